From an optimization exercise on the open Yosys and OpenROAD flow, aimed at small area and a short achievable clock period; shortcuts taken in it are not production practice.
Where RTL was checked, it was by simulation tests only, not by an equivalence proof against the original.
The runs stand in the order in which they began. Some may have run side by side, so a run need not build on the results above it, and the first need not be the original design.
Some runs may be left out. An edit can pass the tests and still lose a function that they never use.
Function not checked in runs 4 to 14, 17 to 20, 22 to 25 and 28 to 31: the RTL went through the layout flow alone.
Power is estimated from default activity; no workload was simulated.

### flow/design.v
module fmul36 (
    input  wire        clk,
    input  wire        rst,
    input  wire        in_valid,
    input  wire [35:0] a,
    input  wire [35:0] b,
    input  wire [2:0]  rm,
    input  wire        ftz,
    output reg         out_valid,
    output reg  [35:0] result,
    output reg         iv,
    output reg         of,
    output reg         uf,
    output reg         nx
);
    localparam [35:0] QNAN = 36'h7FE000000;
    reg        v1;
    reg [35:0] a1, b1;
    reg [2:0]  rm1;
    reg        ftz1;
    always @(posedge clk) begin
        if (rst)
            v1 <= 1'b0;
        else
            v1 <= in_valid;
        a1   <= a;
        b1   <= b;
        rm1  <= rm;
        ftz1 <= ftz;
    end
    wire        sa = a1[35];
    wire        sb = b1[35];
    wire [8:0]  ea = a1[34:26];
    wire [8:0]  eb = b1[34:26];
    wire [25:0] fa = a1[25:0];
    wire [25:0] fb = b1[25:0];
    wire a_nan  = (ea == 9'h1FF) && (fa != 26'd0);
    wire b_nan  = (eb == 9'h1FF) && (fb != 26'd0);
    wire a_snan = a_nan && !fa[25];
    wire b_snan = b_nan && !fb[25];
    wire a_inf  = (ea == 9'h1FF) && (fa == 26'd0);
    wire b_inf  = (eb == 9'h1FF) && (fb == 26'd0);
    wire a_zero = (ea == 9'd0) && ((fa == 26'd0) || ftz1);
    wire b_zero = (eb == 9'd0) && ((fb == 26'd0) || ftz1);
    wire        s  = sa ^ sb;
    wire [26:0] ma = {ea != 9'd0, fa};
    wire [26:0] mb = {eb != 9'd0, fb};
    wire [9:0]  xa = (ea == 9'd0) ? 10'd1 : {1'b0, ea};
    wire [9:0]  xb = (eb == 9'd0) ? 10'd1 : {1'b0, eb};
    wire [53:0] prod = ma * mb;
    reg [5:0] msb;
    integer i;
    always @(*) begin
        msb = 6'd0;
        for (i = 0; i < 54; i = i + 1)
            if (prod[i]) msb = i[5:0];
    end
    wire [53:0] pn = prod << (6'd53 - msb);
    wire signed [11:0] be = $signed({6'd0, msb}) + $signed({2'b00, xa}) +
                            $signed({2'b00, xb}) - 12'sd307;
    function automatic rnd_inc(input [2:0] mode, input sgn, input lsb, input g, input st);
        begin
            case (mode)
                3'd0:    rnd_inc = g & (st | lsb);       
                3'd1:    rnd_inc = 1'b0;                 
                3'd2:    rnd_inc = !sgn & (g | st);      
                3'd3:    rnd_inc = sgn & (g | st);       
                default: rnd_inc = g;                    
            endcase
        end
    endfunction
    wire [26:0] m_t   = pn[53:27];
    wire        m_g   = pn[26];
    wire        m_st  = |pn[25:0];
    wire        m_inc = rnd_inc(rm1, s, m_t[0], m_g, m_st);
    wire [27:0] m_r   = {1'b0, m_t} + {27'd0, m_inc};
    wire        m_cy  = m_r[27];
    wire [26:0] m_fin = m_cy ? m_r[27:1] : m_r[26:0];
    wire signed [11:0] be_r = be + (m_cy ? 12'sd1 : 12'sd0);
    wire        m_inexact = m_g | m_st;
    wire overflow = (be_r > 12'sd510);
    wire tiny     = (be_r < 12'sd1);
    wire signed [11:0] sh_s = 12'sd28 - be;
    wire [6:0]   sh = (sh_s > 12'sd60) ? 7'd60 : sh_s[6:0];
    wire [113:0] sub_wide = {pn, 60'd0} >> sh;
    wire [53:0]  sub_int  = sub_wide[113:60];
    wire         sub_g    = sub_wide[59];
    wire         sub_st   = |sub_wide[58:0];
    wire         sub_inc  = rnd_inc(rm1, s, sub_int[0], sub_g, sub_st);
    wire [26:0]  sub_m    = sub_int[26:0] + {26'd0, sub_inc};
    wire         sub_inexact = sub_g | sub_st;
    reg [35:0] r_res;
    reg        r_iv, r_of, r_uf, r_nx;
    wire       ovf_to_inf = (rm1 == 3'd0) || (rm1 == 3'd4) ||
                            ((rm1 == 3'd2) && !s) || ((rm1 == 3'd3) && s);
    always @(*) begin
        r_iv = 1'b0; r_of = 1'b0; r_uf = 1'b0; r_nx = 1'b0;
        if (a_snan || b_snan) begin
            r_res = QNAN;
            r_iv  = 1'b1;
        end else if (a_nan || b_nan) begin
            r_res = QNAN;
        end else if ((a_inf && b_zero) || (b_inf && a_zero)) begin
            r_res = QNAN;
            r_iv  = 1'b1;
        end else if (a_inf || b_inf) begin
            r_res = {s, 9'h1FF, 26'd0};
        end else if (a_zero || b_zero) begin
            r_res = {s, 35'd0};
        end else if (overflow) begin
            r_res = ovf_to_inf ? {s, 9'h1FF, 26'd0} : {s, 9'h1FE, {26{1'b1}}};
            r_of  = 1'b1;
            r_nx  = 1'b1;
        end else if (tiny) begin
            if (ftz1) begin
                r_res = {s, 35'd0};
                r_uf  = 1'b1;
                r_nx  = 1'b1;
            end else begin
                r_res = {s, 8'd0, sub_m};
                r_uf  = sub_inexact;
                r_nx  = sub_inexact;
            end
        end else begin
            r_res = {s, be_r[8:0], m_fin[25:0]};
            r_nx  = m_inexact;
        end
    end
    always @(posedge clk) begin
        if (rst)
            out_valid <= 1'b0;
        else
            out_valid <= v1;
        result <= r_res;
        iv     <= r_iv;
        of     <= r_of;
        uf     <= r_uf;
        nx     <= r_nx;
    end
endmodule
### flow/run.sh
#!/bin/bash
# synth_recipe.tcl (not shown) runs the flow's synth.tcl, then flattens the netlist and writes it again
# the make line also repeats each setting of config.mk as NAME=value (left out here)
make -C /OpenROAD-flow-scripts/flow DESIGN_CONFIG=/design/flow/config.mk WORK_HOME=/design/flow/orfs CLKGATE_MAP_FILE= SYNTH_SCRIPT=/design/flow/synth_recipe.tcl finish
### flow/config.mk
export PLATFORM = sky130hd
export DESIGN_NAME = fmul36
export DESIGN_NICKNAME = fmul36
export VERILOG_FILES = /design/flow/design.v
export SDC_FILE = /design/flow/constraint.sdc
export NUM_CORES = 4
export LEC_CHECK = 0
export CAP_MARGIN = 20
export CORE_MARGIN = 2
export CORE_UTILIZATION = 40
export SLEW_MARGIN = 20
### flow/constraint.sdc
create_clock -name core_clock -period 16.5 [get_ports {clk}]
set_input_delay 3.3000 -clock core_clock [delete_from_list [all_inputs] [get_ports {clk}]]
set_output_delay 3.3000 -clock core_clock [all_outputs]
set_load 0.01 [all_outputs]
==> impl_metrics.py, run 1 <==
metrics = {
    "cells_and_area": {
        "drive_above_1_share_pct": 18.6,
        "mostFrequentLayoutCells": "buf_4, inv_1, nand2_1, fa_1, and2_1",
        "final_common_cell": "buf_4",
        "fillers": 10537,
        "finalInstanceArea_um2": 52100,
        "syn2layout_area_growth_pct": 22.1,
        "register_area_um2": 2400,
        "nets": 7113,
        "multi_input_area_um2": 36900,
        "fin_cells": 7588,
    },
    "detailed_routing": {
        "vias": 46261,
        "ant_nets": 0,
        "drt_iter0_markers": 5101,
        "drt_pass1_iterations": 8,
        "viasPerCell": 6.10,
        "remaining_drc_errors": 0,
        "drt_wl_total_mm": 206,
        "wl_per_cell_um": 27.1,
    },
    "yosys": {
        "ys_types": 127,
        "avgSynthCellArea_um2": 7.70,
        "netlist_area_um2": 42700,
        "yosysWarningCount": 1,
        "yosys.area.top_type_share_pct": 29.6,
        "synth_edf_count": 0,
        "synthFlopType": "dfxtp_1",
        "synthCells": 5545,
        "ys_seq_area_share_pct": 5.53,
        "synthArstFlopShare_pct": 0,
        "yosys-top-cells-area": "fa_1, ha_1, inv_1, nand2_1, and2_1",
        "synth_area_leader_cell": "fa_1",
        "ys_ff_latch": 118,
    },
    "die": {
        "chipWidth_um": 331,
        "fp-row-count": 119,
        "die_area_um2": 109000,
        "dieHeight_um": 331,
        "ios": 120,
        "initial_core_util_pct": 40.5,
        "core_area_um2": 106000,
    },
    "placed_design": {
        "place_area_um2": 50700,
        "port-buffer-count": 119,
        "pre_cts_ws_ns": -0.364,
        "place_congestion": 1.04,
        "post-place-cells": 7538,
        "hpwl_mm": 170,
    },
    "global_routing": {
        "antenna_found_initial": 6,
        "grt_max_degree": 51,
        "grt_pass1_wl_mm": 306,
        "globalRouteTotalUtil_pct": 37.8,
        "grt_pass1_vias": 45942,
        "grt_overflow_total": 0,
    },
    "sta": {
        "final.period_utilization_pct": 97.0,
        "setup-violations-final": 0,
        "fmax_mhz": 62.5,
        "relSlewSlack_pct": 22.9,
        "fin_setup_tns_ns": 0,
        "worst_pin_slew_ns": 1.16,
        "hold_viol": 0,
        "setup_ws_ns": 0.497,
        "period_minus_slack_ns": 16.00,
        "skew_ns": 0.0315,
        "drv_slew": 0,
    },
    "clock_tree": {
        "cts_tree": "done",
        "cts_root_buf": "clkbuf_16",
        "numCtsBuffers": 17,
        "cts_buffer_depth": 2,
        "cts.sinks": 118,
        "clk_latency_ns": 0.52,
        "ctsHtreeMaxLevel": 4,
        "path_clk_slew_ns": 0.07,
        "cts_hold_buffers": 0,
    },
    "critical_path": {
        "arrival_ns": 16.44,
        "crit_start": "a1[28]",
        "startpoint_type": "register",
        "slowest_delay_ns": 0.80,
        "path_class": "reg2reg",
        "cp.required_ns": 16.93,
        "end_kind": "register",
        "critPathBufInv": 11,
        "r2r-start": "a1[28]",
        "cpMostUsedCell": "fa_1",
        "path_max_fanout": 9,
        "cpMaxStageDelayCell": "a21oi_1",
        "cp_top_family": "adder cells",
        "r2r_slack_ns": 0.50,
    },
    "job": {
        "drv_cap": 0,
    },
    "status": {
        "status": "timing/DRC/antenna clean",
    },
    "min_path": {
        "min_from": "v1",
        "hp-class": "reg2reg",
    },
}
path summary, 6_finish.rpt:
kind / depth (start not counted) / end
hold / removal: 1 / out_valid
setup reg to reg: 64 / result[26]
hold reg to reg: 1 / out_valid
setup / recovery: 64 / result[26]
kinds of logic (layout without fill, tap and decap cells):
group                      count (synthesis)  after routing  synth area share (%)
DFF                                      118            118                  5.53
other                                      0              6                     0
buffers and inverters                   1077           1723                  9.83
and+or+nand+nor                         2111           2111                  24.4
muxes                                     33             33                 0.876
adders and majority gates                857            857                  36.2
AOI/OAI and AO/OA                       1249           1249                  21.1
xor gates and xnor gates                 100            100                  2.09
state kept, by name (all words and copies together), names as in the netlist:
register,cells
result,36
v1,1
ftz1,1
iv,1
b1,36
of,1
rm1,3
a1,36
out_valid,1
nx,1
uf,1
cell type report:
class | instances | share of cell area [%]
antenna | 6 | 0.0288
clock inverter | 13 | 0.281
tap | 1391 | 3.34
timing repair buffer | 957 | 14.9
clock buffer | 19 | 0.849
inverter | 734 | 5.29
multi-input combinational | 4350 | 70.7
sequential | 118 | 4.60
through the flow:
stage                     utilization, %  hold slack, ns
after floorplan                        -           0.414
after global placement              48.1           0.436
after detailed placement            48.1           0.426
after CTS                           48.7           0.454
after global routing                49.4           0.461
final                               49.4           0.453
timing repair:
action                                  in CTS  in global routing
pin swaps                                    2                 28
resized for setup                           16                142
endpoints found under the hold margin        0                  0
endpoints found under the setup margin      26                 38
setup buffers                                0                 10
cloned                                       0                  1
cell usage after synthesis (all sizes together) (64+ instances only):
cell type	count
nor2	322
buf	84
nand2	722
and2	406
a21oi	225
nand3	201
nor3	155
o21ai	233
xnor2	64
clkbuf	259
a31oi	79
a211oi	67
fa	631
ha	225
dfxtp	118
o211ai	76
inv	733
layer usage:
metal | global-route usage, % | vias to the layer above | routed length, um
met5 | 0 | - | 0
met1 | 54.1 | 23131 | 90000
li1 | - | 20199 | -
met3 | 8.05 | 437 | 20500
met4 | 13.9 | 0 | 8550
met2 | 55.9 | 2494 | 86800
Power of run 1 is not shown: default switching activity piles up to over one toggle a cycle in this logic, so the estimate is an artifact.
## Run 2: large edit since run 1, in outline
flow/design.v: 140 -> 1743 lines; modules unchanged: 0
  fmul36: edited, 140 -> 1743 lines, shown in part
==> module fmul36, changes in run 2, first 48 of 1791 lines <==
@@ -14,5 +14,4 @@
     output reg         nx
 );
-    localparam [35:0] QNAN = 36'h7FE000000;
     reg        v1;
     reg [35:0] a1, b1;
@@ -35,94 +34,1698 @@
     wire [25:0] fa = a1[25:0];
     wire [25:0] fb = b1[25:0];
-    wire a_nan  = (ea == 9'h1FF) && (fa != 26'd0);
-    wire b_nan  = (eb == 9'h1FF) && (fb != 26'd0);
-    wire a_snan = a_nan && !fa[25];
-    wire b_snan = b_nan && !fb[25];
-    wire a_inf  = (ea == 9'h1FF) && (fa == 26'd0);
-    wire b_inf  = (eb == 9'h1FF) && (fb == 26'd0);
-    wire a_zero = (ea == 9'd0) && ((fa == 26'd0) || ftz1);
-    wire b_zero = (eb == 9'd0) && ((fb == 26'd0) || ftz1);
-    wire        s  = sa ^ sb;
-    wire [26:0] ma = {ea != 9'd0, fa};
-    wire [26:0] mb = {eb != 9'd0, fb};
-    wire [9:0]  xa = (ea == 9'd0) ? 10'd1 : {1'b0, ea};
-    wire [9:0]  xb = (eb == 9'd0) ? 10'd1 : {1'b0, eb};
-    wire [53:0] prod = ma * mb;
-    reg [5:0] msb;
-    integer i;
+    wire a_sub  = (ea == 9'd0);
+    wire b_sub  = (eb == 9'd0);
+    wire a_max  = (ea == 9'h1FF);
+    wire b_max  = (eb == 9'h1FF);
+    wire a_fnz  = (fa != 26'd0);
+    wire b_fnz  = (fb != 26'd0);
+    wire a_nan  = a_max & a_fnz;
+    wire b_nan  = b_max & b_fnz;
+    wire a_inf  = a_max & !a_fnz;
+    wire b_inf  = b_max & !b_fnz;
+    wire a_zero = a_sub & (!a_fnz | ftz1);
+    wire b_zero = b_sub & (!b_fnz | ftz1);
+    wire inv0   = (a_inf & b_zero) | (b_inf & a_zero);
+    wire s      = sa ^ sb;
+    wire sp     = a_nan | b_nan | a_inf | b_inf | a_zero | b_zero;
+    wire sp_nan = a_nan | b_nan | inv0;
+    wire sp_inf = a_inf | b_inf;
+    wire sp_iv  = (a_nan & !fa[25]) | (b_nan & !fb[25]) | inv0;
+    reg [1:0] rc;
+    reg       ovf_inf;
     always @(*) begin
-        msb = 6'd0;
-        for (i = 0; i < 54; i = i + 1)
==> impl_metrics.py, run 2 <==
metrics = {
    "clock_tree": {
        "cts_root_buf": "clkbuf_16",
        "numCtsBuffers": 41,
        "cts_tree": "done",
        "path_clk_slew_ns": 0.06,
        "cts.sinks": 317,
        "ctsHtreeMaxLevel": 2,
        "ctsResizeCount": 0,
        "cts_hold_buffers": 0,
        "cts_buffer_depth": 3,
        "clk_latency_ns": 0.61,
        "post_cts_buffers": 0,
    },
    "global_routing": {
        "grt-busiest-layer": "met2",
        "grt_pass1_vias": 30722,
        "grtUsageMet3_pct": 3.11,
        "grt_max_degree": 55,
        "use_met2_pct": 39.9,
        "globalRouteTotalUtil_pct": 24.5,
        "grt_pass1_wl_mm": 183,
        "grtUsageMet1_pct": 33.4,
        "antenna_found_initial": 4,
        "grt_overflow_total": 0,
    },
    "cells_and_area": {
        "drive_above_1_share_pct": 5.10,
        "final_common_cell": "inv_1",
        "top_regs": "csa_r: 53 flops, csb_r: 52 flops, w3: 37 flops",
        "fillers": 9317,
        "mostFrequentLayoutCells": "inv_1, fa_1, and2_1, nand2_1, dfxtp_1",
        "largest_register_ffs": 53,
        "syn2layout_area_growth_pct": 9.97,
        "nets": 5071,
        "final_util_pct": 44.3,
        "regMostFlops": "csa_r",
    },
    "min_path": {
        "hp-class": "reg2reg",
    },
    "yosys": {
        "avgSynthCellArea_um2": 8.82,
        "yosys-top-cells-area": "fa_1, dfxtp_1, and2_1, inv_1, ha_1",
        "ys_seq_area_share_pct": 16.9,
        "synthFlopType": "dfxtp_1",
        "yosysWarningCount": 1,
        "synthCells": 4266,
        "synth_edf_count": 0,
        "synth_area_leader_cell": "fa_1",
        "ys_top_cells_by_count": "inv_1, fa_1, and2_1",
        "synthArstFlopShare_pct": 0,
        "yosys.area.top_type_share_pct": 33.6,
        "netlist_area_um2": 37600,
        "ys_types": 88,
        "ys_ff_latch": 317,
        "yosysMostFrequentCell": "inv_1",
    },
    "detailed_routing": {
        "wl_per_cell_um": 21.3,
        "viasPerCell": 5.33,
        "drt_pass1_iterations": 8,
        "drt_wl_total_mm": 118,
        "remaining_drc_errors": 0,
        "ant_nets": 0,
        "vias": 29480,
        "drt_iter0_markers": 2553,
    },
    "power_and_ir_drop": {
        "power_leakage_nw": 19.2,
        "power_density_nw_per_um2": 185,
        "ir_drop_uv": 122,
    },
    "sta": {
        "fmax_mhz": 126,
        "worst_pin_slew_ns": 1.09,
        "hold_viol": 0,
        "skew_ns": 0.0342,
        "final.period_utilization_pct": 48.3,
        "rsz0062_at_grt": "no",
        "setup-violations-final": 0,
        "relSlewSlack_pct": 27.5,
        "fin_setup_tns_ns": 0,
        "period_minus_slack_ns": 7.96,
        "drv_slew": 0,
    },
    "critical_path": {
        "end_kind": "register",
        "arrival_ns": 8.46,
        "startpoint_type": "register",
        "cp.required_ns": 17.00,
        "path_class": "reg2reg",
        "path_max_fanout": 54,
    },
    "placed_design": {
        "hpwl_mm": 85.1,
        "port-buffer-count": 119,
        "place_congestion": 0.914,
    },
    "job": {
        "drv_cap": 0,
    },
    "die": {
        "chipWidth_um": 311,
        "die_area_um2": 96500,
        "fp-row-count": 112,
        "ios": 120,
        "core_area_um2": 93300,
        "dieHeight_um": 311,
        "initial_core_util_pct": 40.3,
    },
    "status": {
        "status": "timing/DRC/antenna clean",
    },
}
==> run 2: cell count changes after synthesis, sizes merged, moves of 80 or more <==
cell and delta:
ha -108, inv +128, a21oi -80, nor2 -104
nor3 -89, nand2 -399, and2 +123, nand3 -158
o21ai -143, dfxtp +199
==> run 2: cell families after synthesis <==
group	share of synthesized area (%)
mux	3.85
compound gates	9.68
xor+xnor	2.34
simple gates	18.4
flops	16.9
fa+ha+maj	37.6
buf+inv	11.3
==> run 2: cell type report <==
cell class	count	area [um2]	area share, %
Clock buffer	53	1140	2.76
Clock inverter	23	325	0.786
Inverter	865	3250	7.85
Timing Repair Buffer	186	1690	4.09
Antenna cell	3	7.51	0.0181
Sequential cell	317	6350	15.3
Multi-Input combinational cell	2833	27000	65.4
Tap cell	1254	1570	3.79
==> run 2: worst paths after layout <==
kind                              endpoint  cells past startpoint  slack, ns  startpoint
worst max register to register  result[11]                     26       8.54      ks3[0]
worst max-delay path            result[11]                     26       8.54      ks3[0]
worst min register to register       dn2_3                      0       0.32       dn2_2
worst min-delay path                 dn2_3                      0       0.32       dn2_2
==> run 2: per-layer routing <==
layer / vias up / routed length (um)
met2: 1249 / 54400
met4: 2 / 4490
li1: 13178 / -
met5: - / 11
met3: 255 / 8540
met1: 14796 / 50400
==> run 2: metrics by stage <==
stage	hold slack, ns	worst slack, ns	total power, W	instances	area [um2]
after floorplan	0.310	10.17	0.00471	4266	37600
after global placement	0.310	8.75	0.00658	5455	39900
after detailed placement	0.312	8.67	0.00666	5455	39900
after CTS	0.313	8.60	0.00763	5531	41400
after global routing	0.326	7.72	0.00833	5532	41400
final	0.323	8.54	0.00767	5534	41400
==> run 2: critical path, stage by stage (launching register included) <==
cell      delay [ns]
dfxtp_2         0.31
buf_4           0.59
mux4_2          0.72
mux2i_4         0.17
buf_4           0.35
inv_2           0.30
mux2i_1         0.27
nor2_1          0.08
a21oi_1         0.13
ha_1            0.19
ha_1            0.19
nand2b_1        0.12
nor4_1          0.45
nand3_1         0.35
nor3_1          0.40
a31oi_1         0.18
fa_1            0.45
fa_1            0.44
nand3_1         0.15
nor2_1          0.11
nand2_1         0.08
o31ai_1         0.06
a32oi_1         0.18
o41a_1          0.26
and2_1          0.71
or3b_1          0.42
a21oi_1         0.18
==> run 2: where the power goes <==
part | leakage, nW | internal [W] | switching [W]
logic | 15.8 | 0.00213 | 0.00334
clock network | 0.710 | 0.000576 | 0.000375
registers | 2.66 | 0.00109 | 0.000159
total | 19.2 | 0.00379 | 0.00388
==> inputs of run 3 (changes only) <==
--- a/flow/config.mk
+++ b/flow/config.mk
@@ -6,4 +6,5 @@
 export NUM_CORES = 4
 export LEC_CHECK = 0
+export ABC_CLOCK_PERIOD_IN_PS = 3500
 export CAP_MARGIN = 20
 export CORE_MARGIN = 2
==> impl_metrics.py, run 3 <==
metrics = {
    "status": {
        "status": "timing/DRC/antenna clean",
    },
    "detailed_routing": {
        "wl_met1_mm": 50.4,
        "vias": 29480,
        "topRoutingLayerUsed": "met5",
        "wl_met2_mm": 54.4,
        "remaining_drc_errors": 0,
        "drt_iter0_markers": 2553,
        "ant_nets": 0,
        "drt_pass1_iterations": 8,
        "drt_wl_total_mm": 118,
        "wl_met3_mm": 8.54,
        "viasPerCell": 5.33,
        "wl_per_cell_um": 21.3,
    },
    "power_and_ir_drop": {
        "power_leakage_nw": 19.2,
        "pwr-share-clk_pct": 12.4,
        "power_switching_w": 0.00388,
        "pwr-share-comb_pct": 71.3,
        "ir_drop_uv": 122,
        "power_density_nw_per_um2": 185,
        "internal_power_w": 0.00379,
        "p_sw_share_pct": 50.5,
        "finalPower_w": 0.00767,
        "pwr-share-seq_pct": 16.3,
    },
    "yosys": {
        "synthArstFlopShare_pct": 0,
        "synthCells": 4266,
        "yosysWarningCount": 1,
        "ys_types": 88,
        "ys_top_cells_by_count": "inv_1, fa_1, and2_1",
        "ys_ff_latch": 317,
        "ys_seq_area_share_pct": 16.9,
        "yosysMostFrequentCell": "inv_1",
        "synthFlopType": "dfxtp_1",
        "netlist_area_um2": 37600,
        "yosys-top-cells-area": "fa_1, dfxtp_1, and2_1, inv_1, ha_1",
        "synth_edf_count": 0,
        "synth_area_leader_cell": "fa_1",
        "yosys.area.top_type_share_pct": 33.6,
        "avgSynthCellArea_um2": 8.82,
    },
    "die": {
        "fp-row-count": 112,
        "core_area_um2": 93300,
        "dieHeight_um": 311,
        "chipWidth_um": 311,
        "ios": 120,
        "initial_core_util_pct": 40.3,
        "die_area_um2": 96500,
    },
    "sta": {
        "setup-violations-final": 0,
        "fmax_mhz": 126,
        "period_minus_slack_ns": 7.96,
        "worst_pin_slew_ns": 1.09,
        "hold_viol": 0,
        "skew_ns": 0.0342,
        "whs_ns": 0.323,
        "fin_setup_tns_ns": 0,
        "final.period_utilization_pct": 48.3,
        "rsz0062_at_grt": "no",
        "relSlewSlack_pct": 27.5,
        "drv_slew": 0,
    },
    "clock_tree": {
        "cts_hold_buffers": 0,
        "path_clk_slew_ns": 0.06,
        "cts_root_buf": "clkbuf_16",
        "cts_buffer_depth": 3,
        "cts_tree": "done",
        "ctsHtreeMaxLevel": 2,
        "post_cts_buffers": 0,
        "ctsResizeCount": 0,
        "clk_latency_ns": 0.61,
        "numCtsBuffers": 41,
        "cts.sinks": 317,
    },
    "cells_and_area": {
        "finalInstanceArea_um2": 41400,
        "mostFrequentLayoutCells": "inv_1, fa_1, and2_1, nand2_1, dfxtp_1",
        "nets": 5071,
        "largest_register_ffs": 53,
        "regMostFlops": "csa_r",
        "fillers": 9317,
        "drive_above_1_share_pct": 5.10,
        "final_common_cell": "inv_1",
        "top_regs": "csa_r: 53 flops, csb_r: 52 flops, w3: 37 flops",
        "syn2layout_area_growth_pct": 9.97,
    },
    "critical_path": {
        "slowest_delay_ns": 0.72,
        "cp.required_ns": 17.00,
        "r2r.worst_path.cells": 26,
        "crit_path_end": "result[11]",
        "startpoint_type": "register",
        "end_kind": "register",
        "crit_start": "ks3[0]",
        "timing.rr.end": "result[11]",
        "cpMaxStageDelayCell": "mux4_2",
        "path_class": "reg2reg",
        "arrival_ns": 8.46,
        "path_max_fanout": 54,
        "r2r-start": "ks3[0]",
        "r2r_slack_ns": 8.54,
    },
    "placed_design": {
        "place_area_um2": 39900,
        "place_congestion": 0.914,
        "hpwl_mm": 85.1,
        "port-buffer-count": 119,
    },
    "global_routing": {
        "grt_pass1_wl_mm": 183,
        "grt_max_degree": 55,
        "grt_overflow_total": 0,
        "globalRouteTotalUtil_pct": 24.5,
        "grt_pass1_vias": 30722,
        "antenna_found_initial": 4,
    },
    "min_path": {
        "min_from": "dn2_2",
        "hp-class": "reg2reg",
        "whs_path_depth": 0,
    },
    "job": {
        "drv_cap": 0,
    },
}
-- run 3: layer usage --
metal	vias to the layer above	GRT usage [%]
li1	13178	-
met1	14796	33.4
met2	1249	39.9
met3	255	3.11
met4	2	9.04
met5	-	0
-- run 3: worst max-delay path, delay by kind of cell, from the launching register on --
kind	cells	cell delay, ns
simple gates	10	2.87
compound gates	6	0.99
mux	3	1.16
flops	1	0.31
buf+inv	3	1.24
fa+ha+maj	4	1.27
-- run 3: final cells by class --
cell class              instances  area [um2]  share of cell area (%)
clock buffers                  53        1140                    2.76
flip-flops and latches        317        6350                    15.3
well taps                    1254        1570                    3.79
clock inverters                23         325                   0.786
multi-input cells            2833       27000                    65.4
diodes                          3        7.51                  0.0181
repair buffers                186        1690                    4.09
inverters                     865        3250                    7.85
-- run 3: cell families after synthesis --
| logic type | Yosys count | synth area share, % |
|---|---|---|
| xor gates and xnor gates | 99 | 2.34 |
| AOI/OAI and AO/OA | 552 | 9.68 |
| and+or+nand+nor | 1334 | 18.4 |
| adders and majority gates | 752 | 37.6 |
| DFF | 317 | 16.9 |
| muxes | 96 | 3.85 |
| buffers and inverters | 1116 | 11.3 |
-- run 3: worst min-delay path by stage --
stage               endpoint  slack (ns)
CTS                   sp_iv3        0.31
global placement      rc3[1]        0.31
global route          sp_iv3        0.33
finish                 dn2_3        0.32
floorplan              dn1_3        0.31
detailed placement   e1b3[2]        0.31
-- run 3: power by group through the flow --
stage          logic [W]  clock network, W  registers, W
4_1_cts          0.00541          0.000970       0.00125
2_1_floorplan    0.00350                 0       0.00121
5_1_grt          0.00606           0.00100       0.00127
6_report         0.00547          0.000951       0.00125
3_5_place_dp     0.00540                 0       0.00126
3_3_place_gp     0.00531                 0       0.00126
-- run 3: stage by stage --
| stage | utilization, % | worst slack [ns] | cells |
|---|---|---|---|
| 2_1_floorplan | - | 10.17 | 4266 |
| 3_3_place_gp | 42.8 | 8.75 | 5455 |
| 3_5_place_dp | 42.8 | 8.67 | 5455 |
| 4_1_cts | 44.3 | 8.60 | 5531 |
| 5_1_grt | 44.3 | 7.72 | 5532 |
| 6_report | 44.3 | 8.54 | 5534 |
## Run 4: large edit since run 3, in outline
flow/design.v: 1743 -> 1139 lines; modules unchanged: 0
  fmul36_fa: new, 10 lines
  fmul36_ha: new, 9 lines
  fmul36: edited, 1743 -> 1120 lines, shown in part
==> module fmul36_fa as of run 4 <==
module fmul36_fa (
    input  wire x,
    input  wire y,
    input  wire z,
    output wire s,
    output wire c
);
    assign s = x ^ y ^ z;
    assign c = (x & y) | (x & z) | (y & z);
endmodule
==> module fmul36_ha as of run 4 <==
module fmul36_ha (
    input  wire x,
    input  wire y,
    output wire s,
    output wire c
);
    assign s = x ^ y;
    assign c = x & y;
endmodule
==> module fmul36, changes in run 4, first 55 of 2400 lines <==
@@ -15,5 +15,6 @@
 );
     reg        v1;
-    reg [35:0] a1, b1;
+    reg [35:0] a1, b1;       
+    reg        az1, bz1;     
     reg [2:0]  rm1;
     reg        ftz1;
@@ -23,6 +24,8 @@
         else
             v1 <= in_valid;
-        a1   <= a;
-        b1   <= b;
+        a1   <= {a[35:26], ~a[25:0]};
+        b1   <= {b[35:26], ~b[25:0]};
+        az1  <= (a[34:26] == 9'd0);
+        bz1  <= (b[34:26] == 9'd0);
         rm1  <= rm;
         ftz1 <= ftz;
@@ -32,8 +35,10 @@
     wire [8:0]  ea = a1[34:26];
     wire [8:0]  eb = b1[34:26];
-    wire [25:0] fa = a1[25:0];
-    wire [25:0] fb = b1[25:0];
-    wire a_sub  = (ea == 9'd0);
-    wire b_sub  = (eb == 9'd0);
+    wire [25:0] fan = a1[25:0];
+    wire [25:0] fbn = b1[25:0];
+    wire [25:0] fa = ~fan;
+    wire [25:0] fb = ~fbn;
+    wire a_sub  = az1;
+    wire b_sub  = bz1;
     wire a_max  = (ea == 9'h1FF);
     wire b_max  = (eb == 9'h1FF);
@@ -90,1330 +95,673 @@
     wire [9:0] xs = xa + xb;
     wire [5:0] lz = lza + lzb;
-    wire signed [11:0] d  = $signed({2'b00, xs}) - $signed({6'd0, lz}) - 12'sd256;
-    wire signed [11:0] kt = 12'sd282 - $signed({2'b00, xs});
-    wire [5:0]  k0  = 6'd26 - lz;
-    wire        dneg = d[11];
-    wire [5:0]  ks  = !dneg ? k0 : ((kt > 12'sd63) ? 6'd63 : kt[5:0]);
-    wire [6:0]  tzp = {2'b00, tza} + {2'b00, tzb} + 7'd2;
-    wire        st2 = (tzp < {1'b0, ks});
-    wire [9:0]  e1b = dneg ? 10'd0 : d[9:0];
-    wire        dn1 = (d == -12'sd1);
-    wire        dn2 = (d == -12'sd2);
-    wire [728:0] ppn;
+    wire [5:0] tzs = {1'b0, tza} + {1'b0, tzb};
+    wire [26:0] man = {a_sub, fan};
+    wire [26:0] mbn = {b_sub, fbn};
+    wire [728:0] pp;
     genvar gi, gj;
     generate
         for (gi = 0; gi < 27; gi = gi + 1) begin : g_ppi
--- a/flow/config.mk
+++ b/flow/config.mk
@@ -6,7 +6,8 @@
 export NUM_CORES = 4
 export LEC_CHECK = 0
-export ABC_CLOCK_PERIOD_IN_PS = 3500
 export CAP_MARGIN = 20
 export CORE_MARGIN = 2
 export CORE_UTILIZATION = 40
 export SLEW_MARGIN = 20
+export SYNTH_HIERARCHICAL = 1
+export SYNTH_MINIMUM_KEEP_SIZE = 0
==> impl_metrics.py, run 4 <==
metrics = {
    "status": {
        "status": "timing/DRC/antenna clean",
    },
    "yosys": {
        "synth_edf_count": 0,
        "muxShareOfSynthArea_pct": 3.68,
        "synthArstFlopShare_pct": 0,
        "synth_xor_area_share_pct": 2.49,
        "synth-simple-area-share_pct": 17.6,
        "synth_comb_area_leader": "adder cells",
        "avgSynthCellArea_um2": 9.45,
        "synth_area_leader_cell": "fa_1",
        "yosysWarningCount": 7,
        "yosys.area.top_type_share_pct": 36.3,
        "synth-compound-area-share_pct": 10.7,
        "netlist_area_um2": 34800,
        "yosysMostFrequentCell": "nor2_1",
        "ys_top_cells_by_count": "nor2_1, fa_1, dfxtp_1",
        "ys_seq_area_share_pct": 20.9,
        "synthCells": 3681,
        "synth_fa_ha_area_share_pct": 40.5,
        "yosys-top-cells-area": "fa_1, dfxtp_1, nor2_1, ha_1, a21oi_1",
        "synthFlopType": "dfxtp_1",
        "ys_ff_latch": 364,
        "ys_types": 86,
    },
    "die": {
        "dieHeight_um": 299,
        "die_area_um2": 89300,
        "ios": 120,
        "core_area_um2": 86500,
        "chipWidth_um": 299,
        "fp-row-count": 108,
        "initial_core_util_pct": 40.2,
    },
    "clock_tree": {
        "cts_tree": "done",
        "ctsResizeCount": 0,
        "cts_root_buf": "clkbuf_16",
        "ctsHtreeMaxLevel": 2,
        "path_clk_slew_ns": 0.06,
        "cts.sinks": 364,
        "cts_hold_buffers": 0,
        "post_cts_buffers": 0,
        "cts_buffer_depth": 3,
        "clk_latency_ns": 0.62,
        "numCtsBuffers": 45,
    },
    "critical_path": {
        "cpMaxStageDelayCell": "or4_4",
        "cp.required_ns": 17.03,
        "crit_chain": "buf_4 -> mux2i_1 -> mux2_4 -> clkinv_4 -> o211ai_1 -> a21oi_1 -> nor2b_1 -> ha_1 -> ha_1 -> nand3_1 -> or4_4 -> nor3_4 -> nor3b_4 -> nand2_4 -> nor3_4 -> nor2_1 -> a2111o_1 -> o21ai_1",
        "startpoint_type": "register",
        "path_class": "reg2reg",
        "path_max_fanout": 44,
        "arrival_ns": 5.48,
        "end_kind": "register",
        "slowest_delay_ns": 0.56,
        "r2r.worst_path.cells": 18,
    },
    "detailed_routing": {
        "wl_per_cell_um": 22.8,
        "drt_wl_total_mm": 110,
        "ant_nets": 0,
        "drt_pass1_iterations": 6,
        "drt_iter0_markers": 2702,
        "remaining_drc_errors": 0,
        "viasPerCell": 5.78,
        "vias": 27975,
    },
    "cells_and_area": {
        "drive_above_1_share_pct": 5.91,
        "top_regs": "csa_r: 53 flops, csb_r: 52 flops",
        "syn2layout_area_growth_pct": 10.6,
        "nets": 4478,
        "final_common_cell": "nor2_1",
        "final_util_pct": 44.5,
        "largest_register_ffs": 53,
        "regMostFlops": "csa_r",
        "mostFrequentLayoutCells": "nor2_1, fa_1, dfxtp_1, nand2_1, a21oi_1",
        "antennaDiodeCount": 0,
        "fin_cells": 4842,
    },
    "sta": {
        "relSlewSlack_pct": 21.5,
        "rsz0062_at_grt": "no",
        "final.period_utilization_pct": 30.0,
        "hold_viol": 0,
        "fmax_mhz": 202,
        "worst_pin_slew_ns": 1.18,
        "drv_slew": 0,
        "skew_ns": 0.0256,
        "setup-violations-final": 0,
        "period_minus_slack_ns": 4.94,
        "fin_setup_tns_ns": 0,
    },
    "global_routing": {
        "antenna_found_initial": 2,
        "grt_overflow_total": 0,
        "grt_pass1_vias": 29268,
        "globalRouteTotalUtil_pct": 24.6,
        "grt_pass1_wl_mm": 170,
        "grt_max_degree": 62,
    },
    "job": {
        "drv_cap": 0,
    },
    "power_and_ir_drop": {
        "power_leakage_nw": 16.5,
        "power_density_nw_per_um2": 200,
        "ir_drop_uv": 159,
    },
    "min_path": {
        "whs_path_depth": 0,
        "hp-class": "reg2reg",
    },
    "placed_design": {
        "hpwl_mm": 75.0,
        "post-place-cells": 4758,
        "port-buffer-count": 119,
        "place_congestion": 0.927,
    },
}
==> run 4: cell count changes in the layout (fill, tap and decap cells not counted), moves of 30 or more <==
cell | previous run | this run
and2_1 | 528 | 22
o21ai_0 | 79 | 114
nand3_1 | 43 | 88
nor2_1 | 217 | 866
nand2_1 | 323 | 218
mux2i_1 | 39 | 69
inv_1 | 859 | 111
dfxtp_1 | 315 | 348
==> run 4: power by group <==
part / switching (W) / internal (W) / total (W)
registers: 0.000187 / 0.00124 / 0.00143
clock network: 0.000423 / 0.000631 / 0.00105
logic: 0.00311 / 0.00212 / 0.00523
total: 0.00372 / 0.00399 / 0.00771
==> run 4: worst paths after layout <==
| kind | start | to | slack [ns] |
|---|---|---|---|
| max | ks3[1] | mr4[22] | 11.56 |
| min | rc2[0] | rc3[0] | 0.32 |
| max reg2reg | ks3[1] | mr4[22] | 11.56 |
| min reg2reg | rc2[0] | rc3[0] | 0.32 |
==> run 4: logic make-up after synthesis <==
logic type / Yosys count
xor gates and xnor gates: 99
AOI/OAI and AO/OA: 574
adders and majority gates: 749
DFF: 364
muxes: 108
and+or+nand+nor: 1427
buffers and inverters: 360
==> run 4: through the flow <==
stage               setup WS, ns  hold slack (ns)  power (W)  cell area (um2)
floorplan                  12.02            0.310    0.00490            34800
global placement           11.68            0.311    0.00651            36800
detailed placement         11.55            0.312    0.00657            36800
CTS                        11.56            0.324    0.00765            38500
global route               11.18            0.329    0.00836            38500
finish                     11.56            0.325    0.00771            38500
==> run 4: modules after synthesis, one instance, submodules excluded <==
module / flops+latches / cells
fmul36_ha: 0 / 1
fmul36: 364 / 3031
fmul36_fa: 0 / 1
==> run 4: cell type report <==
cell class	instances	area (um2)
clock buffer	56	1260
fill	8398	48000
tap	1155	1450
timing repair buffer	167	1550
clock inverter	28	365
multi-input combinational	2957	26100
inverter	115	437
sequential	364	7310
==> run 4: per-layer routing <==
layer  vias up  GRT usage (%)  share of wire (%)
met5         -              0             0.0082
met4         2           10.3                4.5
met3       361           4.65                8.8
met2      1487           40.1                 46
met1     13949           32.2                 41
li1      12176              -                  -
==> run 4: critical path, delay by kind of cell, from the launching register on <==
| family | cells | cell delay (ns) |
|---|---|---|
| fa+ha+maj | 2 | 0.42 |
| mux | 2 | 0.69 |
| simple gates | 8 | 1.93 |
| compound gates | 4 | 0.80 |
| buf+inv | 2 | 0.71 |
| flops | 1 | 0.31 |
==> inputs of run 5 (changes only) <==
--- a/flow/config.mk
+++ b/flow/config.mk
@@ -8,5 +8,5 @@
 export CAP_MARGIN = 20
 export CORE_MARGIN = 2
-export CORE_UTILIZATION = 40
+export CORE_UTILIZATION = 65
 export SLEW_MARGIN = 20
 export SYNTH_HIERARCHICAL = 1
==> impl_metrics.py, run 5 <==
metrics = {
    "sta": {
        "relSlewSlack_pct": 22.5,
        "fmax_mhz": 197,
        "hold_viol": 0,
        "setup-violations-final": 0,
        "period_minus_slack_ns": 5.09,
        "whs_ns": 0.312,
        "final.period_utilization_pct": 30.8,
        "skew_ns": 0.0244,
        "setup_ws_ns": 11.41,
        "drv_slew": 0,
        "fin_setup_tns_ns": 0,
        "rsz0062_at_grt": "no",
        "worst_pin_slew_ns": 1.16,
    },
    "clock_tree": {
        "clk_latency_ns": 0.59,
        "cts_buffer_depth": 3,
        "ctsHtreeMaxLevel": 2,
        "numCtsBuffers": 42,
        "cts.sinks": 364,
        "cts_hold_buffers": 0,
        "cts_root_buf": "clkbuf_16",
        "path_clk_slew_ns": 0.06,
        "ctsResizeCount": 0,
        "cts_tree": "done",
        "post_cts_buffers": 0,
    },
    "placed_design": {
        "port-buffer-count": 119,
        "hpwl_mm": 75.5,
        "pre_cts_ws_ns": 11.54,
        "place_congestion": 0.997,
    },
    "yosys": {
        "ys_ff_latch": 364,
        "synthArstFlopShare_pct": 0,
        "avgSynthCellArea_um2": 9.45,
        "yosysMostFrequentCell": "nor2_1",
        "synthCells": 3681,
        "synth_edf_count": 0,
        "synthFlopType": "dfxtp_1",
        "yosysWarningCount": 7,
        "ys_types": 86,
        "yosys-top-cells-area": "fa_1, dfxtp_1, nor2_1, ha_1, a21oi_1",
        "ys_seq_area_share_pct": 20.9,
        "ys_top_cells_by_count": "nor2_1, fa_1, dfxtp_1",
        "synth_area_leader_cell": "fa_1",
        "yosys.area.top_type_share_pct": 36.3,
        "netlist_area_um2": 34800,
    },
    "global_routing": {
        "grt_overflow_total": 0,
        "antenna_found_initial": 3,
        "globalRouteTotalUtil_pct": 40.1,
        "grt_max_degree": 62,
        "grt_pass1_vias": 31377,
        "grt_pass1_wl_mm": 172,
    },
    "cells_and_area": {
        "largest_register_ffs": 53,
        "regMostFlops": "csa_r",
        "syn2layout_area_growth_pct": 8.40,
        "top_regs": "csa_r: 53 flops, csb_r: 52 flops",
        "mostFrequentLayoutCells": "nor2_1, fa_1, dfxtp_1, nand2_1, a21oi_1",
        "register_area_um2": 7310,
        "fillers": 3934,
        "final_common_cell": "nor2_1",
        "multi_input_area_um2": 26100,
        "nets": 4474,
        "drive_above_1_share_pct": 5.71,
    },
    "critical_path": {
        "critPathBufInv": 2,
        "path_class": "reg2reg",
        "cp.required_ns": 17.02,
        "arrival_ns": 5.61,
        "startpoint_type": "register",
        "cpMaxStageDelayCell": "or4_4",
        "crit_chain": "buf_4 -> mux2i_1 -> mux2_4 -> clkinv_4 -> o211ai_1 -> a21oi_1 -> nor2b_1 -> ha_1 -> ha_1 -> nand3_1 -> or4_4 -> nor3_4 -> nor3b_4 -> nand2_4 -> nor3_4 -> nor2_1 -> a2111o_1 -> o21ai_1",
        "cp_top_family": "simple AND/OR/NAND/NOR gates",
        "end_kind": "register",
        "slowest_delay_ns": 0.58,
        "path_max_fanout": 44,
    },
    "power_and_ir_drop": {
        "finalPower_w": 0.00765,
        "ir_drop_uv": 109,
        "power_density_nw_per_um2": 203,
        "power_leakage_nw": 16.4,
    },
    "die": {
        "core_area_um2": 52800,
        "die_area_um2": 55400,
        "dieHeight_um": 235,
        "ios": 120,
        "chipWidth_um": 235,
        "initial_core_util_pct": 65.9,
        "fp-row-count": 84,
    },
    "detailed_routing": {
        "vias": 29317,
        "wl_met3_mm": 14.8,
        "topRoutingLayerUsed": "met5",
        "wl_met2_mm": 50.5,
        "drt_wl_total_mm": 110,
        "viasPerCell": 6.71,
        "drt_iter0_markers": 3521,
        "remaining_drc_errors": 0,
        "drt_pass1_iterations": 9,
        "ant_nets": 0,
        "wl_per_cell_um": 25.3,
        "wl_met1_mm": 39.5,
    },
    "min_path": {
        "hp-class": "reg2reg",
    },
    "job": {
        "drv_cap": 0,
    },
    "status": {
        "status": "timing/DRC/antenna clean",
    },
}
-- run 5: changes by cell type in the layout (fill, tap and decap cells not counted), moves of 2 or more --
cell and change:
clkinv_2 +4, clkbuf_16 -2, inv_6 -4, clkinvlp_4 -3, bufinv_16 -2
-- run 5: modules after synthesis (local to each module, per instance) --
module	copies in the design	area [um2]	cells inside	flops+latches
fmul36	1	22000	3031	364
fmul36_fa	624	20.0	1	0
fmul36_ha	26	12.5	1	0
-- run 5: per-stage QoR --
| step | std cells | util, % | cell area, um2 |
|---|---|---|---|
| floorplan | 3681 | - | 34800 |
| global route | 4366 | 71.5 | 37700 |
| detailed placement | 4290 | 68.7 | 36300 |
| CTS | 4366 | 71.4 | 37700 |
| finish | 4367 | 71.5 | 37700 |
| global placement | 4290 | 68.7 | 36300 |
-- run 5: cell type report --
type	instances	share of cell area, %
Sequential cell	364	19.4
Clock buffer	55	3.21
Clock inverter	21	0.597
Antenna cell	1	0.00664
Inverter	115	1.16
Multi-Input combinational cell	2957	69.3
Timing Repair Buffer	166	4.09
Tap cell	688	2.28
-- run 5: cells by family (layout without fill, tap and decap cells) --
logic type / after synthesis / count (layout) / share of synthesized area [%]
other cells: 0 / 1 / 0
buf+inv: 360 / 357 / 4.03
xor+xnor: 99 / 99 / 2.49
mux: 108 / 108 / 3.68
compound gates: 574 / 574 / 10.7
simple gates: 1427 / 1427 / 17.6
fa+ha+maj: 749 / 749 / 40.5
flops: 364 / 364 / 20.9
-- run 5: worst register-to-register path, stage by stage (launching register included) --
cell and delay, ns:
dfxtp_1 0.31, buf_4 0.38, mux2i_1 0.30, mux2_4 0.39, clkinv_4 0.34, o211ai_1 0.29
a21oi_1 0.10, nor2b_1 0.13, ha_1 0.21, ha_1 0.24, nand3_1 0.15, or4_4 0.58
nor3_4 0.29, nor3b_4 0.39, nand2_4 0.14, nor3_4 0.27, nor2_1 0.06, a2111o_1 0.38
o21ai_1 0.07
-- run 5: path summary, 6_finish.rpt --
check,to,from,slack (ns),depth (start not counted)
worst max-delay path,mr4[22],ks3[1],11.41,18
worst min-delay path,ftz4,ftz3,0.31,0
worst max register to register,mr4[22],ks3[1],11.41,18
worst min register to register,ftz4,ftz3,0.31,0
-- run 5: layer usage --
layer / global-route usage [%] / up-vias
met5: 0 / -
met4: 17.9 / 4
met3: 13.4 / 572
met2: 64.1 / 2288
met1: 50.0 / 14307
li1: - / 12146
-- run 5: power by group --
group | total (W) | switching, W | internal (W)
clock | 0.000967 | 0.000397 | 0.000569
sequential | 0.00143 | 0.000190 | 0.00124
combinational | 0.00526 | 0.00314 | 0.00212
total | 0.00765 | 0.00372 | 0.00393
==> inputs of run 6 (changes only) <==
--- a/flow/design.v
+++ b/flow/design.v
@@ -90,10 +90,10 @@
     wire [26:0] ma = {!a_sub, fa};
     wire [26:0] mb = {!b_sub, fb};
-    function automatic [4:0] lzc27(input [26:0] x);
+    function automatic [4:0] msb27(input [26:0] x);
         integer k;
         begin
-            lzc27 = 5'd0;
+            msb27 = 5'd0;
             for (k = 0; k < 27; k = k + 1)
-                if (x[k]) lzc27 = 5'd26 - k[4:0];
+                if (x[k]) msb27 = k[4:0];
         end
     endfunction
@@ -106,13 +106,16 @@
         end
     endfunction
-    wire [4:0] lza = lzc27(ma);
-    wire [4:0] lzb = lzc27(mb);
+    wire [4:0] msa = msb27(ma);
+    wire [4:0] msb = msb27(mb);
     wire [4:0] tza = tzc27(ma);
     wire [4:0] tzb = tzc27(mb);
     wire [9:0] xa = a_sub ? 10'd1 : {1'b0, ea};
     wire [9:0] xb = b_sub ? 10'd1 : {1'b0, eb};
-    wire [9:0] xs = xa + xb;
-    wire [5:0] lz = lza + lzb;
     wire [5:0] tzs = {1'b0, tza} + {1'b0, tzb};
+    wire [4:0]  k0   = a_sub ? msa : msb;
+    wire signed [11:0] kt = 12'sd282 - $signed({2'b00, xa}) - $signed({2'b00, xb});
+    wire signed [11:0] d  = $signed({7'd0, k0}) - kt;
+    wire        dneg = (kt > $signed({7'd0, k0}));
+    wire [5:0]  ks   = !dneg ? {1'b0, k0} : ((kt > 12'sd63) ? 6'd63 : kt[5:0]);
     wire [26:0] man = {a_sub, fan};
     wire [26:0] mbn = {b_sub, fbn};
@@ -780,6 +783,6 @@
     reg [53-1:0] csa_r;
     reg [52-1:0] csb_r;
-    reg [9:0]    xs2;
-    reg [5:0]    lz2;
+    reg [11:0]   d2;
+    reg [5:0]    ks2;
     reg [5:0]    tzs2;
     reg          s2, ovf_inf2, ftz2;
@@ -896,6 +899,6 @@
         csb_r[50] <= fs623;
         csb_r[51] <= pp[728];
-        xs2      <= xs;
-        lz2      <= lz;
+        d2       <= d;
+        ks2      <= ks;
         tzs2     <= tzs;
         s2       <= s;
@@ -1018,15 +1021,11 @@
     assign yr[53] = 1'b0;
     wire [53:0] prod = xr + yr;
-    wire signed [11:0] d  = $signed({2'b00, xs2}) - $signed({6'd0, lz2}) - 12'sd256;
-    wire signed [11:0] kt = 12'sd282 - $signed({2'b00, xs2});
-    wire [5:0]  k0   = 6'd26 - lz2;
-    wire        dneg = d[11];
-    wire [5:0]  ks   = !dneg ? k0 : ((kt > 12'sd63) ? 6'd63 : kt[5:0]);
-    wire [9:0]  e1b  = dneg ? 10'd0 : d[9:0];
-    wire        dn1  = (d == -12'sd1);
-    wire        dn2  = (d == -12'sd2);
-    wire        st2  = ({1'b0, tzs2} + 7'd2 < {1'b0, ks});
+    wire        dneg2 = d2[11];
+    wire [9:0]  e1b  = dneg2 ? 10'd0 : d2[9:0];
+    wire        dn1  = (d2 == 12'hFFF);
+    wire        dn2  = (d2 == 12'hFFE);
+    wire        st2  = ({1'b0, tzs2} + 7'd2 < {1'b0, ks2});
     wire [55:0] q    = {prod, 2'b00};
-    wire [55:0] qs   = q >> {ks[5:2], 2'b00};
+    wire [55:0] qs   = q >> {ks2[5:2], 2'b00};
     reg          v3;
     reg [32:0]   w3;
@@ -1043,7 +1042,7 @@
             v3 <= v2;
         w3       <= qs[32:0];
-        ks3      <= ks[1:0];
+        ks3      <= ks2[1:0];
         e1b3     <= e1b;
-        dneg3    <= dneg;
+        dneg3    <= dneg2;
         dn1_3    <= dn1;
         dn2_3    <= dn2;
--- a/flow/config.mk
+++ b/flow/config.mk
@@ -8,5 +8,5 @@
 export CAP_MARGIN = 20
 export CORE_MARGIN = 2
-export CORE_UTILIZATION = 65
+export CORE_UTILIZATION = 40
 export SLEW_MARGIN = 20
 export SYNTH_HIERARCHICAL = 1
==> impl_metrics.py, run 6 <==
metrics = {
    "detailed_routing": {
        "drt_wl_total_mm": 106,
        "wl_per_cell_um": 22.3,
        "remaining_drc_errors": 0,
        "vias": 26978,
        "viasPerCell": 5.67,
        "ant_nets": 0,
        "drt_pass1_iterations": 6,
        "drt_iter0_markers": 2336,
    },
    "yosys": {
        "ys_seq_area_share_pct": 21.4,
        "yosysMostFrequentCell": "nor2_1",
        "ys_ff_latch": 366,
        "synthCells": 3607,
        "yosys-top-cells-area": "fa_1, dfxtp_1, nor2_1, ha_1, nand2_1",
        "ys_types": 86,
        "yosys.area.top_type_share_pct": 36.7,
        "synthArstFlopShare_pct": 0,
        "avgSynthCellArea_um2": 9.50,
        "synth_edf_count": 0,
        "ys_top_cells_by_count": "nor2_1, fa_1, dfxtp_1",
        "synth_area_leader_cell": "fa_1",
        "netlist_area_um2": 34300,
        "synthFlopType": "dfxtp_1",
        "yosysWarningCount": 7,
    },
    "critical_path": {
        "startpoint_type": "register",
        "r2r_slack_ns": 11.62,
        "end_kind": "register",
        "r2r-start": "ks3[0]",
        "timing.rr.end": "mr4[25]",
        "arrival_ns": 5.40,
        "r2r.worst_path.cells": 20,
        "cp.required_ns": 17.02,
        "path_class": "reg2reg",
        "path_max_fanout": 45,
    },
    "die": {
        "fp-row-count": 107,
        "die_area_um2": 88100,
        "core_area_um2": 85000,
        "initial_core_util_pct": 40.3,
        "dieHeight_um": 297,
        "chipWidth_um": 297,
        "ios": 120,
    },
    "cells_and_area": {
        "mostFrequentLayoutCells": "nor2_1, fa_1, dfxtp_1, nand2_1, a21oi_1",
        "syn2layout_area_growth_pct": 10.4,
        "finalInstanceArea_um2": 37900,
        "largest_register_ffs": 53,
        "top_regs": "csa_r: 53 flops, csb_r: 52 flops",
        "final_common_cell": "nor2_1",
        "regMostFlops": "csa_r",
        "drive_above_1_share_pct": 6.12,
        "fillers": 8153,
        "final_util_pct": 44.5,
        "nets": 4400,
    },
    "placed_design": {
        "port-buffer-count": 119,
        "pre_cts_ws_ns": 11.67,
        "place_congestion": 0.941,
        "hpwl_mm": 72.7,
        "place_area_um2": 36400,
    },
    "global_routing": {
        "antenna_found_initial": 0,
        "globalRouteTotalUtil_pct": 24.0,
        "grt_pass1_vias": 28407,
        "grt_max_degree": 57,
        "grt_pass1_wl_mm": 165,
        "grt_overflow_total": 0,
    },
    "power_and_ir_drop": {
        "internal_power_w": 0.00382,
        "power_switching_w": 0.00344,
        "ir_drop_uv": 105,
        "pwr-share-comb_pct": 67.2,
        "pwr-share-seq_pct": 19.5,
        "power_density_nw_per_um2": 192,
        "pwr-share-clk_pct": 13.3,
        "p_sw_share_pct": 47.4,
        "finalPower_w": 0.00727,
        "power_leakage_nw": 16.4,
    },
    "sta": {
        "fmax_mhz": 205,
        "period_minus_slack_ns": 4.88,
        "rsz0062_at_grt": "no",
        "skew_ns": 0.0213,
        "setup-violations-final": 0,
        "hold_viol": 0,
        "fin_setup_tns_ns": 0,
        "final.period_utilization_pct": 29.5,
        "drv_slew": 0,
        "worst_pin_slew_ns": 1.02,
        "relSlewSlack_pct": 31.6,
        "setup_ws_ns": 11.62,
    },
    "clock_tree": {
        "path_clk_slew_ns": 0.06,
        "ctsResizeCount": 0,
        "post_cts_buffers": 0,
        "cts_buffer_depth": 3,
        "cts_root_buf": "clkbuf_16",
        "clk_latency_ns": 0.61,
        "numCtsBuffers": 43,
        "cts_hold_buffers": 0,
        "cts_tree": "done",
        "ctsHtreeMaxLevel": 2,
        "cts.sinks": 366,
    },
    "min_path": {
        "whs_path_depth": 0,
        "hold_end": "ftz4",
        "min_from": "ftz3",
        "hp-class": "reg2reg",
    },
    "job": {
        "drv_cap": 0,
    },
    "status": {
        "status": "timing/DRC/antenna clean",
    },
}
## run 6: metrics by stage
stage          hold slack, ns  cells
3_5_place_dp            0.312   4681
2_1_floorplan           0.310   3607
5_1_grt                 0.326   4756
4_1_cts                 0.312   4756
3_3_place_gp            0.310   4681
6_report                0.322   4757
## run 6: logic make-up after synthesis
| group | share of synthesized area (%) |
|---|---|
| AOI/OAI and AO/OA | 10.6 |
| DFF | 21.4 |
| muxes | 3.81 |
| and+or+nand+nor | 17.0 |
| xor gates and xnor gates | 2.50 |
| adders and majority gates | 40.7 |
| buffers and inverters | 3.91 |
## run 6: worst max-delay path, cell delays in order, from the launching register on
cell,delay (ns)
dfxtp_1,0.31
buf_4,0.34
inv_2,0.24
nand2_1,0.17
o21ai_4,0.16
inv_2,0.56
a211oi_1,0.24
o211ai_1,0.14
a21oi_1,0.10
nor2_1,0.11
ha_1,0.23
nand2_1,0.15
a2111oi_4,0.39
o211ai_1,0.20
a211o_1,0.34
a211oi_4,0.41
nand3_2,0.21
nor3_2,0.16
xnor2_1,0.14
nor2_1,0.05
a21oi_1,0.13
## run 6: worst max path at each step
| stage | endpoint | start | slack [ns] | cells after the start |
|---|---|---|---|---|
| 4_1_cts | result[3] | result[3] | 11.67 | 1 |
| 6_report | mr4[25] | ks3[0] | 11.62 | 20 |
| 3_5_place_dp | mr4[16] | ks3[0] | 11.67 | 19 |
| 3_3_place_gp | mr4[16] | ks3[1] | 11.82 | 17 |
| 2_1_floorplan | csb_r[29] | b1[25] | 12.13 | 10 |
| 5_1_grt | mr4[16] | ks3[0] | 11.13 | 19 |
## run 6: cell type report
| class | count | area (um2) | area share [%] |
|---|---|---|---|
| flip-flops and latches | 366 | 7340 | 19.4 |
| multi-input cells | 2890 | 25600 | 67.7 |
| inverters | 108 | 405 | 1.07 |
| diodes | 1 | 2.50 | 0.00661 |
| clock inverters | 20 | 268 | 0.707 |
| clock buffers | 55 | 1180 | 3.12 |
| well taps | 1144 | 1430 | 3.78 |
| repair buffers | 173 | 1600 | 4.22 |
## run 6: Yosys stat by module (local to each module, per instance)
module	cell area [um2]	copies in the design	cells	flops+latches
fmul36_fa	20.0	624	1	0
fmul36_ha	12.5	26	1	0
fmul36	21500	1	2957	366
## run 6: power groups by stage
stage	Combinational, W	Sequential, W	Clock (W)
2_1_floorplan	0.00325	0.00137	0
3_3_place_gp	0.00472	0.00143	0
3_5_place_dp	0.00479	0.00144	0
4_1_cts	0.00482	0.00142	0.000991
5_1_grt	0.00541	0.00144	0.00103
6_report	0.00488	0.00142	0.000968
## run 6: metal layers
metal  GRT usage, %  vias to the layer above  wire length, um
li1               -                    11837                -
met1           31.7                    13534            43500
met2           39.1                     1358            49400
met3           4.84                      249             9530
met4           8.92                        0             3740
met5              0                        -                0
==> inputs of run 7 (changes only) <==
--- a/flow/design.v
+++ b/flow/design.v
@@ -1077,8 +1077,9 @@
     wire be0    = (dn1_3 & !wv[28]) | (dn2_3 & wv[27]);
     wire tiny   = dneg3 & !((dn1_3 & wv[28]) | (be0 & cyn));
-    wire [9:0]  ea1 = e1b3 + {9'd0, top};
-    wire [27:0] mr  = {1'b0, m} + {27'd0, inc};
+    wire [9:0]  ep  = e1b3 + {9'd0, top} + {9'd0, m[26]};
+    wire        c26 = inc & (&m[25:0]);
     reg          v4;
-    reg [27:0]   mr4;
+    reg [25:0]   m4;
+    reg          inc4, c26_4;
     reg          inx4, tiny4;
     reg [9:0]    ea4;
@@ -1090,8 +1091,10 @@
         else
             v4 <= v3;
-        mr4      <= mr;
+        m4       <= m[25:0];
+        inc4     <= inc;
+        c26_4    <= c26;
         inx4     <= inx;
         tiny4    <= tiny;
-        ea4      <= ea1;
+        ea4      <= ep;
         s4       <= s3;
         ovf_inf4 <= ovf_inf3;
@@ -1102,5 +1105,6 @@
         sp_iv4   <= sp_iv3;
     end
-    wire [10:0] ef  = {1'b0, ea4} + {9'd0, mr4[27], mr4[26]};
+    wire [25:0] mr  = m4 + {25'd0, inc4};
+    wire [10:0] ef  = {1'b0, ea4} + {10'd0, c26_4};
     wire        ovf = (ef >= 11'd511);
     reg [35:0] r_res;
@@ -1120,5 +1124,5 @@
             r_nx  = 1'b1;
         end else begin
-            r_res = {s4, ef[8:0], mr4[25:0]};
+            r_res = {s4, ef[8:0], mr};
             r_uf  = tiny4 & inx4;
             r_nx  = inx4;
==> impl_metrics.py, run 7 <==
metrics = {
    "critical_path": {
        "cpMaxStageDelayCell": "a211oi_1",
        "r2r-start": "a1[3]",
        "slowest_delay_ns": 0.71,
        "path_class": "reg2reg",
        "startpoint_type": "register",
        "crit_start": "a1[3]",
        "path_max_fanout": 30,
        "cpMostUsedCell": "o21ai_0",
        "critPathBufInv": 2,
        "cp.depth": 19,
        "crit_chain": "buf_4 -> o21ai_0 -> a21boi_0 -> o21ai_0 -> a21boi_0 -> o21ai_0 -> a31oi_1 -> o2111ai_1 -> a211oi_1 -> ha_1 -> inv_1 -> fa_1 -> a21o_1 -> a21oi_1 -> nand2b_1 -> a21oi_1 -> or3_1 -> nor3_1 -> a22oi_1",
        "r2r.worst_path.cells": 19,
        "arrival_ns": 5.37,
        "cp.required_ns": 16.94,
        "end_kind": "register",
        "cp_top_family": "compound AO/OA/AOI/OAI gates",
    },
    "sta": {
        "setup_ws_ns": 11.57,
        "period_minus_slack_ns": 4.93,
        "hold_viol": 0,
        "fin_setup_tns_ns": 0,
        "drv_slew": 0,
        "setup-violations-final": 0,
        "final.period_utilization_pct": 29.9,
        "relSlewSlack_pct": 32.7,
        "worst_pin_slew_ns": 1.01,
        "fmax_mhz": 203,
        "skew_ns": 0.0449,
        "rsz0062_at_grt": "no",
    },
    "power_and_ir_drop": {
        "finalPower_w": 0.00731,
        "internal_power_w": 0.00391,
        "power_density_nw_per_um2": 194,
        "power_switching_w": 0.00340,
        "pwr-share-comb_pct": 65.6,
        "power_leakage_nw": 16.1,
        "ir_drop_uv": 93.8,
        "pwr-share-clk_pct": 14.7,
        "p_sw_share_pct": 46.6,
        "pwr-share-seq_pct": 19.8,
    },
    "die": {
        "core_area_um2": 83800,
        "dieHeight_um": 295,
        "chipWidth_um": 295,
        "ios": 120,
        "fp-row-count": 106,
        "initial_core_util_pct": 40.5,
        "die_area_um2": 87300,
    },
    "cells_and_area": {
        "drive_above_1_share_pct": 6.94,
        "antennaDiodeCount": 0,
        "regMostFlops": "csa_r",
        "largest_register_ffs": 53,
        "final_common_cell": "nor2_1",
        "mostFrequentLayoutCells": "nor2_1, fa_1, dfxtp_1, nand2_1, a21oi_1",
        "top_regs": "csa_r: 53 flops, csb_r: 52 flops",
        "nets": 4281,
        "syn2layout_area_growth_pct": 11.1,
        "fillers": 8059,
    },
    "placed_design": {
        "port-buffer-count": 119,
        "place_congestion": 0.916,
        "pre_cts_ws_ns": 11.55,
        "hpwl_mm": 71.5,
    },
    "yosys": {
        "ys_ff_latch": 366,
        "yosysWarningCount": 7,
        "synthArstFlopShare_pct": 0,
        "ys_types": 92,
        "avgSynthCellArea_um2": 9.76,
        "ys_seq_area_share_pct": 21.6,
        "netlist_area_um2": 34000,
        "yosys-top-cells-area": "fa_1, dfxtp_1, nor2_1, ha_1, nand2_1",
        "synthCells": 3483,
        "yosysMostFrequentCell": "nor2_1",
        "synth_area_leader_cell": "fa_1",
        "ys_top_cells_by_count": "nor2_1, fa_1, dfxtp_1",
        "synth_edf_count": 0,
        "yosys.area.top_type_share_pct": 37.1,
        "synthFlopType": "dfxtp_1",
    },
    "clock_tree": {
        "cts_root_buf": "clkbuf_16",
        "post_cts_buffers": 0,
        "numCtsBuffers": 43,
        "ctsHtreeMaxLevel": 2,
        "path_clk_slew_ns": 0.06,
        "ctsResizeCount": 0,
        "cts_tree": "done",
        "cts.sinks": 366,
        "clk_latency_ns": 0.62,
        "cts_buffer_depth": 3,
        "cts_hold_buffers": 0,
    },
    "global_routing": {
        "globalRouteTotalUtil_pct": 24.1,
        "grtUsageMet1_pct": 31.4,
        "use_met2_pct": 39.3,
        "grt_pass1_wl_mm": 161,
        "grt_pass1_vias": 27395,
        "grt_max_degree": 60,
        "antenna_found_initial": 0,
        "grt_overflow_total": 0,
        "grt-busiest-layer": "met2",
        "grtUsageMet3_pct": 5.19,
    },
    "detailed_routing": {
        "remaining_drc_errors": 0,
        "ant_nets": 0,
        "drt_wl_total_mm": 104,
        "wl_per_cell_um": 22.4,
        "drt_pass1_iterations": 6,
        "viasPerCell": 5.65,
        "vias": 26197,
        "drt_iter0_markers": 2365,
    },
    "job": {
        "drv_cap": 0,
    },
    "min_path": {
        "hp-class": "reg2reg",
        "whs_path_depth": 0,
        "min_from": "ftz3",
    },
    "status": {
        "status": "timing/DRC/antenna clean",
    },
}
## run 7: per-module statistics from Yosys (local to each module, per instance)
| module | flops+latches | times used |
|---|---|---|
| fmul36_ha | 0 | 26 |
| fmul36_fa | 0 | 624 |
| fmul36 | 366 | 1 |
## run 7: power groups by stage
stage / registers, W / logic (W) / clock network (W)
2_1_floorplan: 0.00139 / 0.00325 / 0
3_3_place_gp: 0.00145 / 0.00464 / 0
3_5_place_dp: 0.00146 / 0.00472 / 0
4_1_cts: 0.00144 / 0.00475 / 0.00110
5_1_grt: 0.00147 / 0.00531 / 0.00113
6_report: 0.00144 / 0.00479 / 0.00107
## run 7: final timing paths
check / to / slack [ns]
hold reg to reg: ftz4 / 0.32
hold / removal: ftz4 / 0.32
setup / recovery: ks2[0] / 11.57
setup reg to reg: ks2[0] / 11.57
## run 7: area by class of cell
type,count,area (um2),share of cell area [%]
repair buffers,170,1570,4.17
clock buffers,60,1260,3.34
multi-input cells,2765,25300,67.1
well taps,1134,1420,3.76
flip-flops and latches,366,7340,19.5
inverters,118,443,1.17
clock inverters,20,375,0.995
## run 7: logic make-up after synthesis
| family | after synthesis | share of synthesized area [%] |
|---|---|---|
| compound gates | 528 | 10.5 |
| xor+xnor | 113 | 2.93 |
| fa+ha+maj | 738 | 41.1 |
| buf+inv | 352 | 3.92 |
| flops | 366 | 21.6 |
| mux | 95 | 4.11 |
| simple gates | 1291 | 15.9 |
## run 7: metrics by stage
step / cells / cell area [um2] / util (%) / hold slack (ns)
CTS: 4633 / 37700 / 45.0 / 0.324
detailed placement: 4553 / 36100 / 43.1 / 0.312
floorplan: 3483 / 34000 / - / 0.310
finish: 4633 / 37700 / 45.0 / 0.321
global route: 4633 / 37700 / 45.0 / 0.329
global placement: 4553 / 36100 / 43.1 / 0.310
## run 7: per-layer routing
layer	wire (um)	part of all wire (%)	vias to the layer above
met3	8920	8.6	267
met2	48500	47	1275
met5	0	0	-
met4	3860	3.7	0
li1	-	-	11436
met1	42200	41	13219
==> inputs of run 8 (changes only) <==
==> flow/flow/run.sh (new file) <==
#!/bin/bash
# The standard layout (bash standard.sh: the standard synthesis and ORFS
# from floorplan to finish), with every port buffered by buf_2 instead of
# the buffer buffer_ports picks by default.
set -euo pipefail
export BUFFER_PORTS_ARGS="-buffer_cell sky130_fd_sc_hd__buf_2"
bash standard.sh > standard.log 2>&1
==> flow/standard.sh (new file) <==
#!/bin/bash
# synth_recipe.tcl (not shown) runs the flow's synth.tcl, then flattens the netlist and writes it again
# the make line also repeats each setting of config.mk as NAME=value (left out here)
make -C /OpenROAD-flow-scripts/flow DESIGN_CONFIG=/design/flow/config.mk WORK_HOME=/design/flow/orfs CLKGATE_MAP_FILE= SYNTH_SCRIPT=/design/flow/synth_recipe.tcl "${@:-finish}"
removed: flow/run.sh
==> impl_metrics.py, run 8 <==
metrics = {
    "critical_path": {
        "cp.depth": 19,
        "startpoint_type": "register",
        "cpMostUsedCell": "o21ai_0",
        "crit_chain": "buf_4 -> o21ai_0 -> a21boi_0 -> o21ai_0 -> a21boi_0 -> o21ai_0 -> a31oi_1 -> o2111ai_1 -> a211oi_1 -> ha_1 -> inv_1 -> fa_1 -> a21o_1 -> a21oi_1 -> nand2b_1 -> a21oi_1 -> or3_1 -> nor3_1 -> a22oi_1",
        "r2r.worst_path.cells": 19,
        "slowest_delay_ns": 0.83,
        "cp.required_ns": 16.93,
        "cpMaxStageDelayCell": "a211oi_1",
        "end_kind": "register",
        "arrival_ns": 5.49,
        "path_max_fanout": 30,
        "cp_top_family": "compound AO/OA/AOI/OAI gates",
        "r2r_slack_ns": 11.44,
        "path_class": "reg2reg",
        "critPathBufInv": 2,
    },
    "cells_and_area": {
        "mostFrequentLayoutCells": "nor2_1, fa_1, dfxtp_1, nand2_1, a21oi_1",
        "largest_register_ffs": 53,
        "top_regs": "csa_r: 53 flops, csb_r: 52 flops",
        "nets": 4282,
        "regMostFlops": "csa_r",
        "drive_above_1_share_pct": 10.3,
        "final_util_pct": 44.1,
        "syn2layout_area_growth_pct": 8.89,
        "final_common_cell": "nor2_1",
    },
    "min_path": {
        "whs_path_depth": 0,
        "hp-class": "reg2reg",
    },
    "detailed_routing": {
        "drt_wl_total_mm": 104,
        "topRoutingLayerUsed": "met5",
        "remaining_drc_errors": 0,
        "viasPerCell": 5.63,
        "vias": 26106,
        "drt_iter0_markers": 2536,
        "wl_met2_mm": 48.1,
        "wl_per_cell_um": 22.4,
        "wl_met3_mm": 8.97,
        "ant_nets": 0,
        "wl_met1_mm": 42.7,
        "drt_pass1_iterations": 6,
    },
    "yosys": {
        "ys_top_cells_by_count": "nor2_1, fa_1, dfxtp_1",
        "yosysWarningCount": 7,
        "synth_edf_count": 0,
        "ys_types": 92,
        "ys_ff_latch": 366,
        "synthArstFlopShare_pct": 0,
        "ys_seq_area_share_pct": 21.6,
        "yosys.area.top_type_share_pct": 37.1,
        "yosysMostFrequentCell": "nor2_1",
        "synth_area_leader_cell": "fa_1",
        "synthCells": 3483,
        "synthFlopType": "dfxtp_1",
        "avgSynthCellArea_um2": 9.76,
        "yosys-top-cells-area": "fa_1, dfxtp_1, nor2_1, ha_1, nand2_1",
        "netlist_area_um2": 34000,
    },
    "placed_design": {
        "hpwl_mm": 71.8,
        "place_congestion": 0.906,
        "port-buffer-count": 119,
    },
    "sta": {
        "rsz0062_at_grt": "no",
        "fin_setup_tns_ns": 0,
        "relSlewSlack_pct": 33.6,
        "drv_slew": 0,
        "skew_ns": 0.0245,
        "fmax_mhz": 198,
        "setup-violations-final": 0,
        "final.period_utilization_pct": 30.6,
        "worst_pin_slew_ns": 0.995,
        "hold_viol": 0,
        "period_minus_slack_ns": 5.06,
    },
    "clock_tree": {
        "numCtsBuffers": 44,
        "post_cts_buffers": 0,
        "cts.sinks": 366,
        "cts_buffer_depth": 3,
        "path_clk_slew_ns": 0.06,
        "ctsResizeCount": 0,
        "cts_root_buf": "clkbuf_16",
        "cts_tree": "done",
        "cts_hold_buffers": 0,
        "clk_latency_ns": 0.61,
        "ctsHtreeMaxLevel": 2,
    },
    "global_routing": {
        "grt_pass1_vias": 27281,
        "antenna_found_initial": 1,
        "grt_pass1_wl_mm": 160,
        "globalRouteTotalUtil_pct": 24.0,
        "grt_overflow_total": 0,
        "grt_max_degree": 60,
    },
    "power_and_ir_drop": {
        "power_leakage_nw": 16.0,
        "ir_drop_uv": 121,
        "power_density_nw_per_um2": 196,
    },
    "job": {
        "drv_cap": 0,
    },
    "die": {
        "core_area_um2": 83800,
        "chipWidth_um": 295,
        "dieHeight_um": 295,
        "ios": 120,
        "initial_core_util_pct": 40.5,
        "fp-row-count": 106,
        "die_area_um2": 87300,
    },
    "status": {
        "status": "timing/DRC/antenna clean",
    },
}
[run 8: cell type report]
class	instances	area [um2]
Multi-Input combinational cell	2765	25300
Antenna cell	1	2.50
Fill cell	8076	46800
Tap cell	1134	1420
Timing Repair Buffer	170	978
Clock inverter	23	277
Inverter	118	443
Clock buffer	58	1210
Sequential cell	366	7340
[run 8: through the flow]
step | hold slack (ns) | power, W | setup slack (ns) | instance area (um2) | cells
finish | 0.325 | 0.00724 | 11.44 | 37000 | 4635
global route | 0.330 | 0.00782 | 11.05 | 37000 | 4634
CTS | 0.327 | 0.00720 | 11.51 | 37000 | 4634
detailed placement | 0.313 | 0.00618 | 11.51 | 35500 | 4553
global placement | 0.310 | 0.00609 | 11.58 | 35500 | 4553
floorplan | 0.310 | 0.00464 | 12.13 | 34000 | 3483
[run 8: cells by family (layout without fill, tap and decap cells)]
family	after synthesis	in the layout	share of synthesized area [%]
other	0	1	0
adder cells (fa/ha/maj)	738	738	41.1
buffers and inverters	352	369	3.92
XOR/XNOR	113	113	2.93
AO/OA/AOI/OAI	528	528	10.5
AND/OR/NAND/NOR	1291	1291	15.9
multiplexers	95	95	4.11
flip-flops	366	366	21.6
[run 8: worst paths after layout]
check | endpoint | from
setup / recovery | ks2[0] | a1[3]
hold / removal | sp3 | sp2
setup reg to reg | ks2[0] | a1[3]
hold reg to reg | sp3 | sp2
[run 8: per-module statistics from Yosys (local to each module, per instance)]
module     flops+latches  cells  copies in the design  cell area, um2
fmul36_ha              0      1                    26            12.5
fmul36_fa              0      1                   624            20.0
fmul36               366   2833                     1           21200
[run 8: routing by layer]
layer	vias up	GRT usage, %
met4	2	8.75
met3	281	5.07
met5	-	0
met2	1312	39.2
met1	13076	31.5
li1	11435	-
[run 8: where the power goes]
group	internal (W)	switching (W)
sequential	0.00125	0.000188
clock	0.000573	0.000424
combinational	0.00196	0.00285
total	0.00378	0.00346
==> inputs of run 9 (changes only) <==
==> flow/run.sh (new file) <==
#!/bin/bash
# synth_recipe.tcl (not shown) runs the flow's synth.tcl, then flattens the netlist and writes it again
# the make line also repeats each setting of config.mk as NAME=value (left out here)
make -C /OpenROAD-flow-scripts/flow DESIGN_CONFIG=/design/flow/config.mk WORK_HOME=/design/flow/orfs CLKGATE_MAP_FILE= SYNTH_SCRIPT=/design/flow/synth_recipe.tcl finish
--- a/flow/config.mk
+++ b/flow/config.mk
@@ -9,4 +9,5 @@
 export CORE_MARGIN = 2
 export CORE_UTILIZATION = 40
+export CTS_BUF_LIST = sky130_fd_sc_hd__clkbuf_4 sky130_fd_sc_hd__clkbuf_8
 export SLEW_MARGIN = 20
 export SYNTH_HIERARCHICAL = 1
removed: flow/flow/run.sh
removed: flow/standard.sh
==> impl_metrics.py, run 9 <==
metrics = {
    "yosys": {
        "yosysMostFrequentCell": "nor2_1",
        "netlist_area_um2": 34000,
        "ys_ff_latch": 366,
        "synthArstFlopShare_pct": 0,
        "synthCells": 3483,
        "yosys.area.top_type_share_pct": 37.1,
        "yosysWarningCount": 7,
        "yosys-top-cells-area": "fa_1, dfxtp_1, nor2_1, ha_1, nand2_1",
        "synthFlopType": "dfxtp_1",
        "ys_seq_area_share_pct": 21.6,
        "avgSynthCellArea_um2": 9.76,
        "ys_top_cells_by_count": "nor2_1, fa_1, dfxtp_1",
        "ys_types": 92,
        "synth_area_leader_cell": "fa_1",
        "synth_edf_count": 0,
    },
    "cells_and_area": {
        "regMostFlops": "csa_r",
        "syn2layout_area_growth_pct": 10.8,
        "fin_cells": 4674,
        "final_common_cell": "nor2_1",
        "drive_above_1_share_pct": 8.14,
        "nets": 4305,
        "fillers": 8106,
        "top_regs": "csa_r: 53 flops, csb_r: 52 flops",
        "mostFrequentLayoutCells": "nor2_1, fa_1, dfxtp_1, nand2_1, a21oi_1",
        "largest_register_ffs": 53,
    },
    "critical_path": {
        "timing.rr.end": "ks2[3]",
        "r2r-start": "b1[3]",
        "startpoint_type": "register",
        "r2r.worst_path.cells": 19,
        "cpMaxStageDelayCell": "a211oi_1",
        "end_kind": "register",
        "r2r_slack_ns": 11.53,
        "crit_start": "b1[3]",
        "path_class": "reg2reg",
        "arrival_ns": 5.49,
        "crit_chain": "buf_4 -> o21ai_0 -> a21boi_0 -> o21ai_0 -> a21boi_0 -> o21ai_0 -> a41oi_1 -> a21oi_1 -> a211oi_1 -> ha_1 -> inv_1 -> fa_1 -> a21o_1 -> a21oi_1 -> nand2b_1 -> a21oi_1 -> or3_1 -> nor3_1 -> a2bb2oi_1",
        "slowest_delay_ns": 0.68,
        "crit_path_end": "ks2[3]",
        "path_max_fanout": 32,
        "cp.required_ns": 17.02,
    },
    "sta": {
        "rsz0062_at_grt": "no",
        "fmax_mhz": 201,
        "worst_pin_slew_ns": 1.01,
        "whs_ns": 0.311,
        "relSlewSlack_pct": 31.9,
        "fin_setup_tns_ns": 0,
        "drv_slew": 0,
        "skew_ns": 0.0411,
        "period_minus_slack_ns": 4.97,
        "final.period_utilization_pct": 30.1,
        "setup-violations-final": 0,
        "hold_viol": 0,
    },
    "status": {
        "status": "timing/DRC/antenna clean",
    },
    "clock_tree": {
        "cts_tree": "done",
        "cts_hold_buffers": 0,
        "ctsHtreeMaxLevel": 3,
        "ctsResizeCount": 0,
        "clk_latency_ns": 0.69,
        "post_cts_buffers": 0,
        "cts_buffer_depth": 3,
        "cts.sinks": 366,
        "numCtsBuffers": 67,
        "path_clk_slew_ns": 0.06,
        "cts_root_buf": "clkbuf_8",
    },
    "job": {
        "drv_cap": 0,
    },
    "global_routing": {
        "grt_overflow_total": 0,
        "globalRouteTotalUtil_pct": 24.1,
        "grt_pass1_vias": 27568,
        "grt_pass1_wl_mm": 161,
        "grt_max_degree": 60,
        "antenna_found_initial": 1,
    },
    "die": {
        "chipWidth_um": 295,
        "fp-row-count": 106,
        "dieHeight_um": 295,
        "core_area_um2": 83800,
        "ios": 120,
        "initial_core_util_pct": 40.5,
        "die_area_um2": 87300,
    },
    "detailed_routing": {
        "drt_pass1_iterations": 6,
        "vias": 26298,
        "remaining_drc_errors": 0,
        "drt_iter0_markers": 2232,
        "wl_met3_mm": 9.57,
        "viasPerCell": 5.63,
        "ant_nets": 0,
        "wl_met2_mm": 48.3,
        "wl_per_cell_um": 22.2,
        "topRoutingLayerUsed": "met4",
        "drt_wl_total_mm": 104,
        "wl_met1_mm": 41.8,
    },
    "placed_design": {
        "post-place-cells": 4553,
        "port-buffer-count": 119,
        "hpwl_mm": 71.5,
        "place_congestion": 0.916,
    },
    "min_path": {
        "hp-class": "reg2reg",
    },
    "power_and_ir_drop": {
        "power_density_nw_per_um2": 191,
        "ir_drop_uv": 93.6,
        "power_leakage_nw": 16.1,
    },
}
==> run 9: cell counts after synthesis <==
No cell type changed its count.
==> run 9: layer usage <==
layer	track usage [%]	vias up
met5	0	-
met4	9.76	0
met3	5.71	301
met2	39.0	1383
met1	31.2	13124
li1	-	11490
==> run 9: critical path, delay by kind of cell (launching register included) <==
kind	cells	cell delay, ns
flip-flops	1	0.31
AO/OA/AOI/OAI	12	2.43
adder cells (fa/ha/maj)	2	0.66
AND/OR/NAND/NOR	3	0.95
buffers and inverters	2	0.44
==> run 9: cells by family (layout without fill, tap and decap cells) <==
group | Yosys count | in the layout | synth area share [%]
AND/OR/NAND/NOR | 1291 | 1291 | 15.9
other | 0 | 1 | 0
flip-flops | 366 | 366 | 21.6
multiplexers | 95 | 95 | 4.11
buffers and inverters | 352 | 408 | 3.92
AO/OA/AOI/OAI | 528 | 528 | 10.5
adder cells (fa/ha/maj) | 738 | 738 | 41.1
XOR/XNOR | 113 | 113 | 2.93
==> run 9: cell type report <==
| class | count | area [um2] | share of cell area [%] |
|---|---|---|---|
| antenna | 1 | 2.50 | 0.00664 |
| clock buffer | 96 | 1250 | 3.33 |
| clock inverter | 24 | 305 | 0.811 |
| inverter | 118 | 443 | 1.18 |
| multi-input combinational | 2765 | 25300 | 67.2 |
| sequential | 366 | 7340 | 19.5 |
| tap | 1134 | 1420 | 3.77 |
| timing repair buffer | 170 | 1570 | 4.18 |
==> run 9: report_power, final <==
group	switching, W	internal, W
combinational	0.00279	0.00199
clock	0.000419	0.000566
sequential	0.000199	0.00125
total	0.00341	0.00380
==> run 9: per-module statistics from Yosys (local to each module, per instance) <==
module	cell area, um2	cells
fmul36	21200	2833
fmul36_ha	12.5	1
fmul36_fa	20.0	1
==> run 9: worst min-delay path by stage <==
stage	from	to	slack, ns	cells past startpoint
after floorplan	ftz2	ftz3	0.31	0
after global placement	sp_iv3	sp_iv4	0.31	0
after detailed placement	ftz3	ftz4	0.31	0
after CTS	sp3	sp4	0.29	0
after global routing	s2	s3	0.32	0
final	s2	s3	0.31	0
==> run 9: through the flow <==
step,utilization (%),total power (W),worst slack (ns),cell area [um2]
6_report,44.9,0.00721,11.53,37700
5_1_grt,44.9,0.00783,11.06,37700
4_1_cts,44.9,0.00719,11.54,37700
3_5_place_dp,43.1,0.00618,11.55,36100
3_3_place_gp,43.1,0.00610,11.58,36100
2_1_floorplan,-,0.00464,12.13,34000
==> inputs of run 10 (changes only) <==
--- a/flow/design.v
+++ b/flow/design.v
@@ -90,32 +90,51 @@
     wire [26:0] ma = {!a_sub, fa};
     wire [26:0] mb = {!b_sub, fb};
-    function automatic [4:0] msb27(input [26:0] x);
+    function automatic [4:0] pos32(input [31:0] x, input hi);
+        reg [15:0] v1; reg [15:0] p1;
+        reg [7:0]  v2; reg [15:0] p2;
+        reg [3:0]  v3; reg [11:0] p3;
+        reg [1:0]  v4; reg [7:0]  p4;
+        reg        u;
         integer k;
         begin
-            msb27 = 5'd0;
-            for (k = 0; k < 27; k = k + 1)
-                if (x[k]) msb27 = k[4:0];
+            for (k = 0; k < 16; k = k + 1) begin
+                v1[k] = x[2*k+1] | x[2*k];
+                u = hi ? x[2*k+1] : !x[2*k];
+                p1[k] = u;
+            end
+            for (k = 0; k < 8; k = k + 1) begin
+                v2[k] = v1[2*k+1] | v1[2*k];
+                u = hi ? v1[2*k+1] : !v1[2*k];
+                p2[2*k+:2] = u ? {1'b1, p1[2*k+1]} : {1'b0, p1[2*k]};
+            end
+            for (k = 0; k < 4; k = k + 1) begin
+                v3[k] = v2[2*k+1] | v2[2*k];
+                u = hi ? v2[2*k+1] : !v2[2*k];
+                p3[3*k+:3] = u ? {1'b1, p2[4*k+2+:2]} : {1'b0, p2[4*k+:2]};
+            end
+            for (k = 0; k < 2; k = k + 1) begin
+                v4[k] = v3[2*k+1] | v3[2*k];
+                u = hi ? v3[2*k+1] : !v3[2*k];
+                p4[4*k+:4] = u ? {1'b1, p3[6*k+3+:3]} : {1'b0, p3[6*k+:3]};
+            end
+            u = hi ? v4[1] : !v4[0];
+            pos32 = u ? {1'b1, p4[7:4]} : {1'b0, p4[3:0]};
         end
     endfunction
-    function automatic [4:0] tzc27(input [26:0] x);
-        integer k;
-        begin
-            tzc27 = 5'd0;
-            for (k = 26; k >= 0; k = k - 1)
-                if (x[k]) tzc27 = k[4:0];
-        end
-    endfunction
-    wire [4:0] msa = msb27(ma);
-    wire [4:0] msb = msb27(mb);
-    wire [4:0] tza = tzc27(ma);
-    wire [4:0] tzb = tzc27(mb);
-    wire [9:0] xa = a_sub ? 10'd1 : {1'b0, ea};
-    wire [9:0] xb = b_sub ? 10'd1 : {1'b0, eb};
+    wire [4:0] msa = pos32({5'd0, ma}, 1'b1);
+    wire [4:0] msb = pos32({5'd0, mb}, 1'b1);
+    wire [4:0] tza = pos32({5'd0, ma}, 1'b0);
+    wire [4:0] tzb = pos32({5'd0, mb}, 1'b0);
+    wire [9:0] xa = {1'b0, ea[8:1], ea[0] | a_sub};
+    wire [9:0] xb = {1'b0, eb[8:1], eb[0] | b_sub};
+    wire [9:0] xs = xa + xb;
     wire [5:0] tzs = {1'b0, tza} + {1'b0, tzb};
     wire [4:0]  k0   = a_sub ? msa : msb;
-    wire signed [11:0] kt = 12'sd282 - $signed({2'b00, xa}) - $signed({2'b00, xb});
-    wire signed [11:0] d  = $signed({7'd0, k0}) - kt;
-    wire        dneg = (kt > $signed({7'd0, k0}));
-    wire [5:0]  ks   = !dneg ? {1'b0, k0} : ((kt > 12'sd63) ? 6'd63 : kt[5:0]);
+    wire signed [11:0] d = $signed({2'b00, xs}) + $signed({7'd0, k0}) - 12'sd282;
+    wire [9:0]  lim  = 10'd282 - {5'd0, k0};
+    wire        dneg = (xs < lim);
+    wire        kbig = (xs < 10'd219);
+    wire [5:0]  ktl  = 6'd26 - xs[5:0];
+    wire [5:0]  ks   = !dneg ? {1'b0, k0} : (kbig ? 6'd63 : ktl);
     wire [26:0] man = {a_sub, fan};
     wire [26:0] mbn = {b_sub, fbn};
==> flow/flow/run.sh (new file) <==
#!/bin/bash
# The standard layout (bash standard.sh: the standard synthesis and ORFS
# from floorplan to finish), with every port buffered by buf_2 instead of
# the buffer buffer_ports picks by default.
set -euo pipefail
export BUFFER_PORTS_ARGS="-buffer_cell sky130_fd_sc_hd__buf_2"
bash standard.sh > standard.log 2>&1
==> flow/standard.sh (new file) <==
#!/bin/bash
# synth_recipe.tcl (not shown) runs the flow's synth.tcl, then flattens the netlist and writes it again
# the make line also repeats each setting of config.mk as NAME=value (left out here)
make -C /OpenROAD-flow-scripts/flow DESIGN_CONFIG=/design/flow/config.mk WORK_HOME=/design/flow/orfs CLKGATE_MAP_FILE= SYNTH_SCRIPT=/design/flow/synth_recipe.tcl "${@:-finish}"
--- a/flow/config.mk
+++ b/flow/config.mk
@@ -9,5 +9,4 @@
 export CORE_MARGIN = 2
 export CORE_UTILIZATION = 40
-export CTS_BUF_LIST = sky130_fd_sc_hd__clkbuf_4 sky130_fd_sc_hd__clkbuf_8
 export SLEW_MARGIN = 20
 export SYNTH_HIERARCHICAL = 1
removed: flow/run.sh
==> impl_metrics.py, run 10 <==
metrics = {
    "placed_design": {
        "place_area_um2": 35800,
        "place_congestion": 0.926,
        "hpwl_mm": 74.3,
        "port-buffer-count": 119,
    },
    "yosys": {
        "synth-compound-area-share_pct": 9.72,
        "synthFlopType": "dfxtp_1",
        "ys_seq_area_share_pct": 21.4,
        "avgSynthCellArea_um2": 9.78,
        "synth_edf_count": 0,
        "yosysWarningCount": 7,
        "muxShareOfSynthArea_pct": 4.65,
        "synth_xor_area_share_pct": 3.05,
        "ys_types": 90,
        "synth_area_leader_cell": "fa_1",
        "synth_fa_ha_area_share_pct": 41.5,
        "synth_comb_area_leader": "adder cells",
        "ys_ff_latch": 366,
        "yosysMostFrequentCell": "nor2_1",
        "yosys-top-cells-area": "fa_1, dfxtp_1, nor2_1, ha_1, a21oi_1",
        "synthCells": 3501,
        "synth-simple-area-share_pct": 15.5,
        "synthArstFlopShare_pct": 0,
        "ys_top_cells_by_count": "nor2_1, fa_1, dfxtp_1",
        "yosys.area.top_type_share_pct": 36.8,
        "netlist_area_um2": 34200,
    },
    "cells_and_area": {
        "drive_above_1_share_pct": 10.3,
        "largest_register_ffs": 53,
        "finalInstanceArea_um2": 37300,
        "nets": 4321,
        "top_regs": "csa_r: 53 flops, csb_r: 52 flops",
        "final_common_cell": "nor2_1",
        "antennaDiodeCount": 0,
        "fillers": 8133,
        "multi_input_area_um2": 25500,
        "regMostFlops": "csa_r",
        "syn2layout_area_growth_pct": 9.00,
        "final_util_pct": 43.9,
        "register_area_um2": 7330,
        "mostFrequentLayoutCells": "nor2_1, fa_1, dfxtp_1, nand2_1, a21oi_1",
    },
    "global_routing": {
        "antenna_found_initial": 2,
        "grt_pass1_wl_mm": 160,
        "globalRouteTotalUtil_pct": 23.8,
        "grt_overflow_total": 0,
        "grt_max_degree": 53,
        "grt_pass1_vias": 27045,
    },
    "sta": {
        "hold_viol": 0,
        "rsz0062_at_grt": "no",
        "fmax_mhz": 189,
        "relSlewSlack_pct": 34.8,
        "skew_ns": 0.0301,
        "setup-violations-final": 0,
        "worst_pin_slew_ns": 0.977,
        "fin_setup_tns_ns": 0,
        "final.period_utilization_pct": 32.1,
        "period_minus_slack_ns": 5.30,
        "drv_slew": 0,
    },
    "detailed_routing": {
        "drt_pass1_iterations": 8,
        "wl_per_cell_um": 22.2,
        "remaining_drc_errors": 0,
        "drt_wl_total_mm": 103,
        "viasPerCell": 5.61,
        "ant_nets": 0,
        "drt_iter0_markers": 1996,
        "vias": 26146,
    },
    "critical_path": {
        "crit_start": "b1[2]",
        "path_class": "reg2reg",
        "startpoint_type": "register",
        "arrival_ns": 5.79,
        "cp.required_ns": 16.98,
        "end_kind": "register",
        "r2r.worst_path.cells": 21,
        "r2r-start": "b1[2]",
        "path_max_fanout": 32,
    },
    "die": {
        "fp-row-count": 107,
        "core_area_um2": 85000,
        "die_area_um2": 87900,
        "dieHeight_um": 297,
        "initial_core_util_pct": 40.3,
        "chipWidth_um": 297,
        "ios": 120,
    },
    "min_path": {
        "min_from": "s2",
        "hp-class": "reg2reg",
        "whs_path_depth": 0,
    },
    "clock_tree": {
        "ctsHtreeMaxLevel": 2,
        "cts_tree": "done",
        "cts_buffer_depth": 3,
        "path_clk_slew_ns": 0.06,
        "post_cts_buffers": 0,
        "cts.sinks": 366,
        "numCtsBuffers": 42,
        "ctsResizeCount": 0,
        "cts_root_buf": "clkbuf_16",
        "cts_hold_buffers": 0,
        "clk_latency_ns": 0.61,
    },
    "job": {
        "drv_cap": 0,
    },
    "power_and_ir_drop": {
        "power_density_nw_per_um2": 204,
        "ir_drop_uv": 105,
        "power_leakage_nw": 16.2,
    },
    "status": {
        "status": "timing/DRC/antenna clean",
    },
}
run 10: worst max-delay path: stages, from the launching register on:
cell	delay, ns
dfxtp_1	0.31
buf_4	0.36
nand2b_1	0.09
a21boi_0	0.16
o21ai_0	0.09
a21boi_0	0.42
o21ai_0	0.14
nand2_1	0.10
a31oi_1	0.11
o32ai_1	0.88
ha_1	0.37
ha_1	0.26
nor2b_1	0.13
o21a_1	0.16
o21ai_0	0.14
nand2b_1	0.07
a21oi_1	0.14
nor2b_1	0.05
o21ai_0	0.17
a21oi_1	0.13
a2111oi_4	0.55
mux2_2	0.40
run 10: layer usage:
layer / up-vias / part of all wire, % / global-route usage, %
met4: 0 / 3.4 / 7.96
met1: 13102 / 41 / 32.4
li1: 11476 / - / -
met3: 232 / 9.6 / 4.88
met5: - / 0 / 0
met2: 1336 / 46 / 37.9
run 10: layout make-up:
cell class              count  share of cell area [%]
inverters                 126                    1.27
multi-input cells        2768                    68.3
flip-flops and latches    366                    19.7
clock buffers              54                    3.18
repair buffers            180                    2.82
well taps                1144                    3.84
clock inverters            22                   0.912
run 10: path summary, 6_finish.rpt:
kind | to | slack (ns)
max | ks2[4] | 11.20
min reg2reg | s3 | 0.33
min | s3 | 0.33
max reg2reg | ks2[4] | 11.20
run 10: kinds of logic after synthesis:
logic type,count (synthesis)
buf+inv,368
xor+xnor,119
mux,108
flops,366
fa+ha+maj,758
other cells,1
compound gates,512
simple gates,1269
run 10: where the power goes:
| group | total, W | internal [W] | switching [W] |
|---|---|---|---|
| registers | 0.00143 | 0.00126 | 0.000177 |
| clock network | 0.00101 | 0.000598 | 0.000413 |
| logic | 0.00518 | 0.00211 | 0.00307 |
run 10: modules after synthesis, one instance, submodules excluded:
module	area (um2)	cells
fmul36	21400	2851
fmul36_fa	20.0	1
fmul36_ha	12.5	1
run 10: stage by stage:
step | hold WS [ns] | worst slack (ns) | total power [W] | std cells
6_report | 0.328 | 11.20 | 0.00762 | 4660
3_5_place_dp | 0.314 | 11.20 | 0.00654 | 4584
2_1_floorplan | 0.310 | 12.13 | 0.00484 | 3502
3_3_place_gp | 0.310 | 11.28 | 0.00647 | 4584
5_1_grt | 0.333 | 10.84 | 0.00823 | 4660
4_1_cts | 0.330 | 11.18 | 0.00757 | 4660
==> inputs of run 11 (changes only) <==
==> flow/design.v (replaced) <==
module fmul36_fa (
    input  wire x,
    input  wire y,
    input  wire z,
    output wire s,
    output wire c
);
    assign s = x ^ y ^ z;
    assign c = (x & y) | (x & z) | (y & z);
endmodule
module fmul36_ha (
    input  wire x,
    input  wire y,
    output wire s,
    output wire c
);
    assign s = x ^ y;
    assign c = x & y;
endmodule
module fmul36 (
    input  wire        clk,
    input  wire        rst,
    input  wire        in_valid,
    input  wire [35:0] a,
    input  wire [35:0] b,
    input  wire [2:0]  rm,
    input  wire        ftz,
    output reg         out_valid,
    output reg  [35:0] result,
    output reg         iv,
    output reg         of,
    output reg         uf,
    output reg         nx
);
    reg        v1;
    reg [35:0] a1, b1;       
    reg        az1, bz1;     
    reg [2:0]  rm1;
    reg        ftz1;
    always @(posedge clk) begin
        if (rst)
            v1 <= 1'b0;
        else
            v1 <= in_valid;
        a1   <= {a[35:26], ~a[25:0]};
        b1   <= {b[35:26], ~b[25:0]};
        az1  <= (a[34:26] == 9'd0);
        bz1  <= (b[34:26] == 9'd0);
        rm1  <= rm;
        ftz1 <= ftz;
    end
    wire        sa = a1[35];
    wire        sb = b1[35];
    wire [8:0]  ea = a1[34:26];
    wire [8:0]  eb = b1[34:26];
    wire [25:0] fan = a1[25:0];
    wire [25:0] fbn = b1[25:0];
    wire [25:0] fa = ~fan;
    wire [25:0] fb = ~fbn;
    wire a_sub  = az1;
    wire b_sub  = bz1;
    wire a_max  = (ea == 9'h1FF);
    wire b_max  = (eb == 9'h1FF);
    wire a_fnz  = (fa != 26'd0);
    wire b_fnz  = (fb != 26'd0);
    wire a_nan  = a_max & a_fnz;
    wire b_nan  = b_max & b_fnz;
    wire a_inf  = a_max & !a_fnz;
    wire b_inf  = b_max & !b_fnz;
    wire a_zero = a_sub & (!a_fnz | ftz1);
    wire b_zero = b_sub & (!b_fnz | ftz1);
    wire inv0   = (a_inf & b_zero) | (b_inf & a_zero);
    wire s      = sa ^ sb;
    wire sp     = a_nan | b_nan | a_inf | b_inf | a_zero | b_zero;
    wire sp_nan = a_nan | b_nan | inv0;
    wire sp_inf = a_inf | b_inf;
    wire sp_iv  = (a_nan & !fa[25]) | (b_nan & !fb[25]) | inv0;
    reg [1:0] rc;
    reg       ovf_inf;
    always @(*) begin
        case (rm1)
            3'd0:    begin rc = 2'd2;             ovf_inf = 1'b1; end
            3'd1:    begin rc = 2'd0;             ovf_inf = 1'b0; end
            3'd2:    begin rc = {1'b0, !s};       ovf_inf = !s;   end
            3'd3:    begin rc = {1'b0, s};        ovf_inf = s;    end
            3'd4:    begin rc = 2'd3;             ovf_inf = 1'b1; end
            default: begin rc = 2'd3;             ovf_inf = 1'b0; end
        endcase
    end
    wire [26:0] ma = {!a_sub, fa};
    wire [26:0] mb = {!b_sub, fb};
    function automatic [4:0] pos32(input [31:0] x, input hi);
        reg [15:0] v1; reg [15:0] p1;
        reg [7:0]  v2; reg [15:0] p2;
        reg [3:0]  v3; reg [11:0] p3;
        reg [1:0]  v4; reg [7:0]  p4;
        reg        u;
        integer k;
        begin
            for (k = 0; k < 16; k = k + 1) begin
                v1[k] = x[2*k+1] | x[2*k];
                u = hi ? x[2*k+1] : !x[2*k];
                p1[k] = u;
            end
            for (k = 0; k < 8; k = k + 1) begin
                v2[k] = v1[2*k+1] | v1[2*k];
                u = hi ? v1[2*k+1] : !v1[2*k];
                p2[2*k+:2] = u ? {1'b1, p1[2*k+1]} : {1'b0, p1[2*k]};
            end
            for (k = 0; k < 4; k = k + 1) begin
                v3[k] = v2[2*k+1] | v2[2*k];
                u = hi ? v2[2*k+1] : !v2[2*k];
                p3[3*k+:3] = u ? {1'b1, p2[4*k+2+:2]} : {1'b0, p2[4*k+:2]};
            end
            for (k = 0; k < 2; k = k + 1) begin
                v4[k] = v3[2*k+1] | v3[2*k];
                u = hi ? v3[2*k+1] : !v3[2*k];
                p4[4*k+:4] = u ? {1'b1, p3[6*k+3+:3]} : {1'b0, p3[6*k+:3]};
            end
            u = hi ? v4[1] : !v4[0];
            pos32 = u ? {1'b1, p4[7:4]} : {1'b0, p4[3:0]};
        end
    endfunction
    wire [4:0] msa = pos32({5'd0, ma}, 1'b1);
    wire [4:0] msb = pos32({5'd0, mb}, 1'b1);
    wire [4:0] tza = pos32({5'd0, ma}, 1'b0);
    wire [4:0] tzb = pos32({5'd0, mb}, 1'b0);
    wire [9:0] xa = {1'b0, ea[8:1], ea[0] | a_sub};
    wire [9:0] xb = {1'b0, eb[8:1], eb[0] | b_sub};
    wire [9:0] xs = xa + xb;
    wire [5:0] tzs = {1'b0, tza} + {1'b0, tzb};
    wire [4:0]  k0   = a_sub ? msa : msb;
    wire signed [11:0] d = $signed({2'b00, xs}) + $signed({7'd0, k0}) - 12'sd282;
    wire [9:0]  lim  = 10'd282 - {5'd0, k0};
    wire        dneg = (xs < lim);
    wire        kbig = (xs < 10'd219);
    wire [5:0]  ktl  = 6'd26 - xs[5:0];
    wire [5:0]  ks   = !dneg ? {1'b0, k0} : (kbig ? 6'd63 : ktl);
    wire [28:0]  bx  = {1'b0, mb, 1'b0};
    wire [27:0]  ae0 = {1'b0, ma};
    wire [27:0]  ae1 = {ma, 1'b0};
    wire [391:0] bp;
    wire [13:0]  bneg, bnn;
    genvar gi, gj;
    generate
        for (gi = 0; gi < 14; gi = gi + 1) begin : g_bk
            wire b2 = bx[2 * gi + 2];
            wire b1 = bx[2 * gi + 1];
            wire b0 = bx[2 * gi];
            wire one = b1 ^ b0;
            wire two = (b2 & !b1 & !b0) | (!b2 & b1 & b0);
            assign bneg[gi] = b2 & !(b1 & b0);
            assign bnn[gi]  = !bneg[gi];
            for (gj = 0; gj < 28; gj = gj + 1) begin : g_bj
                assign bp[gi * 28 + gj] = ((one & ae0[gj]) | (two & ae1[gj])) ^ bneg[gi];
            end
        end
    endgenerate
    wire hs0, hc0, hs1, hc1, fs0, fc0, hs2, hc2, fs1, fc1, hs3, hc3, fs2, fc2, fs3, fc3, fs4, fc4, hs4, hc4, fs5, fc5, hs5, hc5, hs6, hc6, hs7, hc7, fs6, fc6, hs8, hc8, fs7, fc7, hs9, hc9, fs8, fc8, fs9, fc9, hs10, hc10, fs10, fc10, fs11, fc11, hs11, hc11, fs12, fc12, fs13, fc13, fs14, fc14, hs12, hc12, fs15, fc15, fs16, fc16, fs17, fc17, hs13, hc13, fs18, fc18, fs19, fc19, fs20, fc20, fs21, fc21, fs22, fc22, fs23, fc23, fs24, fc24, fs25, fc25, fs26, fc26, fs27, fc27, fs28, fc28, fs29, fc29, fs30, fc30, fs31, fc31, fs32, fc32, fs33, fc33, fs34, fc34, fs35, fc35, fs36, fc36, fs37, fc37, fs38, fc38, fs39, fc39, fs40, fc40, fs41, fc41, fs42, fc42, fs43, fc43, fs44, fc44, fs45, fc45, fs46, fc46, fs47, fc47, fs48, fc48, fs49, fc49, fs50, fc50, fs51, fc51, fs52, fc52, fs53, fc53, fs54, fc54, fs55, fc55, fs56, fc56, hs14, hc14, fs57, fc57, fs58, fc58, fs59, fc59, fs60, fc60, fs61, fc61, hs15, hc15, fs62, fc62, fs63, fc63, fs64, fc64, hs16, hc16, fs65, fc65, hs17, hc17, hs18, hc18, hs19, hc19, fs66, fc66, hs20, hc20, fs67, fc67, hs21, hc21, fs68, fc68, fs69, fc69, hs22, hc22, fs70, fc70, fs71, fc71, hs23, hc23, fs72, fc72, fs73, fc73, fs74, fc74, fs75, fc75, fs76, fc76, fs77, fc77, fs78, fc78, fs79, fc79, fs80, fc80, fs81, fc81, fs82, fc82, fs83, fc83, fs84, fc84, fs85, fc85, fs86, fc86, fs87, fc87, fs88, fc88, fs89, fc89, fs90, fc90, fs91, fc91, fs92, fc92, fs93, fc93, fs94, fc94, fs95, fc95, fs96, fc96, fs97, fc97, fs98, fc98, fs99, fc99, fs100, fc100, fs101, fc101, fs102, fc102, fs103, fc103, fs104, fc104, fs105, fc105, fs106, fc106, fs107, fc107, fs108, fc108, fs109, fc109, fs110, fc110, fs111, fc111, fs112, fc112, fs113, fc113, fs114, fc114, fs115, fc115, fs116, fc116, fs117, fc117, fs118, fc118, fs119, fc119, fs120, fc120, fs121, fc121, fs122, fc122, fs123, fc123, fs124, fc124, fs125, fc125, fs126, fc126, fs127, fc127, fs128, fc128, fs129, fc129, fs130, fc130, fs131, fc131, fs132, fc132, fs133, fc133, fs134, fc134, fs135, fc135, fs136, fc136, fs137, fc137, fs138, fc138, fs139, fc139, fs140, fc140, fs141, fc141, fs142, fc142, fs143, fc143, fs144, fc144, fs145, fc145, fs146, fc146, fs147, fc147, fs148, fc148, hs24, hc24, fs149, fc149, fs150, fc150, fs151, fc151, hs25, hc25, fs152, fc152, hs26, hc26, hs27, hc27, hs28, hc28, fs153, fc153, hs29, hc29, fs154, fc154, hs30, hc30, fs155, fc155, fs156, fc156, fs157, fc157, fs158, fc158, fs159, fc159, fs160, fc160, fs161, fc161, fs162, fc162, fs163, fc163, fs164, fc164, fs165, fc165, fs166, fc166, fs167, fc167, fs168, fc168, fs169, fc169, fs170, fc170, fs171, fc171, fs172, fc172, fs173, fc173, fs174, fc174, fs175, fc175, fs176, fc176, fs177, fc177, fs178, fc178, fs179, fc179, fs180, fc180, fs181, fc181, fs182, fc182, fs183, fc183, fs184, fc184, fs185, fc185, fs186, fc186, fs187, fc187, fs188, fc188, fs189, fc189, fs190, fc190, fs191, fc191, fs192, fc192, fs193, fc193, fs194, fc194, fs195, fc195, fs196, fc196, fs197, fc197, fs198, fc198, fs199, fc199, fs200, fc200, fs201, fc201, fs202, fc202, fs203, fc203, fs204, fc204, fs205, fc205, fs206, fc206, fs207, fc207, fs208, fc208, fs209, fc209, fs210, fc210, fs211, fc211, fs212, fc212, fs213, fc213, fs214, fc214, fs215, fc215, fs216, fc216, fs217, fc217, fs218, fc218, fs219, fc219, fs220, fc220, fs221, fc221, fs222, fc222, fs223, fc223, fs224, fc224, fs225, fc225, fs226, fc226, fs227, fc227, fs228, fc228, fs229, fc229, hs31, hc31, fs230, fc230, hs32, hc32, hs33, hc33, hs34, hc34, fs231, fc231, fs232, fc232, fs233, fc233, fs234, fc234, fs235, fc235, fs236, fc236, fs237, fc237, fs238, fc238, fs239, fc239, fs240, fc240, fs241, fc241, fs242, fc242, fs243, fc243, fs244, fc244, fs245, fc245, fs246, fc246, fs247, fc247, fs248, fc248, fs249, fc249, fs250, fc250, fs251, fc251, fs252, fc252, fs253, fc253, fs254, fc254, fs255, fc255, fs256, fc256, fs257, fc257, fs258, fc258, fs259, fc259, fs260, fc260, fs261, fc261, fs262, fc262, fs263, fc263, fs264, fc264, fs265, fc265, fs266, fc266, fs267, fc267, fs268, fc268, fs269, fc269, fs270, fc270, fs271, fc271, fs272, fc272, fs273, fc273, fs274, fc274, fs275, fc275, hs35, hc35, hs36, hc36, hs37, hc37, fs276, fc276, fs277, fc277, fs278, fc278, fs279, fc279, fs280, fc280, fs281, fc281, fs282, fc282, fs283, fc283, fs284, fc284, fs285, fc285, fs286, fc286, fs287, fc287, fs288, fc288, fs289, fc289, fs290, fc290, fs291, fc291, fs292, fc292, fs293, fc293, fs294, fc294, fs295, fc295, fs296, fc296, fs297, fc297, fs298, fc298, fs299, fc299, fs300, fc300, fs301, fc301, fs302, fc302, fs303, fc303, fs304, fc304, fs305, fc305, fs306, fc306, fs307, fc307, fs308, fc308, fs309, fc309, fs310, fc310, fs311, fc311, fs312, fc312, fs313, fc313, fs314, fc314, fs315, fc315, fs316, fc316, fs317, fc317, fs318, fc318, fs319, fc319, fs320, fc320, fs321, fc321, fs322, fc322, fs323, fc323, fs324, fc324, hs38, hc38;
    fmul36_ha u_ha0 (.x(bneg[12]), .y(bp[102]), .s(hs0), .c(hc0));
    fmul36_ha u_ha1 (.x(bp[103]), .y(bp[129]), .s(hs1), .c(hc1));
    fmul36_fa u_fa0 (.x(bp[130]), .y(bneg[13]), .z(bp[104]), .s(fs0), .c(fc0));
    fmul36_ha u_ha2 (.x(bp[156]), .y(bp[182]), .s(hs2), .c(hc2));
    fmul36_fa u_fa1 (.x(bp[157]), .y(bp[105]), .z(bp[131]), .s(fs1), .c(fc1));
    fmul36_ha u_ha3 (.x(bp[183]), .y(bp[209]), .s(hs3), .c(hc3));
    fmul36_fa u_fa2 (.x(bp[106]), .y(1'b1), .z(bnn[0]), .s(fs2), .c(fc2));
    fmul36_fa u_fa3 (.x(bp[184]), .y(bp[132]), .z(bp[158]), .s(fs3), .c(fc3));
    fmul36_fa u_fa4 (.x(bp[133]), .y(1'b1), .z(bp[107]), .s(fs4), .c(fc4));
    fmul36_ha u_ha4 (.x(bp[159]), .y(bp[185]), .s(hs4), .c(hc4));
    fmul36_fa u_fa5 (.x(bp[134]), .y(bnn[1]), .z(bp[108]), .s(fs5), .c(fc5));
    fmul36_ha u_ha5 (.x(1'b1), .y(bp[109]), .s(hs5), .c(hc5));
    fmul36_ha u_ha6 (.x(bneg[8]), .y(bp[120]), .s(hs6), .c(hc6));
    fmul36_ha u_ha7 (.x(bp[121]), .y(bp[147]), .s(hs7), .c(hc7));
    fmul36_fa u_fa6 (.x(bp[148]), .y(bneg[9]), .z(bp[122]), .s(fs6), .c(fc6));
    fmul36_ha u_ha8 (.x(bp[174]), .y(bp[18]), .s(hs8), .c(hc8));
    fmul36_fa u_fa7 (.x(bp[175]), .y(bp[123]), .z(bp[149]), .s(fs7), .c(fc7));
    fmul36_ha u_ha9 (.x(bp[19]), .y(bp[201]), .s(hs9), .c(hc9));
    fmul36_fa u_fa8 (.x(bp[150]), .y(bneg[10]), .z(bp[124]), .s(fs8), .c(fc8));
    fmul36_fa u_fa9 (.x(bp[20]), .y(bp[176]), .z(bp[202]), .s(fs9), .c(fc9));
    fmul36_ha u_ha10 (.x(bp[228]), .y(bp[254]), .s(hs10), .c(hc10));
    fmul36_fa u_fa10 (.x(bp[177]), .y(bp[125]), .z(bp[151]), .s(fs10), .c(fc10));
    fmul36_fa u_fa11 (.x(bp[229]), .y(bp[203]), .z(bp[21]), .s(fs11), .c(fc11));
    fmul36_ha u_ha11 (.x(bp[255]), .y(bp[281]), .s(hs11), .c(hc11));
    fmul36_fa u_fa12 (.x(bp[126]), .y(bneg[11]), .z(bp[100]), .s(fs12), .c(fc12));
    fmul36_fa u_fa13 (.x(bp[204]), .y(bp[152]), .z(bp[178]), .s(fs13), .c(fc13));
    fmul36_fa u_fa14 (.x(bp[256]), .y(bp[22]), .z(bp[230]), .s(fs14), .c(fc14));
    fmul36_ha u_ha12 (.x(bp[282]), .y(bp[308]), .s(hs12), .c(hc12));
    fmul36_fa u_fa15 (.x(bp[153]), .y(bp[101]), .z(bp[127]), .s(fs15), .c(fc15));
    fmul36_fa u_fa16 (.x(bp[231]), .y(bp[179]), .z(bp[205]), .s(fs16), .c(fc16));
    fmul36_fa u_fa17 (.x(bp[283]), .y(bp[23]), .z(bp[257]), .s(fs17), .c(fc17));
    fmul36_ha u_ha13 (.x(bp[309]), .y(bp[49]), .s(hs13), .c(hc13));
    fmul36_fa u_fa18 (.x(bp[180]), .y(bp[128]), .z(bp[154]), .s(fs18), .c(fc18));
    fmul36_fa u_fa19 (.x(bp[24]), .y(bp[206]), .z(bp[232]), .s(fs19), .c(fc19));
    fmul36_fa u_fa20 (.x(bp[310]), .y(bp[258]), .z(bp[284]), .s(fs20), .c(fc20));
    fmul36_fa u_fa21 (.x(bp[76]), .y(bp[336]), .z(bp[50]), .s(fs21), .c(fc21));
    fmul36_fa u_fa22 (.x(bp[207]), .y(bp[155]), .z(bp[181]), .s(fs22), .c(fc22));
    fmul36_fa u_fa23 (.x(bp[25]), .y(bp[233]), .z(bp[259]), .s(fs23), .c(fc23));
    fmul36_fa u_fa24 (.x(bp[337]), .y(bp[285]), .z(bp[311]), .s(fs24), .c(fc24));
    fmul36_fa u_fa25 (.x(hc0), .y(bp[51]), .z(bp[77]), .s(fs25), .c(fc25));
    fmul36_fa u_fa26 (.x(bp[260]), .y(bp[208]), .z(bp[234]), .s(fs26), .c(fc26));
    fmul36_fa u_fa27 (.x(bp[312]), .y(bp[26]), .z(bp[286]), .s(fs27), .c(fc27));
    fmul36_fa u_fa28 (.x(bp[52]), .y(bp[338]), .z(bp[364]), .s(fs28), .c(fc28));
    fmul36_fa u_fa29 (.x(hs2), .y(bp[78]), .z(hc1), .s(fs29), .c(fc29));
    fmul36_fa u_fa30 (.x(bp[27]), .y(bp[235]), .z(bp[261]), .s(fs30), .c(fc30));
    fmul36_fa u_fa31 (.x(bp[339]), .y(bp[287]), .z(bp[313]), .s(fs31), .c(fc31));
    fmul36_fa u_fa32 (.x(bp[79]), .y(bp[365]), .z(bp[53]), .s(fs32), .c(fc32));
    fmul36_fa u_fa33 (.x(fc0), .y(hc2), .z(hs3), .s(fs33), .c(fc33));
    fmul36_fa u_fa34 (.x(bp[262]), .y(bp[210]), .z(bp[236]), .s(fs34), .c(fc34));
    fmul36_fa u_fa35 (.x(bp[340]), .y(bp[288]), .z(bp[314]), .s(fs35), .c(fc35));
    fmul36_fa u_fa36 (.x(bp[80]), .y(bp[366]), .z(bp[54]), .s(fs36), .c(fc36));
    fmul36_fa u_fa37 (.x(fs2), .y(hc3), .z(fc1), .s(fs37), .c(fc37));
    fmul36_fa u_fa38 (.x(bp[263]), .y(bp[211]), .z(bp[237]), .s(fs38), .c(fc38));
    fmul36_fa u_fa39 (.x(bp[341]), .y(bp[289]), .z(bp[315]), .s(fs39), .c(fc39));
    fmul36_fa u_fa40 (.x(bp[81]), .y(bp[367]), .z(bp[55]), .s(fs40), .c(fc40));
    fmul36_fa u_fa41 (.x(fc3), .y(hs4), .z(fc2), .s(fs41), .c(fc41));
    fmul36_fa u_fa42 (.x(bp[212]), .y(bp[160]), .z(bp[186]), .s(fs42), .c(fc42));
    fmul36_fa u_fa43 (.x(bp[290]), .y(bp[238]), .z(bp[264]), .s(fs43), .c(fc43));
    fmul36_fa u_fa44 (.x(bp[368]), .y(bp[316]), .z(bp[342]), .s(fs44), .c(fc44));
    fmul36_fa u_fa45 (.x(fc4), .y(bp[82]), .z(hc4), .s(fs45), .c(fc45));
    fmul36_fa u_fa46 (.x(bp[187]), .y(bp[135]), .z(bp[161]), .s(fs46), .c(fc46));
    fmul36_fa u_fa47 (.x(bp[265]), .y(bp[213]), .z(bp[239]), .s(fs47), .c(fc47));
    fmul36_fa u_fa48 (.x(bp[343]), .y(bp[291]), .z(bp[317]), .s(fs48), .c(fc48));
    fmul36_fa u_fa49 (.x(hs5), .y(bp[369]), .z(bp[83]), .s(fs49), .c(fc49));
    fmul36_fa u_fa50 (.x(bp[136]), .y(bnn[2]), .z(bp[110]), .s(fs50), .c(fc50));
    fmul36_fa u_fa51 (.x(bp[214]), .y(bp[162]), .z(bp[188]), .s(fs51), .c(fc51));
    fmul36_fa u_fa52 (.x(bp[292]), .y(bp[240]), .z(bp[266]), .s(fs52), .c(fc52));
    fmul36_fa u_fa53 (.x(bp[370]), .y(bp[318]), .z(bp[344]), .s(fs53), .c(fc53));
    fmul36_fa u_fa54 (.x(bp[137]), .y(1'b1), .z(bp[111]), .s(fs54), .c(fc54));
    fmul36_fa u_fa55 (.x(bp[215]), .y(bp[163]), .z(bp[189]), .s(fs55), .c(fc55));
    fmul36_fa u_fa56 (.x(bp[293]), .y(bp[241]), .z(bp[267]), .s(fs56), .c(fc56));
    fmul36_ha u_ha14 (.x(bp[319]), .y(bp[345]), .s(hs14), .c(hc14));
    fmul36_fa u_fa57 (.x(bp[164]), .y(bnn[3]), .z(bp[138]), .s(fs57), .c(fc57));
    fmul36_fa u_fa58 (.x(bp[242]), .y(bp[190]), .z(bp[216]), .s(fs58), .c(fc58));
    fmul36_fa u_fa59 (.x(bp[320]), .y(bp[268]), .z(bp[294]), .s(fs59), .c(fc59));
    fmul36_fa u_fa60 (.x(bp[165]), .y(1'b1), .z(bp[139]), .s(fs60), .c(fc60));
    fmul36_fa u_fa61 (.x(bp[243]), .y(bp[191]), .z(bp[217]), .s(fs61), .c(fc61));
    fmul36_ha u_ha15 (.x(bp[269]), .y(bp[295]), .s(hs15), .c(hc15));
    fmul36_fa u_fa62 (.x(bp[192]), .y(bnn[4]), .z(bp[166]), .s(fs62), .c(fc62));
    fmul36_fa u_fa63 (.x(bp[270]), .y(bp[218]), .z(bp[244]), .s(fs63), .c(fc63));
    fmul36_fa u_fa64 (.x(bp[193]), .y(1'b1), .z(bp[167]), .s(fs64), .c(fc64));
    fmul36_ha u_ha16 (.x(bp[219]), .y(bp[245]), .s(hs16), .c(hc16));
    fmul36_fa u_fa65 (.x(bp[220]), .y(bnn[5]), .z(bp[194]), .s(fs65), .c(fc65));
    fmul36_ha u_ha17 (.x(1'b1), .y(bp[195]), .s(hs17), .c(hc17));
    fmul36_ha u_ha18 (.x(bneg[5]), .y(bp[10]), .s(hs18), .c(hc18));
    fmul36_ha u_ha19 (.x(bp[115]), .y(bp[11]), .s(hs19), .c(hc19));
    fmul36_fa u_fa66 (.x(bp[12]), .y(bneg[6]), .z(bp[116]), .s(fs66), .c(fc66));
    fmul36_ha u_ha20 (.x(bp[142]), .y(bp[168]), .s(hs20), .c(hc20));
    fmul36_fa u_fa67 (.x(bp[143]), .y(bp[117]), .z(bp[13]), .s(fs67), .c(fc67));
    fmul36_ha u_ha21 (.x(bp[169]), .y(bp[39]), .s(hs21), .c(hc21));
    fmul36_fa u_fa68 (.x(bp[144]), .y(bneg[7]), .z(bp[118]), .s(fs68), .c(fc68));
    fmul36_fa u_fa69 (.x(bp[196]), .y(bp[14]), .z(bp[170]), .s(fs69), .c(fc69));
    fmul36_ha u_ha22 (.x(bp[40]), .y(bp[66]), .s(hs22), .c(hc22));
    fmul36_fa u_fa70 (.x(bp[15]), .y(bp[119]), .z(bp[145]), .s(fs70), .c(fc70));
    fmul36_fa u_fa71 (.x(bp[41]), .y(bp[171]), .z(bp[197]), .s(fs71), .c(fc71));
    fmul36_ha u_ha23 (.x(bp[67]), .y(bp[93]), .s(hs23), .c(hc23));
    fmul36_fa u_fa72 (.x(bp[172]), .y(bp[146]), .z(bp[16]), .s(fs72), .c(fc72));
    fmul36_fa u_fa73 (.x(bp[42]), .y(bp[198]), .z(bp[224]), .s(fs73), .c(fc73));
    fmul36_fa u_fa74 (.x(hs6), .y(bp[68]), .z(bp[94]), .s(fs74), .c(fc74));
    fmul36_fa u_fa75 (.x(bp[199]), .y(bp[173]), .z(bp[17]), .s(fs75), .c(fc75));
    fmul36_fa u_fa76 (.x(bp[69]), .y(bp[225]), .z(bp[43]), .s(fs76), .c(fc76));
    fmul36_fa u_fa77 (.x(hs7), .y(bp[95]), .z(hc6), .s(fs77), .c(fc77));
    fmul36_fa u_fa78 (.x(bp[252]), .y(bp[200]), .z(bp[226]), .s(fs78), .c(fc78));
    fmul36_fa u_fa79 (.x(bp[96]), .y(bp[44]), .z(bp[70]), .s(fs79), .c(fc79));
    fmul36_fa u_fa80 (.x(fs6), .y(hc7), .z(hs8), .s(fs80), .c(fc80));
    fmul36_fa u_fa81 (.x(bp[45]), .y(bp[227]), .z(bp[253]), .s(fs81), .c(fc81));
    fmul36_fa u_fa82 (.x(hc8), .y(bp[71]), .z(bp[97]), .s(fs82), .c(fc82));
    fmul36_fa u_fa83 (.x(fs7), .y(hs9), .z(fc6), .s(fs83), .c(fc83));
    fmul36_fa u_fa84 (.x(bp[72]), .y(bp[280]), .z(bp[46]), .s(fs84), .c(fc84));
    fmul36_fa u_fa85 (.x(hs10), .y(bp[98]), .z(hc9), .s(fs85), .c(fc85));
    fmul36_fa u_fa86 (.x(fs9), .y(fc7), .z(fs8), .s(fs86), .c(fc86));
    fmul36_fa u_fa87 (.x(bp[99]), .y(bp[47]), .z(bp[73]), .s(fs87), .c(fc87));
    fmul36_fa u_fa88 (.x(fc8), .y(hc10), .z(hs11), .s(fs88), .c(fc88));
    fmul36_fa u_fa89 (.x(fs11), .y(fc9), .z(fs10), .s(fs89), .c(fc89));
    fmul36_fa u_fa90 (.x(hc11), .y(bp[48]), .z(bp[74]), .s(fs90), .c(fc90));
    fmul36_fa u_fa91 (.x(fc11), .y(hs12), .z(fc10), .s(fs91), .c(fc91));
    fmul36_fa u_fa92 (.x(fs14), .y(fs12), .z(fs13), .s(fs92), .c(fc92));
    fmul36_fa u_fa93 (.x(hs13), .y(bp[75]), .z(hc12), .s(fs93), .c(fc93));
    fmul36_fa u_fa94 (.x(fc14), .y(fc12), .z(fc13), .s(fs94), .c(fc94));
    fmul36_fa u_fa95 (.x(fs17), .y(fs15), .z(fs16), .s(fs95), .c(fc95));
    fmul36_fa u_fa96 (.x(fc15), .y(hc13), .z(hs0), .s(fs96), .c(fc96));
    fmul36_fa u_fa97 (.x(fs18), .y(fc16), .z(fc17), .s(fs97), .c(fc97));
    fmul36_fa u_fa98 (.x(fs21), .y(fs19), .z(fs20), .s(fs98), .c(fc98));
    fmul36_fa u_fa99 (.x(fc19), .y(hs1), .z(fc18), .s(fs99), .c(fc99));
    fmul36_fa u_fa100 (.x(fs22), .y(fc20), .z(fc21), .s(fs100), .c(fc100));
    fmul36_fa u_fa101 (.x(fs25), .y(fs23), .z(fs24), .s(fs101), .c(fc101));
    fmul36_fa u_fa102 (.x(fc24), .y(fc22), .z(fc23), .s(fs102), .c(fc102));
    fmul36_fa u_fa103 (.x(fs27), .y(fs0), .z(fs26), .s(fs103), .c(fc103));
    fmul36_fa u_fa104 (.x(fs29), .y(fs28), .z(fc25), .s(fs104), .c(fc104));
    fmul36_fa u_fa105 (.x(fc28), .y(fc26), .z(fc27), .s(fs105), .c(fc105));
    fmul36_fa u_fa106 (.x(fs31), .y(fs1), .z(fs30), .s(fs106), .c(fc106));
    fmul36_fa u_fa107 (.x(fs33), .y(fs32), .z(fc29), .s(fs107), .c(fc107));
    fmul36_fa u_fa108 (.x(fc32), .y(fc30), .z(fc31), .s(fs108), .c(fc108));
    fmul36_fa u_fa109 (.x(fs35), .y(fs3), .z(fs34), .s(fs109), .c(fc109));
    fmul36_fa u_fa110 (.x(fs37), .y(fs36), .z(fc33), .s(fs110), .c(fc110));
    fmul36_fa u_fa111 (.x(fc36), .y(fc34), .z(fc35), .s(fs111), .c(fc111));
    fmul36_fa u_fa112 (.x(fs39), .y(fs4), .z(fs38), .s(fs112), .c(fc112));
    fmul36_fa u_fa113 (.x(fs41), .y(fs40), .z(fc37), .s(fs113), .c(fc113));
    fmul36_fa u_fa114 (.x(fc40), .y(fc38), .z(fc39), .s(fs114), .c(fc114));
    fmul36_fa u_fa115 (.x(fs44), .y(fs42), .z(fs43), .s(fs115), .c(fc115));
    fmul36_fa u_fa116 (.x(fs45), .y(fs5), .z(fc41), .s(fs116), .c(fc116));
    fmul36_fa u_fa117 (.x(fc44), .y(fc42), .z(fc43), .s(fs117), .c(fc117));
    fmul36_fa u_fa118 (.x(fs47), .y(fc5), .z(fs46), .s(fs118), .c(fc118));
    fmul36_fa u_fa119 (.x(fc45), .y(fs48), .z(fs49), .s(fs119), .c(fc119));
    fmul36_fa u_fa120 (.x(fc47), .y(hc5), .z(fc46), .s(fs120), .c(fc120));
    fmul36_fa u_fa121 (.x(fs51), .y(fc48), .z(fs50), .s(fs121), .c(fc121));
    fmul36_fa u_fa122 (.x(fc49), .y(fs52), .z(fs53), .s(fs122), .c(fc122));
    fmul36_fa u_fa123 (.x(fc50), .y(bp[371]), .z(hs14), .s(fs123), .c(fc123));
    fmul36_fa u_fa124 (.x(fc53), .y(fc51), .z(fc52), .s(fs124), .c(fc124));
    fmul36_fa u_fa125 (.x(fs56), .y(fs54), .z(fs55), .s(fs125), .c(fc125));
    fmul36_fa u_fa126 (.x(hc14), .y(bp[346]), .z(bp[372]), .s(fs126), .c(fc126));
    fmul36_fa u_fa127 (.x(fc56), .y(fc54), .z(fc55), .s(fs127), .c(fc127));
    fmul36_fa u_fa128 (.x(fs59), .y(fs57), .z(fs58), .s(fs128), .c(fc128));
    fmul36_fa u_fa129 (.x(bp[373]), .y(bp[321]), .z(bp[347]), .s(fs129), .c(fc129));
    fmul36_fa u_fa130 (.x(fc58), .y(hs15), .z(fc57), .s(fs130), .c(fc130));
    fmul36_fa u_fa131 (.x(fs61), .y(fc59), .z(fs60), .s(fs131), .c(fc131));
    fmul36_fa u_fa132 (.x(bp[348]), .y(bp[296]), .z(bp[322]), .s(fs132), .c(fc132));
    fmul36_fa u_fa133 (.x(fc60), .y(bp[374]), .z(hc15), .s(fs133), .c(fc133));
    fmul36_fa u_fa134 (.x(fs63), .y(fc61), .z(fs62), .s(fs134), .c(fc134));
    fmul36_fa u_fa135 (.x(bp[323]), .y(bp[271]), .z(bp[297]), .s(fs135), .c(fc135));
    fmul36_fa u_fa136 (.x(hs16), .y(bp[349]), .z(bp[375]), .s(fs136), .c(fc136));
    fmul36_fa u_fa137 (.x(fs64), .y(fc62), .z(fc63), .s(fs137), .c(fc137));
    fmul36_fa u_fa138 (.x(bp[298]), .y(bp[246]), .z(bp[272]), .s(fs138), .c(fc138));
    fmul36_fa u_fa139 (.x(bp[376]), .y(bp[324]), .z(bp[350]), .s(fs139), .c(fc139));
    fmul36_fa u_fa140 (.x(fs65), .y(hc16), .z(fc64), .s(fs140), .c(fc140));
    fmul36_fa u_fa141 (.x(bp[273]), .y(bp[221]), .z(bp[247]), .s(fs141), .c(fc141));
    fmul36_fa u_fa142 (.x(bp[351]), .y(bp[299]), .z(bp[325]), .s(fs142), .c(fc142));
    fmul36_fa u_fa143 (.x(fc65), .y(bp[377]), .z(hs17), .s(fs143), .c(fc143));
    fmul36_fa u_fa144 (.x(bp[248]), .y(bnn[6]), .z(bp[222]), .s(fs144), .c(fc144));
    fmul36_fa u_fa145 (.x(bp[326]), .y(bp[274]), .z(bp[300]), .s(fs145), .c(fc145));
    fmul36_fa u_fa146 (.x(hc17), .y(bp[352]), .z(bp[378]), .s(fs146), .c(fc146));
    fmul36_fa u_fa147 (.x(bp[249]), .y(1'b1), .z(bp[223]), .s(fs147), .c(fc147));
    fmul36_fa u_fa148 (.x(bp[327]), .y(bp[275]), .z(bp[301]), .s(fs148), .c(fc148));
    fmul36_ha u_ha24 (.x(bp[353]), .y(bp[379]), .s(hs24), .c(hc24));
    fmul36_fa u_fa149 (.x(bp[276]), .y(bnn[7]), .z(bp[250]), .s(fs149), .c(fc149));
    fmul36_fa u_fa150 (.x(bp[354]), .y(bp[302]), .z(bp[328]), .s(fs150), .c(fc150));
    fmul36_fa u_fa151 (.x(bp[277]), .y(1'b1), .z(bp[251]), .s(fs151), .c(fc151));
    fmul36_ha u_ha25 (.x(bp[303]), .y(bp[329]), .s(hs25), .c(hc25));
    fmul36_fa u_fa152 (.x(bp[304]), .y(bnn[8]), .z(bp[278]), .s(fs152), .c(fc152));
    fmul36_ha u_ha26 (.x(1'b1), .y(bp[279]), .s(hs26), .c(hc26));
    fmul36_ha u_ha27 (.x(bneg[3]), .y(bp[32]), .s(hs27), .c(hc27));
    fmul36_ha u_ha28 (.x(bp[33]), .y(bp[59]), .s(hs28), .c(hc28));
    fmul36_fa u_fa153 (.x(bp[34]), .y(bneg[4]), .z(bp[112]), .s(fs153), .c(fc153));
    fmul36_ha u_ha29 (.x(bp[60]), .y(bp[86]), .s(hs29), .c(hc29));
    fmul36_fa u_fa154 (.x(bp[61]), .y(bp[113]), .z(bp[35]), .s(fs154), .c(fc154));
    fmul36_ha u_ha30 (.x(bp[87]), .y(bp[9]), .s(hs30), .c(hc30));
    fmul36_fa u_fa155 (.x(bp[36]), .y(bp[114]), .z(bp[140]), .s(fs155), .c(fc155));
    fmul36_fa u_fa156 (.x(hs18), .y(bp[62]), .z(bp[88]), .s(fs156), .c(fc156));
    fmul36_fa u_fa157 (.x(bp[63]), .y(bp[141]), .z(bp[37]), .s(fs157), .c(fc157));
    fmul36_fa u_fa158 (.x(hs19), .y(bp[89]), .z(hc18), .s(fs158), .c(fc158));
    fmul36_fa u_fa159 (.x(bp[90]), .y(bp[38]), .z(bp[64]), .s(fs159), .c(fc159));
    fmul36_fa u_fa160 (.x(fs66), .y(hc19), .z(hs20), .s(fs160), .c(fc160));
    fmul36_fa u_fa161 (.x(hc20), .y(bp[65]), .z(bp[91]), .s(fs161), .c(fc161));
    fmul36_fa u_fa162 (.x(fs67), .y(hs21), .z(fc66), .s(fs162), .c(fc162));
    fmul36_fa u_fa163 (.x(hs22), .y(bp[92]), .z(hc21), .s(fs163), .c(fc163));
    fmul36_fa u_fa164 (.x(fs69), .y(fc67), .z(fs68), .s(fs164), .c(fc164));
    fmul36_fa u_fa165 (.x(fc68), .y(hc22), .z(hs23), .s(fs165), .c(fc165));
    fmul36_fa u_fa166 (.x(fs71), .y(fc69), .z(fs70), .s(fs166), .c(fc166));
    fmul36_fa u_fa167 (.x(fc71), .y(hc23), .z(fc70), .s(fs167), .c(fc167));
    fmul36_fa u_fa168 (.x(fs74), .y(fs72), .z(fs73), .s(fs168), .c(fc168));
    fmul36_fa u_fa169 (.x(fs75), .y(fc72), .z(fc73), .s(fs169), .c(fc169));
    fmul36_fa u_fa170 (.x(fs77), .y(fs76), .z(fc74), .s(fs170), .c(fc170));
    fmul36_fa u_fa171 (.x(fs78), .y(fc75), .z(fc76), .s(fs171), .c(fc171));
    fmul36_fa u_fa172 (.x(fs80), .y(fs79), .z(fc77), .s(fs172), .c(fc172));
    fmul36_fa u_fa173 (.x(fs81), .y(fc78), .z(fc79), .s(fs173), .c(fc173));
    fmul36_fa u_fa174 (.x(fs83), .y(fs82), .z(fc80), .s(fs174), .c(fc174));
    fmul36_fa u_fa175 (.x(fc82), .y(fc81), .z(fs84), .s(fs175), .c(fc175));
    fmul36_fa u_fa176 (.x(fs86), .y(fs85), .z(fc83), .s(fs176), .c(fc176));
    fmul36_fa u_fa177 (.x(fc85), .y(fc84), .z(fs87), .s(fs177), .c(fc177));
    fmul36_fa u_fa178 (.x(fs89), .y(fs88), .z(fc86), .s(fs178), .c(fc178));
    fmul36_fa u_fa179 (.x(fc88), .y(fc87), .z(fs90), .s(fs179), .c(fc179));
    fmul36_fa u_fa180 (.x(fs92), .y(fc89), .z(fs91), .s(fs180), .c(fc180));
    fmul36_fa u_fa181 (.x(fc91), .y(fc90), .z(fs93), .s(fs181), .c(fc181));
    fmul36_fa u_fa182 (.x(fs95), .y(fc92), .z(fs94), .s(fs182), .c(fc182));
    fmul36_fa u_fa183 (.x(fs96), .y(fc93), .z(fc94), .s(fs183), .c(fc183));
    fmul36_fa u_fa184 (.x(fs98), .y(fc95), .z(fs97), .s(fs184), .c(fc184));
    fmul36_fa u_fa185 (.x(fs99), .y(fc96), .z(fc97), .s(fs185), .c(fc185));
    fmul36_fa u_fa186 (.x(fs101), .y(fc98), .z(fs100), .s(fs186), .c(fc186));
    fmul36_fa u_fa187 (.x(fs102), .y(fc99), .z(fc100), .s(fs187), .c(fc187));
    fmul36_fa u_fa188 (.x(fs104), .y(fs103), .z(fc101), .s(fs188), .c(fc188));
    fmul36_fa u_fa189 (.x(fs105), .y(fc102), .z(fc103), .s(fs189), .c(fc189));
    fmul36_fa u_fa190 (.x(fs107), .y(fs106), .z(fc104), .s(fs190), .c(fc190));
    fmul36_fa u_fa191 (.x(fs108), .y(fc105), .z(fc106), .s(fs191), .c(fc191));
    fmul36_fa u_fa192 (.x(fs110), .y(fs109), .z(fc107), .s(fs192), .c(fc192));
    fmul36_fa u_fa193 (.x(fs111), .y(fc108), .z(fc109), .s(fs193), .c(fc193));
    fmul36_fa u_fa194 (.x(fs113), .y(fs112), .z(fc110), .s(fs194), .c(fc194));
    fmul36_fa u_fa195 (.x(fs114), .y(fc111), .z(fc112), .s(fs195), .c(fc195));
    fmul36_fa u_fa196 (.x(fs116), .y(fs115), .z(fc113), .s(fs196), .c(fc196));
    fmul36_fa u_fa197 (.x(fs117), .y(fc114), .z(fc115), .s(fs197), .c(fc197));
    fmul36_fa u_fa198 (.x(fs119), .y(fs118), .z(fc116), .s(fs198), .c(fc198));
    fmul36_fa u_fa199 (.x(fs120), .y(fc117), .z(fc118), .s(fs199), .c(fc199));
    fmul36_fa u_fa200 (.x(fc119), .y(fs121), .z(fs122), .s(fs200), .c(fc200));
    fmul36_fa u_fa201 (.x(fc121), .y(fc120), .z(fs123), .s(fs201), .c(fc201));
    fmul36_fa u_fa202 (.x(fc122), .y(fs124), .z(fs125), .s(fs202), .c(fc202));
    fmul36_fa u_fa203 (.x(fc124), .y(fs126), .z(fc123), .s(fs203), .c(fc203));
    fmul36_fa u_fa204 (.x(fs128), .y(fc125), .z(fs127), .s(fs204), .c(fc204));
    fmul36_fa u_fa205 (.x(fc127), .y(fs129), .z(fc126), .s(fs205), .c(fc205));
    fmul36_fa u_fa206 (.x(fs131), .y(fs130), .z(fc128), .s(fs206), .c(fc206));
    fmul36_fa u_fa207 (.x(fc130), .y(fc129), .z(fs132), .s(fs207), .c(fc207));
    fmul36_fa u_fa208 (.x(fs134), .y(fs133), .z(fc131), .s(fs208), .c(fc208));
    fmul36_fa u_fa209 (.x(fs136), .y(fc132), .z(fs135), .s(fs209), .c(fc209));
    fmul36_fa u_fa210 (.x(fs137), .y(fc133), .z(fc134), .s(fs210), .c(fc210));
    fmul36_fa u_fa211 (.x(fs139), .y(fc135), .z(fs138), .s(fs211), .c(fc211));
    fmul36_fa u_fa212 (.x(fs140), .y(fc136), .z(fc137), .s(fs212), .c(fc212));
    fmul36_fa u_fa213 (.x(fs141), .y(fc138), .z(fc139), .s(fs213), .c(fc213));
    fmul36_fa u_fa214 (.x(fs143), .y(fs142), .z(fc140), .s(fs214), .c(fc214));
    fmul36_fa u_fa215 (.x(fs144), .y(fc141), .z(fc142), .s(fs215), .c(fc215));
    fmul36_fa u_fa216 (.x(fc143), .y(fs145), .z(fs146), .s(fs216), .c(fc216));
    fmul36_fa u_fa217 (.x(fc145), .y(hs24), .z(fc144), .s(fs217), .c(fc217));
    fmul36_fa u_fa218 (.x(fc146), .y(fs147), .z(fs148), .s(fs218), .c(fc218));
    fmul36_fa u_fa219 (.x(fc147), .y(bp[380]), .z(hc24), .s(fs219), .c(fc219));
    fmul36_fa u_fa220 (.x(fs150), .y(fc148), .z(fs149), .s(fs220), .c(fc220));
    fmul36_fa u_fa221 (.x(hs25), .y(bp[355]), .z(bp[381]), .s(fs221), .c(fc221));
    fmul36_fa u_fa222 (.x(fs151), .y(fc149), .z(fc150), .s(fs222), .c(fc222));
    fmul36_fa u_fa223 (.x(bp[382]), .y(bp[330]), .z(bp[356]), .s(fs223), .c(fc223));
    fmul36_fa u_fa224 (.x(fs152), .y(hc25), .z(fc151), .s(fs224), .c(fc224));
    fmul36_fa u_fa225 (.x(bp[357]), .y(bp[305]), .z(bp[331]), .s(fs225), .c(fc225));
    fmul36_fa u_fa226 (.x(fc152), .y(bp[383]), .z(hs26), .s(fs226), .c(fc226));
    fmul36_fa u_fa227 (.x(bp[332]), .y(bnn[9]), .z(bp[306]), .s(fs227), .c(fc227));
    fmul36_fa u_fa228 (.x(hc26), .y(bp[358]), .z(bp[384]), .s(fs228), .c(fc228));
    fmul36_fa u_fa229 (.x(bp[333]), .y(1'b1), .z(bp[307]), .s(fs229), .c(fc229));
    fmul36_ha u_ha31 (.x(bp[359]), .y(bp[385]), .s(hs31), .c(hc31));
    fmul36_fa u_fa230 (.x(bp[360]), .y(bnn[10]), .z(bp[334]), .s(fs230), .c(fc230));
    fmul36_ha u_ha32 (.x(1'b1), .y(bp[335]), .s(hs32), .c(hc32));
    fmul36_ha u_ha33 (.x(bneg[2]), .y(bp[30]), .s(hs33), .c(hc33));
    fmul36_ha u_ha34 (.x(bp[31]), .y(bp[57]), .s(hs34), .c(hc34));
    fmul36_fa u_fa231 (.x(bp[84]), .y(bp[58]), .z(bp[6]), .s(fs231), .c(fc231));
    fmul36_fa u_fa232 (.x(hc27), .y(bp[7]), .z(bp[85]), .s(fs232), .c(fc232));
    fmul36_fa u_fa233 (.x(hs29), .y(bp[8]), .z(hc28), .s(fs233), .c(fc233));
    fmul36_fa u_fa234 (.x(fc153), .y(hc29), .z(hs30), .s(fs234), .c(fc234));
    fmul36_fa u_fa235 (.x(fs155), .y(hc30), .z(fc154), .s(fs235), .c(fc235));
    fmul36_fa u_fa236 (.x(fc156), .y(fc155), .z(fs157), .s(fs236), .c(fc236));
    fmul36_fa u_fa237 (.x(fc158), .y(fc157), .z(fs159), .s(fs237), .c(fc237));
    fmul36_fa u_fa238 (.x(fc160), .y(fc159), .z(fs161), .s(fs238), .c(fc238));
    fmul36_fa u_fa239 (.x(fc162), .y(fc161), .z(fs163), .s(fs239), .c(fc239));
    fmul36_fa u_fa240 (.x(fc164), .y(fc163), .z(fs165), .s(fs240), .c(fc240));
    fmul36_fa u_fa241 (.x(fs167), .y(fc165), .z(fc166), .s(fs241), .c(fc241));
    fmul36_fa u_fa242 (.x(fc168), .y(fc167), .z(fs169), .s(fs242), .c(fc242));
    fmul36_fa u_fa243 (.x(fc170), .y(fc169), .z(fs171), .s(fs243), .c(fc243));
    fmul36_fa u_fa244 (.x(fc172), .y(fc171), .z(fs173), .s(fs244), .c(fc244));
    fmul36_fa u_fa245 (.x(fc174), .y(fc173), .z(fs175), .s(fs245), .c(fc245));
    fmul36_fa u_fa246 (.x(fc176), .y(fc175), .z(fs177), .s(fs246), .c(fc246));
    fmul36_fa u_fa247 (.x(fc178), .y(fc177), .z(fs179), .s(fs247), .c(fc247));
    fmul36_fa u_fa248 (.x(fc180), .y(fc179), .z(fs181), .s(fs248), .c(fc248));
    fmul36_fa u_fa249 (.x(fc182), .y(fc181), .z(fs183), .s(fs249), .c(fc249));
    fmul36_fa u_fa250 (.x(fc184), .y(fc183), .z(fs185), .s(fs250), .c(fc250));
    fmul36_fa u_fa251 (.x(fc186), .y(fc185), .z(fs187), .s(fs251), .c(fc251));
    fmul36_fa u_fa252 (.x(fc188), .y(fc187), .z(fs189), .s(fs252), .c(fc252));
    fmul36_fa u_fa253 (.x(fc190), .y(fc189), .z(fs191), .s(fs253), .c(fc253));
    fmul36_fa u_fa254 (.x(fc192), .y(fc191), .z(fs193), .s(fs254), .c(fc254));
    fmul36_fa u_fa255 (.x(fc194), .y(fc193), .z(fs195), .s(fs255), .c(fc255));
    fmul36_fa u_fa256 (.x(fc196), .y(fc195), .z(fs197), .s(fs256), .c(fc256));
    fmul36_fa u_fa257 (.x(fc198), .y(fc197), .z(fs199), .s(fs257), .c(fc257));
    fmul36_fa u_fa258 (.x(fs202), .y(fc199), .z(fs201), .s(fs258), .c(fc258));
    fmul36_fa u_fa259 (.x(fs204), .y(fc201), .z(fs203), .s(fs259), .c(fc259));
    fmul36_fa u_fa260 (.x(fc204), .y(fc203), .z(fs205), .s(fs260), .c(fc260));
    fmul36_fa u_fa261 (.x(fc206), .y(fc205), .z(fs207), .s(fs261), .c(fc261));
    fmul36_fa u_fa262 (.x(fc208), .y(fc207), .z(fs209), .s(fs262), .c(fc262));
    fmul36_fa u_fa263 (.x(fc210), .y(fs211), .z(fc209), .s(fs263), .c(fc263));
    fmul36_fa u_fa264 (.x(fc212), .y(fc211), .z(fs213), .s(fs264), .c(fc264));
    fmul36_fa u_fa265 (.x(fs216), .y(fc213), .z(fs215), .s(fs265), .c(fc265));
    fmul36_fa u_fa266 (.x(fs218), .y(fc215), .z(fs217), .s(fs266), .c(fc266));
    fmul36_fa u_fa267 (.x(fs220), .y(fc217), .z(fs219), .s(fs267), .c(fc267));
    fmul36_fa u_fa268 (.x(fc220), .y(fs221), .z(fc219), .s(fs268), .c(fc268));
    fmul36_fa u_fa269 (.x(fc222), .y(fs223), .z(fc221), .s(fs269), .c(fc269));
    fmul36_fa u_fa270 (.x(fc224), .y(fc223), .z(fs225), .s(fs270), .c(fc270));
    fmul36_fa u_fa271 (.x(fs228), .y(fc225), .z(fs227), .s(fs271), .c(fc271));
    fmul36_fa u_fa272 (.x(fs229), .y(hs31), .z(fc227), .s(fs272), .c(fc272));
    fmul36_fa u_fa273 (.x(fc229), .y(bp[386]), .z(hc31), .s(fs273), .c(fc273));
    fmul36_fa u_fa274 (.x(hs32), .y(bp[361]), .z(bp[387]), .s(fs274), .c(fc274));
    fmul36_fa u_fa275 (.x(bp[388]), .y(bnn[11]), .z(bp[362]), .s(fs275), .c(fc275));
    fmul36_ha u_ha35 (.x(1'b1), .y(bp[363]), .s(hs35), .c(hc35));
    fmul36_ha u_ha36 (.x(bneg[1]), .y(bp[28]), .s(hs36), .c(hc36));
    fmul36_ha u_ha37 (.x(bp[29]), .y(bp[3]), .s(hs37), .c(hc37));
    fmul36_fa u_fa276 (.x(hs33), .y(bp[4]), .z(bp[56]), .s(fs276), .c(fc276));
    fmul36_fa u_fa277 (.x(hs34), .y(bp[5]), .z(hc33), .s(fs277), .c(fc277));
    fmul36_fa u_fa278 (.x(fs231), .y(hc34), .z(hs27), .s(fs278), .c(fc278));
    fmul36_fa u_fa279 (.x(fs232), .y(hs28), .z(fc231), .s(fs279), .c(fc279));
    fmul36_fa u_fa280 (.x(fs233), .y(fs153), .z(fc232), .s(fs280), .c(fc280));
    fmul36_fa u_fa281 (.x(fs234), .y(fs154), .z(fc233), .s(fs281), .c(fc281));
    fmul36_fa u_fa282 (.x(fs235), .y(fs156), .z(fc234), .s(fs282), .c(fc282));
    fmul36_fa u_fa283 (.x(fs236), .y(fs158), .z(fc235), .s(fs283), .c(fc283));
    fmul36_fa u_fa284 (.x(fs237), .y(fs160), .z(fc236), .s(fs284), .c(fc284));
    fmul36_fa u_fa285 (.x(fs238), .y(fs162), .z(fc237), .s(fs285), .c(fc285));
    fmul36_fa u_fa286 (.x(fs239), .y(fs164), .z(fc238), .s(fs286), .c(fc286));
    fmul36_fa u_fa287 (.x(fs240), .y(fs166), .z(fc239), .s(fs287), .c(fc287));
    fmul36_fa u_fa288 (.x(fs241), .y(fs168), .z(fc240), .s(fs288), .c(fc288));
    fmul36_fa u_fa289 (.x(fs242), .y(fs170), .z(fc241), .s(fs289), .c(fc289));
    fmul36_fa u_fa290 (.x(fs243), .y(fs172), .z(fc242), .s(fs290), .c(fc290));
    fmul36_fa u_fa291 (.x(fs244), .y(fs174), .z(fc243), .s(fs291), .c(fc291));
    fmul36_fa u_fa292 (.x(fs245), .y(fs176), .z(fc244), .s(fs292), .c(fc292));
    fmul36_fa u_fa293 (.x(fs246), .y(fs178), .z(fc245), .s(fs293), .c(fc293));
    fmul36_fa u_fa294 (.x(fs247), .y(fs180), .z(fc246), .s(fs294), .c(fc294));
    fmul36_fa u_fa295 (.x(fs248), .y(fs182), .z(fc247), .s(fs295), .c(fc295));
    fmul36_fa u_fa296 (.x(fs249), .y(fs184), .z(fc248), .s(fs296), .c(fc296));
    fmul36_fa u_fa297 (.x(fs250), .y(fs186), .z(fc249), .s(fs297), .c(fc297));
    fmul36_fa u_fa298 (.x(fs251), .y(fs188), .z(fc250), .s(fs298), .c(fc298));
    fmul36_fa u_fa299 (.x(fs252), .y(fs190), .z(fc251), .s(fs299), .c(fc299));
    fmul36_fa u_fa300 (.x(fs253), .y(fs192), .z(fc252), .s(fs300), .c(fc300));
    fmul36_fa u_fa301 (.x(fs254), .y(fs194), .z(fc253), .s(fs301), .c(fc301));
    fmul36_fa u_fa302 (.x(fs255), .y(fs196), .z(fc254), .s(fs302), .c(fc302));
    fmul36_fa u_fa303 (.x(fs256), .y(fs198), .z(fc255), .s(fs303), .c(fc303));
    fmul36_fa u_fa304 (.x(fs257), .y(fs200), .z(fc256), .s(fs304), .c(fc304));
    fmul36_fa u_fa305 (.x(fc257), .y(fc200), .z(fs258), .s(fs305), .c(fc305));
    fmul36_fa u_fa306 (.x(fc258), .y(fc202), .z(fs259), .s(fs306), .c(fc306));
    fmul36_fa u_fa307 (.x(fc259), .y(fs206), .z(fs260), .s(fs307), .c(fc307));
    fmul36_fa u_fa308 (.x(fs261), .y(fs208), .z(fc260), .s(fs308), .c(fc308));
    fmul36_fa u_fa309 (.x(fs262), .y(fs210), .z(fc261), .s(fs309), .c(fc309));
    fmul36_fa u_fa310 (.x(fs263), .y(fs212), .z(fc262), .s(fs310), .c(fc310));
    fmul36_fa u_fa311 (.x(fs264), .y(fs214), .z(fc263), .s(fs311), .c(fc311));
    fmul36_fa u_fa312 (.x(fs265), .y(fc214), .z(fc264), .s(fs312), .c(fc312));
    fmul36_fa u_fa313 (.x(fc265), .y(fc216), .z(fs266), .s(fs313), .c(fc313));
    fmul36_fa u_fa314 (.x(fc266), .y(fc218), .z(fs267), .s(fs314), .c(fc314));
    fmul36_fa u_fa315 (.x(fs268), .y(fs222), .z(fc267), .s(fs315), .c(fc315));
    fmul36_fa u_fa316 (.x(fs269), .y(fs224), .z(fc268), .s(fs316), .c(fc316));
    fmul36_fa u_fa317 (.x(fs270), .y(fs226), .z(fc269), .s(fs317), .c(fc317));
    fmul36_fa u_fa318 (.x(fc270), .y(fc226), .z(fs271), .s(fs318), .c(fc318));
    fmul36_fa u_fa319 (.x(fc271), .y(fc228), .z(fs272), .s(fs319), .c(fc319));
    fmul36_fa u_fa320 (.x(fc272), .y(fs230), .z(fs273), .s(fs320), .c(fc320));
    fmul36_fa u_fa321 (.x(fc273), .y(fc230), .z(fs274), .s(fs321), .c(fc321));
    fmul36_fa u_fa322 (.x(fc274), .y(hc32), .z(fs275), .s(fs322), .c(fc322));
    fmul36_fa u_fa323 (.x(fc275), .y(bp[389]), .z(hs35), .s(fs323), .c(fc323));
    fmul36_fa u_fa324 (.x(hc35), .y(bnn[12]), .z(bp[390]), .s(fs324), .c(fc324));
    fmul36_ha u_ha38 (.x(1'b1), .y(bp[391]), .s(hs38), .c(hc38));
    reg          v2;
    reg [54-1:0] csa_r;
    reg [53-1:0] csb_r;
    reg [11:0]   d2;
    reg [5:0]    ks2;
    reg [5:0]    tzs2;
    reg          s2, ovf_inf2, ftz2;
    reg [1:0]    rc2;
    reg          sp2, sp_nan2, sp_inf2, sp_iv2;
    always @(posedge clk) begin
        if (rst)
            v2 <= 1'b0;
        else
            v2 <= v1;
        csa_r[0] <= bneg[0];
        csa_r[1] <= bp[1];
        csa_r[2] <= hs36;
        csa_r[3] <= hc36;
        csa_r[4] <= hc37;
        csa_r[5] <= fc276;
        csa_r[6] <= fc277;
        csa_r[7] <= fc278;
        csa_r[8] <= fc279;
        csa_r[9] <= fc280;
        csa_r[10] <= fc281;
        csa_r[11] <= fc282;
        csa_r[12] <= fc283;
        csa_r[13] <= fc284;
        csa_r[14] <= fc285;
        csa_r[15] <= fc286;
        csa_r[16] <= fc287;
        csa_r[17] <= fc288;
        csa_r[18] <= fc289;
        csa_r[19] <= fc290;
        csa_r[20] <= fc291;
        csa_r[21] <= fc292;
        csa_r[22] <= fc293;
        csa_r[23] <= fc294;
        csa_r[24] <= fc295;
        csa_r[25] <= fc296;
        csa_r[26] <= fc297;
        csa_r[27] <= fc298;
        csa_r[28] <= fc299;
        csa_r[29] <= fc300;
        csa_r[30] <= fc301;
        csa_r[31] <= fc302;
        csa_r[32] <= fc303;
        csa_r[33] <= fc304;
        csa_r[34] <= fc305;
        csa_r[35] <= fc306;
        csa_r[36] <= fc307;
        csa_r[37] <= fc308;
        csa_r[38] <= fc309;
        csa_r[39] <= fc310;
        csa_r[40] <= fc311;
        csa_r[41] <= fc312;
        csa_r[42] <= fc313;
        csa_r[43] <= fc314;
        csa_r[44] <= fc315;
        csa_r[45] <= fc316;
        csa_r[46] <= fc317;
        csa_r[47] <= fc318;
        csa_r[48] <= fc319;
        csa_r[49] <= fc320;
        csa_r[50] <= fc321;
        csa_r[51] <= fc322;
        csa_r[52] <= fc323;
        csa_r[53] <= fc324;
        csb_r[0] <= bp[0];
        csb_r[1] <= bp[2];
        csb_r[2] <= hs37;
        csb_r[3] <= fs276;
        csb_r[4] <= fs277;
        csb_r[5] <= fs278;
        csb_r[6] <= fs279;
        csb_r[7] <= fs280;
        csb_r[8] <= fs281;
        csb_r[9] <= fs282;
        csb_r[10] <= fs283;
        csb_r[11] <= fs284;
        csb_r[12] <= fs285;
        csb_r[13] <= fs286;
        csb_r[14] <= fs287;
        csb_r[15] <= fs288;
        csb_r[16] <= fs289;
        csb_r[17] <= fs290;
        csb_r[18] <= fs291;
        csb_r[19] <= fs292;
        csb_r[20] <= fs293;
        csb_r[21] <= fs294;
        csb_r[22] <= fs295;
        csb_r[23] <= fs296;
        csb_r[24] <= fs297;
        csb_r[25] <= fs298;
        csb_r[26] <= fs299;
        csb_r[27] <= fs300;
        csb_r[28] <= fs301;
        csb_r[29] <= fs302;
        csb_r[30] <= fs303;
        csb_r[31] <= fs304;
        csb_r[32] <= fs305;
        csb_r[33] <= fs306;
        csb_r[34] <= fs307;
        csb_r[35] <= fs308;
        csb_r[36] <= fs309;
        csb_r[37] <= fs310;
        csb_r[38] <= fs311;
        csb_r[39] <= fs312;
        csb_r[40] <= fs313;
        csb_r[41] <= fs314;
        csb_r[42] <= fs315;
        csb_r[43] <= fs316;
        csb_r[44] <= fs317;
        csb_r[45] <= fs318;
        csb_r[46] <= fs319;
        csb_r[47] <= fs320;
        csb_r[48] <= fs321;
        csb_r[49] <= fs322;
        csb_r[50] <= fs323;
        csb_r[51] <= fs324;
        csb_r[52] <= hs38;
        d2       <= d;
        ks2      <= ks;
        tzs2     <= tzs;
        s2       <= s;
        rc2      <= rc;
        ovf_inf2 <= ovf_inf;
        ftz2     <= ftz1;
        sp2      <= sp;
        sp_nan2  <= sp_nan;
        sp_inf2  <= sp_inf;
        sp_iv2   <= sp_iv;
    end
    wire [53:0] xr, yr;
    assign xr[0] = csa_r[0];
    assign yr[0] = csb_r[0];
    assign xr[1] = csa_r[1];
    assign yr[1] = 1'b0;
    assign xr[2] = csa_r[2];
    assign yr[2] = csb_r[1];
    assign xr[3] = csa_r[3];
    assign yr[3] = csb_r[2];
    assign xr[4] = csa_r[4];
    assign yr[4] = csb_r[3];
    assign xr[5] = csa_r[5];
    assign yr[5] = csb_r[4];
    assign xr[6] = csa_r[6];
    assign yr[6] = csb_r[5];
    assign xr[7] = csa_r[7];
    assign yr[7] = csb_r[6];
    assign xr[8] = csa_r[8];
    assign yr[8] = csb_r[7];
    assign xr[9] = csa_r[9];
    assign yr[9] = csb_r[8];
    assign xr[10] = csa_r[10];
    assign yr[10] = csb_r[9];
    assign xr[11] = csa_r[11];
    assign yr[11] = csb_r[10];
    assign xr[12] = csa_r[12];
    assign yr[12] = csb_r[11];
    assign xr[13] = csa_r[13];
    assign yr[13] = csb_r[12];
    assign xr[14] = csa_r[14];
    assign yr[14] = csb_r[13];
    assign xr[15] = csa_r[15];
    assign yr[15] = csb_r[14];
    assign xr[16] = csa_r[16];
    assign yr[16] = csb_r[15];
    assign xr[17] = csa_r[17];
    assign yr[17] = csb_r[16];
    assign xr[18] = csa_r[18];
    assign yr[18] = csb_r[17];
    assign xr[19] = csa_r[19];
    assign yr[19] = csb_r[18];
    assign xr[20] = csa_r[20];
    assign yr[20] = csb_r[19];
    assign xr[21] = csa_r[21];
    assign yr[21] = csb_r[20];
    assign xr[22] = csa_r[22];
    assign yr[22] = csb_r[21];
    assign xr[23] = csa_r[23];
    assign yr[23] = csb_r[22];
    assign xr[24] = csa_r[24];
    assign yr[24] = csb_r[23];
    assign xr[25] = csa_r[25];
    assign yr[25] = csb_r[24];
    assign xr[26] = csa_r[26];
    assign yr[26] = csb_r[25];
    assign xr[27] = csa_r[27];
    assign yr[27] = csb_r[26];
    assign xr[28] = csa_r[28];
    assign yr[28] = csb_r[27];
    assign xr[29] = csa_r[29];
    assign yr[29] = csb_r[28];
    assign xr[30] = csa_r[30];
    assign yr[30] = csb_r[29];
    assign xr[31] = csa_r[31];
    assign yr[31] = csb_r[30];
    assign xr[32] = csa_r[32];
    assign yr[32] = csb_r[31];
    assign xr[33] = csa_r[33];
    assign yr[33] = csb_r[32];
    assign xr[34] = csa_r[34];
    assign yr[34] = csb_r[33];
    assign xr[35] = csa_r[35];
    assign yr[35] = csb_r[34];
    assign xr[36] = csa_r[36];
    assign yr[36] = csb_r[35];
    assign xr[37] = csa_r[37];
    assign yr[37] = csb_r[36];
    assign xr[38] = csa_r[38];
    assign yr[38] = csb_r[37];
    assign xr[39] = csa_r[39];
    assign yr[39] = csb_r[38];
    assign xr[40] = csa_r[40];
    assign yr[40] = csb_r[39];
    assign xr[41] = csa_r[41];
    assign yr[41] = csb_r[40];
    assign xr[42] = csa_r[42];
    assign yr[42] = csb_r[41];
    assign xr[43] = csa_r[43];
    assign yr[43] = csb_r[42];
    assign xr[44] = csa_r[44];
    assign yr[44] = csb_r[43];
    assign xr[45] = csa_r[45];
    assign yr[45] = csb_r[44];
    assign xr[46] = csa_r[46];
    assign yr[46] = csb_r[45];
    assign xr[47] = csa_r[47];
    assign yr[47] = csb_r[46];
    assign xr[48] = csa_r[48];
    assign yr[48] = csb_r[47];
    assign xr[49] = csa_r[49];
    assign yr[49] = csb_r[48];
    assign xr[50] = csa_r[50];
    assign yr[50] = csb_r[49];
    assign xr[51] = csa_r[51];
    assign yr[51] = csb_r[50];
    assign xr[52] = csa_r[52];
    assign yr[52] = csb_r[51];
    assign xr[53] = csa_r[53];
    assign yr[53] = csb_r[52];
    wire [53:0] prod = xr + yr;
    wire        dneg2 = d2[11];
    wire [9:0]  e1b  = dneg2 ? 10'd0 : d2[9:0];
    wire        dn1  = (d2 == 12'hFFF);
    wire        dn2  = (d2 == 12'hFFE);
    wire        st2  = ({1'b0, tzs2} + 7'd2 < {1'b0, ks2});
    wire [55:0] q    = {prod, 2'b00};
    wire [55:0] qs   = q >> {ks2[5:2], 2'b00};
    reg          v3;
    reg [32:0]   w3;
    reg [1:0]    ks3;
    reg [9:0]    e1b3;
    reg          dneg3, dn1_3, dn2_3, st2_3;
    reg          s3, ovf_inf3, ftz3;
    reg [1:0]    rc3;
    reg          sp3, sp_nan3, sp_inf3, sp_iv3;
    always @(posedge clk) begin
        if (rst)
            v3 <= 1'b0;
        else
            v3 <= v2;
        w3       <= qs[32:0];
        ks3      <= ks2[1:0];
        e1b3     <= e1b;
        dneg3    <= dneg2;
        dn1_3    <= dn1;
        dn2_3    <= dn2;
        st2_3    <= st2;
        s3       <= s2;
        rc3      <= rc2;
        ovf_inf3 <= ovf_inf2;
        ftz3     <= ftz2;
        sp3      <= sp2;
        sp_nan3  <= sp_nan2;
        sp_inf3  <= sp_inf2;
        sp_iv3   <= sp_iv2;
    end
    wire [32:0] wsh = w3 >> ks3;
    wire [29:0] wv  = wsh[29:0];
    wire        top = wv[29];
    wire [26:0] m   = top ? wv[29:3] : wv[28:2];
    wire        g   = top ? wv[2] : wv[1];
    wire        st  = (top ? (wv[1] | wv[0]) : wv[0]) | st2_3;
    wire        inx = g | st;
    reg inc;
    always @(*) begin
        case (rc3)
            2'd0: inc = 1'b0;
            2'd1: inc = inx;
            2'd2: inc = g & (st | m[0]);
            default: inc = g;
        endcase
    end
    wire incn   = (rc3 == 2'd0) ? 1'b0 : (rc3 == 2'd1) ? (wv[0] | st2_3) : wv[0];
    wire cyn    = (&wv[27:1]) & incn;
    wire be0    = (dn1_3 & !wv[28]) | (dn2_3 & wv[27]);
    wire tiny   = dneg3 & !((dn1_3 & wv[28]) | (be0 & cyn));
    wire [9:0]  ep  = e1b3 + {9'd0, top} + {9'd0, m[26]};
    wire        c26 = inc & (&m[25:0]);
    reg          v4;
    reg [25:0]   m4;
    reg          inc4, c26_4;
    reg          inx4, tiny4;
    reg [9:0]    ea4;
    reg          s4, ovf_inf4, ftz4;
    reg          sp4, sp_nan4, sp_inf4, sp_iv4;
    always @(posedge clk) begin
        if (rst)
            v4 <= 1'b0;
        else
            v4 <= v3;
        m4       <= m[25:0];
        inc4     <= inc;
        c26_4    <= c26;
        inx4     <= inx;
        tiny4    <= tiny;
        ea4      <= ep;
        s4       <= s3;
        ovf_inf4 <= ovf_inf3;
        ftz4     <= ftz3;
        sp4      <= sp3;
        sp_nan4  <= sp_nan3;
        sp_inf4  <= sp_inf3;
        sp_iv4   <= sp_iv3;
    end
    wire [25:0] mr  = m4 + {25'd0, inc4};
    wire [10:0] ef  = {1'b0, ea4} + {10'd0, c26_4};
    wire        ovf = (ef >= 11'd511);
    reg [35:0] r_res;
    reg        r_iv, r_of, r_uf, r_nx;
    always @(*) begin
        r_iv = 1'b0; r_of = 1'b0; r_uf = 1'b0; r_nx = 1'b0;
        if (sp4) begin
            r_res = {s4 & !sp_nan4, {9{sp_nan4 | sp_inf4}}, sp_nan4, 25'd0};
            r_iv  = sp_iv4;
        end else if (ovf) begin
            r_res = ovf_inf4 ? {s4, 9'h1FF, 26'd0} : {s4, 9'h1FE, {26{1'b1}}};
            r_of  = 1'b1;
            r_nx  = 1'b1;
        end else if (tiny4 & ftz4) begin
            r_res = {s4, 35'd0};
            r_uf  = 1'b1;
            r_nx  = 1'b1;
        end else begin
            r_res = {s4, ef[8:0], mr};
            r_uf  = tiny4 & inx4;
            r_nx  = inx4;
        end
    end
    always @(posedge clk) begin
        if (rst)
            out_valid <= 1'b0;
        else
            out_valid <= v4;
        result <= r_res;
        iv     <= r_iv;
        of     <= r_of;
        uf     <= r_uf;
        nx     <= r_nx;
    end
endmodule
==> impl_metrics.py, run 11 <==
metrics = {
    "min_path": {
        "min_from": "ovf_inf3",
        "whs_path_depth": 0,
        "hold_end": "ovf_inf4",
        "hp-class": "reg2reg",
    },
    "status": {
        "status": "timing/DRC/antenna clean",
    },
    "sta": {
        "worst_pin_slew_ns": 1.14,
        "drv_slew": 0,
        "period_minus_slack_ns": 5.43,
        "rsz0062_at_grt": "no",
        "setup_ws_ns": 11.07,
        "final.period_utilization_pct": 32.9,
        "whs_ns": 0.322,
        "skew_ns": 0.0411,
        "setup-violations-final": 0,
        "fin_setup_tns_ns": 0,
        "hold_viol": 0,
        "fmax_mhz": 184,
        "relSlewSlack_pct": 23.9,
    },
    "detailed_routing": {
        "drt_wl_total_mm": 107,
        "drt_iter0_markers": 3014,
        "wl_per_cell_um": 23.8,
        "ant_nets": 0,
        "remaining_drc_errors": 0,
        "drt_pass1_iterations": 5,
        "viasPerCell": 6.04,
        "vias": 27246,
    },
    "critical_path": {
        "cp.required_ns": 16.97,
        "timing.rr.end": "ks2[4]",
        "path_class": "reg2reg",
        "r2r-start": "b1[1]",
        "path_max_fanout": 36,
        "end_kind": "register",
        "arrival_ns": 5.91,
        "startpoint_type": "register",
        "r2r.worst_path.cells": 20,
        "r2r_slack_ns": 11.07,
    },
    "clock_tree": {
        "ctsHtreeMaxLevel": 2,
        "cts_tree": "done",
        "cts_root_buf": "clkbuf_16",
        "ctsResizeCount": 0,
        "cts_buffer_depth": 3,
        "numCtsBuffers": 42,
        "post_cts_buffers": 0,
        "clk_latency_ns": 0.63,
        "cts.sinks": 368,
        "path_clk_slew_ns": 0.06,
        "cts_hold_buffers": 0,
    },
    "yosys": {
        "avgSynthCellArea_um2": 9.33,
        "synth_edf_count": 0,
        "netlist_area_um2": 32300,
        "muxShareOfSynthArea_pct": 5.44,
        "synthFlopType": "dfxtp_1",
        "synth_xor_area_share_pct": 12.3,
        "ys_top_cells_by_count": "xnor2_1, o22ai_1, dfxtp_1",
        "synth_area_leader_cell": "dfxtp_1",
        "yosysWarningCount": 7,
        "yosysMostFrequentCell": "xnor2_1",
        "synth-simple-area-share_pct": 9.40,
        "synth_fa_ha_area_share_pct": 26.5,
        "yosys.area.top_type_share_pct": 22.8,
        "ys_seq_area_share_pct": 22.8,
        "synthCells": 3457,
        "synth_comb_area_leader": "adder cells",
        "synth-compound-area-share_pct": 18.3,
        "synthArstFlopShare_pct": 0,
        "yosys-top-cells-area": "dfxtp_1, fa_1, xnor2_1, o22ai_1, ha_1",
        "ys_types": 87,
        "ys_ff_latch": 368,
    },
    "cells_and_area": {
        "nets": 3987,
        "largest_register_ffs": 54,
        "syn2layout_area_growth_pct": 8.82,
        "mostFrequentLayoutCells": "xnor2_1, o22ai_1, dfxtp_1, fa_1, nand2_1",
        "drive_above_1_share_pct": 11.0,
        "register_area_um2": 7370,
        "antennaDiodeCount": 0,
        "fillers": 7837,
        "multi_input_area_um2": 23400,
        "regMostFlops": "csa_r",
        "top_regs": "csa_r: 54 flops, csb_r: 53 flops",
        "final_common_cell": "xnor2_1",
        "finalInstanceArea_um2": 35100,
    },
    "global_routing": {
        "grt_max_degree": 54,
        "antenna_found_initial": 3,
        "grt_pass1_vias": 26931,
        "globalRouteTotalUtil_pct": 25.5,
        "grt_overflow_total": 0,
        "grt_pass1_wl_mm": 163,
    },
    "placed_design": {
        "place_area_um2": 33700,
        "hpwl_mm": 75.6,
        "pre_cts_ws_ns": 11.13,
        "place_congestion": 0.985,
        "port-buffer-count": 119,
    },
    "die": {
        "ios": 120,
        "initial_core_util_pct": 40.3,
        "dieHeight_um": 288,
        "die_area_um2": 83000,
        "core_area_um2": 80200,
        "chipWidth_um": 288,
        "fp-row-count": 104,
    },
    "job": {
        "drv_cap": 0,
    },
}
==> run 11: cell type report <==
class,count,area share [%]
multi-input combinational,2664,66.6
sequential,368,21.0
tap,1060,3.78
clock buffer,56,3.34
timing repair buffer,178,2.96
inverter,168,1.80
clock inverter,18,0.574
==> run 11: critical path: stages (launching register included) <==
cell and delay, ns:
dfxtp_1 0.29, buf_4 0.27, o21ai_0 0.30, a21oi_1 0.10
o21ai_0 0.46, a221oi_1 0.22, o211ai_1 0.23, mux2i_1 0.14
o22ai_1 0.54, ha_1 0.36, ha_1 0.26, nor2b_1 0.13
o21a_1 0.16, o21ai_0 0.14, nand2b_1 0.07, a21oi_1 0.14
nor2b_1 0.05, o21ai_0 0.16, a21oi_1 0.10, a2111oi_2 0.70
mux2_2 0.44
==> run 11: layer usage <==
metal	vias to the layer above	global-route usage, %	routed length (um)
met5	-	0	0
met4	0	12.5	6030
met3	349	4.56	10300
met2	1541	40.9	48800
met1	13227	33.3	42200
li1	12129	-	-
==> run 11: kinds of logic (layout without fill, tap and decap cells) <==
group | count (synthesis) | in the layout
xor+xnor | 453 | 453
compound gates | 932 | 932
flops | 368 | 368
simple gates | 647 | 647
buf+inv | 438 | 420
other cells | 2 | 15
mux | 131 | 131
fa+ha+maj | 486 | 486
==> run 11: Yosys stat by module, one instance, submodules excluded <==
| module | cell area (um2) | flops+latches | copies in the design | cells inside |
|---|---|---|---|---|
| fmul36_fa | 20.0 | 0 | 325 | 1 |
| fmul36_ha | 12.5 | 0 | 39 | 1 |
| fmul36 | 25300 | 368 | 1 | 3093 |
==> run 11: per-stage QoR <==
step,util [%],std cells
global placement,42.1,4438
global route,43.8,4512
detailed placement,42.1,4438
CTS,43.8,4512
floorplan,-,3470
finish,43.8,4512
==> run 11: how the worst max path moves through the flow <==
stage,depth (start not counted),from,slack (ns),endpoint
4_1_cts,20,b1[1],11.09,ks2[4]
3_5_place_dp,20,b1[1],11.13,ks2[4]
2_1_floorplan,13,b1[7],12.04,csb_r[28]
6_report,20,b1[1],11.07,ks2[4]
3_3_place_gp,20,b1[1],11.04,ks2[4]
5_1_grt,20,b1[1],10.78,ks2[4]
Power of run 11 is not shown: the default activity estimate is doubtful for this run.
==> inputs of run 12 (changes only) <==
--- a/flow/design.v
+++ b/flow/design.v
@@ -132,6 +132,10 @@
     wire [4:0]  k0   = a_sub ? msa : msb;
     wire signed [11:0] d = $signed({2'b00, xs}) + $signed({7'd0, k0}) - 12'sd282;
-    wire [9:0]  lim  = 10'd282 - {5'd0, k0};
-    wire        dneg = (xs < lim);
+    wire [8:0]  eo   = a_sub ? eb : ea;
+    wire [4:0]  th   = 5'd25 - eo[4:0];
+    wire        eo_mid = eo[8] & (eo[7:0] <= 8'd25);
+    wire        dneg_n = !xs[9] & !xs[8];
+    wire        dneg_s = !eo[8] | (eo_mid & (k0 < th));
+    wire        dneg = (a_sub & b_sub) | ((a_sub ^ b_sub) ? dneg_s : dneg_n);
     wire        kbig = (xs < 10'd219);
     wire [5:0]  ktl  = 6'd26 - xs[5:0];
==> impl_metrics.py, run 12 <==
metrics = {
    "die": {
        "fp-row-count": 105,
        "ios": 120,
        "dieHeight_um": 291,
        "chipWidth_um": 291,
        "initial_core_util_pct": 40.3,
        "core_area_um2": 81800,
        "die_area_um2": 84700,
    },
    "sta": {
        "drv_slew": 0,
        "skew_ns": 0.0208,
        "fmax_mhz": 203,
        "relSlewSlack_pct": 30.1,
        "worst_pin_slew_ns": 1.04,
        "setup-violations-final": 0,
        "rsz0062_at_grt": "no",
        "whs_ns": 0.323,
        "final.period_utilization_pct": 29.9,
        "period_minus_slack_ns": 4.93,
        "hold_viol": 0,
        "fin_setup_tns_ns": 0,
    },
    "yosys": {
        "synthArstFlopShare_pct": 0,
        "yosys.area.top_type_share_pct": 22.4,
        "yosysMostFrequentCell": "xnor2_1",
        "synth_edf_count": 0,
        "netlist_area_um2": 32900,
        "yosys-top-cells-area": "dfxtp_1, fa_1, xnor2_1, o22ai_1, ha_1",
        "synthCells": 3518,
        "synthFlopType": "dfxtp_1",
        "avgSynthCellArea_um2": 9.36,
        "ys_seq_area_share_pct": 22.4,
        "ys_top_cells_by_count": "xnor2_1, o22ai_1, dfxtp_1",
        "yosysWarningCount": 7,
        "synth_area_leader_cell": "dfxtp_1",
        "ys_types": 104,
        "ys_ff_latch": 368,
    },
    "cells_and_area": {
        "nets": 4048,
        "top_regs": "csa_r: 54 flops, csb_r: 53 flops",
        "drive_above_1_share_pct": 12.1,
        "final_common_cell": "xnor2_1",
        "regMostFlops": "csa_r",
        "mostFrequentLayoutCells": "xnor2_1, o22ai_1, dfxtp_1, fa_1, nand2_1",
        "largest_register_ffs": 54,
        "syn2layout_area_growth_pct": 8.67,
        "final_util_pct": 43.7,
    },
    "global_routing": {
        "grt_pass1_wl_mm": 165,
        "grt_max_degree": 60,
        "antenna_found_initial": 3,
        "grt_overflow_total": 0,
        "grt_pass1_vias": 27812,
        "globalRouteTotalUtil_pct": 24.8,
    },
    "clock_tree": {
        "post_cts_buffers": 0,
        "cts.sinks": 368,
        "cts_tree": "done",
        "path_clk_slew_ns": 0.07,
        "clk_latency_ns": 0.61,
        "cts_hold_buffers": 0,
        "cts_root_buf": "clkbuf_16",
        "cts_buffer_depth": 3,
        "numCtsBuffers": 40,
        "ctsResizeCount": 0,
        "ctsHtreeMaxLevel": 2,
    },
    "detailed_routing": {
        "wl_met3_mm": 10.8,
        "wl_met1_mm": 44.1,
        "ant_nets": 0,
        "remaining_drc_errors": 0,
        "drt_iter0_markers": 2924,
        "vias": 27698,
        "viasPerCell": 6.03,
        "topRoutingLayerUsed": "met5",
        "wl_per_cell_um": 23.3,
        "drt_wl_total_mm": 107,
        "wl_met2_mm": 46.6,
        "drt_pass1_iterations": 6,
    },
    "critical_path": {
        "r2r.worst_path.cells": 10,
        "path_max_fanout": 26,
        "r2r_slack_ns": 11.57,
        "cp.required_ns": 16.98,
        "r2r-start": "b1[23]",
        "timing.rr.end": "csb_r[31]",
        "path_class": "reg2reg",
        "end_kind": "register",
        "startpoint_type": "register",
        "arrival_ns": 5.41,
    },
    "placed_design": {
        "port-buffer-count": 119,
        "hpwl_mm": 73.3,
        "place_congestion": 0.934,
    },
    "min_path": {
        "min_from": "rc2[1]",
        "hold_end": "rc3[1]",
        "hp-class": "reg2reg",
        "whs_path_depth": 0,
    },
    "job": {
        "drv_cap": 0,
    },
    "status": {
        "status": "timing/DRC/antenna clean",
    },
}
[run 12: changes by cell type in the layout (fill, tap and decap cells not counted), sizes merged, moves of 10 or more]
cell,change
nand2,-23
nor3,+28
inv,+11
o21bai,-10
nand3,+12
a21oi,-14
[run 12: worst max-delay path by stage]
stage	start	endpoint	cells after the start
finish	b1[23]	csb_r[31]	10
global placement	b1[23]	csb_r[32]	10
global route	b1[23]	csb_r[26]	10
CTS	b1[23]	csb_r[26]	10
floorplan	b1[7]	csb_r[28]	13
detailed placement	b1[23]	csb_r[26]	10
[run 12: metrics by stage]
stage / area [um2] / std cells / setup slack, ns
after floorplan: 33000 / 3531 / 12.00
after global placement: 34500 / 4516 / 11.64
after detailed placement: 34500 / 4516 / 11.65
after CTS: 35800 / 4589 / 11.63
after global routing: 35800 / 4589 / 11.41
final: 35800 / 4590 / 11.57
[run 12: final cells by class]
type                    instances  area (um2)
repair buffers                185        1090
clock buffers                  55        1120
diodes                          1        2.50
clock inverters                18         204
multi-input cells            2710       24000
well taps                    1070        1340
inverters                     183         687
fillers                      7915       46000
flip-flops and latches        368        7370
[run 12: worst max-delay path, cell delays in order, from the launching register on]
cell      delay, ns
dfxtp_1        0.41
inv_1          0.10
ha_1           0.38
clkinv_1       0.82
o22ai_1        0.56
xnor2_1        0.18
fa_1           0.48
fa_1           0.52
fa_1           0.39
fa_1           0.52
fa_1           0.42
[run 12: cell families (layout without fill, tap and decap cells)]
logic type	count (synthesis)	in the layout	synth area share, %
AO/OA/AOI/OAI	938	938	18.6
XOR/XNOR	445	445	11.9
adder cells (fa/ha/maj)	481	481	25.8
buffers and inverters	453	441	5.26
flip-flops	368	368	22.4
multiplexers	146	146	5.98
other	2	16	0.0228
AND/OR/NAND/NOR	685	685	10.2
[run 12: per-module statistics from Yosys (local to each module, per instance)]
module / copies in the design / cell area, um2
fmul36: 1 / 26000
fmul36_fa: 325 / 20.0
fmul36_ha: 39 / 12.5
[run 12: layer usage]
layer / track usage (%) / vias up
met4: 11.5 / 4
met1: 32.6 / 13290
met2: 38.4 / 1592
li1: - / 12416
met3: 5.89 / 396
met5: 0 / -
Power of run 12 is not shown: the default activity estimate is doubtful for this run.
==> inputs of run 13 (changes only) <==
--- a/flow/config.mk
+++ b/flow/config.mk
@@ -9,5 +9,5 @@
 export CORE_MARGIN = 2
 export CORE_UTILIZATION = 40
-export SLEW_MARGIN = 20
+export SLEW_MARGIN = 60
 export SYNTH_HIERARCHICAL = 1
 export SYNTH_MINIMUM_KEEP_SIZE = 0
==> impl_metrics.py, run 13 <==
metrics = {
    "global_routing": {
        "grt_pass1_wl_mm": 165,
        "grt_overflow_total": 0,
        "grt_pass1_vias": 27709,
        "globalRouteTotalUtil_pct": 24.8,
        "antenna_found_initial": 4,
        "grt_max_degree": 60,
    },
    "detailed_routing": {
        "remaining_drc_errors": 0,
        "wl_met1_mm": 44.1,
        "viasPerCell": 6.04,
        "drt_iter0_markers": 3008,
        "ant_nets": 0,
        "topRoutingLayerUsed": "met5",
        "wl_per_cell_um": 23.3,
        "wl_met2_mm": 47.3,
        "drt_pass1_iterations": 6,
        "drt_wl_total_mm": 107,
        "vias": 27764,
        "wl_met3_mm": 10.8,
    },
    "clock_tree": {
        "ctsHtreeMaxLevel": 2,
        "ctsResizeCount": 0,
        "numCtsBuffers": 43,
        "cts_root_buf": "clkbuf_16",
        "path_clk_slew_ns": 0.06,
        "cts_tree": "done",
        "post_cts_buffers": 0,
        "clk_latency_ns": 0.60,
        "cts_hold_buffers": 0,
        "cts_buffer_depth": 3,
        "cts.sinks": 368,
    },
    "die": {
        "fp-row-count": 105,
        "die_area_um2": 84700,
        "dieHeight_um": 291,
        "ios": 120,
        "chipWidth_um": 291,
        "core_area_um2": 81800,
        "initial_core_util_pct": 40.3,
    },
    "yosys": {
        "ys_top_cells_by_count": "xnor2_1, o22ai_1, dfxtp_1",
        "synthCells": 3518,
        "synth_area_leader_cell": "dfxtp_1",
        "ys_seq_area_share_pct": 22.4,
        "yosysWarningCount": 7,
        "ys_ff_latch": 368,
        "synthArstFlopShare_pct": 0,
        "yosys.area.top_type_share_pct": 22.4,
        "yosysMostFrequentCell": "xnor2_1",
        "yosys-top-cells-area": "dfxtp_1, fa_1, xnor2_1, o22ai_1, ha_1",
        "ys_types": 104,
        "avgSynthCellArea_um2": 9.36,
        "netlist_area_um2": 32900,
        "synth_edf_count": 0,
        "synthFlopType": "dfxtp_1",
    },
    "critical_path": {
        "end_kind": "register",
        "cp.required_ns": 16.97,
        "arrival_ns": 5.17,
        "path_max_fanout": 28,
        "startpoint_type": "register",
        "path_class": "reg2reg",
    },
    "cells_and_area": {
        "final_common_cell": "xnor2_1",
        "nets": 4054,
        "largest_register_ffs": 54,
        "antennaDiodeCount": 0,
        "fillers": 7877,
        "syn2layout_area_growth_pct": 9.82,
        "top_regs": "csa_r: 54 flops, csb_r: 53 flops",
        "fin_cells": 4599,
        "regMostFlops": "csa_r",
        "mostFrequentLayoutCells": "xnor2_1, o22ai_1, dfxtp_1, fa_1, nand2_1",
        "drive_above_1_share_pct": 13.0,
    },
    "placed_design": {
        "port-buffer-count": 119,
        "post-place-cells": 4517,
        "place_congestion": 0.934,
        "hpwl_mm": 73.5,
    },
    "min_path": {
        "hp-class": "reg2reg",
    },
    "sta": {
        "drv_slew": 0,
        "rsz0062_at_grt": "no",
        "period_minus_slack_ns": 4.69,
        "hold_viol": 0,
        "fmax_mhz": 213,
        "worst_pin_slew_ns": 0.630,
        "skew_ns": 0.0236,
        "relSlewSlack_pct": 58.0,
        "final.period_utilization_pct": 28.5,
        "setup-violations-final": 0,
        "fin_setup_tns_ns": 0,
    },
    "job": {
        "drv_cap": 0,
    },
    "status": {
        "status": "timing/DRC/antenna clean",
    },
}
[run 13: cell counts after synthesis]
No cell type changed its count.
[run 13: metal layers]
metal / vias to the layer above / track usage [%]
met5: - / 0
met4: 6 / 11.0
met3: 350 / 5.60
met2: 1586 / 38.8
met1: 13369 / 32.7
li1: 12453 / -
[run 13: worst paths after layout]
kind,from,endpoint,slack (ns),depth (start not counted)
worst min register to register,sp_inf3,sp_inf4,0.33,0
worst max register to register,b1[5],csb_r[28],11.81,11
worst min-delay path,sp_inf3,sp_inf4,0.33,0
worst max-delay path,b1[5],csb_r[28],11.81,11
[run 13: kinds of logic (layout without fill, tap and decap cells)]
| logic type | Yosys count | in the layout | share of synthesized area (%) |
|---|---|---|---|
| flip-flops | 368 | 368 | 22.4 |
| buffers and inverters | 453 | 451 | 5.26 |
| AO/OA/AOI/OAI | 938 | 938 | 18.6 |
| multiplexers | 146 | 146 | 5.98 |
| XOR/XNOR | 445 | 445 | 11.9 |
| other | 2 | 15 | 0.0228 |
| adder cells (fa/ha/maj) | 481 | 481 | 25.8 |
| AND/OR/NAND/NOR | 685 | 685 | 10.2 |
[run 13: layout make-up]
| type | count | area, um2 | share of cell area, % |
|---|---|---|---|
| Clock buffer | 58 | 1190 | 3.30 |
| Clock inverter | 22 | 283 | 0.782 |
| Inverter | 183 | 718 | 1.99 |
| Multi-Input combinational cell | 2710 | 24100 | 66.6 |
| Sequential cell | 368 | 7380 | 20.4 |
| Tap cell | 1070 | 1340 | 3.70 |
| Timing Repair Buffer | 188 | 1180 | 3.25 |
[run 13: critical path, cell delays in order, from the launching register on]
cell	delay [ns]
dfxtp_1	0.54
inv_1	0.11
ha_1	0.20
nor2_1	0.33
inv_4	0.31
xnor2_1	0.31
fa_1	0.46
fa_1	0.51
fa_1	0.44
fa_1	0.39
fa_1	0.52
fa_1	0.41
[run 13: through the flow]
stage	util, %	setup WS [ns]	hold WS (ns)	instance area (um2)
6_report	44.2	11.81	0.326	36200
5_1_grt	44.2	11.68	0.329	36200
4_1_cts	44.1	11.87	0.326	36100
3_5_place_dp	42.3	11.86	0.312	34600
3_3_place_gp	42.1	11.64	0.310	34500
2_1_floorplan	-	12.00	0.310	33000
[run 13: modules after synthesis, one instance, submodules excluded]
| module | cells inside | area, um2 | flops+latches | copies in the design |
|---|---|---|---|---|
| fmul36 | 3154 | 26000 | 368 | 1 |
| fmul36_ha | 1 | 12.5 | 0 | 39 |
| fmul36_fa | 1 | 20.0 | 0 | 325 |
Power of run 13 is not shown: the default activity estimate is doubtful for this run.
==> inputs of run 14 (changes only) <==
--- a/flow/config.mk
+++ b/flow/config.mk
@@ -6,8 +6,8 @@
 export NUM_CORES = 4
 export LEC_CHECK = 0
-export CAP_MARGIN = 20
+export CAP_MARGIN = 60
 export CORE_MARGIN = 2
 export CORE_UTILIZATION = 40
-export SLEW_MARGIN = 60
+export SLEW_MARGIN = 20
 export SYNTH_HIERARCHICAL = 1
 export SYNTH_MINIMUM_KEEP_SIZE = 0
==> impl_metrics.py, run 14 <==
metrics = {
    "min_path": {
        "whs_path_depth": 0,
        "min_from": "ovf_inf2",
        "hold_end": "ovf_inf3",
        "hp-class": "reg2reg",
    },
    "job": {
        "drv_cap": 0,
    },
    "yosys": {
        "synth_area_leader_cell": "dfxtp_1",
        "yosys.area.top_type_share_pct": 22.4,
        "avgSynthCellArea_um2": 9.36,
        "synthFlopType": "dfxtp_1",
        "yosys-top-cells-area": "dfxtp_1, fa_1, xnor2_1, o22ai_1, ha_1",
        "yosysWarningCount": 7,
        "synth_edf_count": 0,
        "synthArstFlopShare_pct": 0,
        "ys_top_cells_by_count": "xnor2_1, o22ai_1, dfxtp_1",
        "synthCells": 3518,
        "ys_types": 104,
        "yosysMostFrequentCell": "xnor2_1",
        "ys_seq_area_share_pct": 22.4,
        "netlist_area_um2": 32900,
        "ys_ff_latch": 368,
    },
    "die": {
        "fp-row-count": 105,
        "initial_core_util_pct": 40.3,
        "ios": 120,
        "chipWidth_um": 291,
        "die_area_um2": 84700,
        "dieHeight_um": 291,
        "core_area_um2": 81800,
    },
    "global_routing": {
        "grt_pass1_vias": 27979,
        "globalRouteTotalUtil_pct": 25.0,
        "antenna_found_initial": 1,
        "grt_overflow_total": 0,
        "grt_max_degree": 59,
        "grt_pass1_wl_mm": 167,
    },
    "sta": {
        "worst_pin_slew_ns": 0.624,
        "rsz0062_at_grt": "no",
        "fin_setup_tns_ns": 0,
        "hold_viol": 0,
        "relSlewSlack_pct": 58.1,
        "fmax_mhz": 210,
        "drv_slew": 0,
        "skew_ns": 0.0246,
        "setup-violations-final": 0,
        "final.period_utilization_pct": 28.9,
        "whs_ns": 0.326,
        "period_minus_slack_ns": 4.77,
    },
    "placed_design": {
        "hpwl_mm": 75.3,
        "port-buffer-count": 119,
        "post-place-cells": 4550,
        "place_congestion": 0.934,
    },
    "detailed_routing": {
        "wl_per_cell_um": 23.2,
        "drt_pass1_iterations": 7,
        "viasPerCell": 6.07,
        "vias": 28114,
        "drt_wl_total_mm": 108,
        "remaining_drc_errors": 0,
        "drt_iter0_markers": 3046,
        "ant_nets": 0,
    },
    "cells_and_area": {
        "drive_above_1_share_pct": 13.2,
        "mostFrequentLayoutCells": "xnor2_1, o22ai_1, dfxtp_1, fa_1, nand2_1",
        "nets": 4087,
        "final_util_pct": 44.7,
        "fillers": 7812,
        "regMostFlops": "csa_r",
        "fin_cells": 4632,
        "final_common_cell": "xnor2_1",
        "top_regs": "csa_r: 54 flops, csb_r: 53 flops",
        "largest_register_ffs": 54,
        "syn2layout_area_growth_pct": 11.1,
    },
    "clock_tree": {
        "ctsHtreeMaxLevel": 2,
        "cts_tree": "done",
        "cts.sinks": 368,
        "cts_root_buf": "clkbuf_16",
        "path_clk_slew_ns": 0.06,
        "post_cts_buffers": 0,
        "cts_buffer_depth": 3,
        "numCtsBuffers": 42,
        "ctsResizeCount": 0,
        "cts_hold_buffers": 0,
        "clk_latency_ns": 0.61,
    },
    "critical_path": {
        "path_class": "reg2reg",
        "arrival_ns": 5.24,
        "r2r_slack_ns": 11.74,
        "end_kind": "register",
        "r2r-start": "b1[21]",
        "cp.required_ns": 16.97,
        "timing.rr.end": "csb_r[28]",
        "startpoint_type": "register",
        "path_max_fanout": 16,
        "r2r.worst_path.cells": 11,
    },
    "status": {
        "status": "timing/DRC/antenna clean",
    },
}
run 14: cell counts after synthesis:
Identical to the previous run, type by type.
run 14: critical path, cell delays in order (launching register included):
cell	delay, ns
dfxtp_1	0.53
inv_1	0.13
ha_1	0.21
nor2_1	0.48
inv_2	0.42
buf_16	0.28
xnor2_1	0.22
fa_1	0.46
fa_1	0.48
fa_1	0.45
fa_1	0.52
fa_1	0.42
run 14: layout make-up:
class,count,area (um2),share of cell area (%)
inverter,183,687,1.88
clock buffer,59,1220,3.35
antenna,1,2.50,0.00684
clock inverter,19,274,0.748
timing repair buffer,222,1730,4.73
tap,1070,1340,3.66
multi-input combinational,2710,24000,65.5
sequential,368,7370,20.1
run 14: logic make-up after synthesis:
logic type / Yosys count / share of synthesized area, %
adders and majority gates: 481 / 25.8
buffers and inverters: 453 / 5.26
and+or+nand+nor: 685 / 10.2
muxes: 146 / 5.98
other: 2 / 0.0228
xor gates and xnor gates: 445 / 11.9
AOI/OAI and AO/OA: 938 / 18.6
DFF: 368 / 22.4
run 14: per-stage QoR:
stage / setup WS (ns) / instance area (um2)
floorplan: 12.00 / 33000
global placement: 11.64 / 34500
detailed placement: 11.81 / 35100
CTS: 11.78 / 36600
global route: 11.62 / 36600
finish: 11.74 / 36600
run 14: how the worst max path moves through the flow:
stage | from | to | slack, ns | cells after the start
after floorplan | b1[7] | csb_r[28] | 12.00 | 13
after CTS | b1[21] | csb_r[27] | 11.78 | 11
after detailed placement | b1[7] | csb_r[29] | 11.81 | 12
final | b1[21] | csb_r[28] | 11.74 | 11
after global routing | b1[5] | csb_r[29] | 11.62 | 12
after global placement | b1[23] | csb_r[32] | 11.64 | 10
run 14: per-layer routing:
metal  vias up  share of wire (%)  global-route usage (%)  wire (um)
met1     13629                 41                    33.1      44200
met2      1617                 43                    38.5      46800
li1      12510                  -                       -          -
met4         2                5.2                    11.7       5550
met3       356                 10                    6.01      11000
met5         -              0.012                       0         13
run 14: Yosys stat by module (local to each module, per instance):
module	copies in the design	cell area, um2	flip-flops and latches
fmul36	1	26000	368
fmul36_fa	325	20.0	0
fmul36_ha	39	12.5	0
Power of run 14 is not shown: the default activity estimate is doubtful for this run.
==> inputs of run 15 (changes only) <==
--- a/flow/design.v
+++ b/flow/design.v
@@ -38,4 +38,17 @@
     reg [2:0]  rm1;
     reg        ftz1;
+    reg [13:0] bone1, btwo1;     
+    reg [12:0] bneg1;
+    wire [28:0] bxi = {1'b0, b[34:26] != 9'd0, b[25:0], 1'b0};
+    reg  [13:0] bone_i, btwo_i, bneg_i;
+    integer bk;
+    always @(*) begin
+        for (bk = 0; bk < 14; bk = bk + 1) begin
+            bone_i[bk] = bxi[2 * bk + 1] ^ bxi[2 * bk];
+            btwo_i[bk] = (bxi[2 * bk + 2] & !bxi[2 * bk + 1] & !bxi[2 * bk]) |
+                         (!bxi[2 * bk + 2] & bxi[2 * bk + 1] & bxi[2 * bk]);
+            bneg_i[bk] = bxi[2 * bk + 2] & !(bxi[2 * bk + 1] & bxi[2 * bk]);
+        end
+    end
     always @(posedge clk) begin
         if (rst)
@@ -49,4 +62,7 @@
         rm1  <= rm;
         ftz1 <= ftz;
+        bone1 <= bone_i;
+        btwo1 <= btwo_i;
+        bneg1 <= bneg_i[12:0];
     end
     wire        sa = a1[35];
@@ -141,5 +157,4 @@
     wire [5:0]  ktl  = 6'd26 - xs[5:0];
     wire [5:0]  ks   = !dneg ? {1'b0, k0} : (kbig ? 6'd63 : ktl);
-    wire [28:0]  bx  = {1'b0, mb, 1'b0};
     wire [27:0]  ae0 = {1'b0, ma};
     wire [27:0]  ae1 = {ma, 1'b0};
@@ -149,10 +164,11 @@
     generate
         for (gi = 0; gi < 14; gi = gi + 1) begin : g_bk
-            wire b2 = bx[2 * gi + 2];
-            wire b1 = bx[2 * gi + 1];
-            wire b0 = bx[2 * gi];
-            wire one = b1 ^ b0;
-            wire two = (b2 & !b1 & !b0) | (!b2 & b1 & b0);
-            assign bneg[gi] = b2 & !(b1 & b0);
+            wire one = bone1[gi];
+            wire two = btwo1[gi];
+            if (gi < 13) begin : g_neg
+                assign bneg[gi] = bneg1[gi];
+            end else begin : g_pos
+                assign bneg[gi] = 1'b0;
+            end
             assign bnn[gi]  = !bneg[gi];
             for (gj = 0; gj < 28; gj = gj + 1) begin : g_bj
@@ -768,5 +784,355 @@
     assign xr[53] = csa_r[53];
     assign yr[53] = csb_r[52];
-    wire [53:0] prod = xr + yr;
+    wire [53:0] prod;
+    wire [53:0] cp = xr ^ yr;
+    wire [53:0] cg = xr & yr;
+    wire ca_g0 = cg[1] | (cp[1] & cg[0]);
+    wire ca_p0 = cp[1] & cp[0];
+    wire ca_g1 = cg[3] | (cp[3] & cg[2]);
+    wire ca_p1 = cp[3] & cp[2];
+    wire ca_g2 = cg[5] | (cp[5] & cg[4]);
+    wire ca_p2 = cp[5] & cp[4];
+    wire ca_g3 = cg[7] | (cp[7] & cg[6]);
+    wire ca_p3 = cp[7] & cp[6];
+    wire ca_g4 = cg[9] | (cp[9] & cg[8]);
+    wire ca_p4 = cp[9] & cp[8];
+    wire ca_g5 = cg[11] | (cp[11] & cg[10]);
+    wire ca_p5 = cp[11] & cp[10];
+    wire ca_g6 = cg[13] | (cp[13] & cg[12]);
+    wire ca_p6 = cp[13] & cp[12];
+    wire ca_g7 = cg[15] | (cp[15] & cg[14]);
+    wire ca_p7 = cp[15] & cp[14];
+    wire ca_g8 = cg[17] | (cp[17] & cg[16]);
+    wire ca_p8 = cp[17] & cp[16];
+    wire ca_g9 = cg[19] | (cp[19] & cg[18]);
+    wire ca_p9 = cp[19] & cp[18];
+    wire ca_g10 = cg[21] | (cp[21] & cg[20]);
+    wire ca_p10 = cp[21] & cp[20];
+    wire ca_g11 = cg[23] | (cp[23] & cg[22]);
+    wire ca_p11 = cp[23] & cp[22];
+    wire ca_g12 = cg[25] | (cp[25] & cg[24]);
+    wire ca_p12 = cp[25] & cp[24];
+    wire ca_g13 = cg[27] | (cp[27] & cg[26]);
+    wire ca_p13 = cp[27] & cp[26];
+    wire ca_g14 = cg[29] | (cp[29] & cg[28]);
+    wire ca_p14 = cp[29] & cp[28];
+    wire ca_g15 = cg[31] | (cp[31] & cg[30]);
+    wire ca_p15 = cp[31] & cp[30];
+    wire ca_g16 = cg[33] | (cp[33] & cg[32]);
+    wire ca_p16 = cp[33] & cp[32];
+    wire ca_g17 = cg[35] | (cp[35] & cg[34]);
+    wire ca_p17 = cp[35] & cp[34];
+    wire ca_g18 = cg[37] | (cp[37] & cg[36]);
+    wire ca_p18 = cp[37] & cp[36];
+    wire ca_g19 = cg[39] | (cp[39] & cg[38]);
+    wire ca_p19 = cp[39] & cp[38];
+    wire ca_g20 = cg[41] | (cp[41] & cg[40]);
+    wire ca_p20 = cp[41] & cp[40];
+    wire ca_g21 = cg[43] | (cp[43] & cg[42]);
+    wire ca_p21 = cp[43] & cp[42];
+    wire ca_g22 = cg[45] | (cp[45] & cg[44]);
+    wire ca_p22 = cp[45] & cp[44];
+    wire ca_g23 = cg[47] | (cp[47] & cg[46]);
+    wire ca_p23 = cp[47] & cp[46];
+    wire ca_g24 = cg[49] | (cp[49] & cg[48]);
+    wire ca_p24 = cp[49] & cp[48];
+    wire ca_g25 = cg[51] | (cp[51] & cg[50]);
+    wire ca_p25 = cp[51] & cp[50];
+    wire ca_g26 = cg[53] | (cp[53] & cg[52]);
+    wire ca_p26 = cp[53] & cp[52];
+    wire ca_g27 = cg[2] | (cp[2] & ca_g0);
+    wire ca_p27 = cp[2] & ca_p0;
+    wire ca_g28 = ca_g1 | (ca_p1 & ca_g0);
+    wire ca_p28 = ca_p1 & ca_p0;
+    wire ca_g29 = cg[6] | (cp[6] & ca_g2);
+    wire ca_p29 = cp[6] & ca_p2;
+    wire ca_g30 = ca_g3 | (ca_p3 & ca_g2);
+    wire ca_p30 = ca_p3 & ca_p2;
+    wire ca_g31 = cg[10] | (cp[10] & ca_g4);
+    wire ca_p31 = cp[10] & ca_p4;
+    wire ca_g32 = ca_g5 | (ca_p5 & ca_g4);
+    wire ca_p32 = ca_p5 & ca_p4;
+    wire ca_g33 = cg[14] | (cp[14] & ca_g6);
+    wire ca_p33 = cp[14] & ca_p6;
+    wire ca_g34 = ca_g7 | (ca_p7 & ca_g6);
+    wire ca_p34 = ca_p7 & ca_p6;
+    wire ca_g35 = cg[18] | (cp[18] & ca_g8);
+    wire ca_p35 = cp[18] & ca_p8;
+    wire ca_g36 = ca_g9 | (ca_p9 & ca_g8);
+    wire ca_p36 = ca_p9 & ca_p8;
+    wire ca_g37 = cg[22] | (cp[22] & ca_g10);
+    wire ca_p37 = cp[22] & ca_p10;
+    wire ca_g38 = ca_g11 | (ca_p11 & ca_g10);
+    wire ca_p38 = ca_p11 & ca_p10;
+    wire ca_g39 = cg[26] | (cp[26] & ca_g12);
+    wire ca_p39 = cp[26] & ca_p12;
+    wire ca_g40 = ca_g13 | (ca_p13 & ca_g12);
+    wire ca_p40 = ca_p13 & ca_p12;
+    wire ca_g41 = cg[30] | (cp[30] & ca_g14);
+    wire ca_p41 = cp[30] & ca_p14;
+    wire ca_g42 = ca_g15 | (ca_p15 & ca_g14);
+    wire ca_p42 = ca_p15 & ca_p14;
+    wire ca_g43 = cg[34] | (cp[34] & ca_g16);
+    wire ca_p43 = cp[34] & ca_p16;
+    wire ca_g44 = ca_g17 | (ca_p17 & ca_g16);
+    wire ca_p44 = ca_p17 & ca_p16;
+    wire ca_g45 = cg[38] | (cp[38] & ca_g18);
+    wire ca_p45 = cp[38] & ca_p18;
+    wire ca_g46 = ca_g19 | (ca_p19 & ca_g18);
+    wire ca_p46 = ca_p19 & ca_p18;
+    wire ca_g47 = cg[42] | (cp[42] & ca_g20);
+    wire ca_p47 = cp[42] & ca_p20;
+    wire ca_g48 = ca_g21 | (ca_p21 & ca_g20);
+    wire ca_p48 = ca_p21 & ca_p20;
+    wire ca_g49 = cg[46] | (cp[46] & ca_g22);
+    wire ca_p49 = cp[46] & ca_p22;
+    wire ca_g50 = ca_g23 | (ca_p23 & ca_g22);
+    wire ca_p50 = ca_p23 & ca_p22;
+    wire ca_g51 = cg[50] | (cp[50] & ca_g24);
+    wire ca_p51 = cp[50] & ca_p24;
+    wire ca_g52 = ca_g25 | (ca_p25 & ca_g24);
+    wire ca_p52 = ca_p25 & ca_p24;
+    wire ca_g53 = cg[4] | (cp[4] & ca_g28);
+    wire ca_p53 = cp[4] & ca_p28;
+    wire ca_g54 = ca_g2 | (ca_p2 & ca_g28);
+    wire ca_p54 = ca_p2 & ca_p28;
+    wire ca_g55 = ca_g29 | (ca_p29 & ca_g28);
+    wire ca_p55 = ca_p29 & ca_p28;
+    wire ca_g56 = ca_g30 | (ca_p30 & ca_g28);
+    wire ca_p56 = ca_p30 & ca_p28;
+    wire ca_g57 = cg[12] | (cp[12] & ca_g32);
+    wire ca_p57 = cp[12] & ca_p32;
+    wire ca_g58 = ca_g6 | (ca_p6 & ca_g32);
+    wire ca_p58 = ca_p6 & ca_p32;
+    wire ca_g59 = ca_g33 | (ca_p33 & ca_g32);
+    wire ca_p59 = ca_p33 & ca_p32;
+    wire ca_g60 = ca_g34 | (ca_p34 & ca_g32);
+    wire ca_p60 = ca_p34 & ca_p32;
+    wire ca_g61 = cg[20] | (cp[20] & ca_g36);
+    wire ca_p61 = cp[20] & ca_p36;
+    wire ca_g62 = ca_g10 | (ca_p10 & ca_g36);
+    wire ca_p62 = ca_p10 & ca_p36;
+    wire ca_g63 = ca_g37 | (ca_p37 & ca_g36);
+    wire ca_p63 = ca_p37 & ca_p36;
+    wire ca_g64 = ca_g38 | (ca_p38 & ca_g36);
+    wire ca_p64 = ca_p38 & ca_p36;
+    wire ca_g65 = cg[28] | (cp[28] & ca_g40);
+    wire ca_p65 = cp[28] & ca_p40;
+    wire ca_g66 = ca_g14 | (ca_p14 & ca_g40);
+    wire ca_p66 = ca_p14 & ca_p40;
+    wire ca_g67 = ca_g41 | (ca_p41 & ca_g40);
+    wire ca_p67 = ca_p41 & ca_p40;
+    wire ca_g68 = ca_g42 | (ca_p42 & ca_g40);
+    wire ca_p68 = ca_p42 & ca_p40;
+    wire ca_g69 = cg[36] | (cp[36] & ca_g44);
+    wire ca_p69 = cp[36] & ca_p44;
+    wire ca_g70 = ca_g18 | (ca_p18 & ca_g44);
+    wire ca_p70 = ca_p18 & ca_p44;
+    wire ca_g71 = ca_g45 | (ca_p45 & ca_g44);
+    wire ca_p71 = ca_p45 & ca_p44;
+    wire ca_g72 = ca_g46 | (ca_p46 & ca_g44);
+    wire ca_p72 = ca_p46 & ca_p44;
+    wire ca_g73 = cg[44] | (cp[44] & ca_g48);
+    wire ca_p73 = cp[44] & ca_p48;
+    wire ca_g74 = ca_g22 | (ca_p22 & ca_g48);
+    wire ca_p74 = ca_p22 & ca_p48;
+    wire ca_g75 = ca_g49 | (ca_p49 & ca_g48);
+    wire ca_p75 = ca_p49 & ca_p48;
+    wire ca_g76 = ca_g50 | (ca_p50 & ca_g48);
+    wire ca_p76 = ca_p50 & ca_p48;
+    wire ca_g77 = cg[52] | (cp[52] & ca_g52);
+    wire ca_p77 = cp[52] & ca_p52;
+    wire ca_g78 = ca_g26 | (ca_p26 & ca_g52);
+    wire ca_p78 = ca_p26 & ca_p52;
+    wire ca_g79 = cg[8] | (cp[8] & ca_g56);
+    wire ca_p79 = cp[8] & ca_p56;
+    wire ca_g80 = ca_g4 | (ca_p4 & ca_g56);
+    wire ca_p80 = ca_p4 & ca_p56;
+    wire ca_g81 = ca_g31 | (ca_p31 & ca_g56);
+    wire ca_p81 = ca_p31 & ca_p56;
+    wire ca_g82 = ca_g32 | (ca_p32 & ca_g56);
+    wire ca_p82 = ca_p32 & ca_p56;
+    wire ca_g83 = ca_g57 | (ca_p57 & ca_g56);
+    wire ca_p83 = ca_p57 & ca_p56;
+    wire ca_g84 = ca_g58 | (ca_p58 & ca_g56);
+    wire ca_p84 = ca_p58 & ca_p56;
+    wire ca_g85 = ca_g59 | (ca_p59 & ca_g56);
+    wire ca_p85 = ca_p59 & ca_p56;
+    wire ca_g86 = ca_g60 | (ca_p60 & ca_g56);
+    wire ca_p86 = ca_p60 & ca_p56;
+    wire ca_g87 = cg[24] | (cp[24] & ca_g64);
+    wire ca_p87 = cp[24] & ca_p64;
+    wire ca_g88 = ca_g12 | (ca_p12 & ca_g64);
+    wire ca_p88 = ca_p12 & ca_p64;
+    wire ca_g89 = ca_g39 | (ca_p39 & ca_g64);
+    wire ca_p89 = ca_p39 & ca_p64;
+    wire ca_g90 = ca_g40 | (ca_p40 & ca_g64);
+    wire ca_p90 = ca_p40 & ca_p64;
+    wire ca_g91 = ca_g65 | (ca_p65 & ca_g64);
+    wire ca_p91 = ca_p65 & ca_p64;
+    wire ca_g92 = ca_g66 | (ca_p66 & ca_g64);
+    wire ca_p92 = ca_p66 & ca_p64;
+    wire ca_g93 = ca_g67 | (ca_p67 & ca_g64);
+    wire ca_p93 = ca_p67 & ca_p64;
+    wire ca_g94 = ca_g68 | (ca_p68 & ca_g64);
+    wire ca_p94 = ca_p68 & ca_p64;
+    wire ca_g95 = cg[40] | (cp[40] & ca_g72);
+    wire ca_p95 = cp[40] & ca_p72;
+    wire ca_g96 = ca_g20 | (ca_p20 & ca_g72);
+    wire ca_p96 = ca_p20 & ca_p72;
+    wire ca_g97 = ca_g47 | (ca_p47 & ca_g72);
+    wire ca_p97 = ca_p47 & ca_p72;
+    wire ca_g98 = ca_g48 | (ca_p48 & ca_g72);
+    wire ca_p98 = ca_p48 & ca_p72;
+    wire ca_g99 = ca_g73 | (ca_p73 & ca_g72);
+    wire ca_p99 = ca_p73 & ca_p72;
+    wire ca_g100 = ca_g74 | (ca_p74 & ca_g72);
+    wire ca_p100 = ca_p74 & ca_p72;
+    wire ca_g101 = ca_g75 | (ca_p75 & ca_g72);
+    wire ca_p101 = ca_p75 & ca_p72;
+    wire ca_g102 = ca_g76 | (ca_p76 & ca_g72);
+    wire ca_p102 = ca_p76 & ca_p72;
+    wire ca_g103 = cg[16] | (cp[16] & ca_g86);
+    wire ca_p103 = cp[16] & ca_p86;
+    wire ca_g104 = ca_g8 | (ca_p8 & ca_g86);
+    wire ca_p104 = ca_p8 & ca_p86;
+    wire ca_g105 = ca_g35 | (ca_p35 & ca_g86);
+    wire ca_p105 = ca_p35 & ca_p86;
+    wire ca_g106 = ca_g36 | (ca_p36 & ca_g86);
+    wire ca_p106 = ca_p36 & ca_p86;
+    wire ca_g107 = ca_g61 | (ca_p61 & ca_g86);
+    wire ca_p107 = ca_p61 & ca_p86;
+    wire ca_g108 = ca_g62 | (ca_p62 & ca_g86);
+    wire ca_p108 = ca_p62 & ca_p86;
+    wire ca_g109 = ca_g63 | (ca_p63 & ca_g86);
+    wire ca_p109 = ca_p63 & ca_p86;
+    wire ca_g110 = ca_g64 | (ca_p64 & ca_g86);
+    wire ca_p110 = ca_p64 & ca_p86;
+    wire ca_g111 = ca_g87 | (ca_p87 & ca_g86);
+    wire ca_p111 = ca_p87 & ca_p86;
+    wire ca_g112 = ca_g88 | (ca_p88 & ca_g86);
+    wire ca_p112 = ca_p88 & ca_p86;
+    wire ca_g113 = ca_g89 | (ca_p89 & ca_g86);
+    wire ca_p113 = ca_p89 & ca_p86;
+    wire ca_g114 = ca_g90 | (ca_p90 & ca_g86);
+    wire ca_p114 = ca_p90 & ca_p86;
+    wire ca_g115 = ca_g91 | (ca_p91 & ca_g86);
+    wire ca_p115 = ca_p91 & ca_p86;
+    wire ca_g116 = ca_g92 | (ca_p92 & ca_g86);
+    wire ca_p116 = ca_p92 & ca_p86;
+    wire ca_g117 = ca_g93 | (ca_p93 & ca_g86);
+    wire ca_p117 = ca_p93 & ca_p86;
+    wire ca_g118 = ca_g94 | (ca_p94 & ca_g86);
+    wire ca_p118 = ca_p94 & ca_p86;
+    wire ca_g119 = cg[48] | (cp[48] & ca_g102);
+    wire ca_p119 = cp[48] & ca_p102;
+    wire ca_g120 = ca_g24 | (ca_p24 & ca_g102);
+    wire ca_p120 = ca_p24 & ca_p102;
+    wire ca_g121 = ca_g51 | (ca_p51 & ca_g102);
+    wire ca_p121 = ca_p51 & ca_p102;
+    wire ca_g122 = ca_g52 | (ca_p52 & ca_g102);
+    wire ca_p122 = ca_p52 & ca_p102;
+    wire ca_g123 = ca_g77 | (ca_p77 & ca_g102);
+    wire ca_p123 = ca_p77 & ca_p102;
+    wire ca_g124 = ca_g78 | (ca_p78 & ca_g102);
+    wire ca_p124 = ca_p78 & ca_p102;
+    wire ca_g125 = cg[32] | (cp[32] & ca_g118);
+    wire ca_p125 = cp[32] & ca_p118;
+    wire ca_g126 = ca_g16 | (ca_p16 & ca_g118);
+    wire ca_p126 = ca_p16 & ca_p118;
+    wire ca_g127 = ca_g43 | (ca_p43 & ca_g118);
+    wire ca_p127 = ca_p43 & ca_p118;
+    wire ca_g128 = ca_g44 | (ca_p44 & ca_g118);
+    wire ca_p128 = ca_p44 & ca_p118;
+    wire ca_g129 = ca_g69 | (ca_p69 & ca_g118);
+    wire ca_p129 = ca_p69 & ca_p118;
+    wire ca_g130 = ca_g70 | (ca_p70 & ca_g118);
+    wire ca_p130 = ca_p70 & ca_p118;
+    wire ca_g131 = ca_g71 | (ca_p71 & ca_g118);
+    wire ca_p131 = ca_p71 & ca_p118;
+    wire ca_g132 = ca_g72 | (ca_p72 & ca_g118);
+    wire ca_p132 = ca_p72 & ca_p118;
+    wire ca_g133 = ca_g95 | (ca_p95 & ca_g118);
+    wire ca_p133 = ca_p95 & ca_p118;
+    wire ca_g134 = ca_g96 | (ca_p96 & ca_g118);
+    wire ca_p134 = ca_p96 & ca_p118;
+    wire ca_g135 = ca_g97 | (ca_p97 & ca_g118);
+    wire ca_p135 = ca_p97 & ca_p118;
+    wire ca_g136 = ca_g98 | (ca_p98 & ca_g118);
+    wire ca_p136 = ca_p98 & ca_p118;
+    wire ca_g137 = ca_g99 | (ca_p99 & ca_g118);
+    wire ca_p137 = ca_p99 & ca_p118;
+    wire ca_g138 = ca_g100 | (ca_p100 & ca_g118);
+    wire ca_p138 = ca_p100 & ca_p118;
+    wire ca_g139 = ca_g101 | (ca_p101 & ca_g118);
+    wire ca_p139 = ca_p101 & ca_p118;
+    wire ca_g140 = ca_g102 | (ca_p102 & ca_g118);
+    wire ca_p140 = ca_p102 & ca_p118;
+    wire ca_g141 = ca_g119 | (ca_p119 & ca_g118);
+    wire ca_p141 = ca_p119 & ca_p118;
+    wire ca_g142 = ca_g120 | (ca_p120 & ca_g118);
+    wire ca_p142 = ca_p120 & ca_p118;
+    wire ca_g143 = ca_g121 | (ca_p121 & ca_g118);
+    wire ca_p143 = ca_p121 & ca_p118;
+    wire ca_g144 = ca_g122 | (ca_p122 & ca_g118);
+    wire ca_p144 = ca_p122 & ca_p118;
+    wire ca_g145 = ca_g123 | (ca_p123 & ca_g118);
+    wire ca_p145 = ca_p123 & ca_p118;
+    wire ca_g146 = ca_g124 | (ca_p124 & ca_g118);
+    wire ca_p146 = ca_p124 & ca_p118;
+    assign prod[0] = cp[0];
+    assign prod[1] = cp[1] ^ cg[0];
+    assign prod[2] = cp[2] ^ ca_g0;
+    assign prod[3] = cp[3] ^ ca_g27;
+    assign prod[4] = cp[4] ^ ca_g28;
+    assign prod[5] = cp[5] ^ ca_g53;
+    assign prod[6] = cp[6] ^ ca_g54;
+    assign prod[7] = cp[7] ^ ca_g55;
+    assign prod[8] = cp[8] ^ ca_g56;
+    assign prod[9] = cp[9] ^ ca_g79;
+    assign prod[10] = cp[10] ^ ca_g80;
+    assign prod[11] = cp[11] ^ ca_g81;
+    assign prod[12] = cp[12] ^ ca_g82;
+    assign prod[13] = cp[13] ^ ca_g83;
+    assign prod[14] = cp[14] ^ ca_g84;
+    assign prod[15] = cp[15] ^ ca_g85;
+    assign prod[16] = cp[16] ^ ca_g86;
+    assign prod[17] = cp[17] ^ ca_g103;
+    assign prod[18] = cp[18] ^ ca_g104;
+    assign prod[19] = cp[19] ^ ca_g105;
+    assign prod[20] = cp[20] ^ ca_g106;
+    assign prod[21] = cp[21] ^ ca_g107;
+    assign prod[22] = cp[22] ^ ca_g108;
+    assign prod[23] = cp[23] ^ ca_g109;
+    assign prod[24] = cp[24] ^ ca_g110;
+    assign prod[25] = cp[25] ^ ca_g111;
+    assign prod[26] = cp[26] ^ ca_g112;
+    assign prod[27] = cp[27] ^ ca_g113;
+    assign prod[28] = cp[28] ^ ca_g114;
+    assign prod[29] = cp[29] ^ ca_g115;
+    assign prod[30] = cp[30] ^ ca_g116;
+    assign prod[31] = cp[31] ^ ca_g117;
+    assign prod[32] = cp[32] ^ ca_g118;
+    assign prod[33] = cp[33] ^ ca_g125;
+    assign prod[34] = cp[34] ^ ca_g126;
+    assign prod[35] = cp[35] ^ ca_g127;
+    assign prod[36] = cp[36] ^ ca_g128;
+    assign prod[37] = cp[37] ^ ca_g129;
+    assign prod[38] = cp[38] ^ ca_g130;
+    assign prod[39] = cp[39] ^ ca_g131;
+    assign prod[40] = cp[40] ^ ca_g132;
+    assign prod[41] = cp[41] ^ ca_g133;
+    assign prod[42] = cp[42] ^ ca_g134;
+    assign prod[43] = cp[43] ^ ca_g135;
+    assign prod[44] = cp[44] ^ ca_g136;
+    assign prod[45] = cp[45] ^ ca_g137;
+    assign prod[46] = cp[46] ^ ca_g138;
+    assign prod[47] = cp[47] ^ ca_g139;
+    assign prod[48] = cp[48] ^ ca_g140;
+    assign prod[49] = cp[49] ^ ca_g141;
+    assign prod[50] = cp[50] ^ ca_g142;
+    assign prod[51] = cp[51] ^ ca_g143;
+    assign prod[52] = cp[52] ^ ca_g144;
+    assign prod[53] = cp[53] ^ ca_g145;
     wire        dneg2 = d2[11];
     wire [9:0]  e1b  = dneg2 ? 10'd0 : d2[9:0];
@@ -853,5 +1219,88 @@
         sp_iv4   <= sp_iv3;
     end
-    wire [25:0] mr  = m4 + {25'd0, inc4};
+    wire [25:0] mr;
+    wire ia0 = m4[1] & m4[0];
+    wire ia1 = m4[3] & m4[2];
+    wire ia2 = m4[5] & m4[4];
+    wire ia3 = m4[7] & m4[6];
+    wire ia4 = m4[9] & m4[8];
+    wire ia5 = m4[11] & m4[10];
+    wire ia6 = m4[13] & m4[12];
+    wire ia7 = m4[15] & m4[14];
+    wire ia8 = m4[17] & m4[16];
+    wire ia9 = m4[19] & m4[18];
+    wire ia10 = m4[21] & m4[20];
+    wire ia11 = m4[23] & m4[22];
+    wire ia12 = m4[25] & m4[24];
+    wire ia13 = m4[2] & ia0;
+    wire ia14 = ia1 & ia0;
+    wire ia15 = m4[6] & ia2;
+    wire ia16 = ia3 & ia2;
+    wire ia17 = m4[10] & ia4;
+    wire ia18 = ia5 & ia4;
+    wire ia19 = m4[14] & ia6;
+    wire ia20 = ia7 & ia6;
+    wire ia21 = m4[18] & ia8;
+    wire ia22 = ia9 & ia8;
+    wire ia23 = m4[22] & ia10;
+    wire ia24 = ia11 & ia10;
+    wire ia25 = m4[4] & ia14;
+    wire ia26 = ia2 & ia14;
+    wire ia27 = ia15 & ia14;
+    wire ia28 = ia16 & ia14;
+    wire ia29 = m4[12] & ia18;
+    wire ia30 = ia6 & ia18;
+    wire ia31 = ia19 & ia18;
+    wire ia32 = ia20 & ia18;
+    wire ia33 = m4[20] & ia22;
+    wire ia34 = ia10 & ia22;
+    wire ia35 = ia23 & ia22;
+    wire ia36 = ia24 & ia22;
+    wire ia37 = m4[8] & ia28;
+    wire ia38 = ia4 & ia28;
+    wire ia39 = ia17 & ia28;
+    wire ia40 = ia18 & ia28;
+    wire ia41 = ia29 & ia28;
+    wire ia42 = ia30 & ia28;
+    wire ia43 = ia31 & ia28;
+    wire ia44 = ia32 & ia28;
+    wire ia45 = m4[24] & ia36;
+    wire ia46 = ia12 & ia36;
+    wire ia47 = m4[16] & ia44;
+    wire ia48 = ia8 & ia44;
+    wire ia49 = ia21 & ia44;
+    wire ia50 = ia22 & ia44;
+    wire ia51 = ia33 & ia44;
+    wire ia52 = ia34 & ia44;
+    wire ia53 = ia35 & ia44;
+    wire ia54 = ia36 & ia44;
+    wire ia55 = ia45 & ia44;
+    wire ia56 = ia46 & ia44;
+    assign mr[0] = m4[0] ^ inc4;
+    assign mr[1] = m4[1] ^ (inc4 & m4[0]);
+    assign mr[2] = m4[2] ^ (inc4 & ia0);
+    assign mr[3] = m4[3] ^ (inc4 & ia13);
+    assign mr[4] = m4[4] ^ (inc4 & ia14);
+    assign mr[5] = m4[5] ^ (inc4 & ia25);
+    assign mr[6] = m4[6] ^ (inc4 & ia26);
+    assign mr[7] = m4[7] ^ (inc4 & ia27);
+    assign mr[8] = m4[8] ^ (inc4 & ia28);
+    assign mr[9] = m4[9] ^ (inc4 & ia37);
+    assign mr[10] = m4[10] ^ (inc4 & ia38);
+    assign mr[11] = m4[11] ^ (inc4 & ia39);
+    assign mr[12] = m4[12] ^ (inc4 & ia40);
+    assign mr[13] = m4[13] ^ (inc4 & ia41);
+    assign mr[14] = m4[14] ^ (inc4 & ia42);
+    assign mr[15] = m4[15] ^ (inc4 & ia43);
+    assign mr[16] = m4[16] ^ (inc4 & ia44);
+    assign mr[17] = m4[17] ^ (inc4 & ia47);
+    assign mr[18] = m4[18] ^ (inc4 & ia48);
+    assign mr[19] = m4[19] ^ (inc4 & ia49);
+    assign mr[20] = m4[20] ^ (inc4 & ia50);
+    assign mr[21] = m4[21] ^ (inc4 & ia51);
+    assign mr[22] = m4[22] ^ (inc4 & ia52);
+    assign mr[23] = m4[23] ^ (inc4 & ia53);
+    assign mr[24] = m4[24] ^ (inc4 & ia54);
+    assign mr[25] = m4[25] ^ (inc4 & ia55);
     wire [10:0] ef  = {1'b0, ea4} + {10'd0, c26_4};
     wire        ovf = (ef >= 11'd511);
--- a/flow/config.mk
+++ b/flow/config.mk
@@ -6,8 +6,8 @@
 export NUM_CORES = 4
 export LEC_CHECK = 0
-export CAP_MARGIN = 60
+export CAP_MARGIN = 20
 export CORE_MARGIN = 2
 export CORE_UTILIZATION = 40
-export SLEW_MARGIN = 20
+export SLEW_MARGIN = 80
 export SYNTH_HIERARCHICAL = 1
 export SYNTH_MINIMUM_KEEP_SIZE = 0
==> impl_metrics.py, run 15 <==
metrics = {
    "global_routing": {
        "grt_overflow_total": 0,
        "globalRouteTotalUtil_pct": 24.5,
        "grt_pass1_wl_mm": 156,
        "antenna_found_initial": 3,
        "grt_pass1_vias": 26279,
        "grt_max_degree": 36,
    },
    "clock_tree": {
        "clk_latency_ns": 0.61,
        "path_clk_slew_ns": 0.06,
        "cts_root_buf": "clkbuf_16",
        "cts_tree": "done",
        "ctsResizeCount": 0,
        "cts_hold_buffers": 0,
        "ctsHtreeMaxLevel": 2,
        "numCtsBuffers": 48,
        "post_cts_buffers": 0,
        "cts_buffer_depth": 3,
        "cts.sinks": 409,
    },
    "detailed_routing": {
        "drt_wl_total_mm": 100,
        "viasPerCell": 5.82,
        "remaining_drc_errors": 0,
        "ant_nets": 0,
        "drt_iter0_markers": 2411,
        "vias": 25725,
        "wl_per_cell_um": 22.7,
        "drt_pass1_iterations": 6,
    },
    "yosys": {
        "ys_seq_area_share_pct": 25.9,
        "synth-simple-area-share_pct": 8.07,
        "yosys-top-cells-area": "dfxtp_1, fa_1, xnor2_1, o22ai_1, ha_1",
        "ys_ff_latch": 409,
        "synthFlopType": "dfxtp_1",
        "muxShareOfSynthArea_pct": 5.02,
        "synth_fa_ha_area_share_pct": 27.1,
        "synth_edf_count": 0,
        "ys_top_cells_by_count": "xnor2_1, dfxtp_1, o22ai_1",
        "synth-compound-area-share_pct": 16.0,
        "synthArstFlopShare_pct": 0,
        "yosysMostFrequentCell": "xnor2_1",
        "synthCells": 3207,
        "yosysWarningCount": 7,
        "synth_area_leader_cell": "dfxtp_1",
        "synth_xor_area_share_pct": 13.1,
        "synth_comb_area_leader": "adder cells",
        "yosys.area.top_type_share_pct": 25.9,
        "netlist_area_um2": 31600,
        "ys_types": 83,
        "avgSynthCellArea_um2": 9.85,
    },
    "critical_path": {
        "path_max_fanout": 6,
        "slowest_delay_ns": 0.58,
        "crit_chain": "ha_1 -> o211ai_1 -> clkdlybuf4s25_1 -> o211ai_4 -> nand4_1 -> buf_2 -> a2111oi_4 -> clkdlybuf4s25_1 -> a211oi_4 -> o21ba_2 -> fa_1 -> inv_1 -> mux4_2 -> nor2_1 -> o31a_1 -> o21ai_0",
        "end_kind": "register",
        "cpMostUsedCell": "clkdlybuf4s25_1",
        "cpMaxStageDelayCell": "fa_1",
        "path_class": "reg2reg",
        "arrival_ns": 4.98,
        "startpoint_type": "register",
        "cp.required_ns": 16.95,
    },
    "die": {
        "die_area_um2": 81200,
        "chipWidth_um": 285,
        "ios": 120,
        "initial_core_util_pct": 40.2,
        "core_area_um2": 78600,
        "dieHeight_um": 285,
        "fp-row-count": 103,
    },
    "sta": {
        "period_minus_slack_ns": 4.52,
        "fin_setup_tns_ns": 0,
        "hold_viol": 0,
        "rsz0062_at_grt": "no",
        "final.period_utilization_pct": 27.4,
        "skew_ns": 0.0199,
        "fmax_mhz": 221,
        "setup-violations-final": 0,
        "setup_ws_ns": 11.98,
        "drv_slew": 0,
    },
    "power_and_ir_drop": {
        "pwr-share-seq_pct": 19.1,
        "pwr-share-clk_pct": 13.1,
        "power_switching_w": 0.00378,
        "internal_power_w": 0.00460,
        "power_leakage_nw": 15.3,
        "p_sw_share_pct": 45.1,
        "ir_drop_uv": 114,
        "power_density_nw_per_um2": 212,
        "pwr-share-comb_pct": 67.8,
    },
    "cells_and_area": {
        "final_common_cell": "dfxtp_1",
        "largest_register_ffs": 54,
        "antennaDiodeCount": 0,
        "nets": 3899,
        "top_regs": "csa_r: 54 flops, csb_r: 53 flops",
        "syn2layout_area_growth_pct": 25.1,
        "regMostFlops": "csa_r",
        "final_util_pct": 50.3,
        "drive_above_1_share_pct": 22.2,
        "fillers": 7007,
        "mostFrequentLayoutCells": "dfxtp_1, xnor2_1, fa_1, o22ai_1, ha_1",
    },
    "job": {
        "drv_cap": 0,
    },
    "placed_design": {
        "hpwl_mm": 74.8,
        "port-buffer-count": 119,
        "pre_cts_ws_ns": 12.29,
        "place_congestion": 0.926,
    },
    "min_path": {
        "hp-class": "reg2reg",
    },
    "status": {
        "status": "timing/DRC/antenna clean",
    },
}
## run 15: layout make-up
| type | instances | area (um2) | area share, % |
|---|---|---|---|
| Timing Repair Buffer | 298 | 3520 | 8.90 |
| Clock buffer | 62 | 1370 | 3.45 |
| Multi-Input combinational cell | 2410 | 24100 | 61.0 |
| Inverter | 169 | 709 | 1.80 |
| Sequential cell | 409 | 8200 | 20.8 |
| Tap cell | 1050 | 1310 | 3.32 |
| Clock inverter | 22 | 298 | 0.753 |
## run 15: kinds of logic after synthesis
family / Yosys count
xor+xnor: 471
simple gates: 536
mux: 113
buf+inv: 401
other cells: 2
fa+ha+maj: 484
compound gates: 791
flops: 409
## run 15: power groups by stage
stage	combinational, W	sequential (W)	clock, W
floorplan	0.00347	0.00156	0
global placement	0.00481	0.00161	0
detailed placement	0.00545	0.00162	0
CTS	0.00547	0.00160	0.00113
global route	0.00623	0.00163	0.00117
finish	0.00568	0.00160	0.00110
## run 15: critical path, delay by kind of cell (launching register included)
kind / cells / cell delay [ns]
AO/OA/AOI/OAI: 7 / 1.33
adder cells (fa/ha/maj): 2 / 0.94
buffers and inverters: 4 / 0.97
flip-flops: 1 / 0.30
multiplexers: 1 / 0.48
AND/OR/NAND/NOR: 2 / 0.32
## run 15: path summary, 6_finish.rpt
| path | startpoint | to | slack (ns) | cells after the start |
|---|---|---|---|---|
| worst max-delay path | csa_r[3] | w3[6] | 11.98 | 16 |
| worst min register to register | rc2[0] | rc3[0] | 0.33 | 0 |
| worst min-delay path | rc2[0] | rc3[0] | 0.33 | 0 |
| worst max register to register | csa_r[3] | w3[6] | 11.98 | 16 |
## run 15: per-module statistics from Yosys, one instance, submodules excluded
module | cell area [um2] | copies in the design | cells
fmul36 | 24600 | 1 | 2843
fmul36_fa | 20.0 | 325 | 1
fmul36_ha | 12.5 | 39 | 1
## run 15: layer usage
| layer | vias up | global-route usage, % | wire, um |
|---|---|---|---|
| met3 | 336 | 5.78 | 10100 |
| met4 | 0 | 11.1 | 4940 |
| met2 | 1452 | 38.4 | 44900 |
| met1 | 12426 | 32.2 | 40400 |
| li1 | 11511 | - | - |
| met5 | - | 0 | 0 |
## run 15: through the flow
stage               power [W]  instances  area (um2)  hold WS, ns
detailed placement    0.00706       4327       37300        0.315
floorplan             0.00503       3220       31600        0.310
global placement      0.00642       4221       33200        0.312
global route          0.00903       4420       39500        0.330
CTS                   0.00820       4411       39000        0.329
finish                0.00838       4420       39500        0.325
==> inputs of run 16 (changes only) <==
--- a/flow/config.mk
+++ b/flow/config.mk
@@ -9,5 +9,5 @@
 export CORE_MARGIN = 2
 export CORE_UTILIZATION = 40
-export SLEW_MARGIN = 80
+export SLEW_MARGIN = 60
 export SYNTH_HIERARCHICAL = 1
 export SYNTH_MINIMUM_KEEP_SIZE = 0
==> impl_metrics.py, run 16 <==
metrics = {
    "status": {
        "status": "timing/DRC/antenna clean",
    },
    "power_and_ir_drop": {
        "power_leakage_nw": 13.7,
        "ir_drop_uv": 126,
        "p_sw_share_pct": 45.3,
        "power_density_nw_per_um2": 219,
        "internal_power_w": 0.00419,
        "pwr-share-comb_pct": 65.0,
        "pwr-share-clk_pct": 14.2,
        "power_switching_w": 0.00347,
        "pwr-share-seq_pct": 20.8,
    },
    "clock_tree": {
        "ctsHtreeMaxLevel": 2,
        "cts_root_buf": "clkbuf_16",
        "ctsResizeCount": 0,
        "cts_hold_buffers": 0,
        "post_cts_buffers": 0,
        "cts.sinks": 409,
        "cts_buffer_depth": 3,
        "path_clk_slew_ns": 0.06,
        "numCtsBuffers": 48,
        "cts_tree": "done",
        "clk_latency_ns": 0.63,
    },
    "global_routing": {
        "grt_pass1_vias": 25119,
        "globalRouteTotalUtil_pct": 23.6,
        "grt_max_degree": 48,
        "grt_overflow_total": 0,
        "grt_pass1_wl_mm": 150,
        "antenna_found_initial": 2,
    },
    "detailed_routing": {
        "drt_wl_total_mm": 96.9,
        "vias": 25060,
        "drt_pass1_iterations": 6,
        "wl_per_cell_um": 22.5,
        "drt_iter0_markers": 2545,
        "ant_nets": 0,
        "remaining_drc_errors": 0,
        "viasPerCell": 5.81,
    },
    "sta": {
        "relSlewSlack_pct": 59.9,
        "final.period_utilization_pct": 26.5,
        "worst_pin_slew_ns": 0.601,
        "skew_ns": 0.0391,
        "period_minus_slack_ns": 4.38,
        "fin_setup_tns_ns": 0,
        "rsz0062_at_grt": "no",
        "setup-violations-final": 0,
        "hold_viol": 0,
        "drv_slew": 0,
        "fmax_mhz": 228,
    },
    "critical_path": {
        "path_class": "reg2reg",
        "timing.rr.end": "d2[9]",
        "cp.required_ns": 17.01,
        "path_max_fanout": 21,
        "end_kind": "register",
        "r2r-start": "a1[15]",
        "startpoint_type": "register",
        "arrival_ns": 4.89,
        "cpMaxStageDelayCell": "dfxtp_1",
        "slowest_delay_ns": 0.66,
        "cpMostUsedCell": "inv_1",
        "r2r.worst_path.cells": 21,
        "r2r_slack_ns": 12.12,
        "crit_chain": "buf_4 -> nand4_1 -> inv_1 -> nand2_1 -> a21oi_1 -> o21ai_1 -> a41oi_1 -> or2_2 -> ha_1 -> ha_1 -> inv_1 -> fa_1 -> inv_1 -> a21oi_1 -> o21bai_1 -> a21o_1 -> a21o_1 -> nor2b_1 -> o21ai_0 -> nand2b_1 -> xnor2_1",
    },
    "yosys": {
        "yosys-top-cells-area": "dfxtp_1, fa_1, xnor2_1, o22ai_1, ha_1",
        "yosys.area.top_type_share_pct": 25.9,
        "yosysWarningCount": 7,
        "synth_fa_ha_area_share_pct": 27.1,
        "synth_area_leader_cell": "dfxtp_1",
        "avgSynthCellArea_um2": 9.85,
        "ys_types": 83,
        "synth-simple-area-share_pct": 8.07,
        "synth-compound-area-share_pct": 16.0,
        "ys_top_cells_by_count": "xnor2_1, dfxtp_1, o22ai_1",
        "synth_xor_area_share_pct": 13.1,
        "synth_comb_area_leader": "adder cells",
        "synth_edf_count": 0,
        "ys_ff_latch": 409,
        "yosysMostFrequentCell": "xnor2_1",
        "muxShareOfSynthArea_pct": 5.02,
        "synthCells": 3207,
        "ys_seq_area_share_pct": 25.9,
        "netlist_area_um2": 31600,
        "synthFlopType": "dfxtp_1",
        "synthArstFlopShare_pct": 0,
    },
    "min_path": {
        "hp-class": "reg2reg",
        "hold_end": "ftz3",
        "min_from": "ftz2",
        "whs_path_depth": 0,
    },
    "job": {
        "drv_cap": 0,
    },
    "cells_and_area": {
        "mostFrequentLayoutCells": "xnor2_1, dfxtp_1, o22ai_1, fa_1, nor2_1",
        "drive_above_1_share_pct": 12.4,
        "antennaDiodeCount": 0,
        "finalInstanceArea_um2": 35000,
        "final_common_cell": "xnor2_1",
        "nets": 3790,
        "largest_register_ffs": 54,
        "top_regs": "csa_r: 54 flops, csb_r: 53 flops",
        "syn2layout_area_growth_pct": 10.9,
        "regMostFlops": "csa_r",
    },
    "die": {
        "chipWidth_um": 285,
        "ios": 120,
        "fp-row-count": 103,
        "core_area_um2": 78600,
        "dieHeight_um": 285,
        "die_area_um2": 81200,
        "initial_core_util_pct": 40.2,
    },
    "placed_design": {
        "place_congestion": 0.926,
        "port-buffer-count": 119,
        "hpwl_mm": 66.7,
        "place_area_um2": 33300,
    },
}
-- run 16: stage by stage --
step	worst slack [ns]	utilization, %	instances	hold WS (ns)	total power, W
after floorplan	12.34	-	3220	0.310	0.00503
after global placement	11.95	42.2	4221	0.312	0.00642
after detailed placement	12.16	42.4	4227	0.312	0.00653
after CTS	12.09	44.5	4314	0.327	0.00765
after global routing	11.83	44.6	4314	0.328	0.00832
final	12.12	44.6	4314	0.327	0.00766
-- run 16: power by group through the flow --
stage / clock, W / sequential [W] / combinational [W]
floorplan: 0 / 0.00156 / 0.00347
global placement: 0 / 0.00161 / 0.00481
detailed placement: 0 / 0.00161 / 0.00492
CTS: 0.00111 / 0.00159 / 0.00494
global route: 0.00115 / 0.00163 / 0.00554
finish: 0.00109 / 0.00160 / 0.00498
-- run 16: final cells by class --
type | count | area (um2)
clock buffer | 59 | 1290
clock inverter | 28 | 364
fill | 7515 | 43600
inverter | 169 | 654
multi-input combinational | 2410 | 22000
sequential | 409 | 8190
tap | 1050 | 1310
timing repair buffer | 189 | 1180
-- run 16: cell families (layout without fill, tap and decap cells) --
kind of cell    count (synthesis)  in the layout
compound gates                791            791
simple gates                  536            536
fa+ha+maj                     484            484
xor+xnor                      471            471
flops                         409            409
buf+inv                       401            445
mux                           113            113
other cells                     2             15
-- run 16: Yosys stat by module, one instance, submodules excluded --
| module | flip-flops and latches | cells | times used |
|---|---|---|---|
| fmul36_ha | 0 | 1 | 39 |
| fmul36 | 409 | 2843 | 1 |
| fmul36_fa | 0 | 1 | 325 |
-- run 16: critical path: cells and delay by family (launching register included) --
family,cells,cell delay [ns]
compound gates,8,1.35
xor+xnor,1,0.07
fa+ha+maj,3,0.77
buf+inv,4,0.66
flops,1,0.66
simple gates,5,0.76
-- run 16: metal layers --
metal	track usage [%]	up-vias	part of all wire [%]
li1	-	11297	-
met1	31.8	11994	41
met2	36.6	1457	44
met3	5.62	310	10
met4	9.70	2	4.3
met5	0	-	0.013
-- run 16: how the worst max path moves through the flow --
| stage | end | slack, ns | cells after the start | startpoint |
|---|---|---|---|---|
| after CTS | result[28] | 12.09 | 1 | result[28] |
| final | d2[9] | 12.12 | 21 | a1[15] |
| after global placement | csb_r[27] | 11.95 | 9 | btwo1[7] |
| after detailed placement | d2[9] | 12.16 | 21 | a1[15] |
| after global routing | d2[9] | 11.83 | 21 | a1[15] |
| after floorplan | csb_r[29] | 12.34 | 10 | bneg1[5] |
==> inputs of run 17 (changes only) <==
--- a/flow/design.v
+++ b/flow/design.v
@@ -147,5 +147,4 @@
     wire [5:0] tzs = {1'b0, tza} + {1'b0, tzb};
     wire [4:0]  k0   = a_sub ? msa : msb;
-    wire signed [11:0] d = $signed({2'b00, xs}) + $signed({7'd0, k0}) - 12'sd282;
     wire [8:0]  eo   = a_sub ? eb : ea;
     wire [4:0]  th   = 5'd25 - eo[4:0];
@@ -545,5 +544,7 @@
     reg [54-1:0] csa_r;
     reg [53-1:0] csb_r;
-    reg [11:0]   d2;
+    reg [9:0]    xs2;
+    reg [4:0]    k0_2;
+    reg          dneg2;
     reg [5:0]    ks2;
     reg [5:0]    tzs2;
@@ -663,5 +664,7 @@
         csb_r[51] <= fs324;
         csb_r[52] <= hs38;
-        d2       <= d;
+        xs2      <= xs;
+        k0_2     <= k0;
+        dneg2    <= dneg;
         ks2      <= ks;
         tzs2     <= tzs;
@@ -1135,5 +1138,5 @@
     assign prod[52] = cp[52] ^ ca_g144;
     assign prod[53] = cp[53] ^ ca_g145;
-    wire        dneg2 = d2[11];
+    wire [11:0] d2   = {2'b00, xs2} + {7'd0, k0_2} - 12'd282;
     wire [9:0]  e1b  = dneg2 ? 10'd0 : d2[9:0];
     wire        dn1  = (d2 == 12'hFFF);
==> impl_metrics.py, run 17 <==
metrics = {
    "die": {
        "fp-row-count": 103,
        "initial_core_util_pct": 40.5,
        "ios": 120,
        "core_area_um2": 79100,
        "die_area_um2": 82400,
        "dieHeight_um": 287,
        "chipWidth_um": 287,
    },
    "sta": {
        "period_minus_slack_ns": 4.38,
        "final.period_utilization_pct": 26.5,
        "fin_setup_tns_ns": 0,
        "worst_pin_slew_ns": 0.588,
        "hold_viol": 0,
        "fmax_mhz": 228,
        "rsz0062_at_grt": "no",
        "skew_ns": 0.0323,
        "setup_ws_ns": 12.12,
        "relSlewSlack_pct": 60.4,
        "setup-violations-final": 0,
        "drv_slew": 0,
    },
    "clock_tree": {
        "cts_tree": "done",
        "cts.sinks": 413,
        "cts_root_buf": "clkbuf_16",
        "numCtsBuffers": 48,
        "post_cts_buffers": 0,
        "ctsHtreeMaxLevel": 2,
        "clk_latency_ns": 0.63,
        "ctsResizeCount": 0,
        "cts_hold_buffers": 0,
        "cts_buffer_depth": 3,
        "path_clk_slew_ns": 0.06,
    },
    "critical_path": {
        "r2r-start": "az1",
        "r2r_slack_ns": 12.20,
        "cp_top_family": "flip-flops",
        "startpoint_type": "register",
        "cpMaxStageDelayCell": "dfxtp_1",
        "arrival_ns": 1.08,
        "path_class": "reg2out",
        "r2r.worst_path.cells": 15,
        "slowest_delay_ns": 0.33,
        "timing.rr.end": "ks2[4]",
        "critPathBufInv": 1,
        "path_max_fanout": 1,
        "cp.depth": 1,
        "crit_path_end": "result[25]",
        "crit_chain": "buf_2",
        "crit_start": "result[25]",
        "end_kind": "output pin",
        "cp.required_ns": 13.20,
    },
    "cells_and_area": {
        "top_regs": "csa_r: 54 flops, csb_r: 53 flops",
        "fillers": 7578,
        "mostFrequentLayoutCells": "xnor2_1, dfxtp_1, o22ai_1, fa_1, nand2_1",
        "syn2layout_area_growth_pct": 10.3,
        "drive_above_1_share_pct": 12.5,
        "antennaDiodeCount": 0,
        "final_common_cell": "xnor2_1",
        "largest_register_ffs": 54,
        "nets": 3836,
        "final_util_pct": 44.7,
        "regMostFlops": "csa_r",
        "finalInstanceArea_um2": 35300,
    },
    "yosys": {
        "synth_edf_count": 0,
        "yosys-top-cells-area": "dfxtp_1, fa_1, xnor2_1, o22ai_1, ha_1",
        "ys_seq_area_share_pct": 25.8,
        "ys_ff_latch": 413,
        "netlist_area_um2": 32000,
        "synth_area_leader_cell": "dfxtp_1",
        "yosysMostFrequentCell": "xnor2_1",
        "ys_top_cells_by_count": "xnor2_1, dfxtp_1, o22ai_1",
        "synthCells": 3261,
        "synthFlopType": "dfxtp_1",
        "yosysWarningCount": 7,
        "synthArstFlopShare_pct": 0,
        "yosys.area.top_type_share_pct": 25.8,
        "ys_types": 84,
        "avgSynthCellArea_um2": 9.83,
    },
    "detailed_routing": {
        "wl_per_cell_um": 23.0,
        "drt_iter0_markers": 2490,
        "vias": 25403,
        "drt_wl_total_mm": 100,
        "viasPerCell": 5.83,
        "drt_pass1_iterations": 5,
        "ant_nets": 0,
        "remaining_drc_errors": 0,
    },
    "placed_design": {
        "place_congestion": 0.928,
        "pre_cts_ws_ns": 12.25,
        "hpwl_mm": 70.1,
        "port-buffer-count": 119,
        "place_area_um2": 33700,
    },
    "global_routing": {
        "use_met2_pct": 38.3,
        "grtUsageMet3_pct": 5.31,
        "antenna_found_initial": 2,
        "grt-busiest-layer": "met2",
        "grtUsageMet1_pct": 31.7,
        "grt_pass1_vias": 25677,
        "grt_pass1_wl_mm": 154,
        "globalRouteTotalUtil_pct": 24.1,
        "grt_overflow_total": 0,
        "grt_max_degree": 66,
    },
    "status": {
        "status": "timing/DRC/antenna clean",
    },
    "power_and_ir_drop": {
        "finalPower_w": 0.00779,
        "power_density_nw_per_um2": 221,
        "power_leakage_nw": 13.7,
        "ir_drop_uv": 155,
    },
    "job": {
        "drv_cap": 0,
    },
    "min_path": {
        "hp-class": "reg2reg",
    },
}
## run 17: cell types whose count changed in the layout (fill, tap and decap cells not counted), moves of 5 or more
cell,delta
xnor2_1,-6
o21ai_0,-12
a211oi_1,-7
a21o_1,+8
mux2i_1,-7
buf_6,-5
o211ai_1,+10
nand2_1,+29
nor3_1,+13
o221ai_1,+7
mux4_2,+6
clkinv_2,+10
## run 17: power by group
group	switching [W]	leakage (nW)	internal, W
Sequential	0.000202	3.47	0.00140
Combinational	0.00292	9.46	0.00221
Clock	0.000462	0.785	0.000606
Total	0.00358	13.7	0.00421
## run 17: metal layers
| metal | vias to the layer above | routed length [um] |
|---|---|---|
| met2 | 1283 | 45400 |
| met1 | 12357 | 40900 |
| li1 | 11478 | - |
| met3 | 281 | 9340 |
| met5 | - | 25 |
| met4 | 4 | 4480 |
## run 17: layout make-up
class                   instances  area, um2  area share (%)
inverters                     171        659            1.87
well taps                    1050       1310            3.72
clock inverters                27        292           0.825
clock buffers                  60       1320            3.73
repair buffers                184       1090            3.10
multi-input cells            2455      22400            63.3
flip-flops and latches        413       8290            23.5
## run 17: how the worst min path moves through the flow
stage,end,startpoint,depth (start not counted)
finish,sp3,sp2,0
global placement,sp_iv3,sp_iv2,0
global route,s3,s2,0
detailed placement,s3,s2,0
floorplan,ftz3,ftz2,0
CTS,sp3,sp2,0
## run 17: cell families after synthesis
| logic type | synth area share (%) |
|---|---|
| DFF | 25.8 |
| buffers and inverters | 4.77 |
| muxes | 5.12 |
| xor gates and xnor gates | 12.8 |
| other | 0.0234 |
| AOI/OAI and AO/OA | 16.4 |
| adders and majority gates | 26.7 |
| and+or+nand+nor | 8.42 |
## run 17: Yosys stat by module, one instance, submodules excluded
module	cells	times used	flops+latches
fmul36_ha	1	39	0
fmul36	2897	1	413
fmul36_fa	1	325	0
## run 17: through the flow
| stage | hold WS, ns | cells |
|---|---|---|
| 4_1_cts | 0.326 | 4360 |
| 3_5_place_dp | 0.312 | 4273 |
| 5_1_grt | 0.329 | 4360 |
| 6_report | 0.326 | 4360 |
| 2_1_floorplan | 0.310 | 3274 |
| 3_3_place_gp | 0.310 | 4269 |
==> inputs of run 18 (changes only) <==
--- a/flow/config.mk
+++ b/flow/config.mk
@@ -9,4 +9,6 @@
 export CORE_MARGIN = 2
 export CORE_UTILIZATION = 40
+export CTS_CLUSTER_DIAMETER = 100
+export CTS_CLUSTER_SIZE = 24
 export SLEW_MARGIN = 60
 export SYNTH_HIERARCHICAL = 1
==> impl_metrics.py, run 18 <==
metrics = {
    "detailed_routing": {
        "drt_iter0_markers": 2299,
        "ant_nets": 0,
        "vias": 25188,
        "drt_wl_total_mm": 99.3,
        "viasPerCell": 5.84,
        "wl_per_cell_um": 23.0,
        "remaining_drc_errors": 0,
        "drt_pass1_iterations": 6,
    },
    "critical_path": {
        "cp.depth": 1,
        "timing.rr.end": "ks2[3]",
        "r2r.worst_path.cells": 15,
        "r2r_slack_ns": 12.19,
        "path_max_fanout": 1,
        "crit_chain": "buf_2",
        "cp.required_ns": 13.20,
        "path_class": "reg2out",
        "end_kind": "output pin",
        "crit_start": "result[25]",
        "arrival_ns": 1.08,
        "cpMaxStageDelayCell": "dfxtp_1",
        "slowest_delay_ns": 0.34,
        "crit_path_end": "result[25]",
        "cp_top_family": "flip-flops",
        "r2r-start": "az1",
        "startpoint_type": "register",
        "critPathBufInv": 1,
    },
    "clock_tree": {
        "cts_tree": "done",
        "cts.sinks": 413,
        "cts_hold_buffers": 0,
        "clk_latency_ns": 0.63,
        "numCtsBuffers": 27,
        "cts_root_buf": "clkbuf_16",
        "cts_buffer_depth": 3,
        "ctsHtreeMaxLevel": 1,
        "post_cts_buffers": 0,
        "path_clk_slew_ns": 0.09,
        "ctsResizeCount": 0,
    },
    "power_and_ir_drop": {
        "power_leakage_nw": 13.4,
        "power_density_nw_per_um2": 215,
        "ir_drop_uv": 159,
    },
    "yosys": {
        "netlist_area_um2": 32000,
        "ys_top_cells_by_count": "xnor2_1, dfxtp_1, o22ai_1",
        "yosysWarningCount": 7,
        "ys_types": 84,
        "avgSynthCellArea_um2": 9.83,
        "synthArstFlopShare_pct": 0,
        "yosys-top-cells-area": "dfxtp_1, fa_1, xnor2_1, o22ai_1, ha_1",
        "ys_seq_area_share_pct": 25.8,
        "synthFlopType": "dfxtp_1",
        "synth_area_leader_cell": "dfxtp_1",
        "ys_ff_latch": 413,
        "yosysMostFrequentCell": "xnor2_1",
        "synthCells": 3261,
        "yosys.area.top_type_share_pct": 25.8,
        "synth_edf_count": 0,
    },
    "global_routing": {
        "grt_overflow_total": 0,
        "grt_max_degree": 66,
        "antenna_found_initial": 2,
        "globalRouteTotalUtil_pct": 23.8,
        "grt_pass1_wl_mm": 152,
        "grt_pass1_vias": 25397,
    },
    "placed_design": {
        "place_area_um2": 33700,
        "pre_cts_ws_ns": 12.25,
        "post-place-cells": 4273,
        "hpwl_mm": 70.1,
        "port-buffer-count": 119,
        "place_congestion": 0.928,
    },
    "die": {
        "initial_core_util_pct": 40.5,
        "ios": 120,
        "chipWidth_um": 287,
        "die_area_um2": 82400,
        "dieHeight_um": 287,
        "fp-row-count": 103,
        "core_area_um2": 79100,
    },
    "cells_and_area": {
        "fillers": 7648,
        "fin_cells": 4315,
        "nets": 3815,
        "regMostFlops": "csa_r",
        "top_regs": "csa_r: 54 flops, csb_r: 53 flops",
        "mostFrequentLayoutCells": "xnor2_1, dfxtp_1, o22ai_1, fa_1, nand2_1",
        "drive_above_1_share_pct": 11.5,
        "final_util_pct": 43.8,
        "finalInstanceArea_um2": 34600,
        "largest_register_ffs": 54,
        "final_common_cell": "xnor2_1",
        "antennaDiodeCount": 0,
        "syn2layout_area_growth_pct": 8.11,
    },
    "sta": {
        "fmax_mhz": 229,
        "relSlewSlack_pct": 60.4,
        "drv_slew": 0,
        "rsz0062_at_grt": "no",
        "period_minus_slack_ns": 4.38,
        "worst_pin_slew_ns": 0.587,
        "fin_setup_tns_ns": 0,
        "skew_ns": 0.0299,
        "hold_viol": 0,
        "setup-violations-final": 0,
        "setup_ws_ns": 12.12,
        "final.period_utilization_pct": 26.5,
    },
    "status": {
        "status": "timing/DRC/antenna clean",
    },
    "job": {
        "drv_cap": 0,
    },
    "min_path": {
        "hp-class": "reg2reg",
    },
}
[run 18: cells by family (layout without fill, tap and decap cells)]
family | after synthesis | after routing | share of synthesized area [%]
XOR/XNOR | 468 | 468 | 12.8
AND/OR/NAND/NOR | 572 | 572 | 8.42
AO/OA/AOI/OAI | 805 | 805 | 16.4
adder cells (fa/ha/maj) | 484 | 484 | 26.7
flip-flops | 413 | 413 | 25.8
other | 2 | 15 | 0.0234
buffers and inverters | 406 | 397 | 4.77
multiplexers | 111 | 111 | 5.12
[run 18: power breakdown]
group,total (W),internal [W],switching [W]
combinational,0.00512,0.00220,0.00291
clock,0.000737,0.000335,0.000402
sequential,0.00160,0.00139,0.000201
[run 18: final cells by class]
type | count | area (um2) | area share, %
inverter | 171 | 659 | 1.90
sequential | 413 | 8290 | 23.9
tap | 1050 | 1310 | 3.79
clock buffer | 28 | 679 | 1.96
multi-input combinational | 2455 | 22400 | 64.6
timing repair buffer | 184 | 1090 | 3.16
clock inverter | 14 | 236 | 0.683
[run 18: Yosys stat by module (local to each module, per instance)]
| module | flip-flops and latches | area, um2 | times used | cells |
|---|---|---|---|---|
| fmul36 | 413 | 25000 | 1 | 2897 |
| fmul36_fa | 0 | 20.0 | 325 | 1 |
| fmul36_ha | 0 | 12.5 | 39 | 1 |
[run 18: worst min-delay path by stage]
stage | startpoint | end | slack (ns) | depth (start not counted)
2_1_floorplan | ftz2 | ftz3 | 0.31 | 0
3_3_place_gp | sp_iv2 | sp_iv3 | 0.31 | 0
3_5_place_dp | s2 | s3 | 0.31 | 0
4_1_cts | s2 | s3 | 0.33 | 0
5_1_grt | s2 | s3 | 0.34 | 0
6_report | sp_iv2 | sp_iv3 | 0.33 | 0
[run 18: per-layer routing]
metal | vias to the layer above | track usage (%) | part of all wire [%] | wire, um
li1 | 11399 | - | - | -
met1 | 12296 | 31.6 | 41 | 41000
met2 | 1238 | 38.0 | 45 | 45100
met3 | 253 | 4.66 | 8.9 | 8820
met4 | 2 | 10.1 | 4.5 | 4460
met5 | - | 0 | 0.013 | 13
[run 18: stage by stage]
stage	hold WS, ns	total power [W]
5_1_grt	0.336	0.00808
6_report	0.329	0.00745
3_3_place_gp	0.310	0.00654
3_5_place_dp	0.312	0.00666
2_1_floorplan	0.310	0.00508
4_1_cts	0.333	0.00741
==> inputs of run 19 (changes only) <==
--- a/flow/design.v
+++ b/flow/design.v
@@ -34,10 +34,46 @@
 );
     reg        v1;
-    reg [35:0] a1, b1;       
+    reg [35:0] a1;           
+    reg [9:0]  b1;           
     reg        az1, bz1;     
+    reg        ah1;          
+    reg        bnz1, bq1;    
+    reg [4:0]  bms1, btz1;   
     reg [2:0]  rm1;
     reg        ftz1;
     reg [13:0] bone1, btwo1;     
     reg [12:0] bneg1;
+    function automatic [4:0] pos32(input [31:0] x, input hi);
+        reg [15:0] v1; reg [15:0] p1;
+        reg [7:0]  v2; reg [15:0] p2;
+        reg [3:0]  v3; reg [11:0] p3;
+        reg [1:0]  v4; reg [7:0]  p4;
+        reg        u;
+        integer k;
+        begin
+            for (k = 0; k < 16; k = k + 1) begin
+                v1[k] = x[2*k+1] | x[2*k];
+                u = hi ? x[2*k+1] : !x[2*k];
+                p1[k] = u;
+            end
+            for (k = 0; k < 8; k = k + 1) begin
+                v2[k] = v1[2*k+1] | v1[2*k];
+                u = hi ? v1[2*k+1] : !v1[2*k];
+                p2[2*k+:2] = u ? {1'b1, p1[2*k+1]} : {1'b0, p1[2*k]};
+            end
+            for (k = 0; k < 4; k = k + 1) begin
+                v3[k] = v2[2*k+1] | v2[2*k];
+                u = hi ? v2[2*k+1] : !v2[2*k];
+                p3[3*k+:3] = u ? {1'b1, p2[4*k+2+:2]} : {1'b0, p2[4*k+:2]};
+            end
+            for (k = 0; k < 2; k = k + 1) begin
+                v4[k] = v3[2*k+1] | v3[2*k];
+                u = hi ? v3[2*k+1] : !v3[2*k];
+                p4[4*k+:4] = u ? {1'b1, p3[6*k+3+:3]} : {1'b0, p3[6*k+:3]};
+            end
+            u = hi ? v4[1] : !v4[0];
+            pos32 = u ? {1'b1, p4[7:4]} : {1'b0, p4[3:0]};
+        end
+    endfunction
     wire [28:0] bxi = {1'b0, b[34:26] != 9'd0, b[25:0], 1'b0};
     reg  [13:0] bone_i, btwo_i, bneg_i;
@@ -56,7 +92,12 @@
         else
             v1 <= in_valid;
-        a1   <= {a[35:26], ~a[25:0]};
-        b1   <= {b[35:26], ~b[25:0]};
+        a1   <= {a[35:27], a[26] | (a[34:26] == 9'd0), ~a[25:0]};
+        b1   <= {b[35:27], b[26] | (b[34:26] == 9'd0)};
+        bnz1 <= (b[25:0] != 26'd0);
+        bq1  <= b[25];
+        bms1 <= pos32({6'd0, b[25:0]}, 1'b1);
+        btz1 <= pos32({6'd0, b[25:0]}, 1'b0);
         az1  <= (a[34:26] == 9'd0);
+        ah1  <= (a[34:26] != 9'd0);
         bz1  <= (b[34:26] == 9'd0);
         rm1  <= rm;
@@ -67,11 +108,9 @@
     end
     wire        sa = a1[35];
-    wire        sb = b1[35];
-    wire [8:0]  ea = a1[34:26];
-    wire [8:0]  eb = b1[34:26];
+    wire        sb = b1[9];
+    wire [8:0]  ea = a1[34:26];      
+    wire [8:0]  eb = b1[8:0];
     wire [25:0] fan = a1[25:0];
-    wire [25:0] fbn = b1[25:0];
     wire [25:0] fa = ~fan;
-    wire [25:0] fb = ~fbn;
     wire a_sub  = az1;
     wire b_sub  = bz1;
@@ -79,5 +118,5 @@
     wire b_max  = (eb == 9'h1FF);
     wire a_fnz  = (fa != 26'd0);
-    wire b_fnz  = (fb != 26'd0);
+    wire b_fnz  = bnz1;
     wire a_nan  = a_max & a_fnz;
     wire b_nan  = b_max & b_fnz;
@@ -91,5 +130,5 @@
     wire sp_nan = a_nan | b_nan | inv0;
     wire sp_inf = a_inf | b_inf;
-    wire sp_iv  = (a_nan & !fa[25]) | (b_nan & !fb[25]) | inv0;
+    wire sp_iv  = (a_nan & !fa[25]) | (b_nan & !bq1) | inv0;
     reg [1:0] rc;
     reg       ovf_inf;
@@ -105,43 +144,10 @@
     end
     wire [26:0] ma = {!a_sub, fa};
-    wire [26:0] mb = {!b_sub, fb};
-    function automatic [4:0] pos32(input [31:0] x, input hi);
-        reg [15:0] v1; reg [15:0] p1;
-        reg [7:0]  v2; reg [15:0] p2;
-        reg [3:0]  v3; reg [11:0] p3;
-        reg [1:0]  v4; reg [7:0]  p4;
-        reg        u;
-        integer k;
-        begin
-            for (k = 0; k < 16; k = k + 1) begin
-                v1[k] = x[2*k+1] | x[2*k];
-                u = hi ? x[2*k+1] : !x[2*k];
-                p1[k] = u;
-            end
-            for (k = 0; k < 8; k = k + 1) begin
-                v2[k] = v1[2*k+1] | v1[2*k];
-                u = hi ? v1[2*k+1] : !v1[2*k];
-                p2[2*k+:2] = u ? {1'b1, p1[2*k+1]} : {1'b0, p1[2*k]};
-            end
-            for (k = 0; k < 4; k = k + 1) begin
-                v3[k] = v2[2*k+1] | v2[2*k];
-                u = hi ? v2[2*k+1] : !v2[2*k];
-                p3[3*k+:3] = u ? {1'b1, p2[4*k+2+:2]} : {1'b0, p2[4*k+:2]};
-            end
-            for (k = 0; k < 2; k = k + 1) begin
-                v4[k] = v3[2*k+1] | v3[2*k];
-                u = hi ? v3[2*k+1] : !v3[2*k];
-                p4[4*k+:4] = u ? {1'b1, p3[6*k+3+:3]} : {1'b0, p3[6*k+:3]};
-            end
-            u = hi ? v4[1] : !v4[0];
-            pos32 = u ? {1'b1, p4[7:4]} : {1'b0, p4[3:0]};
-        end
-    endfunction
     wire [4:0] msa = pos32({5'd0, ma}, 1'b1);
-    wire [4:0] msb = pos32({5'd0, mb}, 1'b1);
+    wire [4:0] msb = b_sub ? bms1 : 5'd26;
     wire [4:0] tza = pos32({5'd0, ma}, 1'b0);
-    wire [4:0] tzb = pos32({5'd0, mb}, 1'b0);
-    wire [9:0] xa = {1'b0, ea[8:1], ea[0] | a_sub};
-    wire [9:0] xb = {1'b0, eb[8:1], eb[0] | b_sub};
+    wire [4:0] tzb = b_fnz ? btz1 : 5'd26;
+    wire [9:0] xa = {1'b0, ea};
+    wire [9:0] xb = {1'b0, eb};
     wire [9:0] xs = xa + xb;
     wire [5:0] tzs = {1'b0, tza} + {1'b0, tzb};
@@ -156,6 +162,6 @@
     wire [5:0]  ktl  = 6'd26 - xs[5:0];
     wire [5:0]  ks   = !dneg ? {1'b0, k0} : (kbig ? 6'd63 : ktl);
-    wire [27:0]  ae0 = {1'b0, ma};
-    wire [27:0]  ae1 = {ma, 1'b0};
+    wire [27:0]  ae0 = {1'b0, ah1, fa};
+    wire [27:0]  ae1 = {ah1, fa, 1'b0};
     wire [391:0] bp;
     wire [13:0]  bneg, bnn;
==> impl_metrics.py, run 19 <==
metrics = {
    "status": {
        "status": "timing/DRC/antenna clean",
    },
    "detailed_routing": {
        "viasPerCell": 5.85,
        "vias": 24847,
        "drt_wl_total_mm": 97.1,
        "ant_nets": 0,
        "drt_iter0_markers": 2361,
        "drt_pass1_iterations": 5,
        "remaining_drc_errors": 0,
        "wl_per_cell_um": 22.9,
    },
    "clock_tree": {
        "cts_root_buf": "clkbuf_16",
        "numCtsBuffers": 26,
        "cts.sinks": 400,
        "cts_hold_buffers": 0,
        "cts_buffer_depth": 3,
        "ctsHtreeMaxLevel": 1,
        "cts_tree": "done",
        "ctsResizeCount": 0,
        "path_clk_slew_ns": 0.09,
        "post_cts_buffers": 0,
        "clk_latency_ns": 0.60,
    },
    "sta": {
        "skew_ns": 0.0216,
        "setup-violations-final": 0,
        "hold_viol": 0,
        "worst_pin_slew_ns": 0.615,
        "period_minus_slack_ns": 4.49,
        "fin_setup_tns_ns": 0,
        "whs_ns": 0.328,
        "relSlewSlack_pct": 59.0,
        "fmax_mhz": 223,
        "rsz0062_at_grt": "no",
        "drv_slew": 0,
        "final.period_utilization_pct": 27.2,
    },
    "critical_path": {
        "startpoint_type": "input pin",
        "path_class": "in2reg",
        "r2r_slack_ns": 12.36,
        "cp.required_ns": 17.03,
        "path_max_fanout": 11,
        "end_kind": "register",
        "arrival_ns": 5.01,
    },
    "placed_design": {
        "hpwl_mm": 69.0,
        "place_congestion": 0.940,
        "place_area_um2": 33200,
        "port-buffer-count": 119,
    },
    "yosys": {
        "ys_seq_area_share_pct": 25.3,
        "yosysWarningCount": 7,
        "synth_edf_count": 0,
        "yosys.area.top_type_share_pct": 25.3,
        "yosys-top-cells-area": "dfxtp_1, fa_1, xnor2_1, o22ai_1, ha_1",
        "netlist_area_um2": 31600,
        "muxShareOfSynthArea_pct": 5.21,
        "synth_xor_area_share_pct": 13.1,
        "synth_fa_ha_area_share_pct": 27.1,
        "synth-compound-area-share_pct": 16.8,
        "avgSynthCellArea_um2": 9.91,
        "ys_top_cells_by_count": "xnor2_1, dfxtp_1, o22ai_1",
        "yosysMostFrequentCell": "xnor2_1",
        "synthArstFlopShare_pct": 0,
        "synth_comb_area_leader": "adder cells",
        "synth-simple-area-share_pct": 8.03,
        "synth_area_leader_cell": "dfxtp_1",
        "synthCells": 3189,
        "synthFlopType": "dfxtp_1",
        "ys_types": 85,
        "ys_ff_latch": 400,
    },
    "global_routing": {
        "grt_max_degree": 53,
        "antenna_found_initial": 5,
        "grt_pass1_vias": 25094,
        "grt_overflow_total": 0,
        "globalRouteTotalUtil_pct": 23.5,
        "grt_pass1_wl_mm": 150,
    },
    "cells_and_area": {
        "final_util_pct": 43.5,
        "antennaDiodeCount": 0,
        "syn2layout_area_growth_pct": 8.13,
        "largest_register_ffs": 54,
        "regMostFlops": "csa_r",
        "final_common_cell": "xnor2_1",
        "finalInstanceArea_um2": 34200,
        "drive_above_1_share_pct": 11.4,
        "mostFrequentLayoutCells": "xnor2_1, dfxtp_1, o22ai_1, fa_1, nand2_1",
        "top_regs": "csa_r: 54 flops, csb_r: 53 flops",
        "nets": 3745,
    },
    "die": {
        "fp-row-count": 103,
        "dieHeight_um": 285,
        "core_area_um2": 78600,
        "die_area_um2": 81300,
        "initial_core_util_pct": 40.2,
        "ios": 120,
        "chipWidth_um": 285,
    },
    "min_path": {
        "hp-class": "reg2reg",
    },
    "job": {
        "drv_cap": 0,
    },
}
==> run 19: final timing paths <==
path	from	to	cells past startpoint
max	b[17]	btz1[1]	10
min	sp_iv3	sp_iv4	0
max reg2reg	bone1[3]	csb_r[28]	9
min reg2reg	sp_iv3	sp_iv4	0
==> run 19: per-stage QoR <==
step / cells / setup slack, ns
final: 4244 / 12.01
after global routing: 4244 / 11.84
after CTS: 4243 / 12.05
after detailed placement: 4203 / 11.41
after global placement: 4202 / 11.41
after floorplan: 3202 / 11.71
==> run 19: Yosys stat by module, one instance, submodules excluded <==
module | flops+latches | copies in the design | cell area (um2)
fmul36 | 400 | 1 | 24600
fmul36_fa | 0 | 325 | 20.0
fmul36_ha | 0 | 39 | 12.5
==> run 19: critical path, stage by stage <==
cell and delay [ns]:
buf_2 0.16, nor4_1 0.43, nand2_1 0.23, nor2_1 0.26, o21ai_0 0.12, nand2_1 0.08
nand2_1 0.06, a21boi_0 0.17, nor3_1 0.06, nor3_1 0.13
==> run 19: routing by layer <==
layer	part of all wire, %	vias up	global-route usage [%]
li1	-	11210	-
met2	45	1240	37.3
met1	41	12157	31.0
met4	4.4	4	10.0
met5	0.025	-	0
met3	9.2	236	4.96
==> run 19: cells by family (layout without fill, tap and decap cells) <==
kind of cell             Yosys count  in the layout
AND/OR/NAND/NOR                  534            534
other                              2             15
multiplexers                     116            116
flip-flops                       400            400
XOR/XNOR                         471            471
buffers and inverters            371            363
AO/OA/AOI/OAI                    811            811
adder cells (fa/ha/maj)          484            484
==> run 19: layout make-up <==
class / count / area (um2)
clock buffer: 28 / 679
clock inverter: 12 / 188
fill: 7674 / 44400
timing repair buffer: 172 / 1000
tap: 1050 / 1310
sequential: 400 / 8030
multi-input combinational: 2431 / 22300
inverter: 151 / 622
Power of run 19 is not shown: the default activity estimate is doubtful for this run.
==> inputs of run 20 (changes only) <==
--- a/flow/config.mk
+++ b/flow/config.mk
@@ -9,6 +9,6 @@
 export CORE_MARGIN = 2
 export CORE_UTILIZATION = 40
-export CTS_CLUSTER_DIAMETER = 100
-export CTS_CLUSTER_SIZE = 24
+export CTS_CLUSTER_DIAMETER = 120
+export CTS_CLUSTER_SIZE = 30
 export SLEW_MARGIN = 60
 export SYNTH_HIERARCHICAL = 1
==> impl_metrics.py, run 20 <==
metrics = {
    "status": {
        "status": "timing/DRC/antenna clean",
    },
    "detailed_routing": {
        "drt_pass1_iterations": 6,
        "drt_iter0_markers": 2288,
        "vias": 24833,
        "drt_wl_total_mm": 97.2,
        "remaining_drc_errors": 0,
        "wl_per_cell_um": 22.9,
        "ant_nets": 0,
        "viasPerCell": 5.86,
    },
    "global_routing": {
        "grt_overflow_total": 0,
        "globalRouteTotalUtil_pct": 23.5,
        "grt_pass1_wl_mm": 150,
        "grt_max_degree": 53,
        "antenna_found_initial": 4,
        "grt_pass1_vias": 24986,
    },
    "yosys": {
        "synthFlopType": "dfxtp_1",
        "synthArstFlopShare_pct": 0,
        "yosysWarningCount": 7,
        "ys_top_cells_by_count": "xnor2_1, dfxtp_1, o22ai_1",
        "synthCells": 3189,
        "yosys-top-cells-area": "dfxtp_1, fa_1, xnor2_1, o22ai_1, ha_1",
        "synth_edf_count": 0,
        "yosys.area.top_type_share_pct": 25.3,
        "ys_seq_area_share_pct": 25.3,
        "avgSynthCellArea_um2": 9.91,
        "ys_types": 85,
        "yosysMostFrequentCell": "xnor2_1",
        "ys_ff_latch": 400,
        "netlist_area_um2": 31600,
        "synth_area_leader_cell": "dfxtp_1",
    },
    "critical_path": {
        "slowest_delay_ns": 0.44,
        "critPathBufInv": 1,
        "cpMostUsedCell": "nand2_1",
        "cp.required_ns": 17.03,
        "r2r_slack_ns": 12.34,
        "cpMaxStageDelayCell": "nor4_1",
        "timing.rr.end": "csb_r[28]",
        "crit_chain": "buf_2 -> nor4_1 -> nand2_1 -> nor2_1 -> o21ai_0 -> nand2_1 -> nand2_1 -> a21boi_0 -> nor3_1 -> nor3_1",
        "cp_top_family": "simple AND/OR/NAND/NOR gates",
        "arrival_ns": 5.01,
        "path_class": "in2reg",
        "path_max_fanout": 8,
        "end_kind": "register",
        "r2r.worst_path.cells": 9,
        "startpoint_type": "input pin",
        "r2r-start": "bone1[3]",
    },
    "sta": {
        "hold_viol": 0,
        "rsz0062_at_grt": "no",
        "fmax_mhz": 223,
        "drv_slew": 0,
        "setup-violations-final": 0,
        "period_minus_slack_ns": 4.49,
        "fin_setup_tns_ns": 0,
        "relSlewSlack_pct": 59.5,
        "whs_ns": 0.328,
        "final.period_utilization_pct": 27.2,
        "skew_ns": 0.0419,
        "worst_pin_slew_ns": 0.608,
    },
    "clock_tree": {
        "numCtsBuffers": 21,
        "post_cts_buffers": 0,
        "cts_hold_buffers": 0,
        "cts.sinks": 400,
        "clk_latency_ns": 0.60,
        "cts_buffer_depth": 3,
        "ctsResizeCount": 0,
        "path_clk_slew_ns": 0.11,
        "cts_root_buf": "clkbuf_16",
        "cts_tree": "done",
        "ctsHtreeMaxLevel": 1,
    },
    "cells_and_area": {
        "syn2layout_area_growth_pct": 7.60,
        "top_regs": "csa_r: 54 flops, csb_r: 53 flops",
        "nets": 3740,
        "antennaDiodeCount": 0,
        "drive_above_1_share_pct": 11.1,
        "regMostFlops": "csa_r",
        "final_common_cell": "xnor2_1",
        "largest_register_ffs": 54,
        "mostFrequentLayoutCells": "xnor2_1, dfxtp_1, o22ai_1, fa_1, nand2_1",
        "fin_cells": 4235,
    },
    "job": {
        "drv_cap": 0,
    },
    "die": {
        "die_area_um2": 81300,
        "dieHeight_um": 285,
        "core_area_um2": 78600,
        "ios": 120,
        "fp-row-count": 103,
        "chipWidth_um": 285,
        "initial_core_util_pct": 40.2,
    },
    "placed_design": {
        "hpwl_mm": 69.0,
        "port-buffer-count": 119,
        "post-place-cells": 4203,
        "place_congestion": 0.940,
    },
    "min_path": {
        "whs_path_depth": 0,
        "min_from": "sp_inf2",
        "hold_end": "sp_inf3",
        "hp-class": "reg2reg",
    },
}
run 20: worst max path at each step:
stage                     startpoint  slack (ns)  depth (start not counted)       to
after global placement         b[17]       11.41                         10  btz1[1]
final                          b[20]       12.01                         10  btz1[1]
after detailed placement       b[20]       11.41                         10  btz1[1]
after floorplan                b[17]       11.71                         10  btz1[1]
after global routing           b[17]       11.84                         10  btz1[1]
after CTS                      b[20]       12.03                         10  btz1[1]
run 20: per-layer routing:
layer | track usage, % | vias up | wire length, um
met3 | 4.59 | 240 | 9160
met1 | 31.3 | 12155 | 39800
met4 | 9.10 | 2 | 3990
li1 | - | 11180 | -
met5 | 0 | - | 11
met2 | 37.6 | 1256 | 44200
run 20: final cells by class:
class                   instances  area (um2)
well taps                    1050        1310
clock buffers                  22         529
clock inverters                 9         170
fillers                      7693       44600
multi-input cells            2431       22300
repair buffers                172        1000
flip-flops and latches        400        8030
inverters                     151         622
run 20: modules after synthesis (local to each module, per instance):
module,cells,area (um2),flip-flops and latches,copies in the design
fmul36,2825,24600,400,1
fmul36_fa,1,20.0,0,325
fmul36_ha,1,12.5,0,39
run 20: kinds of logic (layout without fill, tap and decap cells):
logic type / count (synthesis) / after routing / synth area share [%]
other: 2 / 15 / 0.0238
XOR/XNOR: 471 / 471 / 13.1
AND/OR/NAND/NOR: 534 / 534 / 8.03
flip-flops: 400 / 400 / 25.3
adder cells (fa/ha/maj): 484 / 484 / 27.1
buffers and inverters: 371 / 354 / 4.46
multiplexers: 116 / 116 / 5.21
AO/OA/AOI/OAI: 811 / 811 / 16.8
run 20: through the flow:
| stage | setup slack [ns] | util, % | area [um2] |
|---|---|---|---|
| final | 12.01 | 43.3 | 34000 |
| after floorplan | 11.71 | - | 31700 |
| after global placement | 11.41 | 42.1 | 33100 |
| after CTS | 12.03 | 43.2 | 33900 |
| after global routing | 11.84 | 43.3 | 34000 |
| after detailed placement | 11.41 | 42.3 | 33200 |
Power of run 20 is not shown: the default activity estimate is doubtful for this run.
==> inputs of run 21 (changes only) <==
--- a/flow/design.v
+++ b/flow/design.v
@@ -39,5 +39,5 @@
     reg        ah1;          
     reg        bnz1, bq1;    
-    reg [4:0]  bms1, btz1;   
+    reg [4:0]  bms1, btr1;   
     reg [2:0]  rm1;
     reg        ftz1;
@@ -87,4 +87,9 @@
         end
     end
+    reg [25:0] brev;
+    integer br;
+    always @(*)
+        for (br = 0; br < 26; br = br + 1)
+            brev[br] = b[25 - br];
     always @(posedge clk) begin
         if (rst)
@@ -97,5 +102,5 @@
         bq1  <= b[25];
         bms1 <= pos32({6'd0, b[25:0]}, 1'b1);
-        btz1 <= pos32({6'd0, b[25:0]}, 1'b0);
+        btr1 <= pos32({6'd0, brev}, 1'b1);
         az1  <= (a[34:26] == 9'd0);
         ah1  <= (a[34:26] != 9'd0);
@@ -147,5 +152,5 @@
     wire [4:0] msb = b_sub ? bms1 : 5'd26;
     wire [4:0] tza = pos32({5'd0, ma}, 1'b0);
-    wire [4:0] tzb = b_fnz ? btz1 : 5'd26;
+    wire [4:0] tzb = b_fnz ? 5'd25 - btr1 : 5'd26;
     wire [9:0] xa = {1'b0, ea};
     wire [9:0] xb = {1'b0, eb};
--- a/flow/config.mk
+++ b/flow/config.mk
@@ -9,6 +9,6 @@
 export CORE_MARGIN = 2
 export CORE_UTILIZATION = 40
-export CTS_CLUSTER_DIAMETER = 120
-export CTS_CLUSTER_SIZE = 30
+export CTS_CLUSTER_DIAMETER = 100
+export CTS_CLUSTER_SIZE = 24
 export SLEW_MARGIN = 60
 export SYNTH_HIERARCHICAL = 1
==> impl_metrics.py, run 21 <==
metrics = {
    "status": {
        "status": "timing/DRC/antenna clean",
    },
    "yosys": {
        "yosysWarningCount": 7,
        "yosys.area.top_type_share_pct": 25.3,
        "synth_area_leader_cell": "dfxtp_1",
        "synthCells": 3183,
        "yosys-top-cells-area": "dfxtp_1, fa_1, xnor2_1, o22ai_1, ha_1",
        "ys_seq_area_share_pct": 25.3,
        "ys_types": 96,
        "synthArstFlopShare_pct": 0,
        "ys_top_cells_by_count": "xnor2_1, dfxtp_1, o22ai_1",
        "synth_edf_count": 0,
        "yosysMostFrequentCell": "xnor2_1",
        "ys_ff_latch": 400,
        "netlist_area_um2": 31600,
        "avgSynthCellArea_um2": 9.92,
        "synthFlopType": "dfxtp_1",
    },
    "sta": {
        "fmax_mhz": 230,
        "period_minus_slack_ns": 4.34,
        "relSlewSlack_pct": 59.0,
        "rsz0062_at_grt": "no",
        "setup-violations-final": 0,
        "hold_viol": 0,
        "drv_slew": 0,
        "skew_ns": 0.0245,
        "worst_pin_slew_ns": 0.615,
        "whs_ns": 0.333,
        "final.period_utilization_pct": 26.3,
        "setup_ws_ns": 12.16,
        "fin_setup_tns_ns": 0,
    },
    "critical_path": {
        "cp.required_ns": 13.20,
        "r2r_slack_ns": 12.33,
        "path_class": "reg2out",
        "r2r-start": "bneg1[1]",
        "timing.rr.end": "csb_r[28]",
        "arrival_ns": 1.04,
        "cpMaxStageDelayCell": "dfxtp_1",
        "cp.depth": 1,
        "cp_top_family": "flip-flops",
        "r2r.worst_path.cells": 8,
        "slowest_delay_ns": 0.33,
        "startpoint_type": "register",
        "critPathBufInv": 1,
        "crit_path_end": "result[30]",
        "crit_start": "result[30]",
        "end_kind": "output pin",
        "path_max_fanout": 1,
        "crit_chain": "buf_2",
    },
    "cells_and_area": {
        "mostFrequentLayoutCells": "xnor2_1, dfxtp_1, o22ai_1, fa_1, nand2_1",
        "fillers": 7720,
        "regMostFlops": "csa_r",
        "syn2layout_area_growth_pct": 7.54,
        "largest_register_ffs": 54,
        "drive_above_1_share_pct": 11.4,
        "top_regs": "csa_r: 54 flops, csb_r: 53 flops",
        "final_common_cell": "xnor2_1",
        "nets": 3739,
    },
    "clock_tree": {
        "cts_root_buf": "clkbuf_16",
        "cts.sinks": 400,
        "post_cts_buffers": 0,
        "ctsHtreeMaxLevel": 1,
        "clk_latency_ns": 0.60,
        "cts_hold_buffers": 0,
        "numCtsBuffers": 22,
        "cts_tree": "done",
        "cts_buffer_depth": 3,
        "ctsResizeCount": 0,
        "path_clk_slew_ns": 0.09,
    },
    "min_path": {
        "whs_path_depth": 0,
        "hp-class": "reg2reg",
    },
    "placed_design": {
        "port-buffer-count": 119,
        "hpwl_mm": 68.7,
        "pre_cts_ws_ns": 11.70,
        "place_congestion": 0.925,
    },
    "detailed_routing": {
        "vias": 24636,
        "remaining_drc_errors": 0,
        "drt_pass1_iterations": 8,
        "ant_nets": 0,
        "drt_wl_total_mm": 97.0,
        "wl_per_cell_um": 22.9,
        "viasPerCell": 5.82,
        "drt_iter0_markers": 2320,
    },
    "global_routing": {
        "grt_max_degree": 50,
        "grt_overflow_total": 0,
        "antenna_found_initial": 4,
        "grt_pass1_vias": 24535,
        "globalRouteTotalUtil_pct": 23.5,
        "grt_pass1_wl_mm": 149,
    },
    "job": {
        "drv_cap": 0,
    },
    "die": {
        "core_area_um2": 78600,
        "dieHeight_um": 285,
        "ios": 120,
        "chipWidth_um": 285,
        "fp-row-count": 103,
        "initial_core_util_pct": 40.2,
        "die_area_um2": 81200,
    },
}
run 21: cell types whose count changed after synthesis, sizes merged, moves of 7 or more:
cell,delta
nand2,-10
xnor2,+10
nand3,+9
a21oi,+8
a22oi,+8
nor3,-8
a211oi,-7
a21o,-7
inv,+7
run 21: worst min path at each step:
stage | to | startpoint | slack [ns]
4_1_cts | s4 | s3 | 0.33
3_5_place_dp | sp3 | sp2 | 0.31
3_3_place_gp | sp_iv4 | sp_iv3 | 0.31
6_report | s4 | s3 | 0.33
2_1_floorplan | ftz3 | ftz2 | 0.31
5_1_grt | sp_iv4 | sp_iv3 | 0.34
run 21: cell type report:
type | count | area [um2] | area share, %
antenna | 1 | 2.50 | 0.00737
clock buffer | 23 | 564 | 1.66
clock inverter | 8 | 108 | 0.317
inverter | 158 | 631 | 1.86
multi-input combinational | 2417 | 22300 | 65.6
sequential | 400 | 8050 | 23.7
tap | 1050 | 1310 | 3.87
timing repair buffer | 176 | 1020 | 3.00
run 21: cell families (layout without fill, tap and decap cells):
kind of cell	after synthesis	count (layout)	share of synthesized area, %
and+or+nand+nor	533	533	8.22
AOI/OAI and AO/OA	790	790	16.2
xor gates and xnor gates	481	481	13.4
adders and majority gates	485	485	27.1
other	2	16	0.0238
muxes	113	113	5.12
buffers and inverters	379	365	4.54
DFF	400	400	25.3
run 21: routing by layer:
layer	part of all wire, %	routed length (um)	vias up	global-route usage [%]
li1	-	-	11122	-
met1	42	40600	11977	31.9
met2	44	42900	1280	36.7
met3	9.4	9110	253	4.84
met4	4.5	4350	4	9.58
met5	0.026	25	-	0
run 21: through the flow:
step	util [%]	cells	area, um2
global route	43.2	4232	34000
CTS	43.1	4231	33900
detailed placement	42.3	4200	33200
finish	43.2	4233	34000
floorplan	-	3196	31600
global placement	42.2	4199	33100
run 21: modules after synthesis, one instance, submodules excluded:
module,flops+latches,area [um2],cells inside
fmul36,400,24600,2819
fmul36_fa,0,20.0,1
fmul36_ha,0,12.5,1
Power of run 21 is not shown: the default activity estimate is doubtful for this run.
==> inputs of run 22 (changes only) <==
--- a/flow/design.v
+++ b/flow/design.v
@@ -136,4 +136,6 @@
     wire sp_inf = a_inf | b_inf;
     wire sp_iv  = (a_nan & !fa[25]) | (b_nan & !bq1) | inv0;
+    wire [1:0] spc = {sp_nan, sp_nan ? sp_iv : sp_inf};
+    wire       sr  = s & !sp_nan;
     reg [1:0] rc;
     reg       ovf_inf;
@@ -562,5 +564,6 @@
     reg          s2, ovf_inf2, ftz2;
     reg [1:0]    rc2;
-    reg          sp2, sp_nan2, sp_inf2, sp_iv2;
+    reg          sp2;
+    reg [1:0]    spc2;
     always @(posedge clk) begin
         if (rst)
@@ -680,12 +683,10 @@
         ks2      <= ks;
         tzs2     <= tzs;
-        s2       <= s;
+        s2       <= sr;
         rc2      <= rc;
         ovf_inf2 <= ovf_inf;
         ftz2     <= ftz1;
         sp2      <= sp;
-        sp_nan2  <= sp_nan;
-        sp_inf2  <= sp_inf;
-        sp_iv2   <= sp_iv;
+        spc2     <= spc;
     end
     wire [53:0] xr, yr;
@@ -1163,5 +1164,6 @@
     reg          s3, ovf_inf3, ftz3;
     reg [1:0]    rc3;
-    reg          sp3, sp_nan3, sp_inf3, sp_iv3;
+    reg          sp3;
+    reg [1:0]    spc3;
     always @(posedge clk) begin
         if (rst)
@@ -1181,7 +1183,5 @@
         ftz3     <= ftz2;
         sp3      <= sp2;
-        sp_nan3  <= sp_nan2;
-        sp_inf3  <= sp_inf2;
-        sp_iv3   <= sp_iv2;
+        spc3     <= spc2;
     end
     wire [32:0] wsh = w3 >> ks3;
@@ -1213,5 +1213,6 @@
     reg [9:0]    ea4;
     reg          s4, ovf_inf4, ftz4;
-    reg          sp4, sp_nan4, sp_inf4, sp_iv4;
+    reg          sp4;
+    reg [1:0]    spc4;
     always @(posedge clk) begin
         if (rst)
@@ -1229,7 +1230,5 @@
         ftz4     <= ftz3;
         sp4      <= sp3;
-        sp_nan4  <= sp_nan3;
-        sp_inf4  <= sp_inf3;
-        sp_iv4   <= sp_iv3;
+        spc4     <= spc3;
     end
     wire [25:0] mr;
@@ -1324,6 +1323,6 @@
         r_iv = 1'b0; r_of = 1'b0; r_uf = 1'b0; r_nx = 1'b0;
         if (sp4) begin
-            r_res = {s4 & !sp_nan4, {9{sp_nan4 | sp_inf4}}, sp_nan4, 25'd0};
-            r_iv  = sp_iv4;
+            r_res = {s4, {9{spc4[1] | spc4[0]}}, spc4[1], 25'd0};
+            r_iv  = spc4[1] & spc4[0];
         end else if (ovf) begin
             r_res = ovf_inf4 ? {s4, 9'h1FF, 26'd0} : {s4, 9'h1FE, {26{1'b1}}};
--- a/flow/config.mk
+++ b/flow/config.mk
@@ -9,6 +9,6 @@
 export CORE_MARGIN = 2
 export CORE_UTILIZATION = 40
-export CTS_CLUSTER_DIAMETER = 100
-export CTS_CLUSTER_SIZE = 24
+export CTS_CLUSTER_DIAMETER = 120
+export CTS_CLUSTER_SIZE = 30
 export SLEW_MARGIN = 60
 export SYNTH_HIERARCHICAL = 1
==> impl_metrics.py, run 22 <==
metrics = {
    "status": {
        "status": "timing/DRC/antenna clean",
    },
    "die": {
        "dieHeight_um": 287,
        "fp-row-count": 103,
        "core_area_um2": 79100,
        "die_area_um2": 82300,
        "chipWidth_um": 287,
        "initial_core_util_pct": 40.5,
        "ios": 120,
    },
    "placed_design": {
        "place_congestion": 0.946,
        "port-buffer-count": 119,
        "hpwl_mm": 70.2,
        "pre_cts_ws_ns": 11.70,
    },
    "sta": {
        "relSlewSlack_pct": 59.6,
        "setup_ws_ns": 12.09,
        "rsz0062_at_grt": "no",
        "fin_setup_tns_ns": 0,
        "period_minus_slack_ns": 4.41,
        "worst_pin_slew_ns": 0.607,
        "final.period_utilization_pct": 26.7,
        "setup-violations-final": 0,
        "hold_viol": 0,
        "skew_ns": 0.0384,
        "drv_slew": 0,
        "whs_ns": 0.338,
        "fmax_mhz": 227,
    },
    "detailed_routing": {
        "drt_iter0_markers": 2335,
        "ant_nets": 0,
        "drt_pass1_iterations": 7,
        "wl_per_cell_um": 22.9,
        "remaining_drc_errors": 0,
        "drt_wl_total_mm": 98.4,
        "vias": 25307,
        "viasPerCell": 5.89,
    },
    "min_path": {
        "hp-class": "reg2reg",
        "whs_path_depth": 0,
        "hold_end": "ftz3",
        "min_from": "ftz2",
    },
    "clock_tree": {
        "ctsHtreeMaxLevel": 1,
        "path_clk_slew_ns": 0.10,
        "cts_tree": "done",
        "ctsResizeCount": 0,
        "cts_root_buf": "clkbuf_16",
        "numCtsBuffers": 20,
        "cts.sinks": 397,
        "cts_hold_buffers": 0,
        "cts_buffer_depth": 3,
        "post_cts_buffers": 0,
        "clk_latency_ns": 0.59,
    },
    "cells_and_area": {
        "nets": 3803,
        "top_regs": "csa_r: 54 flops, csb_r: 53 flops",
        "final_common_cell": "xnor2_1",
        "fillers": 7682,
        "largest_register_ffs": 54,
        "final_util_pct": 43.4,
        "drive_above_1_share_pct": 11.6,
        "mostFrequentLayoutCells": "xnor2_1, dfxtp_1, o22ai_1, fa_1, nand2_1",
        "regMostFlops": "csa_r",
        "syn2layout_area_growth_pct": 7.32,
    },
    "job": {
        "drv_cap": 0,
    },
    "yosys": {
        "yosys-top-cells-area": "dfxtp_1, fa_1, xnor2_1, o22ai_1, ha_1",
        "synthCells": 3261,
        "ys_types": 98,
        "synth_area_leader_cell": "dfxtp_1",
        "synthFlopType": "dfxtp_1",
        "yosysWarningCount": 7,
        "ys_ff_latch": 397,
        "netlist_area_um2": 32000,
        "yosysMostFrequentCell": "xnor2_1",
        "ys_seq_area_share_pct": 24.8,
        "synthArstFlopShare_pct": 0,
        "ys_top_cells_by_count": "xnor2_1, dfxtp_1, o22ai_1",
        "yosys.area.top_type_share_pct": 24.8,
        "avgSynthCellArea_um2": 9.82,
        "synth_edf_count": 0,
    },
    "global_routing": {
        "grt_pass1_vias": 24858,
        "grt_pass1_wl_mm": 151,
        "grt_max_degree": 71,
        "globalRouteTotalUtil_pct": 23.5,
        "grt_overflow_total": 0,
        "antenna_found_initial": 1,
    },
    "critical_path": {
        "r2r-start": "csa_r[12]",
        "path_max_fanout": 13,
        "path_class": "reg2reg",
        "arrival_ns": 4.85,
        "startpoint_type": "register",
        "timing.rr.end": "w3[11]",
        "end_kind": "register",
        "r2r_slack_ns": 12.09,
        "r2r.worst_path.cells": 14,
        "cp.required_ns": 16.95,
    },
}
run 22: worst max-delay path by stage:
stage | start | endpoint | slack, ns | depth (start not counted)
final | csa_r[12] | w3[11] | 12.09 | 14
after global routing | csa_r[20] | w3[11] | 11.80 | 14
after CTS | result[30] | result[30] | 12.12 | 1
after detailed placement | b[11] | btr1[0] | 11.70 | 6
after global placement | b[11] | btr1[0] | 11.65 | 6
after floorplan | b[11] | btr1[0] | 11.88 | 6
run 22: per-module statistics from Yosys, one instance, submodules excluded:
module | copies in the design | cell area, um2
fmul36 | 1 | 25000
fmul36_ha | 39 | 12.5
fmul36_fa | 325 | 20.0
run 22: worst max-delay path: stages (launching register included):
cell	delay, ns
dfxtp_1	0.32
ha_1	0.37
nand4_1	0.20
nor3_1	0.35
nand2_1	0.11
a211oi_2	0.45
or3_1	0.42
inv_1	0.32
fa_1	0.46
xnor2_1	0.22
a221o_1	0.38
a211o_1	0.30
o31ai_1	0.14
o21a_1	0.18
a21oi_1	0.07
run 22: cells by family (layout without fill, tap and decap cells):
| logic type | count (synthesis) | count (layout) | synth area share, % |
|---|---|---|---|
| xor+xnor | 463 | 463 | 12.7 |
| other cells | 2 | 16 | 0.0235 |
| mux | 107 | 107 | 5.01 |
| flops | 397 | 397 | 24.8 |
| compound gates | 818 | 818 | 16.8 |
| simple gates | 602 | 602 | 9.15 |
| fa+ha+maj | 485 | 485 | 26.8 |
| buf+inv | 387 | 359 | 4.75 |
run 22: metrics by stage:
step	cells	area [um2]
after floorplan	3274	32100
after detailed placement	4265	33600
after global placement	4264	33400
after CTS	4294	34300
after global routing	4296	34400
final	4297	34400
run 22: per-layer routing:
layer | wire length, um | up-vias | GRT usage (%)
met3 | 9150 | 269 | 4.90
li1 | - | 11452 | -
met5 | 14 | - | 0
met1 | 40700 | 12315 | 31.5
met2 | 43700 | 1269 | 36.8
met4 | 4820 | 2 | 10.2
run 22: final cells by class:
class                   count  area (um2)  area share [%]
multi-input cells        2490       22700            66.0
clock buffers              22         539            1.57
diodes                      1        2.50         0.00728
inverters                 157         636            1.85
repair buffers            173        1020            2.98
flip-flops and latches    397        7990            23.2
well taps                1050        1310            3.82
clock inverters             7         164           0.477
Power of run 22 is not shown: the default activity estimate is doubtful for this run.
==> inputs of run 23 (changes only) <==
--- a/flow/config.mk
+++ b/flow/config.mk
@@ -8,5 +8,5 @@
 export CAP_MARGIN = 20
 export CORE_MARGIN = 2
-export CORE_UTILIZATION = 40
+export CORE_UTILIZATION = 50
 export CTS_CLUSTER_DIAMETER = 120
 export CTS_CLUSTER_SIZE = 30
==> impl_metrics.py, run 23 <==
metrics = {
    "detailed_routing": {
        "wl_per_cell_um": 26.3,
        "ant_nets": 0,
        "vias": 26153,
        "drt_iter0_markers": 2710,
        "drt_pass1_iterations": 6,
        "remaining_drc_errors": 0,
        "viasPerCell": 6.41,
        "drt_wl_total_mm": 107,
    },
    "yosys": {
        "ys_top_cells_by_count": "xnor2_1, dfxtp_1, o22ai_1",
        "yosysMostFrequentCell": "xnor2_1",
        "synth_area_leader_cell": "dfxtp_1",
        "synth_edf_count": 0,
        "ys_types": 98,
        "synthFlopType": "dfxtp_1",
        "yosys-top-cells-area": "dfxtp_1, fa_1, xnor2_1, o22ai_1, ha_1",
        "yosys.area.top_type_share_pct": 24.8,
        "synthArstFlopShare_pct": 0,
        "avgSynthCellArea_um2": 9.82,
        "ys_seq_area_share_pct": 24.8,
        "synthCells": 3261,
        "yosysWarningCount": 7,
        "netlist_area_um2": 32000,
        "ys_ff_latch": 397,
    },
    "die": {
        "dieHeight_um": 257,
        "chipWidth_um": 257,
        "initial_core_util_pct": 50.7,
        "core_area_um2": 63200,
        "ios": 120,
        "die_area_um2": 66100,
        "fp-row-count": 92,
    },
    "critical_path": {
        "startpoint_type": "register",
        "cp.required_ns": 16.98,
        "slowest_delay_ns": 0.48,
        "path_class": "reg2reg",
        "crit_path_end": "w3[27]",
        "r2r_slack_ns": 11.92,
        "cpMaxStageDelayCell": "a211oi_2",
        "path_max_fanout": 13,
        "r2r.worst_path.cells": 14,
        "timing.rr.end": "w3[27]",
        "arrival_ns": 5.06,
        "end_kind": "register",
        "crit_chain": "ha_1 -> nand4_1 -> nor3_1 -> nand2_1 -> a211oi_2 -> or3_1 -> inv_1 -> fa_1 -> xnor2_1 -> a221o_1 -> a211o_1 -> o31ai_1 -> and2_1 -> a211oi_1",
        "crit_start": "csa_r[12]",
        "r2r-start": "csa_r[12]",
    },
    "sta": {
        "worst_pin_slew_ns": 0.606,
        "drv_slew": 0,
        "fin_setup_tns_ns": 0,
        "setup-violations-final": 0,
        "skew_ns": 0.0549,
        "rsz0062_at_grt": "no",
        "hold_viol": 0,
        "relSlewSlack_pct": 59.6,
        "fmax_mhz": 218,
        "final.period_utilization_pct": 27.8,
        "period_minus_slack_ns": 4.58,
    },
    "clock_tree": {
        "ctsHtreeMaxLevel": 1,
        "cts_hold_buffers": 0,
        "cts_buffer_depth": 3,
        "path_clk_slew_ns": 0.12,
        "cts.sinks": 397,
        "cts_root_buf": "clkbuf_16",
        "ctsResizeCount": 0,
        "post_cts_buffers": 0,
        "numCtsBuffers": 21,
        "cts_tree": "done",
        "clk_latency_ns": 0.60,
    },
    "status": {
        "status": "timing/DRC/antenna clean",
    },
    "cells_and_area": {
        "mostFrequentLayoutCells": "xnor2_1, dfxtp_1, o22ai_1, fa_1, nand2_1",
        "nets": 3789,
        "largest_register_ffs": 54,
        "top_regs": "csa_r: 54 flops, csb_r: 53 flops",
        "drive_above_1_share_pct": 11.5,
        "fillers": 5668,
        "antennaDiodeCount": 0,
        "final_common_cell": "xnor2_1",
        "regMostFlops": "csa_r",
        "syn2layout_area_growth_pct": 6.40,
    },
    "placed_design": {
        "hpwl_mm": 75.5,
        "place_congestion": 0.929,
        "port-buffer-count": 119,
    },
    "job": {
        "drv_cap": 0,
    },
    "global_routing": {
        "grt_pass1_vias": 26471,
        "globalRouteTotalUtil_pct": 31.9,
        "antenna_found_initial": 3,
        "grt_overflow_total": 0,
        "grt_pass1_wl_mm": 162,
        "grt_max_degree": 48,
    },
    "min_path": {
        "hp-class": "reg2reg",
    },
}
run 23: changes by cell type in the layout (fill, tap and decap cells not counted), moves of 3 or more:
| cell | before | now |
|---|---|---|
| clkinv_2 | 13 | 19 |
| inv_2 | 5 | 2 |
| clkinv_1 | 16 | 10 |
| buf_4 | 50 | 38 |
run 23: worst min-delay path by stage:
stage	startpoint	to	slack, ns	depth (start not counted)
2_1_floorplan	ftz2	ftz3	0.31	0
3_5_place_dp	ftz2	ftz3	0.31	0
4_1_cts	sp2	sp3	0.31	0
6_report	sp2	sp3	0.33	0
5_1_grt	sp2	sp3	0.34	0
3_3_place_gp	s3	s4	0.31	0
run 23: layout make-up:
type,instances,area (um2),area share [%]
sequential,397,7990,23.5
multi-input combinational,2490,22700,66.7
tap,846,1060,3.11
clock buffer,24,547,1.60
timing repair buffer,158,886,2.60
inverter,157,653,1.92
clock inverter,8,195,0.573
run 23: per-stage QoR:
step	instance area, um2	hold WS, ns	utilization (%)	setup slack (ns)	instances
detailed placement	33300	0.312	52.7	11.73	4047
floorplan	32100	0.310	-	11.88	3274
CTS	34000	0.313	53.8	11.97	4079
finish	34100	0.327	53.9	11.92	4080
global placement	33100	0.313	52.4	11.65	4047
global route	34100	0.337	53.9	11.64	4080
run 23: modules after synthesis (local to each module, per instance):
module / cells inside / area (um2) / copies in the design / flops+latches
fmul36: 2897 / 25000 / 1 / 397
fmul36_fa: 1 / 20.0 / 325 / 0
fmul36_ha: 1 / 12.5 / 39 / 0
run 23: logic make-up (layout without fill, tap and decap cells):
| family | Yosys count | in the layout | share of synthesized area, % |
|---|---|---|---|
| simple gates | 602 | 602 | 9.15 |
| buf+inv | 387 | 347 | 4.75 |
| other cells | 2 | 15 | 0.0235 |
| flops | 397 | 397 | 24.8 |
| xor+xnor | 463 | 463 | 12.7 |
| fa+ha+maj | 485 | 485 | 26.8 |
| mux | 107 | 107 | 5.01 |
| compound gates | 818 | 818 | 16.8 |
run 23: metal layers:
metal	share of wire, %	wire (um)	track usage (%)
met5	0.034	36	0
met4	5.3	5740	14.6
met3	11	11700	8.98
met2	44	47700	49.9
met1	39	42100	41.0
run 23: worst max-delay path, delay by kind of cell (launching register included):
kind	cells	cell delay, ns
flip-flops	1	0.32
AND/OR/NAND/NOR	5	1.35
buffers and inverters	1	0.33
AO/OA/AOI/OAI	5	1.26
adder cells (fa/ha/maj)	2	0.85
XOR/XNOR	1	0.36
Power of run 23 is not shown: the default activity estimate is doubtful for this run.
==> inputs of run 24 (changes only) <==
--- a/flow/design.v
+++ b/flow/design.v
@@ -1156,8 +1156,8 @@
     wire        st2  = ({1'b0, tzs2} + 7'd2 < {1'b0, ks2});
     wire [55:0] q    = {prod, 2'b00};
-    wire [55:0] qs   = q >> {ks2[5:2], 2'b00};
+    wire [55:0] qs   = q >> {ks2[5:3], 3'b000};
     reg          v3;
-    reg [32:0]   w3;
-    reg [1:0]    ks3;
+    reg [36:0]   w3;
+    reg [2:0]    ks3;
     reg [9:0]    e1b3;
     reg          dneg3, dn1_3, dn2_3, st2_3;
@@ -1171,6 +1171,6 @@
         else
             v3 <= v2;
-        w3       <= qs[32:0];
-        ks3      <= ks2[1:0];
+        w3       <= qs[36:0];
+        ks3      <= ks2[2:0];
         e1b3     <= e1b;
         dneg3    <= dneg2;
@@ -1185,5 +1185,5 @@
         spc3     <= spc2;
     end
-    wire [32:0] wsh = w3 >> ks3;
+    wire [36:0] wsh = w3 >> ks3;
     wire [29:0] wv  = wsh[29:0];
     wire        top = wv[29];
--- a/flow/config.mk
+++ b/flow/config.mk
@@ -8,7 +8,7 @@
 export CAP_MARGIN = 20
 export CORE_MARGIN = 2
-export CORE_UTILIZATION = 50
-export CTS_CLUSTER_DIAMETER = 120
-export CTS_CLUSTER_SIZE = 30
+export CORE_UTILIZATION = 40
+export CTS_CLUSTER_DIAMETER = 100
+export CTS_CLUSTER_SIZE = 24
 export SLEW_MARGIN = 60
 export SYNTH_HIERARCHICAL = 1
==> impl_metrics.py, run 24 <==
metrics = {
    "detailed_routing": {
        "viasPerCell": 5.85,
        "drt_pass1_iterations": 5,
        "remaining_drc_errors": 0,
        "drt_wl_total_mm": 97.2,
        "vias": 24819,
        "drt_iter0_markers": 2211,
        "wl_per_cell_um": 22.9,
        "ant_nets": 0,
    },
    "clock_tree": {
        "cts.sinks": 402,
        "post_cts_buffers": 0,
        "ctsHtreeMaxLevel": 1,
        "clk_latency_ns": 0.60,
        "numCtsBuffers": 23,
        "cts_tree": "done",
        "ctsResizeCount": 0,
        "cts_buffer_depth": 3,
        "cts_hold_buffers": 0,
        "cts_root_buf": "clkbuf_16",
        "path_clk_slew_ns": 0.09,
    },
    "sta": {
        "worst_pin_slew_ns": 0.600,
        "final.period_utilization_pct": 26.7,
        "whs_ns": 0.331,
        "relSlewSlack_pct": 60.0,
        "fin_setup_tns_ns": 0,
        "hold_viol": 0,
        "setup-violations-final": 0,
        "period_minus_slack_ns": 4.41,
        "fmax_mhz": 227,
        "rsz0062_at_grt": "no",
        "drv_slew": 0,
        "skew_ns": 0.0247,
    },
    "yosys": {
        "synth_edf_count": 0,
        "ys_top_cells_by_count": "xnor2_1, dfxtp_1, o22ai_1",
        "yosysWarningCount": 7,
        "ys_ff_latch": 402,
        "synthArstFlopShare_pct": 0,
        "ys_types": 82,
        "synthCells": 3194,
        "avgSynthCellArea_um2": 9.86,
        "yosys.area.top_type_share_pct": 25.5,
        "yosysMostFrequentCell": "xnor2_1",
        "netlist_area_um2": 31500,
        "ys_seq_area_share_pct": 25.5,
        "yosys-top-cells-area": "dfxtp_1, fa_1, xnor2_1, o22ai_1, ha_1",
        "synth_area_leader_cell": "dfxtp_1",
        "synthFlopType": "dfxtp_1",
    },
    "critical_path": {
        "cpMaxStageDelayCell": "nor4_2",
        "end_kind": "register",
        "crit_chain": "buf_2 -> nor4_2 -> nand3_1 -> o32ai_1 -> a221oi_1 -> or2_2",
        "slowest_delay_ns": 0.43,
        "path_class": "in2reg",
        "path_max_fanout": 6,
        "arrival_ns": 4.90,
        "critPathBufInv": 1,
        "r2r_slack_ns": 12.30,
        "cp.required_ns": 16.99,
        "startpoint_type": "input pin",
        "cp_top_family": "simple AND/OR/NAND/NOR gates",
    },
    "die": {
        "core_area_um2": 77700,
        "dieHeight_um": 285,
        "initial_core_util_pct": 40.5,
        "die_area_um2": 81000,
        "ios": 120,
        "fp-row-count": 102,
        "chipWidth_um": 285,
    },
    "cells_and_area": {
        "drive_above_1_share_pct": 10.2,
        "top_regs": "csa_r: 54 flops, csb_r: 53 flops, w3: 37 flops",
        "nets": 3756,
        "regMostFlops": "csa_r",
        "antennaDiodeCount": 0,
        "final_common_cell": "xnor2_1",
        "mostFrequentLayoutCells": "xnor2_1, dfxtp_1, o22ai_1, fa_1, ha_1",
        "fillers": 7475,
        "largest_register_ffs": 54,
        "syn2layout_area_growth_pct": 7.74,
        "final_util_pct": 43.7,
    },
    "placed_design": {
        "port-buffer-count": 119,
        "place_congestion": 0.919,
        "hpwl_mm": 67.7,
    },
    "min_path": {
        "hp-class": "reg2reg",
    },
    "global_routing": {
        "grt_pass1_wl_mm": 150,
        "grt_overflow_total": 0,
        "globalRouteTotalUtil_pct": 23.7,
        "grt_max_degree": 58,
        "grt_pass1_vias": 25555,
        "antenna_found_initial": 1,
    },
    "job": {
        "drv_cap": 0,
    },
    "status": {
        "status": "timing/DRC/antenna clean",
    },
    "power_and_ir_drop": {
        "ir_drop_uv": 157,
        "power_density_nw_per_um2": 218,
        "power_leakage_nw": 13.2,
    },
}
run 24: changes by cell type in the layout (fill, tap and decap cells not counted), moves of 11 or more:
cell      delta
mux2i_1     +64
a211oi_1    +13
nand2_1     -15
mux2_2      -33
a21o_1      +12
inv_1       -12
buf_4       +23
dfxtp_1     +13
o211ai_1    -12
a31oi_1     -11
mux4_2      -14
run 24: path summary, 6_finish.rpt:
| kind | start | to | cells past startpoint |
|---|---|---|---|
| min reg2reg | sp3 | sp4 | 0 |
| max | b[11] | bms1[0] | 6 |
| min | sp3 | sp4 | 0 |
| max reg2reg | bone1[3] | csb_r[28] | 9 |
run 24: modules after synthesis, one instance, submodules excluded:
module	cells	area, um2
fmul36_fa	1	20.0
fmul36_ha	1	12.5
fmul36	2830	24500
run 24: power by group:
part	switching [W]	internal, W	leakage [nW]
registers	0.000182	0.00138	3.37
logic	0.00304	0.00219	9.47
clock network	0.000355	0.000266	0.340
total	0.00357	0.00383	13.2
run 24: through the flow:
step	instances	area, um2	worst slack (ns)	power (W)
floorplan	3207	31600	11.66	0.00489
global placement	4204	33100	11.37	0.00657
detailed placement	4206	33200	11.34	0.00666
CTS	4239	33900	11.96	0.00729
global route	4240	33900	12.06	0.00794
finish	4240	33900	12.09	0.00741
run 24: cell families after synthesis:
group / share of synthesized area (%)
buf+inv: 4.42
simple gates: 8.63
other cells: 0.0238
flops: 25.5
fa+ha+maj: 27.2
xor+xnor: 13.2
compound gates: 16.0
mux: 4.95
run 24: final cells by class:
type                            count  area, um2  area share (%)
Clock buffer                       23        576            1.70
Timing Repair Buffer              182       1080            3.20
Clock inverter                     10        123           0.361
Inverter                          146        594            1.75
Multi-Input combinational cell   2437      22200            65.4
Sequential cell                   402       8060            23.7
Tap cell                         1040       1300            3.83
run 24: worst register-to-register path, delay by kind of cell, from the launching register on:
family                     cells  cell delay, ns
DFF                            1            0.36
xor gates and xnor gates       1            0.12
AOI/OAI and AO/OA              1            0.39
buffers and inverters          1            0.40
adders and majority gates      6            2.78
run 24: routing by layer:
metal  routed length (um)  GRT usage, %
met5                   41         0.536
met4                 5120          10.9
met3                 9450          4.81
met2                43400          38.2
met1                39100          30.4
==> inputs of run 25 (changes only) <==
--- a/flow/design.v
+++ b/flow/design.v
@@ -9,4 +9,13 @@
     assign c = (x & y) | (x & z) | (y & z);
 endmodule
+module fmul36_fa1 (
+    input  wire x,
+    input  wire z,
+    output wire s,
+    output wire c
+);
+    assign s = ~(x ^ z);
+    assign c = x | z;
+endmodule
 module fmul36_ha (
     input  wire x,
@@ -196,10 +205,11 @@
     fmul36_fa u_fa1 (.x(bp[157]), .y(bp[105]), .z(bp[131]), .s(fs1), .c(fc1));
     fmul36_ha u_ha3 (.x(bp[183]), .y(bp[209]), .s(hs3), .c(hc3));
-    fmul36_fa u_fa2 (.x(bp[106]), .y(1'b1), .z(bnn[0]), .s(fs2), .c(fc2));
+    fmul36_fa1 u_fa2 (.x(bp[106]), .z(bnn[0]), .s(fs2), .c(fc2));
     fmul36_fa u_fa3 (.x(bp[184]), .y(bp[132]), .z(bp[158]), .s(fs3), .c(fc3));
-    fmul36_fa u_fa4 (.x(bp[133]), .y(1'b1), .z(bp[107]), .s(fs4), .c(fc4));
+    fmul36_fa1 u_fa4 (.x(bp[133]), .z(bp[107]), .s(fs4), .c(fc4));
     fmul36_ha u_ha4 (.x(bp[159]), .y(bp[185]), .s(hs4), .c(hc4));
     fmul36_fa u_fa5 (.x(bp[134]), .y(bnn[1]), .z(bp[108]), .s(fs5), .c(fc5));
-    fmul36_ha u_ha5 (.x(1'b1), .y(bp[109]), .s(hs5), .c(hc5));
+    assign hs5 = ~bp[109];
+    assign hc5 = bp[109];
     fmul36_ha u_ha6 (.x(bneg[8]), .y(bp[120]), .s(hs6), .c(hc6));
     fmul36_ha u_ha7 (.x(bp[121]), .y(bp[147]), .s(hs7), .c(hc7));
@@ -258,5 +268,5 @@
     fmul36_fa u_fa52 (.x(bp[292]), .y(bp[240]), .z(bp[266]), .s(fs52), .c(fc52));
     fmul36_fa u_fa53 (.x(bp[370]), .y(bp[318]), .z(bp[344]), .s(fs53), .c(fc53));
-    fmul36_fa u_fa54 (.x(bp[137]), .y(1'b1), .z(bp[111]), .s(fs54), .c(fc54));
+    fmul36_fa1 u_fa54 (.x(bp[137]), .z(bp[111]), .s(fs54), .c(fc54));
     fmul36_fa u_fa55 (.x(bp[215]), .y(bp[163]), .z(bp[189]), .s(fs55), .c(fc55));
     fmul36_fa u_fa56 (.x(bp[293]), .y(bp[241]), .z(bp[267]), .s(fs56), .c(fc56));
@@ -265,13 +275,14 @@
     fmul36_fa u_fa58 (.x(bp[242]), .y(bp[190]), .z(bp[216]), .s(fs58), .c(fc58));
     fmul36_fa u_fa59 (.x(bp[320]), .y(bp[268]), .z(bp[294]), .s(fs59), .c(fc59));
-    fmul36_fa u_fa60 (.x(bp[165]), .y(1'b1), .z(bp[139]), .s(fs60), .c(fc60));
+    fmul36_fa1 u_fa60 (.x(bp[165]), .z(bp[139]), .s(fs60), .c(fc60));
     fmul36_fa u_fa61 (.x(bp[243]), .y(bp[191]), .z(bp[217]), .s(fs61), .c(fc61));
     fmul36_ha u_ha15 (.x(bp[269]), .y(bp[295]), .s(hs15), .c(hc15));
     fmul36_fa u_fa62 (.x(bp[192]), .y(bnn[4]), .z(bp[166]), .s(fs62), .c(fc62));
     fmul36_fa u_fa63 (.x(bp[270]), .y(bp[218]), .z(bp[244]), .s(fs63), .c(fc63));
-    fmul36_fa u_fa64 (.x(bp[193]), .y(1'b1), .z(bp[167]), .s(fs64), .c(fc64));
+    fmul36_fa1 u_fa64 (.x(bp[193]), .z(bp[167]), .s(fs64), .c(fc64));
     fmul36_ha u_ha16 (.x(bp[219]), .y(bp[245]), .s(hs16), .c(hc16));
     fmul36_fa u_fa65 (.x(bp[220]), .y(bnn[5]), .z(bp[194]), .s(fs65), .c(fc65));
-    fmul36_ha u_ha17 (.x(1'b1), .y(bp[195]), .s(hs17), .c(hc17));
+    assign hs17 = ~bp[195];
+    assign hc17 = bp[195];
     fmul36_ha u_ha18 (.x(bneg[5]), .y(bp[10]), .s(hs18), .c(hc18));
     fmul36_ha u_ha19 (.x(bp[115]), .y(bp[11]), .s(hs19), .c(hc19));
@@ -361,13 +372,14 @@
     fmul36_fa u_fa145 (.x(bp[326]), .y(bp[274]), .z(bp[300]), .s(fs145), .c(fc145));
     fmul36_fa u_fa146 (.x(hc17), .y(bp[352]), .z(bp[378]), .s(fs146), .c(fc146));
-    fmul36_fa u_fa147 (.x(bp[249]), .y(1'b1), .z(bp[223]), .s(fs147), .c(fc147));
+    fmul36_fa1 u_fa147 (.x(bp[249]), .z(bp[223]), .s(fs147), .c(fc147));
     fmul36_fa u_fa148 (.x(bp[327]), .y(bp[275]), .z(bp[301]), .s(fs148), .c(fc148));
     fmul36_ha u_ha24 (.x(bp[353]), .y(bp[379]), .s(hs24), .c(hc24));
     fmul36_fa u_fa149 (.x(bp[276]), .y(bnn[7]), .z(bp[250]), .s(fs149), .c(fc149));
     fmul36_fa u_fa150 (.x(bp[354]), .y(bp[302]), .z(bp[328]), .s(fs150), .c(fc150));
-    fmul36_fa u_fa151 (.x(bp[277]), .y(1'b1), .z(bp[251]), .s(fs151), .c(fc151));
+    fmul36_fa1 u_fa151 (.x(bp[277]), .z(bp[251]), .s(fs151), .c(fc151));
     fmul36_ha u_ha25 (.x(bp[303]), .y(bp[329]), .s(hs25), .c(hc25));
     fmul36_fa u_fa152 (.x(bp[304]), .y(bnn[8]), .z(bp[278]), .s(fs152), .c(fc152));
-    fmul36_ha u_ha26 (.x(1'b1), .y(bp[279]), .s(hs26), .c(hc26));
+    assign hs26 = ~bp[279];
+    assign hc26 = bp[279];
     fmul36_ha u_ha27 (.x(bneg[3]), .y(bp[32]), .s(hs27), .c(hc27));
     fmul36_ha u_ha28 (.x(bp[33]), .y(bp[59]), .s(hs28), .c(hc28));
@@ -450,8 +462,9 @@
     fmul36_fa u_fa227 (.x(bp[332]), .y(bnn[9]), .z(bp[306]), .s(fs227), .c(fc227));
     fmul36_fa u_fa228 (.x(hc26), .y(bp[358]), .z(bp[384]), .s(fs228), .c(fc228));
-    fmul36_fa u_fa229 (.x(bp[333]), .y(1'b1), .z(bp[307]), .s(fs229), .c(fc229));
+    fmul36_fa1 u_fa229 (.x(bp[333]), .z(bp[307]), .s(fs229), .c(fc229));
     fmul36_ha u_ha31 (.x(bp[359]), .y(bp[385]), .s(hs31), .c(hc31));
     fmul36_fa u_fa230 (.x(bp[360]), .y(bnn[10]), .z(bp[334]), .s(fs230), .c(fc230));
-    fmul36_ha u_ha32 (.x(1'b1), .y(bp[335]), .s(hs32), .c(hc32));
+    assign hs32 = ~bp[335];
+    assign hc32 = bp[335];
     fmul36_ha u_ha33 (.x(bneg[2]), .y(bp[30]), .s(hs33), .c(hc33));
     fmul36_ha u_ha34 (.x(bp[31]), .y(bp[57]), .s(hs34), .c(hc34));
@@ -501,5 +514,6 @@
     fmul36_fa u_fa274 (.x(hs32), .y(bp[361]), .z(bp[387]), .s(fs274), .c(fc274));
     fmul36_fa u_fa275 (.x(bp[388]), .y(bnn[11]), .z(bp[362]), .s(fs275), .c(fc275));
-    fmul36_ha u_ha35 (.x(1'b1), .y(bp[363]), .s(hs35), .c(hc35));
+    assign hs35 = ~bp[363];
+    assign hc35 = bp[363];
     fmul36_ha u_ha36 (.x(bneg[1]), .y(bp[28]), .s(hs36), .c(hc36));
     fmul36_ha u_ha37 (.x(bp[29]), .y(bp[3]), .s(hs37), .c(hc37));
@@ -553,5 +567,6 @@
     fmul36_fa u_fa323 (.x(fc275), .y(bp[389]), .z(hs35), .s(fs323), .c(fc323));
     fmul36_fa u_fa324 (.x(hc35), .y(bnn[12]), .z(bp[390]), .s(fs324), .c(fc324));
-    fmul36_ha u_ha38 (.x(1'b1), .y(bp[391]), .s(hs38), .c(hc38));
+    assign hs38 = ~bp[391];
+    assign hc38 = bp[391];
     reg          v2;
     reg [54-1:0] csa_r;
==> impl_metrics.py, run 25 <==
metrics = {
    "cells_and_area": {
        "fillers": 7544,
        "final_util_pct": 43.5,
        "regMostFlops": "csa_r",
        "final_common_cell": "xnor2_1",
        "finalInstanceArea_um2": 33800,
        "drive_above_1_share_pct": 10.2,
        "multi_input_area_um2": 22000,
        "antennaDiodeCount": 0,
        "largest_register_ffs": 54,
        "register_area_um2": 8090,
        "syn2layout_area_growth_pct": 7.48,
        "mostFrequentLayoutCells": "xnor2_1, dfxtp_1, o22ai_1, fa_1, nand2_1",
        "top_regs": "csa_r: 54 flops, csb_r: 53 flops, w3: 37 flops",
        "nets": 3767,
    },
    "sta": {
        "relSlewSlack_pct": 59.2,
        "final.period_utilization_pct": 26.9,
        "worst_pin_slew_ns": 0.613,
        "hold_viol": 0,
        "fin_setup_tns_ns": 0,
        "drv_slew": 0,
        "skew_ns": 0.0150,
        "rsz0062_at_grt": "no",
        "period_minus_slack_ns": 4.44,
        "setup-violations-final": 0,
        "fmax_mhz": 225,
        "setup_ws_ns": 12.06,
    },
    "status": {
        "status": "timing/DRC/antenna clean",
    },
    "yosys": {
        "avgSynthCellArea_um2": 9.71,
        "yosys.area.top_type_share_pct": 25.6,
        "synth_area_leader_cell": "dfxtp_1",
        "netlist_area_um2": 31500,
        "yosysWarningCount": 7,
        "ys_seq_area_share_pct": 25.6,
        "synth_edf_count": 0,
        "ys_top_cells_by_count": "xnor2_1, dfxtp_1, o22ai_1",
        "synthFlopType": "dfxtp_1",
        "yosysMostFrequentCell": "xnor2_1",
        "ys_ff_latch": 402,
        "synthCells": 3242,
        "synthArstFlopShare_pct": 0,
        "yosys-top-cells-area": "dfxtp_1, fa_1, xnor2_1, o22ai_1, ha_1",
        "ys_types": 76,
    },
    "power_and_ir_drop": {
        "power_density_nw_per_um2": 211,
        "power_leakage_nw": 13.1,
        "finalPower_w": 0.00713,
        "ir_drop_uv": 114,
    },
    "critical_path": {
        "arrival_ns": 4.92,
        "cp.required_ns": 16.98,
        "path_class": "in2reg",
        "startpoint_type": "input pin",
        "end_kind": "register",
        "path_max_fanout": 6,
        "r2r.worst_path.cells": 9,
    },
    "detailed_routing": {
        "drt_iter0_markers": 2546,
        "ant_nets": 0,
        "drt_pass1_iterations": 5,
        "drt_wl_total_mm": 96.6,
        "vias": 24840,
        "viasPerCell": 5.83,
        "wl_per_cell_um": 22.7,
        "remaining_drc_errors": 0,
    },
    "global_routing": {
        "globalRouteTotalUtil_pct": 23.4,
        "grt_pass1_wl_mm": 147,
        "antenna_found_initial": 7,
        "grt_overflow_total": 0,
        "grt_max_degree": 62,
        "grt_pass1_vias": 24789,
    },
    "die": {
        "chipWidth_um": 285,
        "core_area_um2": 77700,
        "fp-row-count": 102,
        "ios": 120,
        "die_area_um2": 81000,
        "initial_core_util_pct": 40.5,
        "dieHeight_um": 285,
    },
    "clock_tree": {
        "numCtsBuffers": 23,
        "clk_latency_ns": 0.59,
        "cts_tree": "done",
        "cts_buffer_depth": 3,
        "post_cts_buffers": 0,
        "ctsHtreeMaxLevel": 1,
        "cts_root_buf": "clkbuf_16",
        "ctsResizeCount": 0,
        "path_clk_slew_ns": 0.09,
        "cts.sinks": 402,
        "cts_hold_buffers": 0,
    },
    "placed_design": {
        "place_congestion": 0.964,
        "hpwl_mm": 67.8,
        "pre_cts_ws_ns": 11.48,
        "place_area_um2": 33100,
        "port-buffer-count": 119,
    },
    "min_path": {
        "hp-class": "reg2reg",
        "whs_path_depth": 0,
    },
    "job": {
        "drv_cap": 0,
    },
}
-- run 25: cell count changes in the layout (fill, tap and decap cells not counted), sizes merged, moves of 8 or more --
cell,change
buf,-15
conb,-14
fa,-8
inv,+38
nand2,+15
nor2,+15
o211ai,+14
o21ai,+16
o22ai,-8
-- run 25: per-stage QoR --
stage	hold WS, ns	std cells
after global routing	0.325	4261
final	0.321	4261
after global placement	0.310	4220
after floorplan	0.310	3242
after CTS	0.324	4260
after detailed placement	0.312	4223
-- run 25: per-layer routing --
metal	up-vias	GRT usage (%)	part of all wire, %
met5	-	0	0.025
met4	4	11.0	5.2
li1	11287	-	-
met2	1391	36.5	44
met3	323	5.67	11
met1	11835	30.5	41
-- run 25: final cells by class --
class | instances | share of cell area (%)
Clock buffer | 27 | 1.77
Clock inverter | 10 | 0.322
Inverter | 180 | 2.13
Multi-Input combinational cell | 2435 | 65.1
Sequential cell | 402 | 23.9
Tap cell | 1040 | 3.84
Timing Repair Buffer | 167 | 2.89
-- run 25: power by group --
group | internal, W | switching, W
Clock | 0.000272 | 0.000339
Combinational | 0.00209 | 0.00286
Sequential | 0.00138 | 0.000186
Total | 0.00374 | 0.00339
-- run 25: worst paths after layout --
kind,endpoint,slack (ns),from
worst max-delay path,bms1[0],12.06,b[11]
worst min-delay path,rc3[1],0.32,rc2[1]
worst max register to register,csb_r[33],12.07,a1[25]
worst min register to register,rc3[1],0.32,rc2[1]
-- run 25: per-module statistics from Yosys, one instance, submodules excluded --
module      flops+latches  cell area (um2)  times used  cells
fmul36_ha               0             12.5          33      1
fmul36_fa               0             20.0         317      1
fmul36                402            24500           1   2852
fmul36_fa1              0             27.5           8      5
-- run 25: kinds of logic (layout without fill, tap and decap cells) --
kind of cell | count (synthesis) | count (layout) | synth area share (%)
flip-flops | 402 | 402 | 25.6
multiplexers | 124 | 124 | 4.96
AND/OR/NAND/NOR | 580 | 580 | 8.86
buffers and inverters | 405 | 384 | 4.86
XOR/XNOR | 465 | 465 | 12.9
adder cells (fa/ha/maj) | 479 | 479 | 26.8
AO/OA/AOI/OAI | 786 | 786 | 16.0
other | 1 | 1 | 0.0119
-- run 25: critical path, cell delays in order --
cell and delay, ns:
buf_2 0.14, nor4_2 0.45, nand3_1 0.22, o32ai_1 0.38, a221oi_1 0.14, or2_2 0.28
==> inputs of run 26 (changes only) <==
--- a/flow/design.v
+++ b/flow/design.v
@@ -47,6 +47,7 @@
     reg        az1, bz1;     
     reg        ah1;          
-    reg        bnz1, bq1;    
-    reg [4:0]  bms1, btr1;   
+    reg        bq1;          
+    reg [3:0]  bgz1;
+    reg [9:0]  bgh1, bgl1;
     reg [2:0]  rm1;
     reg        ftz1;
@@ -96,9 +97,20 @@
         end
     end
-    reg [25:0] brev;
-    integer br;
-    always @(*)
-        for (br = 0; br < 26; br = br + 1)
-            brev[br] = b[25 - br];
+    function automatic [2:0] hi8(input [7:0] x);
+        integer k;
+        begin
+            hi8 = 3'd0;
+            for (k = 0; k < 8; k = k + 1)
+                if (x[k]) hi8 = k[2:0];
+        end
+    endfunction
+    function automatic [2:0] lo8(input [7:0] x);
+        integer k;
+        begin
+            lo8 = 3'd0;
+            for (k = 7; k >= 0; k = k - 1)
+                if (x[k]) lo8 = k[2:0];
+        end
+    endfunction
     always @(posedge clk) begin
         if (rst)
@@ -108,8 +120,8 @@
         a1   <= {a[35:27], a[26] | (a[34:26] == 9'd0), ~a[25:0]};
         b1   <= {b[35:27], b[26] | (b[34:26] == 9'd0)};
-        bnz1 <= (b[25:0] != 26'd0);
+        bgz1 <= {b[25:24] != 2'd0, b[23:16] != 8'd0, b[15:8] != 8'd0, b[7:0] != 8'd0};
+        bgh1 <= {b[25], hi8(b[23:16]), hi8(b[15:8]), hi8(b[7:0])};
+        bgl1 <= {!b[24], lo8(b[23:16]), lo8(b[15:8]), lo8(b[7:0])};
         bq1  <= b[25];
-        bms1 <= pos32({6'd0, b[25:0]}, 1'b1);
-        btr1 <= pos32({6'd0, brev}, 1'b1);
         az1  <= (a[34:26] == 9'd0);
         ah1  <= (a[34:26] != 9'd0);
@@ -132,5 +144,5 @@
     wire b_max  = (eb == 9'h1FF);
     wire a_fnz  = (fa != 26'd0);
-    wire b_fnz  = bnz1;
+    wire b_fnz  = |bgz1;
     wire a_nan  = a_max & a_fnz;
     wire b_nan  = b_max & b_fnz;
@@ -161,7 +173,11 @@
     wire [26:0] ma = {!a_sub, fa};
     wire [4:0] msa = pos32({5'd0, ma}, 1'b1);
-    wire [4:0] msb = b_sub ? bms1 : 5'd26;
+    wire [4:0] bms = bgz1[3] ? {4'd12, bgh1[9]} : bgz1[2] ? {2'd2, bgh1[8:6]} :
+                     bgz1[1] ? {2'd1, bgh1[5:3]} : {2'd0, bgh1[2:0]};
+    wire [4:0] btz = bgz1[0] ? {2'd0, bgl1[2:0]} : bgz1[1] ? {2'd1, bgl1[5:3]} :
+                     bgz1[2] ? {2'd2, bgl1[8:6]} : {4'd12, bgl1[9]};
+    wire [4:0] msb = b_sub ? bms : 5'd26;
     wire [4:0] tza = pos32({5'd0, ma}, 1'b0);
-    wire [4:0] tzb = b_fnz ? 5'd25 - btr1 : 5'd26;
+    wire [4:0] tzb = b_fnz ? btz : 5'd26;
     wire [9:0] xa = {1'b0, ea};
     wire [9:0] xb = {1'b0, eb};
==> impl_metrics.py, run 26 <==
metrics = {
    "cells_and_area": {
        "nets": 3776,
        "regMostFlops": "csa_r",
        "drive_above_1_share_pct": 10.2,
        "mostFrequentLayoutCells": "xnor2_1, dfxtp_1, o22ai_1, fa_1, ha_1",
        "syn2layout_area_growth_pct": 7.64,
        "top_regs": "csa_r: 54 flops, csb_r: 53 flops, w3: 37 flops",
        "final_common_cell": "xnor2_1",
        "fin_cells": 4280,
        "largest_register_ffs": 54,
    },
    "yosys": {
        "synth_fa_ha_area_share_pct": 26.7,
        "synth_edf_count": 0,
        "synth_area_leader_cell": "dfxtp_1",
        "yosys-top-cells-area": "dfxtp_1, fa_1, xnor2_1, o22ai_1, ha_1",
        "muxShareOfSynthArea_pct": 4.78,
        "yosysWarningCount": 7,
        "ys_seq_area_share_pct": 26.1,
        "netlist_area_um2": 31700,
        "yosysMostFrequentCell": "xnor2_1",
        "avgSynthCellArea_um2": 9.75,
        "ys_top_cells_by_count": "xnor2_1, dfxtp_1, o22ai_1",
        "synth_xor_area_share_pct": 12.9,
        "synth-compound-area-share_pct": 16.1,
        "synth_comb_area_leader": "adder cells",
        "synth-simple-area-share_pct": 8.32,
        "ys_ff_latch": 414,
        "synthArstFlopShare_pct": 0,
        "synthCells": 3254,
        "yosys.area.top_type_share_pct": 26.1,
        "ys_types": 81,
        "synthFlopType": "dfxtp_1",
    },
    "detailed_routing": {
        "ant_nets": 0,
        "drt_pass1_iterations": 5,
        "viasPerCell": 5.76,
        "vias": 24635,
        "wl_per_cell_um": 22.3,
        "drt_wl_total_mm": 95.3,
        "remaining_drc_errors": 0,
        "drt_iter0_markers": 2255,
    },
    "global_routing": {
        "antenna_found_initial": 1,
        "grt_pass1_wl_mm": 147,
        "grtUsageMet1_pct": 30.1,
        "globalRouteTotalUtil_pct": 23.0,
        "use_met2_pct": 36.5,
        "grt_overflow_total": 0,
        "grt_pass1_vias": 24725,
        "grt_max_degree": 70,
        "grt-busiest-layer": "met2",
        "grtUsageMet3_pct": 5.26,
    },
    "sta": {
        "skew_ns": 0.0204,
        "final.period_utilization_pct": 26.3,
        "fin_setup_tns_ns": 0,
        "setup-violations-final": 0,
        "rsz0062_at_grt": "no",
        "relSlewSlack_pct": 57.7,
        "drv_slew": 0,
        "worst_pin_slew_ns": 0.630,
        "fmax_mhz": 230,
        "period_minus_slack_ns": 4.34,
        "hold_viol": 0,
    },
    "clock_tree": {
        "cts_tree": "done",
        "numCtsBuffers": 24,
        "post_cts_buffers": 0,
        "cts_root_buf": "clkbuf_16",
        "cts_hold_buffers": 0,
        "path_clk_slew_ns": 0.09,
        "clk_latency_ns": 0.60,
        "cts.sinks": 414,
        "ctsResizeCount": 0,
        "cts_buffer_depth": 3,
        "ctsHtreeMaxLevel": 1,
    },
    "min_path": {
        "hp-class": "reg2reg",
        "whs_path_depth": 0,
    },
    "power_and_ir_drop": {
        "ir_drop_uv": 101,
        "power_density_nw_per_um2": 208,
        "power_leakage_nw": 13.6,
    },
    "critical_path": {
        "r2r.worst_path.cells": 8,
        "cp.depth": 1,
        "cp.required_ns": 13.20,
        "cpMaxStageDelayCell": "dfxtp_1",
        "cp_top_family": "flip-flops",
        "slowest_delay_ns": 0.33,
        "critPathBufInv": 1,
        "arrival_ns": 1.04,
        "path_class": "reg2out",
        "end_kind": "output pin",
        "path_max_fanout": 1,
        "startpoint_type": "register",
        "crit_chain": "buf_2",
    },
    "die": {
        "dieHeight_um": 286,
        "chipWidth_um": 286,
        "fp-row-count": 103,
        "die_area_um2": 81600,
        "core_area_um2": 78700,
        "ios": 120,
        "initial_core_util_pct": 40.3,
    },
    "placed_design": {
        "post-place-cells": 4238,
        "hpwl_mm": 68.3,
        "place_congestion": 0.907,
        "port-buffer-count": 119,
    },
    "job": {
        "drv_cap": 0,
    },
    "status": {
        "status": "timing/DRC/antenna clean",
    },
}
[run 26: changes by cell type in the layout (fill, tap and decap cells not counted), moves of 7 or more]
cell,previous run,this run
inv_1,133,149
xor2_1,41,30
dfxtp_1,386,402
o211ai_1,22,10
mux2i_1,83,93
nand4_1,32,25
a21o_1,24,33
o21ai_0,94,78
nand2_1,166,153
xnor2_1,419,430
[run 26: routing by layer]
metal,up-vias,wire length (um)
met2,1243,42600
met4,0,4360
li1,11259,-
met3,241,8920
met1,11892,39300
met5,-,0
[run 26: cell families (layout without fill, tap and decap cells)]
family,Yosys count,after routing
buffers and inverters,425,400
XOR/XNOR,469,469
AND/OR/NAND/NOR,553,553
flip-flops,414,414
adder cells (fa/ha/maj),481,481
multiplexers,125,125
other,1,2
AO/OA/AOI/OAI,786,786
[run 26: layout make-up]
class / count / area, um2
timing repair buffer: 165 / 955
tap: 1050 / 1310
inverter: 196 / 778
multi-input combinational: 2415 / 22000
clock inverter: 12 / 123
sequential: 414 / 8320
clock buffer: 27 / 622
fill: 7673 / 44600
antenna: 1 / 2.50
[run 26: worst paths after layout]
check                                start          to  slack (ns)
worst min-delay path                   sp3         sp4        0.33
worst min register to register         sp3         sp4        0.33
worst max register to register    bneg1[3]   csb_r[28]       12.37
worst max-delay path            result[25]  result[25]       12.16
[run 26: where the power goes]
part	switching [W]	leakage, nW	total [W]	internal (W)
combinational	0.00280	9.71	0.00486	0.00206
sequential	0.000189	3.47	0.00159	0.00140
clock	0.000360	0.362	0.000642	0.000282
total	0.00335	13.6	0.00710	0.00375
[run 26: Yosys stat by module, one instance, submodules excluded]
module,area [um2],cells,times used,flops+latches
fmul36,24800,2864,1,414
fmul36_fa1,27.5,5,8,0
fmul36_fa,20.0,1,317,0
fmul36_ha,12.5,1,33,0
[run 26: metrics by stage]
stage / cell area, um2 / utilization, % / hold WS (ns) / setup slack, ns / power [W]
after floorplan: 31700 / - / 0.310 / 12.42 / 0.00482
after global placement: 33100 / 42.0 / 0.310 / 11.99 / 0.00626
after detailed placement: 33300 / 42.3 / 0.313 / 12.16 / 0.00640
after CTS: 34100 / 43.3 / 0.330 / 12.11 / 0.00705
after global routing: 34200 / 43.4 / 0.337 / 12.10 / 0.00770
final: 34200 / 43.4 / 0.329 / 12.16 / 0.00710
==> inputs of run 27 (changes only) <==
--- a/flow/config.mk
+++ b/flow/config.mk
@@ -11,5 +11,5 @@
 export CTS_CLUSTER_DIAMETER = 100
 export CTS_CLUSTER_SIZE = 24
-export SLEW_MARGIN = 60
+export SLEW_MARGIN = 45
 export SYNTH_HIERARCHICAL = 1
 export SYNTH_MINIMUM_KEEP_SIZE = 0
==> impl_metrics.py, run 27 <==
metrics = {
    "clock_tree": {
        "clk_latency_ns": 0.60,
        "path_clk_slew_ns": 0.09,
        "cts_root_buf": "clkbuf_16",
        "cts_hold_buffers": 0,
        "ctsHtreeMaxLevel": 1,
        "numCtsBuffers": 24,
        "cts_buffer_depth": 3,
        "post_cts_buffers": 0,
        "cts.sinks": 414,
        "ctsResizeCount": 0,
        "cts_tree": "done",
    },
    "critical_path": {
        "startpoint_type": "register",
        "path_max_fanout": 1,
        "path_class": "reg2out",
        "cp.required_ns": 13.20,
        "r2r-start": "a1[25]",
        "cpMaxStageDelayCell": "dfxtp_1",
        "critPathBufInv": 1,
        "crit_start": "result[25]",
        "arrival_ns": 1.05,
        "end_kind": "output pin",
        "slowest_delay_ns": 0.34,
        "crit_chain": "buf_2",
        "cp_top_family": "flip-flops",
    },
    "power_and_ir_drop": {
        "power_switching_w": 0.00332,
        "internal_power_w": 0.00376,
        "power_leakage_nw": 13.5,
        "power_density_nw_per_um2": 208,
        "pwr-share-clk_pct": 9.5,
        "p_sw_share_pct": 46.9,
        "pwr-share-seq_pct": 22.5,
        "pwr-share-comb_pct": 68.0,
        "ir_drop_uv": 97.5,
    },
    "detailed_routing": {
        "drt_iter0_markers": 2406,
        "drt_pass1_iterations": 6,
        "remaining_drc_errors": 0,
        "viasPerCell": 5.73,
        "wl_per_cell_um": 22.1,
        "drt_wl_total_mm": 94.6,
        "vias": 24504,
        "ant_nets": 0,
    },
    "yosys": {
        "synth_edf_count": 0,
        "ys_top_cells_by_count": "xnor2_1, dfxtp_1, o22ai_1",
        "ys_types": 81,
        "yosys.area.top_type_share_pct": 26.1,
        "yosysMostFrequentCell": "xnor2_1",
        "synth_area_leader_cell": "dfxtp_1",
        "synthFlopType": "dfxtp_1",
        "yosysWarningCount": 7,
        "synthArstFlopShare_pct": 0,
        "netlist_area_um2": 31700,
        "ys_seq_area_share_pct": 26.1,
        "ys_ff_latch": 414,
        "yosys-top-cells-area": "dfxtp_1, fa_1, xnor2_1, o22ai_1, ha_1",
        "avgSynthCellArea_um2": 9.75,
        "synthCells": 3254,
    },
    "die": {
        "chipWidth_um": 286,
        "ios": 120,
        "die_area_um2": 81600,
        "dieHeight_um": 286,
        "core_area_um2": 78700,
        "initial_core_util_pct": 40.3,
        "fp-row-count": 103,
    },
    "cells_and_area": {
        "top_regs": "csa_r: 54 flops, csb_r: 53 flops, w3: 37 flops",
        "regMostFlops": "csa_r",
        "drive_above_1_share_pct": 9.36,
        "syn2layout_area_growth_pct": 7.12,
        "mostFrequentLayoutCells": "xnor2_1, dfxtp_1, o22ai_1, fa_1, ha_1",
        "antennaDiodeCount": 0,
        "largest_register_ffs": 54,
        "finalInstanceArea_um2": 34000,
        "nets": 3773,
        "fin_cells": 4275,
        "final_common_cell": "xnor2_1",
    },
    "placed_design": {
        "port-buffer-count": 119,
        "place_area_um2": 33200,
        "place_congestion": 0.907,
        "post-place-cells": 4236,
        "hpwl_mm": 68.1,
    },
    "global_routing": {
        "globalRouteTotalUtil_pct": 22.8,
        "grt_pass1_vias": 24736,
        "antenna_found_initial": 1,
        "grt_pass1_wl_mm": 146,
        "grt_max_degree": 70,
        "grt_overflow_total": 0,
    },
    "min_path": {
        "hp-class": "reg2reg",
        "min_from": "spc3[0]",
    },
    "sta": {
        "period_minus_slack_ns": 4.35,
        "fin_setup_tns_ns": 0,
        "rsz0062_at_grt": "no",
        "setup-violations-final": 0,
        "skew_ns": 0.0195,
        "drv_slew": 0,
        "fmax_mhz": 230,
        "relSlewSlack_pct": 46.5,
        "worst_pin_slew_ns": 0.796,
        "hold_viol": 0,
        "final.period_utilization_pct": 26.4,
    },
    "status": {
        "status": "timing/DRC/antenna clean",
    },
    "job": {
        "drv_cap": 0,
    },
}
run 27: cell counts after synthesis:
Identical to the previous run, type by type.
run 27: area by class of cell:
cell class              count  area (um2)
clock inverters            11         169
well taps                1050        1310
flip-flops and latches    414        8320
fillers                  7654       44800
clock buffers              27         622
inverters                 196         769
multi-input cells        2415       21900
repair buffers            162         923
run 27: cells by family (layout without fill, tap and decap cells):
kind of cell             count (synthesis)  after routing  share of synthesized area (%)
multiplexers                           125            125                           4.78
XOR/XNOR                               469            469                           12.9
other                                    1              1                         0.0118
flip-flops                             414            414                           26.1
adder cells (fa/ha/maj)                481            481                           26.7
AO/OA/AOI/OAI                          786            786                           16.1
AND/OR/NAND/NOR                        553            553                           8.32
buffers and inverters                  425            396                           5.05
run 27: layer usage:
metal  share of wire (%)  up-vias  GRT usage [%]
met4                 5.0        0           10.2
met3                 9.8      270           5.10
li1                    -    11234              -
met5                   0        -              0
met2                  44     1276           36.2
met1                  41    11724           29.8
run 27: path summary, 6_finish.rpt:
| check | slack [ns] | to | cells after the start |
|---|---|---|---|
| max | 12.15 | result[25] | 1 |
| max reg2reg | 12.22 | csb_r[26] | 9 |
| min reg2reg | 0.32 | spc4[0] | 0 |
| min | 0.32 | spc4[0] | 0 |
run 27: stage by stage:
stage	setup slack (ns)	total power, W	hold WS, ns	utilization (%)
3_3_place_gp	11.99	0.00626	0.310	42.0
5_1_grt	12.00	0.00767	0.332	43.2
3_5_place_dp	12.05	0.00636	0.313	42.2
6_report	12.15	0.00708	0.323	43.2
2_1_floorplan	12.42	0.00482	0.310	-
4_1_cts	12.05	0.00705	0.324	43.2
run 27: power groups by stage:
stage / logic [W] / registers (W) / clock network, W
after floorplan: 0.00326 / 0.00156 / 0
after global placement: 0.00465 / 0.00161 / 0
after detailed placement: 0.00475 / 0.00162 / 0
after CTS: 0.00476 / 0.00159 / 0.000697
after global routing: 0.00532 / 0.00163 / 0.000727
final: 0.00481 / 0.00159 / 0.000673
run 27: per-module statistics from Yosys (local to each module, per instance):
module | flip-flops and latches | copies in the design | area [um2] | cells inside
fmul36 | 414 | 1 | 24800 | 2864
fmul36_fa | 0 | 317 | 20.0 | 1
fmul36_fa1 | 0 | 8 | 27.5 | 5
fmul36_ha | 0 | 33 | 12.5 | 1
==> inputs of run 28 (changes only) <==
--- a/flow/design.v
+++ b/flow/design.v
@@ -47,7 +47,4 @@
     reg        az1, bz1;     
     reg        ah1;          
-    reg        bq1;          
-    reg [3:0]  bgz1;
-    reg [9:0]  bgh1, bgl1;
     reg [2:0]  rm1;
     reg        ftz1;
@@ -94,23 +91,7 @@
             btwo_i[bk] = (bxi[2 * bk + 2] & !bxi[2 * bk + 1] & !bxi[2 * bk]) |
                          (!bxi[2 * bk + 2] & bxi[2 * bk + 1] & bxi[2 * bk]);
-            bneg_i[bk] = bxi[2 * bk + 2] & !(bxi[2 * bk + 1] & bxi[2 * bk]);
+            bneg_i[bk] = bxi[2 * bk + 2];
         end
     end
-    function automatic [2:0] hi8(input [7:0] x);
-        integer k;
-        begin
-            hi8 = 3'd0;
-            for (k = 0; k < 8; k = k + 1)
-                if (x[k]) hi8 = k[2:0];
-        end
-    endfunction
-    function automatic [2:0] lo8(input [7:0] x);
-        integer k;
-        begin
-            lo8 = 3'd0;
-            for (k = 7; k >= 0; k = k - 1)
-                if (x[k]) lo8 = k[2:0];
-        end
-    endfunction
     always @(posedge clk) begin
         if (rst)
@@ -120,8 +101,4 @@
         a1   <= {a[35:27], a[26] | (a[34:26] == 9'd0), ~a[25:0]};
         b1   <= {b[35:27], b[26] | (b[34:26] == 9'd0)};
-        bgz1 <= {b[25:24] != 2'd0, b[23:16] != 8'd0, b[15:8] != 8'd0, b[7:0] != 8'd0};
-        bgh1 <= {b[25], hi8(b[23:16]), hi8(b[15:8]), hi8(b[7:0])};
-        bgl1 <= {!b[24], lo8(b[23:16]), lo8(b[15:8]), lo8(b[7:0])};
-        bq1  <= b[25];
         az1  <= (a[34:26] == 9'd0);
         ah1  <= (a[34:26] != 9'd0);
@@ -144,5 +121,17 @@
     wire b_max  = (eb == 9'h1FF);
     wire a_fnz  = (fa != 26'd0);
-    wire b_fnz  = |bgz1;
+    wire [25:0] fb;
+    genvar gf;
+    generate
+        for (gf = 0; gf < 13; gf = gf + 1) begin : g_fb
+            assign fb[2 * gf + 1] = bneg1[gf];
+            if (gf == 0) begin : g_f0
+                assign fb[0] = bone1[0];
+            end else begin : g_fk
+                assign fb[2 * gf] = bone1[gf] ^ bneg1[gf - 1];
+            end
+        end
+    endgenerate
+    wire b_fnz  = (fb != 26'd0);
     wire a_nan  = a_max & a_fnz;
     wire b_nan  = b_max & b_fnz;
@@ -156,5 +145,5 @@
     wire sp_nan = a_nan | b_nan | inv0;
     wire sp_inf = a_inf | b_inf;
-    wire sp_iv  = (a_nan & !fa[25]) | (b_nan & !bq1) | inv0;
+    wire sp_iv  = (a_nan & !fa[25]) | (b_nan & !fb[25]) | inv0;
     wire [1:0] spc = {sp_nan, sp_nan ? sp_iv : sp_inf};
     wire       sr  = s & !sp_nan;
@@ -173,8 +162,6 @@
     wire [26:0] ma = {!a_sub, fa};
     wire [4:0] msa = pos32({5'd0, ma}, 1'b1);
-    wire [4:0] bms = bgz1[3] ? {4'd12, bgh1[9]} : bgz1[2] ? {2'd2, bgh1[8:6]} :
-                     bgz1[1] ? {2'd1, bgh1[5:3]} : {2'd0, bgh1[2:0]};
-    wire [4:0] btz = bgz1[0] ? {2'd0, bgl1[2:0]} : bgz1[1] ? {2'd1, bgl1[5:3]} :
-                     bgz1[2] ? {2'd2, bgl1[8:6]} : {4'd12, bgl1[9]};
+    wire [4:0] bms = pos32({6'd0, fb}, 1'b1);
+    wire [4:0] btz = pos32({6'd0, fb}, 1'b0);
     wire [4:0] msb = b_sub ? bms : 5'd26;
     wire [4:0] tza = pos32({5'd0, ma}, 1'b0);
--- a/flow/config.mk
+++ b/flow/config.mk
@@ -11,5 +11,5 @@
 export CTS_CLUSTER_DIAMETER = 100
 export CTS_CLUSTER_SIZE = 24
-export SLEW_MARGIN = 45
+export SLEW_MARGIN = 60
 export SYNTH_HIERARCHICAL = 1
 export SYNTH_MINIMUM_KEEP_SIZE = 0
==> impl_metrics.py, run 28 <==
metrics = {
    "status": {
        "status": "timing/DRC/antenna clean",
    },
    "yosys": {
        "synth_area_leader_cell": "dfxtp_1",
        "ys_types": 81,
        "netlist_area_um2": 31000,
        "synth_edf_count": 0,
        "ys_seq_area_share_pct": 25.2,
        "synthArstFlopShare_pct": 0,
        "ys_ff_latch": 390,
        "yosysWarningCount": 7,
        "yosysMostFrequentCell": "xnor2_1",
        "yosys-top-cells-area": "dfxtp_1, fa_1, xnor2_1, o22ai_1, ha_1",
        "synthCells": 3178,
        "ys_top_cells_by_count": "xnor2_1, dfxtp_1, o22ai_1",
        "synthFlopType": "dfxtp_1",
        "avgSynthCellArea_um2": 9.74,
        "yosys.area.top_type_share_pct": 25.2,
    },
    "cells_and_area": {
        "antennaDiodeCount": 0,
        "syn2layout_area_growth_pct": 7.24,
        "fillers": 7504,
        "final_common_cell": "xnor2_1",
        "final_util_pct": 43.1,
        "regMostFlops": "csa_r",
        "largest_register_ffs": 54,
        "drive_above_1_share_pct": 10.2,
        "top_regs": "csa_r: 54 flops, csb_r: 53 flops, w3: 37 flops",
        "nets": 3676,
        "mostFrequentLayoutCells": "xnor2_1, dfxtp_1, o22ai_1, fa_1, nand2_1",
    },
    "sta": {
        "final.period_utilization_pct": 27.5,
        "period_minus_slack_ns": 4.54,
        "fin_setup_tns_ns": 0,
        "worst_pin_slew_ns": 0.687,
        "fmax_mhz": 220,
        "drv_slew": 0,
        "rsz0062_at_grt": "no",
        "setup-violations-final": 0,
        "hold_viol": 0,
        "relSlewSlack_pct": 53.8,
        "skew_ns": 0.0386,
    },
    "job": {
        "drv_cap": 0,
    },
    "placed_design": {
        "place_congestion": 0.978,
        "port-buffer-count": 119,
        "hpwl_mm": 68.5,
    },
    "global_routing": {
        "antenna_found_initial": 1,
        "grtUsageMet3_pct": 4.58,
        "grt-busiest-layer": "met2",
        "grtUsageMet1_pct": 31.7,
        "grt_overflow_total": 0,
        "use_met2_pct": 37.5,
        "grt_pass1_wl_mm": 145,
        "globalRouteTotalUtil_pct": 23.9,
        "grt_max_degree": 42,
        "grt_pass1_vias": 24118,
    },
    "critical_path": {
        "arrival_ns": 5.02,
        "crit_start": "bneg1[0]",
        "r2r.worst_path.cells": 15,
        "cpMaxStageDelayCell": "dfxtp_1",
        "r2r-start": "bneg1[0]",
        "path_class": "reg2reg",
        "crit_chain": "xnor2_1 -> o31ai_1 -> a21oi_1 -> o31ai_1 -> o21ai_0 -> o21ai_1 -> a21oi_1 -> or4_1 -> a41oi_1 -> ha_1 -> nand4_1 -> a211oi_1 -> nor3_1 -> a2bb2oi_2 -> mux2_1",
        "path_max_fanout": 8,
        "startpoint_type": "register",
        "cp.required_ns": 16.98,
        "slowest_delay_ns": 0.61,
        "end_kind": "register",
    },
    "die": {
        "initial_core_util_pct": 40.2,
        "die_area_um2": 79600,
        "chipWidth_um": 282,
        "fp-row-count": 102,
        "dieHeight_um": 282,
        "ios": 120,
        "core_area_um2": 77100,
    },
    "detailed_routing": {
        "remaining_drc_errors": 0,
        "viasPerCell": 5.82,
        "drt_iter0_markers": 2457,
        "vias": 24309,
        "wl_per_cell_um": 23.0,
        "drt_wl_total_mm": 96.2,
        "ant_nets": 0,
        "drt_pass1_iterations": 5,
    },
    "power_and_ir_drop": {
        "ir_drop_uv": 110,
        "power_density_nw_per_um2": 207,
        "power_leakage_nw": 12.9,
    },
    "min_path": {
        "whs_path_depth": 0,
        "hp-class": "reg2reg",
        "min_from": "ovf_inf2",
    },
    "clock_tree": {
        "ctsResizeCount": 0,
        "path_clk_slew_ns": 0.09,
        "cts_root_buf": "clkbuf_16",
        "cts_hold_buffers": 0,
        "post_cts_buffers": 0,
        "ctsHtreeMaxLevel": 1,
        "cts_buffer_depth": 3,
        "numCtsBuffers": 23,
        "cts_tree": "done",
        "clk_latency_ns": 0.61,
        "cts.sinks": 390,
    },
}
-- run 28: critical path, delay by kind of cell (launching register included) --
kind / cells / cell delay [ns]
muxes: 1 / 0.36
xor gates and xnor gates: 1 / 0.13
and+or+nand+nor: 3 / 0.83
adders and majority gates: 1 / 0.32
AOI/OAI and AO/OA: 9 / 2.18
DFF: 1 / 0.61
-- run 28: layout make-up --
class / instances / area, um2 / share of cell area [%]
sequential: 390 / 7860 / 23.7
multi-input combinational: 2380 / 21700 / 65.3
clock inverter: 8 / 126 / 0.381
timing repair buffer: 163 / 931 / 2.80
inverter: 173 / 691 / 2.08
tap: 1040 / 1300 / 3.92
clock buffer: 25 / 593 / 1.79
-- run 28: cell families after synthesis --
| group | count (synthesis) | synth area share [%] |
|---|---|---|
| XOR/XNOR | 493 | 13.9 |
| AND/OR/NAND/NOR | 513 | 8.16 |
| flip-flops | 390 | 25.2 |
| multiplexers | 119 | 4.73 |
| buffers and inverters | 408 | 5.00 |
| AO/OA/AOI/OAI | 788 | 16.2 |
| other | 1 | 0.0121 |
| adder cells (fa/ha/maj) | 466 | 26.7 |
-- run 28: power by group --
part | internal, W | switching [W]
Clock | 0.000273 | 0.000345
Combinational | 0.00199 | 0.00270
Sequential | 0.00134 | 0.000212
Total | 0.00360 | 0.00326
-- run 28: layer usage --
| layer | up-vias | part of all wire (%) |
|---|---|---|
| met1 | 11777 | 41 |
| met4 | 0 | 5.3 |
| met3 | 269 | 9.8 |
| met5 | - | 0 |
| met2 | 1266 | 44 |
| li1 | 10997 | - |
-- run 28: path summary, 6_finish.rpt --
path	slack [ns]	end
min reg2reg	0.33	ovf_inf3
min	0.33	ovf_inf3
max reg2reg	11.96	ks2[2]
max	11.96	ks2[2]
-- run 28: metrics by stage --
stage | cell area [um2] | total power [W] | hold WS [ns] | cells | worst slack, ns
after floorplan | 31000 | 0.00467 | 0.310 | 3178 | 12.17
after global placement | 32300 | 0.00607 | 0.311 | 4143 | 11.78
after detailed placement | 32500 | 0.00619 | 0.312 | 4145 | 12.08
after CTS | 33200 | 0.00682 | 0.329 | 4178 | 12.06
after global routing | 33200 | 0.00745 | 0.344 | 4179 | 11.83
final | 33200 | 0.00686 | 0.326 | 4179 | 11.96
-- run 28: Yosys stat by module, one instance, submodules excluded --
module	area [um2]	cells inside	copies in the design	flops+latches
fmul36	24000	2788	1	390
fmul36_fa1	27.5	5	8	0
fmul36_fa	20.0	1	317	0
fmul36_ha	12.5	1	33	0
==> inputs of run 29 (changes only) <==
--- a/flow/design.v
+++ b/flow/design.v
@@ -172,13 +172,7 @@
     wire [5:0] tzs = {1'b0, tza} + {1'b0, tzb};
     wire [4:0]  k0   = a_sub ? msa : msb;
-    wire [8:0]  eo   = a_sub ? eb : ea;
-    wire [4:0]  th   = 5'd25 - eo[4:0];
-    wire        eo_mid = eo[8] & (eo[7:0] <= 8'd25);
-    wire        dneg_n = !xs[9] & !xs[8];
-    wire        dneg_s = !eo[8] | (eo_mid & (k0 < th));
-    wire        dneg = (a_sub & b_sub) | ((a_sub ^ b_sub) ? dneg_s : dneg_n);
-    wire        kbig = (xs < 10'd219);
-    wire [5:0]  ktl  = 6'd26 - xs[5:0];
-    wire [5:0]  ks   = !dneg ? {1'b0, k0} : (kbig ? 6'd63 : ktl);
+    wire [5:0]  ktc  = (xs >= 10'd282) ? 6'd0 : (xs <= 10'd219) ? 6'd63 : 6'd26 - xs[5:0];
+    wire        dneg = (ktc > {1'b0, k0});
+    wire [5:0]  ks   = dneg ? ktc : {1'b0, k0};
     wire [27:0]  ae0 = {1'b0, ah1, fa};
     wire [27:0]  ae1 = {ah1, fa, 1'b0};
==> impl_metrics.py, run 29 <==
metrics = {
    "status": {
        "status": "timing/DRC/antenna clean",
    },
    "power_and_ir_drop": {
        "ir_drop_uv": 119,
        "power_switching_w": 0.00342,
        "pwr-share-clk_pct": 9.4,
        "pwr-share-seq_pct": 21.7,
        "internal_power_w": 0.00371,
        "power_leakage_nw": 13.1,
        "p_sw_share_pct": 47.9,
        "pwr-share-comb_pct": 68.8,
        "power_density_nw_per_um2": 212,
    },
    "sta": {
        "fin_setup_tns_ns": 0,
        "fmax_mhz": 218,
        "skew_ns": 0.0205,
        "relSlewSlack_pct": 58.6,
        "drv_slew": 0,
        "whs_ns": 0.333,
        "worst_pin_slew_ns": 0.616,
        "period_minus_slack_ns": 4.58,
        "rsz0062_at_grt": "no",
        "setup-violations-final": 0,
        "hold_viol": 0,
        "final.period_utilization_pct": 27.8,
    },
    "detailed_routing": {
        "wl_met2_mm": 42.7,
        "viasPerCell": 5.81,
        "drt_wl_total_mm": 96.5,
        "drt_pass1_iterations": 6,
        "vias": 24470,
        "wl_per_cell_um": 22.9,
        "ant_nets": 0,
        "wl_met1_mm": 39.8,
        "drt_iter0_markers": 2189,
        "topRoutingLayerUsed": "met5",
        "remaining_drc_errors": 0,
        "wl_met3_mm": 9.03,
    },
    "critical_path": {
        "cpMostUsedCell": "a21oi_1",
        "startpoint_type": "register",
        "r2r.worst_path.cells": 18,
        "cp_top_family": "compound AO/OA/AOI/OAI gates",
        "cp.depth": 18,
        "path_class": "reg2reg",
        "critPathBufInv": 2,
        "arrival_ns": 5.05,
        "path_max_fanout": 28,
        "cpMaxStageDelayCell": "dfxtp_1",
        "end_kind": "register",
        "slowest_delay_ns": 0.45,
        "crit_chain": "clkinv_2 -> nand4_1 -> o22ai_1 -> a21oi_1 -> nor3b_1 -> a2111o_1 -> a21oi_1 -> o41ai_1 -> a21oi_1 -> ha_1 -> nor2b_1 -> o21a_1 -> o21a_1 -> o21ai_0 -> inv_1 -> o22ai_1 -> and2_1 -> o32ai_1",
        "cp.required_ns": 16.97,
    },
    "cells_and_area": {
        "final_common_cell": "xnor2_1",
        "top_regs": "csa_r: 54 flops, csb_r: 53 flops, w3: 37 flops",
        "finalInstanceArea_um2": 33700,
        "fin_cells": 4215,
        "regMostFlops": "csa_r",
        "mostFrequentLayoutCells": "xnor2_1, dfxtp_1, o22ai_1, fa_1, nand2_1",
        "drive_above_1_share_pct": 11.3,
        "syn2layout_area_growth_pct": 7.91,
        "final_util_pct": 43.5,
        "largest_register_ffs": 54,
        "antennaDiodeCount": 0,
        "nets": 3708,
    },
    "clock_tree": {
        "post_cts_buffers": 0,
        "cts_hold_buffers": 0,
        "ctsHtreeMaxLevel": 1,
        "cts.sinks": 390,
        "cts_root_buf": "clkbuf_16",
        "path_clk_slew_ns": 0.09,
        "numCtsBuffers": 25,
        "ctsResizeCount": 0,
        "clk_latency_ns": 0.61,
        "cts_tree": "done",
        "cts_buffer_depth": 3,
    },
    "yosys": {
        "synth-simple-area-share_pct": 8.27,
        "synth_comb_area_leader": "adder cells",
        "avgSynthCellArea_um2": 9.75,
        "synth_area_leader_cell": "dfxtp_1",
        "yosysMostFrequentCell": "xnor2_1",
        "synthArstFlopShare_pct": 0,
        "synth-compound-area-share_pct": 16.9,
        "netlist_area_um2": 31200,
        "muxShareOfSynthArea_pct": 4.36,
        "ys_top_cells_by_count": "xnor2_1, dfxtp_1, o22ai_1",
        "synthCells": 3199,
        "yosysWarningCount": 7,
        "ys_types": 95,
        "synth_xor_area_share_pct": 13.7,
        "synthFlopType": "dfxtp_1",
        "ys_seq_area_share_pct": 25.0,
        "yosys-top-cells-area": "dfxtp_1, fa_1, xnor2_1, o22ai_1, ha_1",
        "synth_fa_ha_area_share_pct": 26.5,
        "ys_ff_latch": 390,
        "yosys.area.top_type_share_pct": 25.0,
        "synth_edf_count": 0,
    },
    "min_path": {
        "hp-class": "reg2reg",
        "whs_path_depth": 0,
    },
    "global_routing": {
        "globalRouteTotalUtil_pct": 23.7,
        "grt_pass1_vias": 24838,
        "grt_max_degree": 58,
        "antenna_found_initial": 4,
        "grt_overflow_total": 0,
        "grt_pass1_wl_mm": 149,
    },
    "die": {
        "chipWidth_um": 283,
        "initial_core_util_pct": 40.3,
        "ios": 120,
        "dieHeight_um": 283,
        "fp-row-count": 102,
        "die_area_um2": 80200,
        "core_area_um2": 77300,
    },
    "placed_design": {
        "place_congestion": 0.922,
        "hpwl_mm": 68.9,
        "post-place-cells": 4174,
        "place_area_um2": 32700,
        "port-buffer-count": 119,
    },
    "job": {
        "drv_cap": 0,
    },
}
-- run 29: routing by layer --
layer,track usage [%],vias to the layer above
li1,-,11084
met1,30.7,11919
met2,37.1,1203
met3,5.85,262
met4,11.4,2
met5,0,-
-- run 29: power groups by stage --
stage / combinational (W) / sequential (W) / clock, W
2_1_floorplan: 0.00337 / 0.00150 / 0
3_3_place_gp: 0.00473 / 0.00157 / 0
3_5_place_dp: 0.00483 / 0.00158 / 0
4_1_cts: 0.00484 / 0.00156 / 0.000693
5_1_grt: 0.00543 / 0.00158 / 0.000722
6_report: 0.00491 / 0.00155 / 0.000674
-- run 29: worst reg2reg max path, stage by stage (launching register included) --
cell and delay (ns):
dfxtp_1 0.45, clkinv_2 0.42, nand4_1 0.33, o22ai_1 0.12, a21oi_1 0.23, nor3b_1 0.08
a2111o_1 0.35, a21oi_1 0.40, o41ai_1 0.11, a21oi_1 0.42, ha_1 0.33, nor2b_1 0.14
o21a_1 0.16, o21a_1 0.16, o21ai_0 0.14, inv_1 0.06, o22ai_1 0.19, and2_1 0.26
o32ai_1 0.11
-- run 29: worst paths after layout --
check                               from      end  slack (ns)
worst max-delay path            bone1[3]   ks2[1]       11.92
worst min-delay path             spc2[1]  spc3[1]        0.33
worst max register to register  bone1[3]   ks2[1]       11.92
worst min register to register   spc2[1]  spc3[1]        0.33
-- run 29: Yosys stat by module (local to each module, per instance) --
module      times used  flip-flops and latches
fmul36               1                     390
fmul36_fa          317                       0
fmul36_fa1           8                       0
fmul36_ha           33                       0
-- run 29: through the flow --
stage	setup WS, ns	power (W)
floorplan	12.41	0.00487
global placement	12.03	0.00630
detailed placement	12.19	0.00641
CTS	12.09	0.00709
global route	11.64	0.00774
finish	11.92	0.00714
-- run 29: kinds of logic (layout without fill, tap and decap cells) --
group                    after synthesis  count (layout)
AO/OA/AOI/OAI                        797             797
XOR/XNOR                             487             487
adder cells (fa/ha/maj)              466             466
buffers and inverters                421             397
flip-flops                           390             390
multiplexers                         108             108
other                                  1               1
AND/OR/NAND/NOR                      529             529
-- run 29: layout make-up --
| cell class | instances | area [um2] |
|---|---|---|
| fill | 7574 | 43700 |
| multi-input combinational | 2388 | 21900 |
| sequential | 390 | 7860 |
| tap | 1040 | 1300 |
| timing repair buffer | 171 | 1030 |
| inverter | 187 | 744 |
| clock buffer | 27 | 633 |
| clock inverter | 12 | 189 |
==> inputs of run 30 (changes only) <==
--- a/flow/design.v
+++ b/flow/design.v
@@ -47,4 +47,7 @@
     reg        az1, bz1;     
     reg        ah1;          
+    reg        bq1;          
+    reg [3:0]  bgz1;
+    reg [9:0]  bgh1, bgl1;
     reg [2:0]  rm1;
     reg        ftz1;
@@ -91,7 +94,23 @@
             btwo_i[bk] = (bxi[2 * bk + 2] & !bxi[2 * bk + 1] & !bxi[2 * bk]) |
                          (!bxi[2 * bk + 2] & bxi[2 * bk + 1] & bxi[2 * bk]);
-            bneg_i[bk] = bxi[2 * bk + 2];
+            bneg_i[bk] = bxi[2 * bk + 2] & !(bxi[2 * bk + 1] & bxi[2 * bk]);
         end
     end
+    function automatic [2:0] hi8(input [7:0] x);
+        integer k;
+        begin
+            hi8 = 3'd0;
+            for (k = 0; k < 8; k = k + 1)
+                if (x[k]) hi8 = k[2:0];
+        end
+    endfunction
+    function automatic [2:0] lo8(input [7:0] x);
+        integer k;
+        begin
+            lo8 = 3'd0;
+            for (k = 7; k >= 0; k = k - 1)
+                if (x[k]) lo8 = k[2:0];
+        end
+    endfunction
     always @(posedge clk) begin
         if (rst)
@@ -101,4 +120,8 @@
         a1   <= {a[35:27], a[26] | (a[34:26] == 9'd0), ~a[25:0]};
         b1   <= {b[35:27], b[26] | (b[34:26] == 9'd0)};
+        bgz1 <= {b[25:24] != 2'd0, b[23:16] != 8'd0, b[15:8] != 8'd0, b[7:0] != 8'd0};
+        bgh1 <= {b[25], hi8(b[23:16]), hi8(b[15:8]), hi8(b[7:0])};
+        bgl1 <= {!b[24], lo8(b[23:16]), lo8(b[15:8]), lo8(b[7:0])};
+        bq1  <= b[25];
         az1  <= (a[34:26] == 9'd0);
         ah1  <= (a[34:26] != 9'd0);
@@ -121,17 +144,5 @@
     wire b_max  = (eb == 9'h1FF);
     wire a_fnz  = (fa != 26'd0);
-    wire [25:0] fb;
-    genvar gf;
-    generate
-        for (gf = 0; gf < 13; gf = gf + 1) begin : g_fb
-            assign fb[2 * gf + 1] = bneg1[gf];
-            if (gf == 0) begin : g_f0
-                assign fb[0] = bone1[0];
-            end else begin : g_fk
-                assign fb[2 * gf] = bone1[gf] ^ bneg1[gf - 1];
-            end
-        end
-    endgenerate
-    wire b_fnz  = (fb != 26'd0);
+    wire b_fnz  = |bgz1;
     wire a_nan  = a_max & a_fnz;
     wire b_nan  = b_max & b_fnz;
@@ -145,5 +156,5 @@
     wire sp_nan = a_nan | b_nan | inv0;
     wire sp_inf = a_inf | b_inf;
-    wire sp_iv  = (a_nan & !fa[25]) | (b_nan & !fb[25]) | inv0;
+    wire sp_iv  = (a_nan & !fa[25]) | (b_nan & !bq1) | inv0;
     wire [1:0] spc = {sp_nan, sp_nan ? sp_iv : sp_inf};
     wire       sr  = s & !sp_nan;
@@ -162,6 +173,8 @@
     wire [26:0] ma = {!a_sub, fa};
     wire [4:0] msa = pos32({5'd0, ma}, 1'b1);
-    wire [4:0] bms = pos32({6'd0, fb}, 1'b1);
-    wire [4:0] btz = pos32({6'd0, fb}, 1'b0);
+    wire [4:0] bms = bgz1[3] ? {4'd12, bgh1[9]} : bgz1[2] ? {2'd2, bgh1[8:6]} :
+                     bgz1[1] ? {2'd1, bgh1[5:3]} : {2'd0, bgh1[2:0]};
+    wire [4:0] btz = bgz1[0] ? {2'd0, bgl1[2:0]} : bgz1[1] ? {2'd1, bgl1[5:3]} :
+                     bgz1[2] ? {2'd2, bgl1[8:6]} : {4'd12, bgl1[9]};
     wire [4:0] msb = b_sub ? bms : 5'd26;
     wire [4:0] tza = pos32({5'd0, ma}, 1'b0);
==> impl_metrics.py, run 30 <==
metrics = {
    "critical_path": {
        "cp.required_ns": 16.98,
        "cpMostUsedCell": "a21oi_1",
        "path_max_fanout": 6,
        "path_class": "reg2reg",
        "startpoint_type": "register",
        "slowest_delay_ns": 0.43,
        "end_kind": "register",
        "crit_chain": "ha_1 -> fa_1 -> a21o_1 -> a21oi_1 -> nor2b_1 -> o31a_1 -> a21o_1 -> a2111oi_2 -> nor3_2 -> a21oi_1 -> inv_1 -> ha_1 -> nor2b_1 -> o21a_1 -> o21ai_0 -> nand2b_1 -> a21oi_1 -> a31oi_1 -> a21oi_2 -> mux2_2",
        "r2r.worst_path.cells": 20,
        "arrival_ns": 5.09,
        "cpMaxStageDelayCell": "a2111oi_2",
    },
    "yosys": {
        "synth_area_leader_cell": "dfxtp_1",
        "yosysWarningCount": 7,
        "synthCells": 3288,
        "ys_seq_area_share_pct": 25.9,
        "ys_ff_latch": 414,
        "ys_types": 82,
        "netlist_area_um2": 32000,
        "yosys.area.top_type_share_pct": 25.9,
        "ys_top_cells_by_count": "xnor2_1, dfxtp_1, o22ai_1",
        "yosysMostFrequentCell": "xnor2_1",
        "synthFlopType": "dfxtp_1",
        "avgSynthCellArea_um2": 9.73,
        "synth_edf_count": 0,
        "yosys-top-cells-area": "dfxtp_1, fa_1, xnor2_1, o22ai_1, ha_1",
        "synthArstFlopShare_pct": 0,
    },
    "cells_and_area": {
        "multi_input_area_um2": 22300,
        "largest_register_ffs": 54,
        "regMostFlops": "csa_r",
        "top_regs": "csa_r: 54 flops, csb_r: 53 flops, w3: 37 flops",
        "fillers": 7744,
        "drive_above_1_share_pct": 10.4,
        "nets": 3805,
        "antennaDiodeCount": 0,
        "fin_cells": 4306,
        "mostFrequentLayoutCells": "xnor2_1, dfxtp_1, o22ai_1, fa_1, inv_1",
        "syn2layout_area_growth_pct": 7.63,
        "register_area_um2": 8320,
        "final_common_cell": "xnor2_1",
    },
    "die": {
        "ios": 120,
        "dieHeight_um": 287,
        "initial_core_util_pct": 40.4,
        "die_area_um2": 82200,
        "chipWidth_um": 287,
        "core_area_um2": 79100,
        "fp-row-count": 103,
    },
    "clock_tree": {
        "post_cts_buffers": 0,
        "path_clk_slew_ns": 0.10,
        "numCtsBuffers": 24,
        "cts.sinks": 414,
        "cts_hold_buffers": 0,
        "cts_tree": "done",
        "cts_buffer_depth": 3,
        "clk_latency_ns": 0.60,
        "cts_root_buf": "clkbuf_16",
        "ctsResizeCount": 0,
        "ctsHtreeMaxLevel": 1,
    },
    "min_path": {
        "hp-class": "reg2reg",
        "whs_path_depth": 0,
    },
    "placed_design": {
        "post-place-cells": 4268,
        "port-buffer-count": 119,
        "place_congestion": 0.903,
        "hpwl_mm": 68.1,
    },
    "global_routing": {
        "use_met2_pct": 36.5,
        "grt_pass1_vias": 24837,
        "grt-busiest-layer": "met2",
        "antenna_found_initial": 2,
        "grt_overflow_total": 0,
        "grtUsageMet3_pct": 6.64,
        "grt_max_degree": 55,
        "grt_pass1_wl_mm": 149,
        "grtUsageMet1_pct": 30.6,
        "globalRouteTotalUtil_pct": 23.3,
    },
    "detailed_routing": {
        "remaining_drc_errors": 0,
        "wl_per_cell_um": 22.5,
        "ant_nets": 0,
        "drt_wl_total_mm": 96.9,
        "drt_iter0_markers": 2242,
        "vias": 25094,
        "drt_pass1_iterations": 5,
        "viasPerCell": 5.83,
    },
    "sta": {
        "fin_setup_tns_ns": 0,
        "setup-violations-final": 0,
        "final.period_utilization_pct": 27.9,
        "hold_viol": 0,
        "rsz0062_at_grt": "no",
        "period_minus_slack_ns": 4.61,
        "drv_slew": 0,
        "skew_ns": 0.0311,
        "whs_ns": 0.332,
        "worst_pin_slew_ns": 0.604,
        "relSlewSlack_pct": 59.7,
        "fmax_mhz": 217,
    },
    "power_and_ir_drop": {
        "pwr-share-clk_pct": 8.8,
        "power_switching_w": 0.00349,
        "power_density_nw_per_um2": 214,
        "internal_power_w": 0.00389,
        "p_sw_share_pct": 47.3,
        "pwr-share-seq_pct": 21.5,
        "power_leakage_nw": 13.7,
        "finalPower_w": 0.00738,
        "ir_drop_uv": 116,
        "pwr-share-comb_pct": 69.6,
    },
    "status": {
        "status": "timing/DRC/antenna clean",
    },
    "job": {
        "drv_cap": 0,
    },
}
run 30: path summary, 6_finish.rpt:
check,startpoint,endpoint,slack [ns]
setup reg to reg,a1[26],ks2[2],11.89
setup / recovery,a1[26],ks2[2],11.89
hold reg to reg,spc2[0],spc3[0],0.33
hold / removal,spc2[0],spc3[0],0.33
run 30: per-layer routing:
layer  up-vias  wire (um)  part of all wire, %
met5         -         13                0.013
met4         2       3950                  4.1
met3       236       9790                   10
met2      1267      43200                   45
met1     12209      40000                   41
li1      11380          -                    -
run 30: cells by family (layout without fill, tap and decap cells):
logic type	Yosys count	count (layout)	share of synthesized area [%]
AOI/OAI and AO/OA	806	806	16.4
and+or+nand+nor	563	563	8.62
adders and majority gates	481	481	26.5
xor gates and xnor gates	463	463	12.7
buffers and inverters	438	406	5.17
DFF	414	414	25.9
muxes	122	122	4.78
other	1	1	0.0117
run 30: area by class of cell:
| cell class | instances | area share (%) |
|---|---|---|
| clock buffer | 29 | 1.89 |
| clock inverter | 8 | 0.338 |
| inverter | 210 | 2.45 |
| multi-input combinational | 2436 | 64.7 |
| sequential | 414 | 24.2 |
| tap | 1050 | 3.82 |
| timing repair buffer | 159 | 2.66 |
run 30: worst max-delay path, delay by kind of cell, from the launching register on:
family	cells	cell delay, ns
adder cells (fa/ha/maj)	3	0.91
multiplexers	1	0.38
flip-flops	1	0.34
buffers and inverters	1	0.07
AO/OA/AOI/OAI	11	2.37
AND/OR/NAND/NOR	4	0.43
run 30: power by group through the flow:
stage	sequential, W	clock, W	combinational, W
6_report	0.00159	0.000652	0.00514
5_1_grt	0.00162	0.000704	0.00566
4_1_cts	0.00160	0.000671	0.00504
3_5_place_dp	0.00162	0	0.00503
3_3_place_gp	0.00161	0	0.00491
2_1_floorplan	0.00157	0	0.00345
run 30: Yosys stat by module (local to each module, per instance):
module | cell area, um2 | cells inside | flip-flops and latches | times used
fmul36 | 25000 | 2898 | 414 | 1
fmul36_fa | 20.0 | 1 | 0 | 317
fmul36_ha | 12.5 | 1 | 0 | 33
fmul36_fa1 | 27.5 | 5 | 0 | 8
run 30: per-stage QoR:
stage | setup slack, ns | util (%) | cell area, um2
final | 11.89 | 43.5 | 34400
after global routing | 11.62 | 43.5 | 34400
after CTS | 11.77 | 43.3 | 34300
after detailed placement | 11.82 | 42.3 | 33500
after global placement | 11.83 | 42.1 | 33300
after floorplan | 12.23 | - | 32000
==> inputs of run 31 (changes only) <==
--- a/flow/design.v
+++ b/flow/design.v
@@ -47,7 +47,4 @@
     reg        az1, bz1;     
     reg        ah1;          
-    reg        bq1;          
-    reg [3:0]  bgz1;
-    reg [9:0]  bgh1, bgl1;
     reg [2:0]  rm1;
     reg        ftz1;
@@ -94,23 +91,7 @@
             btwo_i[bk] = (bxi[2 * bk + 2] & !bxi[2 * bk + 1] & !bxi[2 * bk]) |
                          (!bxi[2 * bk + 2] & bxi[2 * bk + 1] & bxi[2 * bk]);
-            bneg_i[bk] = bxi[2 * bk + 2] & !(bxi[2 * bk + 1] & bxi[2 * bk]);
+            bneg_i[bk] = bxi[2 * bk + 2];
         end
     end
-    function automatic [2:0] hi8(input [7:0] x);
-        integer k;
-        begin
-            hi8 = 3'd0;
-            for (k = 0; k < 8; k = k + 1)
-                if (x[k]) hi8 = k[2:0];
-        end
-    endfunction
-    function automatic [2:0] lo8(input [7:0] x);
-        integer k;
-        begin
-            lo8 = 3'd0;
-            for (k = 7; k >= 0; k = k - 1)
-                if (x[k]) lo8 = k[2:0];
-        end
-    endfunction
     always @(posedge clk) begin
         if (rst)
@@ -120,8 +101,4 @@
         a1   <= {a[35:27], a[26] | (a[34:26] == 9'd0), ~a[25:0]};
         b1   <= {b[35:27], b[26] | (b[34:26] == 9'd0)};
-        bgz1 <= {b[25:24] != 2'd0, b[23:16] != 8'd0, b[15:8] != 8'd0, b[7:0] != 8'd0};
-        bgh1 <= {b[25], hi8(b[23:16]), hi8(b[15:8]), hi8(b[7:0])};
-        bgl1 <= {!b[24], lo8(b[23:16]), lo8(b[15:8]), lo8(b[7:0])};
-        bq1  <= b[25];
         az1  <= (a[34:26] == 9'd0);
         ah1  <= (a[34:26] != 9'd0);
@@ -144,5 +121,17 @@
     wire b_max  = (eb == 9'h1FF);
     wire a_fnz  = (fa != 26'd0);
-    wire b_fnz  = |bgz1;
+    wire [25:0] fb;
+    genvar gf;
+    generate
+        for (gf = 0; gf < 13; gf = gf + 1) begin : g_fb
+            assign fb[2 * gf + 1] = bneg1[gf];
+            if (gf == 0) begin : g_f0
+                assign fb[0] = bone1[0];
+            end else begin : g_fk
+                assign fb[2 * gf] = bone1[gf] ^ bneg1[gf - 1];
+            end
+        end
+    endgenerate
+    wire b_fnz  = (fb != 26'd0);
     wire a_nan  = a_max & a_fnz;
     wire b_nan  = b_max & b_fnz;
@@ -156,5 +145,5 @@
     wire sp_nan = a_nan | b_nan | inv0;
     wire sp_inf = a_inf | b_inf;
-    wire sp_iv  = (a_nan & !fa[25]) | (b_nan & !bq1) | inv0;
+    wire sp_iv  = (a_nan & !fa[25]) | (b_nan & !fb[25]) | inv0;
     wire [1:0] spc = {sp_nan, sp_nan ? sp_iv : sp_inf};
     wire       sr  = s & !sp_nan;
@@ -173,8 +162,6 @@
     wire [26:0] ma = {!a_sub, fa};
     wire [4:0] msa = pos32({5'd0, ma}, 1'b1);
-    wire [4:0] bms = bgz1[3] ? {4'd12, bgh1[9]} : bgz1[2] ? {2'd2, bgh1[8:6]} :
-                     bgz1[1] ? {2'd1, bgh1[5:3]} : {2'd0, bgh1[2:0]};
-    wire [4:0] btz = bgz1[0] ? {2'd0, bgl1[2:0]} : bgz1[1] ? {2'd1, bgl1[5:3]} :
-                     bgz1[2] ? {2'd2, bgl1[8:6]} : {4'd12, bgl1[9]};
+    wire [4:0] bms = pos32({6'd0, fb}, 1'b1);
+    wire [4:0] btz = pos32({6'd0, fb}, 1'b0);
     wire [4:0] msb = b_sub ? bms : 5'd26;
     wire [4:0] tza = pos32({5'd0, ma}, 1'b0);
@@ -182,9 +169,88 @@
     wire [9:0] xa = {1'b0, ea};
     wire [9:0] xb = {1'b0, eb};
-    wire [9:0] xs = xa + xb;
-    wire [5:0] tzs = {1'b0, tza} + {1'b0, tzb};
+    wire [9:0] xs;
+    wire [9:0] xg = xa & xb;
+    wire [9:0] xp = xa ^ xb;
+    wire [5:0] xsn = ~xs[5:0];
+    wire [5:0] ktl;
+    wire       dneg;
     wire [4:0]  k0   = a_sub ? msa : msb;
-    wire [5:0]  ktc  = (xs >= 10'd282) ? 6'd0 : (xs <= 10'd219) ? 6'd63 : 6'd26 - xs[5:0];
-    wire        dneg = (ktc > {1'b0, k0});
+    wire [5:0]  ktc  = (xs >= 10'd282) ? 6'd0 : (xs <= 10'd219) ? 6'd63 : ktl;
+    wire [5:0]  k0e  = {1'b0, k0};
+    wire xsa_g0 = xg[1] | (xp[1] & xg[0]);
+    wire xsa_p0 = xp[1] & xp[0];
+    wire xsa_g1 = xg[3] | (xp[3] & xg[2]);
+    wire xsa_p1 = xp[3] & xp[2];
+    wire xsa_g2 = xg[5] | (xp[5] & xg[4]);
+    wire xsa_p2 = xp[5] & xp[4];
+    wire xsa_g3 = xg[7] | (xp[7] & xg[6]);
+    wire xsa_p3 = xp[7] & xp[6];
+    wire xsa_g4 = xg[9] | (xp[9] & xg[8]);
+    wire xsa_p4 = xp[9] & xp[8];
+    wire xsa_g5 = xg[2] | (xp[2] & xsa_g0);
+    wire xsa_p5 = xp[2] & xsa_p0;
+    wire xsa_g6 = xsa_g1 | (xsa_p1 & xsa_g0);
+    wire xsa_p6 = xsa_p1 & xsa_p0;
+    wire xsa_g7 = xg[6] | (xp[6] & xsa_g2);
+    wire xsa_p7 = xp[6] & xsa_p2;
+    wire xsa_g8 = xsa_g3 | (xsa_p3 & xsa_g2);
+    wire xsa_p8 = xsa_p3 & xsa_p2;
+    wire xsa_g9 = xg[4] | (xp[4] & xsa_g6);
+    wire xsa_p9 = xp[4] & xsa_p6;
+    wire xsa_g10 = xsa_g2 | (xsa_p2 & xsa_g6);
+    wire xsa_p10 = xsa_p2 & xsa_p6;
+    wire xsa_g11 = xsa_g7 | (xsa_p7 & xsa_g6);
+    wire xsa_p11 = xsa_p7 & xsa_p6;
+    wire xsa_g12 = xsa_g8 | (xsa_p8 & xsa_g6);
+    wire xsa_p12 = xsa_p8 & xsa_p6;
+    wire xsa_g13 = xg[8] | (xp[8] & xsa_g12);
+    wire xsa_p13 = xp[8] & xsa_p12;
+    wire xsa_g14 = xsa_g4 | (xsa_p4 & xsa_g12);
+    wire xsa_p14 = xsa_p4 & xsa_p12;
+    assign xs[0] = xp[0];
+    assign xs[1] = xp[1] ^ xg[0];
+    assign xs[2] = xp[2] ^ xsa_g0;
+    assign xs[3] = xp[3] ^ xsa_g5;
+    assign xs[4] = xp[4] ^ xsa_g6;
+    assign xs[5] = xp[5] ^ xsa_g9;
+    assign xs[6] = xp[6] ^ xsa_g10;
+    assign xs[7] = xp[7] ^ xsa_g11;
+    assign xs[8] = xp[8] ^ xsa_g12;
+    assign xs[9] = xp[9] ^ xsa_g13;
+    wire kta_g0 = xsn[1] | (xs[1] & xsn[0]);
+    wire kta_p0 = xs[1] & xs[0];
+    wire kta_g1 = xsn[3] | (xs[3] & 1'b0);
+    wire kta_p1 = xs[3] & xsn[2];
+    wire kta_g2 = 1'b0 | (xsn[5] & xsn[4]);
+    wire kta_p2 = xsn[5] & xs[4];
+    wire kta_g3 = 1'b0 | (xsn[2] & kta_g0);
+    wire kta_p3 = xsn[2] & kta_p0;
+    wire kta_g4 = kta_g1 | (kta_p1 & kta_g0);
+    wire kta_p4 = kta_p1 & kta_p0;
+    wire kta_g5 = xsn[4] | (xs[4] & kta_g4);
+    wire kta_p5 = xs[4] & kta_p4;
+    wire kta_g6 = kta_g2 | (kta_p2 & kta_g4);
+    wire kta_p6 = kta_p2 & kta_p4;
+    assign ktl[0] = xs[0];
+    assign ktl[1] = xs[1] ^ xsn[0];
+    assign ktl[2] = xsn[2] ^ kta_g0;
+    assign ktl[3] = xs[3] ^ kta_g3;
+    assign ktl[4] = xs[4] ^ kta_g4;
+    assign ktl[5] = xsn[5] ^ kta_g5;
+    wire kgt_g0 = (ktc[1] & !k0e[1]) | ((ktc[1] ^ !k0e[1]) & (ktc[0] & !k0e[0]));
+    wire kgt_p0 = (ktc[1] ^ !k0e[1]) & (ktc[0] ^ !k0e[0]);
+    wire kgt_g1 = (ktc[3] & !k0e[3]) | ((ktc[3] ^ !k0e[3]) & (ktc[2] & !k0e[2]));
+    wire kgt_p1 = (ktc[3] ^ !k0e[3]) & (ktc[2] ^ !k0e[2]);
+    wire kgt_g2 = (ktc[5] & !k0e[5]) | ((ktc[5] ^ !k0e[5]) & (ktc[4] & !k0e[4]));
+    wire kgt_p2 = (ktc[5] ^ !k0e[5]) & (ktc[4] ^ !k0e[4]);
+    wire kgt_g3 = (ktc[2] & !k0e[2]) | ((ktc[2] ^ !k0e[2]) & kgt_g0);
+    wire kgt_p3 = (ktc[2] ^ !k0e[2]) & kgt_p0;
+    wire kgt_g4 = kgt_g1 | (kgt_p1 & kgt_g0);
+    wire kgt_p4 = kgt_p1 & kgt_p0;
+    wire kgt_g5 = (ktc[4] & !k0e[4]) | ((ktc[4] ^ !k0e[4]) & kgt_g4);
+    wire kgt_p5 = (ktc[4] ^ !k0e[4]) & kgt_p4;
+    wire kgt_g6 = kgt_g2 | (kgt_p2 & kgt_g4);
+    wire kgt_p6 = kgt_p2 & kgt_p4;
+    assign dneg = kgt_g6;
     wire [5:0]  ks   = dneg ? ktc : {1'b0, k0};
     wire [27:0]  ae0 = {1'b0, ah1, fa};
@@ -586,5 +652,5 @@
     reg          dneg2;
     reg [5:0]    ks2;
-    reg [5:0]    tzs2;
+    reg [4:0]    tza2, tzb2;
     reg          s2, ovf_inf2, ftz2;
     reg [1:0]    rc2;
@@ -707,5 +773,6 @@
         dneg2    <= dneg;
         ks2      <= ks;
-        tzs2     <= tzs;
+        tza2     <= tza;
+        tzb2     <= tzb;
         s2       <= sr;
         rc2      <= rc;
@@ -1179,5 +1246,5 @@
     wire        dn1  = (d2 == 12'hFFF);
     wire        dn2  = (d2 == 12'hFFE);
-    wire        st2  = ({1'b0, tzs2} + 7'd2 < {1'b0, ks2});
+    wire        st2  = ({2'b00, tza2} + {2'b00, tzb2} + 7'd2 < {1'b0, ks2});
     wire [55:0] q    = {prod, 2'b00};
     wire [55:0] qs   = q >> {ks2[5:3], 3'b000};
==> impl_metrics.py, run 31 <==
metrics = {
    "critical_path": {
        "arrival_ns": 5.39,
        "cp.required_ns": 17.03,
        "cpMostUsedCell": "a21o_1",
        "startpoint_type": "register",
        "slowest_delay_ns": 0.45,
        "path_class": "reg2reg",
        "cp_top_family": "compound AO/OA/AOI/OAI gates",
        "cpMaxStageDelayCell": "fa_1",
        "crit_chain": "ha_1 -> fa_1 -> a21o_1 -> a21o_1 -> inv_1 -> o21ai_0 -> a21oi_1 -> fa_1 -> inv_1 -> nand3_1 -> nor3_1 -> o21ai_0 -> o311ai_4 -> a21oi_1 -> ha_1 -> a21o_1 -> a21o_1 -> a21oi_1 -> and3_1 -> o31ai_4 -> a21bo_2 -> a22o_1",
        "path_max_fanout": 7,
        "end_kind": "register",
        "critPathBufInv": 2,
    },
    "global_routing": {
        "grt_pass1_vias": 24671,
        "grt_overflow_total": 0,
        "grt_max_degree": 49,
        "globalRouteTotalUtil_pct": 23.6,
        "grt_pass1_wl_mm": 148,
        "antenna_found_initial": 0,
    },
    "yosys": {
        "synthFlopType": "dfxtp_1",
        "synth_edf_count": 0,
        "ys_types": 86,
        "ys_ff_latch": 394,
        "ys_seq_area_share_pct": 25.2,
        "synth_area_leader_cell": "dfxtp_1",
        "synthArstFlopShare_pct": 0,
        "yosysMostFrequentCell": "xnor2_1",
        "yosys-top-cells-area": "dfxtp_1, fa_1, xnor2_1, o22ai_1, ha_1",
        "ys_top_cells_by_count": "xnor2_1, dfxtp_1, o22ai_1",
        "yosysWarningCount": 7,
        "yosys.area.top_type_share_pct": 25.2,
        "netlist_area_um2": 31300,
        "avgSynthCellArea_um2": 9.68,
        "synthCells": 3236,
    },
    "sta": {
        "period_minus_slack_ns": 4.86,
        "fmax_mhz": 206,
        "setup_ws_ns": 11.64,
        "worst_pin_slew_ns": 0.600,
        "rsz0062_at_grt": "no",
        "drv_slew": 0,
        "fin_setup_tns_ns": 0,
        "hold_viol": 0,
        "skew_ns": 0.0153,
        "setup-violations-final": 0,
        "final.period_utilization_pct": 29.5,
        "relSlewSlack_pct": 60.0,
    },
    "cells_and_area": {
        "regMostFlops": "csa_r",
        "syn2layout_area_growth_pct": 7.60,
        "fin_cells": 4252,
        "nets": 3750,
        "drive_above_1_share_pct": 10.2,
        "antennaDiodeCount": 0,
        "final_common_cell": "xnor2_1",
        "final_util_pct": 43.5,
        "largest_register_ffs": 54,
        "mostFrequentLayoutCells": "xnor2_1, dfxtp_1, o22ai_1, fa_1, nand2_1",
        "top_regs": "csa_r: 54 flops, csb_r: 53 flops, w3: 37 flops",
    },
    "clock_tree": {
        "cts_tree": "done",
        "cts.sinks": 394,
        "path_clk_slew_ns": 0.10,
        "post_cts_buffers": 0,
        "cts_root_buf": "clkbuf_16",
        "clk_latency_ns": 0.60,
        "cts_hold_buffers": 0,
        "numCtsBuffers": 23,
        "ctsHtreeMaxLevel": 1,
        "cts_buffer_depth": 3,
        "ctsResizeCount": 0,
    },
    "placed_design": {
        "port-buffer-count": 119,
        "pre_cts_ws_ns": 11.68,
        "hpwl_mm": 67.8,
        "post-place-cells": 4214,
        "place_congestion": 0.935,
    },
    "detailed_routing": {
        "drt_wl_total_mm": 97.4,
        "drt_pass1_iterations": 6,
        "wl_met2_mm": 43.5,
        "ant_nets": 0,
        "wl_met3_mm": 10.8,
        "wl_met1_mm": 39.2,
        "viasPerCell": 5.85,
        "drt_iter0_markers": 2431,
        "remaining_drc_errors": 0,
        "topRoutingLayerUsed": "met4",
        "vias": 24872,
        "wl_per_cell_um": 22.9,
    },
    "die": {
        "initial_core_util_pct": 40.4,
        "dieHeight_um": 284,
        "chipWidth_um": 284,
        "fp-row-count": 102,
        "core_area_um2": 77500,
        "die_area_um2": 80600,
        "ios": 120,
    },
    "job": {
        "drv_cap": 0,
    },
    "power_and_ir_drop": {
        "ir_drop_uv": 114,
        "power_leakage_nw": 13.2,
        "power_density_nw_per_um2": 210,
    },
    "status": {
        "status": "timing/DRC/antenna clean",
    },
    "min_path": {
        "hp-class": "reg2reg",
    },
}
==> run 31: area by class of cell <==
class	instances	area, um2
clock buffer	27	601
clock inverter	10	126
fill	7563	43800
inverter	194	761
multi-input combinational	2409	21900
sequential	394	7940
tap	1040	1300
timing repair buffer	178	1080
==> run 31: worst paths after layout <==
kind              endpoint  startpoint  slack, ns  cells after the start
setup / recovery    ks2[3]      a1[26]      11.64                     22
hold / removal         sp4         sp3       0.33                      0
setup reg to reg    ks2[3]      a1[26]      11.64                     22
hold reg to reg        sp4         sp3       0.33                      0
==> run 31: modules after synthesis, one instance, submodules excluded <==
module      cells  times used  flops+latches  cell area, um2
fmul36       2846           1            394           24300
fmul36_fa1      5           8              0            27.5
fmul36_fa       1         317              0            20.0
fmul36_ha       1          33              0            12.5
==> run 31: worst register-to-register path: stages (launching register included) <==
cell and delay (ns):
dfxtp_1 0.33, ha_1 0.20, fa_1 0.39, a21o_1 0.19, a21o_1 0.21, inv_1 0.09
o21ai_0 0.10, a21oi_1 0.18, fa_1 0.45, inv_1 0.10, nand3_1 0.07, nor3_1 0.12
o21ai_0 0.16, o311ai_4 0.40, a21oi_1 0.13, ha_1 0.32, a21o_1 0.16, a21o_1 0.17
a21oi_1 0.24, and3_1 0.28, o31ai_4 0.12, a21bo_2 0.26, a22o_1 0.13
==> run 31: through the flow <==
step | total power [W] | hold WS [ns] | area (um2)
6_report | 0.00707 | 0.329 | 33700
3_5_place_dp | 0.00640 | 0.312 | 32900
2_1_floorplan | 0.00486 | 0.310 | 31300
5_1_grt | 0.00766 | 0.343 | 33700
3_3_place_gp | 0.00631 | 0.310 | 32700
4_1_cts | 0.00703 | 0.332 | 33600
==> run 31: cell families (layout without fill, tap and decap cells) <==
kind of cell / count (synthesis) / after routing / share of synthesized area (%)
xor gates and xnor gates: 474 / 474 / 13.3
DFF: 394 / 394 / 25.2
AOI/OAI and AO/OA: 790 / 790 / 16.4
and+or+nand+nor: 561 / 561 / 8.81
buffers and inverters: 433 / 409 / 5.25
muxes: 112 / 112 / 4.46
adders and majority gates: 471 / 471 / 26.7
other: 1 / 1 / 0.0120
==> run 31: routing by layer <==
metal,vias to the layer above,global-route usage [%]
li1,11244,-
met1,11959,30.7
met2,1388,37.6
met3,281,6.04
met4,0,8.68
met5,-,0
==> run 31: power breakdown <==
group	switching, W	internal, W	total (W)
Sequential	0.000203	0.00135	0.00155
Clock	0.000347	0.000274	0.000620
Combinational	0.00280	0.00209	0.00489

what the ideal ports hide:
How much do the figures lean on ideal ports? The routed layouts below were timed once more, with nothing changed but the port constraints. Step 1 assumes that a clkbuf_16 drives the clock port and a buf_2 every other input. Step 2 also shifts input and output timing later by t, the mid clock arrival at the registers, as if the neighbouring blocks saw the same clock. Slacks: ideal / step 1 / step 2; pairs: ideal / step 1.
run | t (ns) | setup slack, ns | worst hold slack (ns)
run 1 | 0.575 | 0.497 / 0.497 / 0.497 | 0.453 / 0.453 / 0.453
run 2 | 0.647 | 8.537 / 8.537 / 8.537 | 0.323 / 0.323 / 0.323
run 3 | 0.647 | 8.537 / 8.537 / 8.537 | 0.323 / 0.323 / 0.323
run 4 | 0.671 | 11.557 / 11.557 / 11.557 | 0.325 / 0.325 / 0.325
run 5 | 0.641 | 11.412 / 11.412 / 11.412 | 0.312 / 0.312 / 0.312
run 6 | 0.659 | 11.625 / 11.625 / 11.625 | 0.322 / 0.322 / 0.322
run 7 | 0.653 | 11.568 / 11.568 / 11.568 | 0.321 / 0.321 / 0.321
run 8 | 0.665 | 11.445 / 11.445 / 11.445 | 0.325 / 0.325 / 0.325
run 9 | 0.724 | 11.532 / 11.532 / 11.532 | 0.311 / 0.311 / 0.311
run 10 | 0.655 | 11.196 / 11.196 / 11.196 | 0.328 / 0.328 / 0.328
run 11 | 0.670 | 11.065 / 11.065 / 11.065 | 0.322 / 0.322 / 0.322
run 12 | 0.659 | 11.574 / 11.574 / 11.574 | 0.323 / 0.323 / 0.323
run 13 | 0.659 | 11.806 / 11.806 / 11.806 | 0.326 / 0.326 / 0.326
run 14 | 0.659 | 11.735 / 11.735 / 11.735 | 0.326 / 0.326 / 0.326
run 15 | 0.659 | 11.975 / 11.975 / 11.975 | 0.325 / 0.325 / 0.325
run 16 | 0.668 | 12.123 / 12.068 / 12.123 | 0.327 / 0.327 / 0.327
run 17 | 0.671 | 12.121 / 12.060 / 12.203 | 0.326 / 0.326 / 0.326
run 18 | 0.668 | 12.124 / 12.070 / 12.187 | 0.329 / 0.329 / 0.329
run 19 | 0.649 | 12.013 / 12.054 / 11.405 | 0.328 / 0.328 / 0.328
run 20 | 0.640 | 12.014 / 12.052 / 11.412 | 0.328 / 0.328 / 0.328
run 21 | 0.655 | 12.156 / 12.085 / 11.711 | 0.333 / 0.333 / 0.333
run 22 | 0.629 | 12.090 / 12.090 / 11.709 | 0.338 / 0.338 / 0.338
run 23 | 0.637 | 11.918 / 11.918 / 11.736 | 0.327 / 0.327 / 0.327
run 24 | 0.653 | 12.089 / 12.097 / 11.478 | 0.331 / 0.331 / 0.331
run 25 | 0.655 | 12.064 / 12.059 / 11.456 | 0.321 / 0.321 / 0.321
run 26 | 0.651 | 12.156 / 12.093 / 12.148 | 0.329 / 0.329 / 0.329
run 27 | 0.649 | 12.147 / 12.086 / 12.171 | 0.323 / 0.323 / 0.323
run 28 | 0.651 | 11.958 / 11.958 / 11.958 | 0.326 / 0.326 / 0.326
run 29 | 0.667 | 11.920 / 11.920 / 11.920 | 0.333 / 0.333 / 0.333
run 30 | 0.652 | 11.888 / 11.888 / 11.888 | 0.332 / 0.332 / 0.332
run 31 | 0.655 | 11.636 / 11.636 / 11.636 | 0.329 / 0.329 / 0.329
After both steps setup and hold are still met in every run listed. For run 24, which loses most, drivers alone change the setup slack by +0.008 ns; drivers and shift together by -0.611 ns.
